Background: an optimization exercise with open tools, aiming at small area, a short achievable clock period and few clock cycles per item. Do not read the settings as production practice. Where RTL was checked, it was by simulation tests only, not by an equivalence proof against the original. Runs are listed by start time; runs that overlapped did not see each other's results, and the first one shown may already differ from the original design. Some runs may be left out. An edit can pass the tests and still lose a function that they never use. Only the layout flow was run in runs 1, 2, 4 to 6 and 12 to 14; the RTL was not checked for function there. Power figures rest on the tool's default switching activity, not on a simulated workload.

`flow/config.mk`:
```
export PLATFORM = sky130hd
export DESIGN_NAME = tdc_le_conv
export DESIGN_NICKNAME = tdc_le_conv
export VERILOG_FILES = /design/flow/design.v
export SDC_FILE = /design/flow/constraint.sdc
export NUM_CORES = 4
export LEC_CHECK = 0
export CAP_MARGIN = 20
export CORE_MARGIN = 2
export CORE_UTILIZATION = 40
export SLEW_MARGIN = 20
```
`flow/run.sh`:
```
#!/bin/bash
# synth_recipe.tcl (not shown) runs the flow's synth.tcl, then flattens the netlist and writes it again
# the make line also repeats each setting of config.mk as NAME=value (left out here)
make -C /OpenROAD-flow-scripts/flow DESIGN_CONFIG=/design/flow/config.mk WORK_HOME=/design/flow/orfs CLKGATE_MAP_FILE= SYNTH_SCRIPT=/design/flow/synth_recipe.tcl finish
```
`flow/constraint.sdc`:
```
create_clock -name core_clock -period 12.0 [get_ports {clk}]
set_input_delay 2.4000 -clock core_clock [delete_from_list [all_inputs] [get_ports {clk}]]
set_output_delay 2.4000 -clock core_clock [all_outputs]
set_load 0.01 [all_outputs]
```
`flow/design.v`:
```
module tdc_le_conv (
  input  wire        clk,
  input  wire        rst,           
  input  wire        cmd_valid,
  output wire        cmd_ready,
  input  wire [1:0]  cmd_op,        
  input  wire        cmd_interp,    
  input  wire [11:0] cmd_a,         
  input  wire [12:0] cmd_b,         
  output reg         res_valid,
  output reg         res_pair,      
  output reg         res_ok,        
  output reg         res_void,      
  output reg         res_interp,
  output reg  [11:0] res_coarse,
  output reg  [8:0]  res_fine,
  output reg  [1:0]  res_frame      
);
  localparam [1:0] OP_HIT = 2'd0, OP_PAIR = 2'd1, OP_TAB = 2'd2;
  localparam [2:0] S_IDLE = 3'd0,
                   S_DIV  = 3'd1,
                   S_MUL  = 3'd2,
                   S_FINE = 3'd3;
  reg  [2:0]  state;
  reg         have_pair [0:1];
  reg  [11:0] pc1       [0:1];
  reg  [10:0] pd        [0:1];      
  reg  [14:0] prcp      [0:1];      
  reg  [12:0] etab      [0:1][1:63];
  reg         w_interp;
  reg  [11:0] w_s;
  reg  [11:0] w_r;
  wire signed [13:0] pair_d  = $signed({2'b00, cmd_b[11:0]}) - $signed({2'b00, cmd_a});
  wire               pair_ok = (pair_d >= 14'sd768) && (pair_d <= 14'sd1280);
  reg  [11:0] div_rem;
  reg  [15:0] div_q;
  reg  [10:0] div_d;
  reg  [3:0]  div_n;
  wire [12:0] div_sh  = {div_rem, 1'b0};
  wire        div_bit = (div_sh >= {2'b00, div_d});
  wire [12:0] div_nxt = div_bit ? div_sh - {2'b00, div_d} : div_sh;
  wire [15:0] div_qn  = {div_q[14:0], div_bit};
  wire signed [13:0] r_rel  = $signed({2'b00, w_r}) - $signed({2'b00, pc1[w_interp]});
  wire signed [13:0] s_m1   = $signed({2'b00, w_s}) - 14'sd1;
  wire signed [29:0] r_prod = r_rel * $signed({1'b0, prcp[w_interp]});
  reg  signed [37:0] v;
  reg                x_void;
  wire signed [13:0] coarse_s = v[37:24];
  wire        [9:0]  p        = v[23:14];
  wire        [5:0]  seg      = p[9:4];
  wire        [3:0]  o        = p[3:0];
  reg         [12:0] e_lo, e_hi;
  reg  signed [14:0] e_diff;
  reg  signed [18:0] e_prod;
  reg  signed [18:0] e_t;
  always @* begin
    e_lo   = (seg == 6'd0)  ? 13'd0 : etab[w_interp][seg];
    e_hi   = (seg == 6'd63) ? 13'd4096 : etab[w_interp][seg + 6'd1];
    e_diff = $signed({2'b00, e_hi}) - $signed({2'b00, e_lo});
    e_prod = e_diff * $signed({1'b0, o});
    e_t    = $signed({6'b000000, e_lo}) + (e_prod >>> 4);
  end
  assign cmd_ready = (state == S_IDLE);
  integer i, k;
  always @(posedge clk) begin
    res_valid <= 1'b0;
    if (rst) begin
      state <= S_IDLE;
      have_pair[0] <= 1'b0;
      have_pair[1] <= 1'b0;
      for (i = 0; i < 2; i = i + 1)
        for (k = 1; k < 64; k = k + 1)
          etab[i][k] <= k[6:0] * 13'd64;
    end else begin
      case (state)
        S_IDLE: if (cmd_valid) begin
          w_interp <= cmd_interp;
          w_s      <= cmd_a;
          w_r      <= cmd_b[11:0];
          case (cmd_op)
            OP_PAIR: begin
              if (pair_ok) begin
                div_rem <= 12'd512;
                div_q   <= 16'd0;
                div_d   <= pair_d[10:0];
                div_n   <= 4'd0;
                state   <= S_DIV;
              end else begin
                res_valid  <= 1'b1;
                res_pair   <= 1'b1;
                res_ok     <= 1'b0;
                res_void   <= 1'b0;
                res_interp <= cmd_interp;
                res_coarse <= 12'd0;
                res_fine   <= 9'd0;
                res_frame  <= 2'b00;
              end
            end
            OP_HIT:  state <= S_MUL;
            OP_TAB:  if (cmd_a[5:0] != 6'd0) etab[cmd_interp][cmd_a[5:0]] <= cmd_b;
            default: ;
          endcase
        end
        S_DIV: begin
          div_rem <= div_nxt[11:0];
          div_q   <= div_qn;
          div_n   <= div_n + 4'd1;
          if (div_n == 4'd15) begin
            have_pair[w_interp] <= 1'b1;
            pc1[w_interp]       <= w_s;
            pd[w_interp]        <= div_d;
            prcp[w_interp]      <= div_qn[15:1] + {14'd0, div_qn[0]};
            res_valid  <= 1'b1;
            res_pair   <= 1'b1;
            res_ok     <= 1'b1;
            res_void   <= 1'b0;
            res_interp <= w_interp;
            res_coarse <= 12'd0;
            res_fine   <= 9'd0;
            res_frame  <= 2'b00;
            state      <= S_IDLE;
          end
        end
        S_MUL: begin
          v <= $signed({s_m1, 24'd0}) - {{8{r_prod[29]}}, r_prod};
          x_void <= !have_pair[w_interp] ||
                    ($signed({r_rel, 2'b00}) < -$signed({5'b00000, pd[w_interp]})) ||
                    ($signed({r_rel, 2'b00}) >  $signed({3'b000, pd[w_interp], 2'b00}) +
                                                $signed({5'b00000, pd[w_interp]}));
          state <= S_FINE;
        end
        S_FINE: begin
          res_valid  <= 1'b1;
          res_pair   <= 1'b0;
          res_ok     <= 1'b0;
          res_interp <= w_interp;
          res_void   <= x_void;
          if (x_void) begin
            res_coarse <= 12'd0;
            res_fine   <= 9'd0;
            res_frame  <= 2'b00;
          end else begin
            res_fine <= e_t[11:3];
            if (coarse_s >= 14'sd4000) begin
              res_coarse <= coarse_s[11:0] - 12'd4000;
              res_frame  <= 2'b01;
            end else if (coarse_s < 14'sd0) begin
              res_coarse <= coarse_s[11:0] + 12'd4000;
              res_frame  <= 2'b11;
            end else begin
              res_coarse <= coarse_s[11:0];
              res_frame  <= 2'b00;
            end
          end
          state <= S_IDLE;
        end
        default: state <= S_IDLE;
      endcase
    end
  end
endmodule
```
==> notes.md, run 1 <==
Status -> complete, no violations
GR Util met2 -> 0.402
EDFF count, synth -> 1859
Syn Std Cell Area -> 110000 sq um
GRT met3 Usage -> 0.0470
Worst path max stage delay -> 1.35 ns
Worst-Margin Slew -> 1.17 ns
Syn Inst Count -> 7643
Initial antenna violation count -> 26
Die Area -> 280000 sq um
Worst setup margin -> 0.832 ns
Initial drt markers -> 8787
Unique masters post-synth -> 73
Port-buffer cells -> 59
DR vias/cell -> 6.20
Final Skew -> 0.0305 ns
Most common cell on crit path -> inv_1
Longest Clk Path Bufs -> 3
Sequential share of the synthesized area -> 0.507
CP arrival -> 11.76 ns
Crit path kind -> flip-flop to flip-flop
Post-Route Setup TNS -> 0 ns
Starting Density -> 0.403
Max-slew violation count -> 0
Crit path required time -> 12.60 ns
Htree depth -> 4
Clk sinks -> 1865
Dominant cell type by area after synthesis -> edfxtp_1
Synthesized net count -> 8148
Endpoint, Worst Hold -> have_pair[1]$_DFF_P_
Final WL -> 352000 microns
First-pass GRT wire length -> 510000 microns
RSZ-0062 raised after global routing -> false
Die Y -> 529 microns
Count of state elements after synthesis -> 1865
Worst R2R End -> res_fine[8]$_SDFFCE_PP0P_
Vias -> 69600
Syn-to-layout area delta -> 10.6%
Worst Reg-to-Reg Cells -> 37
Synth top area cells -> edfxtp_1, mux4_2, and2_1
M1 GR Usage -> 0.344
Hold Startpoint -> have_pair[1]$_DFF_P_
Die Width -> 529 microns
HP Class -> flip-flop to flip-flop
Crit-path max FO -> 33
R2R Path Start -> w_interp$_DFFE_PP_
Hold Crit Depth -> 1
Asr flop ratio synth -> 0
Grt total ovfl -> 0
Critical path launch point type -> flip-flop
Post-synth top flop -> edfxtp_1
Synth top cells by count -> edfxtp_1, and2_1, mux4_2
Num ports -> 60
Post-synth top area share -> 0.506
TritonRoute pass-1 iters -> 6
Largest net degree at the start of global routing -> 89
Hold_buf cts -> 0
Layout Nets -> 7975
GPL Wtd Cong -> 0.920
Detail Route Antenna Nets -> 0
Number of gates resized after CTS -> 0
Total of max-cap violations -> 0
CTS Buf Count -> 199
Yosys warning count -> 1
Flop-to-flop setup slack -> 0.83 ns
Max-Slew Margin vs Limit -> 0.218
Clock latency at the later pin of the worst-skew pair -> 0.89 ns
Pre-CTS worst setup slack -> 0.743 ns
Core Area -> 274000 sq um
DR DRC count -> 0
CTS tree -> built
Number of global-route vias before repair -> 69000
GRT busiest layer -> met2
Share of post-route cells with drive strength above 1 -> 0.231
Post-route minimum period -> 11.17 ns
Final hold vios -> 0
Wire per inst -> 31.3 microns
Top-count cell post-synth -> edfxtp_1
GRT Resource Usage Total -> 0.252
Standard-cell rows -> 192
Placed Cells -> 10900
Avg Cell Area, Syn -> 14.4 sq um
CTS clk-pin slew, worst paths -> 0.06 ns
Final Core Density -> 0.445
Post-DP HPWL -> 239000 microns
Fin cells -> 11200
Highest clock rate -> 89.5 MHz
Slowest CP cell -> fa_4
Root buf cell -> clkbuf_16
Setup crit end kind -> flip-flop
Final Setup Violations -> 0
Crit share post-route -> 0.931
## worst max path at each step
stage / cells past startpoint / slack, ns / endpoint / start
3_3_place_gp: 40 / 0.83 / res_fine[8]$_SDFFCE_PP0P_ / w_interp$_DFFE_PP_
3_5_place_dp: 39 / 0.74 / res_fine[8]$_SDFFCE_PP0P_ / w_interp$_DFFE_PP_
2_1_floorplan: 42 / 2.16 / res_fine[8]$_SDFFCE_PP0P_ / w_interp$_DFFE_PP_
4_1_cts: 39 / 0.68 / res_fine[8]$_SDFFCE_PP0P_ / w_interp$_DFFE_PP_
5_1_grt: 37 / 0.25 / res_fine[8]$_SDFFCE_PP0P_ / w_interp$_DFFE_PP_
6_report: 37 / 0.83 / res_fine[8]$_SDFFCE_PP0P_ / w_interp$_DFFE_PP_
## metal layers
layer | wire [microns] | share of wire
met5 | 122 | 0.00035
met2 | 167000 | 0.47
met4 | 13500 | 0.038
met1 | 139000 | 0.39
met3 | 32500 | 0.092
## sequential cells by signal (all words and copies together), names as in the netlist, 2 cells and up, named ones only
| register | count |
|---|---|
| pd | 22 |
| v | 24 |
| res_fine | 9 |
| prcp | 30 |
| res_coarse | 12 |
| w_r | 12 |
| div_d | 11 |
| w_s | 12 |
| pc1 | 24 |
| div_n | 4 |
| state | 2 |
| etab | 1664 |
| res_frame | 2 |
| have_pair | 2 |
| div_rem | 12 |
| div_q | 15 |
## cells by family (layout without fill, tap and decap cells)
kind of cell | count (synthesis) | in the layout | synth area share
XOR/XNOR | 137 | 137 | 0.0113
buffers and inverters | 1072 | 1064 | 0.0396
adder cells (fa/ha/maj) | 474 | 474 | 0.0661
multiplexers | 1160 | 1160 | 0.225
other | 0 | 8 | 0
AO/OA/AOI/OAI | 470 | 470 | 0.0263
flip-flops | 1865 | 1865 | 0.507
AND/OR/NAND/NOR | 2465 | 2465 | 0.124
## placed cells by master (no fill, tap or decap), types with 99 or more instances in the layout
cell type / synthesis / final
inv_1: 402 / 401
nor3_1: 282 / 280
and2_1: 1061 / 1061
edfxtp_1: 1859 / 1859
buf_4: 18 / 196
fa_1: 181 / 179
ha_1: 293 / 291
nand2_1: 181 / 170
nor2_1: 353 / 351
clkbuf_16: 0 / 203
or3_1: 392 / 392
a21oi_1: 99 / 99
mux4_2: 1041 / 1041
## critical path, delay by kind of cell (launching register included)
family	cells	cell delay, ns
xor+xnor	3	0.46
buf+inv	7	1.19
fa+ha+maj	8	3.75
compound gates	10	2.54
flops	1	0.55
mux	3	1.35
simple gates	6	0.97
## final cells by class
cell class	instances	area, sq um
Antenna cell	8	20.0
Clock buffer	227	5180
Clock inverter	139	1410
Fill cell	23900	152000
Inverter	411	1550
Multi-Input combinational cell	4706	50500
Sequential cell	1865	55900
Tap cell	3589	4490
Timing Repair Buffer	287	2810
## per-stage QoR
step | instance area, sq um | hold WS (ns)
after global placement | 115000 | 0.437
after global routing | 122000 | 0.487
after detailed placement | 115000 | 0.445
after CTS | 122000 | 0.459
final | 122000 | 0.455
after floorplan | 110000 | 0.430
## repair_timing
action,in CTS,in global routing
setup endpoints to repair,0,1
endpoints found under the hold margin,0,0
setup buffers,0,3
Power of run 1 is not shown: default switching activity piles up to over one toggle a cycle in this logic, so the estimate is an artifact.
==> run 2, diff against run 1 <==
==> flow/design.v (replaced) <==
module tdc_le_conv (
  input  wire        clk,
  input  wire        rst,           
  input  wire        cmd_valid,
  output wire        cmd_ready,
  input  wire [1:0]  cmd_op,        
  input  wire        cmd_interp,    
  input  wire [11:0] cmd_a,         
  input  wire [12:0] cmd_b,         
  output reg         res_valid,
  output reg         res_pair,      
  output reg         res_ok,        
  output reg         res_void,      
  output reg         res_interp,
  output reg  [11:0] res_coarse,
  output reg  [8:0]  res_fine,
  output reg  [1:0]  res_frame      
);
  function [14:0] rcp_rom;
    input [10:0] d;
    begin
      case (d)
      11'd768: rcp_rom = 15'd21845;
      11'd769: rcp_rom = 15'd21817;
      11'd770: rcp_rom = 15'd21789;
      11'd771: rcp_rom = 15'd21760;
      11'd772: rcp_rom = 15'd21732;
      11'd773: rcp_rom = 15'd21704;
      11'd774: rcp_rom = 15'd21676;
      11'd775: rcp_rom = 15'd21648;
      11'd776: rcp_rom = 15'd21620;
      11'd777: rcp_rom = 15'd21592;
      11'd778: rcp_rom = 15'd21565;
      11'd779: rcp_rom = 15'd21537;
      11'd780: rcp_rom = 15'd21509;
      11'd781: rcp_rom = 15'd21482;
      11'd782: rcp_rom = 15'd21454;
      11'd783: rcp_rom = 15'd21427;
      11'd784: rcp_rom = 15'd21400;
      11'd785: rcp_rom = 15'd21372;
      11'd786: rcp_rom = 15'd21345;
      11'd787: rcp_rom = 15'd21318;
      11'd788: rcp_rom = 15'd21291;
      11'd789: rcp_rom = 15'd21264;
      11'd790: rcp_rom = 15'd21237;
      11'd791: rcp_rom = 15'd21210;
      11'd792: rcp_rom = 15'd21183;
      11'd793: rcp_rom = 15'd21157;
      11'd794: rcp_rom = 15'd21130;
      11'd795: rcp_rom = 15'd21103;
      11'd796: rcp_rom = 15'd21077;
      11'd797: rcp_rom = 15'd21050;
      11'd798: rcp_rom = 15'd21024;
      11'd799: rcp_rom = 15'd20998;
      11'd800: rcp_rom = 15'd20972;
      11'd801: rcp_rom = 15'd20945;
      11'd802: rcp_rom = 15'd20919;
      11'd803: rcp_rom = 15'd20893;
      11'd804: rcp_rom = 15'd20867;
      11'd805: rcp_rom = 15'd20841;
      11'd806: rcp_rom = 15'd20815;
      11'd807: rcp_rom = 15'd20790;
      11'd808: rcp_rom = 15'd20764;
      11'd809: rcp_rom = 15'd20738;
      11'd810: rcp_rom = 15'd20713;
      11'd811: rcp_rom = 15'd20687;
      11'd812: rcp_rom = 15'd20662;
      11'd813: rcp_rom = 15'd20636;
      11'd814: rcp_rom = 15'd20611;
      11'd815: rcp_rom = 15'd20586;
      11'd816: rcp_rom = 15'd20560;
      11'd817: rcp_rom = 15'd20535;
      11'd818: rcp_rom = 15'd20510;
      11'd819: rcp_rom = 15'd20485;
      11'd820: rcp_rom = 15'd20460;
      11'd821: rcp_rom = 15'd20435;
      11'd822: rcp_rom = 15'd20410;
      11'd823: rcp_rom = 15'd20385;
      11'd824: rcp_rom = 15'd20361;
      11'd825: rcp_rom = 15'd20336;
      11'd826: rcp_rom = 15'd20311;
      11'd827: rcp_rom = 15'd20287;
      11'd828: rcp_rom = 15'd20262;
      11'd829: rcp_rom = 15'd20238;
      11'd830: rcp_rom = 15'd20214;
      11'd831: rcp_rom = 15'd20189;
      11'd832: rcp_rom = 15'd20165;
      11'd833: rcp_rom = 15'd20141;
      11'd834: rcp_rom = 15'd20117;
      11'd835: rcp_rom = 15'd20092;
      11'd836: rcp_rom = 15'd20068;
      11'd837: rcp_rom = 15'd20044;
      11'd838: rcp_rom = 15'd20021;
      11'd839: rcp_rom = 15'd19997;
      11'd840: rcp_rom = 15'd19973;
      11'd841: rcp_rom = 15'd19949;
      11'd842: rcp_rom = 15'd19925;
      11'd843: rcp_rom = 15'd19902;
      11'd844: rcp_rom = 15'd19878;
      11'd845: rcp_rom = 15'd19855;
      11'd846: rcp_rom = 15'd19831;
      11'd847: rcp_rom = 15'd19808;
      11'd848: rcp_rom = 15'd19784;
      11'd849: rcp_rom = 15'd19761;
      11'd850: rcp_rom = 15'd19738;
      11'd851: rcp_rom = 15'd19715;
      11'd852: rcp_rom = 15'd19692;
      11'd853: rcp_rom = 15'd19668;
      11'd854: rcp_rom = 15'd19645;
      11'd855: rcp_rom = 15'd19622;
      11'd856: rcp_rom = 15'd19600;
      11'd857: rcp_rom = 15'd19577;
      11'd858: rcp_rom = 15'd19554;
      11'd859: rcp_rom = 15'd19531;
      11'd860: rcp_rom = 15'd19508;
      11'd861: rcp_rom = 15'd19486;
      11'd862: rcp_rom = 15'd19463;
      11'd863: rcp_rom = 15'd19441;
      11'd864: rcp_rom = 15'd19418;
      11'd865: rcp_rom = 15'd19396;
      11'd866: rcp_rom = 15'd19373;
      11'd867: rcp_rom = 15'd19351;
      11'd868: rcp_rom = 15'd19329;
      11'd869: rcp_rom = 15'd19306;
      11'd870: rcp_rom = 15'd19284;
      11'd871: rcp_rom = 15'd19262;
      11'd872: rcp_rom = 15'd19240;
      11'd873: rcp_rom = 15'd19218;
      11'd874: rcp_rom = 15'd19196;
      11'd875: rcp_rom = 15'd19174;
      11'd876: rcp_rom = 15'd19152;
      11'd877: rcp_rom = 15'd19130;
      11'd878: rcp_rom = 15'd19108;
      11'd879: rcp_rom = 15'd19087;
      11'd880: rcp_rom = 15'd19065;
      11'd881: rcp_rom = 15'd19043;
      11'd882: rcp_rom = 15'd19022;
      11'd883: rcp_rom = 15'd19000;
      11'd884: rcp_rom = 15'd18979;
      11'd885: rcp_rom = 15'd18957;
      11'd886: rcp_rom = 15'd18936;
      11'd887: rcp_rom = 15'd18915;
      11'd888: rcp_rom = 15'd18893;
      11'd889: rcp_rom = 15'd18872;
      11'd890: rcp_rom = 15'd18851;
      11'd891: rcp_rom = 15'd18830;
      11'd892: rcp_rom = 15'd18809;
      11'd893: rcp_rom = 15'd18787;
      11'd894: rcp_rom = 15'd18766;
      11'd895: rcp_rom = 15'd18745;
      11'd896: rcp_rom = 15'd18725;
      11'd897: rcp_rom = 15'd18704;
      11'd898: rcp_rom = 15'd18683;
      11'd899: rcp_rom = 15'd18662;
      11'd900: rcp_rom = 15'd18641;
      11'd901: rcp_rom = 15'd18621;
      11'd902: rcp_rom = 15'd18600;
      11'd903: rcp_rom = 15'd18579;
      11'd904: rcp_rom = 15'd18559;
      11'd905: rcp_rom = 15'd18538;
      11'd906: rcp_rom = 15'd18518;
      11'd907: rcp_rom = 15'd18497;
      11'd908: rcp_rom = 15'd18477;
      11'd909: rcp_rom = 15'd18457;
      11'd910: rcp_rom = 15'd18437;
      11'd911: rcp_rom = 15'd18416;
      11'd912: rcp_rom = 15'd18396;
      11'd913: rcp_rom = 15'd18376;
      11'd914: rcp_rom = 15'd18356;
      11'd915: rcp_rom = 15'd18336;
      11'd916: rcp_rom = 15'd18316;
      11'd917: rcp_rom = 15'd18296;
      11'd918: rcp_rom = 15'd18276;
      11'd919: rcp_rom = 15'd18256;
      11'd920: rcp_rom = 15'd18236;
      11'd921: rcp_rom = 15'd18216;
      11'd922: rcp_rom = 15'd18197;
      11'd923: rcp_rom = 15'd18177;
      11'd924: rcp_rom = 15'd18157;
      11'd925: rcp_rom = 15'd18138;
      11'd926: rcp_rom = 15'd18118;
      11'd927: rcp_rom = 15'd18098;
      11'd928: rcp_rom = 15'd18079;
      11'd929: rcp_rom = 15'd18059;
      11'd930: rcp_rom = 15'd18040;
      11'd931: rcp_rom = 15'd18021;
      11'd932: rcp_rom = 15'd18001;
      11'd933: rcp_rom = 15'd17982;
      11'd934: rcp_rom = 15'd17963;
      11'd935: rcp_rom = 15'd17944;
      11'd936: rcp_rom = 15'd17924;
      11'd937: rcp_rom = 15'd17905;
      11'd938: rcp_rom = 15'd17886;
      11'd939: rcp_rom = 15'd17867;
      11'd940: rcp_rom = 15'd17848;
      11'd941: rcp_rom = 15'd17829;
      11'd942: rcp_rom = 15'd17810;
      11'd943: rcp_rom = 15'd17791;
      11'd944: rcp_rom = 15'd17772;
      11'd945: rcp_rom = 15'd17754;
      11'd946: rcp_rom = 15'd17735;
      11'd947: rcp_rom = 15'd17716;
      11'd948: rcp_rom = 15'd17697;
      11'd949: rcp_rom = 15'd17679;
      11'd950: rcp_rom = 15'd17660;
      11'd951: rcp_rom = 15'd17642;
      11'd952: rcp_rom = 15'd17623;
      11'd953: rcp_rom = 15'd17605;
      11'd954: rcp_rom = 15'd17586;
      11'd955: rcp_rom = 15'd17568;
      11'd956: rcp_rom = 15'd17549;
      11'd957: rcp_rom = 15'd17531;
      11'd958: rcp_rom = 15'd17513;
      11'd959: rcp_rom = 15'd17494;
      11'd960: rcp_rom = 15'd17476;
      11'd961: rcp_rom = 15'd17458;
      11'd962: rcp_rom = 15'd17440;
      11'd963: rcp_rom = 15'd17422;
      11'd964: rcp_rom = 15'd17404;
      11'd965: rcp_rom = 15'd17386;
      11'd966: rcp_rom = 15'd17368;
      11'd967: rcp_rom = 15'd17350;
      11'd968: rcp_rom = 15'd17332;
      11'd969: rcp_rom = 15'd17314;
      11'd970: rcp_rom = 15'd17296;
      11'd971: rcp_rom = 15'd17278;
      11'd972: rcp_rom = 15'd17261;
      11'd973: rcp_rom = 15'd17243;
      11'd974: rcp_rom = 15'd17225;
      11'd975: rcp_rom = 15'd17207;
      11'd976: rcp_rom = 15'd17190;
      11'd977: rcp_rom = 15'd17172;
      11'd978: rcp_rom = 15'd17155;
      11'd979: rcp_rom = 15'd17137;
      11'd980: rcp_rom = 15'd17120;
      11'd981: rcp_rom = 15'd17102;
      11'd982: rcp_rom = 15'd17085;
      11'd983: rcp_rom = 15'd17067;
      11'd984: rcp_rom = 15'd17050;
      11'd985: rcp_rom = 15'd17033;
      11'd986: rcp_rom = 15'd17015;
      11'd987: rcp_rom = 15'd16998;
      11'd988: rcp_rom = 15'd16981;
      11'd989: rcp_rom = 15'd16964;
      11'd990: rcp_rom = 15'd16947;
      11'd991: rcp_rom = 15'd16930;
      11'd992: rcp_rom = 15'd16913;
      11'd993: rcp_rom = 15'd16895;
      11'd994: rcp_rom = 15'd16878;
      11'd995: rcp_rom = 15'd16862;
      11'd996: rcp_rom = 15'd16845;
      11'd997: rcp_rom = 15'd16828;
      11'd998: rcp_rom = 15'd16811;
      11'd999: rcp_rom = 15'd16794;
      11'd1000: rcp_rom = 15'd16777;
      11'd1001: rcp_rom = 15'd16760;
      11'd1002: rcp_rom = 15'd16744;
      11'd1003: rcp_rom = 15'd16727;
      11'd1004: rcp_rom = 15'd16710;
      11'd1005: rcp_rom = 15'd16694;
      11'd1006: rcp_rom = 15'd16677;
      11'd1007: rcp_rom = 15'd16661;
      11'd1008: rcp_rom = 15'd16644;
      11'd1009: rcp_rom = 15'd16628;
      11'd1010: rcp_rom = 15'd16611;
      11'd1011: rcp_rom = 15'd16595;
      11'd1012: rcp_rom = 15'd16578;
      11'd1013: rcp_rom = 15'd16562;
      11'd1014: rcp_rom = 15'd16546;
      11'd1015: rcp_rom = 15'd16529;
      11'd1016: rcp_rom = 15'd16513;
      11'd1017: rcp_rom = 15'd16497;
      11'd1018: rcp_rom = 15'd16481;
      11'd1019: rcp_rom = 15'd16464;
      11'd1020: rcp_rom = 15'd16448;
      11'd1021: rcp_rom = 15'd16432;
      11'd1022: rcp_rom = 15'd16416;
      11'd1023: rcp_rom = 15'd16400;
      11'd1024: rcp_rom = 15'd16384;
      11'd1025: rcp_rom = 15'd16368;
      11'd1026: rcp_rom = 15'd16352;
      11'd1027: rcp_rom = 15'd16336;
      11'd1028: rcp_rom = 15'd16320;
      11'd1029: rcp_rom = 15'd16304;
      11'd1030: rcp_rom = 15'd16289;
      11'd1031: rcp_rom = 15'd16273;
      11'd1032: rcp_rom = 15'd16257;
      11'd1033: rcp_rom = 15'd16241;
      11'd1034: rcp_rom = 15'd16226;
      11'd1035: rcp_rom = 15'd16210;
      11'd1036: rcp_rom = 15'd16194;
      11'd1037: rcp_rom = 15'd16179;
      11'd1038: rcp_rom = 15'd16163;
      11'd1039: rcp_rom = 15'd16147;
      11'd1040: rcp_rom = 15'd16132;
      11'd1041: rcp_rom = 15'd16116;
      11'd1042: rcp_rom = 15'd16101;
      11'd1043: rcp_rom = 15'd16086;
      11'd1044: rcp_rom = 15'd16070;
      11'd1045: rcp_rom = 15'd16055;
      11'd1046: rcp_rom = 15'd16039;
      11'd1047: rcp_rom = 15'd16024;
      11'd1048: rcp_rom = 15'd16009;
      11'd1049: rcp_rom = 15'd15994;
      11'd1050: rcp_rom = 15'd15978;
      11'd1051: rcp_rom = 15'd15963;
      11'd1052: rcp_rom = 15'd15948;
      11'd1053: rcp_rom = 15'd15933;
      11'd1054: rcp_rom = 15'd15918;
      11'd1055: rcp_rom = 15'd15903;
      11'd1056: rcp_rom = 15'd15888;
      11'd1057: rcp_rom = 15'd15872;
      11'd1058: rcp_rom = 15'd15857;
      11'd1059: rcp_rom = 15'd15843;
      11'd1060: rcp_rom = 15'd15828;
      11'd1061: rcp_rom = 15'd15813;
      11'd1062: rcp_rom = 15'd15798;
      11'd1063: rcp_rom = 15'd15783;
      11'd1064: rcp_rom = 15'd15768;
      11'd1065: rcp_rom = 15'd15753;
      11'd1066: rcp_rom = 15'd15738;
      11'd1067: rcp_rom = 15'd15724;
      11'd1068: rcp_rom = 15'd15709;
      11'd1069: rcp_rom = 15'd15694;
      11'd1070: rcp_rom = 15'd15680;
      11'd1071: rcp_rom = 15'd15665;
      11'd1072: rcp_rom = 15'd15650;
      11'd1073: rcp_rom = 15'd15636;
      11'd1074: rcp_rom = 15'd15621;
      11'd1075: rcp_rom = 15'd15607;
      11'd1076: rcp_rom = 15'd15592;
      11'd1077: rcp_rom = 15'd15578;
      11'd1078: rcp_rom = 15'd15563;
      11'd1079: rcp_rom = 15'd15549;
      11'd1080: rcp_rom = 15'd15534;
      11'd1081: rcp_rom = 15'd15520;
      11'd1082: rcp_rom = 15'd15506;
      11'd1083: rcp_rom = 15'd15491;
      11'd1084: rcp_rom = 15'd15477;
      11'd1085: rcp_rom = 15'd15463;
      11'd1086: rcp_rom = 15'd15449;
      11'd1087: rcp_rom = 15'd15434;
      11'd1088: rcp_rom = 15'd15420;
      11'd1089: rcp_rom = 15'd15406;
      11'd1090: rcp_rom = 15'd15392;
      11'd1091: rcp_rom = 15'd15378;
      11'd1092: rcp_rom = 15'd15364;
      11'd1093: rcp_rom = 15'd15350;
      11'd1094: rcp_rom = 15'd15336;
      11'd1095: rcp_rom = 15'd15322;
      11'd1096: rcp_rom = 15'd15308;
      11'd1097: rcp_rom = 15'd15294;
      11'd1098: rcp_rom = 15'd15280;
      11'd1099: rcp_rom = 15'd15266;
      11'd1100: rcp_rom = 15'd15252;
      11'd1101: rcp_rom = 15'd15238;
      11'd1102: rcp_rom = 15'd15224;
      11'd1103: rcp_rom = 15'd15211;
      11'd1104: rcp_rom = 15'd15197;
      11'd1105: rcp_rom = 15'd15183;
      11'd1106: rcp_rom = 15'd15169;
      11'd1107: rcp_rom = 15'd15156;
      11'd1108: rcp_rom = 15'd15142;
      11'd1109: rcp_rom = 15'd15128;
      11'd1110: rcp_rom = 15'd15115;
      11'd1111: rcp_rom = 15'd15101;
      11'd1112: rcp_rom = 15'd15087;
      11'd1113: rcp_rom = 15'd15074;
      11'd1114: rcp_rom = 15'd15060;
      11'd1115: rcp_rom = 15'd15047;
      11'd1116: rcp_rom = 15'd15033;
      11'd1117: rcp_rom = 15'd15020;
      11'd1118: rcp_rom = 15'd15006;
      11'd1119: rcp_rom = 15'd14993;
      11'd1120: rcp_rom = 15'd14980;
      11'd1121: rcp_rom = 15'd14966;
      11'd1122: rcp_rom = 15'd14953;
      11'd1123: rcp_rom = 15'd14940;
      11'd1124: rcp_rom = 15'd14926;
      11'd1125: rcp_rom = 15'd14913;
      11'd1126: rcp_rom = 15'd14900;
      11'd1127: rcp_rom = 15'd14887;
      11'd1128: rcp_rom = 15'd14873;
      11'd1129: rcp_rom = 15'd14860;
      11'd1130: rcp_rom = 15'd14847;
      11'd1131: rcp_rom = 15'd14834;
      11'd1132: rcp_rom = 15'd14821;
      11'd1133: rcp_rom = 15'd14808;
      11'd1134: rcp_rom = 15'd14795;
      11'd1135: rcp_rom = 15'd14782;
      11'd1136: rcp_rom = 15'd14769;
      11'd1137: rcp_rom = 15'd14756;
      11'd1138: rcp_rom = 15'd14743;
      11'd1139: rcp_rom = 15'd14730;
      11'd1140: rcp_rom = 15'd14717;
      11'd1141: rcp_rom = 15'd14704;
      11'd1142: rcp_rom = 15'd14691;
      11'd1143: rcp_rom = 15'd14678;
      11'd1144: rcp_rom = 15'd14665;
      11'd1145: rcp_rom = 15'd14653;
      11'd1146: rcp_rom = 15'd14640;
      11'd1147: rcp_rom = 15'd14627;
      11'd1148: rcp_rom = 15'd14614;
      11'd1149: rcp_rom = 15'd14602;
      11'd1150: rcp_rom = 15'd14589;
      11'd1151: rcp_rom = 15'd14576;
      11'd1152: rcp_rom = 15'd14564;
      11'd1153: rcp_rom = 15'd14551;
      11'd1154: rcp_rom = 15'd14538;
      11'd1155: rcp_rom = 15'd14526;
      11'd1156: rcp_rom = 15'd14513;
      11'd1157: rcp_rom = 15'd14501;
      11'd1158: rcp_rom = 15'd14488;
      11'd1159: rcp_rom = 15'd14476;
      11'd1160: rcp_rom = 15'd14463;
      11'd1161: rcp_rom = 15'd14451;
      11'd1162: rcp_rom = 15'd14438;
      11'd1163: rcp_rom = 15'd14426;
      11'd1164: rcp_rom = 15'd14413;
      11'd1165: rcp_rom = 15'd14401;
      11'd1166: rcp_rom = 15'd14389;
      11'd1167: rcp_rom = 15'd14376;
      11'd1168: rcp_rom = 15'd14364;
      11'd1169: rcp_rom = 15'd14352;
      11'd1170: rcp_rom = 15'd14340;
      11'd1171: rcp_rom = 15'd14327;
      11'd1172: rcp_rom = 15'd14315;
      11'd1173: rcp_rom = 15'd14303;
      11'd1174: rcp_rom = 15'd14291;
      11'd1175: rcp_rom = 15'd14278;
      11'd1176: rcp_rom = 15'd14266;
      11'd1177: rcp_rom = 15'd14254;
      11'd1178: rcp_rom = 15'd14242;
      11'd1179: rcp_rom = 15'd14230;
      11'd1180: rcp_rom = 15'd14218;
      11'd1181: rcp_rom = 15'd14206;
      11'd1182: rcp_rom = 15'd14194;
      11'd1183: rcp_rom = 15'd14182;
      11'd1184: rcp_rom = 15'd14170;
      11'd1185: rcp_rom = 15'd14158;
      11'd1186: rcp_rom = 15'd14146;
      11'd1187: rcp_rom = 15'd14134;
      11'd1188: rcp_rom = 15'd14122;
      11'd1189: rcp_rom = 15'd14110;
      11'd1190: rcp_rom = 15'd14099;
      11'd1191: rcp_rom = 15'd14087;
      11'd1192: rcp_rom = 15'd14075;
      11'd1193: rcp_rom = 15'd14063;
      11'd1194: rcp_rom = 15'd14051;
      11'd1195: rcp_rom = 15'd14040;
      11'd1196: rcp_rom = 15'd14028;
      11'd1197: rcp_rom = 15'd14016;
      11'd1198: rcp_rom = 15'd14004;
      11'd1199: rcp_rom = 15'd13993;
      11'd1200: rcp_rom = 15'd13981;
      11'd1201: rcp_rom = 15'd13969;
      11'd1202: rcp_rom = 15'd13958;
      11'd1203: rcp_rom = 15'd13946;
      11'd1204: rcp_rom = 15'd13935;
      11'd1205: rcp_rom = 15'd13923;
      11'd1206: rcp_rom = 15'd13911;
      11'd1207: rcp_rom = 15'd13900;
      11'd1208: rcp_rom = 15'd13888;
      11'd1209: rcp_rom = 15'd13877;
      11'd1210: rcp_rom = 15'd13865;
      11'd1211: rcp_rom = 15'd13854;
      11'd1212: rcp_rom = 15'd13843;
      11'd1213: rcp_rom = 15'd13831;
      11'd1214: rcp_rom = 15'd13820;
      11'd1215: rcp_rom = 15'd13808;
      11'd1216: rcp_rom = 15'd13797;
      11'd1217: rcp_rom = 15'd13786;
      11'd1218: rcp_rom = 15'd13774;
      11'd1219: rcp_rom = 15'd13763;
      11'd1220: rcp_rom = 15'd13752;
      11'd1221: rcp_rom = 15'd13741;
      11'd1222: rcp_rom = 15'd13729;
      11'd1223: rcp_rom = 15'd13718;
      11'd1224: rcp_rom = 15'd13707;
      11'd1225: rcp_rom = 15'd13696;
      11'd1226: rcp_rom = 15'd13685;
      11'd1227: rcp_rom = 15'd13673;
      11'd1228: rcp_rom = 15'd13662;
      11'd1229: rcp_rom = 15'd13651;
      11'd1230: rcp_rom = 15'd13640;
      11'd1231: rcp_rom = 15'd13629;
      11'd1232: rcp_rom = 15'd13618;
      11'd1233: rcp_rom = 15'd13607;
      11'd1234: rcp_rom = 15'd13596;
      11'd1235: rcp_rom = 15'd13585;
      11'd1236: rcp_rom = 15'd13574;
      11'd1237: rcp_rom = 15'd13563;
      11'd1238: rcp_rom = 15'd13552;
      11'd1239: rcp_rom = 15'd13541;
      11'd1240: rcp_rom = 15'd13530;
      11'd1241: rcp_rom = 15'd13519;
      11'd1242: rcp_rom = 15'd13508;
      11'd1243: rcp_rom = 15'd13497;
      11'd1244: rcp_rom = 15'd13487;
      11'd1245: rcp_rom = 15'd13476;
      11'd1246: rcp_rom = 15'd13465;
      11'd1247: rcp_rom = 15'd13454;
      11'd1248: rcp_rom = 15'd13443;
      11'd1249: rcp_rom = 15'd13433;
      11'd1250: rcp_rom = 15'd13422;
      11'd1251: rcp_rom = 15'd13411;
      11'd1252: rcp_rom = 15'd13400;
      11'd1253: rcp_rom = 15'd13390;
      11'd1254: rcp_rom = 15'd13379;
      11'd1255: rcp_rom = 15'd13368;
      11'd1256: rcp_rom = 15'd13358;
      11'd1257: rcp_rom = 15'd13347;
      11'd1258: rcp_rom = 15'd13336;
      11'd1259: rcp_rom = 15'd13326;
      11'd1260: rcp_rom = 15'd13315;
      11'd1261: rcp_rom = 15'd13305;
      11'd1262: rcp_rom = 15'd13294;
      11'd1263: rcp_rom = 15'd13284;
      11'd1264: rcp_rom = 15'd13273;
      11'd1265: rcp_rom = 15'd13263;
      11'd1266: rcp_rom = 15'd13252;
      11'd1267: rcp_rom = 15'd13242;
      11'd1268: rcp_rom = 15'd13231;
      11'd1269: rcp_rom = 15'd13221;
      11'd1270: rcp_rom = 15'd13210;
      11'd1271: rcp_rom = 15'd13200;
      11'd1272: rcp_rom = 15'd13190;
      11'd1273: rcp_rom = 15'd13179;
      11'd1274: rcp_rom = 15'd13169;
      11'd1275: rcp_rom = 15'd13159;
      11'd1276: rcp_rom = 15'd13148;
      11'd1277: rcp_rom = 15'd13138;
      11'd1278: rcp_rom = 15'd13128;
      11'd1279: rcp_rom = 15'd13117;
      11'd1280: rcp_rom = 15'd13107;
      default: rcp_rom = 15'd0;
      endcase
    end
  endfunction
  reg         f_v;
  reg  [1:0]  f_op;
  reg         f_i;
  reg  [11:0] f_a;
  reg  [12:0] f_b;
  reg  [5:0]  rot;                  
  reg  [3:0]  rot_w;                
  reg  [4:0]  fill;                 
  wire f_hit  = (f_op == 2'd0);
  wire f_pair = (f_op == 2'd1);
  wire f_wr   = (f_op == 2'd2) && (f_a[5:0] != 6'd0);
  wire can_issue = !(f_hit && (fill != 5'd0)) && !(f_wr && (f_a[3:0] != rot_w));
  wire iss    = f_v && can_issue;
  assign cmd_ready = !f_v || can_issue;
  reg         p1_hit, p1_pair, p1_wr;
  reg         p1_i;
  reg  [11:0] p1_a;
  reg  [12:0] p1_b;
  wire [12:0] pd1  = {1'b0, p1_b[11:0]} - {1'b0, p1_a};
  wire        acc1 = !pd1[12] && (pd1[11:0] >= 12'd768) && (pd1[11:0] <= 12'd1280);
  reg         p2_hit, p2_pair, p2_wr, p2_ok;
  reg         p2_i;
  reg  [11:0] p2_a;
  reg  [12:0] p2_b;
  reg  [10:0] p2_d;
  reg         st_have [0:1];
  reg  [11:0] st_c1   [0:1];
  reg  [10:0] st_d    [0:1];
  reg  [14:0] st_rcp  [0:1];
  wire [14:0] rcp2 = rcp_rom(p2_d);
  wire [12:0] n2   = {1'b0, st_c1[p2_i]} - {1'b0, p2_b[11:0]};    
  reg         p3_hit, p3_pair, p3_wr, p3_ok;
  reg         p3_i;
  reg  [11:0] p3_a;
  reg  [12:0] p3_b;
  reg  [12:0] p3_n;
  reg  [14:0] p3_rcp;
  reg  [10:0] p3_d;
  reg         p3_hv;
  wire signed [26:0] x3 = $signed(p3_n[11:0]) * $signed({1'b0, p3_rcp});
  wire [12:0] q3    = {4'd0, p3_d[10:2]};
  wire [12:0] h3    = {2'd0, p3_d} + q3;
  wire        void3 = !p3_hv || ($signed(p3_n) > $signed(q3)) ||
                      ($signed(p3_n) < -$signed(h3));
  reg         p4_hit, p4_pair, p4_wr, p4_ok, p4_void;
  reg         p4_i;
  reg  [11:0] p4_a;
  reg  [12:0] p4_b;
  reg  [26:0] p4_x;
  wire [13:0] coarse4 = {2'b00, p4_a} - 14'd1 + {{11{p4_x[26]}}, p4_x[26:24]};
  wire [5:0]  s4      = p4_x[23:18];
  wire [5:0]  idx4    = s4 + ~rot;             
  wire [5:0]  widx4   = p4_a[5:0] + ~rot;
  reg         p5_hit, p5_pair, p5_wr, p5_ok, p5_void;
  reg         p5_i;
  reg  [13:0] p5_coarse;
  reg  [3:0]  p5_o;
  reg         p5_s0, p5_s63;
  reg  [5:0]  p5_idx;
  reg  [1:0]  p5_wj;
  reg  [12:0] p5_wd;
  reg  [64*13-1:0] ring0, ring1;
  wire [4:0]  ei5 = p5_idx[5:1] + {4'd0, p5_idx[0]};    
  wire [4:0]  oi5 = p5_idx[5:1];
  reg  [12:0] ev5, od5;
  integer k;
  always @* begin
    ev5 = 13'd0;
    od5 = 13'd0;
    for (k = 0; k < 32; k = k + 1) begin
      if (ei5 == k) ev5 = p5_i ? ring1[26*k +: 13] : ring0[26*k +: 13];
      if (oi5 == k) od5 = p5_i ? ring1[26*k + 13 +: 13] : ring0[26*k + 13 +: 13];
    end
  end
  wire [12:0] e0_5 = p5_s0  ? 13'd0    : (p5_idx[0] ? od5 : ev5);
  wire [12:0] e1_5 = p5_s63 ? 13'd4096 : (p5_idx[0] ? ev5 : od5);
  reg         p6_hit, p6_pair, p6_ok, p6_void;
  reg         p6_i;
  reg  [13:0] p6_coarse;
  reg  [3:0]  p6_o;
  reg  [12:0] p6_e0, p6_e1;
  wire [15:0] w6 = {p6_e0[11:0], 4'd0} + ({3'b000, p6_e1} - {3'b000, p6_e0}) * {12'd0, p6_o};
  wire        lo6 = p6_coarse[13];
  wire        hi6 = !p6_coarse[13] && (p6_coarse[12:0] >= 13'd4000);
  wire [11:0] co6 = hi6 ? p6_coarse[11:0] - 12'd4000 :
                    lo6 ? p6_coarse[11:0] + 12'd4000 : p6_coarse[11:0];
  wire        cv6 = p6_hit && !p6_void;
  integer j;
  reg [64*13-1:0] nr0, nr1;
  reg [5:0]       fs;
  always @* begin
    nr0 = {ring0[12:0], ring0[64*13-1:13]};
    nr1 = {ring1[12:0], ring1[64*13-1:13]};
    for (j = 0; j < 4; j = j + 1) begin
      fs = rot + 6'd16 * j[5:0];
      if (p5_wr && !p5_i && p5_wj == j)      nr0[((16*j+63)%64)*13 +: 13] = p5_wd;
      else if (fill != 5'd0)                 nr0[((16*j+63)%64)*13 +: 13] = {1'b0, fs, 6'd0};
      if (p5_wr && p5_i && p5_wj == j)       nr1[((16*j+63)%64)*13 +: 13] = p5_wd;
      else if (fill != 5'd0)                 nr1[((16*j+63)%64)*13 +: 13] = {1'b0, fs, 6'd0};
    end
  end
  always @(posedge clk) begin
    ring0 <= nr0;
    ring1 <= nr1;
    if (cmd_ready) begin
      f_op <= cmd_op;
      f_i  <= cmd_interp;
      f_a  <= cmd_a;
      f_b  <= cmd_b;
    end
    p1_i <= f_i;  p1_a <= f_a;  p1_b <= f_b;
    p2_i <= p1_i; p2_a <= p1_a; p2_b <= p1_b; p2_d <= pd1[10:0]; p2_ok <= acc1;
    if (p2_pair && p2_ok) begin
      st_have[p2_i] <= 1'b1;
      st_c1[p2_i]   <= p2_a;
      st_d[p2_i]    <= p2_d;
      st_rcp[p2_i]  <= rcp2;
    end
    p3_i <= p2_i; p3_a <= p2_a; p3_b <= p2_b; p3_ok <= p2_ok;
    p3_n <= n2; p3_rcp <= st_rcp[p2_i]; p3_d <= st_d[p2_i]; p3_hv <= st_have[p2_i];
    p4_i <= p3_i; p4_a <= p3_a; p4_b <= p3_b; p4_ok <= p3_ok;
    p4_x <= x3; p4_void <= void3;
    p5_i <= p4_i; p5_ok <= p4_ok; p5_void <= p4_void;
    p5_coarse <= coarse4;
    p5_o   <= p4_x[17:14];
    p5_s0  <= (s4 == 6'd0);
    p5_s63 <= (s4 == 6'd63);
    p5_idx <= idx4;
    p5_wj  <= widx4[5:4];
    p5_wd  <= p4_b;
    p6_i <= p5_i; p6_ok <= p5_ok; p6_void <= p5_void;
    p6_coarse <= p5_coarse; p6_o <= p5_o;
    p6_e0 <= e0_5; p6_e1 <= e1_5;
    res_valid  <= p6_hit || p6_pair;
    res_pair   <= p6_pair;
    res_ok     <= p6_pair && p6_ok;
    res_void   <= p6_hit && p6_void;
    res_interp <= p6_i;
    res_coarse <= cv6 ? co6 : 12'd0;
    res_fine   <= cv6 ? w6[15:7] : 9'd0;
    res_frame  <= !cv6 ? 2'b00 : hi6 ? 2'b01 : lo6 ? 2'b11 : 2'b00;
    if (rst) begin
      f_v   <= 1'b0;
      rot   <= 6'd0;
      rot_w <= 4'd5;
      fill  <= 5'd16;
      st_have[0] <= 1'b0;
      st_have[1] <= 1'b0;
      p1_hit <= 1'b0; p1_pair <= 1'b0; p1_wr <= 1'b0;
      p2_hit <= 1'b0; p2_pair <= 1'b0; p2_wr <= 1'b0;
      p3_hit <= 1'b0; p3_pair <= 1'b0; p3_wr <= 1'b0;
      p4_hit <= 1'b0; p4_pair <= 1'b0; p4_wr <= 1'b0;
      p5_hit <= 1'b0; p5_pair <= 1'b0; p5_wr <= 1'b0;
      p6_hit <= 1'b0; p6_pair <= 1'b0;
      res_valid <= 1'b0;
    end else begin
      if (cmd_ready) f_v <= cmd_valid;
      rot   <= rot + 6'd1;
      rot_w <= rot_w + 4'd1;
      if (fill != 5'd0) fill <= fill - 5'd1;
      p1_hit <= iss && f_hit;  p1_pair <= iss && f_pair; p1_wr <= iss && f_wr;
      p2_hit <= p1_hit; p2_pair <= p1_pair; p2_wr <= p1_wr;
      p3_hit <= p2_hit; p3_pair <= p2_pair; p3_wr <= p2_wr;
      p4_hit <= p3_hit; p4_pair <= p3_pair; p4_wr <= p3_wr;
      p5_hit <= p4_hit; p5_pair <= p4_pair; p5_wr <= p4_wr;
      p6_hit <= p5_hit; p6_pair <= p5_pair;
    end
  end
endmodule
==> run 2 against run 1 <==
Against the previous run:
- the run now fails in synthesis (1_2_yosys)
==> notes.md, run 2 <==
Status -> stopped before the end
Fail Step -> synthesis (1_2_yosys)
Tool error -> ERROR: TCL interpreter returned an error: Source files actually used in the design:
Yosys warning count -> 1 (unchanged)
==> run 3, diff against run 2 <==
==> flow/design.v (replaced) <==
module tdc_le_conv (
  input  wire        clk,
  input  wire        rst,           
  input  wire        cmd_valid,
  output wire        cmd_ready,
  input  wire [1:0]  cmd_op,        
  input  wire        cmd_interp,    
  input  wire [11:0] cmd_a,         
  input  wire [12:0] cmd_b,         
  output reg         res_valid,
  output reg         res_pair,      
  output reg         res_ok,        
  output reg         res_void,      
  output reg         res_interp,
  output reg  [11:0] res_coarse,
  output reg  [8:0]  res_fine,
  output reg  [1:0]  res_frame      
);
  integer j, k;
  reg         ready_r;
  reg         f_v;
  reg  [1:0]  f_op;
  reg         f_i;
  reg  [11:0] f_a;
  reg  [12:0] f_b;
  reg  [5:0]  rot;                  
  reg  [3:0]  rot_w;                
  reg  [4:0]  fill;                 
  wire        hold_hit_n = (fill > 5'd1);
  wire [3:0]  rot_w_n    = rot_w + 4'd1;
  wire        ci_f  = !(f_op == 2'd0 && hold_hit_n) &&
                      !(f_op == 2'd2 && f_a[5:0] != 6'd0 && f_a[3:0] != rot_w_n);
  wire        ci_in = !(cmd_op == 2'd0 && hold_hit_n) &&
                      !(cmd_op == 2'd2 && cmd_a[5:0] != 6'd0 && cmd_a[3:0] != rot_w_n);
  wire f_hit  = (f_op == 2'd0);
  wire f_pair = (f_op == 2'd1);
  wire f_wr   = (f_op == 2'd2) && (f_a[5:0] != 6'd0);
  wire can_issue = !(f_hit && (fill != 5'd0)) && !(f_wr && (f_a[3:0] != rot_w));
  wire iss    = f_v && can_issue;
  assign cmd_ready = ready_r;
  reg         st_have [0:1];
  reg  [11:0] st_c1   [0:1];
  reg  [10:0] st_d    [0:1];
  reg  [14:0] st_rcp  [0:1];
  reg         p1_hit, p1_pair, p1_wr;
  reg         p1_i;
  reg  [11:0] p1_a;
  reg  [12:0] p1_b;
  wire [12:0] pd1  = {1'b0, p1_b[11:0]} - {1'b0, p1_a};           
  wire        acc1 = !pd1[12] && (pd1[11:0] >= 12'd768) && (pd1[11:0] <= 12'd1280);
  wire [12:0] m1   = {1'b0, st_c1[p1_i]} - {1'b0, p1_b[11:0]};    
  wire [13:0] sc1  = {2'b00, p1_a} - 14'd7;                        
  reg         p2_hit, p2_pair, p2_wr, p2_ok;
  reg         p2_i;
  reg  [12:0] p2_m;                 
  reg  [13:0] p2_x;                 
  wire [10:0] rom_d = p2_m[10:0];
  wire [14:0] rom_q;
  wire rom_n0, rom_n1, rom_n2, rom_n3, rom_n4, rom_n5, rom_n6, rom_n7, rom_n8, rom_n9, rom_n10, rom_n11, rom_n12, rom_n13, rom_n14, rom_n15, rom_n16, rom_n17, rom_n18, rom_n19, rom_n20, rom_n21, rom_n22, rom_n23, rom_n24, rom_n25, rom_n26, rom_n27, rom_n28, rom_n29, rom_n30, rom_n31, rom_n32, rom_n33, rom_n34, rom_n35, rom_n36, rom_n37, rom_n38, rom_n39, rom_n40, rom_n41, rom_n42, rom_n43, rom_n44, rom_n45, rom_n46, rom_n47, rom_n48, rom_n49, rom_n50, rom_n51, rom_n52, rom_n53, rom_n54, rom_n55, rom_n56, rom_n57, rom_n58, rom_n59, rom_n60, rom_n61, rom_n62, rom_n63, rom_n64, rom_n65, rom_n66, rom_n67, rom_n68, rom_n69, rom_n70, rom_n71, rom_n72, rom_n73, rom_n74, rom_n75, rom_n76, rom_n77, rom_n78, rom_n79, rom_n80, rom_n81, rom_n82, rom_n83, rom_n84, rom_n85, rom_n86, rom_n87, rom_n88, rom_n89, rom_n90, rom_n91, rom_n92, rom_n93, rom_n94, rom_n95, rom_n96, rom_n97, rom_n98, rom_n99, rom_n100, rom_n101, rom_n102, rom_n103, rom_n104, rom_n105, rom_n106, rom_n107, rom_n108, rom_n109, rom_n110, rom_n111, rom_n112, rom_n113, rom_n114, rom_n115, rom_n116, rom_n117, rom_n118, rom_n119, rom_n120, rom_n121, rom_n122, rom_n123, rom_n124, rom_n125, rom_n126, rom_n127, rom_n128, rom_n129, rom_n130, rom_n131, rom_n132, rom_n133, rom_n134, rom_n135, rom_n136, rom_n137, rom_n138, rom_n139, rom_n140, rom_n141, rom_n142, rom_n143, rom_n144, rom_n145, rom_n146, rom_n147, rom_n148, rom_n149, rom_n150, rom_n151, rom_n152, rom_n153, rom_n154, rom_n155, rom_n156, rom_n157, rom_n158, rom_n159, rom_n160, rom_n161, rom_n162, rom_n163, rom_n164, rom_n165, rom_n166, rom_n167, rom_n168, rom_n169, rom_n170, rom_n171, rom_n172, rom_n173, rom_n174, rom_n175, rom_n176, rom_n177, rom_n178, rom_n179, rom_n180, rom_n181, rom_n182, rom_n183, rom_n184, rom_n185, rom_n186, rom_n187, rom_n188, rom_n189, rom_n190, rom_n191, rom_n192, rom_n193, rom_n194, rom_n195, rom_n196, rom_n197, rom_n198, rom_n199, rom_n200, rom_n201, rom_n202, rom_n203, rom_n204, rom_n205, rom_n206, rom_n207, rom_n208, rom_n209, rom_n210, rom_n211, rom_n212, rom_n213, rom_n214, rom_n215, rom_n216, rom_n217, rom_n218, rom_n219, rom_n220, rom_n221, rom_n222, rom_n223, rom_n224, rom_n225, rom_n226, rom_n227, rom_n228, rom_n229, rom_n230, rom_n231, rom_n232, rom_n233, rom_n234, rom_n235, rom_n236, rom_n237, rom_n238, rom_n239, rom_n240, rom_n241, rom_n242, rom_n243, rom_n244, rom_n245, rom_n246, rom_n247, rom_n248, rom_n249, rom_n250, rom_n251, rom_n252, rom_n253, rom_n254, rom_n255, rom_n256, rom_n257, rom_n258, rom_n259, rom_n260, rom_n261, rom_n262, rom_n263, rom_n264, rom_n265, rom_n266, rom_n267, rom_n268, rom_n269, rom_n270, rom_n271, rom_n272, rom_n273, rom_n274, rom_n275, rom_n276, rom_n277, rom_n278, rom_n279, rom_n280, rom_n281, rom_n282, rom_n283, rom_n284, rom_n285, rom_n286, rom_n287, rom_n288, rom_n289, rom_n290, rom_n291, rom_n292, rom_n293, rom_n294, rom_n295, rom_n296, rom_n297, rom_n298, rom_n299, rom_n300, rom_n301, rom_n302, rom_n303, rom_n304, rom_n305, rom_n306, rom_n307, rom_n308, rom_n309, rom_n310, rom_n311, rom_n312, rom_n313, rom_n314, rom_n315, rom_n316, rom_n317, rom_n318, rom_n319, rom_n320, rom_n321, rom_n322, rom_n323, rom_n324, rom_n325, rom_n326, rom_n327, rom_n328, rom_n329, rom_n330, rom_n331, rom_n332, rom_n333, rom_n334, rom_n335, rom_n336, rom_n337, rom_n338, rom_n339, rom_n340, rom_n341, rom_n342, rom_n343, rom_n344, rom_n345, rom_n346, rom_n347, rom_n348, rom_n349, rom_n350, rom_n351, rom_n352, rom_n353, rom_n354, rom_n355, rom_n356, rom_n357, rom_n358, rom_n359, rom_n360, rom_n361, rom_n362, rom_n363, rom_n364, rom_n365, rom_n366, rom_n367, rom_n368, rom_n369, rom_n370, rom_n371, rom_n372, rom_n373, rom_n374, rom_n375, rom_n376, rom_n377, rom_n378, rom_n379, rom_n380, rom_n381, rom_n382, rom_n383, rom_n384, rom_n385, rom_n386, rom_n387, rom_n388, rom_n389, rom_n390, rom_n391, rom_n392, rom_n393, rom_n394, rom_n395, rom_n396, rom_n397, rom_n398, rom_n399, rom_n400, rom_n401, rom_n402, rom_n403, rom_n404, rom_n405, rom_n406, rom_n407, rom_n408, rom_n409, rom_n410, rom_n411, rom_n412, rom_n413, rom_n414, rom_n415, rom_n416, rom_n417, rom_n418, rom_n419, rom_n420, rom_n421, rom_n422, rom_n423, rom_n424, rom_n425, rom_n426, rom_n427, rom_n428, rom_n429, rom_n430, rom_n431, rom_n432, rom_n433, rom_n434, rom_n435, rom_n436, rom_n437, rom_n438, rom_n439, rom_n440, rom_n441, rom_n442, rom_n443, rom_n444, rom_n445, rom_n446, rom_n447, rom_n448, rom_n449, rom_n450, rom_n451, rom_n452, rom_n453, rom_n454, rom_n455, rom_n456, rom_n457, rom_n458, rom_n459, rom_n460, rom_n461, rom_n462, rom_n463, rom_n464, rom_n465, rom_n466, rom_n467, rom_n468, rom_n469, rom_n470, rom_n471, rom_n472, rom_n473, rom_n474, rom_n475, rom_n476, rom_n477, rom_n478, rom_n479, rom_n480, rom_n481, rom_n482, rom_n483, rom_n484, rom_n485, rom_n486, rom_n487, rom_n488, rom_n489, rom_n490, rom_n491, rom_n492, rom_n493, rom_n494, rom_n495, rom_n496, rom_n497, rom_n498, rom_n499, rom_n500, rom_n501, rom_n502, rom_n503, rom_n504, rom_n505, rom_n506, rom_n507, rom_n508, rom_n509, rom_n510, rom_n511, rom_n512, rom_n513, rom_n514, rom_n515, rom_n516, rom_n517, rom_n518, rom_n519, rom_n520, rom_n521, rom_n522, rom_n523, rom_n524, rom_n525, rom_n526, rom_n527, rom_n528, rom_n529, rom_n530, rom_n531, rom_n532, rom_n533, rom_n534, rom_n535, rom_n536, rom_n537, rom_n538, rom_n539, rom_n540, rom_n541, rom_n542, rom_n543, rom_n544, rom_n545, rom_n546, rom_n547, rom_n548, rom_n549, rom_n550, rom_n551, rom_n552, rom_n553, rom_n554, rom_n555, rom_n556, rom_n557, rom_n558, rom_n559, rom_n560, rom_n561, rom_n562, rom_n563, rom_n564, rom_n565, rom_n566, rom_n567, rom_n568, rom_n569, rom_n570, rom_n571, rom_n572, rom_n573, rom_n574, rom_n575, rom_n576, rom_n577, rom_n578, rom_n579, rom_n580, rom_n581, rom_n582, rom_n583, rom_n584, rom_n585, rom_n586, rom_n587, rom_n588, rom_n589, rom_n590, rom_n591, rom_n592, rom_n593, rom_n594, rom_n595, rom_n596, rom_n597, rom_n598, rom_n599, rom_n600, rom_n601, rom_n602, rom_n603, rom_n604, rom_n605, rom_n606, rom_n607, rom_n608, rom_n609, rom_n610, rom_n611, rom_n612, rom_n613, rom_n614, rom_n615, rom_n616, rom_n617, rom_n618, rom_n619, rom_n620, rom_n621, rom_n622, rom_n623, rom_n624, rom_n625, rom_n626, rom_n627, rom_n628, rom_n629, rom_n630, rom_n631, rom_n632, rom_n633, rom_n634, rom_n635, rom_n636, rom_n637, rom_n638, rom_n639, rom_n640, rom_n641, rom_n642, rom_n643, rom_n644, rom_n645, rom_n646, rom_n647, rom_n648, rom_n649, rom_n650, rom_n651, rom_n652, rom_n653, rom_n654, rom_n655, rom_n656, rom_n657, rom_n658, rom_n659, rom_n660, rom_n661, rom_n662, rom_n663, rom_n664, rom_n665, rom_n666, rom_n667, rom_n668, rom_n669, rom_n670, rom_n671, rom_n672, rom_n673, rom_n674, rom_n675, rom_n676, rom_n677, rom_n678, rom_n679, rom_n680, rom_n681, rom_n682, rom_n683, rom_n684, rom_n685, rom_n686, rom_n687, rom_n688, rom_n689, rom_n690, rom_n691, rom_n692, rom_n693, rom_n694, rom_n695, rom_n696, rom_n697, rom_n698, rom_n699, rom_n700, rom_n701, rom_n702, rom_n703, rom_n704, rom_n705, rom_n706, rom_n707, rom_n708, rom_n709, rom_n710, rom_n711, rom_n712, rom_n713, rom_n714, rom_n715, rom_n716, rom_n717, rom_n718, rom_n719, rom_n720, rom_n721, rom_n722, rom_n723, rom_n724, rom_n725, rom_n726, rom_n727, rom_n728, rom_n729, rom_n730, rom_n731, rom_n732, rom_n733, rom_n734, rom_n735, rom_n736, rom_n737, rom_n738, rom_n739, rom_n740, rom_n741, rom_n742, rom_n743, rom_n744, rom_n745, rom_n746, rom_n747, rom_n748, rom_n749, rom_n750, rom_n751, rom_n752, rom_n753, rom_n754, rom_n755, rom_n756, rom_n757, rom_n758, rom_n759, rom_n760, rom_n761, rom_n762, rom_n763, rom_n764, rom_n765, rom_n766, rom_n767, rom_n768, rom_n769, rom_n770, rom_n771, rom_n772, rom_n773, rom_n774, rom_n775, rom_n776, rom_n777, rom_n778, rom_n779, rom_n780, rom_n781, rom_n782, rom_n783, rom_n784, rom_n785, rom_n786, rom_n787, rom_n788, rom_n789, rom_n790, rom_n791, rom_n792, rom_n793, rom_n794, rom_n795, rom_n796, rom_n797, rom_n798, rom_n799, rom_n800, rom_n801, rom_n802, rom_n803, rom_n804, rom_n805, rom_n806, rom_n807, rom_n808, rom_n809, rom_n810, rom_n811, rom_n812, rom_n813, rom_n814, rom_n815, rom_n816, rom_n817, rom_n818, rom_n819, rom_n820, rom_n821, rom_n822, rom_n823, rom_n824, rom_n825, rom_n826, rom_n827, rom_n828, rom_n829, rom_n830, rom_n831, rom_n832, rom_n833, rom_n834, rom_n835, rom_n836, rom_n837, rom_n838, rom_n839, rom_n840, rom_n841, rom_n842, rom_n843, rom_n844, rom_n845, rom_n846, rom_n847, rom_n848, rom_n849, rom_n850, rom_n851, rom_n852, rom_n853, rom_n854, rom_n855, rom_n856, rom_n857, rom_n858, rom_n859, rom_n860, rom_n861, rom_n862, rom_n863, rom_n864, rom_n865, rom_n866, rom_n867, rom_n868, rom_n869, rom_n870, rom_n871, rom_n872, rom_n873, rom_n874, rom_n875, rom_n876, rom_n877, rom_n878, rom_n879, rom_n880, rom_n881, rom_n882, rom_n883, rom_n884, rom_n885, rom_n886, rom_n887, rom_n888, rom_n889, rom_n890, rom_n891, rom_n892, rom_n893, rom_n894, rom_n895, rom_n896, rom_n897, rom_n898, rom_n899, rom_n900, rom_n901, rom_n902, rom_n903, rom_n904, rom_n905, rom_n906, rom_n907, rom_n908, rom_n909, rom_n910, rom_n911, rom_n912, rom_n913, rom_n914, rom_n915, rom_n916, rom_n917, rom_n918, rom_n919, rom_n920, rom_n921, rom_n922, rom_n923, rom_n924, rom_n925, rom_n926, rom_n927, rom_n928, rom_n929, rom_n930, rom_n931, rom_n932, rom_n933, rom_n934, rom_n935, rom_n936, rom_n937, rom_n938, rom_n939, rom_n940, rom_n941, rom_n942, rom_n943, rom_n944, rom_n945, rom_n946, rom_n947, rom_n948, rom_n949, rom_n950, rom_n951, rom_n952, rom_n953, rom_n954, rom_n955, rom_n956, rom_n957, rom_n958, rom_n959, rom_n960, rom_n961, rom_n962, rom_n963, rom_n964, rom_n965, rom_n966, rom_n967, rom_n968, rom_n969, rom_n970, rom_n971, rom_n972, rom_n973, rom_n974, rom_n975, rom_n976, rom_n977, rom_n978, rom_n979, rom_n980, rom_n981, rom_n982, rom_n983, rom_n984, rom_n985, rom_n986, rom_n987, rom_n988, rom_n989, rom_n990, rom_n991, rom_n992, rom_n993, rom_n994, rom_n995, rom_n996, rom_n997, rom_n998, rom_n999, rom_n1000, rom_n1001, rom_n1002, rom_n1003, rom_n1004, rom_n1005, rom_n1006, rom_n1007, rom_n1008, rom_n1009, rom_n1010;
  assign rom_n985 = ~rom_d[2];
  assign rom_n984 = ~rom_d[4];
  assign rom_n983 = ~rom_d[0];
  assign rom_n982 = ~(rom_d[1] & rom_d[0]);
  assign rom_n981 = ~(rom_d[2] & rom_d[3]);
  assign rom_n980 = ~(rom_d[3] & rom_d[1]);
  assign rom_n979 = ~(rom_d[2] & rom_d[0]);
  assign rom_n978 = ~(rom_n982 | rom_n981);
  assign rom_n977 = rom_n982 | rom_n981;
  assign rom_n976 = rom_n984 & rom_n977;
  assign rom_n975 = rom_d[5] | ~rom_n976;
  assign rom_n974 = rom_d[6] | rom_n975;
  assign rom_n973 = rom_d[7] & rom_n974;
  assign rom_n972 = rom_d[2] | rom_d[3];
  assign rom_n971 = rom_d[5] & rom_d[4];
  assign rom_n970 = rom_d[4] & rom_n972;
  assign rom_n969 = rom_n972 & rom_n971;
  assign rom_n968 = ~(rom_d[6] | rom_n969);
  assign rom_n967 = rom_n968 & ~rom_d[7];
  assign rom_n966 = rom_d[10] | rom_n967;
  assign rom_n965 = rom_n973 | rom_n966;
  assign rom_n964 = ~(rom_d[4] | rom_d[3]);
  assign rom_n963 = rom_d[4] | rom_n972;
  assign rom_n962 = rom_d[5] | rom_n963;
  assign rom_n961 = ~(rom_d[1] | rom_d[0]);
  assign rom_n960 = rom_d[1] | rom_d[0];
  assign rom_n959 = ~(rom_d[2] | rom_d[1]);
  assign rom_n958 = rom_d[2] | rom_d[1];
  assign rom_n957 = ~(rom_n964 & rom_n959);
  assign rom_n956 = ~(rom_d[2] | rom_d[0]);
  assign rom_n955 = rom_d[2] | rom_d[0];
  assign rom_n954 = ~(rom_n983 & rom_n959);
  assign rom_n953 = rom_d[0] | rom_n957;
  assign rom_n952 = ~(rom_d[5] | rom_n953);
  assign rom_n951 = rom_d[6] | ~rom_n952;
  assign rom_n950 = rom_d[7] | rom_n951;
  assign rom_n949 = rom_n972 | ~rom_n982;
  assign rom_n948 = rom_d[4] & rom_n949;
  assign rom_n947 = ~(rom_d[5] | rom_n948);
  assign rom_n946 = rom_d[6] | ~rom_n947;
  assign rom_n945 = ~(rom_d[7] & rom_n946);
  assign rom_n944 = rom_d[10] & ~rom_d[8];
  assign rom_n943 = rom_n945 & rom_n944;
  assign rom_n942 = ~(rom_n950 & rom_n943);
  assign rom_q[11] = ~(rom_n965 & rom_n942);
  assign rom_n941 = rom_d[8] | rom_n950;
  assign rom_q[14] = ~(rom_d[10] & rom_n941);
  assign rom_q[13] = ~rom_q[14];
  assign rom_n940 = rom_d[5] & rom_d[6];
  assign rom_n939 = ~(rom_d[6] & rom_n962);
  assign rom_n938 = ~(rom_n973 & rom_n939);
  assign rom_n937 = rom_d[2] & rom_d[1];
  assign rom_n936 = ~(rom_d[2] & rom_d[1]);
  assign rom_n935 = ~(rom_d[3] & rom_n937);
  assign rom_n934 = rom_d[4] & ~rom_n935;
  assign rom_n933 = rom_d[0] & rom_n934;
  assign rom_n932 = ~(rom_d[5] | rom_n933);
  assign rom_n931 = rom_n932 | ~rom_d[6];
  assign rom_n930 = ~(rom_d[2] & rom_n960);
  assign rom_n929 = rom_n981 | rom_n961;
  assign rom_n928 = rom_n984 & rom_n929;
  assign rom_n927 = rom_d[5] | ~rom_n928;
  assign rom_n926 = rom_n968 & rom_n927;
  assign rom_n925 = ~(rom_d[7] | rom_n926);
  assign rom_n924 = ~(rom_n931 & rom_n925);
  assign rom_n923 = rom_n938 & rom_n924;
  assign rom_n922 = rom_d[10] | rom_n923;
  assign rom_n921 = rom_n928 | ~rom_n940;
  assign rom_n920 = rom_n945 | ~rom_n921;
  assign rom_n919 = rom_d[3] | rom_d[0];
  assign rom_n918 = ~(rom_n972 & rom_n919);
  assign rom_n917 = rom_n984 & rom_n936;
  assign rom_n916 = ~(rom_d[3] | rom_d[1]);
  assign rom_n915 = rom_d[3] | rom_n937;
  assign rom_n914 = rom_d[3] | ~rom_n930;
  assign rom_n913 = ~(rom_n964 & rom_n930);
  assign rom_n912 = rom_d[5] | rom_n913;
  assign rom_n911 = ~(rom_d[6] & rom_n912);
  assign rom_n910 = rom_d[6] ? rom_n912 : rom_n952;
  assign rom_n909 = rom_d[7] | rom_n910;
  assign rom_n908 = ~(rom_n920 & rom_n909);
  assign rom_n907 = ~(rom_n944 & rom_n908);
  assign rom_q[10] = ~(rom_n922 & rom_n907);
  assign rom_n906 = ~(rom_d[6] | rom_n947);
  assign rom_n905 = ~(rom_d[5] & rom_n934);
  assign rom_n904 = ~(rom_n906 & rom_n905);
  assign rom_n903 = rom_d[3] & rom_n958;
  assign rom_n902 = rom_n984 & rom_n980;
  assign rom_n901 = rom_d[4] | rom_n903;
  assign rom_n900 = rom_d[5] & rom_n901;
  assign rom_n899 = rom_n911 | rom_n900;
  assign rom_n898 = ~(rom_d[5] & rom_n957);
  assign rom_n897 = rom_d[6] | ~rom_n898;
  assign rom_n896 = rom_n952 | rom_n897;
  assign rom_n895 = rom_n899 & rom_n896;
  assign rom_n894 = rom_d[7] | rom_n895;
  assign rom_n893 = ~(rom_n921 & rom_n904);
  assign rom_n892 = ~(rom_d[7] & rom_n893);
  assign rom_n891 = rom_n944 & rom_n894;
  assign rom_n890 = ~(rom_n892 & rom_n891);
  assign rom_n889 = rom_d[3] & rom_d[0];
  assign rom_n888 = rom_d[3] & rom_n954;
  assign rom_n887 = ~(rom_d[3] & rom_n954);
  assign rom_n886 = rom_n984 & ~rom_n889;
  assign rom_n885 = rom_n903 | ~rom_n886;
  assign rom_n884 = ~(rom_n932 & rom_n885);
  assign rom_n883 = ~(rom_n971 & rom_n915);
  assign rom_n882 = ~(rom_n884 & rom_n883);
  assign rom_n881 = rom_d[6] & ~rom_d[7];
  assign rom_n880 = ~(rom_n882 & rom_n881);
  assign rom_n879 = rom_d[5] & rom_n885;
  assign rom_n878 = ~(rom_d[6] | rom_n879);
  assign rom_n877 = ~(rom_n975 & rom_n878);
  assign rom_n876 = rom_d[5] & rom_n953;
  assign rom_n875 = rom_n939 | rom_n876;
  assign rom_n874 = rom_d[7] & rom_n875;
  assign rom_n873 = ~(rom_n877 & rom_n874);
  assign rom_n872 = rom_d[5] | rom_n928;
  assign rom_n871 = ~(rom_n967 & rom_n872);
  assign rom_n870 = rom_n873 & rom_n871;
  assign rom_n869 = rom_n880 & rom_n870;
  assign rom_n868 = ~(rom_d[10] | rom_n869);
  assign rom_q[9] = rom_n890 & ~rom_n868;
  assign rom_n867 = rom_n970 | ~rom_n885;
  assign rom_n866 = ~(rom_n932 & rom_n867);
  assign rom_n865 = rom_d[4] & ~rom_n916;
  assign rom_n864 = ~(rom_d[4] & rom_n915);
  assign rom_n863 = ~(rom_n900 & rom_n864);
  assign rom_n862 = rom_n866 & rom_n863;
  assign rom_n861 = ~(rom_n956 & rom_n916);
  assign rom_n860 = ~(rom_d[4] & rom_n861);
  assign rom_n859 = rom_n953 & rom_n860;
  assign rom_n858 = ~(rom_d[5] & rom_n859);
  assign rom_n857 = rom_d[4] & ~rom_d[5];
  assign rom_n856 = rom_d[5] | ~rom_n963;
  assign rom_n855 = rom_n948 | rom_n856;
  assign rom_n854 = ~(rom_n858 & rom_n855);
  assign rom_n853 = rom_d[7] ? rom_n854 : rom_n862;
  assign rom_n852 = ~(rom_n970 & rom_n935);
  assign rom_n851 = ~(rom_n900 & rom_n852);
  assign rom_n850 = rom_d[4] ? rom_n915 : rom_n929;
  assign rom_n849 = rom_n856 | ~rom_n850;
  assign rom_n848 = rom_n851 & rom_n849;
  assign rom_n847 = ~(rom_n879 & rom_n864);
  assign rom_n846 = rom_d[3] & ~rom_d[4];
  assign rom_n845 = rom_d[4] | rom_n981;
  assign rom_n844 = rom_n984 & rom_n978;
  assign rom_n843 = rom_d[3] | rom_n958;
  assign rom_n842 = rom_n984 & rom_n843;
  assign rom_n841 = rom_d[4] & rom_n981;
  assign rom_n840 = rom_n984 ? rom_n978 : rom_n981;
  assign rom_n839 = rom_n957 & ~rom_n840;
  assign rom_n838 = rom_d[5] | rom_n839;
  assign rom_n837 = ~(rom_n847 & rom_n838);
  assign rom_n836 = rom_d[7] ? rom_n837 : rom_n848;
  assign rom_n835 = rom_d[6] ? rom_n853 : rom_n836;
  assign rom_n834 = rom_d[10] | rom_n835;
  assign rom_n833 = ~(rom_d[0] & rom_n937);
  assign rom_n832 = rom_n919 & ~rom_n864;
  assign rom_n831 = ~(rom_d[5] | rom_n832);
  assign rom_n830 = ~(rom_n913 & rom_n831);
  assign rom_n829 = rom_d[5] & ~rom_n934;
  assign rom_n828 = ~(rom_n901 & rom_n829);
  assign rom_n827 = rom_d[6] & rom_n828;
  assign rom_n826 = ~(rom_n830 & rom_n827);
  assign rom_n825 = rom_n948 | rom_n898;
  assign rom_n824 = rom_n859 & ~rom_d[5];
  assign rom_n823 = ~(rom_d[6] | rom_n824);
  assign rom_n822 = ~(rom_n825 & rom_n823);
  assign rom_n821 = ~(rom_n826 & rom_n822);
  assign rom_n820 = rom_d[7] | rom_n821;
  assign rom_n819 = rom_n964 | ~rom_n829;
  assign rom_n818 = ~(rom_n906 & rom_n819);
  assign rom_n817 = rom_d[4] & rom_n914;
  assign rom_n816 = rom_d[6] & ~rom_d[5];
  assign rom_n815 = rom_n817 | ~rom_n816;
  assign rom_n814 = rom_n921 & rom_n815;
  assign rom_n813 = ~(rom_n818 & rom_n814);
  assign rom_n812 = ~(rom_d[7] & rom_n813);
  assign rom_n811 = rom_n944 & rom_n812;
  assign rom_n810 = ~(rom_n820 & rom_n811);
  assign rom_q[8] = rom_n834 & rom_n810;
  assign rom_n809 = ~(rom_n914 & rom_n841);
  assign rom_n808 = rom_n985 & rom_n960;
  assign rom_n807 = rom_d[1] | ~rom_d[2];
  assign rom_n806 = rom_d[0] | ~rom_d[2];
  assign rom_n805 = rom_n985 ? rom_n960 : rom_n982;
  assign rom_n804 = ~(rom_d[3] & rom_n805);
  assign rom_n803 = ~(rom_n842 & rom_n804);
  assign rom_n802 = rom_d[3] & ~rom_d[2];
  assign rom_n801 = rom_d[3] & ~rom_d[1];
  assign rom_n800 = ~(rom_d[3] & rom_n936);
  assign rom_n799 = rom_d[3] & rom_n936;
  assign rom_n798 = rom_d[0] | ~rom_d[3];
  assign rom_n797 = rom_d[3] & rom_n979;
  assign rom_n796 = rom_d[3] & rom_n930;
  assign rom_n795 = rom_d[2] & ~rom_d[3];
  assign rom_n794 = rom_d[3] | rom_n936;
  assign rom_n793 = ~(rom_d[4] & rom_n794);
  assign rom_n792 = rom_n796 | rom_n793;
  assign rom_n791 = rom_n803 & rom_n792;
  assign rom_n790 = rom_d[5] ? rom_n791 : rom_n809;
  assign rom_n789 = rom_d[6] | rom_n790;
  assign rom_n788 = ~(rom_n984 & rom_n956);
  assign rom_n787 = rom_n955 & rom_n903;
  assign rom_n786 = rom_n984 & ~rom_n787;
  assign rom_n785 = ~(rom_n972 & rom_n786);
  assign rom_n784 = ~(rom_n949 & rom_n841);
  assign rom_n783 = rom_n903 | ~rom_n948;
  assign rom_n782 = rom_n816 & rom_n783;
  assign rom_n781 = ~(rom_n785 & rom_n782);
  assign rom_n780 = ~(rom_n887 & rom_n861);
  assign rom_n779 = ~(rom_n940 & rom_n780);
  assign rom_n778 = rom_n781 & rom_n779;
  assign rom_n777 = rom_d[3] | ~rom_d[1];
  assign rom_n776 = ~(rom_d[3] | rom_n959);
  assign rom_n775 = rom_n974 | rom_n776;
  assign rom_n774 = rom_n789 & rom_n778;
  assign rom_n773 = ~(rom_n775 & rom_n774);
  assign rom_n772 = rom_n985 ? rom_n961 : rom_d[1];
  assign rom_n771 = ~(rom_n954 & rom_n799);
  assign rom_n770 = rom_n949 & rom_n771;
  assign rom_n769 = rom_d[4] | rom_n770;
  assign rom_n768 = ~(rom_n970 & rom_n804);
  assign rom_n767 = rom_n769 & rom_n768;
  assign rom_n766 = rom_d[5] | rom_n767;
  assign rom_n765 = rom_d[3] ? rom_n958 : rom_n930;
  assign rom_n764 = ~rom_n765;
  assign rom_n763 = rom_d[5] & ~rom_d[4];
  assign rom_n762 = ~(rom_n765 & rom_n763);
  assign rom_n761 = rom_n883 | ~rom_n981;
  assign rom_n760 = rom_n762 & rom_n761;
  assign rom_n759 = rom_d[6] & rom_n760;
  assign rom_n758 = ~(rom_n766 & rom_n759);
  assign rom_n757 = rom_n984 & rom_n914;
  assign rom_n756 = ~(rom_d[1] & rom_n979);
  assign rom_n755 = rom_d[1] ? rom_n979 : rom_d[2];
  assign rom_n754 = ~rom_n755;
  assign rom_n753 = ~(rom_d[3] & rom_n755);
  assign rom_n752 = ~(rom_n757 & rom_n753);
  assign rom_n751 = ~(rom_n972 & rom_n771);
  assign rom_n750 = ~(rom_d[4] & rom_n751);
  assign rom_n749 = rom_d[5] & rom_n752;
  assign rom_n748 = ~(rom_n750 & rom_n749);
  assign rom_n747 = rom_n958 & rom_n936;
  assign rom_n746 = rom_d[0] & ~rom_d[1];
  assign rom_n745 = ~(rom_d[3] | rom_n746);
  assign rom_n744 = rom_n747 | ~rom_n745;
  assign rom_n743 = ~(rom_n982 & rom_n802);
  assign rom_n742 = rom_n744 & rom_n743;
  assign rom_n741 = ~(rom_d[4] & rom_n742);
  assign rom_n740 = rom_n984 & ~rom_n795;
  assign rom_n739 = rom_n929 & rom_n740;
  assign rom_n738 = ~(rom_d[5] | rom_n739);
  assign rom_n737 = rom_n741 & rom_n738;
  assign rom_n736 = ~(rom_d[6] | rom_n737);
  assign rom_n735 = ~(rom_n748 & rom_n736);
  assign rom_n734 = ~(rom_n758 & rom_n735);
  assign rom_n733 = rom_d[7] ? rom_n773 : rom_n734;
  assign rom_n732 = rom_d[10] | rom_n733;
  assign rom_n731 = ~(rom_n935 & rom_n757);
  assign rom_n730 = ~(rom_n831 & rom_n731);
  assign rom_n729 = rom_d[5] & rom_n861;
  assign rom_n728 = rom_n901 | ~rom_n729;
  assign rom_n727 = ~(rom_n969 & rom_n935);
  assign rom_n726 = rom_n728 & rom_n727;
  assign rom_n725 = rom_n730 & rom_n726;
  assign rom_n724 = ~(rom_n928 & rom_n729);
  assign rom_n723 = ~(rom_n971 & rom_n888);
  assign rom_n722 = rom_n724 & rom_n723;
  assign rom_n721 = rom_d[5] | ~rom_n901;
  assign rom_n720 = rom_n817 | rom_n721;
  assign rom_n719 = ~(rom_n964 | rom_n948);
  assign rom_n718 = rom_n719 | ~rom_n829;
  assign rom_n717 = rom_d[5] | rom_n964;
  assign rom_n716 = rom_n948 & rom_n929;
  assign rom_n715 = rom_n717 | rom_n716;
  assign rom_n714 = ~(rom_n718 & rom_n715);
  assign rom_n713 = rom_d[5] | rom_n780;
  assign rom_n712 = rom_n901 & rom_n784;
  assign rom_n711 = rom_n898 | rom_n712;
  assign rom_n710 = rom_d[6] & rom_n722;
  assign rom_n709 = ~(rom_n720 & rom_n710);
  assign rom_n708 = rom_d[6] | rom_n714;
  assign rom_n707 = rom_n709 & rom_n708;
  assign rom_n706 = ~(rom_d[7] & rom_n707);
  assign rom_n705 = ~(rom_n713 & rom_n711);
  assign rom_n704 = rom_d[6] ? rom_n725 : rom_n705;
  assign rom_n703 = rom_d[7] | rom_n704;
  assign rom_n702 = rom_n944 & rom_n703;
  assign rom_n701 = ~(rom_n706 & rom_n702);
  assign rom_q[7] = ~(rom_n732 & rom_n701);
  assign rom_q[12] = rom_d[10] ? rom_n941 : rom_n967;
  assign rom_n700 = ~(rom_n771 & rom_n757);
  assign rom_n699 = rom_d[1] & ~rom_d[0];
  assign rom_n698 = rom_d[0] | ~rom_d[1];
  assign rom_n697 = ~(rom_n985 & rom_n699);
  assign rom_n696 = rom_d[3] | ~rom_n755;
  assign rom_n695 = rom_n755 & rom_n697;
  assign rom_n694 = rom_d[3] | ~rom_n695;
  assign rom_n693 = rom_d[4] & rom_n694;
  assign rom_n692 = ~(rom_n981 & rom_n693);
  assign rom_n691 = rom_n700 & rom_n692;
  assign rom_n690 = rom_d[3] ? rom_d[2] : rom_n695;
  assign rom_n689 = ~(rom_d[4] & rom_n690);
  assign rom_n688 = rom_n983 | rom_n981;
  assign rom_n687 = rom_d[3] & ~rom_n755;
  assign rom_n686 = rom_d[3] ? rom_n755 : rom_n936;
  assign rom_n685 = ~(rom_n842 & rom_n686);
  assign rom_n684 = rom_d[5] & rom_n685;
  assign rom_n683 = ~(rom_n689 & rom_n684);
  assign rom_n682 = rom_n954 & rom_n930;
  assign rom_n681 = rom_d[5] | rom_n682;
  assign rom_n680 = ~(rom_n683 & rom_n681);
  assign rom_n679 = rom_d[3] ? rom_n754 : rom_n772;
  assign rom_n678 = rom_n984 ? rom_n679 : rom_n751;
  assign rom_n677 = rom_d[5] ? rom_n678 : rom_n691;
  assign rom_n676 = rom_d[6] ? rom_n677 : rom_n680;
  assign rom_n675 = rom_d[7] | ~rom_n676;
  assign rom_n674 = rom_n687 | ~rom_n740;
  assign rom_n673 = rom_n787 | ~rom_n817;
  assign rom_n672 = rom_n816 & rom_n674;
  assign rom_n671 = ~(rom_n673 & rom_n672);
  assign rom_n670 = rom_d[5] | ~rom_n949;
  assign rom_n669 = ~(rom_d[4] & rom_n670);
  assign rom_n668 = rom_n770 | rom_n669;
  assign rom_n667 = rom_d[1] & ~rom_d[4];
  assign rom_n666 = rom_n964 | rom_n667;
  assign rom_n665 = rom_n984 & rom_n800;
  assign rom_n664 = ~(rom_n949 & rom_n665);
  assign rom_n663 = ~(rom_n857 & rom_n796);
  assign rom_n662 = rom_n664 & rom_n663;
  assign rom_n661 = rom_n668 & rom_n662;
  assign rom_n660 = rom_d[6] | rom_n661;
  assign rom_n659 = rom_d[3] | ~rom_n805;
  assign rom_n658 = ~(rom_n928 & rom_n659);
  assign rom_n657 = ~(rom_n948 & rom_n804);
  assign rom_n656 = ~(rom_n658 & rom_n657);
  assign rom_n655 = ~(rom_n940 & rom_n656);
  assign rom_n654 = rom_n671 & rom_n655;
  assign rom_n653 = ~(rom_n660 & rom_n654);
  assign rom_n652 = ~(rom_d[7] & rom_n653);
  assign rom_n651 = rom_n944 & rom_n652;
  assign rom_n650 = ~(rom_n675 & rom_n651);
  assign rom_n649 = rom_d[2] | ~rom_d[0];
  assign rom_n648 = rom_d[1] | ~rom_n649;
  assign rom_n647 = rom_d[3] | ~rom_n648;
  assign rom_n646 = ~(rom_n936 & rom_n787);
  assign rom_n645 = ~(rom_n930 & rom_n787);
  assign rom_n644 = ~(rom_n647 & rom_n645);
  assign rom_n643 = ~(rom_n857 & rom_n644);
  assign rom_n642 = ~(rom_d[1] & rom_n806);
  assign rom_n641 = rom_d[3] | rom_n806;
  assign rom_n640 = rom_d[3] | ~rom_n642;
  assign rom_n639 = ~(rom_d[1] | rom_n806);
  assign rom_n638 = rom_n640 | rom_n639;
  assign rom_n637 = rom_n980 | ~rom_n806;
  assign rom_n636 = rom_n984 & rom_n637;
  assign rom_n635 = ~(rom_n638 & rom_n636);
  assign rom_n634 = ~(rom_d[1] ^ rom_d[0]);
  assign rom_n633 = rom_d[1] ^ rom_d[0];
  assign rom_n632 = ~(rom_n985 & rom_n634);
  assign rom_n631 = rom_n985 ? rom_n633 : rom_d[1];
  assign rom_n630 = ~(rom_d[3] & rom_n631);
  assign rom_n629 = ~(rom_n916 & rom_n649);
  assign rom_n628 = rom_d[4] & rom_n629;
  assign rom_n627 = ~(rom_n630 & rom_n628);
  assign rom_n626 = ~(rom_n635 & rom_n627);
  assign rom_n625 = ~(rom_d[2] & rom_n633);
  assign rom_n624 = rom_d[3] & rom_n625;
  assign rom_n623 = ~(rom_n903 & rom_n625);
  assign rom_n622 = rom_n984 & rom_n647;
  assign rom_n621 = ~(rom_n623 & rom_n622);
  assign rom_n620 = rom_d[5] ? rom_n626 : rom_n621;
  assign rom_n619 = rom_n643 & rom_n620;
  assign rom_n618 = rom_d[6] | rom_n619;
  assign rom_n617 = rom_d[3] | ~rom_n631;
  assign rom_n616 = rom_d[3] ^ rom_n631;
  assign rom_n615 = ~(rom_n984 & rom_n616);
  assign rom_n614 = ~(rom_d[3] & rom_n648);
  assign rom_n613 = rom_n614 | ~rom_n806;
  assign rom_n612 = ~(rom_n628 & rom_n613);
  assign rom_n611 = rom_n615 & rom_n612;
  assign rom_n610 = ~(rom_n816 & rom_n611);
  assign rom_n609 = rom_d[3] | ~rom_d[0];
  assign rom_n608 = ~(rom_d[3] | rom_n956);
  assign rom_n607 = ~(rom_n747 & rom_n608);
  assign rom_n606 = rom_d[5] & rom_n607;
  assign rom_n605 = rom_n613 & rom_n606;
  assign rom_n604 = rom_n763 | rom_n605;
  assign rom_n603 = ~(rom_d[3] & rom_n747);
  assign rom_n602 = ~(rom_n797 & rom_n747);
  assign rom_n601 = rom_n984 & rom_n602;
  assign rom_n600 = ~(rom_n638 & rom_n601);
  assign rom_n599 = rom_d[6] & rom_n600;
  assign rom_n598 = ~(rom_n604 & rom_n599);
  assign rom_n597 = rom_n610 & rom_n598;
  assign rom_n596 = rom_n597 & ~rom_d[7];
  assign rom_n595 = ~(rom_n618 & rom_n596);
  assign rom_n594 = ~(rom_n930 & rom_n776);
  assign rom_n593 = rom_n613 & rom_n594;
  assign rom_n592 = rom_d[4] | rom_n593;
  assign rom_n591 = rom_d[4] & rom_n607;
  assign rom_n590 = rom_d[4] & rom_n602;
  assign rom_n589 = ~(rom_n607 & rom_n590);
  assign rom_n588 = rom_n592 & rom_n589;
  assign rom_n587 = ~(rom_n960 & rom_n795);
  assign rom_n586 = rom_n843 & rom_n587;
  assign rom_n585 = rom_n981 | ~rom_n982;
  assign rom_n584 = ~(rom_n586 & rom_n585);
  assign rom_n583 = ~(rom_n984 ^ rom_n584);
  assign rom_n582 = rom_d[5] ? rom_n588 : rom_n583;
  assign rom_n581 = rom_d[6] | rom_n582;
  assign rom_n580 = rom_n695 | ~rom_d[3];
  assign rom_n579 = rom_n972 | rom_n961;
  assign rom_n578 = ~(rom_n580 & rom_n579);
  assign rom_n577 = ~(rom_n984 & rom_n578);
  assign rom_n576 = ~(rom_n603 & rom_n591);
  assign rom_n575 = rom_n816 & rom_n576;
  assign rom_n574 = ~(rom_n577 & rom_n575);
  assign rom_n573 = ~(rom_n940 & rom_n682);
  assign rom_n572 = rom_d[7] & rom_n573;
  assign rom_n571 = rom_n574 & rom_n572;
  assign rom_n570 = ~(rom_n581 & rom_n571);
  assign rom_n569 = ~(rom_n595 & rom_n570);
  assign rom_n568 = rom_d[10] | rom_n569;
  assign rom_q[6] = ~(rom_n650 & rom_n568);
  assign rom_n567 = rom_d[2] ? rom_n633 : rom_d[1];
  assign rom_n566 = rom_n567 | ~rom_d[3];
  assign rom_n565 = ~(rom_d[2] ^ rom_n746);
  assign rom_n564 = rom_d[2] ? rom_n634 : rom_n746;
  assign rom_n563 = rom_d[3] | rom_n564;
  assign rom_n562 = rom_n984 & rom_n563;
  assign rom_n561 = rom_d[3] | ~rom_n567;
  assign rom_n560 = rom_d[4] ? rom_n561 : rom_n563;
  assign rom_n559 = rom_n566 & rom_n560;
  assign rom_n558 = rom_d[5] | rom_n559;
  assign rom_n557 = rom_n955 & rom_n801;
  assign rom_n556 = rom_n984 & ~rom_n557;
  assign rom_n555 = rom_n688 & rom_n556;
  assign rom_n554 = ~(rom_n561 & rom_n555);
  assign rom_n553 = ~(rom_d[3] & rom_n567);
  assign rom_n552 = ~(rom_n745 & rom_n697);
  assign rom_n551 = rom_d[4] & rom_n552;
  assign rom_n550 = ~(rom_n553 & rom_n551);
  assign rom_n549 = rom_d[5] & rom_n550;
  assign rom_n548 = ~(rom_n554 & rom_n549);
  assign rom_n547 = rom_n558 & rom_n548;
  assign rom_n546 = rom_d[6] | rom_n547;
  assign rom_n545 = rom_d[3] & rom_n633;
  assign rom_n544 = ~(rom_n649 & rom_n545);
  assign rom_n543 = rom_n972 | rom_n633;
  assign rom_n542 = rom_n984 & rom_n794;
  assign rom_n541 = rom_n794 & rom_n543;
  assign rom_n540 = rom_n984 & rom_n541;
  assign rom_n539 = ~(rom_n544 & rom_n540);
  assign rom_n538 = ~(rom_n980 & rom_n552);
  assign rom_n537 = rom_d[4] & rom_n538;
  assign rom_n536 = ~(rom_d[5] | rom_n537);
  assign rom_n535 = ~(rom_n539 & rom_n536);
  assign rom_n534 = rom_d[6] & rom_n633;
  assign rom_n533 = rom_n816 | rom_n534;
  assign rom_n532 = ~(rom_n535 & rom_n533);
  assign rom_n531 = ~(rom_n546 & rom_n532);
  assign rom_n530 = ~(rom_d[3] & rom_n564);
  assign rom_n529 = ~(rom_d[2] ^ rom_d[0]);
  assign rom_n528 = ~(rom_n806 & rom_n649);
  assign rom_n527 = ~(rom_n918 & rom_n697);
  assign rom_n526 = ~(rom_n530 & rom_n527);
  assign rom_n525 = ~(rom_n984 & rom_n526);
  assign rom_n524 = rom_n985 ? rom_n699 : rom_n746;
  assign rom_n523 = rom_d[3] | rom_n524;
  assign rom_n522 = ~(rom_n799 & rom_n632);
  assign rom_n521 = rom_d[4] & ~rom_n889;
  assign rom_n520 = rom_d[2] | ~rom_d[4];
  assign rom_n519 = rom_d[4] & rom_n688;
  assign rom_n518 = rom_n522 & rom_n519;
  assign rom_n517 = ~(rom_n523 & rom_n518);
  assign rom_n516 = rom_d[5] & rom_n517;
  assign rom_n515 = rom_n525 & rom_n516;
  assign rom_n514 = rom_d[3] | rom_n565;
  assign rom_n513 = ~(rom_n632 & rom_n624);
  assign rom_n512 = rom_d[4] & rom_n513;
  assign rom_n511 = ~(rom_n514 & rom_n512);
  assign rom_n510 = rom_n935 & rom_n529;
  assign rom_n509 = ~(rom_d[5] | rom_n510);
  assign rom_n508 = rom_n857 | rom_n509;
  assign rom_n507 = rom_n511 & rom_n508;
  assign rom_n506 = rom_n515 | rom_n507;
  assign rom_n505 = ~(rom_d[3] | rom_n529);
  assign rom_n504 = rom_d[2] ? rom_n633 : rom_n698;
  assign rom_n503 = rom_d[2] ? rom_n634 : rom_n699;
  assign rom_n502 = rom_d[3] ? rom_n504 : rom_n528;
  assign rom_n501 = ~(rom_n984 & rom_n502);
  assign rom_n500 = rom_n529 | ~rom_d[3];
  assign rom_n499 = rom_d[4] & rom_n500;
  assign rom_n498 = ~(rom_n514 & rom_n499);
  assign rom_n497 = rom_d[5] & rom_n498;
  assign rom_n496 = ~(rom_n501 & rom_n497);
  assign rom_n495 = rom_n806 & rom_n698;
  assign rom_n494 = rom_n985 ? rom_n634 : rom_d[0];
  assign rom_n493 = ~(rom_n918 & rom_n632);
  assign rom_n492 = rom_d[3] ? rom_n503 : rom_n494;
  assign rom_n491 = ~(rom_d[3] & rom_n529);
  assign rom_n490 = rom_n637 & rom_n491;
  assign rom_n489 = rom_d[4] | rom_n490;
  assign rom_n488 = ~(rom_n642 & rom_n505);
  assign rom_n487 = rom_n490 & rom_n488;
  assign rom_n486 = rom_d[4] | rom_n487;
  assign rom_n485 = rom_n984 ? rom_n487 : rom_n492;
  assign rom_n484 = rom_d[5] | rom_n485;
  assign rom_n483 = ~(rom_n496 & rom_n484);
  assign rom_n482 = rom_d[6] ? rom_n506 : rom_n483;
  assign rom_n481 = rom_d[7] ? rom_n531 : rom_n482;
  assign rom_n480 = rom_d[10] | rom_n481;
  assign rom_n479 = rom_n641 & rom_n629;
  assign rom_n478 = ~(rom_n636 & rom_n479);
  assign rom_n477 = rom_d[4] & rom_n586;
  assign rom_n476 = ~(rom_n646 & rom_n477);
  assign rom_n475 = rom_n478 & rom_n476;
  assign rom_n474 = rom_d[5] | rom_n475;
  assign rom_n473 = ~(rom_n601 & rom_n479);
  assign rom_n472 = ~(rom_n604 & rom_n473);
  assign rom_n471 = ~(rom_n630 & rom_n607);
  assign rom_n470 = ~(rom_d[4] & rom_n471);
  assign rom_n469 = rom_n984 & rom_n646;
  assign rom_n468 = rom_n949 & rom_n587;
  assign rom_n467 = ~(rom_n469 & rom_n468);
  assign rom_n466 = rom_d[5] & rom_n467;
  assign rom_n465 = ~(rom_n470 & rom_n466);
  assign rom_n464 = rom_n948 & rom_n587;
  assign rom_n463 = rom_n645 & rom_n464;
  assign rom_n462 = ~(rom_n617 & rom_n469);
  assign rom_n461 = ~(rom_d[5] | rom_n463);
  assign rom_n460 = rom_n462 & rom_n461;
  assign rom_n459 = ~(rom_d[6] | rom_n460);
  assign rom_n458 = ~(rom_n465 & rom_n459);
  assign rom_n457 = rom_d[6] & rom_n474;
  assign rom_n456 = ~(rom_n472 & rom_n457);
  assign rom_n455 = ~(rom_n458 & rom_n456);
  assign rom_n454 = ~(rom_d[7] & rom_n455);
  assign rom_n453 = rom_n984 & rom_n623;
  assign rom_n452 = ~(rom_n617 & rom_n453);
  assign rom_n451 = rom_n865 & rom_n641;
  assign rom_n450 = ~(rom_n614 & rom_n451);
  assign rom_n449 = rom_d[5] & rom_n450;
  assign rom_n448 = ~(rom_n452 & rom_n449);
  assign rom_n447 = rom_d[3] | rom_n634;
  assign rom_n446 = rom_n958 & rom_n634;
  assign rom_n445 = rom_n843 & rom_n447;
  assign rom_n444 = rom_n614 & rom_n445;
  assign rom_n443 = rom_d[4] | rom_n444;
  assign rom_n442 = rom_d[4] & rom_n980;
  assign rom_n441 = ~(rom_n445 & rom_n442);
  assign rom_n440 = rom_d[6] & rom_n441;
  assign rom_n439 = rom_n443 & rom_n440;
  assign rom_n438 = rom_n940 | rom_n439;
  assign rom_n437 = ~(rom_n448 & rom_n438);
  assign rom_n436 = rom_d[0] | rom_n981;
  assign rom_n435 = ~(rom_n667 & rom_n436);
  assign rom_n434 = ~(rom_n447 & rom_n442);
  assign rom_n433 = ~(rom_n435 & rom_n434);
  assign rom_n432 = ~(rom_d[5] & rom_n433);
  assign rom_n431 = rom_d[5] | rom_n634;
  assign rom_n430 = rom_d[6] | ~rom_n431;
  assign rom_n429 = rom_n432 & ~rom_n430;
  assign rom_n428 = ~(rom_d[7] | rom_n429);
  assign rom_n427 = ~(rom_n437 & rom_n428);
  assign rom_n426 = rom_n944 & rom_n427;
  assign rom_n425 = ~(rom_n454 & rom_n426);
  assign rom_q[5] = rom_n480 & rom_n425;
  assign rom_n424 = ~(rom_n614 & rom_n479);
  assign rom_n423 = ~(rom_n984 & rom_n424);
  assign rom_n422 = rom_n984 ? rom_n424 : rom_n444;
  assign rom_n421 = rom_d[5] & rom_n422;
  assign rom_n420 = ~(rom_n614 & rom_n594);
  assign rom_n419 = rom_d[4] ? rom_n420 : rom_n695;
  assign rom_n418 = rom_d[5] | ~rom_n419;
  assign rom_n417 = rom_d[6] | ~rom_n418;
  assign rom_n416 = rom_n421 | rom_n417;
  assign rom_n415 = rom_d[1] ? rom_n528 : rom_n956;
  assign rom_n414 = rom_d[3] ? rom_n564 : rom_n415;
  assign rom_n413 = rom_n984 | rom_n414;
  assign rom_n412 = ~(rom_n540 & rom_n522);
  assign rom_n411 = rom_n940 & rom_n413;
  assign rom_n410 = ~(rom_n412 & rom_n411);
  assign rom_n409 = rom_d[3] ? rom_n756 : rom_n633;
  assign rom_n408 = ~(rom_d[4] & rom_n409);
  assign rom_n407 = ~(rom_n688 & rom_n667);
  assign rom_n406 = ~(rom_n408 & rom_n407);
  assign rom_n405 = rom_n816 & rom_n406;
  assign rom_n404 = ~(rom_d[7] | rom_n405);
  assign rom_n403 = rom_n410 & rom_n404;
  assign rom_n402 = ~(rom_n416 & rom_n403);
  assign rom_n401 = rom_n807 & ~rom_n529;
  assign rom_n400 = rom_d[3] | rom_n401;
  assign rom_n399 = rom_d[3] ? rom_n806 : rom_n401;
  assign rom_n398 = rom_n630 & rom_n399;
  assign rom_n397 = rom_d[4] | rom_n398;
  assign rom_n396 = ~(rom_n499 & rom_n400);
  assign rom_n395 = rom_n397 & rom_n396;
  assign rom_n394 = rom_n964 ? rom_n415 : rom_n528;
  assign rom_n393 = rom_d[5] ? rom_n395 : rom_n394;
  assign rom_n392 = rom_d[6] | rom_n393;
  assign rom_n391 = rom_n521 & rom_n400;
  assign rom_n390 = ~(rom_d[5] | rom_n391);
  assign rom_n389 = ~(rom_n486 & rom_n390);
  assign rom_n388 = rom_d[0] | rom_n898;
  assign rom_n387 = rom_d[6] & rom_n388;
  assign rom_n386 = ~(rom_n389 & rom_n387);
  assign rom_n385 = rom_d[7] & rom_n386;
  assign rom_n384 = ~(rom_n392 & rom_n385);
  assign rom_n383 = rom_n402 & rom_n384;
  assign rom_n382 = rom_d[10] | rom_n383;
  assign rom_n381 = ~(rom_d[3] & rom_n494);
  assign rom_n380 = ~(rom_n799 & rom_n495);
  assign rom_n379 = rom_d[4] ? rom_n380 : rom_n381;
  assign rom_n378 = rom_d[6] & rom_n493;
  assign rom_n377 = ~(rom_n379 & rom_n378);
  assign rom_n376 = rom_d[6] | ~rom_d[0];
  assign rom_n375 = rom_n377 & rom_n376;
  assign rom_n374 = rom_d[3] | ~rom_n564;
  assign rom_n373 = ~(rom_n518 & rom_n374);
  assign rom_n372 = rom_d[1] ? rom_n529 : rom_d[2];
  assign rom_n371 = rom_d[3] & ~rom_n372;
  assign rom_n370 = rom_n371 | ~rom_n562;
  assign rom_n369 = rom_n373 & rom_n370;
  assign rom_n368 = rom_d[3] ? rom_n372 : rom_n529;
  assign rom_n367 = rom_d[4] | rom_n368;
  assign rom_n366 = rom_d[3] | rom_n504;
  assign rom_n365 = ~(rom_n512 & rom_n366);
  assign rom_n364 = rom_n367 & rom_n365;
  assign rom_n363 = rom_d[6] ? rom_n369 : rom_n364;
  assign rom_n362 = rom_d[7] ? rom_n363 : rom_n375;
  assign rom_n361 = rom_d[5] | rom_n362;
  assign rom_n360 = rom_n563 | ~rom_n697;
  assign rom_n359 = ~(rom_d[3] & rom_n415);
  assign rom_n358 = ~(rom_n360 & rom_n359);
  assign rom_n357 = rom_d[4] | rom_n358;
  assign rom_n356 = rom_d[3] | rom_n372;
  assign rom_n355 = rom_n935 & rom_n499;
  assign rom_n354 = rom_n356 & rom_n355;
  assign rom_n353 = ~(rom_d[6] | rom_n354);
  assign rom_n352 = ~(rom_n357 & rom_n353);
  assign rom_n351 = ~(rom_d[3] & rom_n524);
  assign rom_n350 = rom_d[3] ? rom_n524 : rom_n564;
  assign rom_n349 = rom_d[4] | rom_n350;
  assign rom_n348 = ~(rom_n541 & rom_n518);
  assign rom_n347 = rom_d[6] & rom_n349;
  assign rom_n346 = ~(rom_n348 & rom_n347);
  assign rom_n345 = rom_d[7] & rom_n346;
  assign rom_n344 = ~(rom_n352 & rom_n345);
  assign rom_n343 = ~(rom_n649 & rom_n624);
  assign rom_n342 = rom_n984 & rom_n919;
  assign rom_n341 = ~(rom_n343 & rom_n342);
  assign rom_n340 = rom_n959 | rom_n798;
  assign rom_n339 = rom_d[4] & rom_n609;
  assign rom_n338 = rom_n340 & rom_n339;
  assign rom_n337 = ~(rom_d[6] | rom_n338);
  assign rom_n336 = rom_n341 & rom_n337;
  assign rom_n335 = ~(rom_d[7] | rom_n336);
  assign rom_n334 = rom_n984 | rom_n398;
  assign rom_n333 = ~(rom_n964 & rom_n401);
  assign rom_n332 = rom_n489 & rom_n333;
  assign rom_n331 = ~(rom_n334 & rom_n332);
  assign rom_n330 = ~(rom_d[6] & rom_n331);
  assign rom_n329 = ~(rom_n335 & rom_n330);
  assign rom_n328 = rom_n344 & rom_n329;
  assign rom_n327 = ~(rom_d[5] & rom_n328);
  assign rom_n326 = rom_n944 & rom_n327;
  assign rom_n325 = ~(rom_n361 & rom_n326);
  assign rom_q[4] = rom_n382 & rom_n325;
  assign rom_n324 = rom_n984 ? rom_n695 : rom_n764;
  assign rom_n323 = rom_d[5] ? rom_n861 : rom_n324;
  assign rom_n322 = ~(rom_n900 & rom_n788);
  assign rom_n321 = ~(rom_n623 & rom_n468);
  assign rom_n320 = ~(rom_n649 & rom_n633);
  assign rom_n319 = ~(rom_n971 & rom_n350);
  assign rom_n318 = ~(rom_n936 & rom_n889);
  assign rom_n317 = rom_n984 ? rom_n609 : rom_n919;
  assign rom_n316 = ~(rom_n318 & rom_n317);
  assign rom_n315 = rom_d[5] | rom_n316;
  assign rom_n314 = rom_n529 | ~rom_n763;
  assign rom_n313 = rom_n315 & rom_n314;
  assign rom_n312 = ~(rom_n319 & rom_n313);
  assign rom_n311 = ~(rom_n490 & rom_n360);
  assign rom_n310 = rom_d[4] | rom_n311;
  assign rom_n309 = rom_n959 | rom_n919;
  assign rom_n308 = rom_d[4] & rom_n309;
  assign rom_n307 = rom_d[4] & rom_n381;
  assign rom_n306 = ~(rom_n381 & rom_n308);
  assign rom_n305 = rom_d[5] & rom_n306;
  assign rom_n304 = ~(rom_n310 & rom_n305);
  assign rom_n303 = ~(rom_d[3] & rom_n565);
  assign rom_n302 = rom_d[4] & rom_n303;
  assign rom_n301 = rom_d[3] | rom_n567;
  assign rom_n300 = ~(rom_n302 & rom_n301);
  assign rom_n299 = rom_n857 | ~rom_n431;
  assign rom_n298 = rom_n300 & rom_n299;
  assign rom_n297 = ~(rom_d[7] | rom_n298);
  assign rom_n296 = ~(rom_n304 & rom_n297);
  assign rom_n295 = rom_n964 ? rom_n320 : rom_d[1];
  assign rom_n294 = rom_d[5] | rom_n295;
  assign rom_n293 = rom_d[7] & rom_n294;
  assign rom_n292 = rom_n984 ? rom_n321 : rom_n584;
  assign rom_n291 = ~(rom_d[5] & rom_n292);
  assign rom_n290 = ~(rom_n293 & rom_n291);
  assign rom_n289 = rom_n296 & rom_n290;
  assign rom_n288 = rom_d[6] | rom_n289;
  assign rom_n287 = rom_d[7] | rom_n312;
  assign rom_n286 = rom_d[7] & rom_n322;
  assign rom_n285 = ~(rom_n323 & rom_n286);
  assign rom_n284 = rom_d[6] & rom_n287;
  assign rom_n283 = rom_n285 & rom_n284;
  assign rom_n282 = ~(rom_d[10] | rom_n283);
  assign rom_n281 = ~(rom_n288 & rom_n282);
  assign rom_n280 = rom_d[4] & rom_n523;
  assign rom_n279 = ~(rom_n351 & rom_n280);
  assign rom_n278 = ~(rom_n799 & rom_n633);
  assign rom_n277 = ~(rom_n540 & rom_n278);
  assign rom_n276 = rom_d[6] & rom_n279;
  assign rom_n275 = ~(rom_n277 & rom_n276);
  assign rom_n274 = rom_d[4] | rom_n916;
  assign rom_n273 = rom_n545 | rom_n274;
  assign rom_n272 = ~(rom_n647 & rom_n442);
  assign rom_n271 = rom_n273 & rom_n272;
  assign rom_n270 = rom_n271 & ~rom_d[6];
  assign rom_n269 = ~(rom_d[5] | rom_n270);
  assign rom_n268 = ~(rom_n275 & rom_n269);
  assign rom_n267 = ~(rom_n777 & rom_n544);
  assign rom_n266 = rom_n984 ? rom_n267 : rom_n409;
  assign rom_n265 = rom_d[6] | ~rom_n266;
  assign rom_n264 = rom_d[5] & rom_n265;
  assign rom_n263 = rom_d[4] | rom_n414;
  assign rom_n262 = ~(rom_n806 & rom_n776);
  assign rom_n261 = ~(rom_n776 & rom_n529);
  assign rom_n260 = ~(rom_n302 & rom_n261);
  assign rom_n259 = rom_d[6] & rom_n260;
  assign rom_n258 = ~(rom_n263 & rom_n259);
  assign rom_n257 = ~(rom_n264 & rom_n258);
  assign rom_n256 = rom_d[7] & rom_n257;
  assign rom_n255 = ~(rom_n268 & rom_n256);
  assign rom_n254 = rom_n984 | rom_n593;
  assign rom_n253 = rom_n984 & rom_n747;
  assign rom_n252 = ~(rom_d[5] | rom_n253);
  assign rom_n251 = ~(rom_n254 & rom_n252);
  assign rom_n250 = rom_n763 & rom_n586;
  assign rom_n249 = ~(rom_n645 & rom_n250);
  assign rom_n248 = rom_n971 & ~rom_n321;
  assign rom_n247 = rom_n249 & ~rom_n248;
  assign rom_n246 = ~(rom_n251 & rom_n247);
  assign rom_n245 = ~(rom_d[6] & rom_n246);
  assign rom_n244 = rom_d[4] ? rom_n751 : rom_n800;
  assign rom_n243 = ~(rom_d[5] & rom_n244);
  assign rom_n242 = ~(rom_d[6] | rom_n831);
  assign rom_n241 = rom_n243 & rom_n242;
  assign rom_n240 = ~(rom_d[7] | rom_n241);
  assign rom_n239 = ~(rom_n245 & rom_n240);
  assign rom_n238 = rom_n944 & rom_n239;
  assign rom_n237 = ~(rom_n255 & rom_n238);
  assign rom_q[3] = ~(rom_n281 & rom_n237);
  assign rom_n986 = ~(rom_n638 & rom_n603);
  assign rom_n987 = ~(rom_d[4] & rom_n986);
  assign rom_n988 = ~(rom_n299 & rom_n987);
  assign rom_n989 = rom_n916 & ~rom_n520;
  assign rom_n990 = ~(rom_n984 & rom_n742);
  assign rom_n991 = rom_d[5] & ~rom_n989;
  assign rom_n992 = ~(rom_n990 & rom_n991);
  assign rom_n993 = rom_n988 & rom_n992;
  assign rom_n994 = ~(rom_n666 & rom_n648);
  assign rom_n995 = ~(rom_n516 & rom_n994);
  assign rom_n996 = rom_n977 & rom_n520;
  assign rom_n997 = rom_d[5] | rom_n996;
  assign rom_n998 = rom_n995 & rom_n997;
  assign rom_n999 = rom_d[7] ? rom_n993 : rom_n998;
  assign rom_n1000 = ~(rom_d[6] & rom_n999);
  assign rom_n1001 = ~(rom_n788 & rom_n274);
  assign rom_n1002 = ~(rom_n630 & rom_n1001);
  assign rom_n1003 = rom_d[4] & rom_n954;
  assign rom_n1004 = ~(rom_n765 & rom_n1003);
  assign rom_n1005 = rom_d[5] & rom_n1004;
  assign rom_n1006 = ~(rom_n1002 & rom_n1005);
  assign rom_n1007 = rom_n544 & rom_n400;
  assign rom_n1008 = rom_d[4] | ~rom_d[0];
  assign rom_n1009 = rom_d[4] ? rom_n1007 : rom_n983;
  assign rom_n1010 = rom_d[5] | rom_n1009;
  assign rom_n0 = rom_n1006 & rom_n1010;
  assign rom_n1 = rom_d[7] | rom_n0;
  assign rom_n2 = rom_d[4] & rom_n566;
  assign rom_n3 = ~(rom_n563 & rom_n2);
  assign rom_n4 = ~(rom_n984 & rom_n491);
  assign rom_n5 = rom_d[5] & rom_n4;
  assign rom_n6 = ~(rom_n3 & rom_n5);
  assign rom_n7 = rom_n964 & rom_n565;
  assign rom_n8 = ~(rom_n697 & rom_n7);
  assign rom_n9 = rom_d[0] | rom_n717;
  assign rom_n10 = rom_d[7] & rom_n9;
  assign rom_n11 = rom_n8 & rom_n10;
  assign rom_n12 = rom_n6 & rom_n11;
  assign rom_n13 = ~(rom_d[6] | rom_n12);
  assign rom_n14 = ~(rom_n1 & rom_n13);
  assign rom_n15 = rom_n1000 & rom_n14;
  assign rom_n16 = rom_d[10] | rom_n15;
  assign rom_n17 = ~(rom_d[4] & rom_n311);
  assign rom_n18 = rom_n984 & rom_n523;
  assign rom_n19 = ~(rom_n513 & rom_n18);
  assign rom_n20 = rom_d[5] & rom_n19;
  assign rom_n21 = ~(rom_n17 & rom_n20);
  assign rom_n22 = rom_n447 | ~rom_n649;
  assign rom_n23 = ~(rom_n530 & rom_n22);
  assign rom_n24 = rom_d[4] ? rom_n23 : rom_d[1];
  assign rom_n25 = rom_d[5] | rom_n24;
  assign rom_n26 = ~(rom_n21 & rom_n25);
  assign rom_n27 = ~(rom_n740 & rom_n646);
  assign rom_n28 = ~(rom_d[4] & rom_n424);
  assign rom_n29 = rom_d[5] & rom_n28;
  assign rom_n30 = ~(rom_n27 & rom_n29);
  assign rom_n31 = rom_d[3] ? rom_d[2] : rom_n833;
  assign rom_n32 = ~(rom_n857 & rom_n31);
  assign rom_n33 = ~(rom_n30 & rom_n32);
  assign rom_n34 = rom_d[6] ? rom_n26 : rom_n33;
  assign rom_n35 = rom_d[7] | rom_n34;
  assign rom_n36 = rom_d[4] ? rom_n358 : rom_n502;
  assign rom_n37 = rom_n816 & ~rom_n36;
  assign rom_n38 = rom_d[4] & ~rom_n545;
  assign rom_n39 = ~(rom_n541 & rom_n38);
  assign rom_n40 = ~(rom_n522 & rom_n18);
  assign rom_n41 = ~(rom_n39 & rom_n40);
  assign rom_n42 = ~(rom_n940 & rom_n41);
  assign rom_n43 = rom_n937 | rom_n609;
  assign rom_n44 = rom_d[4] & rom_n43;
  assign rom_n45 = ~(rom_n343 & rom_n44);
  assign rom_n46 = ~(rom_n490 & rom_n342);
  assign rom_n47 = rom_d[5] & rom_n46;
  assign rom_n48 = ~(rom_n45 & rom_n47);
  assign rom_n49 = rom_d[4] & rom_n798;
  assign rom_n50 = ~(rom_n488 & rom_n49);
  assign rom_n51 = rom_n886 & rom_n309;
  assign rom_n52 = ~(rom_d[5] | rom_n51);
  assign rom_n53 = rom_n50 & rom_n52;
  assign rom_n54 = ~(rom_d[6] | rom_n53);
  assign rom_n55 = ~(rom_n48 & rom_n54);
  assign rom_n56 = rom_n42 & rom_n55;
  assign rom_n57 = rom_n56 & ~rom_n37;
  assign rom_n58 = ~(rom_d[7] & rom_n57);
  assign rom_n59 = rom_n944 & rom_n58;
  assign rom_n60 = ~(rom_n35 & rom_n59);
  assign rom_q[2] = ~(rom_n16 & rom_n60);
  assign rom_n61 = ~(rom_n360 & rom_n2);
  assign rom_n62 = rom_n984 & rom_n798;
  assign rom_n63 = ~(rom_n493 & rom_n62);
  assign rom_n64 = rom_d[5] & rom_n61;
  assign rom_n65 = ~(rom_n63 & rom_n64);
  assign rom_n66 = ~(rom_n566 & rom_n451);
  assign rom_n67 = ~(rom_d[3] & rom_n695);
  assign rom_n68 = rom_n846 & rom_n695;
  assign rom_n69 = ~(rom_d[5] | rom_n68);
  assign rom_n70 = ~(rom_n66 & rom_n69);
  assign rom_n71 = rom_n65 & rom_n70;
  assign rom_n72 = rom_d[3] ? rom_n755 : rom_n633;
  assign rom_n73 = rom_n984 | rom_n72;
  assign rom_n74 = rom_n917 & rom_n500;
  assign rom_n75 = ~(rom_n309 & rom_n74);
  assign rom_n76 = rom_d[5] & rom_n75;
  assign rom_n77 = ~(rom_n73 & rom_n76);
  assign rom_n78 = ~(rom_n776 & rom_n634);
  assign rom_n79 = rom_d[4] & rom_n78;
  assign rom_n80 = rom_n490 & rom_n79;
  assign rom_n81 = rom_n872 | rom_n80;
  assign rom_n82 = ~(rom_n77 & rom_n81);
  assign rom_n83 = rom_d[6] ? rom_n71 : rom_n82;
  assign rom_n84 = rom_n641 & rom_n543;
  assign rom_n85 = ~(rom_n499 & rom_n84);
  assign rom_n86 = ~(rom_n980 & rom_n638);
  assign rom_n87 = ~(rom_n984 & rom_n86);
  assign rom_n88 = rom_d[5] & rom_n85;
  assign rom_n89 = ~(rom_n87 & rom_n88);
  assign rom_n90 = rom_n787 | ~rom_n640;
  assign rom_n91 = rom_d[4] & ~rom_n929;
  assign rom_n92 = ~(rom_d[5] | rom_n91);
  assign rom_n93 = rom_d[4] | rom_n90;
  assign rom_n94 = ~(rom_n92 & rom_n93);
  assign rom_n95 = rom_n89 & rom_n94;
  assign rom_n96 = rom_d[6] | rom_n95;
  assign rom_n97 = rom_d[4] & ~rom_n505;
  assign rom_n98 = rom_n557 | ~rom_n97;
  assign rom_n99 = rom_n816 & rom_n1008;
  assign rom_n100 = ~(rom_n98 & rom_n99);
  assign rom_n101 = ~(rom_d[4] & rom_n696);
  assign rom_n102 = ~(rom_n646 & rom_n622);
  assign rom_n103 = ~(rom_n101 & rom_n102);
  assign rom_n104 = ~(rom_n940 & rom_n103);
  assign rom_n105 = rom_n100 & rom_n104;
  assign rom_n106 = rom_n96 & rom_n105;
  assign rom_n107 = rom_d[7] ? rom_n106 : rom_n83;
  assign rom_n108 = rom_d[10] | rom_n107;
  assign rom_n109 = ~(rom_n865 & rom_n566);
  assign rom_n110 = rom_n423 & rom_n109;
  assign rom_n111 = ~(rom_n797 & rom_n698);
  assign rom_n112 = ~(rom_n797 & rom_n697);
  assign rom_n113 = ~(rom_n562 & rom_n112);
  assign rom_n114 = ~(rom_n380 & rom_n97);
  assign rom_n115 = rom_n113 & rom_n114;
  assign rom_n116 = rom_d[5] ? rom_n115 : rom_n110;
  assign rom_n117 = ~(rom_n696 & rom_n646);
  assign rom_n118 = rom_d[4] & rom_n117;
  assign rom_n119 = rom_n322 | rom_n118;
  assign rom_n120 = rom_n808 | rom_n802;
  assign rom_n121 = rom_d[7] & ~rom_d[4];
  assign rom_n122 = ~(rom_n120 & rom_n121);
  assign rom_n123 = ~(rom_n945 & rom_n122);
  assign rom_n124 = rom_d[6] ? rom_n116 : rom_n119;
  assign rom_n125 = ~(rom_n123 & rom_n124);
  assign rom_n126 = rom_n693 & rom_n614;
  assign rom_n127 = rom_n721 | rom_n126;
  assign rom_n128 = rom_n956 | rom_n777;
  assign rom_n129 = ~(rom_n351 & rom_n128);
  assign rom_n130 = rom_n763 & rom_n129;
  assign rom_n131 = ~(rom_d[6] | rom_n130);
  assign rom_n132 = ~(rom_n971 & rom_n311);
  assign rom_n133 = rom_n131 & rom_n132;
  assign rom_n134 = ~(rom_n127 & rom_n133);
  assign rom_n135 = rom_d[4] & rom_n777;
  assign rom_n136 = ~(rom_n646 & rom_n135);
  assign rom_n137 = ~(rom_n902 & rom_n374);
  assign rom_n138 = ~(rom_n136 & rom_n137);
  assign rom_n139 = ~(rom_n940 & rom_n138);
  assign rom_n140 = rom_n488 & ~rom_n371;
  assign rom_n141 = rom_n984 | rom_n140;
  assign rom_n142 = ~(rom_n99 & rom_n141);
  assign rom_n143 = rom_n139 & rom_n142;
  assign rom_n144 = ~(rom_n134 & rom_n143);
  assign rom_n145 = rom_d[7] | rom_n144;
  assign rom_n146 = rom_n125 & rom_n145;
  assign rom_n147 = ~(rom_n944 & rom_n146);
  assign rom_q[1] = rom_n108 & rom_n147;
  assign rom_n148 = rom_n984 & rom_n262;
  assign rom_n149 = ~(rom_n530 & rom_n148);
  assign rom_n150 = ~(rom_n67 & rom_n135);
  assign rom_n151 = ~(rom_n149 & rom_n150);
  assign rom_n152 = ~(rom_n806 & rom_n801);
  assign rom_n153 = ~(rom_n917 & rom_n152);
  assign rom_n154 = ~(rom_n307 & rom_n22);
  assign rom_n155 = ~(rom_n153 & rom_n154);
  assign rom_n156 = rom_d[5] ? rom_n151 : rom_n155;
  assign rom_n157 = ~(rom_n580 & rom_n542);
  assign rom_n158 = ~(rom_n522 & rom_n451);
  assign rom_n159 = ~(rom_n157 & rom_n158);
  assign rom_n160 = ~(rom_d[3] & rom_n642);
  assign rom_n161 = rom_n1001 & rom_n160;
  assign rom_n162 = rom_n693 | rom_n161;
  assign rom_n163 = rom_d[5] ? rom_n159 : rom_n162;
  assign rom_n164 = rom_d[7] ? rom_n163 : rom_n156;
  assign rom_n165 = rom_d[6] | rom_n164;
  assign rom_n166 = rom_n609 & rom_n499;
  assign rom_n167 = ~(rom_d[5] | rom_n166);
  assign rom_n168 = ~(rom_n310 & rom_n167);
  assign rom_n169 = ~(rom_n556 & rom_n356);
  assign rom_n170 = ~(rom_n865 & rom_n613);
  assign rom_n171 = rom_n169 & rom_n170;
  assign rom_n172 = ~(rom_d[5] & rom_n171);
  assign rom_n173 = rom_d[7] & rom_n168;
  assign rom_n174 = ~(rom_n172 & rom_n173);
  assign rom_n175 = ~(rom_n886 & rom_n527);
  assign rom_n176 = rom_d[5] & rom_n175;
  assign rom_n177 = rom_d[3] ? rom_n372 : rom_d[0];
  assign rom_n178 = rom_n984 | rom_n177;
  assign rom_n179 = ~(rom_n176 & rom_n178);
  assign rom_n180 = ~(rom_n607 & rom_n38);
  assign rom_n181 = ~(rom_d[5] | rom_n844);
  assign rom_n182 = ~(rom_n180 & rom_n181);
  assign rom_n183 = rom_n179 & rom_n182;
  assign rom_n184 = rom_d[7] | rom_n183;
  assign rom_n185 = rom_d[6] & rom_n184;
  assign rom_n186 = ~(rom_n174 & rom_n185);
  assign rom_n187 = rom_n944 & rom_n165;
  assign rom_n188 = ~(rom_n186 & rom_n187);
  assign rom_n189 = rom_n699 | rom_n520;
  assign rom_n190 = ~(rom_n864 & rom_n189);
  assign rom_n191 = ~(rom_n160 & rom_n190);
  assign rom_n192 = ~(rom_n176 & rom_n191);
  assign rom_n193 = rom_d[5] | ~rom_n333;
  assign rom_n194 = rom_n985 ? rom_n634 : rom_n982;
  assign rom_n195 = rom_n846 & ~rom_n194;
  assign rom_n196 = rom_n193 | rom_n195;
  assign rom_n197 = rom_n590 | rom_n196;
  assign rom_n198 = ~(rom_n192 & rom_n197);
  assign rom_n199 = rom_n787 | ~rom_n451;
  assign rom_n200 = ~(rom_n522 & rom_n148);
  assign rom_n201 = ~(rom_n199 & rom_n200);
  assign rom_n202 = ~(rom_n865 & rom_n381);
  assign rom_n203 = ~(rom_n845 & rom_n202);
  assign rom_n204 = rom_d[5] ? rom_n201 : rom_n203;
  assign rom_n205 = rom_d[6] ? rom_n204 : rom_n198;
  assign rom_n206 = ~(rom_d[7] & rom_n205);
  assign rom_n207 = ~(rom_n949 & rom_n453);
  assign rom_n208 = rom_n308 & rom_n111;
  assign rom_n209 = ~(rom_d[5] | rom_n208);
  assign rom_n210 = ~(rom_n207 & rom_n209);
  assign rom_n211 = ~(rom_n756 & rom_n1001);
  assign rom_n212 = rom_d[2] | rom_n798;
  assign rom_n213 = rom_n982 & rom_n339;
  assign rom_n214 = ~(rom_n212 & rom_n213);
  assign rom_n215 = rom_n211 & rom_n214;
  assign rom_n216 = ~(rom_d[5] & rom_n215);
  assign rom_n217 = ~(rom_n210 & rom_n216);
  assign rom_n218 = rom_d[6] | rom_n217;
  assign rom_n219 = ~(rom_n846 & rom_n446);
  assign rom_n220 = ~(rom_n937 & rom_n609);
  assign rom_n221 = ~(rom_n649 & rom_n220);
  assign rom_n222 = rom_d[4] ? rom_n221 : rom_n607;
  assign rom_n223 = ~(rom_n219 & rom_n222);
  assign rom_n224 = ~(rom_n816 & rom_n223);
  assign rom_n225 = ~(rom_n976 & rom_n594);
  assign rom_n226 = rom_d[3] ? rom_d[0] : rom_d[1];
  assign rom_n227 = rom_n937 | rom_n226;
  assign rom_n228 = rom_d[4] & rom_n979;
  assign rom_n229 = ~(rom_n227 & rom_n228);
  assign rom_n230 = ~(rom_n225 & rom_n229);
  assign rom_n231 = rom_n940 & rom_n230;
  assign rom_n232 = ~(rom_d[7] | rom_n231);
  assign rom_n233 = rom_n224 & rom_n232;
  assign rom_n234 = ~(rom_n218 & rom_n233);
  assign rom_n235 = ~(rom_n206 & rom_n234);
  assign rom_n236 = rom_d[10] | rom_n235;
  assign rom_q[0] = rom_n188 & rom_n236;
  wire [14:0] rcp2 = st_rcp[p2_i];
  wire [10:0] d2   = st_d[p2_i];
  reg  [37:0] row [0:6];
  reg  [37:0] misc;
  reg  [2:0]  bt;
  reg  [16:0] mag, pp;
  always @* begin
    misc = {p2_x, 24'hAB0000};
    for (j = 0; j < 6; j = j + 1) begin
      bt  = {p2_m[2*j+1], p2_m[2*j], (j == 0) ? 1'b0 : p2_m[2*j-1]};
      mag = (bt == 3'b001 || bt == 3'b010 || bt == 3'b101 || bt == 3'b110) ? {2'b00, rcp2} :
            (bt == 3'b011 || bt == 3'b100) ? {1'b0, rcp2, 1'b0} : 17'd0;
      pp  = bt[2] ? ~mag : mag;
      row[j] = {21'd0, ~pp[16], pp[15:0]} << (2 * j);
      misc[2*j] = bt[2];
    end
    row[6] = misc;
  end
  wire [37:0] l1s0 = row[0] ^ row[1] ^ row[2];
  wire [37:0] l1c0 = {(row[0][36:0] & row[1][36:0]) | (row[0][36:0] & row[2][36:0]) | (row[1][36:0] & row[2][36:0]), 1'b0};
  wire [37:0] l1s1 = row[3] ^ row[4] ^ row[5];
  wire [37:0] l1c1 = {(row[3][36:0] & row[4][36:0]) | (row[3][36:0] & row[5][36:0]) | (row[4][36:0] & row[5][36:0]), 1'b0};
  wire [37:0] l2s0 = l1s0 ^ l1c0 ^ l1s1;
  wire [37:0] l2c0 = {(l1s0[36:0] & l1c0[36:0]) | (l1s0[36:0] & l1s1[36:0]) | (l1c0[36:0] & l1s1[36:0]), 1'b0};
  wire [37:0] l2s1 = l1c1 ^ row[6];
  wire [37:0] l2c1 = {l1c1[36:0] & row[6][36:0], 1'b0};
  wire [37:0] l3s  = l2s0 ^ l2c0 ^ l2s1;
  wire [37:0] l3c  = {(l2s0[36:0] & l2c0[36:0]) | (l2s0[36:0] & l2s1[36:0]) | (l2c0[36:0] & l2s1[36:0]), 1'b0};
  wire [37:0] l4s  = l3s ^ l3c ^ l2c1;
  wire [37:0] l4c  = {(l3s[36:0] & l3c[36:0]) | (l3s[36:0] & l2c1[36:0]) | (l3c[36:0] & l2c1[36:0]), 1'b0};
  wire [12:0] q2    = {4'd0, d2[10:2]};
  wire [12:0] h2    = {2'd0, d2} + q2;
  wire        void2 = !st_have[p2_i] || ($signed(p2_m) > $signed(q2)) ||
                      ($signed(p2_m) < -$signed(h2));
  reg         p3_hit, p3_pair, p3_wr, p3_ok, p3_void;
  reg         p3_i;
  reg  [37:0] p3_sa, p3_sb;         
  reg  [12:0] p3_e;                 
  reg  [5:0]  p3_s;                 
  wire [24:0] lo3   = {1'b0, p3_sa[23:0]} + {1'b0, p3_sb[23:0]};
  wire [13:0] co3   = p3_sa[37:24] + p3_sb[37:24] + {13'd0, lo3[24]};
  wire [18:0] lo3b  = {1'b0, p3_sa[17:0]} + {1'b0, p3_sb[17:0]};
  wire [5:0]  up3   = p3_sa[23:18] + p3_sb[23:18] + {5'd0, lo3b[18]};
  wire [5:0]  idx3  = up3 + ~rot;                  
  wire [5:0]  idx3p = up3 - rot;                   
  wire [5:0]  widx3 = p3_s + ~rot;
  reg         p4_hit, p4_pair, p4_wr, p4_ok, p4_void;
  reg         p4_i;
  reg  [13:0] p4_coarse;
  reg  [3:0]  p4_o;
  reg         p4_s63;
  reg  [4:0]  p4_ei, p4_oi;
  reg         p4_par;
  reg  [1:0]  p4_wj;
  reg  [12:0] p4_e;
  reg  [64*13-1:0] ring0, ring1;
  wire [12:0] evb [0:63];
  wire [12:0] odb [0:63];
  genvar g;
  generate
    for (g = 0; g < 32; g = g + 1) begin : banks
      assign evb[g]      = ring0[26*g +: 13];
      assign evb[g + 32] = ring1[26*g +: 13];
      assign odb[g]      = ring0[26*g + 13 +: 13];
      assign odb[g + 32] = ring1[26*g + 13 +: 13];
    end
  endgenerate
  wire [12:0] ev4  = evb[{p4_i, p4_ei}];
  wire [12:0] od4  = odb[{p4_i, p4_oi}];
  wire [12:0] e0_4 = p4_par ? od4 : ev4;
  wire [12:0] e1_4 = p4_par ? ev4 : od4;
  wire        neg4 = p4_coarse[13];
  wire        big4 = !p4_coarse[13] && (p4_coarse[12:0] >= 13'd4000);
  wire [11:0] co4  = big4 ? p4_coarse[11:0] - 12'd4000 :
                     neg4 ? p4_coarse[11:0] + 12'd4000 : p4_coarse[11:0];
  reg         p5_hit, p5_pair, p5_ok, p5_void;
  reg         p5_i;
  reg  [11:0] p5_coarse;
  reg  [1:0]  p5_frame;
  reg  [3:0]  p5_o;
  reg         p5_s63;
  reg  [12:0] p5_e0, p5_e1;
  wire [15:0] w5 = {p5_e0[11:0], 4'd0} + ({3'b000, p5_e1} - {3'b000, p5_e0}) * {12'd0, p5_o}
                   + {p5_s63 ? p5_o : 4'd0, 12'd0};
  wire        cv5 = p5_hit && !p5_void;
  reg [64*13-1:0] nr0, nr1;
  reg [5:0]       fs;
  always @* begin
    nr0 = {ring0[12:0], ring0[64*13-1:13]};
    nr1 = {ring1[12:0], ring1[64*13-1:13]};
    for (k = 0; k < 4; k = k + 1) begin
      fs = rot + 6'd16 * k[5:0];
      if (p4_wr && !p4_i && p4_wj == k)      nr0[((16*k+63)%64)*13 +: 13] = p4_e;
      else if (fill != 5'd0)                 nr0[((16*k+63)%64)*13 +: 13] = {1'b0, fs, 6'd0};
      if (p4_wr && p4_i && p4_wj == k)       nr1[((16*k+63)%64)*13 +: 13] = p4_e;
      else if (fill != 5'd0)                 nr1[((16*k+63)%64)*13 +: 13] = {1'b0, fs, 6'd0};
    end
  end
  always @(posedge clk) begin
    ring0 <= nr0;
    ring1 <= nr1;
    if (ready_r) begin
      f_op <= cmd_op;
      f_i  <= cmd_interp;
      f_a  <= cmd_a;
      f_b  <= cmd_b;
    end
    p1_i <= f_i;  p1_a <= f_a;  p1_b <= f_b;
    if (p1_pair && acc1) begin
      st_c1[p1_i] <= p1_a;
      st_d[p1_i]  <= pd1[10:0];
    end
    p2_i  <= p1_i;
    p2_ok <= acc1;
    p2_m  <= p1_hit ? m1 : p1_pair ? pd1 : p1_b;
    p2_x  <= p1_hit ? sc1 : {8'd0, p1_a[5:0]};
    if (p2_pair && p2_ok) st_rcp[p2_i] <= rom_q;
    p3_i <= p2_i; p3_ok <= p2_ok; p3_void <= void2;
    p3_sa <= l4s; p3_sb <= l4c;
    p3_e <= p2_m; p3_s <= p2_x[5:0];
    p4_i <= p3_i; p4_ok <= p3_ok; p4_void <= p3_void;
    p4_coarse <= co3;
    p4_o   <= lo3b[17:14];
    p4_s63 <= (up3 == 6'd63);
    p4_ei  <= idx3p[5:1];
    p4_oi  <= idx3[5:1];
    p4_par <= idx3[0];
    p4_wj  <= widx3[5:4];
    p4_e   <= p3_e;
    p5_i <= p4_i; p5_ok <= p4_ok; p5_void <= p4_void;
    p5_coarse <= co4;
    p5_frame  <= big4 ? 2'b01 : neg4 ? 2'b11 : 2'b00;
    p5_o <= p4_o; p5_s63 <= p4_s63;
    p5_e0 <= e0_4; p5_e1 <= e1_4;
    res_valid  <= p5_hit || p5_pair;
    res_pair   <= p5_pair;
    res_ok     <= p5_pair && p5_ok;
    res_void   <= p5_hit && p5_void;
    res_interp <= p5_i;
    res_coarse <= cv5 ? p5_coarse : 12'd0;
    res_fine   <= cv5 ? w5[15:7] : 9'd0;
    res_frame  <= cv5 ? p5_frame : 2'b00;
    if (rst) begin
      ready_r <= 1'b1;
      f_v     <= 1'b0;
      rot     <= 6'd0;
      rot_w   <= 4'd4;
      fill    <= 5'd16;
      st_have[0] <= 1'b0;
      st_have[1] <= 1'b0;
      p1_hit <= 1'b0; p1_pair <= 1'b0; p1_wr <= 1'b0;
      p2_hit <= 1'b0; p2_pair <= 1'b0; p2_wr <= 1'b0;
      p3_hit <= 1'b0; p3_pair <= 1'b0; p3_wr <= 1'b0;
      p4_hit <= 1'b0; p4_pair <= 1'b0; p4_wr <= 1'b0;
      p5_hit <= 1'b0; p5_pair <= 1'b0;
      res_valid <= 1'b0;
    end else begin
      ready_r <= ready_r ? (!cmd_valid || ci_in) : ci_f;
      if (ready_r) f_v <= cmd_valid;
      rot   <= rot + 6'd1;
      rot_w <= rot_w + 4'd1;
      if (fill != 5'd0) fill <= fill - 5'd1;
      if (p1_pair && acc1) st_have[p1_i] <= 1'b1;
      p1_hit <= iss && f_hit;  p1_pair <= iss && f_pair; p1_wr <= iss && f_wr;
      p2_hit <= p1_hit; p2_pair <= p1_pair; p2_wr <= p1_wr;
      p3_hit <= p2_hit; p3_pair <= p2_pair; p3_wr <= p2_wr;
      p4_hit <= p3_hit; p4_pair <= p3_pair; p4_wr <= p3_wr;
      p5_hit <= p4_hit; p5_pair <= p4_pair;
    end
  end
endmodule
==> run 3 against run 2 <==
Against the previous run:
- the run now finishes clean
==> notes.md, run 3 <==
Synth top cells by count -> dfxtp_1, a22oi_1, nand2_1
Crit path required time -> 12.73 ns
Most frequent cells in the layout -> dfxtp_1, a22oi_1, nand2_1, a21oi_1, o21ai_0
Worst setup startpoint -> p5_e0[1]$_DFF_P_
Longest Clk Path Bufs -> 3
Slowest CP cell -> fa_1
Num ports -> 60
CTS tree -> built
Syn Inst Count -> 6517
Setup crit end kind -> flip-flop
Avg Cell Area, Syn -> 10.9 sq um
Die Y -> 426 microns
GPL Wtd Cong -> 1.05
TritonRoute pass-1 iters -> 8
Max-slew violation count -> 0
Highest clock rate -> 177 MHz
Total power -> 21.2 mW
Top-count cell post-synth -> dfxtp_1
Die Area -> 182000 sq um
Synth top area cells -> dfxtp_1, a22oi_1, edfxtp_1
Compound-gate portion of the synthesized area -> 0.178
Initial antenna violation count -> 30
Core Area -> 177000 sq um
RSZ-0062 raised after global routing -> false
Syn Std Cell Area -> 71300 sq um
Max-Slew Margin vs Limit -> 0.0521
DR vias/cell -> 6.54
Post-synth top area share -> 0.549
Worst path max stage delay -> 0.55 ns
Clock latency at the later pin of the worst-skew pair -> 0.86 ns
Mux share of post-synthesis cell area -> 0.0170
Layout Nets -> 6903
Share of post-route cells with drive strength above 1 -> 0.112
GRT Resource Usage Total -> 0.349
Post-Route Setup TNS -> 0 ns
Status -> complete, no violations
Detail Route Antenna Nets -> 0
WP buf/inv -> 3
Simple-gate share of the synthesized area -> 0.0942
Yosys warning count -> 2 (+1)
Post-route minimum period -> 5.67 ns
Crit-path max FO -> 4
Starting Density -> 0.404
DR DRC count -> 0
Final WL -> 326000 microns
Clk sinks -> 2059
CTS Buf Count -> 196
Grt total ovfl -> 0
Crit path kind -> flip-flop to flip-flop
Largest net degree at the start of global routing -> 183
Sequential share of the synthesized area -> 0.592
Port-buffer cells -> 59
Leakage Power -> 31.5 nW
Post-synth top flop -> dfxtp_1
Hold Startpoint -> ring1[396]$_DFF_P_
Number of global-route vias before repair -> 55100
Post-synthesis xor/xnor area fraction -> 0.0187
Die Width -> 426 microns
R2R Path Start -> p5_e0[1]$_DFF_P_
Final Setup Violations -> 0
Setup bufs post-CTS -> 0
Pwr dens -> 257 nW/um^2
Standard-cell rows -> 154
Worst-Margin Slew -> 1.42 ns
Number of gates resized after CTS -> 0
Crit share post-route -> 0.472
Vias -> 59700
HP Class -> flip-flop to flip-flop
Hold_buf cts -> 0
Htree depth -> 4
Critical path launch point type -> flip-flop
Dominant cell type by area after synthesis -> dfxtp_1
CTS clk-pin slew, worst paths -> 0.06 ns
Adder-cell share of the synthesized area -> 0.0652
CP delay by family, top -> adder cells
First-pass GRT wire length -> 441000 microns
Syn-to-layout area delta -> 15.8%
Count of state elements after synthesis -> 2059
Largest family of logic cells by synthesized area -> compound AO/OA/AOI/OAI gates
Initial drt markers -> 11200
Final hold vios -> 0
Asr flop ratio synth -> 0
Synthesized net count -> 6853
EDFF count, synth -> 104
Root buf cell -> clkbuf_16
Peak VDD IR -> 0.000365 V
Largest regs -> ring0 (832), ring1 (832), p3_sa (34)
Total of max-cap violations -> 0
Commonest non-fill, non-tap cell in the layout -> dfxtp_1
Unique masters post-synth -> 86
Final Skew -> 0.0743 ns
CP arrival -> 6.40 ns
Post-DP HPWL -> 219000 microns
Wire per inst -> 35.8 microns
## run 3: path summary, 6_finish.rpt
path	to	slack, ns	cells after the start
worst max-delay path	res_fine[8]$_SDFF_PN0_	6.33	25
worst min-delay path	ring1[383]$_DFF_P_	0.29	0
worst max register to register	res_fine[8]$_SDFF_PN0_	6.33	25
worst min register to register	ring1[383]$_DFF_P_	0.29	0
## run 3: cell type report
class / instances / area, sq um
flip-flops and latches: 2059 / 42300
well taps: 2340 / 2930
clock inverters: 83 / 1190
inverters: 232 / 871
repair buffers: 263 / 2250
diodes: 41 / 103
multi-input cells: 3815 / 27300
clock buffers: 282 / 5680
fillers: 15900 / 94100
## run 3: kinds of logic (layout without fill, tap and decap cells)
group                      after synthesis  after routing
AOI/OAI and AO/OA                     1870           1870
DFF                                   2059           2059
adders and majority gates              305            305
xor gates and xnor gates               151            151
other                                    0             41
and+or+nand+nor                       1379           1379
buffers and inverters                  643            860
muxes                                  110            110
## run 3: stage by stage
stage	instances	util	area (sq um)	hold slack [ns]	setup slack [ns]
floorplan	6517	-	71300	0.310	6.86
global placement	8701	0.427	75400	0.310	6.28
detailed placement	8705	0.427	75500	0.312	6.43
CTS	9070	0.466	82400	0.289	6.36
global route	9076	0.467	82500	0.300	5.93
finish	9115	0.467	82600	0.294	6.33
## run 3: power by group
group          switching (mW)  total, mW  internal [mW]
clock network            2.82       6.54           3.72
registers               0.632       8.28           7.65
logic                    3.98       6.37           2.39
## run 3: per-layer routing
| metal | global-route usage | routed length [microns] | up-vias |
|---|---|---|---|
| li1 | - | - | 23900 |
| met5 | 0.0148 | 609 | - |
| met4 | 0.217 | 25500 | 38 |
| met2 | 0.480 | 128000 | 5529 |
| met1 | 0.442 | 121000 | 28700 |
| met3 | 0.155 | 51000 | 1525 |
Testbench counts for the RTL of run 3, summed over its fixed seeds: cycles 12,365, items 12,062.
==> run 4, diff against run 3 <==
--- a/flow/design.v
+++ b/flow/design.v
@@ -42,17 +42,14 @@
   reg  [11:0] st_c1   [0:1];
-  reg  [10:0] st_d    [0:1];
+  reg  [12:0] st_lo   [0:1];      
+  reg  [12:0] st_hi   [0:1];      
   reg  [14:0] st_rcp  [0:1];
-  reg         p1_hit, p1_pair, p1_wr;
+  reg         p1_hit, p1_pair, p1_wr, p1_ok;
   reg         p1_i;
   reg  [11:0] p1_a;
-  reg  [12:0] p1_b;
-  wire [12:0] pd1  = {1'b0, p1_b[11:0]} - {1'b0, p1_a};           
-  wire        acc1 = !pd1[12] && (pd1[11:0] >= 12'd768) && (pd1[11:0] <= 12'd1280);
+  reg  [12:0] p1_b;                 
+  wire [12:0] pd0  = {1'b0, f_b[11:0]} - {1'b0, f_a};             
+  wire        acc0 = !pd0[12] && (pd0[11:0] >= 12'd768) && (pd0[11:0] <= 12'd1280);
   wire [12:0] m1   = {1'b0, st_c1[p1_i]} - {1'b0, p1_b[11:0]};    
   wire [13:0] sc1  = {2'b00, p1_a} - 14'd7;                        
-  reg         p2_hit, p2_pair, p2_wr, p2_ok;
-  reg         p2_i;
-  reg  [12:0] p2_m;                 
-  reg  [13:0] p2_x;                 
-  wire [10:0] rom_d = p2_m[10:0];
+  wire [10:0] rom_d = p1_b[10:0];
   wire [14:0] rom_q;
@@ -1085,7 +1082,26 @@
   assign rom_q[0] = rom_n188 & rom_n236;
-  wire [14:0] rcp2 = st_rcp[p2_i];
-  wire [10:0] d2   = st_d[p2_i];
+  wire [12:0] lo1   = {1'b0, p1_a} - {4'd0, p1_b[10:2]};
+  wire [12:0] hi1   = {1'b0, p1_a} + {2'd0, p1_b[10:0]} + {4'd0, p1_b[10:2]};
+  wire        void1 = !st_have[p1_i] ||
+                      ($signed({2'b00, p1_b[11:0]}) < $signed({st_lo[p1_i][12], st_lo[p1_i]})) ||
+                      ({1'b0, p1_b[11:0]} > st_hi[p1_i]);
+  reg  [17:0] bd1;
+  reg  [2:0]  bt;
+  always @* begin
+    for (j = 0; j < 6; j = j + 1) begin
+      bt = {m1[2*j+1], m1[2*j], (j == 0) ? 1'b0 : m1[2*j-1]};
+      bd1[3*j+2] = bt[2];
+      bd1[3*j+1] = (bt == 3'b011) || (bt == 3'b100);
+      bd1[3*j]   = (bt[1] ^ bt[0]);
+    end
+  end
+  reg         p2_hit, p2_pair, p2_wr, p2_ok;
+  reg         p2_i;
+  reg  [17:0] p2_bd;                
+  reg  [13:0] p2_x;                 
+  reg         p2_void;
+  reg  [14:0] p2_rcp;
+  wire [14:0] rcp2 = p2_rcp;
   reg  [37:0] row [0:6];
   reg  [37:0] misc;
-  reg  [2:0]  bt;
   reg  [16:0] mag, pp;
@@ -1094,8 +1110,6 @@
     for (j = 0; j < 6; j = j + 1) begin
-      bt  = {p2_m[2*j+1], p2_m[2*j], (j == 0) ? 1'b0 : p2_m[2*j-1]};
-      mag = (bt == 3'b001 || bt == 3'b010 || bt == 3'b101 || bt == 3'b110) ? {2'b00, rcp2} :
-            (bt == 3'b011 || bt == 3'b100) ? {1'b0, rcp2, 1'b0} : 17'd0;
-      pp  = bt[2] ? ~mag : mag;
+      mag = ({17{p2_bd[3*j]}} & {2'b00, rcp2}) | ({17{p2_bd[3*j+1]}} & {1'b0, rcp2, 1'b0});
+      pp  = {17{p2_bd[3*j+2]}} ^ mag;
       row[j] = {21'd0, ~pp[16], pp[15:0]} << (2 * j);
-      misc[2*j] = bt[2];
+      misc[2*j] = p2_bd[3*j+2];
     end
@@ -1115,6 +1129,2 @@
   wire [37:0] l4c  = {(l3s[36:0] & l3c[36:0]) | (l3s[36:0] & l2c1[36:0]) | (l3c[36:0] & l2c1[36:0]), 1'b0};
-  wire [12:0] q2    = {4'd0, d2[10:2]};
-  wire [12:0] h2    = {2'd0, d2} + q2;
-  wire        void2 = !st_have[p2_i] || ($signed(p2_m) > $signed(q2)) ||
-                      ($signed(p2_m) < -$signed(h2));
   reg         p3_hit, p3_pair, p3_wr, p3_ok, p3_void;
@@ -1128,4 +1138,8 @@
   wire [5:0]  up3   = p3_sa[23:18] + p3_sb[23:18] + {5'd0, lo3b[18]};
-  wire [5:0]  idx3  = up3 + ~rot;                  
-  wire [5:0]  idx3p = up3 - rot;                   
+  wire [5:0]  nr3   = ~rot;
+  wire [5:0]  xs3   = p3_sa[23:18] ^ p3_sb[23:18] ^ nr3;
+  wire [5:0]  xc3   = {(p3_sa[22:18] & p3_sb[22:18]) | (p3_sa[22:18] & nr3[4:0]) |
+                       (p3_sb[22:18] & nr3[4:0]), 1'b0};
+  wire [5:0]  idx3  = xs3 + xc3 + {5'd0, lo3b[18]};
+  wire [5:0]  idx3p = xs3 + xc3 + {5'd0, lo3b[18]} + 6'd1;
   wire [5:0]  widx3 = p3_s + ~rot;
@@ -1155,3 +1169,3 @@
   wire [12:0] e0_4 = p4_par ? od4 : ev4;
-  wire [12:0] e1_4 = p4_par ? ev4 : od4;
+  wire [12:0] e1_4 = (p4_par ? ev4 : od4) | {p4_s63, 12'd0};    
   wire        neg4 = p4_coarse[13];
@@ -1165,7 +1179,21 @@
   reg  [3:0]  p5_o;
-  reg         p5_s63;
   reg  [12:0] p5_e0, p5_e1;
-  wire [15:0] w5 = {p5_e0[11:0], 4'd0} + ({3'b000, p5_e1} - {3'b000, p5_e0}) * {12'd0, p5_o}
-                   + {p5_s63 ? p5_o : 4'd0, 12'd0};
-  wire        cv5 = p5_hit && !p5_void;
+  wire [15:0] mk0 = {3'd0, p5_o[0] ? p5_e1 : p5_e0};
+  wire [15:0] mk1 = {2'd0, p5_o[1] ? p5_e1 : p5_e0, 1'd0};
+  wire [15:0] mk2 = {1'd0, p5_o[2] ? p5_e1 : p5_e0, 2'd0};
+  wire [15:0] mk3 = {p5_o[3] ? p5_e1 : p5_e0, 3'd0};
+  wire [15:0] mk4 = {3'd0, p5_e0};
+  wire [15:0] a5s = mk0 ^ mk1 ^ mk2;
+  wire [15:0] a5c = {(mk0[14:0] & mk1[14:0]) | (mk0[14:0] & mk2[14:0]) | (mk1[14:0] & mk2[14:0]), 1'b0};
+  wire [15:0] b5s = a5s ^ a5c ^ mk3;
+  wire [15:0] b5c = {(a5s[14:0] & a5c[14:0]) | (a5s[14:0] & mk3[14:0]) | (a5c[14:0] & mk3[14:0]), 1'b0};
+  wire [15:0] c5s = b5s ^ b5c ^ mk4;
+  wire [15:0] c5c = {(b5s[14:0] & b5c[14:0]) | (b5s[14:0] & mk4[14:0]) | (b5c[14:0] & mk4[14:0]), 1'b0};
+  reg         p6_hit, p6_pair, p6_ok, p6_void;
+  reg         p6_i;
+  reg  [11:0] p6_coarse;
+  reg  [1:0]  p6_frame;
+  reg  [15:0] p6_ws, p6_wc;
+  wire [15:0] w6  = p6_ws + p6_wc;
+  wire        cv6 = p6_hit && !p6_void;
   reg [64*13-1:0] nr0, nr1;
@@ -1192,15 +1220,19 @@
     end
-    p1_i <= f_i;  p1_a <= f_a;  p1_b <= f_b;
-    if (p1_pair && acc1) begin
-      st_c1[p1_i] <= p1_a;
-      st_d[p1_i]  <= pd1[10:0];
+    p1_i <= f_i;  p1_a <= f_a;
+    p1_b <= f_pair ? pd0 : f_b;
+    if (p1_ok) begin
+      st_c1[p1_i]  <= p1_a;
+      st_lo[p1_i]  <= lo1;
+      st_hi[p1_i]  <= hi1;
+      st_rcp[p1_i] <= rom_q;
     end
-    p2_i  <= p1_i;
-    p2_ok <= acc1;
-    p2_m  <= p1_hit ? m1 : p1_pair ? pd1 : p1_b;
-    p2_x  <= p1_hit ? sc1 : {8'd0, p1_a[5:0]};
-    if (p2_pair && p2_ok) st_rcp[p2_i] <= rom_q;
-    p3_i <= p2_i; p3_ok <= p2_ok; p3_void <= void2;
+    p2_i    <= p1_i;
+    p2_ok   <= p1_ok;
+    p2_rcp  <= st_rcp[p1_i];
+    p2_bd   <= p1_hit ? bd1 : {5'd0, p1_b};
+    p2_x    <= p1_hit ? sc1 : {8'd0, p1_a[5:0]};
+    p2_void <= void1;
+    p3_i <= p2_i; p3_ok <= p2_ok; p3_void <= p2_void;
     p3_sa <= l4s; p3_sb <= l4c;
-    p3_e <= p2_m; p3_s <= p2_x[5:0];
+    p3_e <= p2_bd[12:0]; p3_s <= p2_x[5:0];
     p4_i <= p3_i; p4_ok <= p3_ok; p4_void <= p3_void;
@@ -1217,12 +1249,15 @@
     p5_frame  <= big4 ? 2'b01 : neg4 ? 2'b11 : 2'b00;
-    p5_o <= p4_o; p5_s63 <= p4_s63;
+    p5_o <= p4_o;
     p5_e0 <= e0_4; p5_e1 <= e1_4;
-    res_valid  <= p5_hit || p5_pair;
-    res_pair   <= p5_pair;
-    res_ok     <= p5_pair && p5_ok;
-    res_void   <= p5_hit && p5_void;
-    res_interp <= p5_i;
-    res_coarse <= cv5 ? p5_coarse : 12'd0;
-    res_fine   <= cv5 ? w5[15:7] : 9'd0;
-    res_frame  <= cv5 ? p5_frame : 2'b00;
+    p6_i <= p5_i; p6_ok <= p5_ok; p6_void <= p5_void;
+    p6_coarse <= p5_coarse; p6_frame <= p5_frame;
+    p6_ws <= c5s; p6_wc <= c5c;
+    res_valid  <= p6_hit || p6_pair;
+    res_pair   <= p6_pair;
+    res_ok     <= p6_pair && p6_ok;
+    res_void   <= p6_hit && p6_void;
+    res_interp <= p6_i;
+    res_coarse <= cv6 ? p6_coarse : 12'd0;
+    res_fine   <= cv6 ? w6[15:7] : 9'd0;
+    res_frame  <= cv6 ? p6_frame : 2'b00;
     if (rst) begin
@@ -1235,3 +1270,3 @@
       st_have[1] <= 1'b0;
-      p1_hit <= 1'b0; p1_pair <= 1'b0; p1_wr <= 1'b0;
+      p1_hit <= 1'b0; p1_pair <= 1'b0; p1_wr <= 1'b0; p1_ok <= 1'b0;
       p2_hit <= 1'b0; p2_pair <= 1'b0; p2_wr <= 1'b0;
@@ -1240,2 +1275,3 @@
       p5_hit <= 1'b0; p5_pair <= 1'b0;
+      p6_hit <= 1'b0; p6_pair <= 1'b0;
       res_valid <= 1'b0;
@@ -1247,4 +1283,5 @@
       if (fill != 5'd0) fill <= fill - 5'd1;
-      if (p1_pair && acc1) st_have[p1_i] <= 1'b1;
+      if (p1_ok) st_have[p1_i] <= 1'b1;
       p1_hit <= iss && f_hit;  p1_pair <= iss && f_pair; p1_wr <= iss && f_wr;
+      p1_ok  <= iss && f_pair && acc0;
       p2_hit <= p1_hit; p2_pair <= p1_pair; p2_wr <= p1_wr;
@@ -1253,2 +1290,3 @@
       p5_hit <= p4_hit; p5_pair <= p4_pair;
+      p6_hit <= p5_hit; p6_pair <= p5_pair;
     end
==> run 4 against run 3 <==
Against the previous run:
- area after synthesis up 1.9%
- synthesized cell count down 2.9%
- core utilization about the same
- fmax up 24%
- sequential share of layout area up 1.6 points
- non-clock buffer count down 34
- critical path depth down 23
- first-iteration DRC count down 16%
- register-to-register slack better by 1.3 ns
- hold slack worse by 0.0033 ns
- setup slack better by 1.1 ns
- critical path type is now flip-flop to output pin
- largest power group unchanged
- highest routed layer unchanged
==> notes.md, run 4 <==
Status -> complete, no violations
HP Class -> flip-flop to flip-flop
EDFF count, synth -> 134 (+29%)
Sequential share of the synthesized area -> 0.613 (+0.0207)
Crit path kind -> flip-flop to output pin
Most frequent cells in the layout -> dfxtp_1, a22oi_1, nand2_1, o21ai_0, nor2_1
Htree depth -> 4 (unchanged)
Die Y -> 430 microns (+0.93%)
DR vias/cell -> 6.33 (-3.2%)
Pre-CTS worst setup slack -> 7.74 ns (+1.30 ns)
Final WL -> 323000 microns (-0.99%)
Highest clock rate -> 219 MHz (+24%)
Die Width -> 430 microns (+0.93%)
Number of gates resized after CTS -> 0 (unchanged)
Unique masters post-synth -> 91 (+5.8%)
Count of state elements after synthesis -> 2159 (+4.9%)
Syn Std Cell Area -> 72700 sq um (+1.9%)
First-pass GRT wire length -> 435000 microns (-1.3%)
CTS clk-pin slew, worst paths -> 0.06 ns (about the same)
Crit share post-route -> 0.381 (-0.0912)
Post-route minimum period -> 4.57 ns (-1.09 ns)
Simple-gate share of the synthesized area -> 0.0880 (-0.00623)
RSZ-0062 raised after global routing -> false
Initial antenna violation count -> 35 (+17%)
Hold slack -> 0.291 ns (-0.00331 ns)
Grt total ovfl -> 0 (unchanged)
Syn-to-layout area delta -> 16.2%
Placed Cells -> 8576 (-1.5%)
Longest Clk Path Bufs -> 3 (unchanged)
Wire per inst -> 35.8 microns (about the same)
Post-synth top area share -> 0.558 (+0.00908)
Worst Reg-to-Reg Cells -> 11 (-56%)
Gate power share -> 0.224 (-0.077)
Final hold vios -> 0 (unchanged)
Post-synth top flop -> dfxtp_1
Synth top area cells -> dfxtp_1, a22oi_1, edfxtp_1
Hold_buf cts -> 0 (unchanged)
Post-DP HPWL -> 214000 microns (-2.1%)
Post-Route Setup TNS -> 0 ns (unchanged)
Dominant cell type by area after synthesis -> dfxtp_1
Top-count cell post-synth -> dfxtp_1
DP Area -> 76800 sq um (+1.7%)
Yosys warning count -> 2 (unchanged)
Total power -> 20.5 mW (-3.2%)
Synth top cells by count -> dfxtp_1, a22oi_1, nand2_1
Mux share of post-synthesis cell area -> 0.0251 (+0.00812)
Hold Startpoint -> p2_x[6]$_SDFF_PN0_
Standard-cell rows -> 156 (+1.3%)
Flop-to-flop setup slack -> 7.62 ns (+1.29 ns)
Port-buffer cells -> 59 (unchanged)
Hold Crit Depth -> 0 (unchanged)
Compound-gate portion of the synthesized area -> 0.152 (-0.0257)
Starting Density -> 0.402 (-0.00157)
Final Core Density -> 0.467 (about the same)
Crit-path max FO -> 32 (+28)
Clk sinks -> 2159 (+4.9%)
Slowest CP cell -> clkdlybuf4s50_1
Internal power -> 13.7 mW (-0.20%)
Initial drt markers -> 9481 (-16%)
Sw frac -> 0.330 (-0.0203)
DR DRC count -> 0 (unchanged)
Final Setup Violations -> 0 (unchanged)
GPL Wtd Cong -> 1.04 (-1.2%)
Setup bufs post-CTS -> 0 (unchanged)
Num ports -> 60 (unchanged)
Commonest non-fill, non-tap cell in the layout -> dfxtp_1
Pwr dens -> 243 nW/um^2 (-5.4%)
Adder-cell share of the synthesized area -> 0.0658 (+0.000579)
CTS tree -> built
Share of post-route cells with drive strength above 1 -> 0.116 (+0.00448)
Clock latency at the later pin of the worst-skew pair -> 0.90 ns (+0.04 ns)
Largest net degree at the start of global routing -> 64 (-65%)
Peak VDD IR -> 0.000157 V (-57%)
Leakage Power -> 32.6 nW (+3.2%)
Worst R2R End -> st_rcp[0][2]$_DFFE_PP_
Detail Route Antenna Nets -> 0 (unchanged)
Crit path cell chain -> buf_4 > clkdlybuf4s50_1
Largest family of logic cells by synthesized area -> compound AO/OA/AOI/OAI gates
CP arrival -> 2.17 ns (-4.23 ns)
Worst setup margin -> 7.43 ns (+1.09 ns)
Reg power frac -> 0.431 (+0.040)
CTS Buf Count -> 208 (+6.1%)
Largest regs -> ring0 (832), ring1 (832), p3_sa (34)
Syn Inst Count -> 6330 (-2.9%)
TritonRoute pass-1 iters -> 18 (+10)
Vias -> 57100 (-4.3%)
Core Area -> 181000 sq um (+2.3%)
Endpoint, Worst Hold -> p3_sa[30]$_DFF_P_
Total of max-cap violations -> 0 (unchanged)
R2R Path Start -> p1_b[1]$_DFF_P_
Root buf cell -> clkbuf_16
Synthesized net count -> 6671 (-2.7%)
Clock power frac -> 0.345 (+0.036)
Die Area -> 185000 sq um (+1.9%)
Setup crit end kind -> output pin
Post-synthesis xor/xnor area fraction -> 0.0246 (+0.00585)
Final instance area -> 84400 sq um (+2.2%)
Worst setup startpoint -> ready_r$_SDFF_PP1_
Worst-Margin Slew -> 1.39 ns (-0.0266 ns)
Layout Nets -> 6761 (-2.1%)
Critical path launch point type -> flip-flop
Net load switching power -> 6.77 mW (-8.8%)
Number of global-route vias before repair -> 54100 (-1.8%)
Avg Cell Area, Syn -> 11.5 sq um (+4.9%)
Fin cells -> 9018 (-1.1%)
Worst path max stage delay -> 0.62 ns (+0.07 ns)
Crit path required time -> 9.60 ns (-3.13 ns)
Asr flop ratio synth -> 0 (unchanged)
Max-slew violation count -> 0 (unchanged)
Max-Slew Margin vs Limit -> 0.0699 (+0.0178)
Final Skew -> 0.0917 ns (+0.0174 ns)
GRT Resource Usage Total -> 0.339 (-0.00980)
==> run 4: cell count changes in the layout (fill, tap and decap cells not counted), moves of 35 or more <==
cell	change
a21oi_1	-135
a221oi_1	-88
a22o_1	-68
a22oi_1	+218
and2_1	-41
dfxtp_1	+72
mux2i_1	+35
nand2_1	+46
nand3_1	-76
o21ai_0	-67
o22ai_1	-70
xor2_1	+38
==> run 4: per-layer routing <==
layer  share of wire  vias up  track usage
li1                -    23100            -
met1            0.36    27600        0.407
met2            0.42     4863        0.494
met3            0.13     1541        0.126
met4           0.091       28        0.253
met5         0.00059        -      0.00208
==> run 4: area by class of cell <==
| class | instances | area [sq um] |
|---|---|---|
| flip-flops and latches | 2159 | 44600 |
| well taps | 2370 | 2970 |
| fillers | 16400 | 96300 |
| clock buffers | 291 | 5980 |
| clock inverters | 102 | 1470 |
| diodes | 45 | 113 |
| inverters | 216 | 811 |
| repair buffers | 229 | 1950 |
| multi-input cells | 3606 | 26600 |
==> run 4: kinds of logic (layout without fill, tap and decap cells) <==
| logic type | after synthesis | count (layout) |
|---|---|---|
| AND/OR/NAND/NOR | 1324 | 1324 |
| flip-flops | 2159 | 2159 |
| buffers and inverters | 565 | 838 |
| AO/OA/AOI/OAI | 1609 | 1609 |
| multiplexers | 159 | 159 |
| XOR/XNOR | 204 | 204 |
| other | 0 | 45 |
| adder cells (fa/ha/maj) | 310 | 310 |
==> run 4: worst max-delay path by stage <==
stage | slack (ns) | to | depth (start not counted)
floorplan | 8.07 | p2_bd[16]$_SDFF_PN0_ | 19
finish | 7.43 | cmd_ready | 2
detailed placement | 7.74 | st_hi[1][11]$_DFFE_PP_ | 12
global route | 7.35 | cmd_ready | 2
global placement | 7.68 | p4_coarse[12]$_DFF_P_ | 19
CTS | 7.39 | cmd_ready | 2
==> run 4: critical path: cells and delay by family (launching register included) <==
kind     cells  cell delay, ns
buf+inv      2            0.98
flops        1            0.30
==> run 4: power groups by stage <==
stage / logic, mW / clock network [mW] / registers, mW
after floorplan: 2.88 / 0 / 8.50
after global placement: 4.42 / 0 / 8.96
after detailed placement: 4.45 / 0 / 8.95
after CTS: 4.48 / 7.07 / 8.81
after global routing: 4.95 / 7.37 / 8.88
final: 4.60 / 7.07 / 8.85
==> run 5, diff against run 4 <==
--- a/flow/design.v
+++ b/flow/design.v
@@ -39,8 +39,9 @@
   wire iss    = f_v && can_issue;
+  wire f_load = !f_v || can_issue;       
   assign cmd_ready = ready_r;
-  reg         st_have [0:1];
-  reg  [11:0] st_c1   [0:1];
-  reg  [12:0] st_lo   [0:1];      
-  reg  [12:0] st_hi   [0:1];      
-  reg  [14:0] st_rcp  [0:1];
+  reg  [1:0]  st_have;
+  reg  [23:0] st_c1;
+  reg  [17:0] st_q;               
+  reg  [21:0] st_h;               
+  reg  [29:0] st_rcp;
   reg         p1_hit, p1_pair, p1_wr, p1_ok;
@@ -51,3 +52,6 @@
   wire        acc0 = !pd0[12] && (pd0[11:0] >= 12'd768) && (pd0[11:0] <= 12'd1280);
-  wire [12:0] m1   = {1'b0, st_c1[p1_i]} - {1'b0, p1_b[11:0]};    
+  reg         fwd;                  
+  wire [11:0] c1_0 = fwd ? p1_a : f_i ? st_c1[23:12] : st_c1[11:0];
+  wire [12:0] m0   = {1'b0, c1_0} - {1'b0, f_b[11:0]};            
+  wire [12:0] m1   = p1_b;
   wire [13:0] sc1  = {2'b00, p1_a} - 14'd7;                        
@@ -1082,7 +1086,9 @@
   assign rom_q[0] = rom_n188 & rom_n236;
-  wire [12:0] lo1   = {1'b0, p1_a} - {4'd0, p1_b[10:2]};
-  wire [12:0] hi1   = {1'b0, p1_a} + {2'd0, p1_b[10:0]} + {4'd0, p1_b[10:2]};
-  wire        void1 = !st_have[p1_i] ||
-                      ($signed({2'b00, p1_b[11:0]}) < $signed({st_lo[p1_i][12], st_lo[p1_i]})) ||
-                      ({1'b0, p1_b[11:0]} > st_hi[p1_i]);
+  wire [8:0]  q1    = p1_b[10:2];
+  wire [10:0] h1    = p1_b[10:0] + {2'd0, p1_b[10:2]};
+  wire [8:0]  q_r1  = p1_i ? st_q[17:9] : st_q[8:0];
+  wire [10:0] h_r1  = p1_i ? st_h[21:11] : st_h[10:0];
+  wire        void1 = !(p1_i ? st_have[1] : st_have[0]) ||
+                      ($signed(m1) > $signed({4'd0, q_r1})) ||
+                      ($signed(m1) < -$signed({2'd0, h_r1}));
   reg  [17:0] bd1;
@@ -1134,6 +1140,7 @@
   reg  [5:0]  p3_s;                 
-  wire [24:0] lo3   = {1'b0, p3_sa[23:0]} + {1'b0, p3_sb[23:0]};
-  wire [13:0] co3   = p3_sa[37:24] + p3_sb[37:24] + {13'd0, lo3[24]};
-  wire [18:0] lo3b  = {1'b0, p3_sa[17:0]} + {1'b0, p3_sb[17:0]};
-  wire [5:0]  up3   = p3_sa[23:18] + p3_sb[23:18] + {5'd0, lo3b[18]};
+  wire [37:0] v3;
+  wire [38:0] v3c;
+  tdc_ks_add #(38) u_v3 (.a(p3_sa), .b(p3_sb), .ci(1'b0), .s(v3), .c(v3c));
+  wire [13:0] co3   = v3[37:24];
+  wire [5:0]  up3   = v3[23:18];
   wire [5:0]  nr3   = ~rot;
@@ -1142,4 +1149,6 @@
                        (p3_sb[22:18] & nr3[4:0]), 1'b0};
-  wire [5:0]  idx3  = xs3 + xc3 + {5'd0, lo3b[18]};
-  wire [5:0]  idx3p = xs3 + xc3 + {5'd0, lo3b[18]} + 6'd1;
+  wire [5:0]  idx3, idx3p;
+  wire [6:0]  idx3c, idx3pc;
+  tdc_ks_add #(6) u_i3  (.a(xs3), .b(xc3), .ci(v3c[18]), .s(idx3), .c(idx3c));
+  tdc_ks_add #(6) u_i3p (.a(xs3), .b(xc3 | {5'd0, v3c[18]}), .ci(1'b1), .s(idx3p), .c(idx3pc));
   wire [5:0]  widx3 = p3_s + ~rot;
@@ -1196,3 +1205,5 @@
   reg  [15:0] p6_ws, p6_wc;
-  wire [15:0] w6  = p6_ws + p6_wc;
+  wire [15:0] w6;
+  wire [16:0] w6c;
+  tdc_ks_add #(16) u_w6 (.a(p6_ws), .b(p6_wc), .ci(1'b0), .s(w6), .c(w6c));
   wire        cv6 = p6_hit && !p6_void;
@@ -1214,3 +1225,3 @@
     ring1 <= nr1;
-    if (ready_r) begin
+    if (f_load) begin
       f_op <= cmd_op;
@@ -1221,8 +1232,15 @@
     p1_i <= f_i;  p1_a <= f_a;
-    p1_b <= f_pair ? pd0 : f_b;
+    p1_b <= f_pair ? pd0 : f_hit ? m0 : f_b;
     if (p1_ok) begin
-      st_c1[p1_i]  <= p1_a;
-      st_lo[p1_i]  <= lo1;
-      st_hi[p1_i]  <= hi1;
-      st_rcp[p1_i] <= rom_q;
+      if (p1_i) begin
+        st_c1[23:12]  <= p1_a;
+        st_q[17:9]    <= q1;
+        st_h[21:11]   <= h1;
+        st_rcp[29:15] <= rom_q;
+      end else begin
+        st_c1[11:0]   <= p1_a;
+        st_q[8:0]     <= q1;
+        st_h[10:0]    <= h1;
+        st_rcp[14:0]  <= rom_q;
+      end
     end
@@ -1230,3 +1248,3 @@
     p2_ok   <= p1_ok;
-    p2_rcp  <= st_rcp[p1_i];
+    p2_rcp  <= p1_i ? st_rcp[29:15] : st_rcp[14:0];
     p2_bd   <= p1_hit ? bd1 : {5'd0, p1_b};
@@ -1239,3 +1257,3 @@
     p4_coarse <= co3;
-    p4_o   <= lo3b[17:14];
+    p4_o   <= v3[17:14];
     p4_s63 <= (up3 == 6'd63);
@@ -1268,5 +1286,5 @@
       fill    <= 5'd16;
-      st_have[0] <= 1'b0;
-      st_have[1] <= 1'b0;
+      st_have <= 2'b00;
       p1_hit <= 1'b0; p1_pair <= 1'b0; p1_wr <= 1'b0; p1_ok <= 1'b0;
+      fwd    <= 1'b0;
       p2_hit <= 1'b0; p2_pair <= 1'b0; p2_wr <= 1'b0;
@@ -1279,3 +1297,3 @@
       ready_r <= ready_r ? (!cmd_valid || ci_in) : ci_f;
-      if (ready_r) f_v <= cmd_valid;
+      if (f_load) f_v <= cmd_valid;
       rot   <= rot + 6'd1;
@@ -1286,2 +1304,3 @@
       p1_ok  <= iss && f_pair && acc0;
+      fwd    <= f_load ? (iss && f_pair && acc0 && cmd_interp == f_i) : 1'b0;
       p2_hit <= p1_hit; p2_pair <= p1_pair; p2_wr <= p1_wr;
@@ -1294 +1313,41 @@
 endmodule
+module tdc_ks_add #(parameter N = 8) (
+  input  wire [N-1:0] a,
+  input  wire [N-1:0] b,
+  input  wire         ci,
+  output wire [N-1:0] s,
+  output wire [N:0]   c
+);
+  localparam L = (N <= 1) ? 1 : $clog2(N) + 1;
+  reg [N:0] g [0:L];
+  reg [N:0] p [0:L];
+  integer i, l, d;
+  always @* begin
+    g[0][0] = ci;
+    p[0][0] = 1'b0;
+    for (i = 0; i < N; i = i + 1) begin
+      g[0][i+1] = a[i] & b[i];
+      p[0][i+1] = a[i] ^ b[i];
+    end
+    d = 1;
+    for (l = 1; l <= L; l = l + 1) begin
+      for (i = 0; i <= N; i = i + 1) begin
+        if (i >= d) begin
+          g[l][i] = g[l-1][i] | (p[l-1][i] & g[l-1][i-d]);
+          p[l][i] = p[l-1][i] & p[l-1][i-d];
+        end else begin
+          g[l][i] = g[l-1][i];
+          p[l][i] = p[l-1][i];
+        end
+      end
+      d = d * 2;
+    end
+  end
+  genvar k;
+  generate
+    for (k = 0; k < N; k = k + 1) begin : sum
+      assign s[k] = p[0][k+1] ^ g[L][k];
+    end
+  endgenerate
+  assign c = g[L];
+endmodule
==> run 5 against run 4 <==
Against the previous run:
- the layout now fails its checks (antenna rules)
- flip-flop and latch count down 11
- register-to-register slack better by 0.03 ns
- synthesized cell count about the same
- largest power group unchanged
==> notes.md, run 5 <==
Highest clock rate -> 230 MHz (+5.0%)
RSZ-0062 raised after global routing -> false
Share of post-route cells with drive strength above 1 -> 0.111 (-0.00544)
DR vias/cell -> 6.47 (+2.1%)
Crit path kind -> flip-flop to flip-flop
Most frequent cells in the layout -> dfxtp_1, a22oi_1, nand2_1, o21ai_0, a21oi_1
Setup bufs post-CTS -> 0 (unchanged)
GRT Resource Usage Total -> 0.339 (about the same)
DP Area -> 76300 sq um (-0.59%)
Grt total ovfl -> 0 (unchanged)
Standard-cell rows -> 155 (-0.64%)
EDFF count, synth -> 122 (-9.0%)
Net load switching power -> 6.58 mW (-2.9%)
Detail Route Antenna Nets -> 1 (+1)
Count of state elements after synthesis -> 2148 (-0.51%)
Root buf cell -> clkbuf_16
Layout Nets -> 6730 (-0.46%)
Final instance area -> 83500 sq um (-1.1%)
Worst Reg-to-Reg Cells -> 11 (unchanged)
Top-count cell post-synth -> dfxtp_1
Longest Clk Path Bufs -> 3 (unchanged)
Yosys warning count -> 11 (+9)
GPL Wtd Cong -> 1.07 (+2.3%)
Port-buffer cells -> 59 (unchanged)
Setup crit end kind -> flip-flop
Reg power frac -> 0.442 (+0.011)
Synth top area cells -> dfxtp_1, a22oi_1, edfxtp_1
Fail Reasons -> antenna rules
DR DRC count -> 0 (unchanged)
Post-Route Setup TNS -> 0 ns (unchanged)
Number of global-route vias before repair -> 53600 (-0.85%)
CP arrival -> 5.01 ns (+2.84 ns)
TritonRoute pass-1 iters -> 10 (-8)
Core Area -> 179000 sq um (-1.1%)
First-pass GRT wire length -> 434000 microns (-0.33%)
Post-DP HPWL -> 214000 microns (-0.33%)
# fillers -> 16200 (-0.82%)
CTS tree -> built
Hold Crit Depth -> 0 (unchanged)
Total of max-cap violations -> 0 (unchanged)
Clk sinks -> 2148 (-0.51%)
Post-synth top flop -> dfxtp_1
Post-route minimum period -> 4.35 ns (-0.219 ns)
HP Class -> flip-flop to flip-flop
Number of gates resized after CTS -> 0 (unchanged)
Crit-path max FO -> 28 (-13%)
Post-synth top area share -> 0.563 (+0.00480)
Pwr dens -> 238 nW/um^2 (-2.2%)
CTS clk-pin slew, worst paths -> 0.06 ns (about the same)
Status -> finished with violations
Wire per inst -> 36.0 microns (+0.59%)
Total power -> 19.8 mW (-3.3%)
Critical path launch point type -> flip-flop
Commonest non-fill, non-tap cell in the layout -> dfxtp_1
Max-Slew Margin vs Limit -> 0.0641 (-0.00585)
Clock latency at the later pin of the worst-skew pair -> 0.91 ns (about the same)
Largest net degree at the start of global routing -> 88 (+38%)
Final Setup Violations -> 0 (unchanged)
Pre-CTS worst setup slack -> 7.88 ns (+0.138 ns)
Starting Density -> 0.403 (+0.00108)
Sequential share of the synthesized area -> 0.613 (about the same)
Unique masters post-synth -> 86 (-5.5%)
Die Width -> 429 microns (-0.40%)
Peak VDD IR -> 0.000143 V (-8.7%)
Worst-Margin Slew -> 1.40 ns (+0.0106 ns)
Avg Cell Area, Syn -> 11.4 sq um (-0.84%)
CTS Buf Count -> 201 (-3.4%)
Final hold vios -> 0 (unchanged)
Leakage Power -> 32.0 nW (-1.9%)
Htree depth -> 4 (unchanged)
Syn-to-layout area delta -> 15.8%
Initial drt markers -> 10900 (+15%)
Worst setup margin -> 7.65 ns (+0.219 ns)
Hold_buf cts -> 0 (unchanged)
Syn Std Cell Area -> 72100 sq um (-0.80%)
Gate power share -> 0.220 (-0.004)
Die Area -> 184000 sq um (-0.80%)
Asr flop ratio synth -> 0 (unchanged)
Largest regs -> ring0 (832), ring1 (832), p3_sa (34)
Num ports -> 60 (unchanged)
Synth top cells by count -> dfxtp_1, a22oi_1, nand2_1
Internal power -> 13.3 mW (-3.5%)
Final Skew -> 0.113 ns (+0.0211 ns)
Die Y -> 429 microns (-0.40%)
Dominant cell type by area after synthesis -> dfxtp_1
Crit share post-route -> 0.363 (-0.0182)
Syn Inst Count -> 6332 (+0.032%)
Clock power frac -> 0.338 (-0.007)
Final WL -> 324000 microns (+0.19%)
Sw frac -> 0.332 (+0.00127)
Initial antenna violation count -> 32 (-8.6%)
Crit path required time -> 12.66 ns (+3.06 ns)
Vias -> 58100 (+1.7%)
Max-slew violation count -> 0 (unchanged)
Synthesized net count -> 6651 (-0.30%)
==> run 5: cell count changes after synthesis, moves of 10 or more <==
cell / change
nand2_1: -28
buf_1: +18
xnor2_1: +19
inv_1: -12
o21ai_1: +18
fa_1: -14
a221oi_1: +17
nor2_1: -19
edfxtp_1: -12
xor2_1: -10
a21oi_1: +42
==> run 5: cells by family (layout without fill, tap and decap cells) <==
| logic type | Yosys count | after routing | synth area share |
|---|---|---|---|
| AO/OA/AOI/OAI | 1670 | 1670 | 0.159 |
| XOR/XNOR | 213 | 213 | 0.0259 |
| adder cells (fa/ha/maj) | 288 | 288 | 0.0610 |
| buffers and inverters | 565 | 808 | 0.0306 |
| flip-flops | 2148 | 2148 | 0.613 |
| multiplexers | 154 | 154 | 0.0230 |
| other | 0 | 52 | 0 |
| AND/OR/NAND/NOR | 1294 | 1294 | 0.0876 |
==> run 5: worst max-delay path, cell delays in order (launching register included) <==
cell and delay (ns):
dfxtp_1 0.31, buf_4 0.32, inv_1 0.33, ha_1 0.91, nand2_1 0.38, o21ai_1 0.53, o21ai_0 0.16, o211ai_1 0.26
o21ai_0 0.26, a221oi_1 0.37, a31oi_1 0.07, a22oi_1 0.25
==> run 5: area by class of cell <==
class	count	area [sq um]	share of cell area
Sequential cell	2148	44200	0.530
Multi-Input combinational cell	3619	26400	0.316
Clock buffer	282	5820	0.0697
Tap cell	2355	2950	0.0353
Timing Repair Buffer	238	1960	0.0235
Clock inverter	85	1230	0.0147
Inverter	203	762	0.00912
Antenna cell	52	130	0.00156
==> run 5: final timing paths <==
kind,start,slack [ns],end
max,p1_b[1]$_DFF_P_,7.65,st_rcp[1]$_DFFE_PP_
max reg2reg,p1_b[1]$_DFF_P_,7.65,st_rcp[1]$_DFFE_PP_
min,p3_e[8]$_DFF_P_,0.28,p4_e[8]$_DFF_P_
min reg2reg,p3_e[8]$_DFF_P_,0.28,p4_e[8]$_DFF_P_
==> run 5: metrics by stage <==
step | utilization | std cells | hold WS (ns)
floorplan | - | 6332 | 0.310
detailed placement | 0.427 | 8562 | 0.312
CTS | 0.466 | 8929 | 0.288
global route | 0.466 | 8936 | 0.289
global placement | 0.426 | 8561 | 0.313
finish | 0.467 | 8982 | 0.276
==> run 5: layer usage <==
layer | wire length, microns | global-route usage | part of all wire | up-vias
met5 | 550 | 0.0109 | 0.0017 | -
met2 | 125000 | 0.453 | 0.39 | 5489
li1 | - | - | - | 23100
met4 | 26800 | 0.233 | 0.083 | 26
met1 | 121000 | 0.430 | 0.37 | 27900
met3 | 50100 | 0.155 | 0.15 | 1584
==> run 5: power by group through the flow <==
stage | logic (mW) | clock network [mW] | registers (mW)
final | 4.36 | 6.71 | 8.77
after CTS | 4.21 | 6.71 | 8.72
after global routing | 4.68 | 7.00 | 8.79
after detailed placement | 4.18 | 0 | 8.87
after floorplan | 2.74 | 0 | 8.42
after global placement | 4.15 | 0 | 8.86
==> run 6, diff against run 5 <==
==> flow/flow/run.sh (new file) <==
#!/bin/bash
# The standard layout (standard.sh: standard synthesis, floorplan,
# placement, CTS, routing, finish) with one change: repair_timing is asked
# for a setup margin of SETUP_MARGIN ns at the design's clock period, so it
# works on every path longer than the period less that margin. The clock,
# the constraints and every other setting stay the standard ones.
set -euo pipefail
SETUP_MARGIN=${SETUP_MARGIN:-8}
bash standard.sh SETUP_SLACK_MARGIN=$SETUP_MARGIN finish > run_make.log 2>&1
==> flow/standard.sh (new file) <==
#!/bin/bash
# synth_recipe.tcl (not shown) runs the flow's synth.tcl, then flattens the netlist and writes it again
# the make line also repeats each setting of config.mk as NAME=value (left out here)
make -C /OpenROAD-flow-scripts/flow DESIGN_CONFIG=/design/flow/config.mk WORK_HOME=/design/flow/orfs CLKGATE_MAP_FILE= SYNTH_SCRIPT=/design/flow/synth_recipe.tcl "${@:-finish}"
removed: flow/run.sh
==> run 6 against run 5 <==
Against the previous run:
- setup slack better by 0.39 ns
- largest cell class unchanged
- largest power group unchanged
- count of clock-buffer cells in the layout stayed put
- global-route usage about the same
- core utilization hardly changed
- non-clock buffer count is 4 higher
- now clean on timing, DRC and antenna
- flip-flop and latch count did not move
- critical path depth decreased by 10
- clock power is essentially flat
==> notes.md, run 6 <==
Total of max-cap violations -> 0 (unchanged)
Initial drt markers -> 10500 (-3.4%)
Root buf cell -> clkbuf_16
Synth top area cells -> dfxtp_1, a22oi_1, edfxtp_1
Fin cells -> 8988 (+0.067%)
Syn-to-layout area delta -> 15.9% (about the same)
Clk sinks -> 2148 (unchanged)
Worst setup startpoint -> res_fine[3]$_SDFF_PN0_
Yosys warning count -> 11 (unchanged)
GRT met3 Usage -> 0.155 (+0.000488)
Final Skew -> 0.105 ns (-0.00775 ns)
DR DRC count -> 0 (unchanged)
Post-synth top area share -> 0.563 (unchanged)
Port-buffer cells -> 59 (unchanged)
Final Setup Violations -> 0 (unchanged)
HP Class -> flip-flop to flip-flop
Syn Inst Count -> 6332 (unchanged)
CTS tree -> built
Max-slew violation count -> 0 (unchanged)
Hold Startpoint -> p3_e[8]$_DFF_P_
Sequential share of the synthesized area -> 0.613 (unchanged)
Grt total ovfl -> 0 (unchanged)
CTS Buf Count -> 201 (unchanged)
Pwr dens -> 238 nW/um^2 (about the same)
Placed Cells -> 8562 (unchanged)
Largest net degree at the start of global routing -> 88 (unchanged)
DR vias/cell -> 6.47 (about the same)
Worst path max stage delay -> 0.39 ns (-0.52 ns)
Worst R2R End -> st_rcp[19]$_DFFE_PP_
Dominant cell type by area after synthesis -> dfxtp_1
Core Area -> 179000 sq um (unchanged)
Most frequent cells in the layout -> dfxtp_1, a22oi_1, nand2_1, o21ai_0, a21oi_1
Commonest non-fill, non-tap cell in the layout -> dfxtp_1
Clock latency at the later pin of the worst-skew pair -> 0.90 ns (about the same)
Crit share post-route -> 0.330 (-0.0328)
Highest clock rate -> 253 MHz (+9.9%)
Post-route minimum period -> 3.96 ns (-0.394 ns)
Unique masters post-synth -> 86 (unchanged)
Register area -> 44200 sq um (about the same)
Post-synth top flop -> dfxtp_1
First-pass GRT wire length -> 434000 microns (about the same)
Longest Clk Path Bufs -> 3 (unchanged)
GRT busiest layer -> met2
Syn Std Cell Area -> 72100 sq um (unchanged)
Slowest CP cell -> dfxtp_2
Post-DP HPWL -> 214000 microns (unchanged)
CP arrival -> 1.56 ns (-3.45 ns)
Num ports -> 60 (unchanged)
Critical Path Sink -> res_fine[3]
Post-Route Setup TNS -> 0 ns (unchanged)
Die Y -> 429 microns (unchanged)
Status -> complete, no violations
GPL Wtd Cong -> 1.07 (unchanged)
Starting Density -> 0.403 (unchanged)
Synthesized net count -> 6651 (unchanged)
Die Area -> 184000 sq um (unchanged)
CP delay by family, top -> flip-flops
Total power -> 19.8 mW (about the same)
Final WL -> 324000 microns (about the same)
Flop-to-flop setup slack -> 8.14 ns (+0.49 ns)
Layout Nets -> 6734 (+0.059%)
GRT Resource Usage Total -> 0.339 (about the same)
Share of post-route cells with drive strength above 1 -> 0.112 (+0.00160)
Standard-cell rows -> 155 (unchanged)
Count of state elements after synthesis -> 2148 (unchanged)
CTS clk-pin slew, worst paths -> 0.06 ns (about the same)
Hold Crit Depth -> 0 (unchanged)
Critical path launch point type -> flip-flop
WP depth -> 1 (-10)
Detail Route Antenna Nets -> 0 (-1)
Largest regs -> ring0 (832), ring1 (832), p3_sa (34)
Wire per inst -> 36.0 microns (about the same)
Crit path kind -> flip-flop to output pin
M1 GR Usage -> 0.429 (-0.000795)
Peak VDD IR -> 0.000143 V (-0.21%)
Top-count cell post-synth -> dfxtp_1
Final hold vios -> 0 (unchanged)
TritonRoute pass-1 iters -> 13 (+3)
Vias -> 58100 (+0.11%)
Die Width -> 429 microns (unchanged)
Crit path cell chain -> dlygate4sd2_1
Setup crit end kind -> output pin
Initial antenna violation count -> 33 (+3.1%)
Synth top cells by count -> dfxtp_1, a22oi_1, nand2_1
EDFF count, synth -> 122 (unchanged)
Number of global-route vias before repair -> 53600 (+0.069%)
Avg Cell Area, Syn -> 11.4 sq um (unchanged)
Worst Reg-to-Reg Cells -> 11 (unchanged)
Max-Slew Margin vs Limit -> 0.0612 (-0.00291)
R2R Path Start -> p1_b[1]$_DFF_P_
GR Util met2 -> 0.453 (+0.000716)
Multi-input logic area -> 26400 sq um (about the same)
Worst-Margin Slew -> 1.40 ns (+0.00255 ns)
RSZ-0062 raised after global routing -> false
Crit-path max FO -> 1 (-96%)
WP buf/inv -> 1 (-1)
Htree depth -> 4 (unchanged)
# fillers -> 16300 (+0.099%)
Asr flop ratio synth -> 0 (unchanged)
Leakage Power -> 32.1 nW (+0.47%)
Crit path required time -> 9.60 ns (-3.06 ns)
## run 6: layout make-up
cell class              count  area share
diodes                     54     0.00162
flip-flops and latches   2148       0.530
well taps                2355      0.0353
multi-input cells        3619       0.317
clock buffers             282      0.0696
clock inverters            85      0.0147
inverters                 203     0.00917
repair buffers            242      0.0235
## run 6: worst min-delay path by stage
stage,end,slack (ns)
floorplan,p3_i$_DFF_P_,0.31
global placement,p4_e[2]$_DFF_P_,0.31
detailed placement,p6_coarse[2]$_DFF_P_,0.31
CTS,p4_e[8]$_DFF_P_,0.29
global route,ring0[670]$_DFF_P_,0.29
finish,p4_e[8]$_DFF_P_,0.28
## run 6: repair_timing
item / in CTS / in global routing
resized for setup: 35 / 5
setup buffers: 4 / 0
setup endpoints to repair: 37 / 12
hold buffers: 0 / 0
## run 6: power breakdown
part	internal, mW	leakage [nW]	switching [mW]
logic	1.47	11.0	2.90
registers	8.01	17.6	0.760
clock network	3.79	3.43	2.92
## run 6: cells by family (layout without fill, tap and decap cells)
| logic type | after synthesis | count (layout) | share of synthesized area |
|---|---|---|---|
| AOI/OAI and AO/OA | 1670 | 1670 | 0.159 |
| xor gates and xnor gates | 213 | 213 | 0.0259 |
| adders and majority gates | 288 | 288 | 0.0610 |
| buffers and inverters | 565 | 812 | 0.0306 |
| DFF | 2148 | 2148 | 0.613 |
| muxes | 154 | 154 | 0.0230 |
| other | 0 | 54 | 0 |
| and+or+nand+nor | 1294 | 1294 | 0.0876 |
## run 6: metrics by stage
step | hold slack (ns) | utilization | setup slack [ns] | instance area [sq um]
after floorplan | 0.310 | - | 8.46 | 72100
after global placement | 0.313 | 0.426 | 7.81 | 76300
after detailed placement | 0.312 | 0.427 | 7.88 | 76300
after CTS | 0.288 | 0.466 | 8.01 | 83400
after global routing | 0.289 | 0.467 | 8.00 | 83400
final | 0.279 | 0.467 | 8.04 | 83500
## run 6: metal layers
metal / routed length [microns] / part of all wire
met1: 122000 / 0.38
met2: 125000 / 0.39
met4: 26800 / 0.083
met5: 568 / 0.0018
met3: 48700 / 0.15
==> run 7, diff against run 6 <==
--- a/flow/design.v
+++ b/flow/design.v
@@ -1320,3 +1320,3 @@
 );
-  localparam L = (N <= 1) ? 1 : $clog2(N) + 1;
+  localparam L = 7;                     
   reg [N:0] g [0:L];
==> run 7 against run 6 <==
Against the previous run:
- via count shrank 0.50%
- combinational power is essentially flat
- flip-flop and latch count is the same
- fmax shrank 5.6%
- count of clock-buffer cells in the layout grew 4
- global-route usage shrank 0.22 points
==> notes.md, run 7 <==
Status -> complete, no violations
Crit share post-route -> 0.349 (+0.0194)
Clock power frac -> 0.345 (+0.007)
First-pass GRT wire length -> 433000 microns (-0.36%)
Pwr dens -> 239 nW/um^2 (+0.66%)
# fillers -> 16200 (-0.28%)
Synthesized net count -> 6693 (+0.63%)
Gate power share -> 0.217 (-0.003)
Crit path kind -> flip-flop to flip-flop
Final instance area -> 83700 sq um (+0.23%)
Worst path max stage delay -> 1.19 ns (+0.80 ns)
Most common cell on crit path -> buf_4
Final Skew -> 0.0902 ns (-0.0149 ns)
Post-Route Setup TNS -> 0 ns (unchanged)
Critical path launch point type -> flip-flop
Worst R2R End -> p5_e0[1]$_DFF_P_
DP Area -> 76200 sq um (-0.19%)
CP arrival -> 4.96 ns (+3.40 ns)
Worst Reg-to-Reg Cells -> 10 (-1)
Post-route minimum period -> 4.19 ns (+0.233 ns)
Worst-Margin Slew -> 1.41 ns (+0.00613 ns)
Vias -> 57900 (-0.50%)
Commonest non-fill, non-tap cell in the layout -> dfxtp_1
Htree depth -> 4 (unchanged)
Top-count cell post-synth -> dfxtp_1
Critical Path Sink -> p5_e0[1]$_DFF_P_
WP depth -> 10 (+9)
CTS Buf Count -> 203 (+1.0%)
CP delay by family, top -> simple AND/OR/NAND/NOR gates
Peak VDD IR -> 0.000151 V (+5.7%)
Initial drt markers -> 10200 (-2.5%)
Most frequent cells in the layout -> dfxtp_1, a22oi_1, nand2_1, o21ai_0, nor2_1
WP buf/inv -> 2 (+1)
EDFF count, synth -> 122 (unchanged)
Dominant cell type by area after synthesis -> dfxtp_1
Hold_buf cts -> 0 (unchanged)
Final Setup Violations -> 0 (unchanged)
Unique masters post-synth -> 91 (+5.8%)
Syn-to-layout area delta -> 16.0% (about the same)
Post-DP HPWL -> 212000 microns (-0.76%)
RSZ-0062 raised after global routing -> true
Leakage Power -> 32.3 nW (+0.57%)
Synth top area cells -> dfxtp_1, a22oi_1, edfxtp_1
Largest net degree at the start of global routing -> 78 (-11%)
Syn Inst Count -> 6374 (+0.66%)
Die Width -> 429 microns (about the same)
GRT Resource Usage Total -> 0.337 (-0.00219)
Avg Cell Area, Syn -> 11.3 sq um (-0.51%)
Slowest CP cell -> nor2_2
Final hold vios -> 0 (unchanged)
Net load switching power -> 6.59 mW (+0.24%)
Layout Nets -> 6757 (+0.34%)
GPL Wtd Cong -> 1.01 (-5.4%)
Reg power frac -> 0.438 (-0.004)
Post-synth top area share -> 0.562 (-0.000858)
R2R Path Start -> p4_i$_DFF_P_
Initial antenna violation count -> 38 (+15%)
Clk sinks -> 2148 (unchanged)
Syn Std Cell Area -> 72200 sq um (+0.15%)
HP Class -> flip-flop to flip-flop
Crit-path max FO -> 16 (+15)
Clock latency at the later pin of the worst-skew pair -> 0.91 ns (about the same)
Sw frac -> 0.329 (-0.00214)
Detail Route Antenna Nets -> 0 (unchanged)
CTS clk-pin slew, worst paths -> 0.07 ns (about the same)
Num ports -> 60 (unchanged)
DR vias/cell -> 6.40 (-1.0%)
Setup bufs post-CTS -> 0 (-4)
Internal power -> 13.4 mW (+1.2%)
Die Area -> 184000 sq um (+0.15%)
Crit path cell chain -> nand2_1 > nor2_2 > buf_4 > a22oi_1 > nand4_1 > nor3_1 > nand3_1 > o21ai_0 > buf_4 > mux2i_1
Final WL -> 321000 microns (-0.79%)
Number of global-route vias before repair -> 54000 (+0.60%)
Root buf cell -> clkbuf_16
Die Y -> 429 microns (about the same)
DR DRC count -> 0 (unchanged)
Longest Clk Path Bufs -> 3 (unchanged)
Yosys warning count -> 11 (unchanged)
Share of post-route cells with drive strength above 1 -> 0.114 (+0.00178)
Count of state elements after synthesis -> 2148 (unchanged)
Synth top cells by count -> dfxtp_1, a22oi_1, nand2_1
Wire per inst -> 35.5 microns (-1.3%)
Asr flop ratio synth -> 0 (unchanged)
Max-slew violation count -> 0 (unchanged)
Starting Density -> 0.403 (about the same)
Worst setup startpoint -> p4_i$_DFF_P_
Port-buffer cells -> 59 (unchanged)
CTS tree -> built
Core Area -> 179000 sq um (+0.11%)
Largest regs -> ring0 (832), ring1 (832), p3_sa (34)
Flop-to-flop setup slack -> 7.81 ns (-0.33 ns)
Final Core Density -> 0.468 (+0.000570)
Setup crit end kind -> flip-flop
Sequential share of the synthesized area -> 0.612 (-0.000935)
Crit path required time -> 12.77 ns (+3.17 ns)
Max-Slew Margin vs Limit -> 0.0571 (-0.00410)
Highest clock rate -> 239 MHz (-5.6%)
Post-synth top flop -> dfxtp_1
Total of max-cap violations -> 0 (unchanged)
TritonRoute pass-1 iters -> 13 (unchanged)
Grt total ovfl -> 0 (unchanged)
Standard-cell rows -> 155 (unchanged)
-- run 7: worst min path at each step --
stage	startpoint	end	slack, ns	cells after the start
2_1_floorplan	p2_i$_DFF_P_	p3_i$_DFF_P_	0.31	0
3_3_place_gp	p2_x[10]$_SDFF_PN0_	p3_sa[34]$_DFF_P_	0.31	0
3_5_place_dp	p2_x[7]$_SDFF_PN0_	p3_sa[31]$_DFF_P_	0.31	0
4_1_cts	ring1[335]$_DFF_P_	ring1[322]$_DFF_P_	0.29	0
5_1_grt	ring1[46]$_DFF_P_	ring1[33]$_DFF_P_	0.30	0
6_report	ring1[335]$_DFF_P_	ring1[322]$_DFF_P_	0.28	0
-- run 7: layer usage --
metal  global-route usage  vias up  wire, microns  share of wire
met2                0.468     5054         129000           0.40
met1                0.420    28100         119000           0.37
met4                0.230       28          27000          0.084
li1                     -    23200              -              -
met5              0.00208        -            282        0.00088
met3                0.142     1514          46300           0.14
-- run 7: logic make-up (layout without fill, tap and decap cells) --
logic type      after synthesis  in the layout  synth area share
flops                      2148           2148             0.612
compound gates             1658           1658             0.158
simple gates               1356           1356            0.0901
buf+inv                     563            797            0.0312
fa+ha+maj                   288            288            0.0609
xor+xnor                    216            216            0.0262
mux                         145            145            0.0212
other cells                   0             72                 0
-- run 7: through the flow --
stage	worst slack, ns	total power [mW]	hold slack [ns]	cells
after floorplan	8.46	11.2	0.310	6374
after global placement	7.46	13.0	0.310	8584
after detailed placement	7.38	13.0	0.312	8585
after CTS	8.05	19.8	0.288	8960
after global routing	7.91	20.7	0.301	8987
final	7.81	20.0	0.280	9035
-- run 7: area by class of cell --
type,count,area (sq um),area share
Antenna cell,72,180,0.00215
Clock buffer,286,6010,0.0717
Clock inverter,89,1330,0.0158
Inverter,200,756,0.00903
Multi-Input combinational cell,3663,26400,0.316
Sequential cell,2148,44200,0.528
Tap cell,2355,2950,0.0352
Timing Repair Buffer,222,1850,0.0220
-- run 7: timing repair --
action                                  in CTS  in global routing
endpoints found under the setup margin      43                 18
pin swaps                                    0                  0
cloned                                       0                  0
gates resized for setup                     32                  8
-- run 7: power groups by stage --
| stage | clock network (mW) | logic, mW | registers, mW |
|---|---|---|---|
| global route | 7.20 | 4.66 | 8.79 |
| floorplan | 0 | 2.79 | 8.38 |
| global placement | 0 | 4.12 | 8.86 |
| CTS | 6.90 | 4.20 | 8.71 |
| finish | 6.91 | 4.34 | 8.77 |
| detailed placement | 0 | 4.17 | 8.86 |
Testbench counts for the RTL of run 7, summed over its fixed seeds: cycles 12,372, items 12,062.
==> run 8, diff against run 7 <==
--- a/flow/config.mk
+++ b/flow/config.mk
@@ -10,2 +10,3 @@
 export CORE_UTILIZATION = 40
+export CTS_BUF_LIST = sky130_fd_sc_hd__clkbuf_8
 export SLEW_MARGIN = 20
==> run 8 against run 7 <==
Against the previous run:
- via count rose by 1.8%
- largest power group unchanged
- still clean
- cell area fell by 0.56%
- register-to-register slack got worse by 0.08 ns
- clock skew rose by 0.050 ns
==> notes.md, run 8 <==
Status -> complete, no violations
Reg power frac -> 0.448 (+0.010)
Crit share post-route -> 0.356 (+0.00664)
Top-count cell post-synth -> dfxtp_1
Asr flop ratio synth -> 0 (unchanged)
Fin cells -> 9251 (+2.4%)
Max-Slew Margin vs Limit -> 0.0445 (-0.0126)
# fillers -> 16400 (+1.0%)
Worst-Margin Slew -> 1.43 ns (+0.0188 ns)
First-pass GRT wire length -> 437000 microns (+1.1%)
Standard-cell rows -> 155 (unchanged)
Total power -> 19.6 mW (-2.3%)
Yosys warning count -> 11 (unchanged)
Die Area -> 184000 sq um (unchanged)
Avg Cell Area, Syn -> 11.3 sq um (unchanged)
Final Setup Violations -> 0 (unchanged)
Num ports -> 60 (unchanged)
Post-synthesis xor/xnor area fraction -> 0.0262 (unchanged)
Crit path required time -> 12.93 ns (+0.16 ns)
Final hold vios -> 0 (unchanged)
Crit-path max FO -> 16 (unchanged)
Sequential share of the synthesized area -> 0.612 (unchanged)
CTS clk-pin slew, worst paths -> 0.07 ns (about the same)
Initial antenna violation count -> 37 (-2.6%)
Pre-CTS worst setup slack -> 7.38 ns (unchanged)
HP Class -> flip-flop to flip-flop
Synthesized net count -> 6693 (unchanged)
Layout Nets -> 6907 (+2.2%)
Number of global-route vias before repair -> 55500 (+2.8%)
GPL Wtd Cong -> 1.01 (unchanged)
Htree depth -> 5 (+1)
CTS Buf Count -> 354 (+74%)
Die Width -> 429 microns (unchanged)
Post-route minimum period -> 4.27 ns (+0.0797 ns)
Dominant cell type by area after synthesis -> dfxtp_1
Post-Route Setup TNS -> 0 ns (unchanged)
Clock latency at the later pin of the worst-skew pair -> 1.14 ns (+0.23 ns)
Syn Std Cell Area -> 72200 sq um (unchanged)
Clock power frac -> 0.329 (-0.016)
Synth top area cells -> dfxtp_1, a22oi_1, edfxtp_1
Unique masters post-synth -> 91 (unchanged)
Initial drt markers -> 10800 (+5.5%)
EDFF count, synth -> 122 (unchanged)
Simple-gate share of the synthesized area -> 0.0901 (unchanged)
Starting Density -> 0.403 (unchanged)
Final Skew -> 0.140 ns (+0.0499 ns)
Crit path kind -> flip-flop to flip-flop
CTS tree -> built
Vias -> 58900 (+1.8%)
Compound-gate portion of the synthesized area -> 0.158 (unchanged)
Largest net degree at the start of global routing -> 78 (unchanged)
Hold Crit Depth -> 0 (unchanged)
CP arrival -> 5.20 ns (+0.24 ns)
Longest Clk Path Bufs -> 4 (+1)
Post-synth top area share -> 0.562 (unchanged)
Final instance area -> 83300 sq um (-0.56%)
GRT Resource Usage Total -> 0.339 (+0.00274)
Worst setup margin -> 7.73 ns (-0.0797 ns)
Net load switching power -> 6.60 mW (+0.21%)
Wire per inst -> 35.0 microns (-1.6%)
DR DRC count -> 0 (unchanged)
Final Core Density -> 0.465 (-0.00263)
Count of state elements after synthesis -> 2148 (unchanged)
Peak VDD IR -> 0.000139 V (-8.0%)
Grt total ovfl -> 0 (unchanged)
Port-buffer cells -> 59 (unchanged)
Critical path launch point type -> flip-flop
Endpoint, Worst Hold -> ring1[163]$_DFF_P_
Most frequent cells in the layout -> dfxtp_1, a22oi_1, clkbuf_8, nand2_1, inv_1
Adder-cell share of the synthesized area -> 0.0609 (unchanged)
Placed Cells -> 8585 (unchanged)
RSZ-0062 raised after global routing -> true
R2R Path Start -> p4_i$_DFF_P_
Commonest non-fill, non-tap cell in the layout -> dfxtp_1
Max-slew violation count -> 0 (unchanged)
Mux share of post-synthesis cell area -> 0.0212 (unchanged)
Pwr dens -> 235 nW/um^2 (-1.7%)
Internal power -> 13.0 mW (-3.5%)
TritonRoute pass-1 iters -> 10 (-3)
Hold slack -> 0.221 ns (-0.0590 ns)
Leakage Power -> 32.6 nW (+1.1%)
Synth top cells by count -> dfxtp_1, a22oi_1, nand2_1
Sw frac -> 0.338 (+0.00838)
Largest family of logic cells by synthesized area -> compound AO/OA/AOI/OAI gates
Highest clock rate -> 234 MHz (-1.9%)
Die Y -> 429 microns (unchanged)
Gate power share -> 0.222 (+0.005)
Syn Inst Count -> 6374 (unchanged)
Setup crit end kind -> flip-flop
Hold Startpoint -> ring1[176]$_DFF_P_
Total of max-cap violations -> 0 (unchanged)
Post-DP HPWL -> 212000 microns (unchanged)
DP Area -> 76200 sq um (unchanged)
Detail Route Antenna Nets -> 0 (unchanged)
Core Area -> 179000 sq um (unchanged)
Syn-to-layout area delta -> 15.3%
Setup bufs post-CTS -> 0 (unchanged)
DR vias/cell -> 6.36 (-0.61%)
Clk sinks -> 2148 (unchanged)
Post-synth top flop -> dfxtp_1
Worst R2R End -> p5_e0[1]$_DFF_P_
Largest regs -> ring0 (832), ring1 (832), p3_sa (34)
Worst Reg-to-Reg Cells -> 10 (unchanged)
Root buf cell -> clkbuf_8
Share of post-route cells with drive strength above 1 -> 0.135 (+0.0207)
Flop-to-flop setup slack -> 7.73 ns (-0.08 ns)
Final WL -> 323000 microns (+0.74%)
-- run 8: cell counts after synthesis --
Identical to the previous run, type by type.
-- run 8: logic make-up (layout without fill, tap and decap cells) --
group / Yosys count / count (layout)
AOI/OAI and AO/OA: 1658 / 1658
xor gates and xnor gates: 216 / 216
adders and majority gates: 288 / 288
buffers and inverters: 563 / 1023
DFF: 2148 / 2148
muxes: 145 / 145
other: 0 / 62
and+or+nand+nor: 1356 / 1356
-- run 8: how the worst max path moves through the flow --
stage / from / slack [ns] / cells past startpoint / end
5_1_grt: p4_i$_DFF_P_ / 7.87 / 10 / p5_e0[1]$_DFF_P_
6_report: p4_i$_DFF_P_ / 7.73 / 10 / p5_e0[1]$_DFF_P_
4_1_cts: res_coarse[9]$_SDFF_PN0_ / 8.00 / 1 / res_coarse[9]
3_3_place_gp: p1_b[1]$_DFF_P_ / 7.46 / 11 / st_rcp[16]$_DFFE_PP_
2_1_floorplan: p2_bd[11]$_DFF_P_ / 8.46 / 10 / p3_sa[17]$_DFF_P_
3_5_place_dp: p1_b[1]$_DFF_P_ / 7.38 / 11 / st_rcp[18]$_DFFE_PP_
-- run 8: layer usage --
metal  GRT usage  wire length (microns)  vias to the layer above
met5           0                    282                        -
met4       0.240                  27300                       32
met3       0.147                  47000                     1652
met2       0.471                 129000                     5355
met1       0.419                 119000                    28300
li1            -                      -                    23500
-- run 8: repair_timing --
action | CTS | global route
hold buffers | 0 | 0
hold endpoints to repair | 0 | 0
endpoints found under the setup margin | 43 | 20
gates resized for setup | 120 | 9
-- run 8: area by class of cell --
class                   instances  area [sq um]  area share
well taps                    2355          2950      0.0354
diodes                         62           155     0.00186
multi-input cells            3663         26400       0.318
inverters                     200           756     0.00908
clock inverters               164           977      0.0117
clock buffers                 438          6030      0.0724
flip-flops and latches       2148         44200       0.531
repair buffers                221          1720      0.0206
-- run 8: power groups by stage --
stage                     Clock, mW  Sequential, mW  Combinational (mW)
after floorplan                   0            8.38                2.79
after global placement            0            8.86                4.12
after detailed placement          0            8.86                4.17
after CTS                      6.43            8.72                4.20
after global routing           6.76            8.79                4.67
final                          6.44            8.77                4.35
-- run 8: worst max-delay path, stage by stage, from the launching register on --
cell and delay [ns]:
dfxtp_1 0.58, nand2_1 0.78, nor2_2 1.16, buf_4 0.49
a22oi_1 0.16, nand4_1 0.18, nor3_1 0.08, nand3_1 0.11
o21ai_0 0.19, buf_4 0.27, mux2i_1 0.14
==> run 9, diff against run 8 <==
--- a/flow/design.v
+++ b/flow/design.v
@@ -18,3 +18,3 @@
 );
-  integer j, k;
+  integer jb, jr, ja, ka, kw, kd;
   reg         ready_r;
@@ -1096,7 +1096,7 @@
   always @* begin
-    for (j = 0; j < 6; j = j + 1) begin
-      bt = {m1[2*j+1], m1[2*j], (j == 0) ? 1'b0 : m1[2*j-1]};
-      bd1[3*j+2] = bt[2];
-      bd1[3*j+1] = (bt == 3'b011) || (bt == 3'b100);
-      bd1[3*j]   = (bt[1] ^ bt[0]);
+    for (jb = 0; jb < 6; jb = jb + 1) begin
+      bt = {m1[2*jb+1], m1[2*jb], (jb == 0) ? 1'b0 : m1[2*jb-1]};
+      bd1[3*jb+2] = bt[2];
+      bd1[3*jb+1] = (bt == 3'b011) || (bt == 3'b100);
+      bd1[3*jb]   = (bt[1] ^ bt[0]);
     end
@@ -1115,7 +1115,7 @@
     misc = {p2_x, 24'hAB0000};
-    for (j = 0; j < 6; j = j + 1) begin
-      mag = ({17{p2_bd[3*j]}} & {2'b00, rcp2}) | ({17{p2_bd[3*j+1]}} & {1'b0, rcp2, 1'b0});
-      pp  = {17{p2_bd[3*j+2]}} ^ mag;
-      row[j] = {21'd0, ~pp[16], pp[15:0]} << (2 * j);
-      misc[2*j] = p2_bd[3*j+2];
+    for (jr = 0; jr < 6; jr = jr + 1) begin
+      mag = ({17{p2_bd[3*jr]}} & {2'b00, rcp2}) | ({17{p2_bd[3*jr+1]}} & {1'b0, rcp2, 1'b0});
+      pp  = {17{p2_bd[3*jr+2]}} ^ mag;
+      row[jr] = {21'd0, ~pp[16], pp[15:0]} << (2 * jr);
+      misc[2*jr] = p2_bd[3*jr+2];
     end
@@ -1159,3 +1159,4 @@
   reg         p4_s63;
-  reg  [4:0]  p4_ei, p4_oi;
+  reg  [15:0] p4_elo, p4_olo;
+  reg  [3:0]  p4_ehi, p4_ohi;
   reg         p4_par;
@@ -1175,4 +1176,17 @@
   endgenerate
-  wire [12:0] ev4  = evb[{p4_i, p4_ei}];
-  wire [12:0] od4  = odb[{p4_i, p4_oi}];
+  reg  [12:0] ev4, od4, eg, og;
+  always @* begin
+    ev4 = 13'd0;
+    od4 = 13'd0;
+    for (ka = 0; ka < 4; ka = ka + 1) begin
+      eg = 13'd0;
+      og = 13'd0;
+      for (ja = 0; ja < 16; ja = ja + 1) begin
+        eg = eg | ({13{p4_elo[ja]}} & evb[(ja / 8) * 32 + ka * 8 + (ja % 8)]);
+        og = og | ({13{p4_olo[ja]}} & odb[(ja / 8) * 32 + ka * 8 + (ja % 8)]);
+      end
+      ev4 = ev4 | ({13{p4_ehi[ka]}} & eg);
+      od4 = od4 | ({13{p4_ohi[ka]}} & og);
+    end
+  end
   wire [12:0] e0_4 = p4_par ? od4 : ev4;
@@ -1214,8 +1228,8 @@
     nr1 = {ring1[12:0], ring1[64*13-1:13]};
-    for (k = 0; k < 4; k = k + 1) begin
-      fs = rot + 6'd16 * k[5:0];
-      if (p4_wr && !p4_i && p4_wj == k)      nr0[((16*k+63)%64)*13 +: 13] = p4_e;
-      else if (fill != 5'd0)                 nr0[((16*k+63)%64)*13 +: 13] = {1'b0, fs, 6'd0};
-      if (p4_wr && p4_i && p4_wj == k)       nr1[((16*k+63)%64)*13 +: 13] = p4_e;
-      else if (fill != 5'd0)                 nr1[((16*k+63)%64)*13 +: 13] = {1'b0, fs, 6'd0};
+    for (kw = 0; kw < 4; kw = kw + 1) begin
+      fs = rot + 6'd16 * kw[5:0];
+      if (p4_wr && !p4_i && p4_wj == kw)      nr0[((16*kw+63)%64)*13 +: 13] = p4_e;
+      else if (fill != 5'd0)                 nr0[((16*kw+63)%64)*13 +: 13] = {1'b0, fs, 6'd0};
+      if (p4_wr && p4_i && p4_wj == kw)       nr1[((16*kw+63)%64)*13 +: 13] = p4_e;
+      else if (fill != 5'd0)                 nr1[((16*kw+63)%64)*13 +: 13] = {1'b0, fs, 6'd0};
     end
@@ -1259,4 +1273,10 @@
     p4_s63 <= (up3 == 6'd63);
-    p4_ei  <= idx3p[5:1];
-    p4_oi  <= idx3[5:1];
+    for (kd = 0; kd < 16; kd = kd + 1) begin
+      p4_elo[kd] <= ({p3_i, idx3p[3:1]} == kd);
+      p4_olo[kd] <= ({p3_i, idx3[3:1]} == kd);
+    end
+    for (kd = 0; kd < 4; kd = kd + 1) begin
+      p4_ehi[kd] <= (idx3p[5:4] == kd);
+      p4_ohi[kd] <= (idx3[5:4] == kd);
+    end
     p4_par <= idx3[0];
--- a/flow/config.mk
+++ b/flow/config.mk
@@ -10,3 +10,2 @@
 export CORE_UTILIZATION = 40
-export CTS_BUF_LIST = sky130_fd_sc_hd__clkbuf_8
 export SLEW_MARGIN = 20
==> run 9 against run 8 <==
Against the previous run:
- highest routed layer unchanged
- flip-flop and latch count rose by 30
- largest cell class unchanged
- hold slack improved by 0.085 ns
- non-clock buffer count fell by 68
- still clean on timing, DRC and antenna
==> notes.md, run 9 <==
CTS clk-pin slew, worst paths -> 0.06 ns (about the same)
Root buf cell -> clkbuf_16
Num ports -> 60 (unchanged)
Hold Startpoint -> p6_i$_DFF_P_
Mux share of post-synthesis cell area -> 0.0204 (-0.000823)
Longest Clk Path Bufs -> 3 (-1)
DR vias/cell -> 5.85 (-8.1%)
Setup crit end kind -> flip-flop
RSZ-0062 raised after global routing -> false
Htree depth -> 4 (-1)
Layout Nets -> 6442 (-6.7%)
M1 GR Usage -> 0.322 (-0.0973)
Synth top cells by count -> dfxtp_1, a221oi_1, a22o_1
GRT met3 Usage -> 0.0500 (-0.0968)
Worst-Margin Slew -> 1.20 ns (-0.230 ns)
CP arrival -> 4.39 ns (-0.81 ns)
Grt total ovfl -> 0 (unchanged)
Yosys warning count -> 11 (unchanged)
Post-synth top flop -> dfxtp_1
Endpoint, Worst Hold -> res_interp$_DFF_P_
Highest clock rate -> 257 MHz (+9.8%)
Synth top area cells -> dfxtp_1, edfxtp_1, a221oi_1
Final Skew -> 0.0607 ns (-0.0794 ns)
Crit-path max FO -> 29 (+13)
Starting Density -> 0.403 (-0.000902)
Adder-cell share of the synthesized area -> 0.0605 (-0.000386)
DR DRC count -> 0 (unchanged)
Largest net degree at the start of global routing -> 86 (+10%)
CTS tree -> built
Post-Route Setup TNS -> 0 ns (unchanged)
Dominant cell type by area after synthesis -> dfxtp_1
Avg Cell Area, Syn -> 11.7 sq um (+3.7%)
Crit path kind -> flip-flop to flip-flop
Unique masters post-synth -> 88 (-3.3%)
Core Area -> 181000 sq um (+0.86%)
Largest regs -> ring0 (832), ring1 (832), p3_sa (34)
Number of global-route vias before repair -> 51300 (-7.5%)
Asr flop ratio synth -> 0 (unchanged)
Sequential share of the synthesized area -> 0.617 (+0.00438)
Crit path required time -> 12.50 ns (-0.43 ns)
HP Class -> flip-flop to flip-flop
Post-synth top area share -> 0.566 (+0.00471)
Peak VDD IR -> 0.000158 V (+14%)
Syn Std Cell Area -> 72700 sq um (+0.64%)
Compound-gate portion of the synthesized area -> 0.177 (+0.0187)
Placed Cells -> 8286 (-3.5%)
Initial drt markers -> 5347 (-51%)
Worst R2R End -> st_rcp[21]$_DFFE_PP_
Clk sinks -> 2178 (+1.4%)
# fillers -> 16300 (-0.69%)
EDFF count, synth -> 122 (unchanged)
Share of post-route cells with drive strength above 1 -> 0.0892 (-0.0454)
Post-synthesis xor/xnor area fraction -> 0.0275 (+0.00131)
Hold Crit Depth -> 0 (unchanged)
Post-DP HPWL -> 143000 microns (-33%)
Total power -> 20.1 mW (+2.9%)
Final Setup Violations -> 0 (unchanged)
GR Util met2 -> 0.403 (-0.0677)
Standard-cell rows -> 156 (+0.65%)
Worst Reg-to-Reg Cells -> 11 (+1)
Simple-gate share of the synthesized area -> 0.0653 (-0.0247)
GPL Wtd Cong -> 0.952 (-5.5%)
GRT busiest layer -> met2
Total of max-cap violations -> 0 (unchanged)
Wire per inst -> 27.5 microns (-21%)
Status -> complete, no violations
Detail Route Antenna Nets -> 0 (unchanged)
Final hold vios -> 0 (unchanged)
Count of state elements after synthesis -> 2178 (+1.4%)
Commonest non-fill, non-tap cell in the layout -> dfxtp_1
Vias -> 50700 (-14%)
Largest family of logic cells by synthesized area -> compound AO/OA/AOI/OAI gates
Critical path launch point type -> flip-flop
Post-route minimum period -> 3.89 ns (-0.382 ns)
Synthesized net count -> 6504 (-2.8%)
Most frequent cells in the layout -> dfxtp_1, a221oi_1, a22o_1, nand2_1, a22oi_1
Port-buffer cells -> 59 (unchanged)
Flop-to-flop setup slack -> 8.11 ns (+0.38 ns)
Die Width -> 430 microns (+0.31%)
Fin cells -> 8666 (-6.3%)
Max-Slew Margin vs Limit -> 0.200 (+0.155)
Max-slew violation count -> 0 (unchanged)
Pwr dens -> 244 nW/um^2 (+3.9%)
Hold_buf cts -> 0 (unchanged)
Crit share post-route -> 0.324 (-0.0318)
GRT Resource Usage Total -> 0.250 (-0.0889)
Final WL -> 238000 microns (-26%)
First-pass GRT wire length -> 344000 microns (-21%)
CTS Buf Count -> 198 (-44%)
Leakage Power -> 31.7 nW (-2.8%)
Top-count cell post-synth -> dfxtp_1
TritonRoute pass-1 iters -> 6 (-4)
Syn-to-layout area delta -> 13.5%
R2R Path Start -> p1_b[0]$_DFF_P_
Die Area -> 185000 sq um (+0.63%)
Syn Inst Count -> 6185 (-3.0%)
Die Y -> 430 microns (+0.31%)
Initial antenna violation count -> 8 (-78%)
Clock latency at the later pin of the worst-skew pair -> 0.86 ns (-0.28 ns)
[run 9: cell count changes in the layout (fill, tap and decap cells not counted), sizes merged, moves of 96 or more]
cell    previous run  this run
a221oi            13       344
a22oi            888       289
nor2             350       205
inv              310       207
buf              191        95
clkbuf           438       293
a22o               2       341
[run 9: cells by family after synthesis]
group           after synthesis
compound gates             1738
mux                         136
buf+inv                     623
xor+xnor                    224
fa+ha+maj                   288
flops                      2178
simple gates                998
[run 9: area by class of cell]
cell class | count | area (sq um) | share of cell area
clock inverter | 74 | 938 | 0.0114
tap | 2370 | 2970 | 0.0360
antenna | 6 | 15.0 | 0.000182
inverter | 208 | 790 | 0.00958
sequential | 2178 | 45000 | 0.545
timing repair buffer | 153 | 1270 | 0.0154
clock buffer | 293 | 5930 | 0.0720
multi-input combinational | 3384 | 25600 | 0.310
[run 9: how the worst max path moves through the flow]
stage	endpoint	slack, ns	start	depth (start not counted)
final	st_rcp[21]$_DFFE_PP_	8.11	p1_b[0]$_DFF_P_	11
after global routing	st_rcp[1]$_DFFE_PP_	8.00	p1_b[0]$_DFF_P_	12
after detailed placement	st_rcp[3]$_DFFE_PP_	7.57	p1_b[2]$_DFF_P_	9
after CTS	res_coarse[10]	8.01	res_coarse[10]$_SDFF_PN0_	1
after global placement	st_rcp[18]$_DFFE_PP_	7.57	p1_b[2]$_DFF_P_	9
after floorplan	p3_sa[18]$_DFF_P_	8.41	p2_bd[11]$_DFF_P_	10
[run 9: power by group]
| part | leakage, nW | switching [mW] | internal, mW |
|---|---|---|---|
| Combinational | 10.5 | 2.87 | 1.71 |
| Sequential | 17.9 | 0.859 | 8.15 |
| Clock | 3.36 | 2.81 | 3.73 |
[run 9: metal layers]
layer | routed length (microns) | up-vias
li1 | - | 22400
met1 | 97100 | 25000
met2 | 108000 | 2619
met3 | 20400 | 640
met4 | 12400 | 4
met5 | 27 | -
[run 9: stage by stage]
stage / utilization / hold WS, ns / area, sq um / setup slack [ns]
final: 0.457 / 0.306 / 82400 / 8.11
after CTS: 0.456 / 0.303 / 82400 / 8.01
after detailed placement: 0.418 / 0.312 / 75500 / 7.57
after floorplan: - / 0.310 / 72700 / 8.41
after global routing: 0.457 / 0.312 / 82400 / 8.00
after global placement: 0.418 / 0.311 / 75500 / 7.57
[run 9: critical path: stages, from the launching register on]
cell and delay (ns):
dfxtp_1 0.31, buf_4 0.40, clkinvlp_4 0.32, ha_2 0.52, nand2b_1 0.23, o21ai_0 0.19
ha_1 0.28, nand2b_1 0.23, o22ai_1 0.26, a221oi_1 0.14, a2111oi_2 0.42, o21ai_0 0.26
[run 9: repair_timing]
item | in CTS | in global routing
hold endpoints to repair | 0 | 0
setup buffers | 2 | 5
setup endpoints to repair | 43 | 8
resized for setup | 41 | 6
Testbench counts for the RTL of run 9, summed over its fixed seeds: cycles 12,372, items 12,062.
==> run 10, diff against run 9 <==
==> flow/design.v (replaced) <==
module tdc_le_conv (
  input  wire        clk,
  input  wire        rst,           
  input  wire        cmd_valid,
  output wire        cmd_ready,
  input  wire [1:0]  cmd_op,        
  input  wire        cmd_interp,    
  input  wire [11:0] cmd_a,         
  input  wire [12:0] cmd_b,         
  output reg         res_valid,
  output reg         res_pair,      
  output reg         res_ok,        
  output reg         res_void,      
  output reg         res_interp,
  output reg  [11:0] res_coarse,
  output reg  [8:0]  res_fine,
  output reg  [1:0]  res_frame      
);
  integer jb, jr, ja, ka, kw, kd;
  reg         ready_r;
  reg         f_v;
  reg  [1:0]  f_op;
  reg         f_i;
  reg  [11:0] f_a;
  reg  [12:0] f_b;
  reg  [5:0]  rot;                  
  reg  [3:0]  rot_w;                
  reg  [4:0]  fill;                 
  wire        hold_hit_n = (fill > 5'd1);
  wire [3:0]  rot_w_n    = rot_w + 4'd1;
  wire        ci_f  = !(f_op == 2'd0 && hold_hit_n) &&
                      !(f_op == 2'd2 && f_a[5:0] != 6'd0 && f_a[3:0] != rot_w_n);
  wire        ci_in = !(cmd_op == 2'd0 && hold_hit_n) &&
                      !(cmd_op == 2'd2 && cmd_a[5:0] != 6'd0 && cmd_a[3:0] != rot_w_n);
  wire f_hit  = (f_op == 2'd0);
  wire f_pair = (f_op == 2'd1);
  wire f_wr   = (f_op == 2'd2) && (f_a[5:0] != 6'd0);
  wire can_issue = !(f_hit && (fill != 5'd0)) && !(f_wr && (f_a[3:0] != rot_w));
  wire iss    = f_v && can_issue;
  wire f_load = !f_v || can_issue;       
  assign cmd_ready = ready_r;
  reg  [1:0]  st_have;
  reg  [23:0] st_c1;
  reg  [17:0] st_q;               
  reg  [21:0] st_h;               
  reg  [29:0] st_rcp;
  reg         p1_hit, p1_pair, p1_wr, p1_ok;
  reg         p1_i;
  reg  [11:0] p1_a;
  reg  [12:0] p1_b;                 
  wire [12:0] pd0  = {1'b0, f_b[11:0]} - {1'b0, f_a};             
  wire        acc0 = !pd0[12] && (pd0[11:0] >= 12'd768) && (pd0[11:0] <= 12'd1280);
  reg         fwd;                  
  wire [11:0] c1_0 = fwd ? p1_a : f_i ? st_c1[23:12] : st_c1[11:0];
  wire [12:0] m0   = {1'b0, c1_0} - {1'b0, f_b[11:0]};            
  wire [12:0] m1   = p1_b;
  wire [13:0] sc1  = {2'b00, p1_a} - 14'd7;                        
  wire [10:0] rom_d = p1_b[10:0];
  wire [14:0] rom_q;
  wire rom_n0, rom_n1, rom_n2, rom_n3, rom_n4, rom_n5, rom_n6, rom_n7, rom_n8, rom_n9, rom_n10, rom_n11, rom_n12, rom_n13, rom_n14, rom_n15, rom_n16, rom_n17, rom_n18, rom_n19, rom_n20, rom_n21, rom_n22, rom_n23, rom_n24, rom_n25, rom_n26, rom_n27, rom_n28, rom_n29, rom_n30, rom_n31, rom_n32, rom_n33, rom_n34, rom_n35, rom_n36, rom_n37, rom_n38, rom_n39, rom_n40, rom_n41, rom_n42, rom_n43, rom_n44, rom_n45, rom_n46, rom_n47, rom_n48, rom_n49, rom_n50, rom_n51, rom_n52, rom_n53, rom_n54, rom_n55, rom_n56, rom_n57, rom_n58, rom_n59, rom_n60, rom_n61, rom_n62, rom_n63, rom_n64, rom_n65, rom_n66, rom_n67, rom_n68, rom_n69, rom_n70, rom_n71, rom_n72, rom_n73, rom_n74, rom_n75, rom_n76, rom_n77, rom_n78, rom_n79, rom_n80, rom_n81, rom_n82, rom_n83, rom_n84, rom_n85, rom_n86, rom_n87, rom_n88, rom_n89, rom_n90, rom_n91, rom_n92, rom_n93, rom_n94, rom_n95, rom_n96, rom_n97, rom_n98, rom_n99, rom_n100, rom_n101, rom_n102, rom_n103, rom_n104, rom_n105, rom_n106, rom_n107, rom_n108, rom_n109, rom_n110, rom_n111, rom_n112, rom_n113, rom_n114, rom_n115, rom_n116, rom_n117, rom_n118, rom_n119, rom_n120, rom_n121, rom_n122, rom_n123, rom_n124, rom_n125, rom_n126, rom_n127, rom_n128, rom_n129, rom_n130, rom_n131, rom_n132, rom_n133, rom_n134, rom_n135, rom_n136, rom_n137, rom_n138, rom_n139, rom_n140, rom_n141, rom_n142, rom_n143, rom_n144, rom_n145, rom_n146, rom_n147, rom_n148, rom_n149, rom_n150, rom_n151, rom_n152, rom_n153, rom_n154, rom_n155, rom_n156, rom_n157, rom_n158, rom_n159, rom_n160, rom_n161, rom_n162, rom_n163, rom_n164, rom_n165, rom_n166, rom_n167, rom_n168, rom_n169, rom_n170, rom_n171, rom_n172, rom_n173, rom_n174, rom_n175, rom_n176, rom_n177, rom_n178, rom_n179, rom_n180, rom_n181, rom_n182, rom_n183, rom_n184, rom_n185, rom_n186, rom_n187, rom_n188, rom_n189, rom_n190, rom_n191, rom_n192, rom_n193, rom_n194, rom_n195, rom_n196, rom_n197, rom_n198, rom_n199, rom_n200, rom_n201, rom_n202, rom_n203, rom_n204, rom_n205, rom_n206, rom_n207, rom_n208, rom_n209, rom_n210, rom_n211, rom_n212, rom_n213, rom_n214, rom_n215, rom_n216, rom_n217, rom_n218, rom_n219, rom_n220, rom_n221, rom_n222, rom_n223, rom_n224, rom_n225, rom_n226, rom_n227, rom_n228, rom_n229, rom_n230, rom_n231, rom_n232, rom_n233, rom_n234, rom_n235, rom_n236, rom_n237, rom_n238, rom_n239, rom_n240, rom_n241, rom_n242, rom_n243, rom_n244, rom_n245, rom_n246, rom_n247, rom_n248, rom_n249, rom_n250, rom_n251, rom_n252, rom_n253, rom_n254, rom_n255, rom_n256, rom_n257, rom_n258, rom_n259, rom_n260, rom_n261, rom_n262, rom_n263, rom_n264, rom_n265, rom_n266, rom_n267, rom_n268, rom_n269, rom_n270, rom_n271, rom_n272, rom_n273, rom_n274, rom_n275, rom_n276, rom_n277, rom_n278, rom_n279, rom_n280, rom_n281, rom_n282, rom_n283, rom_n284, rom_n285, rom_n286, rom_n287, rom_n288, rom_n289, rom_n290, rom_n291, rom_n292, rom_n293, rom_n294, rom_n295, rom_n296, rom_n297, rom_n298, rom_n299, rom_n300, rom_n301, rom_n302, rom_n303, rom_n304, rom_n305, rom_n306, rom_n307, rom_n308, rom_n309, rom_n310, rom_n311, rom_n312, rom_n313, rom_n314, rom_n315, rom_n316, rom_n317, rom_n318, rom_n319, rom_n320, rom_n321, rom_n322, rom_n323, rom_n324, rom_n325, rom_n326, rom_n327, rom_n328, rom_n329, rom_n330, rom_n331, rom_n332, rom_n333, rom_n334, rom_n335, rom_n336, rom_n337, rom_n338, rom_n339, rom_n340, rom_n341, rom_n342, rom_n343, rom_n344, rom_n345, rom_n346, rom_n347, rom_n348, rom_n349, rom_n350, rom_n351, rom_n352, rom_n353, rom_n354, rom_n355, rom_n356, rom_n357, rom_n358, rom_n359, rom_n360, rom_n361, rom_n362, rom_n363, rom_n364, rom_n365, rom_n366, rom_n367, rom_n368, rom_n369, rom_n370, rom_n371, rom_n372, rom_n373, rom_n374, rom_n375, rom_n376, rom_n377, rom_n378, rom_n379, rom_n380, rom_n381, rom_n382, rom_n383, rom_n384, rom_n385, rom_n386, rom_n387, rom_n388, rom_n389, rom_n390, rom_n391, rom_n392, rom_n393, rom_n394, rom_n395, rom_n396, rom_n397, rom_n398, rom_n399, rom_n400, rom_n401, rom_n402, rom_n403, rom_n404, rom_n405, rom_n406, rom_n407, rom_n408, rom_n409, rom_n410, rom_n411, rom_n412, rom_n413, rom_n414, rom_n415, rom_n416, rom_n417, rom_n418, rom_n419, rom_n420, rom_n421, rom_n422, rom_n423, rom_n424, rom_n425, rom_n426, rom_n427, rom_n428, rom_n429, rom_n430, rom_n431, rom_n432, rom_n433, rom_n434, rom_n435, rom_n436, rom_n437, rom_n438, rom_n439, rom_n440, rom_n441, rom_n442, rom_n443, rom_n444, rom_n445, rom_n446, rom_n447, rom_n448, rom_n449, rom_n450, rom_n451, rom_n452, rom_n453, rom_n454, rom_n455, rom_n456, rom_n457, rom_n458, rom_n459, rom_n460, rom_n461, rom_n462, rom_n463, rom_n464, rom_n465, rom_n466, rom_n467, rom_n468, rom_n469, rom_n470, rom_n471, rom_n472, rom_n473, rom_n474, rom_n475, rom_n476, rom_n477, rom_n478, rom_n479, rom_n480, rom_n481, rom_n482, rom_n483, rom_n484, rom_n485, rom_n486, rom_n487, rom_n488, rom_n489, rom_n490, rom_n491, rom_n492, rom_n493, rom_n494, rom_n495, rom_n496, rom_n497, rom_n498, rom_n499, rom_n500, rom_n501, rom_n502, rom_n503, rom_n504, rom_n505, rom_n506, rom_n507, rom_n508, rom_n509, rom_n510, rom_n511, rom_n512, rom_n513, rom_n514, rom_n515, rom_n516, rom_n517, rom_n518, rom_n519, rom_n520, rom_n521, rom_n522, rom_n523, rom_n524, rom_n525, rom_n526, rom_n527, rom_n528, rom_n529, rom_n530, rom_n531, rom_n532, rom_n533, rom_n534, rom_n535, rom_n536, rom_n537, rom_n538, rom_n539, rom_n540, rom_n541, rom_n542, rom_n543, rom_n544, rom_n545, rom_n546, rom_n547, rom_n548, rom_n549, rom_n550, rom_n551, rom_n552, rom_n553, rom_n554, rom_n555, rom_n556, rom_n557, rom_n558, rom_n559, rom_n560, rom_n561, rom_n562, rom_n563, rom_n564, rom_n565, rom_n566, rom_n567, rom_n568, rom_n569, rom_n570, rom_n571, rom_n572, rom_n573, rom_n574, rom_n575, rom_n576, rom_n577, rom_n578, rom_n579, rom_n580, rom_n581, rom_n582, rom_n583, rom_n584, rom_n585, rom_n586, rom_n587, rom_n588, rom_n589, rom_n590, rom_n591, rom_n592, rom_n593, rom_n594, rom_n595, rom_n596, rom_n597, rom_n598, rom_n599, rom_n600, rom_n601, rom_n602, rom_n603, rom_n604, rom_n605, rom_n606, rom_n607, rom_n608, rom_n609, rom_n610, rom_n611, rom_n612, rom_n613, rom_n614, rom_n615, rom_n616, rom_n617, rom_n618, rom_n619, rom_n620, rom_n621, rom_n622, rom_n623, rom_n624, rom_n625, rom_n626, rom_n627, rom_n628, rom_n629, rom_n630, rom_n631, rom_n632, rom_n633, rom_n634, rom_n635, rom_n636, rom_n637, rom_n638, rom_n639, rom_n640, rom_n641, rom_n642, rom_n643, rom_n644, rom_n645, rom_n646, rom_n647, rom_n648, rom_n649, rom_n650, rom_n651, rom_n652, rom_n653, rom_n654, rom_n655, rom_n656, rom_n657, rom_n658, rom_n659, rom_n660, rom_n661, rom_n662, rom_n663, rom_n664, rom_n665, rom_n666, rom_n667, rom_n668, rom_n669, rom_n670, rom_n671, rom_n672, rom_n673, rom_n674, rom_n675, rom_n676, rom_n677, rom_n678, rom_n679, rom_n680, rom_n681, rom_n682, rom_n683, rom_n684, rom_n685, rom_n686, rom_n687, rom_n688, rom_n689, rom_n690, rom_n691, rom_n692, rom_n693, rom_n694, rom_n695, rom_n696, rom_n697, rom_n698, rom_n699, rom_n700, rom_n701, rom_n702, rom_n703, rom_n704, rom_n705, rom_n706, rom_n707, rom_n708, rom_n709, rom_n710, rom_n711, rom_n712, rom_n713, rom_n714, rom_n715, rom_n716, rom_n717, rom_n718, rom_n719, rom_n720, rom_n721, rom_n722, rom_n723, rom_n724, rom_n725, rom_n726, rom_n727, rom_n728, rom_n729, rom_n730, rom_n731, rom_n732, rom_n733, rom_n734, rom_n735, rom_n736, rom_n737, rom_n738, rom_n739, rom_n740, rom_n741, rom_n742, rom_n743, rom_n744, rom_n745, rom_n746, rom_n747, rom_n748, rom_n749, rom_n750, rom_n751, rom_n752, rom_n753, rom_n754, rom_n755, rom_n756, rom_n757, rom_n758, rom_n759, rom_n760, rom_n761, rom_n762, rom_n763, rom_n764, rom_n765, rom_n766, rom_n767, rom_n768, rom_n769, rom_n770, rom_n771, rom_n772, rom_n773, rom_n774, rom_n775, rom_n776, rom_n777, rom_n778, rom_n779, rom_n780, rom_n781, rom_n782, rom_n783, rom_n784, rom_n785, rom_n786, rom_n787, rom_n788, rom_n789, rom_n790, rom_n791, rom_n792, rom_n793, rom_n794, rom_n795, rom_n796, rom_n797, rom_n798, rom_n799, rom_n800, rom_n801, rom_n802, rom_n803, rom_n804, rom_n805, rom_n806, rom_n807, rom_n808, rom_n809, rom_n810, rom_n811, rom_n812, rom_n813, rom_n814, rom_n815, rom_n816, rom_n817, rom_n818, rom_n819, rom_n820, rom_n821, rom_n822, rom_n823, rom_n824, rom_n825, rom_n826, rom_n827, rom_n828, rom_n829, rom_n830, rom_n831, rom_n832, rom_n833, rom_n834, rom_n835, rom_n836, rom_n837, rom_n838, rom_n839, rom_n840, rom_n841, rom_n842, rom_n843, rom_n844, rom_n845, rom_n846, rom_n847, rom_n848, rom_n849, rom_n850, rom_n851, rom_n852, rom_n853, rom_n854, rom_n855, rom_n856, rom_n857, rom_n858, rom_n859, rom_n860, rom_n861, rom_n862, rom_n863, rom_n864, rom_n865, rom_n866, rom_n867, rom_n868, rom_n869, rom_n870, rom_n871, rom_n872, rom_n873, rom_n874, rom_n875, rom_n876, rom_n877, rom_n878, rom_n879, rom_n880, rom_n881, rom_n882, rom_n883, rom_n884, rom_n885, rom_n886, rom_n887, rom_n888, rom_n889, rom_n890, rom_n891, rom_n892, rom_n893, rom_n894, rom_n895, rom_n896, rom_n897, rom_n898, rom_n899, rom_n900, rom_n901, rom_n902, rom_n903, rom_n904, rom_n905, rom_n906, rom_n907, rom_n908, rom_n909, rom_n910, rom_n911, rom_n912, rom_n913, rom_n914, rom_n915, rom_n916, rom_n917, rom_n918, rom_n919, rom_n920, rom_n921, rom_n922, rom_n923, rom_n924, rom_n925, rom_n926, rom_n927, rom_n928, rom_n929, rom_n930, rom_n931, rom_n932, rom_n933, rom_n934, rom_n935, rom_n936, rom_n937, rom_n938, rom_n939, rom_n940, rom_n941, rom_n942, rom_n943, rom_n944, rom_n945, rom_n946, rom_n947, rom_n948, rom_n949, rom_n950, rom_n951, rom_n952, rom_n953, rom_n954, rom_n955, rom_n956, rom_n957, rom_n958, rom_n959, rom_n960, rom_n961, rom_n962, rom_n963, rom_n964, rom_n965, rom_n966, rom_n967, rom_n968, rom_n969, rom_n970, rom_n971, rom_n972, rom_n973, rom_n974, rom_n975, rom_n976, rom_n977, rom_n978, rom_n979, rom_n980, rom_n981, rom_n982, rom_n983, rom_n984, rom_n985, rom_n986, rom_n987, rom_n988, rom_n989, rom_n990, rom_n991, rom_n992, rom_n993, rom_n994, rom_n995, rom_n996, rom_n997, rom_n998, rom_n999, rom_n1000, rom_n1001, rom_n1002, rom_n1003, rom_n1004, rom_n1005, rom_n1006, rom_n1007, rom_n1008, rom_n1009, rom_n1010, rom_n1011, rom_n1012, rom_n1013, rom_n1014, rom_n1015;
  assign rom_n990 = ~rom_d[2];
  assign rom_n989 = ~rom_d[4];
  assign rom_n988 = ~rom_d[3];
  assign rom_n987 = ~rom_d[0];
  assign rom_n986 = ~(rom_d[1] & rom_d[0]);
  assign rom_n985 = ~(rom_d[2] & rom_d[3]);
  assign rom_n984 = ~(rom_d[3] & rom_d[1]);
  assign rom_n983 = ~(rom_d[2] & rom_d[0]);
  assign rom_n982 = ~(rom_n986 | rom_n985);
  assign rom_n981 = rom_n989 & ~rom_n982;
  assign rom_n980 = rom_d[5] | ~rom_n981;
  assign rom_n979 = rom_d[6] | rom_n980;
  assign rom_n978 = rom_d[7] & rom_n979;
  assign rom_n977 = rom_d[2] | rom_d[3];
  assign rom_n976 = rom_d[5] & rom_d[4];
  assign rom_n975 = rom_d[4] & rom_n977;
  assign rom_n974 = rom_n977 & rom_n976;
  assign rom_n973 = ~(rom_d[6] | rom_n974);
  assign rom_n972 = rom_n973 & ~rom_d[7];
  assign rom_n971 = rom_d[10] | rom_n972;
  assign rom_n970 = rom_n978 | rom_n971;
  assign rom_n969 = ~(rom_d[4] | rom_d[3]);
  assign rom_n968 = rom_d[4] | rom_n977;
  assign rom_n967 = rom_d[5] | rom_n968;
  assign rom_n966 = ~(rom_d[1] | rom_d[0]);
  assign rom_n965 = rom_d[1] | rom_d[0];
  assign rom_n964 = ~(rom_d[2] | rom_d[1]);
  assign rom_n963 = rom_d[2] | rom_d[1];
  assign rom_n962 = ~(rom_n969 & rom_n964);
  assign rom_n961 = ~(rom_d[2] | rom_d[0]);
  assign rom_n960 = rom_d[2] | rom_d[0];
  assign rom_n959 = ~(rom_n987 & rom_n964);
  assign rom_n958 = rom_d[0] | rom_n962;
  assign rom_n957 = ~(rom_d[5] | rom_n958);
  assign rom_n956 = rom_d[6] | ~rom_n957;
  assign rom_n955 = rom_d[7] | rom_n956;
  assign rom_n954 = rom_n977 | ~rom_n986;
  assign rom_n953 = rom_d[4] & rom_n954;
  assign rom_n952 = ~(rom_d[5] | rom_n953);
  assign rom_n951 = rom_d[6] | ~rom_n952;
  assign rom_n950 = ~(rom_d[7] & rom_n951);
  assign rom_n949 = rom_d[10] & ~rom_d[8];
  assign rom_n948 = rom_n950 & rom_n949;
  assign rom_n947 = ~(rom_n955 & rom_n948);
  assign rom_q[11] = ~(rom_n970 & rom_n947);
  assign rom_n946 = rom_d[8] | rom_n955;
  assign rom_q[14] = ~(rom_d[10] & rom_n946);
  assign rom_q[13] = ~rom_q[14];
  assign rom_n945 = rom_d[5] & rom_d[6];
  assign rom_n944 = ~(rom_d[6] & rom_n967);
  assign rom_n943 = ~(rom_n978 & rom_n944);
  assign rom_n942 = rom_d[2] & rom_d[1];
  assign rom_n941 = ~(rom_d[2] & rom_d[1]);
  assign rom_n940 = ~(rom_d[3] & rom_n942);
  assign rom_n939 = rom_d[4] & ~rom_n940;
  assign rom_n938 = rom_d[0] & rom_n939;
  assign rom_n937 = ~(rom_d[5] | rom_n938);
  assign rom_n936 = rom_n937 | ~rom_d[6];
  assign rom_n935 = ~(rom_d[2] & rom_n965);
  assign rom_n934 = rom_n985 | rom_n966;
  assign rom_n933 = rom_n989 & rom_n934;
  assign rom_n932 = rom_d[5] | ~rom_n933;
  assign rom_n931 = rom_n973 & rom_n932;
  assign rom_n930 = ~(rom_d[7] | rom_n931);
  assign rom_n929 = ~(rom_n936 & rom_n930);
  assign rom_n928 = rom_n943 & rom_n929;
  assign rom_n927 = rom_d[10] | rom_n928;
  assign rom_n926 = rom_n933 | ~rom_n945;
  assign rom_n925 = rom_n950 | ~rom_n926;
  assign rom_n924 = rom_d[3] | rom_d[0];
  assign rom_n923 = rom_n988 & rom_n983;
  assign rom_n922 = rom_n989 & rom_n941;
  assign rom_n921 = ~(rom_d[3] | rom_d[1]);
  assign rom_n920 = ~(rom_n988 & rom_n941);
  assign rom_n919 = ~(rom_n988 & rom_n935);
  assign rom_n918 = ~(rom_n969 & rom_n935);
  assign rom_n917 = rom_d[5] | rom_n918;
  assign rom_n916 = ~(rom_d[6] & rom_n917);
  assign rom_n915 = rom_d[6] ? rom_n917 : rom_n957;
  assign rom_n914 = rom_d[7] | rom_n915;
  assign rom_n913 = ~(rom_n925 & rom_n914);
  assign rom_n912 = ~(rom_n949 & rom_n913);
  assign rom_q[10] = ~(rom_n927 & rom_n912);
  assign rom_n911 = ~(rom_d[6] | rom_n952);
  assign rom_n910 = ~(rom_d[5] & rom_n939);
  assign rom_n909 = ~(rom_n911 & rom_n910);
  assign rom_n908 = rom_d[3] & rom_n963;
  assign rom_n907 = rom_n989 & rom_n984;
  assign rom_n906 = rom_d[4] | rom_n908;
  assign rom_n905 = rom_d[5] & rom_n906;
  assign rom_n904 = rom_n916 | rom_n905;
  assign rom_n903 = ~(rom_d[5] & rom_n962);
  assign rom_n902 = rom_d[6] | ~rom_n903;
  assign rom_n901 = rom_n957 | rom_n902;
  assign rom_n900 = rom_n904 & rom_n901;
  assign rom_n899 = rom_d[7] | rom_n900;
  assign rom_n898 = ~(rom_n926 & rom_n909);
  assign rom_n897 = ~(rom_d[7] & rom_n898);
  assign rom_n896 = rom_n949 & rom_n899;
  assign rom_n895 = ~(rom_n897 & rom_n896);
  assign rom_n894 = rom_d[3] & rom_d[0];
  assign rom_n893 = rom_d[3] & rom_n959;
  assign rom_n892 = ~(rom_d[3] & rom_n959);
  assign rom_n891 = rom_n989 & ~rom_n894;
  assign rom_n890 = rom_n908 | ~rom_n891;
  assign rom_n889 = ~(rom_n937 & rom_n890);
  assign rom_n888 = ~(rom_n976 & rom_n920);
  assign rom_n887 = ~(rom_n889 & rom_n888);
  assign rom_n886 = rom_d[6] & ~rom_d[7];
  assign rom_n885 = ~(rom_n887 & rom_n886);
  assign rom_n884 = rom_d[5] & rom_n890;
  assign rom_n883 = ~(rom_d[6] | rom_n884);
  assign rom_n882 = ~(rom_n980 & rom_n883);
  assign rom_n881 = rom_d[5] & rom_n958;
  assign rom_n880 = rom_n944 | rom_n881;
  assign rom_n879 = rom_d[7] & rom_n880;
  assign rom_n878 = ~(rom_n882 & rom_n879);
  assign rom_n877 = rom_d[5] | rom_n933;
  assign rom_n876 = ~(rom_n972 & rom_n877);
  assign rom_n875 = rom_n878 & rom_n876;
  assign rom_n874 = rom_n885 & rom_n875;
  assign rom_n873 = ~(rom_d[10] | rom_n874);
  assign rom_q[9] = rom_n895 & ~rom_n873;
  assign rom_n872 = rom_n975 | ~rom_n890;
  assign rom_n871 = ~(rom_n937 & rom_n872);
  assign rom_n870 = rom_d[4] & ~rom_n921;
  assign rom_n869 = ~(rom_d[4] & rom_n920);
  assign rom_n868 = ~(rom_n905 & rom_n869);
  assign rom_n867 = rom_n871 & rom_n868;
  assign rom_n866 = ~(rom_n961 & rom_n921);
  assign rom_n865 = ~(rom_d[4] & rom_n866);
  assign rom_n864 = rom_n958 & rom_n865;
  assign rom_n863 = ~(rom_d[5] & rom_n864);
  assign rom_n862 = rom_d[4] & ~rom_d[5];
  assign rom_n861 = rom_d[5] | ~rom_n968;
  assign rom_n860 = rom_n953 | rom_n861;
  assign rom_n859 = ~(rom_n863 & rom_n860);
  assign rom_n858 = rom_d[7] ? rom_n859 : rom_n867;
  assign rom_n857 = ~(rom_n975 & rom_n940);
  assign rom_n856 = ~(rom_n905 & rom_n857);
  assign rom_n855 = rom_d[4] ? rom_n920 : rom_n934;
  assign rom_n854 = rom_n861 | ~rom_n855;
  assign rom_n853 = rom_n856 & rom_n854;
  assign rom_n852 = ~(rom_n884 & rom_n869);
  assign rom_n851 = rom_d[3] & ~rom_d[4];
  assign rom_n850 = rom_d[4] | rom_n985;
  assign rom_n849 = rom_n989 & rom_n982;
  assign rom_n848 = ~(rom_n988 & rom_n964);
  assign rom_n847 = rom_n989 & rom_n848;
  assign rom_n846 = rom_d[4] & rom_n985;
  assign rom_n845 = rom_n989 ? rom_n982 : rom_n985;
  assign rom_n844 = rom_n962 & ~rom_n845;
  assign rom_n843 = rom_d[5] | rom_n844;
  assign rom_n842 = ~(rom_n852 & rom_n843);
  assign rom_n841 = rom_d[7] ? rom_n842 : rom_n853;
  assign rom_n840 = rom_d[6] ? rom_n858 : rom_n841;
  assign rom_n839 = rom_d[10] | rom_n840;
  assign rom_n838 = ~(rom_d[0] & rom_n942);
  assign rom_n837 = rom_n924 & ~rom_n869;
  assign rom_n836 = ~(rom_d[5] | rom_n837);
  assign rom_n835 = ~(rom_n918 & rom_n836);
  assign rom_n834 = rom_d[5] & ~rom_n939;
  assign rom_n833 = ~(rom_n906 & rom_n834);
  assign rom_n832 = rom_d[6] & rom_n833;
  assign rom_n831 = ~(rom_n835 & rom_n832);
  assign rom_n830 = rom_n953 | rom_n903;
  assign rom_n829 = rom_n864 & ~rom_d[5];
  assign rom_n828 = ~(rom_d[6] | rom_n829);
  assign rom_n827 = ~(rom_n830 & rom_n828);
  assign rom_n826 = ~(rom_n831 & rom_n827);
  assign rom_n825 = rom_d[7] | rom_n826;
  assign rom_n824 = rom_n969 | ~rom_n834;
  assign rom_n823 = ~(rom_n911 & rom_n824);
  assign rom_n822 = rom_d[4] & rom_n919;
  assign rom_n821 = rom_d[6] & ~rom_d[5];
  assign rom_n820 = rom_n822 | ~rom_n821;
  assign rom_n819 = rom_n926 & rom_n820;
  assign rom_n818 = ~(rom_n823 & rom_n819);
  assign rom_n817 = ~(rom_d[7] & rom_n818);
  assign rom_n816 = rom_n949 & rom_n817;
  assign rom_n815 = ~(rom_n825 & rom_n816);
  assign rom_q[8] = rom_n839 & rom_n815;
  assign rom_n814 = ~(rom_n919 & rom_n846);
  assign rom_n813 = rom_n990 & rom_n965;
  assign rom_n812 = rom_d[1] | ~rom_d[2];
  assign rom_n811 = rom_d[0] | ~rom_d[2];
  assign rom_n810 = rom_n990 ? rom_n965 : rom_n986;
  assign rom_n809 = ~(rom_d[3] & rom_n810);
  assign rom_n808 = ~(rom_n847 & rom_n809);
  assign rom_n807 = rom_d[3] & ~rom_d[2];
  assign rom_n806 = rom_d[3] & ~rom_d[1];
  assign rom_n805 = ~(rom_d[3] & rom_n941);
  assign rom_n804 = rom_d[3] & rom_n941;
  assign rom_n803 = rom_d[0] | ~rom_d[3];
  assign rom_n802 = rom_d[3] & rom_n983;
  assign rom_n801 = rom_d[3] & rom_n935;
  assign rom_n800 = rom_d[2] & ~rom_d[3];
  assign rom_n799 = ~(rom_n988 & rom_n942);
  assign rom_n798 = ~(rom_d[4] & rom_n799);
  assign rom_n797 = rom_n801 | rom_n798;
  assign rom_n796 = rom_n808 & rom_n797;
  assign rom_n795 = rom_d[5] ? rom_n796 : rom_n814;
  assign rom_n794 = rom_d[6] | rom_n795;
  assign rom_n793 = ~(rom_n989 & rom_n961);
  assign rom_n792 = rom_n960 & rom_n908;
  assign rom_n791 = rom_n989 & ~rom_n792;
  assign rom_n790 = ~(rom_n977 & rom_n791);
  assign rom_n789 = ~(rom_n954 & rom_n846);
  assign rom_n788 = rom_n908 | ~rom_n953;
  assign rom_n787 = rom_n821 & rom_n788;
  assign rom_n786 = ~(rom_n790 & rom_n787);
  assign rom_n785 = ~(rom_n892 & rom_n866);
  assign rom_n784 = ~(rom_n945 & rom_n785);
  assign rom_n783 = rom_n786 & rom_n784;
  assign rom_n782 = rom_d[3] | ~rom_d[1];
  assign rom_n781 = rom_n988 & rom_n963;
  assign rom_n780 = rom_n979 | rom_n781;
  assign rom_n779 = rom_n794 & rom_n783;
  assign rom_n778 = ~(rom_n780 & rom_n779);
  assign rom_n777 = ~(rom_n959 & rom_n804);
  assign rom_n776 = rom_n954 & rom_n777;
  assign rom_n775 = rom_d[4] | rom_n776;
  assign rom_n774 = ~(rom_n975 & rom_n809);
  assign rom_n773 = rom_n775 & rom_n774;
  assign rom_n772 = rom_d[5] | rom_n773;
  assign rom_n771 = rom_n988 ? rom_n935 : rom_n963;
  assign rom_n770 = ~rom_n771;
  assign rom_n769 = rom_d[5] & ~rom_d[4];
  assign rom_n768 = ~rom_n769;
  assign rom_n767 = ~(rom_n771 & rom_n769);
  assign rom_n766 = rom_n888 | ~rom_n985;
  assign rom_n765 = rom_n767 & rom_n766;
  assign rom_n764 = rom_d[6] & rom_n765;
  assign rom_n763 = ~(rom_n772 & rom_n764);
  assign rom_n762 = rom_n989 & rom_n919;
  assign rom_n761 = ~(rom_d[1] & rom_n983);
  assign rom_n760 = rom_d[1] ? rom_n983 : rom_d[2];
  assign rom_n759 = ~(rom_d[3] & rom_n760);
  assign rom_n758 = ~(rom_n762 & rom_n759);
  assign rom_n757 = ~(rom_n977 & rom_n777);
  assign rom_n756 = ~(rom_d[4] & rom_n757);
  assign rom_n755 = rom_d[5] & rom_n758;
  assign rom_n754 = ~(rom_n756 & rom_n755);
  assign rom_n753 = rom_n963 & rom_n941;
  assign rom_n752 = rom_d[0] & ~rom_d[1];
  assign rom_n751 = rom_n988 & ~rom_n752;
  assign rom_n750 = rom_n753 | ~rom_n751;
  assign rom_n749 = ~(rom_n986 & rom_n807);
  assign rom_n748 = rom_n750 & rom_n749;
  assign rom_n747 = ~(rom_d[4] & rom_n748);
  assign rom_n746 = rom_n989 & ~rom_n800;
  assign rom_n745 = rom_n934 & rom_n746;
  assign rom_n744 = ~(rom_d[5] | rom_n745);
  assign rom_n743 = rom_n747 & rom_n744;
  assign rom_n742 = ~(rom_d[6] | rom_n743);
  assign rom_n741 = ~(rom_n754 & rom_n742);
  assign rom_n740 = ~(rom_n763 & rom_n741);
  assign rom_n739 = rom_d[7] ? rom_n778 : rom_n740;
  assign rom_n738 = rom_d[10] | rom_n739;
  assign rom_n737 = ~(rom_n940 & rom_n762);
  assign rom_n736 = ~(rom_n836 & rom_n737);
  assign rom_n735 = rom_d[5] & rom_n866;
  assign rom_n734 = rom_n906 | ~rom_n735;
  assign rom_n733 = ~(rom_n974 & rom_n940);
  assign rom_n732 = rom_n734 & rom_n733;
  assign rom_n731 = rom_n736 & rom_n732;
  assign rom_n730 = ~(rom_n933 & rom_n735);
  assign rom_n729 = ~(rom_n976 & rom_n893);
  assign rom_n728 = rom_n730 & rom_n729;
  assign rom_n727 = rom_d[5] | ~rom_n906;
  assign rom_n726 = rom_n822 | rom_n727;
  assign rom_n725 = rom_d[4] ? rom_n954 : rom_n988;
  assign rom_n724 = ~(rom_n834 & rom_n725);
  assign rom_n723 = rom_d[5] | rom_n969;
  assign rom_n722 = rom_n953 & rom_n934;
  assign rom_n721 = rom_n723 | rom_n722;
  assign rom_n720 = ~(rom_n724 & rom_n721);
  assign rom_n719 = rom_d[5] | rom_n785;
  assign rom_n718 = rom_n906 & rom_n789;
  assign rom_n717 = rom_n903 | rom_n718;
  assign rom_n716 = rom_d[6] & rom_n728;
  assign rom_n715 = ~(rom_n726 & rom_n716);
  assign rom_n714 = rom_d[6] | rom_n720;
  assign rom_n713 = rom_n715 & rom_n714;
  assign rom_n712 = ~(rom_d[7] & rom_n713);
  assign rom_n711 = ~(rom_n719 & rom_n717);
  assign rom_n710 = rom_d[6] ? rom_n731 : rom_n711;
  assign rom_n709 = rom_d[7] | rom_n710;
  assign rom_n708 = rom_n949 & rom_n709;
  assign rom_n707 = ~(rom_n712 & rom_n708);
  assign rom_q[7] = ~(rom_n738 & rom_n707);
  assign rom_q[12] = rom_d[10] ? rom_n946 : rom_n972;
  assign rom_n706 = ~(rom_n777 & rom_n762);
  assign rom_n705 = rom_d[1] & ~rom_d[0];
  assign rom_n704 = rom_d[0] | ~rom_d[1];
  assign rom_n703 = ~(rom_n990 & rom_n705);
  assign rom_n702 = ~(rom_n988 & rom_n760);
  assign rom_n701 = rom_n760 & rom_n703;
  assign rom_n700 = ~(rom_n988 & rom_n701);
  assign rom_n699 = rom_d[4] & rom_n700;
  assign rom_n698 = ~(rom_n985 & rom_n699);
  assign rom_n697 = rom_n706 & rom_n698;
  assign rom_n696 = rom_n988 ? rom_n701 : rom_d[2];
  assign rom_n695 = ~(rom_d[4] & rom_n696);
  assign rom_n694 = rom_n988 | rom_n983;
  assign rom_n693 = rom_n988 | rom_n760;
  assign rom_n692 = rom_d[3] ? rom_n760 : rom_n941;
  assign rom_n691 = ~(rom_n847 & rom_n692);
  assign rom_n690 = rom_d[5] & rom_n691;
  assign rom_n689 = ~(rom_n695 & rom_n690);
  assign rom_n688 = rom_n959 & rom_n935;
  assign rom_n687 = rom_d[5] | rom_n688;
  assign rom_n686 = ~(rom_n689 & rom_n687);
  assign rom_n685 = ~(rom_n750 & rom_n693);
  assign rom_n684 = rom_n989 ? rom_n685 : rom_n757;
  assign rom_n683 = rom_d[5] ? rom_n684 : rom_n697;
  assign rom_n682 = rom_d[6] ? rom_n683 : rom_n686;
  assign rom_n681 = rom_d[7] | ~rom_n682;
  assign rom_n680 = ~(rom_n746 & rom_n693);
  assign rom_n679 = rom_n792 | ~rom_n822;
  assign rom_n678 = rom_n821 & rom_n680;
  assign rom_n677 = ~(rom_n679 & rom_n678);
  assign rom_n676 = rom_d[5] | ~rom_n954;
  assign rom_n675 = ~(rom_d[4] & rom_n676);
  assign rom_n674 = rom_n776 | rom_n675;
  assign rom_n673 = rom_d[1] & ~rom_d[4];
  assign rom_n672 = rom_n969 | rom_n673;
  assign rom_n671 = rom_n989 & rom_n805;
  assign rom_n670 = ~(rom_n954 & rom_n671);
  assign rom_n669 = ~(rom_n862 & rom_n801);
  assign rom_n668 = rom_n670 & rom_n669;
  assign rom_n667 = rom_n674 & rom_n668;
  assign rom_n666 = rom_d[6] | rom_n667;
  assign rom_n665 = ~(rom_n988 & rom_n810);
  assign rom_n664 = ~(rom_n933 & rom_n665);
  assign rom_n663 = ~(rom_n953 & rom_n809);
  assign rom_n662 = ~(rom_n664 & rom_n663);
  assign rom_n661 = ~(rom_n945 & rom_n662);
  assign rom_n660 = rom_n677 & rom_n661;
  assign rom_n659 = ~(rom_n666 & rom_n660);
  assign rom_n658 = ~(rom_d[7] & rom_n659);
  assign rom_n657 = rom_n949 & rom_n658;
  assign rom_n656 = ~(rom_n681 & rom_n657);
  assign rom_n655 = rom_d[2] | ~rom_d[0];
  assign rom_n654 = rom_d[1] | ~rom_n655;
  assign rom_n653 = ~(rom_n988 & rom_n654);
  assign rom_n652 = ~(rom_n941 & rom_n792);
  assign rom_n651 = ~(rom_n935 & rom_n792);
  assign rom_n650 = ~(rom_n653 & rom_n651);
  assign rom_n649 = ~(rom_n862 & rom_n650);
  assign rom_n648 = rom_d[1] & rom_n811;
  assign rom_n647 = rom_d[3] | rom_n811;
  assign rom_n646 = rom_n988 & ~rom_n648;
  assign rom_n645 = rom_d[1] | rom_n811;
  assign rom_n644 = ~(rom_n646 & rom_n645);
  assign rom_n643 = rom_n984 | ~rom_n811;
  assign rom_n642 = rom_n989 & rom_n643;
  assign rom_n641 = ~(rom_n644 & rom_n642);
  assign rom_n640 = ~(rom_n752 | rom_n705);
  assign rom_n639 = rom_n752 | rom_n705;
  assign rom_n638 = ~(rom_n990 & rom_n640);
  assign rom_n637 = rom_n990 ? rom_n639 : rom_d[1];
  assign rom_n636 = ~(rom_d[3] & rom_n637);
  assign rom_n635 = ~(rom_n921 & rom_n655);
  assign rom_n634 = rom_d[4] & rom_n635;
  assign rom_n633 = ~(rom_n636 & rom_n634);
  assign rom_n632 = ~(rom_n641 & rom_n633);
  assign rom_n631 = ~(rom_d[2] & rom_n639);
  assign rom_n630 = rom_d[3] & rom_n631;
  assign rom_n629 = ~(rom_n908 & rom_n631);
  assign rom_n628 = rom_n989 & rom_n653;
  assign rom_n627 = ~(rom_n629 & rom_n628);
  assign rom_n626 = rom_d[5] ? rom_n632 : rom_n627;
  assign rom_n625 = rom_n649 & rom_n626;
  assign rom_n624 = rom_d[6] | rom_n625;
  assign rom_n623 = rom_d[3] | rom_n637;
  assign rom_n622 = ~(rom_n988 & rom_n637);
  assign rom_n621 = rom_n989 & rom_n623;
  assign rom_n620 = ~(rom_n636 & rom_n621);
  assign rom_n619 = ~(rom_d[3] & rom_n654);
  assign rom_n618 = rom_n619 | ~rom_n811;
  assign rom_n617 = ~(rom_n634 & rom_n618);
  assign rom_n616 = rom_n821 & rom_n617;
  assign rom_n615 = ~(rom_n620 & rom_n616);
  assign rom_n614 = rom_d[3] | ~rom_d[0];
  assign rom_n613 = rom_n988 & rom_n960;
  assign rom_n612 = ~(rom_n753 & rom_n613);
  assign rom_n611 = rom_d[5] & rom_n612;
  assign rom_n610 = ~(rom_n618 & rom_n611);
  assign rom_n609 = ~(rom_n768 & rom_n610);
  assign rom_n608 = ~(rom_d[3] & rom_n753);
  assign rom_n607 = ~(rom_n802 & rom_n753);
  assign rom_n606 = rom_n989 & rom_n607;
  assign rom_n605 = ~(rom_n644 & rom_n606);
  assign rom_n604 = rom_d[6] & rom_n605;
  assign rom_n603 = ~(rom_n609 & rom_n604);
  assign rom_n602 = rom_n615 & rom_n603;
  assign rom_n601 = rom_n602 & ~rom_d[7];
  assign rom_n600 = ~(rom_n624 & rom_n601);
  assign rom_n599 = ~(rom_n935 & rom_n781);
  assign rom_n598 = rom_n618 & rom_n599;
  assign rom_n597 = rom_d[4] | rom_n598;
  assign rom_n596 = rom_d[4] & rom_n612;
  assign rom_n595 = rom_d[4] & rom_n607;
  assign rom_n594 = ~(rom_n612 & rom_n595);
  assign rom_n593 = rom_n597 & rom_n594;
  assign rom_n592 = ~(rom_n965 & rom_n800);
  assign rom_n591 = rom_n848 & rom_n592;
  assign rom_n590 = rom_n985 | ~rom_n986;
  assign rom_n589 = ~(rom_n591 & rom_n590);
  assign rom_n588 = ~(rom_d[4] & rom_n589);
  assign rom_n587 = rom_d[4] | rom_n589;
  assign rom_n586 = rom_n588 & rom_n587;
  assign rom_n585 = rom_d[5] ? rom_n593 : rom_n586;
  assign rom_n584 = rom_d[6] | rom_n585;
  assign rom_n583 = rom_n988 | rom_n701;
  assign rom_n582 = rom_n977 | rom_n966;
  assign rom_n581 = ~(rom_n583 & rom_n582);
  assign rom_n580 = ~(rom_n989 & rom_n581);
  assign rom_n579 = ~(rom_n608 & rom_n596);
  assign rom_n578 = rom_n821 & rom_n579;
  assign rom_n577 = ~(rom_n580 & rom_n578);
  assign rom_n576 = ~(rom_n945 & rom_n688);
  assign rom_n575 = rom_d[7] & rom_n576;
  assign rom_n574 = rom_n577 & rom_n575;
  assign rom_n573 = ~(rom_n584 & rom_n574);
  assign rom_n572 = ~(rom_n600 & rom_n573);
  assign rom_n571 = rom_d[10] | rom_n572;
  assign rom_q[6] = ~(rom_n656 & rom_n571);
  assign rom_n570 = rom_n941 & rom_n811;
  assign rom_n569 = rom_d[2] ? rom_n639 : rom_d[1];
  assign rom_n568 = rom_n988 | rom_n569;
  assign rom_n567 = rom_d[1] | rom_n655;
  assign rom_n566 = rom_n570 & rom_n567;
  assign rom_n565 = rom_d[2] ? rom_n640 : rom_n752;
  assign rom_n564 = rom_d[3] | rom_n565;
  assign rom_n563 = rom_n989 & rom_n564;
  assign rom_n562 = ~(rom_n988 & rom_n569);
  assign rom_n561 = rom_d[4] ? rom_n562 : rom_n564;
  assign rom_n560 = rom_n568 & rom_n561;
  assign rom_n559 = rom_d[5] | rom_n560;
  assign rom_n558 = rom_n960 & rom_n806;
  assign rom_n557 = rom_n989 & ~rom_n558;
  assign rom_n556 = rom_n694 & rom_n557;
  assign rom_n555 = ~(rom_n562 & rom_n556);
  assign rom_n554 = ~(rom_d[3] & rom_n569);
  assign rom_n553 = ~(rom_n751 & rom_n703);
  assign rom_n552 = rom_d[4] & rom_n553;
  assign rom_n551 = ~(rom_n554 & rom_n552);
  assign rom_n550 = rom_d[5] & rom_n551;
  assign rom_n549 = ~(rom_n555 & rom_n550);
  assign rom_n548 = rom_n559 & rom_n549;
  assign rom_n547 = rom_d[6] | rom_n548;
  assign rom_n546 = rom_d[3] & rom_n639;
  assign rom_n545 = rom_d[3] & rom_n655;
  assign rom_n544 = ~(rom_n639 & rom_n545);
  assign rom_n543 = rom_n977 | rom_n639;
  assign rom_n542 = rom_n989 & rom_n799;
  assign rom_n541 = rom_n799 & rom_n543;
  assign rom_n540 = rom_n543 & rom_n542;
  assign rom_n539 = ~(rom_n544 & rom_n540);
  assign rom_n538 = ~(rom_n984 & rom_n553);
  assign rom_n537 = rom_d[4] & rom_n538;
  assign rom_n536 = ~(rom_d[5] | rom_n537);
  assign rom_n535 = ~(rom_n539 & rom_n536);
  assign rom_n534 = rom_d[6] & rom_n639;
  assign rom_n533 = rom_n821 | rom_n534;
  assign rom_n532 = ~(rom_n535 & rom_n533);
  assign rom_n531 = ~(rom_n547 & rom_n532);
  assign rom_n530 = ~(rom_d[3] & rom_n565);
  assign rom_n529 = rom_n811 & rom_n655;
  assign rom_n528 = ~(rom_n811 & rom_n655);
  assign rom_n527 = ~(rom_n923 & rom_n703);
  assign rom_n526 = ~(rom_n530 & rom_n527);
  assign rom_n525 = ~(rom_n989 & rom_n526);
  assign rom_n524 = rom_n990 ? rom_n705 : rom_n752;
  assign rom_n523 = rom_d[3] | rom_n524;
  assign rom_n522 = ~(rom_n804 & rom_n638);
  assign rom_n521 = rom_d[4] & ~rom_n894;
  assign rom_n520 = rom_d[4] & ~rom_d[2];
  assign rom_n519 = rom_d[4] & rom_n694;
  assign rom_n518 = rom_n522 & rom_n519;
  assign rom_n517 = ~(rom_n523 & rom_n518);
  assign rom_n516 = rom_d[5] & rom_n517;
  assign rom_n515 = ~(rom_n525 & rom_n516);
  assign rom_n514 = rom_d[3] | rom_n566;
  assign rom_n513 = ~(rom_n638 & rom_n630);
  assign rom_n512 = rom_d[4] & rom_n513;
  assign rom_n511 = ~(rom_n514 & rom_n512);
  assign rom_n510 = rom_n940 & rom_n529;
  assign rom_n509 = ~(rom_d[5] | rom_n510);
  assign rom_n508 = rom_n862 | rom_n509;
  assign rom_n507 = ~(rom_n511 & rom_n508);
  assign rom_n506 = ~(rom_n515 & rom_n507);
  assign rom_n505 = ~(rom_n988 & rom_n528);
  assign rom_n504 = rom_d[2] ? rom_n639 : rom_n704;
  assign rom_n503 = rom_d[3] ? rom_n504 : rom_n528;
  assign rom_n502 = ~(rom_n989 & rom_n503);
  assign rom_n501 = ~(rom_d[3] & rom_n528);
  assign rom_n500 = rom_d[4] & rom_n501;
  assign rom_n499 = ~(rom_n514 & rom_n500);
  assign rom_n498 = rom_d[5] & rom_n499;
  assign rom_n497 = ~(rom_n502 & rom_n498);
  assign rom_n496 = rom_n811 & rom_n704;
  assign rom_n495 = ~(rom_n567 & rom_n496);
  assign rom_n494 = ~(rom_n923 & rom_n638);
  assign rom_n493 = rom_n988 ? rom_n495 : rom_n504;
  assign rom_n492 = ~(rom_d[3] & rom_n529);
  assign rom_n491 = rom_n643 & rom_n492;
  assign rom_n490 = rom_d[4] | rom_n491;
  assign rom_n489 = ~(rom_n646 & rom_n528);
  assign rom_n488 = ~(rom_n491 & rom_n489);
  assign rom_n487 = ~(rom_n989 & rom_n488);
  assign rom_n486 = rom_n989 ? rom_n488 : rom_n493;
  assign rom_n485 = rom_d[5] | ~rom_n486;
  assign rom_n484 = ~(rom_n497 & rom_n485);
  assign rom_n483 = rom_d[6] ? rom_n506 : rom_n484;
  assign rom_n482 = rom_d[7] ? rom_n531 : rom_n483;
  assign rom_n481 = rom_d[10] | rom_n482;
  assign rom_n480 = rom_n647 & rom_n635;
  assign rom_n479 = ~(rom_n642 & rom_n480);
  assign rom_n478 = rom_d[4] & rom_n591;
  assign rom_n477 = ~(rom_n652 & rom_n478);
  assign rom_n476 = rom_n479 & rom_n477;
  assign rom_n475 = rom_d[5] | rom_n476;
  assign rom_n474 = ~(rom_n606 & rom_n480);
  assign rom_n473 = ~(rom_n609 & rom_n474);
  assign rom_n472 = ~(rom_n636 & rom_n612);
  assign rom_n471 = ~(rom_d[4] & rom_n472);
  assign rom_n470 = rom_n989 & rom_n652;
  assign rom_n469 = rom_n954 & rom_n592;
  assign rom_n468 = ~(rom_n470 & rom_n469);
  assign rom_n467 = rom_d[5] & rom_n468;
  assign rom_n466 = ~(rom_n471 & rom_n467);
  assign rom_n465 = rom_n953 & rom_n592;
  assign rom_n464 = rom_n651 & rom_n465;
  assign rom_n463 = ~(rom_n622 & rom_n470);
  assign rom_n462 = ~(rom_d[5] | rom_n464);
  assign rom_n461 = rom_n463 & rom_n462;
  assign rom_n460 = ~(rom_d[6] | rom_n461);
  assign rom_n459 = ~(rom_n466 & rom_n460);
  assign rom_n458 = rom_d[6] & rom_n475;
  assign rom_n457 = ~(rom_n473 & rom_n458);
  assign rom_n456 = ~(rom_n459 & rom_n457);
  assign rom_n455 = ~(rom_d[7] & rom_n456);
  assign rom_n454 = rom_n989 & rom_n629;
  assign rom_n453 = ~(rom_n622 & rom_n454);
  assign rom_n452 = rom_n870 & rom_n647;
  assign rom_n451 = ~(rom_n619 & rom_n452);
  assign rom_n450 = rom_d[5] & rom_n451;
  assign rom_n449 = ~(rom_n453 & rom_n450);
  assign rom_n448 = ~(rom_n988 & rom_n639);
  assign rom_n447 = rom_n848 & rom_n448;
  assign rom_n446 = rom_n619 & rom_n447;
  assign rom_n445 = rom_d[4] | rom_n446;
  assign rom_n444 = rom_d[4] & rom_n984;
  assign rom_n443 = ~(rom_n447 & rom_n444);
  assign rom_n442 = rom_d[6] & rom_n443;
  assign rom_n441 = rom_n445 & rom_n442;
  assign rom_n440 = rom_n945 | rom_n441;
  assign rom_n439 = ~(rom_n449 & rom_n440);
  assign rom_n438 = rom_d[0] | rom_n985;
  assign rom_n437 = ~(rom_n673 & rom_n438);
  assign rom_n436 = ~(rom_n448 & rom_n444);
  assign rom_n435 = ~(rom_n437 & rom_n436);
  assign rom_n434 = ~(rom_d[5] & rom_n435);
  assign rom_n433 = rom_d[5] | rom_n640;
  assign rom_n432 = rom_d[6] | ~rom_n433;
  assign rom_n431 = rom_n434 & ~rom_n432;
  assign rom_n430 = ~(rom_d[7] | rom_n431);
  assign rom_n429 = ~(rom_n439 & rom_n430);
  assign rom_n428 = rom_n949 & rom_n429;
  assign rom_n427 = ~(rom_n455 & rom_n428);
  assign rom_q[5] = rom_n481 & rom_n427;
  assign rom_n426 = ~(rom_n619 & rom_n480);
  assign rom_n425 = ~(rom_n989 & rom_n426);
  assign rom_n424 = rom_n989 ? rom_n426 : rom_n446;
  assign rom_n423 = rom_d[5] & rom_n424;
  assign rom_n422 = ~(rom_n619 & rom_n599);
  assign rom_n421 = rom_d[4] ? rom_n422 : rom_n701;
  assign rom_n420 = rom_d[5] | ~rom_n421;
  assign rom_n419 = rom_d[6] | ~rom_n420;
  assign rom_n418 = rom_n423 | rom_n419;
  assign rom_n417 = rom_d[1] ? rom_n528 : rom_n961;
  assign rom_n416 = rom_n988 ? rom_n417 : rom_n565;
  assign rom_n415 = rom_n989 | rom_n416;
  assign rom_n414 = ~(rom_n540 & rom_n522);
  assign rom_n413 = rom_n945 & rom_n415;
  assign rom_n412 = ~(rom_n414 & rom_n413);
  assign rom_n411 = rom_n988 ? rom_n639 : rom_n761;
  assign rom_n410 = ~(rom_d[4] & rom_n411);
  assign rom_n409 = ~(rom_n694 & rom_n673);
  assign rom_n408 = ~(rom_n410 & rom_n409);
  assign rom_n407 = rom_n821 & rom_n408;
  assign rom_n406 = ~(rom_d[7] | rom_n407);
  assign rom_n405 = rom_n412 & rom_n406;
  assign rom_n404 = ~(rom_n418 & rom_n405);
  assign rom_n403 = rom_n812 & rom_n528;
  assign rom_n402 = rom_d[3] | rom_n403;
  assign rom_n401 = rom_n988 ? rom_n403 : rom_n811;
  assign rom_n400 = rom_n636 & rom_n401;
  assign rom_n399 = rom_d[4] | rom_n400;
  assign rom_n398 = ~(rom_n500 & rom_n402);
  assign rom_n397 = rom_n399 & rom_n398;
  assign rom_n396 = rom_n969 ? rom_n417 : rom_n528;
  assign rom_n395 = rom_d[5] ? rom_n397 : rom_n396;
  assign rom_n394 = rom_d[6] | rom_n395;
  assign rom_n393 = rom_n521 & rom_n402;
  assign rom_n392 = ~(rom_d[5] | rom_n393);
  assign rom_n391 = ~(rom_n487 & rom_n392);
  assign rom_n390 = rom_d[0] | rom_n903;
  assign rom_n389 = rom_d[6] & rom_n390;
  assign rom_n388 = ~(rom_n391 & rom_n389);
  assign rom_n387 = rom_d[7] & rom_n388;
  assign rom_n386 = ~(rom_n394 & rom_n387);
  assign rom_n385 = rom_n404 & rom_n386;
  assign rom_n384 = rom_d[10] | rom_n385;
  assign rom_n383 = rom_n988 | rom_n495;
  assign rom_n382 = ~(rom_n804 & rom_n496);
  assign rom_n381 = rom_d[4] ? rom_n382 : rom_n383;
  assign rom_n380 = rom_d[6] & rom_n494;
  assign rom_n379 = ~(rom_n381 & rom_n380);
  assign rom_n378 = rom_d[6] | ~rom_d[0];
  assign rom_n377 = rom_n379 & rom_n378;
  assign rom_n376 = ~(rom_n988 & rom_n565);
  assign rom_n375 = ~(rom_n518 & rom_n376);
  assign rom_n374 = rom_d[1] ? rom_n529 : rom_d[2];
  assign rom_n373 = rom_d[3] & ~rom_n374;
  assign rom_n372 = rom_n373 | ~rom_n563;
  assign rom_n371 = rom_n375 & rom_n372;
  assign rom_n370 = rom_d[3] ? rom_n374 : rom_n529;
  assign rom_n369 = rom_d[4] | rom_n370;
  assign rom_n368 = rom_d[3] | rom_n504;
  assign rom_n367 = ~(rom_n512 & rom_n368);
  assign rom_n366 = rom_n369 & rom_n367;
  assign rom_n365 = rom_d[6] ? rom_n371 : rom_n366;
  assign rom_n364 = rom_d[7] ? rom_n365 : rom_n377;
  assign rom_n363 = rom_d[5] | rom_n364;
  assign rom_n362 = rom_n564 | ~rom_n703;
  assign rom_n361 = ~(rom_d[3] & rom_n417);
  assign rom_n360 = ~(rom_n362 & rom_n361);
  assign rom_n359 = rom_d[4] | rom_n360;
  assign rom_n358 = rom_d[3] | rom_n374;
  assign rom_n357 = rom_n940 & rom_n500;
  assign rom_n356 = rom_n358 & rom_n357;
  assign rom_n355 = ~(rom_d[6] | rom_n356);
  assign rom_n354 = ~(rom_n359 & rom_n355);
  assign rom_n353 = ~(rom_d[3] & rom_n524);
  assign rom_n352 = rom_d[3] ? rom_n524 : rom_n565;
  assign rom_n351 = rom_d[4] | rom_n352;
  assign rom_n350 = ~(rom_n541 & rom_n518);
  assign rom_n349 = rom_d[6] & rom_n351;
  assign rom_n348 = ~(rom_n350 & rom_n349);
  assign rom_n347 = rom_d[7] & rom_n348;
  assign rom_n346 = ~(rom_n354 & rom_n347);
  assign rom_n345 = ~(rom_n631 & rom_n545);
  assign rom_n344 = rom_n989 & rom_n924;
  assign rom_n343 = ~(rom_n345 & rom_n344);
  assign rom_n342 = rom_n964 | rom_n803;
  assign rom_n341 = rom_d[4] & rom_n614;
  assign rom_n340 = rom_n342 & rom_n341;
  assign rom_n339 = ~(rom_d[6] | rom_n340);
  assign rom_n338 = rom_n343 & rom_n339;
  assign rom_n337 = rom_d[7] | rom_n338;
  assign rom_n336 = ~(rom_d[5] & rom_n337);
  assign rom_n335 = rom_n989 | rom_n400;
  assign rom_n334 = ~(rom_n969 & rom_n403);
  assign rom_n333 = rom_n490 & rom_n334;
  assign rom_n332 = ~(rom_n335 & rom_n333);
  assign rom_n331 = ~(rom_n945 & rom_n332);
  assign rom_n330 = ~(rom_n336 & rom_n331);
  assign rom_n329 = ~(rom_n346 & rom_n330);
  assign rom_n328 = rom_n949 & rom_n329;
  assign rom_n327 = ~(rom_n363 & rom_n328);
  assign rom_q[4] = rom_n384 & rom_n327;
  assign rom_n326 = rom_n989 ? rom_n701 : rom_n770;
  assign rom_n325 = rom_d[5] ? rom_n866 : rom_n326;
  assign rom_n324 = ~(rom_n905 & rom_n793);
  assign rom_n323 = rom_n629 & rom_n469;
  assign rom_n322 = ~(rom_n629 & rom_n469);
  assign rom_n321 = ~(rom_n655 & rom_n639);
  assign rom_n320 = ~(rom_n976 & rom_n352);
  assign rom_n319 = ~(rom_n941 & rom_n894);
  assign rom_n318 = rom_n989 ? rom_n614 : rom_n924;
  assign rom_n317 = ~(rom_n319 & rom_n318);
  assign rom_n316 = rom_d[5] | rom_n317;
  assign rom_n315 = ~(rom_n769 & rom_n528);
  assign rom_n314 = rom_n316 & rom_n315;
  assign rom_n313 = ~(rom_n320 & rom_n314);
  assign rom_n312 = ~(rom_n491 & rom_n362);
  assign rom_n311 = rom_d[4] | rom_n312;
  assign rom_n310 = rom_n964 | rom_n924;
  assign rom_n309 = rom_d[4] & rom_n310;
  assign rom_n308 = rom_d[4] & rom_n383;
  assign rom_n307 = ~(rom_n383 & rom_n309);
  assign rom_n306 = rom_d[5] & rom_n307;
  assign rom_n305 = ~(rom_n311 & rom_n306);
  assign rom_n304 = ~(rom_d[3] & rom_n566);
  assign rom_n303 = rom_d[4] & rom_n304;
  assign rom_n302 = rom_d[3] | rom_n569;
  assign rom_n301 = ~(rom_n303 & rom_n302);
  assign rom_n300 = rom_n862 | ~rom_n433;
  assign rom_n299 = rom_n301 & rom_n300;
  assign rom_n298 = ~(rom_d[7] | rom_n299);
  assign rom_n297 = ~(rom_n305 & rom_n298);
  assign rom_n296 = rom_n969 ? rom_n321 : rom_d[1];
  assign rom_n295 = rom_d[5] | rom_n296;
  assign rom_n294 = rom_d[7] & rom_n295;
  assign rom_n293 = rom_n989 ? rom_n322 : rom_n589;
  assign rom_n292 = ~(rom_d[5] & rom_n293);
  assign rom_n291 = ~(rom_n294 & rom_n292);
  assign rom_n290 = rom_n297 & rom_n291;
  assign rom_n289 = rom_d[6] | rom_n290;
  assign rom_n288 = rom_d[7] | rom_n313;
  assign rom_n287 = rom_d[7] & rom_n324;
  assign rom_n286 = ~(rom_n325 & rom_n287);
  assign rom_n285 = rom_d[6] & rom_n288;
  assign rom_n284 = rom_n286 & rom_n285;
  assign rom_n283 = ~(rom_d[10] | rom_n284);
  assign rom_n282 = ~(rom_n289 & rom_n283);
  assign rom_n281 = rom_d[4] & rom_n523;
  assign rom_n280 = ~(rom_n353 & rom_n281);
  assign rom_n279 = ~(rom_n804 & rom_n639);
  assign rom_n278 = ~(rom_n540 & rom_n279);
  assign rom_n277 = rom_d[6] & rom_n280;
  assign rom_n276 = ~(rom_n278 & rom_n277);
  assign rom_n275 = rom_d[4] | rom_n921;
  assign rom_n274 = rom_n546 | rom_n275;
  assign rom_n273 = ~(rom_n653 & rom_n444);
  assign rom_n272 = rom_n274 & rom_n273;
  assign rom_n271 = rom_n272 & ~rom_d[6];
  assign rom_n270 = ~(rom_d[5] | rom_n271);
  assign rom_n269 = ~(rom_n276 & rom_n270);
  assign rom_n268 = ~(rom_n782 & rom_n544);
  assign rom_n267 = rom_n989 ? rom_n268 : rom_n411;
  assign rom_n266 = rom_d[6] | ~rom_n267;
  assign rom_n265 = rom_d[5] & rom_n266;
  assign rom_n264 = rom_d[4] | rom_n416;
  assign rom_n263 = ~(rom_n811 & rom_n781);
  assign rom_n262 = ~(rom_n781 & rom_n529);
  assign rom_n261 = ~(rom_n303 & rom_n262);
  assign rom_n260 = rom_d[6] & rom_n264;
  assign rom_n259 = ~(rom_n261 & rom_n260);
  assign rom_n258 = ~(rom_n265 & rom_n259);
  assign rom_n257 = rom_d[7] & rom_n258;
  assign rom_n256 = ~(rom_n269 & rom_n257);
  assign rom_n255 = rom_n989 | rom_n598;
  assign rom_n254 = rom_n989 & rom_n753;
  assign rom_n253 = ~(rom_d[5] | rom_n254);
  assign rom_n252 = ~(rom_n255 & rom_n253);
  assign rom_n251 = rom_n769 & rom_n591;
  assign rom_n250 = ~(rom_n651 & rom_n251);
  assign rom_n249 = ~(rom_n976 & rom_n323);
  assign rom_n248 = rom_n250 & rom_n249;
  assign rom_n247 = ~(rom_n252 & rom_n248);
  assign rom_n246 = ~(rom_d[6] & rom_n247);
  assign rom_n245 = rom_d[4] ? rom_n757 : rom_n805;
  assign rom_n244 = ~(rom_d[5] & rom_n245);
  assign rom_n243 = ~(rom_d[6] | rom_n836);
  assign rom_n242 = rom_n244 & rom_n243;
  assign rom_n991 = ~(rom_d[7] | rom_n242);
  assign rom_n992 = ~(rom_n246 & rom_n991);
  assign rom_n993 = rom_n949 & rom_n992;
  assign rom_n994 = ~(rom_n256 & rom_n993);
  assign rom_q[3] = ~(rom_n282 & rom_n994);
  assign rom_n995 = ~(rom_n644 & rom_n608);
  assign rom_n996 = ~(rom_d[4] & rom_n995);
  assign rom_n997 = ~(rom_n300 & rom_n996);
  assign rom_n998 = rom_n768 | rom_n748;
  assign rom_n999 = ~(rom_n976 & rom_n848);
  assign rom_n1000 = rom_d[7] & rom_n999;
  assign rom_n1001 = rom_n998 & rom_n1000;
  assign rom_n1002 = ~(rom_n997 & rom_n1001);
  assign rom_n1003 = ~(rom_n672 & rom_n654);
  assign rom_n1004 = ~(rom_n516 & rom_n1003);
  assign rom_n1005 = ~(rom_n982 | rom_n520);
  assign rom_n1006 = ~(rom_d[5] | rom_n1005);
  assign rom_n1007 = ~(rom_d[7] | rom_n1006);
  assign rom_n1008 = ~(rom_n1004 & rom_n1007);
  assign rom_n1009 = ~(rom_n793 & rom_n275);
  assign rom_n1010 = ~(rom_n636 & rom_n1009);
  assign rom_n1011 = rom_d[4] & rom_n959;
  assign rom_n1012 = ~(rom_n771 & rom_n1011);
  assign rom_n1013 = rom_d[5] & rom_n1012;
  assign rom_n1014 = ~(rom_n1010 & rom_n1013);
  assign rom_n1015 = rom_n544 & rom_n402;
  assign rom_n0 = rom_d[4] | ~rom_d[0];
  assign rom_n1 = rom_d[4] ? rom_n1015 : rom_n987;
  assign rom_n2 = rom_d[5] | rom_n1;
  assign rom_n3 = rom_n1014 & rom_n2;
  assign rom_n4 = rom_d[7] | rom_n3;
  assign rom_n5 = rom_d[4] & rom_n568;
  assign rom_n6 = ~(rom_n564 & rom_n5);
  assign rom_n7 = ~(rom_n989 & rom_n492);
  assign rom_n8 = rom_d[5] & rom_n7;
  assign rom_n9 = ~(rom_n6 & rom_n8);
  assign rom_n10 = rom_n969 & rom_n703;
  assign rom_n11 = ~(rom_n566 & rom_n10);
  assign rom_n12 = rom_d[0] | rom_n723;
  assign rom_n13 = rom_d[7] & rom_n12;
  assign rom_n14 = rom_n11 & rom_n13;
  assign rom_n15 = ~(rom_n9 & rom_n14);
  assign rom_n16 = rom_n4 & rom_n15;
  assign rom_n17 = rom_d[6] | rom_n16;
  assign rom_n18 = rom_d[6] & rom_n1002;
  assign rom_n19 = rom_n1008 & rom_n18;
  assign rom_n20 = ~(rom_d[10] | rom_n19);
  assign rom_n21 = ~(rom_n17 & rom_n20);
  assign rom_n22 = ~(rom_d[4] & rom_n312);
  assign rom_n23 = rom_n989 & rom_n523;
  assign rom_n24 = ~(rom_n513 & rom_n23);
  assign rom_n25 = rom_d[5] & rom_n24;
  assign rom_n26 = ~(rom_n22 & rom_n25);
  assign rom_n27 = rom_n448 | ~rom_n655;
  assign rom_n28 = ~(rom_n530 & rom_n27);
  assign rom_n29 = rom_d[4] ? rom_n28 : rom_d[1];
  assign rom_n30 = rom_d[5] | rom_n29;
  assign rom_n31 = ~(rom_n26 & rom_n30);
  assign rom_n32 = ~(rom_n746 & rom_n652);
  assign rom_n33 = ~(rom_d[4] & rom_n426);
  assign rom_n34 = rom_d[5] & rom_n33;
  assign rom_n35 = ~(rom_n32 & rom_n34);
  assign rom_n36 = rom_n988 ? rom_n838 : rom_d[2];
  assign rom_n37 = ~(rom_n862 & rom_n36);
  assign rom_n38 = ~(rom_n35 & rom_n37);
  assign rom_n39 = rom_d[6] ? rom_n31 : rom_n38;
  assign rom_n40 = rom_d[7] | rom_n39;
  assign rom_n41 = rom_d[4] ? rom_n360 : rom_n503;
  assign rom_n42 = rom_n821 & ~rom_n41;
  assign rom_n43 = rom_d[4] & ~rom_n546;
  assign rom_n44 = ~(rom_n541 & rom_n43);
  assign rom_n45 = ~(rom_n522 & rom_n23);
  assign rom_n46 = ~(rom_n44 & rom_n45);
  assign rom_n47 = ~(rom_n945 & rom_n46);
  assign rom_n48 = rom_n942 | rom_n614;
  assign rom_n49 = rom_d[4] & rom_n48;
  assign rom_n50 = ~(rom_n345 & rom_n49);
  assign rom_n51 = ~(rom_n491 & rom_n344);
  assign rom_n52 = rom_d[5] & rom_n51;
  assign rom_n53 = ~(rom_n50 & rom_n52);
  assign rom_n54 = rom_d[4] & rom_n803;
  assign rom_n55 = ~(rom_n489 & rom_n54);
  assign rom_n56 = rom_n891 & rom_n310;
  assign rom_n57 = ~(rom_d[5] | rom_n56);
  assign rom_n58 = rom_n55 & rom_n57;
  assign rom_n59 = ~(rom_d[6] | rom_n58);
  assign rom_n60 = ~(rom_n53 & rom_n59);
  assign rom_n61 = rom_d[7] & rom_n47;
  assign rom_n62 = ~(rom_n60 & rom_n61);
  assign rom_n63 = rom_n42 | rom_n62;
  assign rom_n64 = rom_n949 & rom_n63;
  assign rom_n65 = ~(rom_n40 & rom_n64);
  assign rom_q[2] = ~(rom_n21 & rom_n65);
  assign rom_n66 = ~(rom_n362 & rom_n5);
  assign rom_n67 = rom_n988 ? rom_n495 : rom_n987;
  assign rom_n68 = rom_d[5] & rom_n67;
  assign rom_n69 = rom_n976 | rom_n68;
  assign rom_n70 = ~(rom_n66 & rom_n69);
  assign rom_n71 = ~(rom_n568 & rom_n452);
  assign rom_n72 = ~(rom_d[3] & rom_n701);
  assign rom_n73 = rom_n851 & rom_n701;
  assign rom_n74 = ~(rom_d[5] | rom_n73);
  assign rom_n75 = ~(rom_n71 & rom_n74);
  assign rom_n76 = rom_n70 & rom_n75;
  assign rom_n77 = rom_n988 ? rom_n639 : rom_n760;
  assign rom_n78 = rom_n989 | rom_n77;
  assign rom_n79 = rom_n922 & rom_n501;
  assign rom_n80 = ~(rom_n310 & rom_n79);
  assign rom_n81 = rom_d[5] & rom_n78;
  assign rom_n82 = rom_n80 & rom_n81;
  assign rom_n83 = ~(rom_n781 & rom_n640);
  assign rom_n84 = rom_d[4] & rom_n83;
  assign rom_n85 = ~(rom_n491 & rom_n84);
  assign rom_n86 = rom_n85 & ~rom_n877;
  assign rom_n87 = rom_n82 | rom_n86;
  assign rom_n88 = rom_d[6] ? rom_n76 : rom_n87;
  assign rom_n89 = rom_n647 & rom_n543;
  assign rom_n90 = ~(rom_n500 & rom_n89);
  assign rom_n91 = ~(rom_n984 & rom_n644);
  assign rom_n92 = ~(rom_n989 & rom_n91);
  assign rom_n93 = rom_d[5] & rom_n90;
  assign rom_n94 = ~(rom_n92 & rom_n93);
  assign rom_n95 = rom_n792 | rom_n646;
  assign rom_n96 = rom_d[4] & ~rom_n934;
  assign rom_n97 = ~(rom_d[5] | rom_n96);
  assign rom_n98 = rom_d[4] | rom_n95;
  assign rom_n99 = ~(rom_n97 & rom_n98);
  assign rom_n100 = rom_n94 & rom_n99;
  assign rom_n101 = rom_d[6] | rom_n100;
  assign rom_n102 = rom_d[4] & rom_n505;
  assign rom_n103 = rom_n558 | ~rom_n102;
  assign rom_n104 = rom_n821 & rom_n0;
  assign rom_n105 = ~(rom_n103 & rom_n104);
  assign rom_n106 = ~(rom_d[4] & rom_n702);
  assign rom_n107 = ~(rom_n652 & rom_n628);
  assign rom_n108 = ~(rom_n106 & rom_n107);
  assign rom_n109 = ~(rom_n945 & rom_n108);
  assign rom_n110 = rom_n105 & rom_n109;
  assign rom_n111 = rom_n101 & rom_n110;
  assign rom_n112 = rom_d[7] ? rom_n111 : rom_n88;
  assign rom_n113 = rom_d[10] | rom_n112;
  assign rom_n114 = ~(rom_n870 & rom_n568);
  assign rom_n115 = rom_n425 & rom_n114;
  assign rom_n116 = ~(rom_n802 & rom_n704);
  assign rom_n117 = ~(rom_n802 & rom_n703);
  assign rom_n118 = ~(rom_n563 & rom_n117);
  assign rom_n119 = ~(rom_n382 & rom_n102);
  assign rom_n120 = rom_n118 & rom_n119;
  assign rom_n121 = rom_d[5] ? rom_n120 : rom_n115;
  assign rom_n122 = ~(rom_n702 & rom_n652);
  assign rom_n123 = rom_d[4] & rom_n122;
  assign rom_n124 = rom_n324 | rom_n123;
  assign rom_n125 = rom_n813 | rom_n807;
  assign rom_n126 = rom_d[7] & ~rom_d[4];
  assign rom_n127 = ~(rom_n125 & rom_n126);
  assign rom_n128 = ~(rom_n950 & rom_n127);
  assign rom_n129 = rom_d[6] ? rom_n121 : rom_n124;
  assign rom_n130 = ~(rom_n128 & rom_n129);
  assign rom_n131 = ~(rom_n699 & rom_n619);
  assign rom_n132 = rom_n131 & ~rom_n727;
  assign rom_n133 = rom_n961 | rom_n782;
  assign rom_n134 = ~(rom_n353 & rom_n133);
  assign rom_n135 = rom_n989 ? rom_n134 : rom_n312;
  assign rom_n136 = ~(rom_d[5] & rom_n135);
  assign rom_n137 = ~(rom_d[6] | rom_n132);
  assign rom_n138 = ~(rom_n136 & rom_n137);
  assign rom_n139 = rom_d[4] & rom_n782;
  assign rom_n140 = ~(rom_n652 & rom_n139);
  assign rom_n141 = ~(rom_n907 & rom_n376);
  assign rom_n142 = ~(rom_n140 & rom_n141);
  assign rom_n143 = ~(rom_n945 & rom_n142);
  assign rom_n144 = rom_n489 & ~rom_n373;
  assign rom_n145 = rom_n989 | rom_n144;
  assign rom_n146 = ~(rom_n104 & rom_n145);
  assign rom_n147 = rom_n143 & rom_n146;
  assign rom_n148 = rom_n147 & ~rom_d[7];
  assign rom_n149 = ~(rom_n138 & rom_n148);
  assign rom_n150 = rom_n130 & rom_n149;
  assign rom_n151 = ~(rom_n949 & rom_n150);
  assign rom_q[1] = rom_n113 & rom_n151;
  assign rom_n152 = rom_n989 & rom_n263;
  assign rom_n153 = ~(rom_n530 & rom_n152);
  assign rom_n154 = ~(rom_n72 & rom_n139);
  assign rom_n155 = ~(rom_n153 & rom_n154);
  assign rom_n156 = ~(rom_n811 & rom_n806);
  assign rom_n157 = ~(rom_n922 & rom_n156);
  assign rom_n158 = ~(rom_n308 & rom_n27);
  assign rom_n159 = ~(rom_n157 & rom_n158);
  assign rom_n160 = rom_d[5] ? rom_n155 : rom_n159;
  assign rom_n161 = ~(rom_n583 & rom_n542);
  assign rom_n162 = ~(rom_n522 & rom_n452);
  assign rom_n163 = ~(rom_n161 & rom_n162);
  assign rom_n164 = rom_n988 | rom_n648;
  assign rom_n165 = rom_n1009 & rom_n164;
  assign rom_n166 = rom_n699 | rom_n165;
  assign rom_n167 = rom_d[5] ? rom_n163 : rom_n166;
  assign rom_n168 = rom_d[7] ? rom_n167 : rom_n160;
  assign rom_n169 = rom_d[6] | rom_n168;
  assign rom_n170 = rom_n614 & rom_n500;
  assign rom_n171 = ~(rom_d[5] | rom_n170);
  assign rom_n172 = ~(rom_n311 & rom_n171);
  assign rom_n173 = ~(rom_n557 & rom_n358);
  assign rom_n174 = ~(rom_n870 & rom_n618);
  assign rom_n175 = rom_n173 & rom_n174;
  assign rom_n176 = ~(rom_d[5] & rom_n175);
  assign rom_n177 = rom_d[7] & rom_n176;
  assign rom_n178 = ~(rom_n172 & rom_n177);
  assign rom_n179 = ~(rom_n891 & rom_n527);
  assign rom_n180 = rom_d[5] & rom_n179;
  assign rom_n181 = rom_d[3] ? rom_n374 : rom_d[0];
  assign rom_n182 = rom_n989 | rom_n181;
  assign rom_n183 = ~(rom_n180 & rom_n182);
  assign rom_n184 = ~(rom_n612 & rom_n43);
  assign rom_n185 = ~(rom_d[5] | rom_n849);
  assign rom_n186 = ~(rom_n184 & rom_n185);
  assign rom_n187 = rom_n183 & rom_n186;
  assign rom_n188 = rom_d[7] | rom_n187;
  assign rom_n189 = rom_d[6] & rom_n188;
  assign rom_n190 = ~(rom_n178 & rom_n189);
  assign rom_n191 = rom_n949 & rom_n190;
  assign rom_n192 = ~(rom_n169 & rom_n191);
  assign rom_n193 = ~(rom_n704 & rom_n520);
  assign rom_n194 = ~(rom_n869 & rom_n193);
  assign rom_n195 = ~(rom_n164 & rom_n194);
  assign rom_n196 = ~(rom_n180 & rom_n195);
  assign rom_n197 = rom_d[5] | ~rom_n334;
  assign rom_n198 = rom_n990 ? rom_n640 : rom_n986;
  assign rom_n199 = rom_n851 & ~rom_n198;
  assign rom_n200 = rom_n595 | rom_n199;
  assign rom_n201 = rom_n197 | rom_n200;
  assign rom_n202 = ~(rom_n196 & rom_n201);
  assign rom_n203 = rom_n792 | ~rom_n452;
  assign rom_n204 = ~(rom_n522 & rom_n152);
  assign rom_n205 = ~(rom_n203 & rom_n204);
  assign rom_n206 = ~(rom_n870 & rom_n383);
  assign rom_n207 = ~(rom_n850 & rom_n206);
  assign rom_n208 = rom_d[5] ? rom_n205 : rom_n207;
  assign rom_n209 = rom_d[6] ? rom_n208 : rom_n202;
  assign rom_n210 = ~(rom_d[7] & rom_n209);
  assign rom_n211 = ~(rom_n954 & rom_n454);
  assign rom_n212 = rom_n309 & rom_n116;
  assign rom_n213 = ~(rom_d[5] | rom_n212);
  assign rom_n214 = ~(rom_n211 & rom_n213);
  assign rom_n215 = ~(rom_n761 & rom_n1009);
  assign rom_n216 = rom_d[2] | rom_n803;
  assign rom_n217 = rom_n986 & rom_n341;
  assign rom_n218 = ~(rom_n216 & rom_n217);
  assign rom_n219 = rom_n215 & rom_n218;
  assign rom_n220 = rom_d[5] & rom_n219;
  assign rom_n221 = ~(rom_d[6] | rom_n220);
  assign rom_n222 = ~(rom_n214 & rom_n221);
  assign rom_n223 = rom_n963 & rom_n851;
  assign rom_n224 = ~(rom_n640 & rom_n223);
  assign rom_n225 = ~(rom_n942 & rom_n614);
  assign rom_n226 = ~(rom_n655 & rom_n225);
  assign rom_n227 = rom_d[4] ? rom_n226 : rom_n612;
  assign rom_n228 = ~(rom_n224 & rom_n227);
  assign rom_n229 = ~(rom_n821 & rom_n228);
  assign rom_n230 = ~(rom_n981 & rom_n599);
  assign rom_n231 = rom_d[3] ? rom_d[0] : rom_d[1];
  assign rom_n232 = rom_n942 | rom_n231;
  assign rom_n233 = rom_d[4] & rom_n983;
  assign rom_n234 = ~(rom_n232 & rom_n233);
  assign rom_n235 = ~(rom_n230 & rom_n234);
  assign rom_n236 = rom_n945 & rom_n235;
  assign rom_n237 = ~(rom_d[7] | rom_n236);
  assign rom_n238 = rom_n229 & rom_n237;
  assign rom_n239 = ~(rom_n222 & rom_n238);
  assign rom_n240 = ~(rom_n210 & rom_n239);
  assign rom_n241 = rom_d[10] | rom_n240;
  assign rom_q[0] = rom_n192 & rom_n241;
  wire [8:0]  q1    = p1_b[10:2];
  wire [10:0] h1    = p1_b[10:0] + {2'd0, p1_b[10:2]};
  wire [8:0]  q_r1  = p1_i ? st_q[17:9] : st_q[8:0];
  wire [10:0] h_r1  = p1_i ? st_h[21:11] : st_h[10:0];
  wire        void1 = !(p1_i ? st_have[1] : st_have[0]) ||
                      ($signed(m1) > $signed({4'd0, q_r1})) ||
                      ($signed(m1) < -$signed({2'd0, h_r1}));
  reg  [17:0] bd1;
  reg  [2:0]  bt;
  always @* begin
    for (jb = 0; jb < 6; jb = jb + 1) begin
      bt = {m1[2*jb+1], m1[2*jb], (jb == 0) ? 1'b0 : m1[2*jb-1]};
      bd1[3*jb+2] = bt[2];
      bd1[3*jb+1] = (bt == 3'b011) || (bt == 3'b100);
      bd1[3*jb]   = (bt[1] ^ bt[0]);
    end
  end
  reg         p2_hit, p2_pair, p2_wr, p2_ok;
  reg         p2_i;
  reg  [17:0] p2_bd;                
  reg  [13:0] p2_x;                 
  reg         p2_void;
  reg  [14:0] p2_rcp;
  wire [14:0] rcp2 = p2_rcp;
  reg  [37:0] row [0:6];
  reg  [37:0] misc;
  reg  [16:0] mag, pp;
  always @* begin
    misc = {p2_x, 24'hAB0000};
    for (jr = 0; jr < 6; jr = jr + 1) begin
      mag = ({17{p2_bd[3*jr]}} & {2'b00, rcp2}) | ({17{p2_bd[3*jr+1]}} & {1'b0, rcp2, 1'b0});
      pp  = {17{p2_bd[3*jr+2]}} ^ mag;
      row[jr] = {21'd0, ~pp[16], pp[15:0]} << (2 * jr);
      misc[2*jr] = p2_bd[3*jr+2];
    end
    row[6] = misc;
  end
  wire [37:0] l1s0 = row[0] ^ row[1] ^ row[2];
  wire [37:0] l1c0 = {(row[0][36:0] & row[1][36:0]) | (row[0][36:0] & row[2][36:0]) | (row[1][36:0] & row[2][36:0]), 1'b0};
  wire [37:0] l1s1 = row[3] ^ row[4] ^ row[5];
  wire [37:0] l1c1 = {(row[3][36:0] & row[4][36:0]) | (row[3][36:0] & row[5][36:0]) | (row[4][36:0] & row[5][36:0]), 1'b0};
  wire [37:0] l2s0 = l1s0 ^ l1c0 ^ l1s1;
  wire [37:0] l2c0 = {(l1s0[36:0] & l1c0[36:0]) | (l1s0[36:0] & l1s1[36:0]) | (l1c0[36:0] & l1s1[36:0]), 1'b0};
  wire [37:0] l2s1 = l1c1 ^ row[6];
  wire [37:0] l2c1 = {l1c1[36:0] & row[6][36:0], 1'b0};
  wire [37:0] l3s  = l2s0 ^ l2c0 ^ l2s1;
  wire [37:0] l3c  = {(l2s0[36:0] & l2c0[36:0]) | (l2s0[36:0] & l2s1[36:0]) | (l2c0[36:0] & l2s1[36:0]), 1'b0};
  wire [37:0] l4s  = l3s ^ l3c ^ l2c1;
  wire [37:0] l4c  = {(l3s[36:0] & l3c[36:0]) | (l3s[36:0] & l2c1[36:0]) | (l3c[36:0] & l2c1[36:0]), 1'b0};
  reg         p3_hit, p3_pair, p3_wr, p3_ok, p3_void;
  reg         p3_i;
  reg  [37:0] p3_sa, p3_sb;         
  reg  [12:0] p3_e;                 
  reg  [5:0]  p3_s;                 
  wire [37:0] v3;
  wire [38:0] v3c;
  tdc_ks_add #(38) u_v3 (.a(p3_sa), .b(p3_sb), .ci(1'b0), .s(v3), .c(v3c));
  wire [13:0] co3   = v3[37:24];
  wire [5:0]  up3   = v3[23:18];
  wire [5:0]  nr3   = ~rot;
  wire [5:0]  xs3   = p3_sa[23:18] ^ p3_sb[23:18] ^ nr3;
  wire [5:0]  xc3   = {(p3_sa[22:18] & p3_sb[22:18]) | (p3_sa[22:18] & nr3[4:0]) |
                       (p3_sb[22:18] & nr3[4:0]), 1'b0};
  wire [5:0]  idx3, idx3p;
  wire [6:0]  idx3c, idx3pc;
  tdc_ks_add #(6) u_i3  (.a(xs3), .b(xc3), .ci(v3c[18]), .s(idx3), .c(idx3c));
  tdc_ks_add #(6) u_i3p (.a(xs3), .b(xc3 | {5'd0, v3c[18]}), .ci(1'b1), .s(idx3p), .c(idx3pc));
  wire [5:0]  widx3 = p3_s + ~rot;
  reg         p4_hit, p4_pair, p4_wr, p4_ok, p4_void;
  reg         p4_i;
  reg  [13:0] p4_coarse;
  reg  [3:0]  p4_o;
  reg         p4_s63;
  reg  [15:0] p4_elo, p4_olo;
  reg  [3:0]  p4_ehi, p4_ohi;
  reg         p4_par;
  reg  [1:0]  p4_wj;
  reg  [12:0] p4_e;
  reg  [64*13-1:0] ring0, ring1;
  wire [12:0] evb [0:63];
  wire [12:0] odb [0:63];
  genvar g;
  generate
    for (g = 0; g < 32; g = g + 1) begin : banks
      assign evb[g]      = ring0[26*g +: 13];
      assign evb[g + 32] = ring1[26*g +: 13];
      assign odb[g]      = ring0[26*g + 13 +: 13];
      assign odb[g + 32] = ring1[26*g + 13 +: 13];
    end
  endgenerate
  reg  [12:0] ev4, od4, eg, og;
  always @* begin
    ev4 = 13'd0;
    od4 = 13'd0;
    for (ka = 0; ka < 4; ka = ka + 1) begin
      eg = 13'd0;
      og = 13'd0;
      for (ja = 0; ja < 16; ja = ja + 1) begin
        eg = eg | ({13{p4_elo[ja]}} & evb[(ja / 8) * 32 + ka * 8 + (ja % 8)]);
        og = og | ({13{p4_olo[ja]}} & odb[(ja / 8) * 32 + ka * 8 + (ja % 8)]);
      end
      ev4 = ev4 | ({13{p4_ehi[ka]}} & eg);
      od4 = od4 | ({13{p4_ohi[ka]}} & og);
    end
  end
  wire [12:0] e0_4 = p4_par ? od4 : ev4;
  wire [12:0] e1_4 = (p4_par ? ev4 : od4) | {p4_s63, 12'd0};    
  wire        neg4 = p4_coarse[13];
  wire        big4 = !p4_coarse[13] && (p4_coarse[12:0] >= 13'd4000);
  wire [11:0] co4  = big4 ? p4_coarse[11:0] - 12'd4000 :
                     neg4 ? p4_coarse[11:0] + 12'd4000 : p4_coarse[11:0];
  reg         p5_hit, p5_pair, p5_ok, p5_void;
  reg         p5_i;
  reg  [11:0] p5_coarse;
  reg  [1:0]  p5_frame;
  reg  [3:0]  p5_o;
  reg  [12:0] p5_e0, p5_e1;
  wire [15:0] mk0 = {3'd0, p5_o[0] ? p5_e1 : p5_e0};
  wire [15:0] mk1 = {2'd0, p5_o[1] ? p5_e1 : p5_e0, 1'd0};
  wire [15:0] mk2 = {1'd0, p5_o[2] ? p5_e1 : p5_e0, 2'd0};
  wire [15:0] mk3 = {p5_o[3] ? p5_e1 : p5_e0, 3'd0};
  wire [15:0] mk4 = {3'd0, p5_e0};
  wire [15:0] a5s = mk0 ^ mk1 ^ mk2;
  wire [15:0] a5c = {(mk0[14:0] & mk1[14:0]) | (mk0[14:0] & mk2[14:0]) | (mk1[14:0] & mk2[14:0]), 1'b0};
  wire [15:0] b5s = a5s ^ a5c ^ mk3;
  wire [15:0] b5c = {(a5s[14:0] & a5c[14:0]) | (a5s[14:0] & mk3[14:0]) | (a5c[14:0] & mk3[14:0]), 1'b0};
  wire [15:0] c5s = b5s ^ b5c ^ mk4;
  wire [15:0] c5c = {(b5s[14:0] & b5c[14:0]) | (b5s[14:0] & mk4[14:0]) | (b5c[14:0] & mk4[14:0]), 1'b0};
  reg         p6_hit, p6_pair, p6_ok, p6_void;
  reg         p6_i;
  reg  [11:0] p6_coarse;
  reg  [1:0]  p6_frame;
  reg  [15:0] p6_ws, p6_wc;
  wire [15:0] w6;
  wire [16:0] w6c;
  tdc_ks_add #(16) u_w6 (.a(p6_ws), .b(p6_wc), .ci(1'b0), .s(w6), .c(w6c));
  wire        cv6 = p6_hit && !p6_void;
  reg [64*13-1:0] nr0, nr1;
  reg [5:0]       fs;
  always @* begin
    nr0 = {ring0[12:0], ring0[64*13-1:13]};
    nr1 = {ring1[12:0], ring1[64*13-1:13]};
    for (kw = 0; kw < 4; kw = kw + 1) begin
      fs = rot + 6'd16 * kw[5:0];
      if (p4_wr && !p4_i && p4_wj == kw)      nr0[((16*kw+63)%64)*13 +: 13] = p4_e;
      else if (fill != 5'd0)                 nr0[((16*kw+63)%64)*13 +: 13] = {1'b0, fs, 6'd0};
      if (p4_wr && p4_i && p4_wj == kw)       nr1[((16*kw+63)%64)*13 +: 13] = p4_e;
      else if (fill != 5'd0)                 nr1[((16*kw+63)%64)*13 +: 13] = {1'b0, fs, 6'd0};
    end
  end
  always @(posedge clk) begin
    ring0 <= nr0;
    ring1 <= nr1;
    if (f_load) begin
      f_op <= cmd_op;
      f_i  <= cmd_interp;
      f_a  <= cmd_a;
      f_b  <= cmd_b;
    end
    p1_i <= f_i;  p1_a <= f_a;
    p1_b <= f_pair ? pd0 : f_hit ? m0 : f_b;
    if (p1_ok) begin
      if (p1_i) begin
        st_c1[23:12]  <= p1_a;
        st_q[17:9]    <= q1;
        st_h[21:11]   <= h1;
        st_rcp[29:15] <= rom_q;
      end else begin
        st_c1[11:0]   <= p1_a;
        st_q[8:0]     <= q1;
        st_h[10:0]    <= h1;
        st_rcp[14:0]  <= rom_q;
      end
    end
    p2_i    <= p1_i;
    p2_ok   <= p1_ok;
    p2_rcp  <= p1_i ? st_rcp[29:15] : st_rcp[14:0];
    p2_bd   <= p1_hit ? bd1 : {5'd0, p1_b};
    p2_x    <= p1_hit ? sc1 : {8'd0, p1_a[5:0]};
    p2_void <= void1;
    p3_i <= p2_i; p3_ok <= p2_ok; p3_void <= p2_void;
    p3_sa <= l4s; p3_sb <= l4c;
    p3_e <= p2_bd[12:0]; p3_s <= p2_x[5:0];
    p4_i <= p3_i; p4_ok <= p3_ok; p4_void <= p3_void;
    p4_coarse <= co3;
    p4_o   <= v3[17:14];
    p4_s63 <= (up3 == 6'd63);
    for (kd = 0; kd < 16; kd = kd + 1) begin
      p4_elo[kd] <= ({p3_i, idx3p[3:1]} == kd);
      p4_olo[kd] <= ({p3_i, idx3[3:1]} == kd);
    end
    for (kd = 0; kd < 4; kd = kd + 1) begin
      p4_ehi[kd] <= (idx3p[5:4] == kd);
      p4_ohi[kd] <= (idx3[5:4] == kd);
    end
    p4_par <= idx3[0];
    p4_wj  <= widx3[5:4];
    p4_e   <= p3_e;
    p5_i <= p4_i; p5_ok <= p4_ok; p5_void <= p4_void;
    p5_coarse <= co4;
    p5_frame  <= big4 ? 2'b01 : neg4 ? 2'b11 : 2'b00;
    p5_o <= p4_o;
    p5_e0 <= e0_4; p5_e1 <= e1_4;
    p6_i <= p5_i; p6_ok <= p5_ok; p6_void <= p5_void;
    p6_coarse <= p5_coarse; p6_frame <= p5_frame;
    p6_ws <= c5s; p6_wc <= c5c;
    res_valid  <= p6_hit || p6_pair;
    res_pair   <= p6_pair;
    res_ok     <= p6_pair && p6_ok;
    res_void   <= p6_hit && p6_void;
    res_interp <= p6_i;
    res_coarse <= cv6 ? p6_coarse : 12'd0;
    res_fine   <= cv6 ? w6[15:7] : 9'd0;
    res_frame  <= cv6 ? p6_frame : 2'b00;
    if (rst) begin
      ready_r <= 1'b1;
      f_v     <= 1'b0;
      rot     <= 6'd0;
      rot_w   <= 4'd4;
      fill    <= 5'd16;
      st_have <= 2'b00;
      p1_hit <= 1'b0; p1_pair <= 1'b0; p1_wr <= 1'b0; p1_ok <= 1'b0;
      fwd    <= 1'b0;
      p2_hit <= 1'b0; p2_pair <= 1'b0; p2_wr <= 1'b0;
      p3_hit <= 1'b0; p3_pair <= 1'b0; p3_wr <= 1'b0;
      p4_hit <= 1'b0; p4_pair <= 1'b0; p4_wr <= 1'b0;
      p5_hit <= 1'b0; p5_pair <= 1'b0;
      p6_hit <= 1'b0; p6_pair <= 1'b0;
      res_valid <= 1'b0;
    end else begin
      ready_r <= ready_r ? (!cmd_valid || ci_in) : ci_f;
      if (f_load) f_v <= cmd_valid;
      rot   <= rot + 6'd1;
      rot_w <= rot_w + 4'd1;
      if (fill != 5'd0) fill <= fill - 5'd1;
      if (p1_ok) st_have[p1_i] <= 1'b1;
      p1_hit <= iss && f_hit;  p1_pair <= iss && f_pair; p1_wr <= iss && f_wr;
      p1_ok  <= iss && f_pair && acc0;
      fwd    <= f_load ? (iss && f_pair && acc0 && cmd_interp == f_i) : 1'b0;
      p2_hit <= p1_hit; p2_pair <= p1_pair; p2_wr <= p1_wr;
      p3_hit <= p2_hit; p3_pair <= p2_pair; p3_wr <= p2_wr;
      p4_hit <= p3_hit; p4_pair <= p3_pair; p4_wr <= p3_wr;
      p5_hit <= p4_hit; p5_pair <= p4_pair;
      p6_hit <= p5_hit; p6_pair <= p5_pair;
    end
  end
endmodule
module tdc_ks_add #(parameter N = 8) (
  input  wire [N-1:0] a,
  input  wire [N-1:0] b,
  input  wire         ci,
  output wire [N-1:0] s,
  output wire [N:0]   c
);
  localparam L = 7;                     
  reg [N:0] g [0:L];
  reg [N:0] p [0:L];
  integer i, l, d;
  always @* begin
    g[0][0] = ci;
    p[0][0] = 1'b0;
    for (i = 0; i < N; i = i + 1) begin
      g[0][i+1] = a[i] & b[i];
      p[0][i+1] = a[i] ^ b[i];
    end
    d = 1;
    for (l = 1; l <= L; l = l + 1) begin
      for (i = 0; i <= N; i = i + 1) begin
        if (i >= d) begin
          g[l][i] = g[l-1][i] | (p[l-1][i] & g[l-1][i-d]);
          p[l][i] = p[l-1][i] & p[l-1][i-d];
        end else begin
          g[l][i] = g[l-1][i];
          p[l][i] = p[l-1][i];
        end
      end
      d = d * 2;
    end
  end
  genvar k;
  generate
    for (k = 0; k < N; k = k + 1) begin : sum
      assign s[k] = p[0][k+1] ^ g[L][k];
    end
  endgenerate
  assign c = g[L];
endmodule
==> run 10 against run 9 <==
Against the previous run:
- critical path depth decreased by 10
- cell area rose by 0.54%
- non-clock buffer count fell by 10
- clock skew increased by 0.047 ns
- global-route usage decreased by 0.20 points
- total power rose by 4.6%
- flip-flop and latch count stayed put
- area after synthesis shrank 0.14%
- combinational power increased by 7.9%
- sequential share of layout area fell by 0.29 points
- core utilization rose by 0.25 points
- largest cell class unchanged
==> notes.md, run 10 <==
DR vias/cell -> 5.87 (+0.40%)
Final Core Density -> 0.459 (+0.00246)
# fillers -> 16300 (+0.55%)
Detail Route Antenna Nets -> 0 (unchanged)
Leakage Power -> 32.0 nW (+0.94%)
Initial drt markers -> 6075 (+14%)
First-pass GRT wire length -> 343000 microns (-0.32%)
HP Class -> flip-flop to flip-flop
CTS Buf Count -> 205 (+3.5%)
Post-synthesis xor/xnor area fraction -> 0.0259 (-0.00157)
Worst setup startpoint -> res_coarse[0]$_SDFF_PN0_
Number of global-route vias before repair -> 51300 (-0.11%)
Pre-CTS worst setup slack -> 7.70 ns (+0.128 ns)
Initial antenna violation count -> 13 (+5)
Wire per inst -> 27.0 microns (-2.0%)
Crit path required time -> 9.60 ns (-2.90 ns)
Final hold vios -> 0 (unchanged)
Worst R2R End -> st_rcp[18]$_DFFE_PP_
Layout Nets -> 6524 (+1.3%)
WP buf/inv -> 1 (-1)
Most frequent cells in the layout -> dfxtp_1, a22oi_1, nand2_1, o21ai_0, a221oi_1
Worst-Margin Slew -> 1.21 ns (+0.0139 ns)
CP arrival -> 1.48 ns (-2.91 ns)
GRT Resource Usage Total -> 0.249 (-0.00197)
Worst setup margin -> 8.12 ns (+0.00790 ns)
Setup crit end kind -> output pin
Mux share of post-synthesis cell area -> 0.0183 (-0.00209)
CTS tree -> built
Compound-gate portion of the synthesized area -> 0.175 (-0.00179)
Largest regs -> ring0 (832), ring1 (832), p3_sa (34)
Critical Path Sink -> res_coarse[0]
Die Y -> 430 microns (about the same)
Simple-gate share of the synthesized area -> 0.0704 (+0.00504)
DR DRC count -> 0 (unchanged)
Dominant cell type by area after synthesis -> dfxtp_1
Num ports -> 60 (unchanged)
EDFF count, synth -> 122 (unchanged)
TritonRoute pass-1 iters -> 6 (unchanged)
Post-synth top flop -> dfxtp_1
Commonest non-fill, non-tap cell in the layout -> dfxtp_1
Hold_buf cts -> 0 (unchanged)
Yosys warning count -> 11 (unchanged)
Register area -> 45000 sq um (unchanged)
Synthesized net count -> 6590 (+1.3%)
CP delay by family, top -> flip-flops
Core Area -> 181000 sq um (unchanged)
Total of max-cap violations -> 0 (unchanged)
Syn Std Cell Area -> 72600 sq um (-0.14%)
CTS clk-pin slew, worst paths -> 0.06 ns (about the same)
Synth top area cells -> dfxtp_1, edfxtp_1, a22oi_1
Asr flop ratio synth -> 0 (unchanged)
Count of state elements after synthesis -> 2178 (unchanged)
Worst path max stage delay -> 0.33 ns (-0.19 ns)
Peak VDD IR -> 0.000149 V (-5.4%)
Die Width -> 430 microns (about the same)
Largest net degree at the start of global routing -> 67 (-22%)
Critical path launch point type -> flip-flop
Crit share post-route -> 0.323 (-0.000658)
Post-synth top area share -> 0.567 (+0.000771)
Final WL -> 236000 microns (-0.94%)
Flop-to-flop setup slack -> 8.17 ns (+0.06 ns)
Crit path cell chain -> dlygate4sd2_1
Root buf cell -> clkbuf_16
Syn-to-layout area delta -> 14.2%
Sequential share of the synthesized area -> 0.618 (+0.000840)
Port-buffer cells -> 59 (unchanged)
Final Setup Violations -> 0 (unchanged)
Largest family of logic cells by synthesized area -> compound AO/OA/AOI/OAI gates
Die Area -> 185000 sq um (-0.13%)
Syn Inst Count -> 6273 (+1.4%)
Htree depth -> 4 (unchanged)
Multi-input logic area -> 25500 sq um (-0.33%)
Crit path kind -> flip-flop to output pin
Post-DP HPWL -> 141000 microns (-1.2%)
Longest Clk Path Bufs -> 3 (unchanged)
Pwr dens -> 254 nW/um^2 (+4.1%)
Adder-cell share of the synthesized area -> 0.0603 (-0.000262)
Synth top cells by count -> dfxtp_1, a22oi_1, nand2_1
RSZ-0062 raised after global routing -> false
Clock latency at the later pin of the worst-skew pair -> 0.88 ns (+0.02 ns)
Slowest CP cell -> dfxtp_1
Avg Cell Area, Syn -> 11.6 sq um (-1.5%)
Final Skew -> 0.108 ns (+0.0474 ns)
Grt total ovfl -> 0 (unchanged)
Crit-path max FO -> 1 (-97%)
WP depth -> 1 (-10)
R2R Path Start -> p1_b[2]$_DFF_P_
Post-route minimum period -> 3.88 ns (-0.00790 ns)
Final instance area -> 82900 sq um (+0.54%)
GPL Wtd Cong -> 0.943 (-0.91%)
Max-slew violation count -> 0 (unchanged)
Highest clock rate -> 258 MHz (+0.20%)
Max-Slew Margin vs Limit -> 0.190 (-0.0101)
Vias -> 51400 (+1.5%)
DP Area -> 75400 sq um (-0.16%)
Top-count cell post-synth -> dfxtp_1
Post-Route Setup TNS -> 0 ns (unchanged)
Status -> complete, no violations
Unique masters post-synth -> 83 (-5.7%)
Standard-cell rows -> 156 (unchanged)
Clk sinks -> 2178 (unchanged)
Starting Density -> 0.402 (-0.000547)
Share of post-route cells with drive strength above 1 -> 0.0875 (-0.00164)
Worst Reg-to-Reg Cells -> 10 (-1)
## run 10: repair_timing
action / CTS / global route
setup buffers: 0 / 1
pin swaps: 0 / 1
cloned: 0 / 0
gates resized for setup: 31 / 5
setup endpoints to repair: 31 / 12
## run 10: cell type report
type	instances	area share
antenna	2	0.0000604
timing repair buffer	143	0.0143
clock inverter	92	0.0178
tap	2370	0.0358
inverter	209	0.00946
multi-input combinational	3470	0.307
clock buffer	293	0.0727
sequential	2178	0.542
## run 10: report_power, final
part | total [mW] | switching (mW) | internal, mW
registers | 9.12 | 0.927 | 8.20
clock network | 6.99 | 2.90 | 4.09
logic | 4.94 | 3.09 | 1.85
total | 21.1 | 6.92 | 14.1
## run 10: cell families after synthesis
group | Yosys count
compound gates | 1754
xor+xnor | 215
fa+ha+maj | 286
buf+inv | 625
flops | 2178
mux | 125
simple gates | 1090
## run 10: how the worst min path moves through the flow
stage / start / end / slack [ns] / cells after the start
2_1_floorplan: p2_i$_DFF_P_ / p3_i$_DFF_P_ / 0.31 / 0
3_3_place_gp: p3_e[9]$_DFF_P_ / p4_e[9]$_DFF_P_ / 0.31 / 0
3_5_place_dp: p2_x[5]$_DFF_P_ / p3_sa[29]$_DFF_P_ / 0.31 / 0
4_1_cts: p5_coarse[2]$_DFF_P_ / p6_coarse[2]$_DFF_P_ / 0.23 / 0
5_1_grt: p5_coarse[2]$_DFF_P_ / p6_coarse[2]$_DFF_P_ / 0.24 / 0
6_report: p5_coarse[2]$_DFF_P_ / p6_coarse[2]$_DFF_P_ / 0.24 / 0
## run 10: through the flow
stage	power [mW]	hold slack, ns	std cells
6_report	21.1	0.236	8757
5_1_grt	22.1	0.240	8756
4_1_cts	21.1	0.227	8753
3_5_place_dp	14.2	0.312	8368
3_3_place_gp	14.1	0.312	8367
2_1_floorplan	12.3	0.310	6273
## run 10: metal layers
layer,GRT usage,wire length (microns)
met1,0.328,96800
met2,0.390,105000
met3,0.0454,20900
met4,0.126,13000
met5,0,73
Testbench counts for the RTL of run 10, summed over its fixed seeds: cycles 12,372, items 12,062.
==> run 11, diff against run 10 <==
==> flow/flow/run.sh (replaced) <==
#!/bin/bash
set -euo pipefail
SETUP_MARGIN=${SETUP_MARGIN:-8.3}
bash standard.sh SETUP_SLACK_MARGIN=$SETUP_MARGIN \
  "BUFFER_PORTS_ARGS=-buffer_cell sky130_fd_sc_hd__buf_2" finish > run_make.log 2>&1
==> run 11 against run 10 <==
Against the previous run:
- die area unchanged
- non-clock buffer count up 11
- via count increased by 0.35%
- flip-flop and latch count stayed put
- critical path depth stayed put
- clock power is essentially flat
- first-iteration DRC count unchanged
- synthesized cell count unchanged
- global-route usage is 0.062 points lower
- still clean on timing, DRC and antenna
- critical path type unchanged
==> notes.md, run 11 <==
Status -> complete, no violations
Dominant cell type by area after synthesis -> dfxtp_1
Htree depth -> 4 (unchanged)
Largest regs -> ring0 (832), ring1 (832), p3_sa (34)
Register area -> 45000 sq um (about the same)
Syn-to-layout area delta -> 14.2% (about the same)
Worst setup margin -> 8.30 ns (+0.180 ns)
Post-Route Setup TNS -> 0 ns (unchanged)
Post-DP HPWL -> 140000 microns (-0.70%)
Pwr dens -> 253 nW/um^2 (-0.24%)
Leakage Power -> 32.0 nW (about the same)
Post-synth top area share -> 0.567 (unchanged)
Unique masters post-synth -> 83 (unchanged)
Syn Std Cell Area -> 72600 sq um (unchanged)
Top-count cell post-synth -> dfxtp_1
CTS Buf Count -> 209 (+2.0%)
Clock latency at the later pin of the worst-skew pair -> 0.87 ns (about the same)
Crit path required time -> 9.60 ns (about the same)
Core Area -> 181000 sq um (unchanged)
GRT busiest layer -> met2
CP arrival -> 1.30 ns (-0.18 ns)
Final Skew -> 0.0812 ns (-0.0269 ns)
Worst path max stage delay -> 0.32 ns (about the same)
Clk sinks -> 2178 (unchanged)
Synth top area cells -> dfxtp_1, edfxtp_1, a22oi_1
GRT Resource Usage Total -> 0.248 (-0.000624)
Final hold vios -> 0 (unchanged)
CTS clk-pin slew, worst paths -> 0.07 ns (about the same)
Port-buffer cells -> 59 (unchanged)
Avg Cell Area, Syn -> 11.6 sq um (unchanged)
Syn Inst Count -> 6273 (unchanged)
GPL Wtd Cong -> 0.964 (+2.2%)
RSZ-0062 raised after global routing -> true
Largest net degree at the start of global routing -> 91 (+36%)
TritonRoute pass-1 iters -> 9 (+3)
EDFF count, synth -> 122 (unchanged)
Longest Clk Path Bufs -> 3 (unchanged)
Crit-path max FO -> 1 (unchanged)
Multi-input logic area -> 25500 sq um (about the same)
Hold_buf cts -> 0 (unchanged)
Die Width -> 430 microns (unchanged)
M1 GR Usage -> 0.329 (+0.00164)
Post-synth top flop -> dfxtp_1
Post-route minimum period -> 3.70 ns (-0.180 ns)
Max-slew violation count -> 0 (unchanged)
DR DRC count -> 0 (unchanged)
Most frequent cells in the layout -> dfxtp_1, a22oi_1, nand2_1, o21ai_0, a221oi_1
Layout Nets -> 6539 (+0.23%)
Synthesized net count -> 6590 (unchanged)
Sequential share of the synthesized area -> 0.618 (unchanged)
Vias -> 51600 (+0.35%)
HP Class -> flip-flop to flip-flop
Pre-CTS worst setup slack -> 7.99 ns (+0.295 ns)
Highest clock rate -> 270 MHz (+4.9%)
Crit share post-route -> 0.308 (-0.0150)
Grt total ovfl -> 0 (unchanged)
Slowest CP cell -> dfxtp_2
Detail Route Antenna Nets -> 0 (unchanged)
Wire per inst -> 26.8 microns (-0.47%)
Peak VDD IR -> 0.000152 V (+1.7%)
Num ports -> 60 (unchanged)
Commonest non-fill, non-tap cell in the layout -> dfxtp_1
DR vias/cell -> 5.88 (+0.14%)
Asr flop ratio synth -> 0 (unchanged)
Setup crit end kind -> output pin
Synth top cells by count -> dfxtp_1, a22oi_1, nand2_1
Critical path launch point type -> flip-flop
Crit path cell chain -> buf_6
Initial drt markers -> 6075 (unchanged)
CP delay by family, top -> flip-flops
Number of global-route vias before repair -> 51200 (-0.062%)
First-pass GRT wire length -> 343000 microns (about the same)
CTS tree -> built
Yosys warning count -> 11 (unchanged)
Max-Slew Margin vs Limit -> 0.225 (+0.0353)
WP buf/inv -> 1 (unchanged)
Final WL -> 235000 microns (-0.27%)
Share of post-route cells with drive strength above 1 -> 0.103 (+0.0154)
Final Setup Violations -> 0 (unchanged)
GRT met3 Usage -> 0.0483 (+0.00288)
Initial antenna violation count -> 6 (-7)
Starting Density -> 0.402 (unchanged)
GR Util met2 -> 0.386 (-0.00481)
Die Area -> 185000 sq um (unchanged)
Crit path kind -> flip-flop to output pin
Count of state elements after synthesis -> 2178 (unchanged)
# fillers -> 16300 (-0.61%)
Worst-Margin Slew -> 1.16 ns (-0.0543 ns)
Standard-cell rows -> 156 (unchanged)
Total of max-cap violations -> 0 (unchanged)
Die Y -> 430 microns (unchanged)
Root buf cell -> clkbuf_16
[run 11: cell counts after synthesis]
Identical to the previous run, type by type.
[run 11: cell type report]
class	instances	area share
sequential	2178	0.543
multi-input combinational	3470	0.308
clock buffer	291	0.0732
tap	2370	0.0358
clock inverter	101	0.0167
timing repair buffer	154	0.0143
inverter	209	0.00957
antenna	2	0.0000604
[run 11: logic make-up after synthesis]
logic type / Yosys count / share of synthesized area
muxes: 125 / 0.0183
and+or+nand+nor: 1090 / 0.0704
DFF: 2178 / 0.618
xor gates and xnor gates: 215 / 0.0259
buffers and inverters: 625 / 0.0325
AOI/OAI and AO/OA: 1754 / 0.175
adders and majority gates: 286 / 0.0603
[run 11: final timing paths]
| check | start | endpoint | slack (ns) | depth (start not counted) |
|---|---|---|---|---|
| setup / recovery | res_fine[0]$_SDFF_PN0_ | res_fine[0] | 8.30 | 1 |
| setup reg to reg | p1_b[4]$_DFF_P_ | st_rcp[0]$_DFFE_PP_ | 8.34 | 10 |
| hold reg to reg | ring0[740]$_DFF_P_ | ring0[727]$_DFF_P_ | 0.29 | 0 |
| hold / removal | ring0[740]$_DFF_P_ | ring0[727]$_DFF_P_ | 0.29 | 0 |
[run 11: report_power, final]
part	internal, mW	switching, mW
clock network	4.02	2.94
registers	8.20	0.922
logic	1.85	3.07
total	14.1	6.93
[run 11: per-stage QoR]
stage | cells | hold slack [ns] | power (mW) | utilization | area (sq um)
global placement | 8364 | 0.312 | 14.0 | 0.416 | 75000
global route | 8774 | 0.301 | 22.1 | 0.459 | 82900
floorplan | 6273 | 0.310 | 12.3 | - | 72600
CTS | 8759 | 0.292 | 21.0 | 0.458 | 82600
finish | 8775 | 0.292 | 21.0 | 0.459 | 82900
detailed placement | 8366 | 0.312 | 14.1 | 0.416 | 75100
[run 11: metal layers]
layer | vias up | part of all wire
met5 | - | 0.000055
met4 | 2 | 0.054
met3 | 677 | 0.089
met2 | 2764 | 0.44
met1 | 25500 | 0.41
li1 | 22700 | -
[run 11: repair_timing]
| action | in CTS | in global routing |
|---|---|---|
| endpoints found under the hold margin | 0 | 0 |
| endpoints found under the setup margin | 48 | 54 |
| setup buffers | 1 | 13 |
| pin swaps | 0 | 2 |
| gates resized for setup | 25 | 28 |
==> run 12: too many edits to list; what changed since run 11 <==
flow/design.v: 1378 -> 1468 lines; modules unchanged: 1
  tdc_le_conv: edited, 1338 -> 1428 lines, shown in part
==> module tdc_le_conv as of run 12, first 50 of 1428 lines <==
module tdc_le_conv (
  input  wire        clk,
  input  wire        rst,           
  input  wire        cmd_valid,
  output wire        cmd_ready,
  input  wire [1:0]  cmd_op,        
  input  wire        cmd_interp,    
  input  wire [11:0] cmd_a,         
  input  wire [12:0] cmd_b,         
  output reg         res_valid,
  output reg         res_pair,      
  output reg         res_ok,        
  output reg         res_void,      
  output reg         res_interp,
  output reg  [11:0] res_coarse,
  output reg  [8:0]  res_fine,
  output reg  [1:0]  res_frame      
);
  integer jb, jr, ja, ka, kw, kd;
  reg         ready_r;
  reg         f_v;
  reg  [1:0]  f_op;
  reg         f_i;
  reg  [11:0] f_a;
  reg  [12:0] f_b;
  reg  [5:0]  rot;                  
  reg  [3:0]  rot_w;                
  reg  [4:0]  fill;                 
  wire        hold_hit_n = (fill > 5'd1);
  wire [3:0]  rot_w_n    = rot_w + 4'd1;
  wire        ci_f  = !(f_op == 2'd0 && hold_hit_n) &&
                      !(f_op == 2'd2 && f_a[5:0] != 6'd0 && f_a[3:0] != rot_w_n);
  wire        ci_in = !(cmd_op == 2'd0 && hold_hit_n) &&
                      !(cmd_op == 2'd2 && cmd_a[5:0] != 6'd0 && cmd_a[3:0] != rot_w_n);
  wire f_hit  = (f_op == 2'd0);
  wire f_pair = (f_op == 2'd1);
  wire f_wr   = (f_op == 2'd2) && (f_a[5:0] != 6'd0);
  wire can_issue = !(f_hit && (fill != 5'd0)) && !(f_wr && (f_a[3:0] != rot_w));
  wire iss    = f_v && can_issue;
  wire f_load = !f_v || can_issue;       
  assign cmd_ready = ready_r;
  reg  [1:0]  st_have;
  reg  [23:0] st_c1;
  reg  [17:0] st_q;               
  reg  [21:0] st_h;               
  reg  [29:0] st_rcp;
  reg         p1_hit, p1_pair, p1_wr, p1_ok;
  reg         p1_i;
  reg  [11:0] p1_a;
  reg  [12:0] p1_b;                 
==> run 12 against run 11 <==
Against the previous run:
- clock power grew 3%
- critical path type unchanged
- clock skew grew 0.015 ns
- count of clock-buffer cells in the layout grew 5
- hold slack lost 0.024 ns
- highest routed layer unchanged
- via count grew 1.5%
- synthesized cell count grew 1.4%
- fmax is essentially flat
- flip-flop and latch count is the same
- critical endpoint is now res_coarse[1]
- setup slack lost 0.0022 ns
- largest cell class unchanged
- routed wire length grew 2.7%
==> notes.md, run 12 <==
HP Class -> flip-flop to flip-flop
EDFF count, synth -> 122 (unchanged)
Crit path required time -> 9.60 ns (about the same)
Commonest non-fill, non-tap cell in the layout -> dfxtp_1
First-pass GRT wire length -> 351000 microns (+2.3%)
Synth top cells by count -> dfxtp_1, a221oi_1, a22o_1
Die Area -> 188000 sq um (+1.7%)
Avg Cell Area, Syn -> 11.6 sq um (+0.34%)
Post-route minimum period -> 3.70 ns (+0.00215 ns)
Synthesized net count -> 6690 (+1.5%)
Crit-path max FO -> 1 (unchanged)
# fillers -> 16500 (+1.3%)
Initial antenna violation count -> 11 (+5)
Worst setup startpoint -> res_coarse[1]$_SDFF_PN0_
WP buf/inv -> 1 (unchanged)
TritonRoute pass-1 iters -> 6 (-3)
RSZ-0062 raised after global routing -> true
Worst R2R End -> p3_sa[15]$_DFF_P_
Sequential share of the synthesized area -> 0.607 (-0.0105)
Peak VDD IR -> 0.000169 V (+11%)
Post-synth top flop -> dfxtp_1
Wire per inst -> 27.0 microns (+0.80%)
Syn-to-layout area delta -> 14.2% (about the same)
Max-slew violation count -> 0 (unchanged)
CP arrival -> 1.30 ns (about the same)
Final WL -> 242000 microns (+2.7%)
Syn Inst Count -> 6360 (+1.4%)
Clk sinks -> 2178 (unchanged)
DR DRC count -> 0 (unchanged)
Status -> complete, no violations
GPL Wtd Cong -> 0.944 (-2.1%)
Die Y -> 434 microns (+0.86%)
Htree depth -> 4 (unchanged)
CTS tree -> built
Die Width -> 434 microns (+0.86%)
Critical Path Sink -> res_coarse[1]
Max-Slew Margin vs Limit -> 0.128 (-0.0971)
CTS Buf Count -> 207 (-0.96%)
Dominant cell type by area after synthesis -> dfxtp_1
Highest clock rate -> 270 MHz (about the same)
Clock latency at the later pin of the worst-skew pair -> 0.89 ns (+0.02 ns)
Standard-cell rows -> 157 (+0.64%)
Number of global-route vias before repair -> 52100 (+1.8%)
Total of max-cap violations -> 0 (unchanged)
Flop-to-flop setup slack -> 8.36 ns (+0.02 ns)
Crit share post-route -> 0.309 (about the same)
CTS clk-pin slew, worst paths -> 0.06 ns (about the same)
WP depth -> 1 (unchanged)
Asr flop ratio synth -> 0 (unchanged)
Layout Nets -> 6611 (+1.1%)
Share of post-route cells with drive strength above 1 -> 0.102 (-0.000955)
Setup crit end kind -> output pin
DR vias/cell -> 5.86 (-0.33%)
Leakage Power -> 32.7 nW (+2.3%)
Final hold vios -> 0 (unchanged)
Root buf cell -> clkbuf_16
Synth top area cells -> dfxtp_1, edfxtp_1, a221oi_1
Largest net degree at the start of global routing -> 89 (-2.2%)
Starting Density -> 0.403 (+0.000890)
Syn Std Cell Area -> 73800 sq um (+1.7%)
Count of state elements after synthesis -> 2178 (unchanged)
Port-buffer cells -> 59 (unchanged)
Crit path kind -> flip-flop to output pin
Slowest CP cell -> dfxtp_2
Core Area -> 183000 sq um (+1.5%)
Worst Reg-to-Reg Cells -> 7 (-3)
Worst-Margin Slew -> 1.31 ns (+0.148 ns)
Top-count cell post-synth -> dfxtp_1
Pwr dens -> 248 nW/um^2 (-2.3%)
R2R Path Start -> p2_bd[2]$_DFF_P_
Post-Route Setup TNS -> 0 ns (unchanged)
Most frequent cells in the layout -> dfxtp_1, a221oi_1, a22o_1, nand2_1, a22oi_1
Post-synth top area share -> 0.557 (-0.00968)
Critical path launch point type -> flip-flop
Crit path cell chain -> buf_6
Worst path max stage delay -> 0.33 ns (about the same)
GRT Resource Usage Total -> 0.251 (+0.00316)
Largest regs -> ring0 (832), ring1 (832), p3_sa (34)
Final Skew -> 0.0957 ns (+0.0145 ns)
Detail Route Antenna Nets -> 0 (unchanged)
Initial drt markers -> 5765 (-5.1%)
Post-DP HPWL -> 147000 microns (+4.8%)
Unique masters post-synth -> 98 (+18%)
Num ports -> 60 (unchanged)
Final Core Density -> 0.460 (+0.000941)
CP delay by family, top -> flip-flops
Grt total ovfl -> 0 (unchanged)
Final Setup Violations -> 0 (unchanged)
Longest Clk Path Bufs -> 3 (unchanged)
Vias -> 52400 (+1.5%)
Yosys warning count -> 11 (unchanged)
run 12: where the power goes:
part | internal [mW] | total (mW) | switching, mW
Clock | 4.20 | 7.14 | 2.94
Combinational | 1.75 | 4.67 | 2.92
Sequential | 8.17 | 9.07 | 0.908
run 12: per-layer routing:
metal  part of all wire  GRT usage
met1               0.41      0.324
met2               0.45      0.393
met3              0.087     0.0529
met4              0.056      0.136
met5           0.000054          0
run 12: per-stage QoR:
| stage | hold WS [ns] | power (mW) | instances | setup slack [ns] | area, sq um |
|---|---|---|---|---|---|
| floorplan | 0.310 | 12.0 | 6360 | 8.44 | 73800 |
| global placement | 0.310 | 13.7 | 8524 | 8.08 | 76300 |
| detailed placement | 0.312 | 13.8 | 8525 | 7.94 | 76300 |
| CTS | 0.262 | 20.9 | 8917 | 8.24 | 84100 |
| global route | 0.263 | 21.9 | 8928 | 8.21 | 84300 |
| finish | 0.268 | 20.9 | 8936 | 8.30 | 84300 |
run 12: timing repair:
| action | CTS | global route |
|---|---|---|
| setup endpoints to repair | 45 | 45 |
| setup buffers | 1 | 9 |
| hold buffers | 0 | 0 |
| endpoints found under the hold margin | 0 | 0 |
| pin swaps | 0 | 0 |
| resized for setup | 17 | 35 |
run 12: logic make-up after synthesis:
family,Yosys count,share of synthesized area
AOI/OAI and AO/OA,1774,0.180
xor gates and xnor gates,216,0.0256
adders and majority gates,299,0.0614
buffers and inverters,658,0.0348
DFF,2178,0.607
muxes,141,0.0205
and+or+nand+nor,1094,0.0706
run 12: area by class of cell:
class	instances	area, sq um	area share
Clock inverter	95	1680	0.0199
Inverter	210	796	0.00944
Clock buffer	296	5980	0.0709
Tap cell	2464	3080	0.0366
Sequential cell	2178	45000	0.534
Timing Repair Buffer	160	1200	0.0143
Multi-Input combinational cell	3524	26500	0.315
Antenna cell	9	22.5	0.000267
run 12: how the worst min path moves through the flow:
stage | start | endpoint | slack [ns] | cells past startpoint
final | p5_coarse[6]$_DFF_P_ | p6_coarse[6]$_DFF_P_ | 0.27 | 0
after global routing | p5_coarse[6]$_DFF_P_ | p6_coarse[6]$_DFF_P_ | 0.26 | 0
after CTS | p5_coarse[10]$_DFF_P_ | p6_coarse[10]$_DFF_P_ | 0.26 | 0
after detailed placement | p5_coarse[2]$_DFF_P_ | p6_coarse[2]$_DFF_P_ | 0.31 | 0
after global placement | p3_ok$_DFF_P_ | p4_ok$_DFF_P_ | 0.31 | 0
after floorplan | p2_void$_DFF_P_ | p3_void$_DFF_P_ | 0.31 | 0
==> run 13: too many edits to list; what changed since run 12 <==
flow/design.v: 1468 -> 1380 lines; modules unchanged: 1
  tdc_le_conv: edited, 1428 -> 1340 lines, shown in part
==> module tdc_le_conv as of run 13, first 50 of 1340 lines <==
module tdc_le_conv (
  input  wire        clk,
  input  wire        rst,           
  input  wire        cmd_valid,
  output wire        cmd_ready,
  input  wire [1:0]  cmd_op,        
  input  wire        cmd_interp,    
  input  wire [11:0] cmd_a,         
  input  wire [12:0] cmd_b,         
  output reg         res_valid,
  output reg         res_pair,      
  output reg         res_ok,        
  output reg         res_void,      
  output reg         res_interp,
  output reg  [11:0] res_coarse,
  output reg  [8:0]  res_fine,
  output reg  [1:0]  res_frame      
);
  integer jb, jr, ja, ka, kw, kd;
  reg         ready_r;
  reg         f_v;
  reg  [1:0]  f_op;
  reg         f_i;
  reg  [11:0] f_a;
  reg  [12:0] f_b;
  reg  [5:0]  rot;                  
  reg  [3:0]  rot_w;                
  reg  [4:0]  fill;                 
  wire        hold_hit_n = (fill > 5'd1);
  wire [3:0]  rot_w_n    = rot_w + 4'd1;
  wire        ci_f  = !(f_op == 2'd0 && hold_hit_n) &&
                      !(f_op == 2'd2 && f_a[5:0] != 6'd0 && f_a[3:0] != rot_w_n);
  wire        ci_in = !(cmd_op == 2'd0 && hold_hit_n) &&
                      !(cmd_op == 2'd2 && cmd_a[5:0] != 6'd0 && cmd_a[3:0] != rot_w_n);
  wire f_hit  = (f_op == 2'd0);
  wire f_pair = (f_op == 2'd1);
  wire f_wr   = (f_op == 2'd2) && (f_a[5:0] != 6'd0);
  wire can_issue = !(f_hit && (fill != 5'd0)) && !(f_wr && (f_a[3:0] != rot_w));
  wire iss    = f_v && can_issue;
  wire f_load = !f_v || can_issue;       
  assign cmd_ready = ready_r;
  reg  [1:0]  st_have;
  reg  [23:0] st_c1;
  reg  [17:0] st_q;               
  reg  [21:0] st_h;               
  reg  [29:0] st_rcp;
  reg         p1_hit, p1_pair, p1_wr, p1_ok;
  reg         p1_i;
  reg  [11:0] p1_a;
  reg  [12:0] p1_b;                 
==> flow/flow/run.sh (replaced) <==
#!/bin/bash
set -euo pipefail
SETUP_MARGIN=${SETUP_MARGIN:-8.4}
bash standard.sh SETUP_SLACK_MARGIN=$SETUP_MARGIN \
  "BUFFER_PORTS_ARGS=-buffer_cell sky130_fd_sc_hd__buf_2" finish > run_make.log 2>&1
==> run 13 against run 12 <==
Against the previous run:
- critical path type unchanged
- flip-flop and latch count up 10
- clock skew down 0.036 ns
- count of clock-buffer cells in the layout down 16
- hold slack better by 0.044 ns
- non-clock buffer count down 21
- largest cell class unchanged
- synthesized cell count down 1.7%
==> notes.md, run 13 <==
Count of state elements after synthesis -> 2188 (+0.46%)
Starting Density -> 0.403 (about the same)
Asr flop ratio synth -> 0 (unchanged)
Post-route minimum period -> 3.75 ns (+0.0448 ns)
Die Area -> 186000 sq um (-1.3%)
Max-slew violation count -> 0 (unchanged)
Flop-to-flop setup slack -> 8.46 ns (+0.10 ns)
HP Class -> flip-flop to flip-flop
Clock latency at the later pin of the worst-skew pair -> 0.87 ns (-0.02 ns)
DR vias/cell -> 5.86 (about the same)
Final Skew -> 0.0597 ns (-0.0360 ns)
Post-synth top flop -> dfxtp_1
Crit path required time -> 9.60 ns (about the same)
Htree depth -> 4 (unchanged)
DR DRC count -> 0 (unchanged)
CTS clk-pin slew, worst paths -> 0.07 ns (about the same)
Sequential share of the synthesized area -> 0.618 (+0.0111)
Avg Cell Area, Syn -> 11.7 sq um (+0.39%)
Core Area -> 181000 sq um (-1.4%)
CTS tree -> built
Sw frac -> 0.337 (+0.0134)
Synth top cells by count -> dfxtp_1, a221oi_1, nand2_1
Total of max-cap violations -> 0 (unchanged)
Worst setup startpoint -> res_void$_DFF_P_
Hold slack -> 0.312 ns (+0.0445 ns)
Unique masters post-synth -> 86 (-12%)
# fillers -> 16300 (-1.0%)
Wire per inst -> 26.8 microns (-0.99%)
Longest Clk Path Bufs -> 3 (unchanged)
Slowest CP cell -> dfxtp_4
WP buf/inv -> 1 (unchanged)
Dominant cell type by area after synthesis -> dfxtp_1
Status -> complete, no violations
Post-Route Setup TNS -> 0 ns (unchanged)
Num ports -> 60 (unchanged)
Largest regs -> ring0 (832), ring1 (832), p3_sa (34)
Syn-to-layout area delta -> 14.2% (about the same)
Crit share post-route -> 0.312 (+0.00373)
Max-Slew Margin vs Limit -> 0.203 (+0.0754)
DP Area -> 75200 sq um (-1.5%)
Yosys warning count -> 11 (unchanged)
EDFF count, synth -> 122 (unchanged)
Largest net degree at the start of global routing -> 70 (-21%)
Share of post-route cells with drive strength above 1 -> 0.107 (+0.00527)
TritonRoute pass-1 iters -> 6 (unchanged)
Port-buffer cells -> 59 (unchanged)
GRT Resource Usage Total -> 0.245 (-0.00590)
Final instance area -> 83200 sq um (-1.3%)
Highest clock rate -> 267 MHz (-1.2%)
Crit-path max FO -> 1 (unchanged)
Root buf cell -> clkbuf_16
Worst path max stage delay -> 0.39 ns (+0.06 ns)
Top-count cell post-synth -> dfxtp_1
Clock power frac -> 0.327 (-0.015)
Final Setup Violations -> 0 (unchanged)
Grt total ovfl -> 0 (unchanged)
Synth top area cells -> dfxtp_1, edfxtp_1, a221oi_1
Critical path launch point type -> flip-flop
Hold_buf cts -> 0 (unchanged)
Syn Std Cell Area -> 72800 sq um (-1.4%)
R2R Path Start -> p1_d[3]$_DFF_P_
Standard-cell rows -> 156 (-0.64%)
Commonest non-fill, non-tap cell in the layout -> dfxtp_1
Number of global-route vias before repair -> 51200 (-1.8%)
Reg power frac -> 0.429 (-0.006)
First-pass GRT wire length -> 340000 microns (-2.9%)
RSZ-0062 raised after global routing -> true
Net load switching power -> 7.29 mW (+7.7%)
Layout Nets -> 6490 (-1.8%)
Die Y -> 431 microns (-0.67%)
Crit path cell chain -> buf_6
Gate power share -> 0.244 (+0.020)
Detail Route Antenna Nets -> 0 (unchanged)
Peak VDD IR -> 0.000208 V (+23%)
Vias -> 51200 (-2.2%)
Worst-Margin Slew -> 1.19 ns (-0.117 ns)
Synthesized net count -> 6562 (-1.9%)
Post-DP HPWL -> 139000 microns (-5.5%)
Internal power -> 14.3 mW (+1.4%)
Crit path kind -> flip-flop to output pin
CP delay by family, top -> flip-flops
Most frequent cells in the layout -> dfxtp_1, a221oi_1, nand2_1, a22o_1, a22oi_1
Die Width -> 431 microns (-0.67%)
Final WL -> 234000 microns (-3.3%)
Syn Inst Count -> 6249 (-1.7%)
Clk sinks -> 2188 (+0.46%)
GPL Wtd Cong -> 0.944 (unchanged)
Final hold vios -> 0 (unchanged)
Leakage Power -> 32.4 nW (-1.2%)
Post-synth top area share -> 0.568 (+0.0104)
Hold Startpoint -> ring1[36]$_DFF_P_
Pwr dens -> 260 nW/um^2 (+4.8%)
CP arrival -> 1.35 ns (+0.05 ns)
CTS Buf Count -> 209 (+0.97%)
Initial drt markers -> 5798 (+0.57%)
Setup crit end kind -> output pin
Initial antenna violation count -> 4 (-7)
==> run 13: final cells by class <==
class,count,area [sq um],area share
Sequential cell,2188,45200,0.544
Multi-Input combinational cell,3424,25500,0.306
Clock buffer,280,5970,0.0718
Tap cell,2370,2970,0.0357
Clock inverter,114,1650,0.0199
Timing Repair Buffer,139,1060,0.0128
Inverter,215,817,0.00982
Antenna cell,1,2.50,0.0000301
==> run 13: repair_timing <==
item | in CTS | in global routing
cloned | 0 | 1
setup buffers | 0 | 8
gates resized for setup | 39 | 47
endpoints found under the setup margin | 55 | 59
==> run 13: path summary, 6_finish.rpt <==
kind                    endpoint  cells after the start
max                     res_void                      1
min            ring1[23]$_DFF_P_                      0
max reg2reg  st_rcp[5]$_DFFE_PP_                      9
min reg2reg    ring1[23]$_DFF_P_                      0
==> run 13: through the flow <==
step            util  std cells  total power [mW]  setup WS [ns]
2_1_floorplan      -       6249              12.6           8.41
3_3_place_gp   0.416       8327              14.5           7.75
3_5_place_dp   0.416       8327              14.5           7.74
4_1_cts        0.459       8721              21.6           8.21
5_1_grt        0.460       8730              22.7           8.21
6_report       0.460       8731              21.6           8.25
==> run 13: per-layer routing <==
metal	up-vias	GRT usage	wire, microns
met1	25300	0.332	98800
met4	0	0.102	10400
met5	-	0	0
met2	2726	0.381	103000
li1	22600	-	-
met3	627	0.0504	21200
==> run 13: cells by family after synthesis <==
kind of cell | Yosys count | synth area share
AO/OA/AOI/OAI | 1710 | 0.172
XOR/XNOR | 227 | 0.0273
adder cells (fa/ha/maj) | 282 | 0.0594
buffers and inverters | 637 | 0.0333
flip-flops | 2188 | 0.618
multiplexers | 138 | 0.0211
AND/OR/NAND/NOR | 1067 | 0.0691
==> run 13: power by group through the flow <==
stage / clock (mW) / sequential [mW] / combinational, mW
floorplan: 0 / 8.67 / 3.92
global placement: 0 / 9.36 / 5.16
detailed placement: 0 / 9.36 / 5.17
CTS: 7.13 / 9.22 / 5.21
global route: 7.44 / 9.31 / 5.92
finish: 7.07 / 9.26 / 5.26
==> run 14, diff against run 13 <==
--- a/flow/design.v
+++ b/flow/design.v
@@ -1361,5 +1361,5 @@
       for (i = 0; i <= N; i = i + 1) begin
-        if (i >= d) begin
-          g[l][i] = g[l-1][i] | (p[l-1][i] & g[l-1][i-d]);
-          p[l][i] = p[l-1][i] & p[l-1][i-d];
+        if ((i / d) % 2 == 1) begin
+          g[l][i] = g[l-1][i] | (p[l-1][i] & g[l-1][(i / d) * d - 1]);
+          p[l][i] = p[l-1][i] & p[l-1][(i / d) * d - 1];
         end else begin
==> run 14 against run 13 <==
Against the previous run:
- still clean on timing, DRC and antenna
- critical path depth unchanged
- critical endpoint is now res_fine[5]
- via count down 0.24%
- fmax up 1.6%
==> notes.md, run 14 <==
Syn Std Cell Area -> 73100 sq um (+0.32%)
Setup crit end kind -> output pin
Total power -> 20.6 mW (-4.8%)
Worst path max stage delay -> 0.31 ns (-0.08 ns)
Largest net degree at the start of global routing -> 88 (+26%)
Port-buffer cells -> 59 (unchanged)
Final Setup Violations -> 0 (unchanged)
Count of state elements after synthesis -> 2188 (unchanged)
HP Class -> flip-flop to flip-flop
Final Skew -> 0.0705 ns (+0.0109 ns)
Critical path launch point type -> flip-flop
Die Width -> 431 microns (+0.16%)
Number of global-route vias before repair -> 50400 (-1.5%)
Unique masters post-synth -> 86 (unchanged)
Crit path cell chain -> buf_2
Leakage Power -> 32.2 nW (-0.49%)
Standard-cell rows -> 156 (unchanged)
Synthesized net count -> 6557 (-0.076%)
Status -> complete, no violations
WP buf/inv -> 1 (unchanged)
RSZ-0062 raised after global routing -> true
Asr flop ratio synth -> 0 (unchanged)
Yosys warning count -> 11 (unchanged)
GPL Wtd Cong -> 0.957 (+1.4%)
Syn-to-layout area delta -> 13.4%
Top-count cell post-synth -> dfxtp_1
Max-Slew Margin vs Limit -> 0.242 (+0.0384)
Highest clock rate -> 271 MHz (+1.6%)
Peak VDD IR -> 0.000187 V (-10%)
Starting Density -> 0.403 (+0.000423)
CP arrival -> 1.29 ns (-0.06 ns)
Layout Nets -> 6489 (-0.015%)
Clk sinks -> 2188 (unchanged)
Grt total ovfl -> 0 (unchanged)
Wire per inst -> 26.7 microns (-0.42%)
Synth top cells by count -> dfxtp_1, a221oi_1, a22o_1
CP delay by family, top -> flip-flops
Die Area -> 186000 sq um (+0.32%)
Largest regs -> ring0 (832), ring1 (832), p3_sa (34)
Crit path kind -> flip-flop to output pin
First-pass GRT wire length -> 339000 microns (-0.52%)
Num ports -> 60 (unchanged)
Post-DP HPWL -> 141000 microns (+1.4%)
Post-Route Setup TNS -> 0 ns (unchanged)
CTS Buf Count -> 198 (-5.3%)
Crit path required time -> 9.60 ns (about the same)
Post-route minimum period -> 3.69 ns (-0.0593 ns)
Max-slew violation count -> 0 (unchanged)
Synth top area cells -> dfxtp_1, edfxtp_1, a221oi_1
Worst-Margin Slew -> 1.14 ns (-0.0557 ns)
EDFF count, synth -> 122 (unchanged)
Final hold vios -> 0 (unchanged)
Slowest CP cell -> dfxtp_1
Final WL -> 232000 microns (-0.64%)
Die Y -> 431 microns (+0.16%)
Syn Inst Count -> 6237 (-0.19%)
DR DRC count -> 0 (unchanged)
Vias -> 51100 (-0.24%)
Initial antenna violation count -> 5 (+1)
Commonest non-fill, non-tap cell in the layout -> dfxtp_1
Most frequent cells in the layout -> dfxtp_1, a221oi_1, a22o_1, nand2_1, a22oi_1
Core Area -> 181000 sq um (+0.22%)
Total of max-cap violations -> 0 (unchanged)
Longest Clk Path Bufs -> 3 (unchanged)
Detail Route Antenna Nets -> 0 (unchanged)
Dominant cell type by area after synthesis -> dfxtp_1
Htree depth -> 4 (unchanged)
Post-synth top flop -> dfxtp_1
GRT Resource Usage Total -> 0.243 (-0.00172)
Crit-path max FO -> 1 (unchanged)
Share of post-route cells with drive strength above 1 -> 0.107 (+0.000181)
Pwr dens -> 248 nW/um^2 (-4.5%)
Sequential share of the synthesized area -> 0.616 (-0.00198)
DR vias/cell -> 5.86 (about the same)
CTS clk-pin slew, worst paths -> 0.06 ns (about the same)
TritonRoute pass-1 iters -> 9 (+3)
Root buf cell -> clkbuf_16
Post-synth top area share -> 0.566 (-0.00182)
Initial drt markers -> 5752 (-0.79%)
Avg Cell Area, Syn -> 11.7 sq um (+0.51%)
Clock latency at the later pin of the worst-skew pair -> 0.85 ns (-0.02 ns)
Hold_buf cts -> 0 (unchanged)
CTS tree -> built
Crit share post-route -> 0.307 (-0.00494)
## run 14: cell count changes in the layout (fill, tap and decap cells not counted), sizes merged, moves of 9 or more
cell | previous run | this run
clkinv | 75 | 43
buf | 137 | 157
a211oi | 29 | 48
a22oi | 315 | 297
o21ai | 279 | 262
nor2 | 256 | 240
nor2b | 42 | 55
a22o | 321 | 333
o211ai | 28 | 17
xnor2 | 162 | 151
a221oi | 330 | 339
## run 14: timing repair
action                     in CTS  in global routing
pin swaps                       0                  2
resized for setup              29                 44
setup buffers                   4                 14
setup endpoints to repair      81                 81
## run 14: cell type report
class	instances	area [sq um]
timing repair buffer	157	1170
inverter	214	813
clock inverter	82	1190
multi-input combinational	3410	25700
antenna	2	5.00
sequential	2188	45200
tap	2370	2970
fill	16500	98200
clock buffer	289	5820
## run 14: final timing paths
check,slack (ns),cells past startpoint,startpoint,end
worst min register to register,0.29,0,ring1[674]$_DFF_P_,ring1[661]$_DFF_P_
worst min-delay path,0.29,0,ring1[674]$_DFF_P_,ring1[661]$_DFF_P_
worst max register to register,8.46,10,p1_d[0]$_DFF_P_,st_rcp[16]$_DFFE_PP_
worst max-delay path,8.31,1,res_fine[5]$_SDFF_PN0_,res_fine[5]
## run 14: cells by family (layout without fill, tap and decap cells)
logic type,Yosys count,count (layout),synth area share
DFF,2188,2188,0.616
AOI/OAI and AO/OA,1698,1698,0.171
and+or+nand+nor,1064,1064,0.0695
buffers and inverters,639,742,0.0336
adders and majority gates,289,289,0.0609
xor gates and xnor gates,214,214,0.0257
muxes,145,145,0.0232
other,0,2,0
## run 14: per-layer routing
metal,global-route usage,up-vias,wire length (microns)
met3,0.0442,627,19400
met1,0.321,25200,96400
li1,-,22600,-
met4,0.111,4,11700
met2,0.388,2658,105000
met5,0,-,28
## run 14: through the flow
stage           util  cells  setup slack, ns  hold WS, ns  cell area [sq um]
6_report       0.458   8712             8.31        0.295              82900
3_3_place_gp   0.417   8320             7.61        0.313              75500
4_1_cts        0.456   8695             8.25        0.290              82600
5_1_grt        0.458   8710             8.25        0.311              82900
2_1_floorplan      -   6237             8.41        0.310              73100
3_5_place_dp   0.417   8320             7.70        0.312              75500
## run 14: power breakdown
part,internal (mW),switching [mW],total (mW)
Clock,3.81,2.84,6.65
Combinational,1.79,2.92,4.71
Sequential,8.22,0.984,9.20
==> run 15, diff against run 14 <==
--- a/flow/design.v
+++ b/flow/design.v
@@ -1148,3 +1148,3 @@
   wire [38:0] v3c;
-  tdc_ks_add #(38) u_v3 (.a(p3_sa), .b(p3_sb), .ci(1'b0), .s(v3), .c(v3c));
+  tdc_pfx_add #(38) u_v3 (.a(p3_sa), .b(p3_sb), .ci(1'b0), .s(v3), .c(v3c));
   wire [13:0] co3   = v3[37:24];
@@ -1157,4 +1157,4 @@
   wire [6:0]  idx3c, idx3pc;
-  tdc_ks_add #(6) u_i3  (.a(xs3), .b(xc3), .ci(v3c[18]), .s(idx3), .c(idx3c));
-  tdc_ks_add #(6) u_i3p (.a(xs3), .b(xc3 | {5'd0, v3c[18]}), .ci(1'b1), .s(idx3p), .c(idx3pc));
+  tdc_pfx_add #(6) u_i3  (.a(xs3), .b(xc3), .ci(v3c[18]), .s(idx3), .c(idx3c));
+  tdc_pfx_add #(6) u_i3p (.a(xs3), .b(xc3 | {5'd0, v3c[18]}), .ci(1'b1), .s(idx3p), .c(idx3pc));
   wire [5:0]  widx3 = p3_s + ~rot;
@@ -1227,3 +1227,3 @@
   wire [16:0] w6c;
-  tdc_ks_add #(16) u_w6 (.a(p6_ws), .b(p6_wc), .ci(1'b0), .s(w6), .c(w6c));
+  tdc_pfx_add #(16) u_w6 (.a(p6_ws), .b(p6_wc), .ci(1'b0), .s(w6), .c(w6c));
   wire        cv6 = p6_hit && !p6_void;
@@ -1310,4 +1310,4 @@
       f_v     <= 1'b0;
-      rot     <= 6'd0;
-      rot_w   <= 4'd4;
+      rot     <= 6'd60;               
+      rot_w   <= 4'd0;                
       fill    <= 5'd16;
@@ -1340,3 +1340,3 @@
 endmodule
-module tdc_ks_add #(parameter N = 8) (
+module tdc_pfx_add #(parameter N = 8) (
   input  wire [N-1:0] a,
==> run 15 against run 14 <==
Against the previous run:
- critical path depth unchanged
- flip-flop and latch count unchanged
- synthesized cell count down 0.37%
- area after synthesis about the same
- cell area down 0.46%
- total power up 3.9%
- setup slack better by 0.0052 ns
- non-clock buffer count down 3
- clock skew down 0.0059 ns
- register-to-register slack worse by 0.03 ns
- critical path type unchanged
- highest routed layer unchanged
==> notes.md, run 15 <==
GPL Wtd Cong -> 0.929 (-2.9%)
Post-route minimum period -> 3.68 ns (-0.00524 ns)
Wire per inst -> 26.4 microns (-1.1%)
Status -> complete, no violations
Crit path required time -> 9.60 ns (about the same)
Starting Density -> 0.403 (about the same)
CTS tree -> built
Max-slew violation count -> 0 (unchanged)
Yosys warning count -> 11 (unchanged)
Hold_buf cts -> 0 (unchanged)
Pwr dens -> 259 nW/um^2 (+4.4%)
Setup crit end kind -> output pin
R2R Path Start -> p1_d[0]$_DFF_P_
Worst-Margin Slew -> 1.11 ns (-0.0210 ns)
Largest regs -> ring0 (832), ring1 (832), p3_sa (34)
Synth top area cells -> dfxtp_1, edfxtp_1, a221oi_1
Num ports -> 60 (unchanged)
Final Setup Violations -> 0 (unchanged)
CP arrival -> 1.28 ns (about the same)
Htree depth -> 4 (unchanged)
CP delay by family, top -> flip-flops
HP Class -> flip-flop to flip-flop
Final WL -> 229000 microns (-1.5%)
Avg Cell Area, Syn -> 11.7 sq um (+0.28%)
Simple-gate share of the synthesized area -> 0.0678 (-0.00170)
Share of post-route cells with drive strength above 1 -> 0.106 (-0.00123)
Adder-cell share of the synthesized area -> 0.0610 (about the same)
Post-synth top area share -> 0.567 (about the same)
Crit path kind -> flip-flop to output pin
DR DRC count -> 0 (unchanged)
Crit path cell chain -> buf_6
Core Area -> 181000 sq um (unchanged)
Flop-to-flop setup slack -> 8.43 ns (-0.03 ns)
Vias -> 50700 (-0.80%)
Post-Route Setup TNS -> 0 ns (unchanged)
Largest net degree at the start of global routing -> 92 (+4.5%)
Die Area -> 186000 sq um (about the same)
Port-buffer cells -> 59 (unchanged)
Syn Std Cell Area -> 73000 sq um (about the same)
Post-synth top flop -> dfxtp_1
Number of global-route vias before repair -> 50500 (+0.19%)
Placed Cells -> 8302 (-0.22%)
Synthesized net count -> 6534 (-0.35%)
Detail Route Antenna Nets -> 0 (unchanged)
Fin cells -> 8682 (-0.34%)
First-pass GRT wire length -> 333000 microns (-1.6%)
Post-DP HPWL -> 135000 microns (-4.0%)
# fillers -> 16500 (+0.030%)
Critical path launch point type -> flip-flop
Asr flop ratio synth -> 0 (unchanged)
Compound-gate portion of the synthesized area -> 0.173 (+0.00172)
WP buf/inv -> 1 (unchanged)
TritonRoute pass-1 iters -> 6 (-3)
Gate power share -> 0.246 (+0.017)
Grt total ovfl -> 0 (unchanged)
Largest family of logic cells by synthesized area -> compound AO/OA/AOI/OAI gates
Crit share post-route -> 0.307 (-0.000437)
Critical Path Sink -> cmd_ready
Most frequent cells in the layout -> dfxtp_1, a221oi_1, a22o_1, nand2_1, a22oi_1
Mux share of post-synthesis cell area -> 0.0234 (+0.000227)
Clock latency at the later pin of the worst-skew pair -> 0.86 ns (about the same)
Worst Reg-to-Reg Cells -> 11 (+1)
Sequential share of the synthesized area -> 0.617 (about the same)
Root buf cell -> clkbuf_16
Net load switching power -> 7.19 mW (+6.7%)
Die Y -> 431 microns (about the same)
DR vias/cell -> 5.84 (-0.46%)
Standard-cell rows -> 156 (unchanged)
Slowest CP cell -> dfxtp_2
Max-Slew Margin vs Limit -> 0.257 (+0.0150)
Clock power frac -> 0.298 (-0.026)
Final Core Density -> 0.455 (-0.00211)
RSZ-0062 raised after global routing -> true
Dominant cell type by area after synthesis -> dfxtp_1
Syn-to-layout area delta -> 13.0%
Crit-path max FO -> 3 (+2)
Clk sinks -> 2188 (unchanged)
Unique masters post-synth -> 83 (-3.5%)
Worst setup startpoint -> ready_r$_SDFF_PP1_
Top-count cell post-synth -> dfxtp_1
Synth top cells by count -> dfxtp_1, a221oi_1, a22o_1
CTS Buf Count -> 198 (unchanged)
Commonest non-fill, non-tap cell in the layout -> dfxtp_1
Leakage Power -> 32.3 nW (+0.24%)
CTS clk-pin slew, worst paths -> 0.06 ns (about the same)
Post-synthesis xor/xnor area fraction -> 0.0250 (-0.000696)
Peak VDD IR -> 0.000181 V (-3.3%)
Reg power frac -> 0.457 (+0.010)
GRT Resource Usage Total -> 0.239 (-0.00433)
Layout Nets -> 6465 (-0.37%)
EDFF count, synth -> 122 (unchanged)
Sw frac -> 0.337 (+0.00861)
Initial antenna violation count -> 4 (-1)
Total of max-cap violations -> 0 (unchanged)
Longest Clk Path Bufs -> 3 (unchanged)
Count of state elements after synthesis -> 2188 (unchanged)
Initial drt markers -> 5900 (+2.6%)
Worst path max stage delay -> 0.35 ns (+0.04 ns)
Internal power -> 14.2 mW (+2.6%)
Syn Inst Count -> 6214 (-0.37%)
Highest clock rate -> 271 MHz (+0.14%)
Final hold vios -> 0 (unchanged)
Final Skew -> 0.0646 ns (-0.00593 ns)
WP depth -> 1 (unchanged)
Die Width -> 431 microns (about the same)
Worst R2R End -> st_rcp[20]$_DFFE_PP_
run 15: cell count changes after synthesis, sizes merged, moves of 9 or more:
cell	change
nand3	-9
nor2b	-16
o31ai	+10
o21ai	-20
a22o	+25
a221oi	+34
a22oi	-53
run 15: repair_timing:
action / 4_1_cts / 5_1_grt
setup buffers: 2 / 11
resized for setup: 28 / 63
pin swaps: 0 / 1
endpoints found under the setup margin: 74 / 84
run 15: final cells by class:
cell class              instances  area (sq um)  share of cell area
clock buffers                 294          5910              0.0716
multi-input cells            3390         25700               0.311
clock inverters                71           763             0.00925
diodes                          2          5.00           0.0000607
inverters                     213           810             0.00981
well taps                    2370          2970              0.0359
flip-flops and latches       2188         45200               0.548
repair buffers                154          1160              0.0140
run 15: routing by layer:
layer  vias up  GRT usage  share of wire
met5         -          0        0.00014
met4         4      0.102          0.045
met3       604     0.0473          0.084
met2      2565      0.383           0.45
met1     25000      0.314           0.42
li1      22500          -              -
run 15: worst min path at each step:
stage / start / endpoint / slack (ns) / cells after the start
final: p4_o[1]$_DFF_P_ / p5_o[1]$_DFF_P_ / 0.28 / 0
after global placement: p5_ok$_DFF_P_ / p6_ok$_DFF_P_ / 0.31 / 0
after CTS: p4_o[1]$_DFF_P_ / p5_o[1]$_DFF_P_ / 0.29 / 0
after floorplan: p2_i$_DFF_P_ / p3_i$_DFF_P_ / 0.31 / 0
after detailed placement: p5_coarse[1]$_DFF_P_ / p6_coarse[1]$_DFF_P_ / 0.31 / 0
after global routing: p4_o[1]$_DFF_P_ / p5_o[1]$_DFF_P_ / 0.30 / 0
run 15: cells by family (layout without fill, tap and decap cells):
| kind of cell | Yosys count | after routing |
|---|---|---|
| and+or+nand+nor | 1045 | 1045 |
| muxes | 149 | 149 |
| buffers and inverters | 636 | 732 |
| xor gates and xnor gates | 208 | 208 |
| other | 0 | 2 |
| AOI/OAI and AO/OA | 1699 | 1699 |
| DFF | 2188 | 2188 |
| adders and majority gates | 289 | 289 |
run 15: power groups by stage:
stage                     logic (mW)  clock network (mW)  registers [mW]
after CTS                       5.20                6.44            9.71
after global routing            5.85                6.73            9.84
after floorplan                 3.83                   0            9.10
final                           5.25                6.36            9.76
after detailed placement        5.15                   0            9.86
after global placement          5.12                   0            9.84
run 15: per-stage QoR:
step	instance area, sq um	total power, mW	hold WS (ns)	setup WS [ns]
2_1_floorplan	73000	12.9	0.310	8.41
3_3_place_gp	75400	15.0	0.310	7.89
3_5_place_dp	75400	15.0	0.312	7.91
4_1_cts	82200	21.4	0.290	8.24
5_1_grt	82500	22.4	0.296	8.25
6_report	82500	21.4	0.285	8.32
Testbench counts for the RTL of run 15, summed over its fixed seeds: cycles 12,276, items 12,062.
==> run 16, diff against run 15 <==
--- a/flow/config.mk
+++ b/flow/config.mk
@@ -10,2 +10,4 @@
 export CORE_UTILIZATION = 40
+export CTS_CLUSTER_DIAMETER = 150
+export CTS_CLUSTER_SIZE = 24
 export SLEW_MARGIN = 20
==> run 16 against run 15 <==
Against the previous run:
- die area unchanged
- cell area decreased by 4.7%
- total power down 12%
- clock skew down 0.0036 ns
- count of clock-buffer cells in the layout shrank 178
- via count down 1.2%
- first-iteration DRC count rose by 3.6%
- critical endpoint is now st_rcp[20]$_DFFE_PP_
- sequential share of layout area up 2.7 points
- sequential power is essentially flat
- final cell count decreased by 2.8%
- critical path type is now flip-flop to flip-flop
==> notes.md, run 16 <==
Root buf cell -> clkbuf_16
Synth top area cells -> dfxtp_1, edfxtp_1, a221oi_1
First-pass GRT wire length -> 329000 microns (-1.2%)
Hold Crit Depth -> 0 (unchanged)
Top-count cell post-synth -> dfxtp_1
Clk sinks -> 2188 (unchanged)
Avg Cell Area, Syn -> 11.7 sq um (unchanged)
Syn Inst Count -> 6214 (unchanged)
RSZ-0062 raised after global routing -> true
Syn-to-layout area delta -> 7.67%
Worst R2R End -> st_rcp[20]$_DFFE_PP_
Post-DP HPWL -> 135000 microns (unchanged)
Compound-gate portion of the synthesized area -> 0.173 (unchanged)
Die Area -> 186000 sq um (unchanged)
Num ports -> 60 (unchanged)
Final Setup Violations -> 0 (unchanged)
CTS tree -> built
Pre-CTS worst setup slack -> 7.91 ns (unchanged)
Htree depth -> 3 (-1)
Layout Nets -> 6368 (-1.5%)
# fillers -> 16800 (+2.0%)
TritonRoute pass-1 iters -> 9 (+3)
R2R Path Start -> p1_d[0]$_DFF_P_
CTS Buf Count -> 101 (-49%)
Flop-to-flop setup slack -> 8.37 ns (-0.06 ns)
Hold_buf cts -> 0 (unchanged)
Commonest non-fill, non-tap cell in the layout -> dfxtp_1
Largest net degree at the start of global routing -> 92 (unchanged)
EDFF count, synth -> 122 (unchanged)
CP arrival -> 4.05 ns (+2.77 ns)
Port-buffer cells -> 59 (unchanged)
Standard-cell rows -> 156 (unchanged)
Asr flop ratio synth -> 0 (unchanged)
Sequential share of the synthesized area -> 0.617 (unchanged)
Longest Clk Path Bufs -> 3 (unchanged)
GRT Resource Usage Total -> 0.236 (-0.00346)
Vias -> 50100 (-1.2%)
Final WL -> 226000 microns (-1.1%)
Critical path launch point type -> flip-flop
Crit share post-route -> 0.302 (-0.00483)
Crit path kind -> flip-flop to flip-flop
Worst setup margin -> 8.37 ns (+0.0579 ns)
Worst-Margin Slew -> 1.11 ns (-0.00863 ns)
Status -> complete, no violations
DR DRC count -> 0 (unchanged)
Leakage Power -> 30.3 nW (-6.0%)
Worst Reg-to-Reg Cells -> 9 (-2)
Total of max-cap violations -> 0 (unchanged)
Core Area -> 181000 sq um (unchanged)
Highest clock rate -> 276 MHz (+1.6%)
Wire per inst -> 26.8 microns (+1.7%)
Detail Route Antenna Nets -> 0 (unchanged)
Dominant cell type by area after synthesis -> dfxtp_1
Crit-path max FO -> 24 (+21)
Most frequent cells in the layout -> dfxtp_1, a221oi_1, a22o_1, nand2_1, a22oi_1
Initial drt markers -> 6113 (+3.6%)
Register area -> 45200 sq um (about the same)
DR vias/cell -> 5.93 (+1.6%)
Endpoint, Worst Hold -> p5_o[1]$_DFF_P_
Die Width -> 431 microns (unchanged)
HP Class -> flip-flop to flip-flop
Simple-gate share of the synthesized area -> 0.0678 (unchanged)
Post-synthesis xor/xnor area fraction -> 0.0250 (unchanged)
Peak VDD IR -> 0.000179 V (-0.90%)
GPL Wtd Cong -> 0.929 (unchanged)
Adder-cell share of the synthesized area -> 0.0610 (unchanged)
Initial antenna violation count -> 6 (+2)
Post-route minimum period -> 3.63 ns (-0.0579 ns)
Final Skew -> 0.0610 ns (-0.00356 ns)
Post-Route Setup TNS -> 0 ns (unchanged)
Synthesized net count -> 6534 (unchanged)
Syn Std Cell Area -> 73000 sq um (unchanged)
Grt total ovfl -> 0 (unchanged)
Setup crit end kind -> flip-flop
Max-slew violation count -> 0 (unchanged)
Synth top cells by count -> dfxtp_1, a221oi_1, a22o_1
Post-synth top flop -> dfxtp_1
Post-synth top area share -> 0.567 (unchanged)
Number of global-route vias before repair -> 49400 (-2.1%)
Mux share of post-synthesis cell area -> 0.0234 (unchanged)
Count of state elements after synthesis -> 2188 (unchanged)
Largest family of logic cells by synthesized area -> compound AO/OA/AOI/OAI gates
Max-Slew Margin vs Limit -> 0.263 (+0.00576)
Final hold vios -> 0 (unchanged)
Starting Density -> 0.403 (unchanged)
Unique masters post-synth -> 83 (unchanged)
Pwr dens -> 239 nW/um^2 (-7.6%)
Largest regs -> ring0 (832), ring1 (832), p3_sa (34)
Multi-input logic area -> 25700 sq um (about the same)
Hold Startpoint -> p4_o[1]$_DFF_P_
Die Y -> 431 microns (unchanged)
Share of post-route cells with drive strength above 1 -> 0.0751 (-0.0310)
Clock latency at the later pin of the worst-skew pair -> 0.79 ns (-0.07 ns)
CTS clk-pin slew, worst paths -> 0.09 ns (+0.03 ns)
Crit path required time -> 12.43 ns (+2.83 ns)
Yosys warning count -> 11 (unchanged)
-- run 16: cell counts after synthesis --
No cell type changed its count.
-- run 16: critical path, stage by stage, from the launching register on --
cell and delay (ns):
dfxtp_1 0.33, buf_6 0.26, clkinvlp_4 0.27, ha_1 0.36, buf_6 0.20, o21ba_2 0.31, mux4_2 0.48, mux4_2 0.53
o221ai_1 0.31, o21ai_0 0.23
-- run 16: power breakdown --
group          total (mW)  internal, mW  switching, mW  leakage (nW)
clock                3.82          1.56           2.26          1.34
sequential           9.74          8.56           1.18          18.1
combinational        5.25          2.04           3.21          10.9
total                18.8          12.2           6.65          30.3
-- run 16: timing repair --
action / in CTS / in global routing
setup buffers: 2 / 11
setup endpoints to repair: 79 / 83
gates resized for setup: 27 / 65
pin swaps: 0 / 1
-- run 16: layout make-up --
type,instances,area share
clock buffers,116,0.0331
flip-flops and latches,2188,0.575
multi-input cells,3390,0.327
well taps,2370,0.0377
inverters,213,0.0103
diodes,2,0.0000637
clock inverters,8,0.00189
repair buffers,154,0.0148
-- run 16: layer usage --
metal	up-vias	GRT usage	wire length, microns
met5	-	0	30
met4	4	0.0989	10600
met3	563	0.0419	19300
met2	2541	0.378	102000
met1	24700	0.313	94100
li1	22200	-	-
-- run 16: worst max-delay path by stage --
| stage | startpoint | end | slack (ns) | cells after the start |
|---|---|---|---|---|
| 3_3_place_gp | rst | fwd$_SDFF_PP0_ | 7.89 | 5 |
| 3_5_place_dp | rst | fwd$_SDFF_PP0_ | 7.91 | 5 |
| 6_report | p1_d[0]$_DFF_P_ | st_rcp[20]$_DFFE_PP_ | 8.37 | 9 |
| 4_1_cts | res_interp$_DFF_P_ | res_interp | 8.32 | 1 |
| 2_1_floorplan | p2_bd[11]$_DFF_P_ | p3_sa[18]$_DFF_P_ | 8.41 | 10 |
| 5_1_grt | ready_r$_SDFF_PP1_ | cmd_ready | 8.31 | 1 |
-- run 16: stage by stage --
| step | area (sq um) | hold WS (ns) | total power, mW | utilization | cells |
|---|---|---|---|---|---|
| floorplan | 73000 | 0.310 | 12.9 | - | 6214 |
| global placement | 75400 | 0.310 | 15.0 | 0.416 | 8302 |
| detailed placement | 75400 | 0.312 | 15.0 | 0.416 | 8302 |
| CTS | 78300 | 0.307 | 18.8 | 0.432 | 8428 |
| global route | 78600 | 0.322 | 19.8 | 0.434 | 8439 |
| finish | 78600 | 0.306 | 18.8 | 0.434 | 8441 |
-- run 16: cells by family after synthesis --
family | count (synthesis)
adders and majority gates | 289
muxes | 149
and+or+nand+nor | 1045
xor gates and xnor gates | 208
DFF | 2188
AOI/OAI and AO/OA | 1699
buffers and inverters | 636
==> run 17, diff against run 16 <==
--- a/flow/config.mk
+++ b/flow/config.mk
@@ -10,4 +10,4 @@
 export CORE_UTILIZATION = 40
-export CTS_CLUSTER_DIAMETER = 150
-export CTS_CLUSTER_SIZE = 24
+export CTS_CLUSTER_DIAMETER = 100
+export CTS_CLUSTER_SIZE = 30
 export SLEW_MARGIN = 20
==> run 17 against run 16 <==
Against the previous run:
- sequential power barely moved
- final cell count fell by 0.19%
- sequential share of layout area rose by 0.32 points
- synthesized cell count did not move
- register-to-register slack improved by 0.03 ns
- critical path type is now flip-flop to output pin
==> notes.md, run 17 <==
CTS tree -> built
Most frequent cells in the layout -> dfxtp_1, a221oi_1, a22o_1, nand2_1, a22oi_1
First-pass GRT wire length -> 329000 microns (-0.21%)
Crit path required time -> 9.60 ns (-2.83 ns)
DR DRC count -> 0 (unchanged)
Post-DP HPWL -> 135000 microns (unchanged)
Post-route minimum period -> 3.61 ns (-0.0123 ns)
Pwr dens -> 237 nW/um^2 (-1.1%)
Top-count cell post-synth -> dfxtp_1
Largest regs -> ring0 (832), ring1 (832), p3_sa (34)
DP Area -> 75400 sq um (unchanged)
Crit path kind -> flip-flop to output pin
Status -> complete, no violations
Share of post-route cells with drive strength above 1 -> 0.0729 (-0.00223)
Htree depth -> 3 (unchanged)
Wire per inst -> 26.8 microns (about the same)
Detail Route Antenna Nets -> 0 (unchanged)
Setup crit end kind -> output pin
CTS clk-pin slew, worst paths -> 0.12 ns (+0.03 ns)
Avg Cell Area, Syn -> 11.7 sq um (unchanged)
Asr flop ratio synth -> 0 (unchanged)
Standard-cell rows -> 156 (unchanged)
Syn-to-layout area delta -> 7.06%
Vias -> 49800 (-0.59%)
Final hold vios -> 0 (unchanged)
Die Y -> 431 microns (unchanged)
Highest clock rate -> 277 MHz (+0.34%)
Syn Std Cell Area -> 73000 sq um (unchanged)
Max-slew violation count -> 0 (unchanged)
Count of state elements after synthesis -> 2188 (unchanged)
Synth top area cells -> dfxtp_1, edfxtp_1, a221oi_1
Final Skew -> 0.0649 ns (+0.00385 ns)
Max-Slew Margin vs Limit -> 0.240 (-0.0228)
HP Class -> flip-flop to flip-flop
Number of global-route vias before repair -> 49100 (-0.63%)
Crit-path max FO -> 3 (-88%)
Layout Nets -> 6350 (-0.28%)
Syn Inst Count -> 6214 (unchanged)
EDFF count, synth -> 122 (unchanged)
RSZ-0062 raised after global routing -> true
Clock latency at the later pin of the worst-skew pair -> 0.78 ns (about the same)
WP buf/inv -> 1 (-2)
Final instance area -> 78200 sq um (-0.56%)
Peak VDD IR -> 0.000179 V (about the same)
Grt total ovfl -> 0 (unchanged)
Unique masters post-synth -> 83 (unchanged)
Die Area -> 186000 sq um (unchanged)
Num ports -> 60 (unchanged)
Root buf cell -> clkbuf_16
CP arrival -> 1.21 ns (-2.84 ns)
Post-Route Setup TNS -> 0 ns (unchanged)
Final Setup Violations -> 0 (unchanged)
CP delay by family, top -> flip-flops
Initial drt markers -> 6158 (+0.74%)
Crit share post-route -> 0.301 (-0.00102)
Synth top cells by count -> dfxtp_1, a221oi_1, a22o_1
Yosys warning count -> 11 (unchanged)
Critical path launch point type -> flip-flop
Core Area -> 181000 sq um (unchanged)
TritonRoute pass-1 iters -> 6 (-3)
Starting Density -> 0.403 (unchanged)
GRT Resource Usage Total -> 0.235 (-0.000462)
Hold slack -> 0.313 ns (+0.00744 ns)
Worst path max stage delay -> 0.38 ns (-0.15 ns)
Sequential share of the synthesized area -> 0.617 (unchanged)
Slowest CP cell -> dfxtp_2
Synthesized net count -> 6534 (unchanged)
Final WL -> 226000 microns (-0.28%)
GPL Wtd Cong -> 0.929 (unchanged)
Crit path cell chain -> buf_6
Dominant cell type by area after synthesis -> dfxtp_1
Commonest non-fill, non-tap cell in the layout -> dfxtp_1
Longest Clk Path Bufs -> 3 (unchanged)
Worst-Margin Slew -> 1.14 ns (+0.0342 ns)
Post-synth top flop -> dfxtp_1
Leakage Power -> 30.1 nW (-0.73%)
# fillers -> 16800 (+0.19%)
CTS Buf Count -> 83 (-18%)
Total of max-cap violations -> 0 (unchanged)
Port-buffer cells -> 59 (unchanged)
Largest net degree at the start of global routing -> 92 (unchanged)
Clk sinks -> 2188 (unchanged)
Post-synth top area share -> 0.567 (unchanged)
DR vias/cell -> 5.91 (-0.40%)
Initial antenna violation count -> 5 (-1)
Die Width -> 431 microns (unchanged)
==> run 17: power by group <==
group / internal [mW] / switching [mW]
sequential: 8.56 / 1.18
combinational: 2.04 / 3.21
clock: 1.30 / 2.21
total: 11.9 / 6.60
==> run 17: final cells by class <==
type                       count  area (sq um)  share of cell area
timing repair buffer         154          1160              0.0149
clock buffer                  92          2110              0.0270
tap                         2370          2970              0.0379
antenna                        6          15.0            0.000192
inverter                     213           810              0.0104
clock inverter                12           190             0.00243
multi-input combinational   3390         25700               0.329
sequential                  2188         45200               0.578
==> run 17: logic make-up after synthesis <==
| group | after synthesis | share of synthesized area |
|---|---|---|
| flip-flops | 2188 | 0.617 |
| AO/OA/AOI/OAI | 1699 | 0.173 |
| AND/OR/NAND/NOR | 1045 | 0.0678 |
| buffers and inverters | 636 | 0.0334 |
| adder cells (fa/ha/maj) | 289 | 0.0610 |
| XOR/XNOR | 208 | 0.0250 |
| multiplexers | 149 | 0.0234 |
==> run 17: worst paths after layout <==
check,startpoint,to,depth (start not counted),slack [ns]
setup reg to reg,p1_d[2]$_DFF_P_,st_rcp[1]$_DFFE_PP_,10,8.40
hold reg to reg,p4_o[1]$_DFF_P_,p5_o[1]$_DFF_P_,0,0.31
setup / recovery,ready_r$_SDFF_PP1_,cmd_ready,1,8.39
hold / removal,p4_o[1]$_DFF_P_,p5_o[1]$_DFF_P_,0,0.31
==> run 17: timing repair <==
item | CTS | global route
setup buffers | 2 | 11
pin swaps | 0 | 1
endpoints found under the setup margin | 84 | 85
hold buffers | 0 | 0
gates cloned | 0 | 0
resized for setup | 29 | 63
==> run 17: per-layer routing <==
layer | share of wire | global-route usage | vias up
li1 | - | - | 22100
met1 | 0.42 | 0.313 | 24600
met2 | 0.45 | 0.378 | 2485
met3 | 0.082 | 0.0422 | 504
met4 | 0.043 | 0.0952 | 2
met5 | 0.000062 | 0 | -
==> run 17: per-stage QoR <==
stage	std cells	total power, mW	util	setup WS (ns)
floorplan	6214	12.9	-	8.41
global placement	8302	15.0	0.416	7.89
global route	8419	19.5	0.431	8.32
CTS	8408	18.4	0.430	8.33
finish	8425	18.5	0.431	8.39
detailed placement	8302	15.0	0.416	7.91
==> run 18, diff against run 17 <==
==> flow/flow/run.sh (replaced) <==
#!/bin/bash
set -euo pipefail
SETUP_MARGIN=${SETUP_MARGIN:-8.55}
bash standard.sh SETUP_SLACK_MARGIN=$SETUP_MARGIN \
  "BUFFER_PORTS_ARGS=-buffer_cell sky130_fd_sc_hd__buf_2" finish > run_make.log 2>&1
==> run 18 against run 17 <==
Against the previous run:
- largest cell class unchanged
- highest routed layer unchanged
- clock power is 2% higher
- non-clock buffer count is 8 higher
- cell area up 0.56%
- count of clock-buffer cells in the layout rose by 5
- critical endpoint unchanged
- register-to-register slack better by 0.14 ns
- global-route usage grew 0.40 points
- core utilization up 0.24 points
- via count rose by 0.45%
- clock skew fell by 0.013 ns
- still clean
- critical path depth is the same
==> notes.md, run 18 <==
Status -> complete, no violations
Max-slew violation count -> 0 (unchanged)
CP arrival -> 1.23 ns (+0.02 ns)
Final Setup Violations -> 0 (unchanged)
Pre-CTS worst setup slack -> 7.93 ns (+0.0211 ns)
Post-Route Setup TNS -> 0 ns (unchanged)
Highest clock rate -> 275 MHz (-0.50%)
Fin cells -> 8434 (+0.11%)
Worst-Margin Slew -> 1.13 ns (-0.00834 ns)
M1 GR Usage -> 0.314 (+0.000770)
Layout Nets -> 6359 (+0.14%)
Crit path kind -> flip-flop to output pin
Asr flop ratio synth -> 0 (unchanged)
Largest regs -> ring0 (832), ring1 (832), p3_sa (34)
Setup crit end kind -> output pin
First-pass GRT wire length -> 333000 microns (+1.2%)
Synthesized net count -> 6534 (unchanged)
Final WL -> 230000 microns (+1.7%)
Final Skew -> 0.0515 ns (-0.0134 ns)
Clk sinks -> 2188 (unchanged)
Yosys warning count -> 11 (unchanged)
Multi-input logic area -> 25900 sq um (+0.66%)
# fillers -> 16900 (+0.33%)
Post-route minimum period -> 3.63 ns (+0.0180 ns)
Core Area -> 181000 sq um (unchanged)
Post-synth top flop -> dfxtp_1
Sequential share of the synthesized area -> 0.617 (unchanged)
Avg Cell Area, Syn -> 11.7 sq um (unchanged)
Longest Clk Path Bufs -> 3 (unchanged)
Worst Reg-to-Reg Cells -> 13 (+3)
Starting Density -> 0.403 (unchanged)
Hold slack -> 0.325 ns (+0.0120 ns)
Htree depth -> 3 (unchanged)
Count of state elements after synthesis -> 2188 (unchanged)
Wire per inst -> 27.2 microns (+1.6%)
Port-buffer cells -> 59 (unchanged)
Clock latency at the later pin of the worst-skew pair -> 0.77 ns (about the same)
Commonest non-fill, non-tap cell in the layout -> dfxtp_1
Crit share post-route -> 0.303 (+0.00150)
Top-count cell post-synth -> dfxtp_1
Die Y -> 431 microns (unchanged)
Crit-path max FO -> 3 (unchanged)
CTS clk-pin slew, worst paths -> 0.11 ns (about the same)
Num ports -> 60 (unchanged)
GR Util met2 -> 0.385 (+0.00762)
Final hold vios -> 0 (unchanged)
Detail Route Antenna Nets -> 0 (unchanged)
EDFF count, synth -> 122 (unchanged)
Synth top cells by count -> dfxtp_1, a221oi_1, a22o_1
Hold Startpoint -> ring1[189]$_DFF_P_
Slowest CP cell -> dfxtp_4
R2R Path Start -> p1_d[1]$_DFF_P_
Crit path required time -> 9.60 ns (about the same)
GRT met3 Usage -> 0.0410 (-0.00121)
Flop-to-flop setup slack -> 8.54 ns (+0.14 ns)
Critical path launch point type -> flip-flop
CTS Buf Count -> 84 (+1.2%)
Placed Cells -> 8308 (+0.072%)
Synth top area cells -> dfxtp_1, edfxtp_1, a221oi_1
Die Width -> 431 microns (unchanged)
Syn Inst Count -> 6214 (unchanged)
Endpoint, Worst Hold -> ring1[176]$_DFF_P_
Worst setup margin -> 8.37 ns (-0.0180 ns)
GPL Wtd Cong -> 0.969 (+4.2%)
Pwr dens -> 238 nW/um^2 (+0.34%)
Number of global-route vias before repair -> 49500 (+0.70%)
Crit path cell chain -> buf_6
Post-synth top area share -> 0.567 (unchanged)
Largest net degree at the start of global routing -> 78 (-15%)
Initial antenna violation count -> 7 (+2)
Hold_buf cts -> 0 (unchanged)
Standard-cell rows -> 156 (unchanged)
Peak VDD IR -> 0.000177 V (-1.0%)
Total of max-cap violations -> 0 (unchanged)
GRT busiest layer -> met2
GRT Resource Usage Total -> 0.239 (+0.00395)
Worst R2R End -> st_rcp[17]$_DFFE_PP_
CTS tree -> built
Post-DP HPWL -> 138000 microns (+2.2%)
CP delay by family, top -> flip-flops
Register area -> 45200 sq um (about the same)
Share of post-route cells with drive strength above 1 -> 0.0803 (+0.00743)
TritonRoute pass-1 iters -> 7 (+1)
DR vias/cell -> 5.93 (+0.34%)
Die Area -> 186000 sq um (unchanged)
Worst path max stage delay -> 0.37 ns (about the same)
HP Class -> flip-flop to flip-flop
Max-Slew Margin vs Limit -> 0.243 (+0.00331)
Unique masters post-synth -> 83 (unchanged)
Hold Crit Depth -> 0 (unchanged)
Total power -> 18.7 mW (+0.90%)
WP buf/inv -> 1 (unchanged)
Initial drt markers -> 6206 (+0.78%)
Vias -> 50000 (+0.45%)
Syn-to-layout area delta -> 7.66%
Root buf cell -> clkbuf_16
RSZ-0062 raised after global routing -> true
Dominant cell type by area after synthesis -> dfxtp_1
Most frequent cells in the layout -> dfxtp_1, a221oi_1, a22o_1, nand2_1, a22oi_1
DR DRC count -> 0 (unchanged)
Grt total ovfl -> 0 (unchanged)
Syn Std Cell Area -> 73000 sq um (unchanged)
Leakage Power -> 30.3 nW (+0.61%)
==> run 18: power by group <==
| part | internal (mW) | switching [mW] |
|---|---|---|
| registers | 8.56 | 1.11 |
| clock network | 1.34 | 2.23 |
| logic | 2.10 | 3.32 |
| total | 12.0 | 6.66 |
==> run 18: metal layers <==
layer / vias to the layer above / share of wire
met3: 611 / 0.083
met4: 4 / 0.054
met5: - / 0.00012
met1: 24800 / 0.41
met2: 2432 / 0.45
li1: 22200 / -
==> run 18: worst max-delay path by stage <==
stage,from,end,slack [ns],cells after the start
4_1_cts,ready_r$_SDFF_PP1_,cmd_ready,8.31,1
3_3_place_gp,rst,fwd$_SDFF_PP0_,7.92,5
5_1_grt,ready_r$_SDFF_PP1_,cmd_ready,8.30,1
6_report,ready_r$_SDFF_PP1_,cmd_ready,8.37,1
3_5_place_dp,rst,fwd$_SDFF_PP0_,7.93,5
2_1_floorplan,rst,fwd$_SDFF_PP0_,8.48,4
==> run 18: area by class of cell <==
| class | instances | area share |
|---|---|---|
| Antenna cell | 2 | 0.0000637 |
| Clock buffer | 97 | 0.0278 |
| Clock inverter | 12 | 0.00290 |
| Inverter | 213 | 0.0103 |
| Multi-Input combinational cell | 3390 | 0.329 |
| Sequential cell | 2188 | 0.575 |
| Tap cell | 2370 | 0.0377 |
| Timing Repair Buffer | 162 | 0.0166 |
==> run 18: cells by family after synthesis <==
group                      count (synthesis)  share of synthesized area
AOI/OAI and AO/OA                       1699                      0.173
xor gates and xnor gates                 208                     0.0250
adders and majority gates                289                     0.0610
buffers and inverters                    636                     0.0334
DFF                                     2188                      0.617
muxes                                    149                     0.0234
and+or+nand+nor                         1045                     0.0678
==> run 18: timing repair <==
action / CTS / global route
setup buffers: 9 / 3
pin swaps: 1 / 7
resized for setup: 65 / 84
endpoints found under the hold margin: 0 / 0
gates cloned: 0 / 2
endpoints found under the setup margin: 114 / 86
==> run 18: metrics by stage <==
step | utilization | cell area [sq um]
floorplan | - | 73000
global placement | 0.417 | 75500
detailed placement | 0.417 | 75500
CTS | 0.432 | 78200
global route | 0.434 | 78600
finish | 0.434 | 78600
==> run 19, diff against run 18 <==
--- a/flow/config.mk
+++ b/flow/config.mk
@@ -10,4 +10,4 @@
 export CORE_UTILIZATION = 40
-export CTS_CLUSTER_DIAMETER = 100
-export CTS_CLUSTER_SIZE = 30
+export CTS_CLUSTER_DIAMETER = 150
+export CTS_CLUSTER_SIZE = 24
 export SLEW_MARGIN = 20
==> run 19 against run 18 <==
Against the previous run:
- global-route usage rose by 0.081 points
- register-to-register slack barely moved
- sequential share of layout area fell by 0.31 points
- hold slack got worse by 0.0085 ns
- synthesized cell count did not move
- combinational power barely moved
- sequential power barely moved
- clock skew rose by 0.013 ns
==> notes.md, run 19 <==
Critical path launch point type -> flip-flop
Setup crit end kind -> output pin
Root buf cell -> clkbuf_16
Post-synth top area share -> 0.567 (unchanged)
Crit share post-route -> 0.303 (+0.000410)
Asr flop ratio synth -> 0 (unchanged)
Worst-Margin Slew -> 1.20 ns (+0.0681 ns)
Hold slack -> 0.316 ns (-0.00854 ns)
Slowest CP cell -> dfxtp_4
Fin cells -> 8452 (+0.21%)
CP arrival -> 1.24 ns (about the same)
RSZ-0062 raised after global routing -> true
Pwr dens -> 240 nW/um^2 (+1.2%)
Post-Route Setup TNS -> 0 ns (unchanged)
Simple-gate share of the synthesized area -> 0.0678 (unchanged)
Syn Inst Count -> 6214 (unchanged)
Hold_buf cts -> 0 (unchanged)
Post-DP HPWL -> 138000 microns (unchanged)
DR DRC count -> 0 (unchanged)
Final Skew -> 0.0645 ns (+0.0130 ns)
CP delay by family, top -> flip-flops
Crit path kind -> flip-flop to output pin
GPL Wtd Cong -> 0.969 (unchanged)
Worst setup margin -> 8.36 ns (-0.00492 ns)
Peak VDD IR -> 0.000176 V (-0.79%)
Grt total ovfl -> 0 (unchanged)
Count of state elements after synthesis -> 2188 (unchanged)
WP buf/inv -> 1 (unchanged)
Worst setup startpoint -> ready_r$_SDFF_PP1_
Status -> complete, no violations
Num ports -> 60 (unchanged)
Final hold vios -> 0 (unchanged)
Crit path required time -> 9.60 ns (about the same)
Share of post-route cells with drive strength above 1 -> 0.0819 (+0.00158)
Placed Cells -> 8308 (unchanged)
Detail Route Antenna Nets -> 0 (unchanged)
Most frequent cells in the layout -> dfxtp_1, a221oi_1, a22o_1, nand2_1, a22oi_1
Pre-CTS worst setup slack -> 7.93 ns (unchanged)
Core Area -> 181000 sq um (unchanged)
Die Area -> 186000 sq um (unchanged)
Yosys warning count -> 11 (unchanged)
Syn Std Cell Area -> 73000 sq um (unchanged)
Final Setup Violations -> 0 (unchanged)
Vias -> 50200 (+0.51%)
Leakage Power -> 30.5 nW (+0.66%)
TritonRoute pass-1 iters -> 7 (unchanged)
Synth top area cells -> dfxtp_1, edfxtp_1, a221oi_1
Total of max-cap violations -> 0 (unchanged)
Dominant cell type by area after synthesis -> dfxtp_1
Port-buffer cells -> 59 (unchanged)
Sequential share of the synthesized area -> 0.617 (unchanged)
Max-Slew Margin vs Limit -> 0.198 (-0.0451)
EDFF count, synth -> 122 (unchanged)
CTS Buf Count -> 102 (+21%)
Clk sinks -> 2188 (unchanged)
Initial drt markers -> 5945 (-4.2%)
Largest net degree at the start of global routing -> 78 (unchanged)
HP Class -> flip-flop to flip-flop
Post-synth top flop -> dfxtp_1
Synthesized net count -> 6534 (unchanged)
Largest family of logic cells by synthesized area -> compound AO/OA/AOI/OAI gates
R2R Path Start -> p4_elo[5]$_DFF_P_
Final instance area -> 79000 sq um (+0.53%)
Mux share of post-synthesis cell area -> 0.0234 (unchanged)
Post-synthesis xor/xnor area fraction -> 0.0250 (unchanged)
GRT Resource Usage Total -> 0.240 (+0.000810)
Hold Startpoint -> ring0[514]$_DFF_P_
Max-slew violation count -> 0 (unchanged)
Unique masters post-synth -> 83 (unchanged)
Initial antenna violation count -> 6 (-1)
Htree depth -> 3 (unchanged)
CTS clk-pin slew, worst paths -> 0.09 ns (-0.02 ns)
CTS tree -> built
DR vias/cell -> 5.94 (+0.29%)
Highest clock rate -> 275 MHz (-0.14%)
Layout Nets -> 6377 (+0.28%)
Number of global-route vias before repair -> 49700 (+0.52%)
Wire per inst -> 27.3 microns (+0.14%)
First-pass GRT wire length -> 334000 microns (+0.33%)
Die Width -> 431 microns (unchanged)
Largest regs -> ring0 (832), ring1 (832), p3_sa (34)
Crit-path max FO -> 3 (unchanged)
Commonest non-fill, non-tap cell in the layout -> dfxtp_1
Synth top cells by count -> dfxtp_1, a221oi_1, a22o_1
Longest Clk Path Bufs -> 3 (unchanged)
Crit path cell chain -> buf_6
Worst path max stage delay -> 0.36 ns (about the same)
Syn-to-layout area delta -> 8.23%
Compound-gate portion of the synthesized area -> 0.173 (unchanged)
Adder-cell share of the synthesized area -> 0.0610 (unchanged)
Final WL -> 230000 microns (+0.36%)
Clock latency at the later pin of the worst-skew pair -> 0.81 ns (+0.04 ns)
Standard-cell rows -> 156 (unchanged)
DP Area -> 75500 sq um (unchanged)
Post-route minimum period -> 3.64 ns (+0.00492 ns)
Starting Density -> 0.403 (unchanged)
Top-count cell post-synth -> dfxtp_1
Die Y -> 431 microns (unchanged)
Avg Cell Area, Syn -> 11.7 sq um (unchanged)
==> run 19: metrics by stage <==
step	power, mW	util
6_report	19.0	0.436
4_1_cts	18.8	0.434
3_3_place_gp	14.9	0.417
2_1_floorplan	12.9	-
3_5_place_dp	15.0	0.417
5_1_grt	20.0	0.436
==> run 19: report_power, final <==
group / switching, mW / total [mW] / leakage (nW) / internal [mW]
logic: 3.33 / 5.44 / 11.1 / 2.11
clock network: 2.30 / 3.88 / 1.37 / 1.58
registers: 1.11 / 9.67 / 18.1 / 8.56
total: 6.74 / 19.0 / 30.5 / 12.3
==> run 19: path summary, 6_finish.rpt <==
path              cells past startpoint  slack [ns]            endpoint
hold reg to reg                       0        0.32  ring0[501]$_DFF_P_
setup reg to reg                      8        8.53    p5_e1[8]$_DFF_P_
setup / recovery                      1        8.36           cmd_ready
hold / removal                        0        0.32  ring0[501]$_DFF_P_
==> run 19: cell families after synthesis <==
family / count (synthesis)
and+or+nand+nor: 1045
DFF: 2188
muxes: 149
AOI/OAI and AO/OA: 1699
adders and majority gates: 289
xor gates and xnor gates: 208
buffers and inverters: 636
==> run 19: cell type report <==
cell class,instances,area [sq um]
clock buffer,117,2630
timing repair buffer,162,1310
inverter,213,812
fill,16800,102000
sequential,2188,45200
multi-input combinational,3390,25900
clock inverter,9,209
tap,2370,2970
antenna,3,7.51
==> run 19: what timing repair did <==
action | 4_1_cts | 5_1_grt
endpoints found under the setup margin | 108 | 82
gates resized for setup | 65 | 81
setup buffers | 9 | 3
cloned | 0 | 3
pin swaps | 1 | 7
==> run 19: layer usage <==
| layer | wire, microns | part of all wire | vias up | GRT usage |
|---|---|---|---|---|
| met5 | 25 | 0.00011 | - | 0 |
| met3 | 19100 | 0.083 | 644 | 0.0382 |
| met1 | 95000 | 0.41 | 24800 | 0.316 |
| met2 | 104000 | 0.45 | 2562 | 0.388 |
| li1 | - | - | 22200 | - |
| met4 | 12400 | 0.054 | 4 | 0.107 |

[separate check: timing with driven ports]
The flow's constraints put no driver on any port. The routed layouts listed below were extracted and timed again, unchanged, in two steps.
Step 1: set_driving_cell puts a clkbuf_16 on clk and a buf_2 on each other input, an assumption about the parent block.
Step 2, shift: input delay + t, output delay - t, t = (earliest + latest rising clock arrival at the registers) / 2. This alone moves slack from input paths to output paths.
Three values: no drivers, after step 1, after step 2; two values: the first two.
| run | shift t [ns] | setup WS [ns] | worst data-port slew with drivers (ns) |
|---|---|---|---|
| run 1 | 0.962 | 0.832 / 0.832 / 0.832 | 0.05 |
| run 3 | 0.911 | 6.334 / 6.334 / 6.334 | 0.04 |
| run 4 | 0.939 | 7.429 / 7.346 / 7.621 | 0.06 |
| run 5 | 0.939 | 7.648 / 7.576 / 7.648 | 0.04 |
| run 6 | 0.936 | 8.042 / 7.961 / 7.963 | 0.04 |
| run 7 | 0.959 | 7.809 / 7.809 / 7.809 | 0.11 |
| run 8 | 1.155 | 7.729 / 7.729 / 7.729 | 0.10 |
| run 9 | 0.906 | 8.111 / 8.043 / 7.952 | 0.05 |
| run 10 | 0.907 | 8.119 / 8.039 / 7.943 | 0.08 |
| run 11 | 0.918 | 8.299 / 8.214 / 8.219 | 0.08 |
| run 12 | 0.919 | 8.297 / 8.215 / 8.173 | 0.09 |
| run 13 | 0.914 | 8.252 / 8.172 / 8.332 | 0.06 |
| run 14 | 0.906 | 8.311 / 8.225 / 8.150 | 0.03 |
| run 15 | 0.910 | 8.316 / 8.232 / 7.886 | 0.05 |
| run 16 | 0.844 | 8.374 / 8.296 / 7.892 | 0.05 |
| run 17 | 0.832 | 8.387 / 8.304 / 7.887 | 0.05 |
| run 18 | 0.829 | 8.369 / 8.287 / 7.936 | 0.04 |
| run 19 | 0.856 | 8.364 / 8.278 / 7.911 | 0.05 |
For run 17, which loses most, drivers alone change the setup slack by -0.083 ns; drivers and shift together by -0.500 ns.
